Background: an optimization exercise with open tools, aiming at small area, a short achievable clock period and few clock cycles per item. Do not read the settings as production practice.
Where RTL was checked, it was by simulation tests only, not by an equivalence proof against the original.
Order is by start time. A run may have started before the one above it ended, and the first run may already hold edits.
Not every run is shown, and edits may drop behaviour that the tests do not exercise.
For runs 11 to 13, 16 to 20, 22, 23, 25, 27 and 34, only the layout was checked, not whether the RTL still works.

==> design/flow/design.v <==
module rs144_dec (
  input  wire        clk,
  input  wire        rst,
  input  wire        in_valid,
  output wire        in_ready,
  input  wire [7:0]  in_data,
  output wire        out_valid,
  input  wire        out_ready,
  output wire        out_fail,
  output wire [2:0]  out_nerr,
  output wire [31:0] out_pos,
  output wire [31:0] out_val
);
  function automatic [7:0] gf_mul(input [7:0] a, input [7:0] b);
    integer i;
    reg [7:0] p, aa;
    begin
      p  = 8'h00;
      aa = a;
      for (i = 0; i < 8; i = i + 1) begin
        if (b[i]) p = p ^ aa;
        aa = {aa[6:0], 1'b0} ^ (aa[7] ? 8'h1D : 8'h00);
      end
      gf_mul = p;
    end
  endfunction
  function automatic [7:0] gf_inv(input [7:0] a);
    begin
      case (a)
      8'h00: gf_inv = 8'h00;
      8'h01: gf_inv = 8'h01;
      8'h02: gf_inv = 8'h8e;
      8'h03: gf_inv = 8'hf4;
      8'h04: gf_inv = 8'h47;
      8'h05: gf_inv = 8'ha7;
      8'h06: gf_inv = 8'h7a;
      8'h07: gf_inv = 8'hba;
      8'h08: gf_inv = 8'had;
      8'h09: gf_inv = 8'h9d;
      8'h0a: gf_inv = 8'hdd;
      8'h0b: gf_inv = 8'h98;
      8'h0c: gf_inv = 8'h3d;
      8'h0d: gf_inv = 8'haa;
      8'h0e: gf_inv = 8'h5d;
      8'h0f: gf_inv = 8'h96;
      8'h10: gf_inv = 8'hd8;
      8'h11: gf_inv = 8'h72;
      8'h12: gf_inv = 8'hc0;
      8'h13: gf_inv = 8'h58;
      8'h14: gf_inv = 8'he0;
      8'h15: gf_inv = 8'h3e;
      8'h16: gf_inv = 8'h4c;
      8'h17: gf_inv = 8'h66;
      8'h18: gf_inv = 8'h90;
      8'h19: gf_inv = 8'hde;
      8'h1a: gf_inv = 8'h55;
      8'h1b: gf_inv = 8'h80;
      8'h1c: gf_inv = 8'ha0;
      8'h1d: gf_inv = 8'h83;
      8'h1e: gf_inv = 8'h4b;
      8'h1f: gf_inv = 8'h2a;
      8'h20: gf_inv = 8'h6c;
      8'h21: gf_inv = 8'hed;
      8'h22: gf_inv = 8'h39;
      8'h23: gf_inv = 8'h51;
      8'h24: gf_inv = 8'h60;
      8'h25: gf_inv = 8'h56;
      8'h26: gf_inv = 8'h2c;
      8'h27: gf_inv = 8'h8a;
      8'h28: gf_inv = 8'h70;
      8'h29: gf_inv = 8'hd0;
      8'h2a: gf_inv = 8'h1f;
      8'h2b: gf_inv = 8'h4a;
      8'h2c: gf_inv = 8'h26;
      8'h2d: gf_inv = 8'h8b;
      8'h2e: gf_inv = 8'h33;
      8'h2f: gf_inv = 8'h6e;
      8'h30: gf_inv = 8'h48;
      8'h31: gf_inv = 8'h89;
      8'h32: gf_inv = 8'h6f;
      8'h33: gf_inv = 8'h2e;
      8'h34: gf_inv = 8'ha4;
      8'h35: gf_inv = 8'hc3;
      8'h36: gf_inv = 8'h40;
      8'h37: gf_inv = 8'h5e;
      8'h38: gf_inv = 8'h50;
      8'h39: gf_inv = 8'h22;
      8'h3a: gf_inv = 8'hcf;
      8'h3b: gf_inv = 8'ha9;
      8'h3c: gf_inv = 8'hab;
      8'h3d: gf_inv = 8'h0c;
      8'h3e: gf_inv = 8'h15;
      8'h3f: gf_inv = 8'he1;
      8'h40: gf_inv = 8'h36;
      8'h41: gf_inv = 8'h5f;
      8'h42: gf_inv = 8'hf8;
      8'h43: gf_inv = 8'hd5;
      8'h44: gf_inv = 8'h92;
      8'h45: gf_inv = 8'h4e;
      8'h46: gf_inv = 8'ha6;
      8'h47: gf_inv = 8'h04;
      8'h48: gf_inv = 8'h30;
      8'h49: gf_inv = 8'h88;
      8'h4a: gf_inv = 8'h2b;
      8'h4b: gf_inv = 8'h1e;
      8'h4c: gf_inv = 8'h16;
      8'h4d: gf_inv = 8'h67;
      8'h4e: gf_inv = 8'h45;
      8'h4f: gf_inv = 8'h93;
      8'h50: gf_inv = 8'h38;
      8'h51: gf_inv = 8'h23;
      8'h52: gf_inv = 8'h68;
      8'h53: gf_inv = 8'h8c;
      8'h54: gf_inv = 8'h81;
      8'h55: gf_inv = 8'h1a;
      8'h56: gf_inv = 8'h25;
      8'h57: gf_inv = 8'h61;
      8'h58: gf_inv = 8'h13;
      8'h59: gf_inv = 8'hc1;
      8'h5a: gf_inv = 8'hcb;
      8'h5b: gf_inv = 8'h63;
      8'h5c: gf_inv = 8'h97;
      8'h5d: gf_inv = 8'h0e;
      8'h5e: gf_inv = 8'h37;
      8'h5f: gf_inv = 8'h41;
      8'h60: gf_inv = 8'h24;
      8'h61: gf_inv = 8'h57;
      8'h62: gf_inv = 8'hca;
      8'h63: gf_inv = 8'h5b;
      8'h64: gf_inv = 8'hb9;
      8'h65: gf_inv = 8'hc4;
      8'h66: gf_inv = 8'h17;
      8'h67: gf_inv = 8'h4d;
      8'h68: gf_inv = 8'h52;
      8'h69: gf_inv = 8'h8d;
      8'h6a: gf_inv = 8'hef;
      8'h6b: gf_inv = 8'hb3;
      8'h6c: gf_inv = 8'h20;
      8'h6d: gf_inv = 8'hec;
      8'h6e: gf_inv = 8'h2f;
      8'h6f: gf_inv = 8'h32;
      8'h70: gf_inv = 8'h28;
      8'h71: gf_inv = 8'hd1;
      8'h72: gf_inv = 8'h11;
      8'h73: gf_inv = 8'hd9;
      8'h74: gf_inv = 8'he9;
      8'h75: gf_inv = 8'hfb;
      8'h76: gf_inv = 8'hda;
      8'h77: gf_inv = 8'h79;
      8'h78: gf_inv = 8'hdb;
      8'h79: gf_inv = 8'h77;
      8'h7a: gf_inv = 8'h06;
      8'h7b: gf_inv = 8'hbb;
      8'h7c: gf_inv = 8'h84;
      8'h7d: gf_inv = 8'hcd;
      8'h7e: gf_inv = 8'hfe;
      8'h7f: gf_inv = 8'hfc;
      8'h80: gf_inv = 8'h1b;
      8'h81: gf_inv = 8'h54;
      8'h82: gf_inv = 8'ha1;
      8'h83: gf_inv = 8'h1d;
      8'h84: gf_inv = 8'h7c;
      8'h85: gf_inv = 8'hcc;
      8'h86: gf_inv = 8'he4;
      8'h87: gf_inv = 8'hb0;
      8'h88: gf_inv = 8'h49;
      8'h89: gf_inv = 8'h31;
      8'h8a: gf_inv = 8'h27;
      8'h8b: gf_inv = 8'h2d;
      8'h8c: gf_inv = 8'h53;
      8'h8d: gf_inv = 8'h69;
      8'h8e: gf_inv = 8'h02;
      8'h8f: gf_inv = 8'hf5;
      8'h90: gf_inv = 8'h18;
      8'h91: gf_inv = 8'hdf;
      8'h92: gf_inv = 8'h44;
      8'h93: gf_inv = 8'h4f;
      8'h94: gf_inv = 8'h9b;
      8'h95: gf_inv = 8'hbc;
      8'h96: gf_inv = 8'h0f;
      8'h97: gf_inv = 8'h5c;
      8'h98: gf_inv = 8'h0b;
      8'h99: gf_inv = 8'hdc;
      8'h9a: gf_inv = 8'hbd;
      8'h9b: gf_inv = 8'h94;
      8'h9c: gf_inv = 8'hac;
      8'h9d: gf_inv = 8'h09;
      8'h9e: gf_inv = 8'hc7;
      8'h9f: gf_inv = 8'ha2;
      8'ha0: gf_inv = 8'h1c;
      8'ha1: gf_inv = 8'h82;
      8'ha2: gf_inv = 8'h9f;
      8'ha3: gf_inv = 8'hc6;
      8'ha4: gf_inv = 8'h34;
      8'ha5: gf_inv = 8'hc2;
      8'ha6: gf_inv = 8'h46;
      8'ha7: gf_inv = 8'h05;
      8'ha8: gf_inv = 8'hce;
      8'ha9: gf_inv = 8'h3b;
      8'haa: gf_inv = 8'h0d;
      8'hab: gf_inv = 8'h3c;
      8'hac: gf_inv = 8'h9c;
      8'had: gf_inv = 8'h08;
      8'hae: gf_inv = 8'hbe;
      8'haf: gf_inv = 8'hb7;
      8'hb0: gf_inv = 8'h87;
      8'hb1: gf_inv = 8'he5;
      8'hb2: gf_inv = 8'hee;
      8'hb3: gf_inv = 8'h6b;
      8'hb4: gf_inv = 8'heb;
      8'hb5: gf_inv = 8'hf2;
      8'hb6: gf_inv = 8'hbf;
      8'hb7: gf_inv = 8'haf;
      8'hb8: gf_inv = 8'hc5;
      8'hb9: gf_inv = 8'h64;
      8'hba: gf_inv = 8'h07;
      8'hbb: gf_inv = 8'h7b;
      8'hbc: gf_inv = 8'h95;
      8'hbd: gf_inv = 8'h9a;
      8'hbe: gf_inv = 8'hae;
      8'hbf: gf_inv = 8'hb6;
      8'hc0: gf_inv = 8'h12;
      8'hc1: gf_inv = 8'h59;
      8'hc2: gf_inv = 8'ha5;
      8'hc3: gf_inv = 8'h35;
      8'hc4: gf_inv = 8'h65;
      8'hc5: gf_inv = 8'hb8;
      8'hc6: gf_inv = 8'ha3;
      8'hc7: gf_inv = 8'h9e;
      8'hc8: gf_inv = 8'hd2;
      8'hc9: gf_inv = 8'hf7;
      8'hca: gf_inv = 8'h62;
      8'hcb: gf_inv = 8'h5a;
      8'hcc: gf_inv = 8'h85;
      8'hcd: gf_inv = 8'h7d;
      8'hce: gf_inv = 8'ha8;
      8'hcf: gf_inv = 8'h3a;
      8'hd0: gf_inv = 8'h29;
      8'hd1: gf_inv = 8'h71;
      8'hd2: gf_inv = 8'hc8;
      8'hd3: gf_inv = 8'hf6;
      8'hd4: gf_inv = 8'hf9;
      8'hd5: gf_inv = 8'h43;
      8'hd6: gf_inv = 8'hd7;
      8'hd7: gf_inv = 8'hd6;
      8'hd8: gf_inv = 8'h10;
      8'hd9: gf_inv = 8'h73;
      8'hda: gf_inv = 8'h76;
      8'hdb: gf_inv = 8'h78;
      8'hdc: gf_inv = 8'h99;
      8'hdd: gf_inv = 8'h0a;
      8'hde: gf_inv = 8'h19;
      8'hdf: gf_inv = 8'h91;
      8'he0: gf_inv = 8'h14;
      8'he1: gf_inv = 8'h3f;
      8'he2: gf_inv = 8'he6;
      8'he3: gf_inv = 8'hf0;
      8'he4: gf_inv = 8'h86;
      8'he5: gf_inv = 8'hb1;
      8'he6: gf_inv = 8'he2;
      8'he7: gf_inv = 8'hf1;
      8'he8: gf_inv = 8'hfa;
      8'he9: gf_inv = 8'h74;
      8'hea: gf_inv = 8'hf3;
      8'heb: gf_inv = 8'hb4;
      8'hec: gf_inv = 8'h6d;
      8'hed: gf_inv = 8'h21;
      8'hee: gf_inv = 8'hb2;
      8'hef: gf_inv = 8'h6a;
      8'hf0: gf_inv = 8'he3;
      8'hf1: gf_inv = 8'he7;
      8'hf2: gf_inv = 8'hb5;
      8'hf3: gf_inv = 8'hea;
      8'hf4: gf_inv = 8'h03;
      8'hf5: gf_inv = 8'h8f;
      8'hf6: gf_inv = 8'hd3;
      8'hf7: gf_inv = 8'hc9;
      8'hf8: gf_inv = 8'h42;
      8'hf9: gf_inv = 8'hd4;
      8'hfa: gf_inv = 8'he8;
      8'hfb: gf_inv = 8'h75;
      8'hfc: gf_inv = 8'h7f;
      8'hfd: gf_inv = 8'hff;
      8'hfe: gf_inv = 8'h7e;
      8'hff: gf_inv = 8'hfd;
      endcase
    end
  endfunction
  function automatic [7:0] alpha_pow(input integer j);
    integer i;
    reg [7:0] p;
    begin
      p = 8'h01;
      for (i = 0; i < j; i = i + 1)
        p = {p[6:0], 1'b0} ^ (p[7] ? 8'h1D : 8'h00);
      alpha_pow = p;
    end
  endfunction
  function automatic [7:0] chien_start(input integer i);
    begin
      case (i)
        0:       chien_start = 8'h01;
        1:       chien_start = 8'h81;
        2:       chien_start = 8'h12;
        3:       chien_start = 8'he7;
        default: chien_start = 8'h19;
      endcase
    end
  endfunction
  localparam [2:0] S_IN    = 3'd0,
                   S_BM_D  = 3'd1,
                   S_BM_U  = 3'd2,
                   S_OMEGA = 3'd3,
                   S_CHIEN = 3'd4,
                   S_FIN   = 3'd5,
                   S_OUT   = 3'd6;
  reg  [2:0] state;
  reg  [7:0] cnt;            
  reg  [2:0] r;              
  reg  [7:0] syn   [0:7];
  reg  [7:0] lam   [0:4];    
  reg  [7:0] bb    [0:4];    
  reg  [7:0] gam;
  reg  [7:0] delta;
  reg  [3:0] len;            
  reg  [7:0] tl    [0:4];    
  reg  [7:0] tw    [0:3];    
  reg  [2:0] nfound;
  reg        fail;
  reg  [7:0] pos   [0:3];
  reg  [7:0] val   [0:3];
  assign in_ready  = (state == S_IN);
  assign out_valid = (state == S_OUT);
  assign out_fail  = fail;
  assign out_nerr  = nfound;
  assign out_pos   = {pos[3], pos[2], pos[1], pos[0]};
  assign out_val   = {val[3], val[2], val[1], val[0]};
  reg [7:0] disc;            
  reg [7:0] omega [0:3];     
  reg [7:0] lam_val;         
  reg [7:0] lam_odd;         
  reg [7:0] om_val;          
  reg [7:0] err_val;
  integer i, k;
  always @* begin
    disc = 8'h00;
    for (i = 0; i < 5; i = i + 1)
      if ({1'b0, r} >= i[3:0])
        disc = disc ^ gf_mul(lam[i], syn[r - i[2:0]]);
    for (i = 0; i < 4; i = i + 1) begin
      omega[i] = 8'h00;
      for (k = 0; k <= i; k = k + 1)
        omega[i] = omega[i] ^ gf_mul(lam[k], syn[i - k]);
    end
    lam_val = tl[0] ^ tl[1] ^ tl[2] ^ tl[3] ^ tl[4];
    lam_odd = tl[1] ^ tl[3];
    om_val  = tw[0] ^ tw[1] ^ tw[2] ^ tw[3];
    err_val = gf_mul(om_val, gf_inv(lam_odd));
  end
  always @(posedge clk) begin
    if (rst) begin
      state  <= S_IN;
      cnt    <= 8'd0;
      r      <= 3'd0;
      nfound <= 3'd0;
      fail   <= 1'b0;
      for (i = 0; i < 4; i = i + 1) begin
        pos[i] <= 8'h00;
        val[i] <= 8'h00;
      end
    end else begin
      case (state)
        S_IN: begin
          if (in_valid) begin
            for (i = 0; i < 8; i = i + 1)
              syn[i] <= (cnt == 8'd0 ? 8'h00 : gf_mul(syn[i], alpha_pow(i))) ^ in_data;
            if (cnt == 8'd143) begin
              cnt   <= 8'd0;
              r     <= 3'd0;
              len   <= 4'd0;
              gam   <= 8'h01;
              lam[0] <= 8'h01;
              bb[0]  <= 8'h01;
              for (i = 1; i < 5; i = i + 1) begin
                lam[i] <= 8'h00;
                bb[i]  <= 8'h00;
              end
              state <= S_BM_D;
            end else begin
              cnt <= cnt + 8'd1;
            end
          end
        end
        S_BM_D: begin
          delta <= disc;
          state <= S_BM_U;
        end
        S_BM_U: begin
          lam[0] <= gf_mul(gam, lam[0]);
          for (i = 1; i < 5; i = i + 1)
            lam[i] <= gf_mul(gam, lam[i]) ^ gf_mul(delta, bb[i-1]);
          if (delta != 8'h00 && {len, 1'b0} <= {2'b00, r}) begin
            for (i = 0; i < 5; i = i + 1)
              bb[i] <= lam[i];
            len <= {1'b0, r} + 4'd1 - len;
            gam <= delta;
          end else begin
            bb[0] <= 8'h00;
            for (i = 1; i < 5; i = i + 1)
              bb[i] <= bb[i-1];
          end
          r <= r + 3'd1;
          state <= (r == 3'd7) ? S_OMEGA : S_BM_D;
        end
        S_OMEGA: begin
          for (i = 0; i < 5; i = i + 1)
            tl[i] <= gf_mul(lam[i], chien_start(i));
          for (i = 0; i < 4; i = i + 1)
            tw[i] <= gf_mul(omega[i], chien_start(i));
          nfound <= 3'd0;
          cnt    <= 8'd0;
          state  <= S_CHIEN;
        end
        S_CHIEN: begin
          if (lam_val == 8'h00) begin
            if (nfound < 3'd4) begin
              pos[nfound[1:0]] <= cnt;
              val[nfound[1:0]] <= err_val;
            end
            nfound <= nfound + 3'd1;
          end
          for (i = 0; i < 5; i = i + 1)
            tl[i] <= gf_mul(tl[i], alpha_pow(i));
          for (i = 0; i < 4; i = i + 1)
            tw[i] <= gf_mul(tw[i], alpha_pow(i));
          if (cnt == 8'd143) begin
            cnt   <= 8'd0;
            state <= S_FIN;
          end else begin
            cnt <= cnt + 8'd1;
          end
        end
        S_FIN: begin
          if (len > 4'd4 || {1'b0, nfound} != len) begin
            fail   <= 1'b1;
            nfound <= 3'd0;
            for (i = 0; i < 4; i = i + 1) begin
              pos[i] <= 8'h00;
              val[i] <= 8'h00;
            end
          end else begin
            fail <= 1'b0;
            for (i = 0; i < 4; i = i + 1)
              if (i[2:0] >= nfound) begin
                pos[i] <= 8'h00;
                val[i] <= 8'h00;
              end
          end
          state <= S_OUT;
        end
        S_OUT: begin
          if (out_ready)
            state <= S_IN;
        end
        default: state <= S_IN;
      endcase
    end
  end
endmodule
==> design/flow/run.sh <==
#!/bin/bash
# synth_recipe.tcl (not shown) runs the flow's synth.tcl, then flattens the netlist and writes it again
# the make line also repeats each setting of config.mk as NAME=value (left out here)
make -C /OpenROAD-flow-scripts/flow DESIGN_CONFIG=/design/flow/config.mk WORK_HOME=/design/flow/orfs CLKGATE_MAP_FILE= SYNTH_SCRIPT=/design/flow/synth_recipe.tcl finish
==> design/flow/config.mk <==
export PLATFORM = sky130hd
export DESIGN_NAME = rs144_dec
export DESIGN_NICKNAME = rs144_dec
export VERILOG_FILES = /design/flow/design.v
export SDC_FILE = /design/flow/constraint.sdc
export NUM_CORES = 4
export LEC_CHECK = 0
export CAP_MARGIN = 20
export CORE_MARGIN = 2
export CORE_UTILIZATION = 30
export PLACE_DENSITY = 0.45
export SLEW_MARGIN = 20
==> design/flow/constraint.sdc <==
create_clock -name core_clock -period 10.0 [get_ports {clk}]
set_input_delay 2.0000 -clock core_clock [delete_from_list [all_inputs] [get_ports {clk}]]
set_output_delay 2.0000 -clock core_clock [all_outputs]
set_load 0.01 [all_outputs]
==> results of run 1 <==
==> flip-flops by register name, indices dropped and copies added, names as in the netlist, 4 cells and up <==
signal	count
bb	32
cnt	8
delta	8
gam	8
lam	40
len	4
pos	32
syn	64
tl	40
tw	32
val	32
==> layout make-up <==
| class | instances | area, µm² |
|---|---|---|
| tap | 2030 | 2540 |
| multi-input combinational | 5099 | 34700 |
| clock inverter | 23 | 248 |
| clock buffer | 57 | 1150 |
| sequential | 310 | 9130 |
| fill | 16056 | 102000 |
| inverter | 52 | 195 |
| timing repair buffer | 272 | 2260 |
==> worst min-delay path by stage <==
stage | startpoint | endpoint | slack [ps] | cells after the start
2_1_floorplan | lam[0][1]$_SDFFCE_PN0P_ | tl[0][1]$_DFFE_PP_ | 420 | 0
3_3_place_gp | fail$_SDFFE_PP0P_ | fail$_SDFFE_PP0P_ | 550 | 2
3_5_place_dp | fail$_SDFFE_PP0P_ | fail$_SDFFE_PP0P_ | 540 | 2
4_1_cts | fail$_SDFFE_PP0P_ | fail$_SDFFE_PP0P_ | 560 | 2
5_1_grt | fail$_SDFFE_PP0P_ | fail$_SDFFE_PP0P_ | 580 | 2
6_report | fail$_SDFFE_PP0P_ | fail$_SDFFE_PP0P_ | 540 | 2
==> worst max-delay path, stage by stage, from the launching register on <==
cell and delay [ps]:
sky130_fd_sc_hd__dfxtp_1 500, sky130_fd_sc_hd__ha_1 230, sky130_fd_sc_hd__buf_4 380, sky130_fd_sc_hd__ha_1 510, sky130_fd_sc_hd__buf_4 380, sky130_fd_sc_hd__or3_1 420, sky130_fd_sc_hd__or3_1 430, sky130_fd_sc_hd__mux2i_1 810
sky130_fd_sc_hd__nand2b_1 220, sky130_fd_sc_hd__xnor2_1 140, sky130_fd_sc_hd__xnor2_1 160, sky130_fd_sc_hd__xnor2_1 180, sky130_fd_sc_hd__xnor2_1 160, sky130_fd_sc_hd__xnor2_1 150, sky130_fd_sc_hd__xnor2_1 170, sky130_fd_sc_hd__xnor3_1 240
==> metrics by stage <==
step                area (µm²)  hold WS [ps]  utilization, %
floorplan                46100           421               -
global placement         48800           550            32.1
detailed placement       48800           543            32.1
CTS                      50200           555            33.0
global route             50300           585            33.0
finish                   50300           541            33.0
==> logic make-up (layout without fill, tap and decap cells) <==
kind of cell             count (synthesis)  after routing  synth area share, %
multiplexers                           116            116                 2.99
adder cells (fa/ha/maj)                 34             34                0.939
AO/OA/AOI/OAI                          722            722                 10.8
XOR/XNOR                              1942           1942                 40.0
AND/OR/NAND/NOR                       2285           2285                 20.0
flip-flops                             310            310                 19.8
buffers and inverters                  590            404                 5.44
==> Yosys cell counts, types with 29 or more instances <==
| library cell | n |
|---|---|
| sky130_fd_sc_hd__a31oi_1 | 42 |
| sky130_fd_sc_hd__buf_2 | 71 |
| sky130_fd_sc_hd__nor2b_1 | 41 |
| sky130_fd_sc_hd__xnor3_1 | 51 |
| sky130_fd_sc_hd__a21oi_1 | 152 |
| sky130_fd_sc_hd__clkbuf_1 | 342 |
| sky130_fd_sc_hd__xnor2_1 | 1420 |
| sky130_fd_sc_hd__xor2_1 | 409 |
| sky130_fd_sc_hd__nand3_1 | 66 |
| sky130_fd_sc_hd__a22oi_1 | 76 |
| sky130_fd_sc_hd__mux2i_1 | 59 |
| sky130_fd_sc_hd__nor2_1 | 423 |
| sky130_fd_sc_hd__mux2_2 | 44 |
| sky130_fd_sc_hd__nand2_1 | 1558 |
| sky130_fd_sc_hd__nor3_1 | 58 |
| sky130_fd_sc_hd__edfxtp_1 | 292 |
| sky130_fd_sc_hd__a222oi_1 | 37 |
| sky130_fd_sc_hd__nand2b_1 | 38 |
| sky130_fd_sc_hd__o211ai_1 | 29 |
| sky130_fd_sc_hd__ha_1 | 33 |
| sky130_fd_sc_hd__o21ai_0 | 135 |
| sky130_fd_sc_hd__inv_1 | 44 |
| sky130_fd_sc_hd__buf_1 | 90 |
==> routing by layer <==
layer  vias to the layer above  track usage (%)
li1                      19137                -
met1                     20585             34.6
met2                      2055             39.4
met3                       434             2.98
met4                         2             11.2
met5                         -                0
==> qor_table.md, run 1 <==
| Step | Result | Value |
|:---|:---|:---|
| clocking | Number of buffers created by CTS | 43 |
| critical path | Origin of the worst setup path | r[1]$_SDFFE_PP0P_ |
| logic synthesis | Dominant register cell in the synthesized netlist | sky130_fd_sc_hd__edfxtp_1 |
| route | DRC violation count after routing | 0 |
| logic synthesis | Number of flip-flops and latches in the synthesized netlist | 310 |
| logic synthesis | Area share of the largest cell type after synthesis | 27.0% |
| critical path | Data arrival time of the critical path | 5730 ps |
| critical path | Nature of the critical path endpoint | flop |
| critical path | Flop-to-flop setup slack | 4630 ps |
| die | Die Width | 396 µm |
| timing | Post-route worst setup slack | 4630 ps |
| clocking | Hold buffer count at CTS | 0 |
| die | Die outline height | 396 µm |
| logic synthesis | Post-synth EDFFs | 292 |
| clocking | Clock tree from TritonCTS | done |
| critical path | Number of cells on the worst reg-to-reg path | 15 |
| die | Row cnt | 143 |
| logic synthesis | Syn_nets | 6045 |
| timing | Final hold violation count | 0 |
| critical path | Kind of critical path | flop to flop |
| route | Detailed-routing iteration count for the pre-antenna-repair pass | 13 |
| final layout | Non-filler cells in the finished layout | 7843 |
| placed design | Last weighted congestion value of the routability-driven placer | 0.924 |
| route | Routed wire length | 203000 µm |
| route | Number of DRC violations after detailed-routing iteration 0 | 4956 |
| route | Number of vias per cell | 5.38 |
| clocking | Bufs on Longest Clock Path | 3 |
| logic synthesis | Share of flip-flops with an asynchronous set or reset after synthesis | 0% |
| timing | Final number of max-transition violations | 0 |
| grt | Via count of the first global-routing pass | 40414 |
| critical path | Worst R2R Start | r[1]$_SDFFE_PP0P_ |
| clocking | H-Tree Depth | 2 |
| clocking | Clock Latency Late Sink | 640 ps |
| clocking | Clock root buffer | sky130_fd_sc_hd__clkbuf_16 |
| logic synthesis | Synthesized cell area | 0.0461 mm² |
| grt | Global router's overall resource usage | 25.1% |
| timing | Final Critical Period | 5370 ps |
| final layout | Antenna Cells | 0 |
| timing | Final cycle utilization of the critical path | 53.7% |
| logic synthesis | Largest cells by area after synthesis | sky130_fd_sc_hd__xnor2_1 27%, sky130_fd_sc_hd__edfxtp_1 19%, sky130_fd_sc_hd__nand2_1 13% |
| status | Result of the run | complete, no violations |
| route | Met2 WL | 90400 µm |
| critical path | End point of the critical path | delta[2]$_DFFE_PP_ |
| grt | Global-route wire length before repair | 294000 µm |
| critical path | Biggest fanout along the worst timing path | 34 |
| die | Count of pins on the block boundary | 82 |
| logic synthesis | Count of distinct cell types in the synthesized netlist | 106 |
| timing | Final setup viols | 0 |
| logic synthesis | Top cell type by total area after synthesis | sky130_fd_sc_hd__xnor2_1 |
| route | Met3 wire length | 15000 µm |
| route | Top Metal Used | met5 |
| timing | FMAX | 186 MHz |
| die | Die area | 0.157 mm² |
| route | Drt wl/cell | 25.9 µm |
| timing | Fin Setup TNS | 0 ps |
| route | Vias after detailed routing | 42213 |
| placed design | Worst setup slack before clock tree synthesis | 4400 ps |
| route | Antenna-violating nets left | 0 |
| min path | Min-delay worst type | flop to flop |
| timing | Actual transition at the worst max-transition pin | 1190 ps |
| grt | Total gr overflow | 0 |
| final layout | Number of nets at the end of the flow | 5824 |
| placed design | Total of buffers placed on input and output ports | 81 |
| clocking | Clock Sink Count | 310 |
| grt | Largest net degree at the start of global routing | 88 |
| logic synthesis | Sequential cell area fraction in the yosys report | 19.8% |
| placed design | Instance count after placement with tap cells included | 7762 |
| logic synthesis | Number of instances in the synthesized netlist | 5999 |
| final layout | Leading cell type in the layout, fill and taps excluded | sky130_fd_sc_hd__nand2_1 |
| logic synthesis | Mean instance size in the synthesized netlist | 7.68 µm² |
| placed design | Half-perimeter wire length after placement | 135000 µm |
| clocking | Clock input transition at the sequential cells of the worst setup and hold paths | 60 ps |
| timing | Clk_skew | 39.8 ps |
| clocking | Post-CTS setup buffers | 0 |
| critical path | Data required time at the worst endpoint | 10360 ps |
| timing | Unrepaired setup endpoints after global routing | no |
| critical path | Worst setup SP type | flop |
| final layout | Ratio of cells with drive above 1 in the final layout | 7.41% |
| grt | Number of antenna violations at the first check in global routing | 4 |
| die | Placeable Area | 0.152 mm² |
| critical path | Capture point of the worst reg-to-reg path | delta[2]$_DFFE_PP_ |
| timing | Relative slew margins | 20.5% |
| clocking | Resize count post-CTS | 0 |
| final layout | Synth-to-Final Area Change | 9.07% |
| die | Starting Density | 30.3% |
| job | Max-cap viol count | 0 |
| final layout | Most frequent cells in the layout | 1556 x sky130_fd_sc_hd__nand2_1, 1412 x sky130_fd_sc_hd__xnor2_1, 421 x sky130_fd_sc_hd__nor2_1 |
| route | Metal1 wirelength | 87800 µm |
| logic synthesis | Warnings, synthesis | 7 |
Testbench counts, summed over its fixed seeds: cycles 245,600, items 800.
Power of run 1 is not shown: the default activity estimate is doubtful for this run.
==> run 2: changes to the inputs <==
--- a/design/flow/design.v
+++ b/design/flow/design.v
@@ -296,174 +296,245 @@
       alpha_pow = p;
     end
   endfunction
-  function automatic [7:0] chien_start(input integer i);
-    begin
-      case (i)
-        0:       chien_start = 8'h01;
-        1:       chien_start = 8'h81;
-        2:       chien_start = 8'h12;
-        3:       chien_start = 8'he7;
-        default: chien_start = 8'h19;
-      endcase
-    end
-  endfunction
-  localparam [2:0] S_IN    = 3'd0,
-                   S_BM_D  = 3'd1,
-                   S_BM_U  = 3'd2,
-                   S_OMEGA = 3'd3,
-                   S_CHIEN = 3'd4,
-                   S_FIN   = 3'd5,
-                   S_OUT   = 3'd6;
-  reg  [2:0] state;
-  reg  [7:0] cnt;            
-  reg  [2:0] r;              
-  reg  [7:0] syn   [0:7];
-  reg  [7:0] lam   [0:4];    
-  reg  [7:0] bb    [0:4];    
-  reg  [7:0] gam;
-  reg  [7:0] delta;
-  reg  [3:0] len;            
-  reg  [7:0] tl    [0:4];    
-  reg  [7:0] tw    [0:3];    
-  reg  [2:0] nfound;
-  reg        fail;
-  reg  [7:0] pos   [0:3];
-  reg  [7:0] val   [0:3];
-  assign in_ready  = (state == S_IN);
-  assign out_valid = (state == S_OUT);
-  assign out_fail  = fail;
-  assign out_nerr  = nfound;
-  assign out_pos   = {pos[3], pos[2], pos[1], pos[0]};
-  assign out_val   = {val[3], val[2], val[1], val[0]};
-  reg [7:0] disc;            
-  reg [7:0] omega [0:3];     
-  reg [7:0] lam_val;         
-  reg [7:0] lam_odd;         
-  reg [7:0] om_val;          
-  reg [7:0] err_val;
-  integer i, k;
+  integer i;
+  reg  [7:0] syn [0:7];
+  reg  [7:0] acnt;           
+  reg        afull;          
+  reg        in_rdy;
+  reg  [2:0] bph;            
+  localparam [2:0] B_IDLE = 3'd0, B_INIT = 3'd1, B_BM = 3'd2, B_OM = 3'd3,
+                   B_DONE = 3'd4, B_HAND = 3'd5;
+  wire       b_idle = (bph == B_IDLE);
+  wire       acc   = in_valid & in_rdy;
+  wire       alast = (acnt == 8'd143);
+  reg  [7:0] syn_nx [0:7];
   always @* begin
-    disc = 8'h00;
-    for (i = 0; i < 5; i = i + 1)
-      if ({1'b0, r} >= i[3:0])
-        disc = disc ^ gf_mul(lam[i], syn[r - i[2:0]]);
-    for (i = 0; i < 4; i = i + 1) begin
-      omega[i] = 8'h00;
-      for (k = 0; k <= i; k = k + 1)
-        omega[i] = omega[i] ^ gf_mul(lam[k], syn[i - k]);
-    end
-    lam_val = tl[0] ^ tl[1] ^ tl[2] ^ tl[3] ^ tl[4];
-    lam_odd = tl[1] ^ tl[3];
-    om_val  = tw[0] ^ tw[1] ^ tw[2] ^ tw[3];
-    err_val = gf_mul(om_val, gf_inv(lam_odd));
+    for (i = 0; i < 8; i = i + 1)
+      syn_nx[i] = ((acnt == 8'd0) ? 8'h00 : gf_mul(syn[i], alpha_pow(i))) ^ in_data;
   end
+  wire       b_load_now  = acc & alast & b_idle;
+  wire       b_load_full = afull & b_idle;
+  wire       b_load      = b_load_now | b_load_full;
+  wire       afull_nx    = afull ? ~b_idle : (acc & alast & ~b_idle);
+  assign in_ready = in_rdy;
   always @(posedge clk) begin
     if (rst) begin
-      state  <= S_IN;
-      cnt    <= 8'd0;
-      r      <= 3'd0;
-      nfound <= 3'd0;
-      fail   <= 1'b0;
-      for (i = 0; i < 4; i = i + 1) begin
-        pos[i] <= 8'h00;
-        val[i] <= 8'h00;
+      acnt   <= 8'd0;
+      afull  <= 1'b0;
+      in_rdy <= 1'b1;
+    end else begin
+      if (acc)
+        acnt <= alast ? 8'd0 : acnt + 8'd1;
+      afull  <= afull_nx;
+      in_rdy <= ~afull_nx;
+    end
+    if (acc)
+      for (i = 0; i < 8; i = i + 1)
+        syn[i] <= syn_nx[i];
+  end
+  reg  [7:0] S   [0:7];
+  reg  [7:0] lam [0:4];      
+  reg  [7:0] E   [0:4];      
+  reg  [7:0] gam, d, tmp;
+  reg  [3:0] L;
+  reg  [2:0] k;              
+  reg  [3:0] sc;              
+  wire [7:0] s0 = S[2];      
+  wire       s0nz = |s0;
+  wire       bm   = (bph == B_BM);
+  wire       om   = (bph == B_OM);
+  wire       dph  = (bm | om) & (sc < 4'd5);         
+  wire       uph  = bm & (sc >= 4'd5);               
+  wire       ua   = uph & sc[0];                     
+  wire       ub   = uph & ~sc[0];                    
+  wire       ufirst = (sc == 4'd6);                  
+  wire [7:0] ma = ub ? E[0] : lam[0];
+  wire [7:0] mb = dph ? S[0] : (ua ? gam : d);
+  wire [7:0] prod = gf_mul(ma, mb);
+  wire       cond  = (|d) && ({L, 1'b0} <= {2'b00, k});
+  wire       dmask = bm | ({1'b0, sc[2:0]} <= {1'b0, k});
+  wire [7:0] lam_new = tmp ^ (ufirst ? 8'h00 : prod);
+  wire [7:0] e_push  = cond ? lam[0] : (ufirst ? 8'h00 : E[0]);
+  wire       lam_rot = dph | ub;
+  wire       e_rot   = (bm & (sc < 4'd4)) | ub | (om & (sc == 4'd5));
+  wire       c_commit;       
+  wire       c_load_b;       
+  always @(posedge clk) begin
+    if (b_load) begin
+      for (i = 0; i < 8; i = i + 1)
+        S[i] <= b_load_now ? syn_nx[(10 - i) % 8] : syn[(10 - i) % 8];
+    end else begin
+      for (i = 0; i < 7; i = i + 1)
+        S[i] <= S[i+1];
+      S[7] <= S[0];
+    end
+    if (bph == B_INIT) begin
+      lam[0] <= 8'h01;
+      lam[1] <= s0;
+      lam[2] <= 8'h00;
+      lam[3] <= 8'h00;
+      lam[4] <= 8'h00;
+      E[0]   <= s0nz ? 8'h01 : 8'h00;
+      E[1]   <= s0nz ? 8'h00 : 8'h01;
+      E[2]   <= 8'h00;
+      E[3]   <= 8'h00;
+      E[4]   <= 8'h00;
+      gam    <= s0nz ? s0 : 8'h01;
+      L      <= s0nz ? 4'd1 : 4'd0;
+    end else begin
+      if (lam_rot) begin
+        for (i = 0; i < 4; i = i + 1)
+          lam[i] <= lam[i+1];
+        lam[4] <= ub ? lam_new : lam[0];
       end
+      if (e_rot) begin
+        for (i = 0; i < 4; i = i + 1)
+          E[i] <= E[i+1];
+        E[4] <= ub ? e_push : (om ? d : E[0]);
+      end
+      if (bm && sc == 4'd14 && cond) begin
+        gam <= d;
+        L   <= {1'b0, k} + 4'd1 - L;
+      end
+    end
+    if (dph) begin
+      if (sc == 4'd0)
+        d <= dmask ? prod : 8'h00;
+      else if (dmask)
+        d <= d ^ prod;
+    end
+    if (ua)
+      tmp <= prod;
+  end
+  always @(posedge clk) begin
+    if (rst) begin
+      bph <= B_IDLE;
     end else begin
-      case (state)
-        S_IN: begin
-          if (in_valid) begin
-            for (i = 0; i < 8; i = i + 1)
-              syn[i] <= (cnt == 8'd0 ? 8'h00 : gf_mul(syn[i], alpha_pow(i))) ^ in_data;
-            if (cnt == 8'd143) begin
-              cnt   <= 8'd0;
-              r     <= 3'd0;
-              len   <= 4'd0;
-              gam   <= 8'h01;
-              lam[0] <= 8'h01;
-              bb[0]  <= 8'h01;
-              for (i = 1; i < 5; i = i + 1) begin
-                lam[i] <= 8'h00;
-                bb[i]  <= 8'h00;
-              end
-              state <= S_BM_D;
-            end else begin
-              cnt <= cnt + 8'd1;
-            end
-          end
-        end
-        S_BM_D: begin
-          delta <= disc;
-          state <= S_BM_U;
-        end
-        S_BM_U: begin
-          lam[0] <= gf_mul(gam, lam[0]);
-          for (i = 1; i < 5; i = i + 1)
-            lam[i] <= gf_mul(gam, lam[i]) ^ gf_mul(delta, bb[i-1]);
-          if (delta != 8'h00 && {len, 1'b0} <= {2'b00, r}) begin
-            for (i = 0; i < 5; i = i + 1)
-              bb[i] <= lam[i];
-            len <= {1'b0, r} + 4'd1 - len;
-            gam <= delta;
-          end else begin
-            bb[0] <= 8'h00;
-            for (i = 1; i < 5; i = i + 1)
-              bb[i] <= bb[i-1];
-          end
-          r <= r + 3'd1;
-          state <= (r == 3'd7) ? S_OMEGA : S_BM_D;
-        end
-        S_OMEGA: begin
-          for (i = 0; i < 5; i = i + 1)
-            tl[i] <= gf_mul(lam[i], chien_start(i));
-          for (i = 0; i < 4; i = i + 1)
-            tw[i] <= gf_mul(omega[i], chien_start(i));
-          nfound <= 3'd0;
-          cnt    <= 8'd0;
-          state  <= S_CHIEN;
-        end
-        S_CHIEN: begin
-          if (lam_val == 8'h00) begin
-            if (nfound < 3'd4) begin
-              pos[nfound[1:0]] <= cnt;
-              val[nfound[1:0]] <= err_val;
-            end
-            nfound <= nfound + 3'd1;
-          end
-          for (i = 0; i < 5; i = i + 1)
-            tl[i] <= gf_mul(tl[i], alpha_pow(i));
-          for (i = 0; i < 4; i = i + 1)
-            tw[i] <= gf_mul(tw[i], alpha_pow(i));
-          if (cnt == 8'd143) begin
-            cnt   <= 8'd0;
-            state <= S_FIN;
-          end else begin
-            cnt <= cnt + 8'd1;
+      case (bph)
+        B_IDLE: if (b_load) bph <= B_INIT;
+        B_INIT: begin
+          bph <= B_BM;
+          k   <= 3'd1;
+          sc   <= 4'd0;
+        end
+        B_BM: begin
+          if (sc == 4'd14) begin
+            sc <= 4'd0;
+            if (k == 3'd7) begin
+              k   <= 3'd0;
+              bph <= B_OM;
+            end else
+              k <= k + 3'd1;
+          end else
+            sc <= sc + 4'd1;
+        end
+        B_OM: begin
+          if (sc == 4'd6) begin
+            sc <= 4'd0;
+            k <= k + 3'd1;
+          end else
+            sc <= sc + 4'd1;
+          if (k == 3'd3 && sc == 4'd5)
+            bph <= B_DONE;
+        end
+        B_DONE: if (c_load_b) bph <= B_HAND;
+        B_HAND: if (c_commit) bph <= B_IDLE;
+        default: bph <= B_IDLE;
+      endcase
+    end
+  end
+  reg  [7:0] tl [0:4];
+  reg  [7:0] tw [0:3];
+  reg        c_run;
+  reg  [7:0] cpos;
+  reg        v1, first1, last1, r1;
+  reg  [7:0] pos1, inv1, ov1;
+  reg        ov_valid, o_fail;
+  reg  [2:0] o_nerr, nf;
+  reg  [2:0] wL;
+  reg        wbig;
+  reg  [7:0] pos [0:3];
+  reg  [7:0] val [0:3];
+  wire       c_free   = ~c_run | (cpos == 8'd0);
+  wire       c_abort  = v1 & first1 & ov_valid & ~out_ready;
+  assign     c_commit = v1 & first1 & ~c_abort;
+  assign     c_load_b = (bph == B_DONE) & c_free;
+  wire       c_load   = c_load_b | c_abort;
+  wire [7:0] lam_val = tl[0] ^ tl[1] ^ tl[2] ^ tl[3] ^ tl[4];
+  wire [7:0] lam_odd = tl[1] ^ tl[3];
+  wire [7:0] om_val  = tw[0] ^ tw[1] ^ tw[2] ^ tw[3];
+  always @(posedge clk) begin
+    if (c_load) begin
+      for (i = 0; i < 5; i = i + 1)
+        tl[i] <= lam[i];
+      for (i = 0; i < 4; i = i + 1)
+        tw[i] <= E[i+1];
+    end else begin
+      for (i = 1; i < 5; i = i + 1)
+        tl[i] <= gf_mul(tl[i], alpha_pow(255 - i));
+      for (i = 1; i < 4; i = i + 1)
+        tw[i] <= gf_mul(tw[i], alpha_pow(255 - i));
+    end
+    if (c_load)
+      cpos <= 8'd143;
+    else
+      cpos <= cpos - 8'd1;
+    r1     <= ~|lam_val;
+    inv1   <= gf_inv(lam_odd);
+    ov1    <= om_val;
+    pos1   <= cpos;
+    first1 <= (cpos == 8'd143);
+    last1  <= (cpos == 8'd0);
+  end
+  wire [1:0] wl_cur  = first1 ? L[1:0] : wL[1:0];
+  wire [2:0] nf_cur  = first1 ? 3'd0 : nf;
+  wire [1:0] slot    = wl_cur - 2'd1 - nf_cur[1:0];
+  wire [2:0] nf_fin  = nf_cur + {2'b00, r1};
+  wire [7:0] err_val = gf_mul(ov1, inv1);
+  wire       wr      = v1 & ~c_abort;
+  wire       fin_fail = wbig | (nf_fin != wL);
+  always @(posedge clk) begin
+    if (rst) begin
+      c_run    <= 1'b0;
+      v1       <= 1'b0;
+      ov_valid <= 1'b0;
+    end else begin
+      if (c_load)
+        c_run <= 1'b1;
+      else if (cpos == 8'd0)
+        c_run <= 1'b0;
+      v1 <= c_run & ~c_abort;
+      if (ov_valid & out_ready)
+        ov_valid <= 1'b0;
+      if (wr & last1)
+        ov_valid <= 1'b1;
+    end
+    if (wr) begin
+      if (first1) begin
+        wL   <= L[2:0];
+        wbig <= (L > 4'd4);
+      end
+      nf <= nf_fin;
+      if (r1)
+        for (i = 0; i < 4; i = i + 1)
+          if (slot == i[1:0]) begin
+            pos[i] <= pos1;
+            val[i] <= err_val;
           end
-        end
-        S_FIN: begin
-          if (len > 4'd4 || {1'b0, nfound} != len) begin
-            fail   <= 1'b1;
-            nfound <= 3'd0;
-            for (i = 0; i < 4; i = i + 1) begin
-              pos[i] <= 8'h00;
-              val[i] <= 8'h00;
-            end
-          end else begin
-            fail <= 1'b0;
-            for (i = 0; i < 4; i = i + 1)
-              if (i[2:0] >= nfound) begin
-                pos[i] <= 8'h00;
-                val[i] <= 8'h00;
-              end
+      if (last1) begin
+        o_fail <= fin_fail;
+        o_nerr <= fin_fail ? 3'd0 : nf_fin;
+        for (i = 0; i < 4; i = i + 1)
+          if (fin_fail || i[2:0] >= wL) begin
+            pos[i] <= 8'h00;
+            val[i] <= 8'h00;
           end
-          state <= S_OUT;
-        end
-        S_OUT: begin
-          if (out_ready)
-            state <= S_IN;
-        end
-        default: state <= S_IN;
-      endcase
+      end
     end
   end
+  assign out_valid = ov_valid;
+  assign out_fail  = o_fail;
+  assign out_nerr  = o_nerr;
+  assign out_pos   = {pos[3], pos[2], pos[1], pos[0]};
+  assign out_val   = {val[3], val[2], val[1], val[0]};
 endmodule
==> qor_table.md, run 2 <==
| Step | Result | Value | vs previous |
|:---|:---|:---|:---|
| final layout | Ratio of cells with drive above 1 in the final layout | 6.10% | was 7.41% |
| critical path | Worst R2R Start | bph[1]$_SDFFE_PP0P_ | was r[1]$_SDFFE_PP0P_ |
| logic synthesis | Syn_nets | 2978 | was 6045 |
| logic synthesis | Count of distinct cell types in the synthesized netlist | 90 | was 106 |
| logic synthesis | Mean instance size in the synthesized netlist | 8.67 µm² | was 7.68 µm² |
| timing | Actual transition at the worst max-transition pin | 1050 ps | was 1190 ps |
| min path | Launch point of the worst hold path | cpos[1]$_SDFF_PN1_ | was fail$_SDFFE_PP0P_ |
| die | Die area | 0.0871 mm² | was 0.157 mm² |
| logic synthesis | Sequential cell area fraction in the yosys report | 43.1% | was 19.8% |
| logic synthesis | Count leader, synth | sky130_fd_sc_hd__nand2_1 | unchanged |
| critical path | Biggest fanout along the worst timing path | 15 | was 34 |
| route | Vias after detailed routing | 20879 | was 42213 |
| clocking | H-Tree Depth | 2 | unchanged |
| clocking | Clock root buffer | sky130_fd_sc_hd__clkbuf_16 | unchanged |
| final layout | Number of nets at the end of the flow | 2921 | was 5824 |
| grt | Global-route wire length before repair | 124000 µm | was 294000 µm |
| route | Detailed-routing iteration count for the pre-antenna-repair pass | 8 | was 13 |
| timing | Hold Slack | 404 ps | was 541 ps |
| final layout | Top Registers | S x64, syn x64 | was syn x64, lam x40, tl x40 |
| clocking | Bufs on Longest Clock Path | 3 | unchanged |
| clocking | Post-CTS setup buffers | 0 | unchanged |
| clocking | Clock tree from TritonCTS | done | unchanged |
| logic synthesis | Share of flip-flops with an asynchronous set or reset after synthesis | 0% | unchanged |
| logic synthesis | Area share of the largest cell type after synthesis | 25.3% | was 27.0% |
| grt | Via count of the first global-routing pass | 20327 | was 40414 |
| route | Number of vias per cell | 5.15 | was 5.38 |
| clocking | Resize count post-CTS | 0 | unchanged |
| final layout | Antenna Cells | 0 | unchanged |
| logic synthesis | Largest cells by area after synthesis | sky130_fd_sc_hd__edfxtp_1 25%, sky130_fd_sc_hd__dfxtp_1 18%, sky130_fd_sc_hd__xnor2_1 10% | was sky130_fd_sc_hd__xnor2_1 27%, sky130_fd_sc_hd__edfxtp_1 19%, sky130_fd_sc_hd__nand2_1 13% |
| final layout | Most frequent cells in the layout | 633 x sky130_fd_sc_hd__nand2_1, 298 x sky130_fd_sc_hd__xnor2_1, 231 x sky130_fd_sc_hd__a21oi_1 | was 1556 x sky130_fd_sc_hd__nand2_1, 1412 x sky130_fd_sc_hd__xnor2_1, 421 x sky130_fd_sc_hd__nor2_1 |
| grt | Number of antenna violations at the first check in global routing | 0 | was 4 |
| die | Starting Density | 30.3% | about the same |
| timing | FMAX | 227 MHz | was 186 MHz |
| grt | Total gr overflow | 0 | unchanged |
| logic synthesis | Number of flip-flops and latches in the synthesized netlist | 441 | was 310 |
| critical path | Data arrival time of the critical path | 4870 ps | was 5730 ps |
| final layout | Synth-to-Final Area Change | 13.3% | was 9.07% |
| timing | Unrepaired setup endpoints after global routing | no | unchanged |
| critical path | Capture point of the worst reg-to-reg path | lam[4][1]$_SDFFE_PP0P_ | was delta[2]$_DFFE_PP_ |
| critical path | Worst setup SP type | flop | unchanged |
| critical path | Kind of critical path | flop to flop | unchanged |
| status | Result of the run | complete, no violations | unchanged |
| timing | Final number of max-transition violations | 0 | unchanged |
| timing | Relative slew margins | 29.4% | was 20.5% |
| logic synthesis | Dominant register cell in the synthesized netlist | sky130_fd_sc_hd__dfxtp_1 | was sky130_fd_sc_hd__edfxtp_1 |
| final layout | Number of inserted filler cells in the final layout | 8754 | was 16056 |
| route | Number of DRC violations after detailed-routing iteration 0 | 1885 | was 4956 |
| job | Max-cap viol count | 0 | unchanged |
| route | Antenna-violating nets left | 0 | unchanged |
| logic synthesis | Warnings, synthesis | 10 | was 7 |
| route | Drt wl/cell | 19.8 µm | was 25.9 µm |
| min path | Instance count along the most critical hold path | 0 | was 2 |
| critical path | Data required time at the worst endpoint | 10470 ps | was 10360 ps |
| route | DRC violation count after routing | 0 | unchanged |
| die | Die outline height | 295 µm | was 396 µm |
| logic synthesis | Commonest cells in the netlist | 635 x sky130_fd_sc_hd__nand2_1, 301 x sky130_fd_sc_hd__xnor2_1, 231 x sky130_fd_sc_hd__a21oi_1 | was 1558 x sky130_fd_sc_hd__nand2_1, 1420 x sky130_fd_sc_hd__xnor2_1, 423 x sky130_fd_sc_hd__nor2_1 |
| placed design | Half-perimeter wire length after placement | 53100 µm | was 135000 µm |
| critical path | Number of cells on the worst reg-to-reg path | 10 | was 15 |
| clocking | Clock Latency Late Sink | 610 ps | was 640 ps |
| min path | Worst hold path endpoint | pos1[1]$_DFF_P_ | was fail$_SDFFE_PP0P_ |
| die | Count of pins on the block boundary | 82 | unchanged |
| logic synthesis | Synthesized cell area | 0.0254 mm² | was 0.0461 mm² |
| placed design | Total of buffers placed on input and output ports | 81 | unchanged |
| die | Row cnt | 106 | was 143 |
| placed design | Worst setup slack before clock tree synthesis | 5350 ps | was 4400 ps |
| timing | Post-route worst setup slack | 5600 ps | was 4630 ps |
| clocking | Clock Sink Count | 441 | was 310 |
| final layout | Leading cell type in the layout, fill and taps excluded | sky130_fd_sc_hd__nand2_1 | unchanged |
| critical path | Nature of the critical path endpoint | flop | unchanged |
| clocking | Hold buffer count at CTS | 0 | unchanged |
| timing | Final cycle utilization of the critical path | 44.0% | was 53.7% |
| timing | Final hold violation count | 0 | unchanged |
| grt | Largest net degree at the start of global routing | 105 | was 88 |
| logic synthesis | Top cell type by total area after synthesis | sky130_fd_sc_hd__edfxtp_1 | was sky130_fd_sc_hd__xnor2_1 |
| die | Placeable Area | 0.0838 mm² | was 0.152 mm² |
| logic synthesis | Number of instances in the synthesized netlist | 2932 | was 5999 |
| timing | Clk_skew | 18.7 ps | was 39.8 ps |
| clocking | Clock input transition at the sequential cells of the worst setup and hold paths | 60 ps | about the same |
| placed design | Last weighted congestion value of the routability-driven placer | 0.908 | was 0.924 |
| die | Die Width | 295 µm | was 396 µm |
| critical path | Flop-to-flop setup slack | 5600 ps | was 4630 ps |
| min path | Min-delay worst type | flop to flop | unchanged |
| clocking | Number of buffers created by CTS | 52 | was 43 |
| route | Routed wire length | 80400 µm | was 203000 µm |
| timing | Final Critical Period | 4400 ps | was 5370 ps |
| grt | Global router's overall resource usage | 18.1% | was 25.1% |
| logic synthesis | Post-synth EDFFs | 214 | was 292 |
| timing | Fin Setup TNS | 0 ps | unchanged |
| timing | Final setup viols | 0 | unchanged |
-- run 2: cell count changes after synthesis, sizes merged, moves of 78 or more --
cell / delta
nand2: -922
xor2: -305
dfxtp: +209
edfxtp: -78
a21oi: +80
clkbuf: -161
nor2: -213
xnor2: -1136
buf: -147
-- run 2: final cells by class --
type | instances | area [µm²] | share of cell area (%)
Clock buffer | 79 | 1500 | 5.19
Clock inverter | 19 | 155 | 0.539
Inverter | 33 | 124 | 0.430
Multi-Input combinational cell | 2228 | 13500 | 47.0
Sequential cell | 441 | 11000 | 38.1
Tap cell | 1134 | 1420 | 4.93
Timing Repair Buffer | 119 | 1100 | 3.81
-- run 2: logic make-up (layout without fill, tap and decap cells) --
group,after synthesis,count (layout),synth area share (%)
adder cells (fa/ha/maj),34,34,1.70
buffers and inverters,263,250,4.30
XOR/XNOR,439,439,15.9
AO/OA/AOI/OAI,660,660,16.0
AND/OR/NAND/NOR,1072,1072,17.9
flip-flops,441,441,43.1
multiplexers,23,23,1.12
-- run 2: worst max path at each step --
stage / from / endpoint / slack [ps] / depth (start not counted)
2_1_floorplan: out_ready / nf[0]$_DFFE_PP_ / 5810 / 3
3_3_place_gp: in_valid / S[4][2]$_DFF_P_ / 5400 / 9
3_5_place_dp: in_valid / S[1][4]$_DFF_P_ / 5350 / 9
4_1_cts: bph[1]$_SDFFE_PP0P_ / lam[4][1]$_SDFFE_PP0P_ / 5660 / 10
5_1_grt: bph[1]$_SDFFE_PP0P_ / lam[4][1]$_SDFFE_PP0P_ / 5280 / 10
6_report: bph[1]$_SDFFE_PP0P_ / lam[4][1]$_SDFFE_PP0P_ / 5600 / 10
-- run 2: metal layers --
layer | global-route usage (%) | vias to the layer above | part of all wire, %
li1 | - | 10017 | -
met2 | 28.2 | 659 | 44
met5 | 0 | - | 0
met3 | 2.50 | 140 | 5.8
met4 | 5.68 | 0 | 2.8
met1 | 25.8 | 10063 | 47
-- run 2: worst max-delay path, stage by stage (launching register included) --
cell and delay (ps):
sky130_fd_sc_hd__dfxtp_1 710, sky130_fd_sc_hd__nor3b_2 740, sky130_fd_sc_hd__a21boi_0 250, sky130_fd_sc_hd__o31ai_1 930, sky130_fd_sc_hd__nor2_2 90, sky130_fd_sc_hd__xor2_1 220, sky130_fd_sc_hd__xnor3_1 470, sky130_fd_sc_hd__xnor2_2 260
sky130_fd_sc_hd__nand2_1 100, sky130_fd_sc_hd__xor2_1 360, sky130_fd_sc_hd__a21oi_1 120
-- run 2: per-stage QoR --
stage / area, µm² / utilization (%) / instances
final: 28800 / 34.4 / 4053
after global routing: 28800 / 34.4 / 4053
after CTS: 28800 / 34.4 / 4053
after detailed placement: 27200 / 32.4 / 3955
after global placement: 27100 / 32.4 / 3955
after floorplan: 25400 / - / 2932
Testbench counts for the RTL of run 2, summed over its fixed seeds: cycles 117,440, items 800.
Power of run 2 is not shown: the default activity estimate is doubtful for this run.
==> run 3: changes to the inputs <==
==> design/flow/design.v (replaced) <==
module rs144_dec (
  input  wire        clk,
  input  wire        rst,
  input  wire        in_valid,
  output wire        in_ready,
  input  wire [7:0]  in_data,
  output wire        out_valid,
  input  wire        out_ready,
  output wire        out_fail,
  output wire [2:0]  out_nerr,
  output wire [31:0] out_pos,
  output wire [31:0] out_val
);
  function automatic [7:0] gf_mul(input [7:0] a, input [7:0] b);
    integer i;
    reg [7:0] p, aa;
    begin
      p  = 8'h00;
      aa = a;
      for (i = 0; i < 8; i = i + 1) begin
        if (b[i]) p = p ^ aa;
        aa = {aa[6:0], 1'b0} ^ (aa[7] ? 8'h1D : 8'h00);
      end
      gf_mul = p;
    end
  endfunction
  function automatic [7:0] to_tower(input [7:0] a);
    begin
      to_tower = ({8{a[0]}} & 8'h01) ^ ({8{a[1]}} & 8'h2b) ^ ({8{a[2]}} & 8'h40) ^
                 ({8{a[3]}} & 8'h21) ^ ({8{a[4]}} & 8'h32) ^ ({8{a[5]}} & 8'hc1) ^
                 ({8{a[6]}} & 8'h48) ^ ({8{a[7]}} & 8'h16);
    end
  endfunction
  function automatic [7:0] from_tower(input [7:0] a);
    begin
      from_tower = ({8{a[0]}} & 8'h01) ^ ({8{a[1]}} & 8'h4e) ^ ({8{a[2]}} & 8'h99) ^
                   ({8{a[3]}} & 8'h44) ^ ({8{a[4]}} & 8'h57) ^ ({8{a[5]}} & 8'h09) ^
                   ({8{a[6]}} & 8'h04) ^ ({8{a[7]}} & 8'h25);
    end
  endfunction
  function automatic [3:0] g16_mul(input [3:0] a, input [3:0] b);
    integer i;
    reg [3:0] p, aa;
    begin
      p  = 4'h0;
      aa = a;
      for (i = 0; i < 4; i = i + 1) begin
        if (b[i]) p = p ^ aa;
        aa = {aa[2:0], 1'b0} ^ (aa[3] ? 4'h3 : 4'h0);
      end
      g16_mul = p;
    end
  endfunction
  function automatic [3:0] g16_inv(input [3:0] a);
    begin
      case (a)
        4'h0: g16_inv = 4'h0;  4'h1: g16_inv = 4'h1;  4'h2: g16_inv = 4'h9;  4'h3: g16_inv = 4'he;
        4'h4: g16_inv = 4'hd;  4'h5: g16_inv = 4'hb;  4'h6: g16_inv = 4'h7;  4'h7: g16_inv = 4'h6;
        4'h8: g16_inv = 4'hf;  4'h9: g16_inv = 4'h2;  4'ha: g16_inv = 4'hc;  4'hb: g16_inv = 4'h5;
        4'hc: g16_inv = 4'ha;  4'hd: g16_inv = 4'h4;  4'he: g16_inv = 4'h3;  4'hf: g16_inv = 4'h8;
      endcase
    end
  endfunction
  function automatic [7:0] tw_mul(input [7:0] a, input [7:0] b);
    reg [3:0] hh, ll, mm;
    begin
      hh = g16_mul(a[7:4], b[7:4]);
      ll = g16_mul(a[3:0], b[3:0]);
      mm = g16_mul(a[7:4] ^ a[3:0], b[7:4] ^ b[3:0]);
      tw_mul = {mm ^ ll, ll ^ g16_mul(hh, 4'hf)};
    end
  endfunction
  function automatic [3:0] tw_norm(input [7:0] b);
    begin
      tw_norm = g16_mul(g16_mul(b[7:4], b[7:4]), 4'hf) ^ g16_mul(b[7:4], b[3:0]) ^
                g16_mul(b[3:0], b[3:0]);
    end
  endfunction
  function automatic [7:0] tw_conj(input [7:0] b);
    begin
      tw_conj = {b[7:4], b[3:0] ^ b[7:4]};
    end
  endfunction
  function automatic [7:0] alpha_pow(input integer j);
    integer i;
    reg [7:0] p;
    begin
      p = 8'h01;
      for (i = 0; i < j; i = i + 1)
        p = {p[6:0], 1'b0} ^ (p[7] ? 8'h1D : 8'h00);
      alpha_pow = p;
    end
  endfunction
  integer i;
  reg        in_rdy;         
  reg  [7:0] acnt;           
  reg        v_r, v_first, v_last;
  reg  [7:0] d_r;
  reg  [7:0] syn [0:7];
  reg  [2:0] bph, bph_nx;    
  localparam [2:0] B_IDLE = 3'd0, B_INIT = 3'd1, B_BM = 3'd2, B_OM = 3'd3,
                   B_DONE = 3'd4, B_HAND = 3'd5;
  wire       acc     = in_valid & in_rdy;
  wire [7:0] acnt_nx = acc ? ((acnt == 8'd143) ? 8'd0 : acnt + 8'd1) : acnt;
  reg  [7:0] syn_nx [0:7];
  always @* begin
    for (i = 0; i < 8; i = i + 1)
      syn_nx[i] = (v_first ? 8'h00 : gf_mul(syn[i], alpha_pow(i))) ^ d_r;
  end
  wire       b_load = v_r & v_last;
  assign in_ready = in_rdy;
  always @(posedge clk) begin
    if (rst) begin
      acnt   <= 8'd0;
      in_rdy <= 1'b1;
      v_r    <= 1'b0;
    end else begin
      acnt   <= acnt_nx;
      in_rdy <= ~((acnt_nx == 8'd143) && (bph_nx != B_IDLE));
      v_r    <= acc;
    end
    d_r     <= in_data;
    v_first <= (acnt == 8'd0);
    v_last  <= (acnt == 8'd143);
    if (v_r)
      for (i = 0; i < 8; i = i + 1)
        syn[i] <= syn_nx[i];
  end
  reg  [7:0] S   [0:7];
  reg  [7:0] lam [0:4];      
  reg  [7:0] E   [0:4];      
  reg  [7:0] gam, d, tmp;
  reg  [3:0] L;
  reg  [2:0] k, k_nx;        
  reg  [3:0] sc, sc_nx;      
  reg        f_init, f_dph, f_d0, f_dmask, f_ua, f_ub, f_ufirst, f_lrot, f_erot, f_om, f_gl;
  wire [7:0] s0   = S[2];    
  wire       s0nz = |s0;
  wire [7:0] ma   = f_ub ? E[0] : lam[0];
  wire [7:0] mb   = f_dph ? S[0] : (f_ua ? gam : d);
  wire [7:0] prod = gf_mul(ma, mb);
  wire       cond    = (|d) && ({L, 1'b0} <= {2'b00, k});
  wire [7:0] lam_new = tmp ^ (f_ufirst ? 8'h00 : prod);
  wire [7:0] e_push  = cond ? lam[0] : (f_ufirst ? 8'h00 : E[0]);
  wire       c_commit;       
  wire       c_load_b;       
  always @* begin
    bph_nx = bph;
    k_nx   = k;
    sc_nx  = sc;
    case (bph)
      B_IDLE: if (b_load) bph_nx = B_INIT;
      B_INIT: begin
        bph_nx = B_BM;
        k_nx   = 3'd1;
        sc_nx  = 4'd0;
      end
      B_BM: begin
        if (sc == 4'd14) begin
          sc_nx = 4'd0;
          k_nx  = k + 3'd1;              
          if (k == 3'd7) bph_nx = B_OM;
        end else
          sc_nx = sc + 4'd1;
      end
      B_OM: begin
        if (sc == 4'd6) begin
          sc_nx = 4'd0;
          k_nx  = k + 3'd1;
        end else
          sc_nx = sc + 4'd1;
        if (k == 3'd3 && sc == 4'd5) bph_nx = B_DONE;
      end
      B_DONE: if (c_load_b) bph_nx = B_HAND;
      B_HAND: if (c_commit) bph_nx = B_IDLE;
      default: bph_nx = B_IDLE;
    endcase
  end
  wire bm_nx = (bph_nx == B_BM);
  wire om_nx = (bph_nx == B_OM);
  wire up_nx = bm_nx & (sc_nx >= 4'd5);
  always @(posedge clk) begin
    if (rst)
      bph <= B_IDLE;
    else
      bph <= bph_nx;
    k  <= k_nx;
    sc <= sc_nx;
    f_init   <= (bph_nx == B_INIT);
    f_dph    <= (bm_nx | om_nx) & (sc_nx < 4'd5);
    f_d0     <= (sc_nx == 4'd0);
    f_dmask  <= bm_nx | ({1'b0, sc_nx[2:0]} <= {1'b0, k_nx});
    f_ua     <= up_nx & sc_nx[0];
    f_ub     <= up_nx & ~sc_nx[0];
    f_ufirst <= (sc_nx == 4'd6);
    f_lrot   <= ((bm_nx | om_nx) & (sc_nx < 4'd5)) | (up_nx & ~sc_nx[0]);
    f_erot   <= (bm_nx & (sc_nx < 4'd4)) | (up_nx & ~sc_nx[0]) | (om_nx & (sc_nx == 4'd5));
    f_om     <= om_nx;
    f_gl     <= bm_nx & (sc_nx == 4'd14);
  end
  always @(posedge clk) begin
    if (b_load) begin
      for (i = 0; i < 8; i = i + 1)
        S[i] <= syn_nx[(10 - i) % 8];
    end else begin
      for (i = 0; i < 7; i = i + 1)
        S[i] <= S[i+1];
      S[7] <= S[0];
    end
    if (f_init) begin
      lam[0] <= 8'h01;
      lam[1] <= s0;
      lam[2] <= 8'h00;
      lam[3] <= 8'h00;
      lam[4] <= 8'h00;
      E[0]   <= s0nz ? 8'h01 : 8'h00;
      E[1]   <= s0nz ? 8'h00 : 8'h01;
      E[2]   <= 8'h00;
      E[3]   <= 8'h00;
      E[4]   <= 8'h00;
      gam    <= s0nz ? s0 : 8'h01;
      L      <= s0nz ? 4'd1 : 4'd0;
    end else begin
      if (f_lrot) begin
        for (i = 0; i < 4; i = i + 1)
          lam[i] <= lam[i+1];
        lam[4] <= f_ub ? lam_new : lam[0];
      end
      if (f_erot) begin
        for (i = 0; i < 4; i = i + 1)
          E[i] <= E[i+1];
        E[4] <= f_ub ? e_push : (f_om ? d : E[0]);
      end
      if (f_gl && cond) begin
        gam <= d;
        L   <= {1'b0, k} + 4'd1 - L;
      end
    end
    if (f_dph) begin
      if (f_d0)
        d <= f_dmask ? prod : 8'h00;
      else if (f_dmask)
        d <= d ^ prod;
    end
    if (f_ua)
      tmp <= prod;
  end
  reg  [7:0] tl [0:4];
  reg  [7:0] tw [0:3];
  reg        c_run, c_free;
  reg  [7:0] cpos;
  reg        v1, r1, first1, last1;
  reg  [7:0] lo1, ot1;       
  reg        v2, r2, first2, last2;
  reg  [7:0] n2;             
  reg  [3:0] di2;            
  reg        ov_valid, o_fail;
  reg  [2:0] o_nerr, nf;
  reg  [2:0] wL;
  reg        wbig;
  reg  [7:0] wpos;
  reg  [7:0] pos [0:3];
  reg  [7:0] val [0:3];
  wire       c_abort  = v2 & first2 & ov_valid & ~out_ready;
  assign     c_commit = v2 & first2 & ~c_abort;
  assign     c_load_b = (bph == B_DONE) & c_free;
  wire       c_load   = c_load_b | c_abort;
  wire       c_run_nx = c_load | (c_run & (cpos != 8'd0));
  wire [7:0] cpos_nx  = c_load ? 8'd143 : cpos - 8'd1;
  wire [7:0] lam_val = tl[0] ^ tl[1] ^ tl[2] ^ tl[3] ^ tl[4];
  wire [7:0] lam_odd = tl[1] ^ tl[3];
  wire [7:0] om_val  = tw[0] ^ tw[1] ^ tw[2] ^ tw[3];
  always @(posedge clk) begin
    if (c_load) begin
      for (i = 0; i < 5; i = i + 1)
        tl[i] <= lam[i];
      for (i = 0; i < 4; i = i + 1)
        tw[i] <= E[i+1];
    end else begin
      for (i = 1; i < 5; i = i + 1)
        tl[i] <= gf_mul(tl[i], alpha_pow(255 - i));
      for (i = 1; i < 4; i = i + 1)
        tw[i] <= gf_mul(tw[i], alpha_pow(255 - i));
    end
    cpos <= cpos_nx;
    r1     <= ~|lam_val;
    lo1    <= to_tower(lam_odd);
    ot1    <= to_tower(om_val);
    first1 <= (cpos == 8'd143);
    last1  <= (cpos == 8'd0);
    r2     <= r1;
    n2     <= tw_mul(ot1, tw_conj(lo1));
    di2    <= g16_inv(tw_norm(lo1));
    first2 <= first1;
    last2  <= last1;
  end
  wire [7:0] err_t   = {g16_mul(n2[7:4], di2), g16_mul(n2[3:0], di2)};
  wire [7:0] err_val = from_tower(err_t);
  wire [7:0] pos_w   = first2 ? 8'd143 : wpos;
  wire [2:0] wl_cur  = first2 ? L[2:0] : wL;
  wire [2:0] nf_cur  = first2 ? 3'd0 : nf;
  wire [1:0] slot    = wl_cur[1:0] - 2'd1 - nf_cur[1:0];
  wire [2:0] nf_fin  = nf_cur + {2'b00, r2};
  wire       wr      = v2 & ~c_abort;
  wire       fin_fail = wbig | (nf_fin != wL);
  always @(posedge clk) begin
    if (rst) begin
      c_run    <= 1'b0;
      c_free   <= 1'b1;
      v1       <= 1'b0;
      v2       <= 1'b0;
      ov_valid <= 1'b0;
    end else begin
      c_run  <= c_run_nx;
      c_free <= ~c_run_nx | (cpos_nx == 8'd0);
      v1     <= c_run & ~c_abort;
      v2     <= v1 & ~c_abort;
      if (ov_valid & out_ready)
        ov_valid <= 1'b0;
      if (wr & last2)
        ov_valid <= 1'b1;
    end
    if (wr) begin
      if (first2) begin
        wL   <= L[2:0];
        wbig <= (L > 4'd4);
      end
      wpos <= pos_w - 8'd1;
      nf   <= nf_fin;
      if (r2)
        for (i = 0; i < 4; i = i + 1)
          if (slot == i[1:0]) begin
            pos[i] <= pos_w;
            val[i] <= err_val;
          end
      if (last2) begin
        o_fail <= fin_fail;
        o_nerr <= fin_fail ? 3'd0 : nf_fin;
        for (i = 0; i < 4; i = i + 1)
          if (fin_fail || i[2:0] >= wL) begin
            pos[i] <= 8'h00;
            val[i] <= 8'h00;
          end
      end
    end
  end
  assign out_valid = ov_valid;
  assign out_fail  = o_fail;
  assign out_nerr  = o_nerr;
  assign out_pos   = {pos[3], pos[2], pos[1], pos[0]};
  assign out_val   = {val[3], val[2], val[1], val[0]};
endmodule
==> qor_table.md, run 3 <==
| Step | Result | Value | vs previous |
|:---|:---|:---|:---|
| clocking | Bufs on Longest Clock Path | 3 | unchanged |
| timing | Post-route worst setup slack | 5600 ps | about the same |
| min path | Min-delay worst type | flop to flop | unchanged |
| route | Number of DRC violations after detailed-routing iteration 0 | 854 | was 1885 |
| logic synthesis | Post-synth EDFFs | 215 | was 214 |
| clocking | Clock input transition at the sequential cells of the worst setup and hold paths | 60 ps | about the same |
| route | DRC violation count after routing | 0 | unchanged |
| critical path | Flop-to-flop setup slack | 6140 ps | was 5600 ps |
| die | Row cnt | 103 | was 106 |
| timing | Final cycle utilization of the critical path | 44.0% | about the same |
| status | Result of the run | complete, no violations | unchanged |
| final layout | Non-filler cells in the finished layout | 3629 | was 4053 |
| logic synthesis | Commonest cells in the netlist | 451 x sky130_fd_sc_hd__nand2_1, 307 x sky130_fd_sc_hd__xnor2_1, 277 x sky130_fd_sc_hd__nor2_1 | was 635 x sky130_fd_sc_hd__nand2_1, 301 x sky130_fd_sc_hd__xnor2_1, 231 x sky130_fd_sc_hd__a21oi_1 |
| logic synthesis | Largest cells by area after synthesis | sky130_fd_sc_hd__edfxtp_1 27%, sky130_fd_sc_hd__dfxtp_1 22%, sky130_fd_sc_hd__xnor2_1 11% | was sky130_fd_sc_hd__edfxtp_1 25%, sky130_fd_sc_hd__dfxtp_1 18%, sky130_fd_sc_hd__xnor2_1 10% |
| timing | FMAX | 227 MHz | about the same |
| clocking | Clock Latency Late Sink | 610 ps | about the same |
| clocking | H-Tree Depth | 2 | unchanged |
| die | Count of pins on the block boundary | 82 | unchanged |
| grt | Via count of the first global-routing pass | 16477 | was 20327 |
| clocking | Clock root buffer | sky130_fd_sc_hd__clkbuf_16 | unchanged |
| logic synthesis | Sequential cell area fraction in the yosys report | 48.7% | was 43.1% |
| logic synthesis | Synthesized cell area | 0.0241 mm² | was 0.0254 mm² |
| final layout | Register area | 0.0117 mm² | was 0.0110 mm² |
| timing | Final setup viols | 0 | unchanged |
| final layout | Top Registers | S x64, syn x64 | unchanged |
| clocking | Post-CTS setup buffers | 0 | unchanged |
| placed design | Half-perimeter wire length after placement | 41900 µm | was 53100 µm |
| critical path | Capture point of the worst reg-to-reg path | lam[4][3]$_SDFFE_PP0P_ | was lam[4][1]$_SDFFE_PP0P_ |
| logic synthesis | Dominant register cell in the synthesized netlist | sky130_fd_sc_hd__dfxtp_1 | unchanged |
| final layout | Combined area of the multi-input logic cells | 0.0116 mm² | was 0.0135 mm² |
| final layout | Most frequent cells in the layout | 450 x sky130_fd_sc_hd__nand2_1, 307 x sky130_fd_sc_hd__xnor2_1, 275 x sky130_fd_sc_hd__nor2_1 | was 633 x sky130_fd_sc_hd__nand2_1, 298 x sky130_fd_sc_hd__xnor2_1, 231 x sky130_fd_sc_hd__a21oi_1 |
| grt | Largest net degree at the start of global routing | 79 | was 105 |
| timing | Unrepaired setup endpoints after global routing | no | unchanged |
| route | Number of vias per cell | 4.61 | was 5.15 |
| final layout | Number of nets at the end of the flow | 2579 | was 2921 |
| critical path | Data arrival time of the critical path | 4650 ps | was 4870 ps |
| min path | Instance count along the most critical hold path | 0 | unchanged |
| clocking | Number of buffers created by CTS | 54 | was 52 |
| grt | Total gr overflow | 0 | unchanged |
| route | Antenna-violating nets left | 0 | unchanged |
| timing | Clk_skew | 23.4 ps | was 18.7 ps |
| logic synthesis | Warnings, synthesis | 10 | unchanged |
| die | Starting Density | 30.4% | was 30.3% |
| logic synthesis | Share of flip-flops with an asynchronous set or reset after synthesis | 0% | unchanged |
| route | Vias after detailed routing | 16719 | was 20879 |
| grt | Global-route wire length before repair | 95700 µm | was 124000 µm |
| placed design | Worst setup slack before clock tree synthesis | 4950 ps | was 5350 ps |
| critical path | Data required time at the worst endpoint | 10240 ps | was 10470 ps |
| final layout | Synth-to-Final Area Change | 14.4% | was 13.3% |
| job | Max-cap viol count | 0 | unchanged |
| timing | Final number of max-transition violations | 0 | unchanged |
| timing | Actual transition at the worst max-transition pin | 1070 ps | was 1050 ps |
| final layout | Ratio of cells with drive above 1 in the final layout | 5.47% | was 6.10% |
| placed design | Total of buffers placed on input and output ports | 81 | unchanged |
| critical path | Number of cells on the worst reg-to-reg path | 11 | was 10 |
| critical path | Worst R2R Start | f_ub$_DFF_P_ | was bph[1]$_SDFFE_PP0P_ |
| grt | Number of antenna violations at the first check in global routing | 0 | unchanged |
| logic synthesis | Count of distinct cell types in the synthesized netlist | 63 | was 90 |
| timing | Final Critical Period | 4400 ps | about the same |
| logic synthesis | Syn_nets | 2571 | was 2978 |
| timing | Relative slew margins | 29.0% | was 29.4% |
| clocking | Resize count post-CTS | 0 | unchanged |
| die | Die area | 0.0827 mm² | was 0.0871 mm² |
| clocking | Hold buffer count at CTS | 0 | unchanged |
| route | Drt wl/cell | 16.7 µm | was 19.8 µm |
| die | Die outline height | 287 µm | was 295 µm |
| critical path | Kind of critical path | primary input to flop | was flop to flop |
| logic synthesis | Count leader, synth | sky130_fd_sc_hd__nand2_1 | unchanged |
| logic synthesis | Mean instance size in the synthesized netlist | 9.55 µm² | was 8.67 µm² |
| critical path | Worst setup SP type | primary input | was flop |
| placed design | Instance count after placement with tap cells included | 3527 | was 3955 |
| logic synthesis | Area share of the largest cell type after synthesis | 26.8% | was 25.3% |
| critical path | Biggest fanout along the worst timing path | 47 | was 15 |
| critical path | Nature of the critical path endpoint | flop | unchanged |
| timing | Final hold violation count | 0 | unchanged |
| timing | Fin Setup TNS | 0 ps | unchanged |
| die | Die Width | 287 µm | was 295 µm |
| route | Routed wire length | 60600 µm | was 80400 µm |
| grt | Global router's overall resource usage | 14.6% | was 18.1% |
| final layout | Number of inserted filler cells in the final layout | 8033 | was 8754 |
| logic synthesis | Number of flip-flops and latches in the synthesized netlist | 479 | was 441 |
| placed design | Last weighted congestion value of the routability-driven placer | 0.782 | was 0.908 |
| final layout | Antenna Cells | 0 | unchanged |
| die | Placeable Area | 0.0793 mm² | was 0.0838 mm² |
| min path | Worst hold path endpoint | r2$_DFF_P_ | was pos1[1]$_DFF_P_ |
| logic synthesis | Number of instances in the synthesized netlist | 2525 | was 2932 |
| min path | Launch point of the worst hold path | r1$_DFF_P_ | was cpos[1]$_SDFF_PN1_ |
| final layout | Leading cell type in the layout, fill and taps excluded | sky130_fd_sc_hd__nand2_1 | unchanged |
| route | Detailed-routing iteration count for the pre-antenna-repair pass | 5 | was 8 |
| clocking | Clock Sink Count | 479 | was 441 |
| clocking | Clock tree from TritonCTS | done | unchanged |
| logic synthesis | Top cell type by total area after synthesis | sky130_fd_sc_hd__edfxtp_1 | unchanged |
-- run 3: cell count changes in the layout (fill, tap and decap cells not counted), sizes merged, moves of 58 or more --
cell and change:
a21oi -164, mux2i +60, nand2 -186, nand3 -58
nor2 +65, o22ai -63
-- run 3: area by class of cell --
cell class / instances / share of cell area (%)
clock inverters: 27 / 0.826
inverters: 72 / 0.980
well taps: 1050 / 4.76
clock buffers: 75 / 5.54
multi-input cells: 1832 / 42.0
repair buffers: 94 / 3.29
flip-flops and latches: 479 / 42.6
-- run 3: kinds of logic (layout without fill, tap and decap cells) --
family	after synthesis	count (layout)	share of synthesized area (%)
multiplexers	94	94	4.21
flip-flops	479	479	48.7
AO/OA/AOI/OAI	297	297	7.42
adder cells (fa/ha/maj)	34	34	1.80
XOR/XNOR	489	489	18.2
AND/OR/NAND/NOR	918	918	16.2
buffers and inverters	214	268	3.46
-- run 3: per-layer routing --
| metal | global-route usage, % | share of wire [%] | vias to the layer above |
|---|---|---|---|
| met2 | 23.9 | 46 | 298 |
| met5 | 0 | 0 | - |
| met3 | 1.78 | 3.5 | 71 |
| met1 | 20.3 | 48 | 7992 |
| li1 | - | - | 8358 |
| met4 | 3.62 | 1.8 | 0 |
-- run 3: how the worst max path moves through the flow --
stage                    from            endpoint  slack, ps  cells past startpoint
global route        out_ready    tw[2][2]$_DFF_P_       5340                      8
global placement    out_ready  tw[0][2]$_DFFE_PN_       5010                      7
finish              out_ready  tw[0][2]$_DFFE_PN_       5600                      7
detailed placement  out_ready  tw[0][2]$_DFFE_PN_       4950                      7
floorplan           out_ready    o_fail$_DFFE_PP_       1300                      3
CTS                 out_ready  tw[0][4]$_DFFE_PN_       5580                      7
-- run 3: worst max-delay path, stage by stage --
cell and delay (ps):
sky130_fd_sc_hd__clkdlybuf4s50_1 410, sky130_fd_sc_hd__nor2b_1 370, sky130_fd_sc_hd__nand3_1 130, sky130_fd_sc_hd__and2_2 220
sky130_fd_sc_hd__buf_4 270, sky130_fd_sc_hd__inv_2 640, sky130_fd_sc_hd__buf_4 520
-- run 3: stage by stage --
| step | util, % | cell area, µm² | hold WS [ps] |
|---|---|---|---|
| after CTS | 34.8 | 27600 | 332 |
| after floorplan | - | 24100 | 310 |
| after global routing | 34.8 | 27600 | 337 |
| final | 34.8 | 27600 | 328 |
| after global placement | 32.6 | 25800 | 313 |
| after detailed placement | 32.6 | 25800 | 318 |
Testbench counts for the RTL of run 3, summed over its fixed seeds: cycles 117,456, items 800.
Power of run 3 is not shown: the default activity estimate is doubtful for this run.
==> run 4: changes to the inputs <==
==> design/flow/flow/run.sh (new file) <==
#!/bin/bash
# Standard layout, with timing repair aimed below the design's period.
set -euo pipefail
bash standard.sh SETUP_SLACK_MARGIN=6.5 finish > flow_make.log 2>&1
==> design/flow/standard.sh (new file) <==
#!/bin/bash
# synth_recipe.tcl (not shown) runs the flow's synth.tcl, then flattens the netlist and writes it again
# the make line also repeats each setting of config.mk as NAME=value (left out here)
make -C /OpenROAD-flow-scripts/flow DESIGN_CONFIG=/design/flow/config.mk WORK_HOME=/design/flow/orfs CLKGATE_MAP_FILE= SYNTH_SCRIPT=/design/flow/synth_recipe.tcl "${@:-finish}"
removed: design/flow/run.sh
==> qor_table.md, run 4 <==
| Step | Result | Value | vs previous |
|:---|:---|:---|:---|
| critical path | Biggest fanout along the worst timing path | 50 | was 47 |
| route | Number of DRC violations after detailed-routing iteration 0 | 991 | was 854 |
| critical path | End point of the critical path | tw[0][3]$_DFFE_PN_ | was tw[0][2]$_DFFE_PN_ |
| status | Result of the run | complete, no violations | unchanged |
| logic synthesis | Number of flip-flops and latches in the synthesized netlist | 479 | unchanged |
| final layout | Non-filler cells in the finished layout | 3632 | was 3629 |
| timing | Clk_skew | 53.0 ps | was 23.4 ps |
| logic synthesis | Area share of the largest cell type after synthesis | 26.8% | unchanged |
| route | Routed wire length | 60300 µm | was 60600 µm |
| clocking | Clock tree from TritonCTS | done | unchanged |
| critical path | Data required time at the worst endpoint | 10270 ps | was 10240 ps |
| route | Drt wl/cell | 16.6 µm | was 16.7 µm |
| grt | Global router's overall resource usage | 14.4% | was 14.6% |
| die | Count of pins on the block boundary | 82 | unchanged |
| die | Row cnt | 103 | unchanged |
| job | Max-cap viol count | 0 | unchanged |
| final layout | Most frequent cells in the layout | 450 x sky130_fd_sc_hd__nand2_1, 303 x sky130_fd_sc_hd__xnor2_1, 276 x sky130_fd_sc_hd__nor2_1 | was 450 x sky130_fd_sc_hd__nand2_1, 307 x sky130_fd_sc_hd__xnor2_1, 275 x sky130_fd_sc_hd__nor2_1 |
| final layout | Antenna Cells | 0 | unchanged |
| placed design | Half-perimeter wire length after placement | 41900 µm | about the same |
| route | Number of vias per cell | 4.58 | was 4.61 |
| logic synthesis | Largest cells by area after synthesis | sky130_fd_sc_hd__edfxtp_1 27%, sky130_fd_sc_hd__dfxtp_1 22%, sky130_fd_sc_hd__xnor2_1 11% | unchanged |
| die | Starting Density | 30.4% | unchanged |
| critical path | Kind of critical path | primary input to flop | unchanged |
| die | Die area | 0.0827 mm² | unchanged |
| placed design | Last weighted congestion value of the routability-driven placer | 0.800 | was 0.782 |
| final layout | Number of nets at the end of the flow | 2581 | was 2579 |
| critical path | Worst setup SP type | primary input | unchanged |
| logic synthesis | Top cell type by total area after synthesis | sky130_fd_sc_hd__edfxtp_1 | unchanged |
| logic synthesis | Share of flip-flops with an asynchronous set or reset after synthesis | 0% | unchanged |
| critical path | Data arrival time of the critical path | 3690 ps | was 4650 ps |
| critical path | Capture point of the worst reg-to-reg path | d[6]$_DFFE_PP_ | was lam[4][3]$_SDFFE_PP0P_ |
| timing | Hold Slack | 325 ps | was 328 ps |
| critical path | Origin of the worst setup path | out_ready | unchanged |
| clocking | H-Tree Depth | 2 | unchanged |
| critical path | Worst R2R Start | lam[0][6]$_SDFFE_PP0P_ | was f_ub$_DFF_P_ |
| critical path | Number of cells on the worst reg-to-reg path | 10 | was 11 |
| final layout | Ratio of cells with drive above 1 in the final layout | 6.47% | was 5.47% |
| route | Detailed-routing iteration count for the pre-antenna-repair pass | 5 | unchanged |
| timing | Fin Setup TNS | 0 ps | unchanged |
| route | Antenna-violating nets left | 0 | unchanged |
| timing | Final hold violation count | 0 | unchanged |
| timing | Final setup viols | 0 | unchanged |
| logic synthesis | Count of distinct cell types in the synthesized netlist | 63 | unchanged |
| clocking | Clock Latency Late Sink | 630 ps | was 610 ps |
| timing | Final Critical Period | 3420 ps | was 4400 ps |
| logic synthesis | Sequential cell area fraction in the yosys report | 48.7% | unchanged |
| critical path | Flop-to-flop setup slack | 6760 ps | was 6140 ps |
| grt | Largest net degree at the start of global routing | 79 | unchanged |
| timing | Unrepaired setup endpoints after global routing | yes | was no |
| logic synthesis | Dominant register cell in the synthesized netlist | sky130_fd_sc_hd__dfxtp_1 | unchanged |
| clocking | Post-CTS setup buffers | 0 | unchanged |
| logic synthesis | Post-synth EDFFs | 215 | unchanged |
| min path | Min-delay worst type | flop to flop | unchanged |
| logic synthesis | Warnings, synthesis | 10 | unchanged |
| grt | Number of antenna violations at the first check in global routing | 0 | unchanged |
| timing | Actual transition at the worst max-transition pin | 1070 ps | about the same |
| timing | FMAX | 292 MHz | was 227 MHz |
| grt | Global-route wire length before repair | 94300 µm | was 95700 µm |
| placed design | Total of buffers placed on input and output ports | 81 | unchanged |
| clocking | Clock Sink Count | 479 | unchanged |
| grt | Via count of the first global-routing pass | 16193 | was 16477 |
| final layout | Synth-to-Final Area Change | 15.3% | was 14.4% |
| logic synthesis | Number of instances in the synthesized netlist | 2525 | unchanged |
| final layout | Top Registers | S x64, syn x64 | unchanged |
| route | DRC violation count after routing | 0 | unchanged |
| timing | Final cycle utilization of the critical path | 34.2% | was 44.0% |
| final layout | Leading cell type in the layout, fill and taps excluded | sky130_fd_sc_hd__nand2_1 | unchanged |
| logic synthesis | Commonest cells in the netlist | 451 x sky130_fd_sc_hd__nand2_1, 307 x sky130_fd_sc_hd__xnor2_1, 277 x sky130_fd_sc_hd__nor2_1 | unchanged |
| clocking | Clock input transition at the sequential cells of the worst setup and hold paths | 60 ps | about the same |
| clocking | Number of buffers created by CTS | 55 | was 54 |
| route | Vias after detailed routing | 16620 | was 16719 |
| final layout | Number of inserted filler cells in the final layout | 8032 | was 8033 |
| timing | Relative slew margins | 29.0% | about the same |
| clocking | Bufs on Longest Clock Path | 3 | unchanged |
| logic synthesis | Synthesized cell area | 0.0241 mm² | unchanged |
| clocking | Clock root buffer | sky130_fd_sc_hd__clkbuf_16 | unchanged |
| die | Placeable Area | 0.0793 mm² | unchanged |
| placed design | Instance count after placement with tap cells included | 3527 | unchanged |
| logic synthesis | Syn_nets | 2571 | unchanged |
| timing | Final number of max-transition violations | 0 | unchanged |
| logic synthesis | Mean instance size in the synthesized netlist | 9.55 µm² | unchanged |
| logic synthesis | Count leader, synth | sky130_fd_sc_hd__nand2_1 | unchanged |
| grt | Total gr overflow | 0 | unchanged |
| die | Die outline height | 287 µm | unchanged |
| final layout | Post-layout utilization of the core | 35.1% | was 34.8% |
| critical path | Nature of the critical path endpoint | flop | unchanged |
| die | Die Width | 287 µm | unchanged |
==> run 4: cell count changes in the layout (fill, tap and decap cells not counted), sizes merged <==
cell / delta
dlygate4sd2: +70
clkbuf: +11
bufinv: -1
clkinv: -5
clkinvlp: -2
clkdlybuf4s50: -70
==> run 4: through the flow <==
step                      worst slack, ps  area [µm²]
after CTS                            6520       27700
after floorplan                      5910       24100
after detailed placement             5240       25800
after global placement               5280       25800
after global routing                 6480       27800
final                                6580       27800
==> run 4: worst max-delay path, stage by stage <==
cell                              delay, ps
sky130_fd_sc_hd__clkdlybuf4s50_1        460
sky130_fd_sc_hd__nor2b_4                200
sky130_fd_sc_hd__nand3_1                 90
sky130_fd_sc_hd__and2_1                 160
sky130_fd_sc_hd__buf_4                  290
sky130_fd_sc_hd__inv_16                 180
sky130_fd_sc_hd__buf_12                 240
==> run 4: repair_timing <==
item	CTS	global route
cloned	0	1
resized for setup	89	15
hold buffers	0	0
pin swaps	0	0
endpoints found under the setup margin	164	55
==> run 4: how the worst min path moves through the flow <==
stage | from | to | slack [ps] | cells past startpoint
3_5_place_dp | last1$_DFF_P_ | last2$_DFF_P_ | 310 | 0
3_3_place_gp | last1$_DFF_P_ | last2$_DFF_P_ | 310 | 0
2_1_floorplan | first1$_DFF_P_ | first2$_DFF_P_ | 310 | 0
6_report | first1$_DFF_P_ | first2$_DFF_P_ | 320 | 0
5_1_grt | last1$_DFF_P_ | last2$_DFF_P_ | 330 | 0
4_1_cts | last1$_DFF_P_ | last2$_DFF_P_ | 320 | 0
==> run 4: cells by family after synthesis <==
kind of cell | synth area share (%)
xor+xnor | 18.2
buf+inv | 3.46
compound gates | 7.42
fa+ha+maj | 1.80
mux | 4.21
simple gates | 16.2
flops | 48.7
==> run 4: routing by layer <==
metal	wire length (µm)	share of wire (%)	track usage, %	up-vias
li1	-	-	-	8365
met1	29000	48	19.8	7897
met2	27700	46	23.5	271
met3	2090	3.5	1.82	87
met4	1490	2.5	4.41	0
met5	0	0	0	-
==> run 4: area by class of cell <==
type	instances	area (µm²)	area share (%)
Sequential cell	479	11800	42.3
Multi-Input combinational cell	1832	11700	42.0
Clock buffer	86	1750	6.29
Tap cell	1050	1310	4.72
Timing Repair Buffer	94	837	3.01
Inverter	72	292	1.05
Clock inverter	18	173	0.621
Timing Repair inverter	1	8.76	0.0315
Power of run 4 is not shown: the default activity estimate is doubtful for this run.
==> run 5: changes to the inputs <==
==> design/flow/flow/run.sh (replaced) <==
#!/bin/bash
# Standard layout, with timing repair aimed below the design's period.
set -euo pipefail
bash standard.sh SETUP_SLACK_MARGIN=7.0 finish > flow_make.log 2>&1
==> qor_table.md, run 5 <==
| Step | Result | Value | vs previous |
|:---|:---|:---|:---|
| final layout | Ratio of cells with drive above 1 in the final layout | 13.7% | was 6.47% |
| die | Die area | 0.0827 mm² | unchanged |
| critical path | Worst R2R Start | E[0][7]$_SDFFCE_PP0P_ | was lam[0][6]$_SDFFE_PP0P_ |
| final layout | Most frequent cells in the layout | 449 x sky130_fd_sc_hd__nand2_1, 290 x sky130_fd_sc_hd__xnor2_1, 276 x sky130_fd_sc_hd__nor2_1 | was 450 x sky130_fd_sc_hd__nand2_1, 303 x sky130_fd_sc_hd__xnor2_1, 276 x sky130_fd_sc_hd__nor2_1 |
| critical path | End point of the critical path | out_pos[18] | was tw[0][3]$_DFFE_PN_ |
| die | Count of pins on the block boundary | 82 | unchanged |
| grt | Number of antenna violations at the first check in global routing | 0 | unchanged |
| critical path | Nature of the critical path endpoint | output pin | was flop |
| timing | Clk_skew | 34.9 ps | was 53.0 ps |
| logic synthesis | Number of instances in the synthesized netlist | 2525 | unchanged |
| timing | Post-route worst setup slack | 6800 ps | was 6580 ps |
| route | Number of DRC violations after detailed-routing iteration 0 | 1165 | was 991 |
| logic synthesis | Post-synth EDFFs | 215 | unchanged |
| logic synthesis | Synthesized cell area | 0.0241 mm² | unchanged |
| route | DRC violation count after routing | 0 | unchanged |
| critical path | Worst setup SP type | flop | was primary input |
| die | Placeable Area | 0.0793 mm² | unchanged |
| logic synthesis | Warnings, synthesis | 10 | unchanged |
| placed design | Worst setup slack before clock tree synthesis | 5340 ps | was 5240 ps |
| logic synthesis | Sequential cell area fraction in the yosys report | 48.7% | unchanged |
| timing | Final hold violation count | 0 | unchanged |
| clocking | Clock root buffer | sky130_fd_sc_hd__clkbuf_16 | unchanged |
| critical path | Data required time at the worst endpoint | 8000 ps | was 10270 ps |
| job | Max-cap viol count | 0 | unchanged |
| logic synthesis | Count leader, synth | sky130_fd_sc_hd__nand2_1 | unchanged |
| logic synthesis | Area share of the largest cell type after synthesis | 26.8% | unchanged |
| final layout | Antenna Cells | 0 | unchanged |
| grt | Total gr overflow | 0 | unchanged |
| route | Met2 WL | 28800 µm | was 27700 µm |
| final layout | Leading cell type in the layout, fill and taps excluded | sky130_fd_sc_hd__nand2_1 | unchanged |
| clocking | Hold buffer count at CTS | 0 | unchanged |
| critical path | Cell family with the largest share of critical-path delay | flip-flops | was buffers and inverters |
| clocking | Bufs on Longest Clock Path | 3 | unchanged |
| clocking | Clock Latency Late Sink | 610 ps | was 630 ps |
| logic synthesis | Share of flip-flops with an asynchronous set or reset after synthesis | 0% | unchanged |
| clocking | H-Tree Depth | 2 | unchanged |
| critical path | Slowest Stage Delay on Critical Path | 440 ps | was 460 ps |
| final layout | Number of inserted filler cells in the final layout | 7989 | was 8032 |
| critical path | Origin of the worst setup path | pos[2][2]$_DFFE_PP_ | was out_ready |
| route | Number of vias per cell | 4.55 | was 4.58 |
| route | Antenna-violating nets left | 0 | unchanged |
| status | Result of the run | complete, no violations | unchanged |
| logic synthesis | Commonest cells in the netlist | 451 x sky130_fd_sc_hd__nand2_1, 307 x sky130_fd_sc_hd__xnor2_1, 277 x sky130_fd_sc_hd__nor2_1 | unchanged |
| critical path | Data arrival time of the critical path | 1200 ps | was 3690 ps |
| die | Die outline height | 287 µm | unchanged |
| placed design | Instance count after placement with tap cells included | 3529 | was 3527 |
| route | Top Metal Used | met4 | unchanged |
| final layout | Post-layout utilization of the core | 36.3% | was 35.1% |
| logic synthesis | Count of distinct cell types in the synthesized netlist | 63 | unchanged |
| timing | Final Critical Period | 3200 ps | was 3420 ps |
| grt | Largest net degree at the start of global routing | 79 | unchanged |
| die | Die Width | 287 µm | unchanged |
| timing | Relative slew margins | 36.5% | was 29.0% |
| logic synthesis | Top cell type by total area after synthesis | sky130_fd_sc_hd__edfxtp_1 | unchanged |
| logic synthesis | Largest cells by area after synthesis | sky130_fd_sc_hd__edfxtp_1 27%, sky130_fd_sc_hd__dfxtp_1 22%, sky130_fd_sc_hd__xnor2_1 11% | unchanged |
| critical path | Capture point of the worst reg-to-reg path | lam[4][4]$_SDFFE_PP0P_ | was d[6]$_DFFE_PP_ |
| grt | Global router's overall resource usage | 14.8% | was 14.4% |
| timing | Final cycle utilization of the critical path | 32.0% | was 34.2% |
| route | Routed wire length | 62300 µm | was 60300 µm |
| clocking | Clock input transition at the sequential cells of the worst setup and hold paths | 60 ps | about the same |
| critical path | Number of cells on the worst reg-to-reg path | 11 | was 10 |
| critical path | Buffers & Inverters on Critical Path | 1 | was 4 |
| die | Starting Density | 30.4% | unchanged |
| route | Drt wl/cell | 16.7 µm | was 16.6 µm |
| final layout | Synth-to-Final Area Change | 19.4% | was 15.3% |
| clocking | Number of buffers created by CTS | 55 | unchanged |
| grt | Via count of the first global-routing pass | 16937 | was 16193 |
| min path | Instance count along the most critical hold path | 0 | unchanged |
| min path | Min-delay worst type | flop to flop | unchanged |
| placed design | Last weighted congestion value of the routability-driven placer | 0.795 | was 0.800 |
| critical path | List of cells traversed by the critical path | buf_2 | was clkdlybuf4s50_1, nor2b_4, nand3_1, and2_1, buf_4, inv_16, buf_12 |
| clocking | Clock tree from TritonCTS | done | unchanged |
| timing | Unrepaired setup endpoints after global routing | yes | unchanged |
| placed design | Half-perimeter wire length after placement | 42100 µm | was 41900 µm |
| timing | Final setup viols | 0 | unchanged |
| timing | Final number of max-transition violations | 0 | unchanged |
| critical path | Master of the slowest instance on the critical path | sky130_fd_sc_hd__edfxtp_1 | was sky130_fd_sc_hd__clkdlybuf4s50_1 |
| final layout | Non-filler cells in the finished layout | 3720 | was 3632 |
| clocking | Clock Sink Count | 479 | unchanged |
| logic synthesis | Mean instance size in the synthesized netlist | 9.55 µm² | unchanged |
| critical path | Biggest fanout along the worst timing path | 2 | was 50 |
| die | Row cnt | 103 | unchanged |
| final layout | Number of nets at the end of the flow | 2670 | was 2581 |
| route | Vias after detailed routing | 16926 | was 16620 |
| grt | Global-route wire length before repair | 97800 µm | was 94300 µm |
| route | Metal1 wirelength | 29600 µm | was 29000 µm |
| placed design | Total of buffers placed on input and output ports | 81 | unchanged |
| logic synthesis | Number of flip-flops and latches in the synthesized netlist | 479 | unchanged |
| final layout | Top Registers | S x64, syn x64 | unchanged |
| logic synthesis | Syn_nets | 2571 | unchanged |
| timing | Fin Setup TNS | 0 ps | unchanged |
| route | Met3 wire length | 2520 µm | was 2090 µm |
| logic synthesis | Dominant register cell in the synthesized netlist | sky130_fd_sc_hd__dfxtp_1 | unchanged |
| timing | FMAX | 312 MHz | was 292 MHz |
| critical path | Total stage count of the critical path | 1 | was 7 |
| timing | Actual transition at the worst max-transition pin | 953 ps | was 1070 ps |
| critical path | Flop-to-flop setup slack | 7130 ps | was 6760 ps |
| route | Detailed-routing iteration count for the pre-antenna-repair pass | 5 | unchanged |
| critical path | Kind of critical path | flop to output pin | was primary input to flop |
run 5: layer usage:
layer | up-vias | global-route usage [%]
li1 | 8534 | -
met1 | 8004 | 20.4
met2 | 301 | 24.4
met3 | 87 | 2.12
met4 | 0 | 3.87
met5 | - | 0
run 5: area by class of cell:
class / instances / area [µm²] / share of cell area (%)
sequential: 479 / 11800 / 40.9
clock buffer: 72 / 1520 / 5.29
tap: 1050 / 1310 / 4.56
multi-input combinational: 1833 / 12000 / 41.5
timing repair buffer: 182 / 1550 / 5.40
clock inverter: 31 / 353 / 1.23
timing repair inverter: 1 / 8.76 / 0.0304
inverter: 72 / 299 / 1.04
run 5: metrics by stage:
stage,hold WS (ps),instance area [µm²]
floorplan,310,24200
global placement,311,25800
detailed placement,314,25800
CTS,325,28300
global route,336,28800
finish,324,28800
run 5: what timing repair did:
action | 4_1_cts | 5_1_grt
pin swaps | 6 | 7
gates resized for setup | 369 | 51
cloned | 4 | 2
setup buffers | 54 | 28
endpoints found under the setup margin | 311 | 127
run 5: kinds of logic after synthesis:
group	count (synthesis)	synth area share [%]
AND/OR/NAND/NOR	918	16.2
AO/OA/AOI/OAI	297	7.42
adder cells (fa/ha/maj)	34	1.80
buffers and inverters	214	3.46
XOR/XNOR	489	18.2
multiplexers	94	4.21
flip-flops	479	48.7
run 5: worst min-delay path by stage:
| stage | start | endpoint | slack, ps |
|---|---|---|---|
| after global routing | first1$_DFF_P_ | first2$_DFF_P_ | 340 |
| after global placement | first1$_DFF_P_ | first2$_DFF_P_ | 310 |
| final | first1$_DFF_P_ | first2$_DFF_P_ | 320 |
| after CTS | first1$_DFF_P_ | first2$_DFF_P_ | 320 |
| after floorplan | first1$_DFF_P_ | first2$_DFF_P_ | 310 |
| after detailed placement | first1$_DFF_P_ | first2$_DFF_P_ | 310 |
Power of run 5 is not shown: the default activity estimate is doubtful for this run.
==> run 6: changes to the inputs <==
==> design/flow/flow/run.sh (replaced) <==
#!/bin/bash
# Standard layout, with timing repair aimed below the design's period.
set -euo pipefail
bash standard.sh SETUP_SLACK_MARGIN=7.5 finish > flow_make.log 2>&1
==> qor_table.md, run 6 <==
| Step | Result | Value | vs previous |
|:---|:---|:---|:---|
| final layout | Number of inserted filler cells in the final layout | 7814 | was 7989 |
| grt | Number of antenna violations at the first check in global routing | 0 | unchanged |
| timing | Final number of max-transition violations | 0 | unchanged |
| grt | Total gr overflow | 0 | unchanged |
| logic synthesis | Post-synth EDFFs | 215 | unchanged |
| timing | Clk_skew | 25.5 ps | was 34.9 ps |
| logic synthesis | Dominant register cell in the synthesized netlist | sky130_fd_sc_hd__dfxtp_1 | unchanged |
| die | Placeable Area | 0.0793 mm² | unchanged |
| clocking | Hold buffer count at CTS | 0 | unchanged |
| critical path | Data arrival time of the critical path | 1220 ps | was 1200 ps |
| timing | Final hold violation count | 0 | unchanged |
| critical path | List of cells traversed by the critical path | buf_2 | unchanged |
| min path | Min-delay worst type | flop to flop | unchanged |
| route | Antenna-violating nets left | 0 | unchanged |
| route | Number of vias per cell | 4.59 | was 4.55 |
| clocking | Clock root buffer | sky130_fd_sc_hd__clkbuf_16 | unchanged |
| critical path | Data required time at the worst endpoint | 8000 ps | about the same |
| critical path | Master of the slowest instance on the critical path | sky130_fd_sc_hd__edfxtp_1 | unchanged |
| logic synthesis | Synthesized cell area | 0.0241 mm² | unchanged |
| timing | Unrepaired setup endpoints after global routing | yes | unchanged |
| placed design | Total of buffers placed on input and output ports | 81 | unchanged |
| clocking | Clock Sink Count | 479 | unchanged |
| critical path | Origin of the worst setup path | val[1][4]$_DFFE_PP_ | was pos[2][2]$_DFFE_PP_ |
| grt | Largest net degree at the start of global routing | 67 | was 79 |
| die | Count of pins on the block boundary | 82 | unchanged |
| die | Die area | 0.0827 mm² | unchanged |
| route | Vias after detailed routing | 17662 | was 16926 |
| logic synthesis | Syn_nets | 2571 | unchanged |
| logic synthesis | Area share of the largest cell type after synthesis | 26.8% | unchanged |
| timing | Fin Setup TNS | 0 ps | unchanged |
| grt | Via count of the first global-routing pass | 17512 | was 16937 |
| min path | Instance count along the most critical hold path | 0 | unchanged |
| min path | Launch point of the worst hold path | first1$_DFF_P_ | unchanged |
| job | Max-cap viol count | 0 | unchanged |
| logic synthesis | Count leader, synth | sky130_fd_sc_hd__nand2_1 | unchanged |
| clocking | Clock input transition at the sequential cells of the worst setup and hold paths | 60 ps | about the same |
| logic synthesis | Largest cells by area after synthesis | sky130_fd_sc_hd__edfxtp_1 27%, sky130_fd_sc_hd__dfxtp_1 22%, sky130_fd_sc_hd__xnor2_1 11% | unchanged |
| logic synthesis | Number of instances in the synthesized netlist | 2525 | unchanged |
| status | Result of the run | complete, no violations | unchanged |
| final layout | Most frequent cells in the layout | 414 x sky130_fd_sc_hd__nand2_1, 264 x sky130_fd_sc_hd__xnor2_1, 257 x sky130_fd_sc_hd__nor2_1 | was 449 x sky130_fd_sc_hd__nand2_1, 290 x sky130_fd_sc_hd__xnor2_1, 276 x sky130_fd_sc_hd__nor2_1 |
| final layout | Synth-to-Final Area Change | 30.0% | was 19.4% |
| timing | Relative slew margins | 29.0% | was 36.5% |
| critical path | Kind of critical path | flop to output pin | unchanged |
| placed design | Half-perimeter wire length after placement | 42000 µm | was 42100 µm |
| logic synthesis | Sequential cell area fraction in the yosys report | 48.7% | unchanged |
| critical path | Flop-to-flop setup slack | 7200 ps | was 7130 ps |
| critical path | Biggest fanout along the worst timing path | 2 | unchanged |
| clocking | Bufs on Longest Clock Path | 3 | unchanged |
| timing | Final Critical Period | 3220 ps | was 3200 ps |
| final layout | Ratio of cells with drive above 1 in the final layout | 24.2% | was 13.7% |
| grt | Global-route wire length before repair | 102000 µm | was 97800 µm |
| critical path | Nature of the critical path endpoint | output pin | unchanged |
| route | Drt wl/cell | 17.4 µm | was 16.7 µm |
| die | Die Width | 287 µm | unchanged |
| route | Routed wire length | 67000 µm | was 62300 µm |
| grt | Global router's overall resource usage | 15.7% | was 14.8% |
| critical path | Cell family with the largest share of critical-path delay | flip-flops | unchanged |
| die | Row cnt | 103 | unchanged |
| placed design | Last weighted congestion value of the routability-driven placer | 0.767 | was 0.795 |
| route | Detailed-routing iteration count for the pre-antenna-repair pass | 9 | was 5 |
| final layout | Antenna Cells | 0 | unchanged |
| clocking | Clock tree from TritonCTS | done | unchanged |
| clocking | H-Tree Depth | 2 | unchanged |
| logic synthesis | Share of flip-flops with an asynchronous set or reset after synthesis | 0% | unchanged |
| die | Starting Density | 30.4% | unchanged |
| final layout | Register area | 0.0118 mm² | about the same |
| placed design | Instance count after placement with tap cells included | 3529 | unchanged |
| final layout | Top Registers | S x64, syn x64 | unchanged |
| critical path | Worst R2R Start | E[0][6]$_SDFFCE_PP0P_ | was E[0][7]$_SDFFCE_PP0P_ |
| logic synthesis | Number of flip-flops and latches in the synthesized netlist | 479 | unchanged |
| clocking | Number of buffers created by CTS | 54 | was 55 |
| timing | Final cycle utilization of the critical path | 32.2% | was 32.0% |
| route | Number of DRC violations after detailed-routing iteration 0 | 1097 | was 1165 |
| critical path | Number of cells on the worst reg-to-reg path | 11 | unchanged |
| final layout | Number of nets at the end of the flow | 2795 | was 2670 |
| timing | Actual transition at the worst max-transition pin | 1060 ps | was 953 ps |
| critical path | Worst setup SP type | flop | unchanged |
| logic synthesis | Top cell type by total area after synthesis | sky130_fd_sc_hd__edfxtp_1 | unchanged |
| logic synthesis | Warnings, synthesis | 10 | unchanged |
| timing | FMAX | 311 MHz | was 312 MHz |
| critical path | Buffers & Inverters on Critical Path | 1 | unchanged |
| die | Die outline height | 287 µm | unchanged |
| final layout | Combined area of the multi-input logic cells | 0.0130 mm² | was 0.0120 mm² |
| logic synthesis | Mean instance size in the synthesized netlist | 9.55 µm² | unchanged |
| critical path | Capture point of the worst reg-to-reg path | d[4]$_DFFE_PP_ | was lam[4][4]$_SDFFE_PP0P_ |
| final layout | Non-filler cells in the finished layout | 3845 | was 3720 |
| clocking | Clock Latency Late Sink | 620 ps | was 610 ps |
| final layout | Leading cell type in the layout, fill and taps excluded | sky130_fd_sc_hd__nand2_1 | unchanged |
| timing | Final setup viols | 0 | unchanged |
| logic synthesis | Count of distinct cell types in the synthesized netlist | 63 | unchanged |
| min path | Worst hold path endpoint | first2$_DFF_P_ | unchanged |
| logic synthesis | Commonest cells in the netlist | 451 x sky130_fd_sc_hd__nand2_1, 307 x sky130_fd_sc_hd__xnor2_1, 277 x sky130_fd_sc_hd__nor2_1 | unchanged |
| critical path | Slowest Stage Delay on Critical Path | 440 ps | about the same |
| route | DRC violation count after routing | 0 | unchanged |
-- run 6: cells by family after synthesis --
family	Yosys count	share of synthesized area, %
AND/OR/NAND/NOR	918	16.2
adder cells (fa/ha/maj)	34	1.80
flip-flops	479	48.7
buffers and inverters	214	3.46
AO/OA/AOI/OAI	297	7.42
XOR/XNOR	489	18.2
multiplexers	94	4.21
-- run 6: metrics by stage --
stage                     setup WS, ps  hold WS, ps  area (µm²)  util (%)
after floorplan                   5910          310       24600         -
after global placement            5610          310       26100      32.9
after detailed placement          5570          314       26100      33.0
after CTS                         6750          325       30000      37.8
after global routing              6750          336       31300      39.5
final                             6780          324       31300      39.5
-- run 6: final cells by class --
cell class / count / share of cell area [%]
sequential: 479 / 37.7
multi-input combinational: 1837 / 41.6
clock buffer: 74 / 4.91
tap: 1050 / 4.19
inverter: 72 / 0.990
timing repair buffer: 305 / 9.64
clock inverter: 28 / 0.938
-- run 6: layer usage --
metal	wire length, µm	part of all wire [%]	global-route usage, %
met5	0	0	0
met4	1500	2.2	4.41
met3	2670	4.0	1.95
met2	32300	48	26.6
met1	30500	46	20.9
-- run 6: worst max path at each step --
stage	cells after the start	to	slack, ps
6_report	1	out_val[12]	6780
5_1_grt	1	out_val[12]	6750
4_1_cts	1	out_val[4]	6750
3_5_place_dp	6	tw[0][2]$_DFFE_PN_	5570
3_3_place_gp	6	tw[0][2]$_DFFE_PN_	5610
2_1_floorplan	3	o_fail$_DFFE_PP_	5910
-- run 6: timing repair --
action | 4_1_cts | 5_1_grt
cloned | 16 | 10
pin swaps | 50 | 73
setup buffers | 130 | 58
endpoints found under the setup margin | 348 | 210
gates resized for setup | 504 | 166
Power of run 6 is not shown: the default activity estimate is doubtful for this run.
==> run 7: changes to the inputs <==
==> design/flow/flow/run.sh (replaced) <==
#!/bin/bash
# Standard layout, with timing repair aimed below the design's period.
set -euo pipefail
bash standard.sh SETUP_SLACK_MARGIN=7.0 finish > flow_make.log 2>&1
--- a/design/flow/config.mk
+++ b/design/flow/config.mk
@@ -7,6 +7,6 @@
 export LEC_CHECK = 0
 export CAP_MARGIN = 20
 export CORE_MARGIN = 2
-export CORE_UTILIZATION = 30
-export PLACE_DENSITY = 0.45
+export CORE_UTILIZATION = 60
+export PLACE_DENSITY = 0.7
 export SLEW_MARGIN = 20
==> qor_table.md, run 7 <==
| Step | Result | Value | vs previous |
|:---|:---|:---|:---|
| status | Result of the run | complete, no violations | unchanged |
| logic synthesis | Area share of the largest cell type after synthesis | 26.8% | unchanged |
| logic synthesis | Count of distinct cell types in the synthesized netlist | 63 | unchanged |
| logic synthesis | Top cell type by total area after synthesis | sky130_fd_sc_hd__edfxtp_1 | unchanged |
| logic synthesis | Synthesized cell area | 0.0241 mm² | unchanged |
| timing | Final number of max-transition violations | 0 | unchanged |
| die | Die outline height | 204 µm | was 287 µm |
| critical path | Cell family with the largest share of critical-path delay | flip-flops | unchanged |
| route | Routed wire length | 57500 µm | was 67000 µm |
| route | Met3 wire length | 3210 µm | was 2670 µm |
| logic synthesis | Dominant register cell in the synthesized netlist | sky130_fd_sc_hd__dfxtp_1 | unchanged |
| route | Met2 WL | 26900 µm | was 32300 µm |
| clocking | Clock root buffer | sky130_fd_sc_hd__clkbuf_16 | unchanged |
| timing | Unrepaired setup endpoints after global routing | yes | unchanged |
| route | Metal1 wirelength | 25800 µm | was 30500 µm |
| route | Detailed-routing iteration count for the pre-antenna-repair pass | 6 | was 9 |
| logic synthesis | Number of instances in the synthesized netlist | 2525 | unchanged |
| placed design | Half-perimeter wire length after placement | 37300 µm | was 42000 µm |
| timing | Fin Setup TNS | 0 ps | unchanged |
| grt | Global router's overall resource usage | 27.0% | was 15.7% |
| route | DRC violation count after routing | 0 | unchanged |
| timing | Clk_skew | 35.3 ps | was 25.5 ps |
| grt | Number of antenna violations at the first check in global routing | 0 | unchanged |
| clocking | Number of buffers created by CTS | 48 | was 54 |
| die | Placeable Area | 0.0397 mm² | was 0.0793 mm² |
| grt | Largest net degree at the start of global routing | 79 | was 67 |
| die | Starting Density | 60.7% | was 30.4% |
| timing | Actual transition at the worst max-transition pin | 1070 ps | was 1060 ps |
| timing | Final cycle utilization of the critical path | 32.1% | was 32.2% |
| final layout | Synth-to-Final Area Change | 16.3% | was 30.0% |
| critical path | Flop-to-flop setup slack | 6930 ps | was 7200 ps |
| clocking | H-Tree Depth | 2 | unchanged |
| logic synthesis | Count leader, synth | sky130_fd_sc_hd__nand2_1 | unchanged |
| timing | Hold Slack | 327 ps | was 324 ps |
| logic synthesis | Share of flip-flops with an asynchronous set or reset after synthesis | 0% | unchanged |
| route | Drt wl/cell | 17.9 µm | was 17.4 µm |
| timing | Final Critical Period | 3210 ps | was 3220 ps |
| logic synthesis | Commonest cells in the netlist | 451 x sky130_fd_sc_hd__nand2_1, 307 x sky130_fd_sc_hd__xnor2_1, 277 x sky130_fd_sc_hd__nor2_1 | unchanged |
| critical path | Kind of critical path | flop to output pin | unchanged |
| placed design | Total of buffers placed on input and output ports | 81 | unchanged |
| final layout | Antenna Cells | 0 | unchanged |
| final layout | Register area | 0.0118 mm² | about the same |
| die | Die area | 0.0418 mm² | was 0.0827 mm² |
| critical path | List of cells traversed by the critical path | buf_2 | unchanged |
| final layout | Number of nets at the end of the flow | 2687 | was 2795 |
| route | Number of DRC violations after detailed-routing iteration 0 | 1204 | was 1097 |
| critical path | Slowest Stage Delay on Critical Path | 440 ps | about the same |
| grt | Total gr overflow | 0 | unchanged |
| final layout | Number of inserted filler cells in the final layout | 3006 | was 7814 |
| timing | Final hold violation count | 0 | unchanged |
| logic synthesis | Number of flip-flops and latches in the synthesized netlist | 479 | unchanged |
| critical path | Data arrival time of the critical path | 1210 ps | was 1220 ps |
| min path | Min-delay worst type | flop to flop | unchanged |
| critical path | Master of the slowest instance on the critical path | sky130_fd_sc_hd__edfxtp_1 | unchanged |
| logic synthesis | Largest cells by area after synthesis | sky130_fd_sc_hd__edfxtp_1 27%, sky130_fd_sc_hd__dfxtp_1 22%, sky130_fd_sc_hd__xnor2_1 11% | unchanged |
| final layout | Leading cell type in the layout, fill and taps excluded | sky130_fd_sc_hd__nand2_1 | unchanged |
| grt | Global-route wire length before repair | 89400 µm | was 102000 µm |
| critical path | Biggest fanout along the worst timing path | 2 | unchanged |
| clocking | Clock Latency Late Sink | 610 ps | was 620 ps |
| logic synthesis | Mean instance size in the synthesized netlist | 9.55 µm² | unchanged |
| placed design | Last weighted congestion value of the routability-driven placer | 0.853 | was 0.767 |
| logic synthesis | Warnings, synthesis | 10 | unchanged |
| timing | Final setup viols | 0 | unchanged |
| logic synthesis | Post-synth EDFFs | 215 | unchanged |
| timing | FMAX | 312 MHz | was 311 MHz |
| final layout | Top Registers | S x64, syn x64 | unchanged |
| route | Vias after detailed routing | 17694 | was 17662 |
| timing | Relative slew margins | 28.5% | was 29.0% |
| grt | Via count of the first global-routing pass | 16800 | was 17512 |
| die | Count of pins on the block boundary | 82 | unchanged |
| critical path | Buffers & Inverters on Critical Path | 1 | unchanged |
| critical path | Data required time at the worst endpoint | 8000 ps | about the same |
| die | Die Width | 204 µm | was 287 µm |
| logic synthesis | Sequential cell area fraction in the yosys report | 48.7% | unchanged |
| clocking | Clock input transition at the sequential cells of the worst setup and hold paths | 60 ps | about the same |
| final layout | Ratio of cells with drive above 1 in the final layout | 14.4% | was 24.2% |
| route | Antenna-violating nets left | 0 | unchanged |
| critical path | Worst setup SP type | flop | unchanged |
| critical path | Nature of the critical path endpoint | output pin | unchanged |
| job | Max-cap viol count | 0 | unchanged |
| route | Number of vias per cell | 5.52 | was 4.59 |
| logic synthesis | Syn_nets | 2571 | unchanged |
| clocking | Clock tree from TritonCTS | done | unchanged |
| clocking | Bufs on Longest Clock Path | 3 | unchanged |
| final layout | Most frequent cells in the layout | 449 x sky130_fd_sc_hd__nand2_1, 288 x sky130_fd_sc_hd__xnor2_1, 272 x sky130_fd_sc_hd__nor2_1 | was 414 x sky130_fd_sc_hd__nand2_1, 264 x sky130_fd_sc_hd__xnor2_1, 257 x sky130_fd_sc_hd__nor2_1 |
| final layout | Combined area of the multi-input logic cells | 0.0120 mm² | was 0.0130 mm² |
| die | Row cnt | 73 | was 103 |
| clocking | Clock Sink Count | 479 | unchanged |
| route | Top Metal Used | met4 | unchanged |
[run 7: worst register-to-register path: stages (launching register included)]
cell and delay, ps:
sky130_fd_sc_hd__edfxtp_1 440, sky130_fd_sc_hd__buf_6 160, sky130_fd_sc_hd__buf_8 120, sky130_fd_sc_hd__xor2_4 150, sky130_fd_sc_hd__mux2i_4 200, sky130_fd_sc_hd__buf_6 160, sky130_fd_sc_hd__xnor2_2 60, sky130_fd_sc_hd__nor2_1 160
sky130_fd_sc_hd__xnor3_1 450, sky130_fd_sc_hd__xnor2_2 170, sky130_fd_sc_hd__xnor2_2 370, sky130_fd_sc_hd__buf_4 200, sky130_fd_sc_hd__xnor2_2 100, sky130_fd_sc_hd__o21ai_1 70
[run 7: cells by family (layout without fill, tap and decap cells)]
family | Yosys count | after routing | share of synthesized area [%]
compound gates | 297 | 297 | 7.42
xor+xnor | 489 | 489 | 18.2
fa+ha+maj | 34 | 34 | 1.80
buf+inv | 214 | 368 | 3.46
flops | 479 | 479 | 48.7
mux | 94 | 94 | 4.21
simple gates | 918 | 920 | 16.2
[run 7: worst paths after layout]
path	start	to	depth (start not counted)
min	first1$_DFF_P_	first2$_DFF_P_	0
max reg2reg	E[0][7]$_SDFFCE_PP0P_	d[3]$_DFFE_PP_	13
min reg2reg	first1$_DFF_P_	first2$_DFF_P_	0
max	pos[3][4]$_DFFE_PP_	out_pos[28]	1
[run 7: timing repair]
action                     CTS  global route
pin swaps                    4            26
gates cloned                 5             1
setup buffers               61            49
resized for setup          335            85
hold endpoints to repair     0             0
setup endpoints to repair  298           127
hold buffers                 0             0
[run 7: area by class of cell]
class,instances,share of cell area (%)
Clock inverter,24,0.718
Inverter,72,1.04
Tap cell,525,2.34
Clock buffer,66,4.97
Multi-Input combinational cell,1834,42.9
Timing Repair Buffer,206,6.04
Sequential cell,479,42.0
[run 7: per-stage QoR]
step / std cells / setup slack, ps / util, % / instance area, µm²
2_1_floorplan: 2525 / 5910 / - / 24200
3_3_place_gp: 3000 / 5730 / 63.3 / 25200
3_5_place_dp: 3000 / 5700 / 63.3 / 25200
4_1_cts: 3156 / 6760 / 68.5 / 27200
5_1_grt: 3206 / 6760 / 70.6 / 28000
6_report: 3206 / 6790 / 70.6 / 28000
[run 7: layer usage]
layer / vias up / GRT usage [%]
li1: 8571 / -
met1: 8454 / 37.7
met2: 564 / 43.5
met3: 105 / 3.41
met4: 0 / 9.76
met5: - / 0
Power of run 7 is not shown: the default activity estimate is doubtful for this run.
==> run 8: changes to the inputs <==
--- a/design/flow/config.mk
+++ b/design/flow/config.mk
@@ -8,5 +8,7 @@
 export CAP_MARGIN = 20
 export CORE_MARGIN = 2
 export CORE_UTILIZATION = 60
+export CTS_CLUSTER_DIAMETER = 100
+export CTS_CLUSTER_SIZE = 30
 export PLACE_DENSITY = 0.7
 export SLEW_MARGIN = 20
==> qor_table.md, run 8 <==
| Step | Result | Value | vs previous |
|:---|:---|:---|:---|
| min path | Worst hold path endpoint | r2$_DFF_P_ | was first2$_DFF_P_ |
| die | Starting Density | 60.7% | unchanged |
| final layout | Top Registers | S x64, syn x64 | unchanged |
| die | Die outline height | 204 µm | unchanged |
| grt | Number of antenna violations at the first check in global routing | 0 | unchanged |
| job | Max-cap viol count | 0 | unchanged |
| critical path | Data required time at the worst endpoint | 8000 ps | about the same |
| route | Number of vias per cell | 5.55 | was 5.52 |
| clocking | Hold buffer count at CTS | 0 | unchanged |
| grt | Largest net degree at the start of global routing | 79 | unchanged |
| logic synthesis | Syn_nets | 2571 | unchanged |
| critical path | List of cells traversed by the critical path | buf_2 | unchanged |
| timing | Final setup viols | 0 | unchanged |
| min path | Launch point of the worst hold path | r1$_DFF_P_ | was first1$_DFF_P_ |
| logic synthesis | Dominant register cell in the synthesized netlist | sky130_fd_sc_hd__dfxtp_1 | unchanged |
| logic synthesis | Warnings, synthesis | 10 | unchanged |
| final layout | Post-layout utilization of the core | 68.0% | was 70.6% |
| timing | Unrepaired setup endpoints after global routing | yes | unchanged |
| clocking | Clock root buffer | sky130_fd_sc_hd__clkbuf_16 | unchanged |
| logic synthesis | Mean instance size in the synthesized netlist | 9.55 µm² | unchanged |
| timing | Clk_skew | 47.0 ps | was 35.3 ps |
| final layout | Ratio of cells with drive above 1 in the final layout | 12.6% | was 14.4% |
| clocking | Clock tree from TritonCTS | done | unchanged |
| final layout | Combined area of the multi-input logic cells | 0.0120 mm² | about the same |
| logic synthesis | Top cell type by total area after synthesis | sky130_fd_sc_hd__edfxtp_1 | unchanged |
| min path | Min-delay worst type | flop to flop | unchanged |
| final layout | Number of nets at the end of the flow | 2655 | was 2687 |
| timing | Final cycle utilization of the critical path | 32.4% | was 32.1% |
| logic synthesis | Number of instances in the synthesized netlist | 2525 | unchanged |
| grt | Most congested layer reported by global routing | met2 | unchanged |
| placed design | Total of buffers placed on input and output ports | 81 | unchanged |
| die | Row cnt | 73 | unchanged |
| placed design | Last weighted congestion value of the routability-driven placer | 0.853 | unchanged |
| final layout | Number of inserted filler cells in the final layout | 3169 | was 3006 |
| die | Die area | 0.0418 mm² | unchanged |
| logic synthesis | Largest cells by area after synthesis | sky130_fd_sc_hd__edfxtp_1 27%, sky130_fd_sc_hd__dfxtp_1 22%, sky130_fd_sc_hd__xnor2_1 11% | unchanged |
| route | Antenna-violating nets left | 0 | unchanged |
| critical path | Nature of the critical path endpoint | output pin | unchanged |
| logic synthesis | Area share of the largest cell type after synthesis | 26.8% | unchanged |
| placed design | Half-perimeter wire length after placement | 37300 µm | unchanged |
| timing | Post-route worst setup slack | 6760 ps | was 6790 ps |
| critical path | Worst setup SP type | flop | unchanged |
| timing | Final hold violation count | 0 | unchanged |
| critical path | Slowest Stage Delay on Critical Path | 480 ps | was 440 ps |
| critical path | Buffers & Inverters on Critical Path | 1 | unchanged |
| logic synthesis | Share of flip-flops with an asynchronous set or reset after synthesis | 0% | unchanged |
| critical path | Biggest fanout along the worst timing path | 2 | unchanged |
| critical path | Number of cells on the worst reg-to-reg path | 12 | was 13 |
| critical path | Master of the slowest instance on the critical path | sky130_fd_sc_hd__edfxtp_1 | unchanged |
| critical path | Cell family with the largest share of critical-path delay | flip-flops | unchanged |
| final layout | Synth-to-Final Area Change | 12.1% | was 16.3% |
| final layout | Register area | 0.0118 mm² | about the same |
| logic synthesis | Count leader, synth | sky130_fd_sc_hd__nand2_1 | unchanged |
| logic synthesis | Post-synth EDFFs | 215 | unchanged |
| critical path | Worst R2R Start | E[0][7]$_SDFFCE_PP0P_ | unchanged |
| die | Placeable Area | 0.0397 mm² | unchanged |
| critical path | Flop-to-flop setup slack | 7060 ps | was 6930 ps |
| route | Routed wire length | 56700 µm | was 57500 µm |
| route | Vias after detailed routing | 17467 | was 17694 |
| clocking | H-Tree Depth | 1 | was 2 |
| logic synthesis | Commonest cells in the netlist | 451 x sky130_fd_sc_hd__nand2_1, 307 x sky130_fd_sc_hd__xnor2_1, 277 x sky130_fd_sc_hd__nor2_1 | unchanged |
| grt | Total gr overflow | 0 | unchanged |
| route | Number of DRC violations after detailed-routing iteration 0 | 1208 | was 1204 |
| route | Drt wl/cell | 18.0 µm | was 17.9 µm |
| grt | Global-route wire length before repair | 87000 µm | was 89400 µm |
| timing | Relative slew margins | 30.3% | was 28.5% |
| final layout | Leading cell type in the layout, fill and taps excluded | sky130_fd_sc_hd__nand2_1 | unchanged |
| route | Detailed-routing iteration count for the pre-antenna-repair pass | 5 | was 6 |
| timing | FMAX | 308 MHz | was 312 MHz |
| die | Count of pins on the block boundary | 82 | unchanged |
| status | Result of the run | complete, no violations | unchanged |
| critical path | Capture point of the worst reg-to-reg path | d[3]$_DFFE_PP_ | unchanged |
| grt | Global router's overall resource usage | 26.1% | was 27.0% |
| clocking | Number of buffers created by CTS | 20 | was 48 |
| clocking | Bufs on Longest Clock Path | 3 | unchanged |
| clocking | Clock Latency Late Sink | 590 ps | was 610 ps |
| timing | Final number of max-transition violations | 0 | unchanged |
| clocking | Clock input transition at the sequential cells of the worst setup and hold paths | 120 ps | was 60 ps |
| route | DRC violation count after routing | 0 | unchanged |
| min path | Instance count along the most critical hold path | 0 | unchanged |
| logic synthesis | Synthesized cell area | 0.0241 mm² | unchanged |
| logic synthesis | Count of distinct cell types in the synthesized netlist | 63 | unchanged |
| final layout | Non-filler cells in the finished layout | 3148 | was 3206 |
| placed design | Worst setup slack before clock tree synthesis | 5700 ps | unchanged |
| timing | Actual transition at the worst max-transition pin | 1050 ps | was 1070 ps |
| critical path | Data arrival time of the critical path | 1240 ps | was 1210 ps |
| placed design | Instance count after placement with tap cells included | 3000 | unchanged |
| final layout | Antenna Cells | 0 | unchanged |
| grt | Routing usage on met3 | 2.06% | was 3.41% |
| timing | Fin Setup TNS | 0 ps | unchanged |
| logic synthesis | Sequential cell area fraction in the yosys report | 48.7% | unchanged |
| grt | Via count of the first global-routing pass | 16202 | was 16800 |
| final layout | Most frequent cells in the layout | 448 x sky130_fd_sc_hd__nand2_1, 291 x sky130_fd_sc_hd__xnor2_1, 274 x sky130_fd_sc_hd__nor2_1 | was 449 x sky130_fd_sc_hd__nand2_1, 288 x sky130_fd_sc_hd__xnor2_1, 272 x sky130_fd_sc_hd__nor2_1 |
| critical path | Kind of critical path | flop to output pin | unchanged |
| clocking | Clock Sink Count | 479 | unchanged |
| grt | Met1 track demand over resource in global routing | 37.9% | was 37.7% |
| timing | Final Critical Period | 3240 ps | was 3210 ps |
| logic synthesis | Number of flip-flops and latches in the synthesized netlist | 479 | unchanged |
| grt | Met2 Usage GRT | 42.3% | was 43.5% |
| die | Die Width | 204 µm | unchanged |
==> run 8: cell counts after synthesis <==
Identical to the previous run, type by type.
==> run 8: what timing repair did <==
action | CTS | global route
hold endpoints to repair | 0 | 0
gates cloned | 5 | 4
gates resized for setup | 336 | 80
setup endpoints to repair | 298 | 142
setup buffers | 57 | 46
pin swaps | 4 | 18
==> run 8: final cells by class <==
type                       instances  share of cell area (%)
multi-input combinational       1835                    44.4
timing repair buffer             200                    6.11
sequential                       479                    43.7
tap                              525                    2.43
inverter                          72                    1.12
timing repair inverter             1                  0.0417
clock buffer                      32                    2.10
clock inverter                     4                   0.185
==> run 8: cells by family (layout without fill, tap and decap cells) <==
logic type | after synthesis | in the layout | share of synthesized area [%]
AND/OR/NAND/NOR | 918 | 921 | 16.2
XOR/XNOR | 489 | 489 | 18.2
flip-flops | 479 | 479 | 48.7
AO/OA/AOI/OAI | 297 | 297 | 7.42
buffers and inverters | 214 | 309 | 3.46
multiplexers | 94 | 94 | 4.21
adder cells (fa/ha/maj) | 34 | 34 | 1.80
==> run 8: worst max path at each step <==
stage                                    from            endpoint  slack (ps)  cells past startpoint
after floorplan                     out_ready    o_fail$_DFFE_PP_        5910                      3
after global placement              out_ready  tw[0][3]$_DFFE_PN_        5730                      6
after detailed placement            out_ready    tl[3][0]$_DFF_P_        5700                      7
after CTS                 pos[3][4]$_DFFE_PP_         out_pos[28]        6750                      1
after global routing      pos[3][4]$_DFFE_PP_         out_pos[28]        6750                      1
final                     pos[3][4]$_DFFE_PP_         out_pos[28]        6760                      1
==> run 8: layer usage <==
metal	vias to the layer above	wire (µm)
met4	0	1300
met3	76	3160
met2	555	26600
met5	-	0
met1	8369	25600
li1	8467	-
==> run 8: per-stage QoR <==
| stage | hold slack [ps] | cell area [µm²] |
|---|---|---|
| 6_report | 342 | 27000 |
| 5_1_grt | 356 | 27000 |
| 4_1_cts | 344 | 26200 |
| 3_5_place_dp | 316 | 25200 |
| 3_3_place_gp | 316 | 25200 |
| 2_1_floorplan | 310 | 24200 |
Power of run 8 is not shown: the default activity estimate is doubtful for this run.
==> run 9: changes to the inputs <==
--- a/design/flow/design.v
+++ b/design/flow/design.v
@@ -94,35 +94,30 @@
   integer i;
   reg        in_rdy;         
   reg  [7:0] acnt;           
-  reg        v_r, v_first, v_last;
-  reg  [7:0] d_r;
   reg  [7:0] syn [0:7];
   reg  [2:0] bph, bph_nx;    
   localparam [2:0] B_IDLE = 3'd0, B_INIT = 3'd1, B_BM = 3'd2, B_OM = 3'd3,
                    B_DONE = 3'd4, B_HAND = 3'd5;
   wire       acc     = in_valid & in_rdy;
-  wire [7:0] acnt_nx = acc ? ((acnt == 8'd143) ? 8'd0 : acnt + 8'd1) : acnt;
+  wire       afirst  = (acnt == 8'd0);
+  wire       alast   = (acnt == 8'd143);
+  wire [7:0] acnt_nx = acc ? (alast ? 8'd0 : acnt + 8'd1) : acnt;
   reg  [7:0] syn_nx [0:7];
   always @* begin
     for (i = 0; i < 8; i = i + 1)
-      syn_nx[i] = (v_first ? 8'h00 : gf_mul(syn[i], alpha_pow(i))) ^ d_r;
+      syn_nx[i] = (afirst ? 8'h00 : gf_mul(syn[i], alpha_pow(i))) ^ in_data;
   end
-  wire       b_load = v_r & v_last;
+  wire       b_load = acc & alast;
   assign in_ready = in_rdy;
   always @(posedge clk) begin
     if (rst) begin
       acnt   <= 8'd0;
       in_rdy <= 1'b1;
-      v_r    <= 1'b0;
     end else begin
       acnt   <= acnt_nx;
       in_rdy <= ~((acnt_nx == 8'd143) && (bph_nx != B_IDLE));
-      v_r    <= acc;
     end
-    d_r     <= in_data;
-    v_first <= (acnt == 8'd0);
-    v_last  <= (acnt == 8'd143);
-    if (v_r)
+    if (acc)
       for (i = 0; i < 8; i = i + 1)
         syn[i] <= syn_nx[i];
   end
@@ -303,6 +298,22 @@
   wire [2:0] nf_fin  = nf_cur + {2'b00, r2};
   wire       wr      = v2 & ~c_abort;
   wire       fin_fail = wbig | (nf_fin != wL);
+  reg  [3:0] upd;
+  reg  [7:0] pos_t [0:3];
+  reg  [7:0] val_t [0:3];
+  always @* begin
+    for (i = 0; i < 4; i = i + 1) begin
+      if (wr & last2 & (fin_fail | (i[2:0] >= wL))) begin
+        upd[i]   = 1'b1;
+        pos_t[i] = 8'h00;
+        val_t[i] = 8'h00;
+      end else begin
+        upd[i]   = wr & r2 & (slot == i[1:0]);
+        pos_t[i] = pos_w;
+        val_t[i] = err_val;
+      end
+    end
+  end
   always @(posedge clk) begin
     if (rst) begin
       c_run    <= 1'b0;
@@ -327,22 +338,15 @@
       end
       wpos <= pos_w - 8'd1;
       nf   <= nf_fin;
-      if (r2)
-        for (i = 0; i < 4; i = i + 1)
-          if (slot == i[1:0]) begin
-            pos[i] <= pos_w;
-            val[i] <= err_val;
-          end
       if (last2) begin
         o_fail <= fin_fail;
         o_nerr <= fin_fail ? 3'd0 : nf_fin;
-        for (i = 0; i < 4; i = i + 1)
-          if (fin_fail || i[2:0] >= wL) begin
-            pos[i] <= 8'h00;
-            val[i] <= 8'h00;
-          end
       end
     end
+    for (i = 0; i < 4; i = i + 1) begin
+      pos[i] <= pos[i] ^ ({8{upd[i]}} & (pos_t[i] ^ pos[i]));
+      val[i] <= val[i] ^ ({8{upd[i]}} & (val_t[i] ^ val[i]));
+    end
   end
   assign out_valid = ov_valid;
   assign out_fail  = o_fail;
==> design/flow/flow/run.sh (replaced) <==
#!/bin/bash
# Standard layout, with timing repair aimed below the design's period.
set -euo pipefail
bash standard.sh SETUP_SLACK_MARGIN=7.2 finish > flow_make.log 2>&1
--- a/design/flow/config.mk
+++ b/design/flow/config.mk
@@ -9,6 +9,6 @@
 export CORE_MARGIN = 2
 export CORE_UTILIZATION = 60
 export CTS_CLUSTER_DIAMETER = 100
-export CTS_CLUSTER_SIZE = 30
+export CTS_CLUSTER_SIZE = 24
 export PLACE_DENSITY = 0.7
 export SLEW_MARGIN = 20
==> qor_table.md, run 9 <==
| Step | Result | Value | vs previous |
|:---|:---|:---|:---|
| clocking | Hold buffer count at CTS | 0 | unchanged |
| timing | Final cycle utilization of the critical path | 31.5% | was 32.4% |
| route | Number of vias per cell | 5.57 | was 5.55 |
| timing | Final setup viols | 0 | unchanged |
| placed design | Instance count after placement with tap cells included | 2893 | was 3000 |
| route | DRC violation count after routing | 0 | unchanged |
| final layout | Most frequent cells in the layout | 454 x sky130_fd_sc_hd__nand2_1, 321 x sky130_fd_sc_hd__xnor2_1, 228 x sky130_fd_sc_hd__dfxtp_1 | was 448 x sky130_fd_sc_hd__nand2_1, 291 x sky130_fd_sc_hd__xnor2_1, 274 x sky130_fd_sc_hd__nor2_1 |
| route | Vias after detailed routing | 17066 | was 17467 |
| die | Die outline height | 203 µm | was 204 µm |
| job | Max-cap viol count | 0 | unchanged |
| logic synthesis | Mean instance size in the synthesized netlist | 9.79 µm² | was 9.55 µm² |
| critical path | Data required time at the worst endpoint | 8000 ps | about the same |
| grt | Via count of the first global-routing pass | 16024 | was 16202 |
| grt | Global-route wire length before repair | 87700 µm | was 87000 µm |
| critical path | Buffers & Inverters on Critical Path | 1 | unchanged |
| critical path | Biggest fanout along the worst timing path | 1 | was 2 |
| die | Row cnt | 72 | was 73 |
| logic synthesis | Number of flip-flops and latches in the synthesized netlist | 468 | was 479 |
| logic synthesis | Commonest cells in the netlist | 475 x sky130_fd_sc_hd__nand2_1, 336 x sky130_fd_sc_hd__xnor2_1, 253 x sky130_fd_sc_hd__dfxtp_1 | was 451 x sky130_fd_sc_hd__nand2_1, 307 x sky130_fd_sc_hd__xnor2_1, 277 x sky130_fd_sc_hd__nor2_1 |
| placed design | Last weighted congestion value of the routability-driven placer | 0.863 | was 0.853 |
| min path | Min-delay worst type | flop to flop | unchanged |
| logic synthesis | Synthesized cell area | 0.0236 mm² | was 0.0241 mm² |
| placed design | Placement-stage cell area | 0.0249 mm² | was 0.0252 mm² |
| clocking | H-Tree Depth | 1 | unchanged |
| timing | Actual transition at the worst max-transition pin | 835 ps | was 1050 ps |
| clocking | Clock tree from TritonCTS | done | unchanged |
| route | Antenna-violating nets left | 0 | unchanged |
| final layout | Antenna Cells | 0 | unchanged |
| final layout | Ratio of cells with drive above 1 in the final layout | 16.2% | was 12.6% |
| logic synthesis | Share of flip-flops with an asynchronous set or reset after synthesis | 0% | unchanged |
| logic synthesis | Dominant register cell in the synthesized netlist | sky130_fd_sc_hd__dfxtp_1 | unchanged |
| logic synthesis | Number of instances in the synthesized netlist | 2416 | was 2525 |
| timing | Final number of max-transition violations | 0 | unchanged |
| clocking | Number of buffers created by CTS | 23 | was 20 |
| placed design | Total of buffers placed on input and output ports | 81 | unchanged |
| logic synthesis | Top cell type by total area after synthesis | sky130_fd_sc_hd__edfxtp_1 | unchanged |
| critical path | Kind of critical path | flop to output pin | unchanged |
| timing | Relative slew margins | 44.3% | was 30.3% |
| logic synthesis | Warnings, synthesis | 12 | was 10 |
| critical path | Master of the slowest instance on the critical path | sky130_fd_sc_hd__edfxtp_1 | unchanged |
| final layout | Non-filler cells in the finished layout | 3063 | was 3148 |
| die | Starting Density | 61.0% | was 60.7% |
| clocking | Clock Latency Late Sink | 590 ps | about the same |
| logic synthesis | Area share of the largest cell type after synthesis | 27.3% | was 26.8% |
| status | Result of the run | complete, no violations | unchanged |
| final layout | Leading cell type in the layout, fill and taps excluded | sky130_fd_sc_hd__nand2_1 | unchanged |
| timing | Fin Setup TNS | 0 ps | unchanged |
| critical path | Nature of the critical path endpoint | output pin | unchanged |
| clocking | Bufs on Longest Clock Path | 3 | unchanged |
| route | Routed wire length | 57400 µm | was 56700 µm |
| placed design | Half-perimeter wire length after placement | 35300 µm | was 37300 µm |
| critical path | List of cells traversed by the critical path | buf_6 | was buf_2 |
| clocking | Clock Sink Count | 468 | was 479 |
| timing | Final hold violation count | 0 | unchanged |
| route | Number of DRC violations after detailed-routing iteration 0 | 1569 | was 1208 |
| clocking | Clock root buffer | sky130_fd_sc_hd__clkbuf_16 | unchanged |
| grt | Largest net degree at the start of global routing | 67 | was 79 |
| timing | Clk_skew | 44.2 ps | was 47.0 ps |
| die | Count of pins on the block boundary | 82 | unchanged |
| die | Die area | 0.0410 mm² | was 0.0418 mm² |
| final layout | Number of nets at the end of the flow | 2578 | was 2655 |
| route | Drt wl/cell | 18.8 µm | was 18.0 µm |
| critical path | Cell family with the largest share of critical-path delay | flip-flops | unchanged |
| logic synthesis | Syn_nets | 2465 | was 2571 |
| timing | Unrepaired setup endpoints after global routing | yes | unchanged |
| grt | Number of antenna violations at the first check in global routing | 0 | unchanged |
| grt | Total gr overflow | 0 | unchanged |
| grt | Global router's overall resource usage | 26.5% | was 26.1% |
| route | Detailed-routing iteration count for the pre-antenna-repair pass | 6 | was 5 |
| critical path | Data arrival time of the critical path | 1150 ps | was 1240 ps |
| timing | Final Critical Period | 3150 ps | was 3240 ps |
| clocking | Clock input transition at the sequential cells of the worst setup and hold paths | 100 ps | was 120 ps |
| timing | FMAX | 317 MHz | was 308 MHz |
| logic synthesis | Count of distinct cell types in the synthesized netlist | 68 | was 63 |
| logic synthesis | Post-synth EDFFs | 215 | unchanged |
| final layout | Synth-to-Final Area Change | 15.8% | was 12.1% |
| logic synthesis | Largest cells by area after synthesis | sky130_fd_sc_hd__edfxtp_1 27%, sky130_fd_sc_hd__dfxtp_1 21%, sky130_fd_sc_hd__xnor2_1 12% | was sky130_fd_sc_hd__edfxtp_1 27%, sky130_fd_sc_hd__dfxtp_1 22%, sky130_fd_sc_hd__xnor2_1 11% |
| die | Placeable Area | 0.0387 mm² | was 0.0397 mm² |
| critical path | Worst setup SP type | flop | unchanged |
| critical path | Slowest Stage Delay on Critical Path | 420 ps | was 480 ps |
| die | Die Width | 203 µm | was 204 µm |
| final layout | Post-route cell area | 0.0274 mm² | was 0.0270 mm² |
| logic synthesis | Count leader, synth | sky130_fd_sc_hd__nand2_1 | unchanged |
| logic synthesis | Sequential cell area fraction in the yosys report | 48.7% | about the same |
[run 9: repair_timing]
action,4_1_cts,5_1_grt
setup buffers,65,46
pin swaps,29,61
resized for setup,394,100
setup endpoints to repair,515,210
gates cloned,9,9
[run 9: logic make-up (layout without fill, tap and decap cells)]
| group | Yosys count | in the layout | synth area share (%) |
|---|---|---|---|
| compound gates | 242 | 243 | 6.20 |
| xor+xnor | 481 | 481 | 18.9 |
| fa+ha+maj | 37 | 37 | 1.99 |
| buf+inv | 196 | 322 | 3.38 |
| flops | 468 | 468 | 48.7 |
| mux | 109 | 109 | 5.04 |
| simple gates | 883 | 885 | 15.8 |
[run 9: area by class of cell]
cell class / count / area, µm²
clock buffers: 39 / 636
fillers: 2877 / 11300
well taps: 518 / 648
clock inverters: 2 / 36.3
inverters: 62 / 265
repair buffers: 219 / 2110
flip-flops and latches: 468 / 11600
multi-input cells: 1755 / 12100
[run 9: routing by layer]
layer  share of wire [%]  vias up  wire length (µm)  global-route usage [%]
li1                    -     8202                 -                       -
met1                  44     8261             25300                    38.6
met2                  48      547             27300                    43.8
met3                 6.8       56              3890                    2.41
met4                 1.6        0               906                    5.06
met5                   0        -                 0                       0
[run 9: worst paths after layout]
kind | startpoint | end | slack [ps] | cells after the start
setup / recovery | flop | out_pos[0] | 6850 | 1
hold / removal | last1$_DFF_P_ | last2$_DFF_P_ | 340 | 0
setup reg to reg | f_ua$_DFF_P_ | lam[4][2]$_SDFFE_PP0P_ | 7150 | 13
hold reg to reg | last1$_DFF_P_ | last2$_DFF_P_ | 340 | 0
[run 9: stage by stage]
step                      worst slack [ps]  utilization [%]  hold slack [ps]
after floorplan                       5600                -              310
after global placement                4760             64.2              316
after detailed placement              4730             64.2              321
after CTS                             6830             68.0              343
after global routing                  6820             70.7              354
final                                 6850             70.7              342
Testbench counts for the RTL of run 9, summed over its fixed seeds: cycles 117,448, items 800.
Power of run 9 is not shown: the default activity estimate is doubtful for this run.
==> run 10: changes to the inputs <==
==> design/flow/flow/run.sh (replaced) <==
#!/bin/bash
# Standard layout, with timing repair aimed below the design's period.
set -euo pipefail
bash standard.sh SETUP_SLACK_MARGIN=7.0 finish > flow_make.log 2>&1
--- a/design/flow/config.mk
+++ b/design/flow/config.mk
@@ -9,6 +9,6 @@
 export CORE_MARGIN = 2
 export CORE_UTILIZATION = 60
 export CTS_CLUSTER_DIAMETER = 100
-export CTS_CLUSTER_SIZE = 24
+export CTS_CLUSTER_SIZE = 20
 export PLACE_DENSITY = 0.7
 export SLEW_MARGIN = 20
==> qor_table.md, run 10 <==
| Step | Result | Value | vs previous |
|:---|:---|:---|:---|
| final layout | Combined area of the multi-input logic cells | 0.0118 mm² | was 0.0121 mm² |
| logic synthesis | Syn_nets | 2465 | unchanged |
| die | Starting Density | 61.0% | unchanged |
| final layout | Synth-to-Final Area Change | 11.9% | was 15.8% |
| clocking | Bufs on Longest Clock Path | 3 | unchanged |
| logic synthesis | Dominant register cell in the synthesized netlist | sky130_fd_sc_hd__dfxtp_1 | unchanged |
| final layout | Antenna Cells | 0 | unchanged |
| route | DRC violation count after routing | 0 | unchanged |
| route | Antenna-violating nets left | 0 | unchanged |
| die | Count of pins on the block boundary | 82 | unchanged |
| critical path | Biggest fanout along the worst timing path | 1 | unchanged |
| clocking | Clock tree from TritonCTS | done | unchanged |
| route | Vias after detailed routing | 16619 | was 17066 |
| timing | Unrepaired setup endpoints after global routing | yes | unchanged |
| logic synthesis | Share of flip-flops with an asynchronous set or reset after synthesis | 0% | unchanged |
| timing | Clk_skew | 16.5 ps | was 44.2 ps |
| clocking | Hold buffer count at CTS | 0 | unchanged |
| grt | Number of antenna violations at the first check in global routing | 0 | unchanged |
| clocking | Clock Latency Late Sink | 580 ps | was 590 ps |
| grt | Total gr overflow | 0 | unchanged |
| placed design | Last weighted congestion value of the routability-driven placer | 0.855 | was 0.863 |
| final layout | Non-filler cells in the finished layout | 3011 | was 3063 |
| timing | Fin Setup TNS | 0 ps | unchanged |
| route | Detailed-routing iteration count for the pre-antenna-repair pass | 6 | unchanged |
| placed design | Total of buffers placed on input and output ports | 81 | unchanged |
| die | Die area | 0.0410 mm² | unchanged |
| clocking | Number of buffers created by CTS | 27 | was 23 |
| route | Routed wire length | 54400 µm | was 57400 µm |
| grt | Via count of the first global-routing pass | 15849 | was 16024 |
| grt | Global router's overall resource usage | 26.1% | was 26.5% |
| placed design | Half-perimeter wire length after placement | 35000 µm | was 35300 µm |
| logic synthesis | Largest cells by area after synthesis | sky130_fd_sc_hd__edfxtp_1 27%, sky130_fd_sc_hd__dfxtp_1 21%, sky130_fd_sc_hd__xnor2_1 12% | unchanged |
| final layout | Most frequent cells in the layout | 472 x sky130_fd_sc_hd__nand2_1, 325 x sky130_fd_sc_hd__xnor2_1, 233 x sky130_fd_sc_hd__dfxtp_1 | was 454 x sky130_fd_sc_hd__nand2_1, 321 x sky130_fd_sc_hd__xnor2_1, 228 x sky130_fd_sc_hd__dfxtp_1 |
| min path | Min-delay worst type | flop to flop | unchanged |
| grt | Global-route wire length before repair | 85700 µm | was 87700 µm |
| status | Result of the run | complete, no violations | unchanged |
| logic synthesis | Mean instance size in the synthesized netlist | 9.79 µm² | unchanged |
| logic synthesis | Number of flip-flops and latches in the synthesized netlist | 468 | unchanged |
| critical path | Buffers & Inverters on Critical Path | 1 | unchanged |
| final layout | Number of nets at the end of the flow | 2522 | was 2578 |
| timing | FMAX | 318 MHz | was 317 MHz |
| final layout | Register area | 0.0116 mm² | about the same |
| job | Max-cap viol count | 0 | unchanged |
| die | Die Width | 203 µm | unchanged |
| clocking | Clock Sink Count | 468 | unchanged |
| logic synthesis | Count leader, synth | sky130_fd_sc_hd__nand2_1 | unchanged |
| logic synthesis | Area share of the largest cell type after synthesis | 27.3% | unchanged |
| critical path | Data arrival time of the critical path | 1150 ps | about the same |
| die | Placeable Area | 0.0387 mm² | unchanged |
| clocking | H-Tree Depth | 1 | unchanged |
| timing | Final hold violation count | 0 | unchanged |
| logic synthesis | Top cell type by total area after synthesis | sky130_fd_sc_hd__edfxtp_1 | unchanged |
| route | Number of vias per cell | 5.52 | was 5.57 |
| logic synthesis | Count of distinct cell types in the synthesized netlist | 68 | unchanged |
| critical path | Master of the slowest instance on the critical path | sky130_fd_sc_hd__edfxtp_1 | unchanged |
| route | Number of DRC violations after detailed-routing iteration 0 | 1239 | was 1569 |
| grt | Largest net degree at the start of global routing | 69 | was 67 |
| logic synthesis | Commonest cells in the netlist | 475 x sky130_fd_sc_hd__nand2_1, 336 x sky130_fd_sc_hd__xnor2_1, 253 x sky130_fd_sc_hd__dfxtp_1 | unchanged |
| logic synthesis | Synthesized cell area | 0.0236 mm² | unchanged |
| final layout | Leading cell type in the layout, fill and taps excluded | sky130_fd_sc_hd__nand2_1 | unchanged |
| timing | Final Critical Period | 3150 ps | about the same |
| logic synthesis | Sequential cell area fraction in the yosys report | 48.7% | unchanged |
| final layout | Number of inserted filler cells in the final layout | 3009 | was 2877 |
| final layout | Ratio of cells with drive above 1 in the final layout | 12.4% | was 16.2% |
| timing | Final cycle utilization of the critical path | 31.5% | about the same |
| critical path | List of cells traversed by the critical path | buf_2 | was buf_6 |
| logic synthesis | Warnings, synthesis | 12 | unchanged |
| clocking | Clock input transition at the sequential cells of the worst setup and hold paths | 80 ps | was 100 ps |
| critical path | Kind of critical path | flop to output pin | unchanged |
| final layout | Post-layout utilization of the core | 68.3% | was 70.7% |
| critical path | Nature of the critical path endpoint | output pin | unchanged |
| placed design | Instance count after placement with tap cells included | 2892 | was 2893 |
| clocking | Clock root buffer | sky130_fd_sc_hd__clkbuf_16 | unchanged |
| logic synthesis | Number of instances in the synthesized netlist | 2416 | unchanged |
| die | Row cnt | 72 | unchanged |
| timing | Actual transition at the worst max-transition pin | 787 ps | was 835 ps |
| timing | Final number of max-transition violations | 0 | unchanged |
| timing | Final setup viols | 0 | unchanged |
| critical path | Worst setup SP type | flop | unchanged |
| route | Drt wl/cell | 18.1 µm | was 18.8 µm |
| critical path | Data required time at the worst endpoint | 8000 ps | about the same |
| logic synthesis | Post-synth EDFFs | 215 | unchanged |
| critical path | Slowest Stage Delay on Critical Path | 410 ps | was 420 ps |
| die | Die outline height | 203 µm | unchanged |
| timing | Relative slew margins | 47.5% | was 44.3% |
| critical path | Cell family with the largest share of critical-path delay | flip-flops | unchanged |
[run 10: per-layer routing]
layer	vias to the layer above	track usage (%)	wire, µm
li1	8070	-	-
met1	7985	37.1	24400
met5	-	0	0
met3	76	3.32	3360
met4	0	6.00	1120
met2	488	42.9	25600
[run 10: cell families (layout without fill, tap and decap cells)]
family / Yosys count / after routing / share of synthesized area [%]
simple gates: 883 / 885 / 15.8
compound gates: 242 / 243 / 6.20
flops: 468 / 468 / 48.7
buf+inv: 196 / 270 / 3.38
mux: 109 / 109 / 5.04
fa+ha+maj: 37 / 37 / 1.99
xor+xnor: 481 / 481 / 18.9
[run 10: layout make-up]
| cell class | count | area share, % |
|---|---|---|
| Sequential cell | 468 | 43.7 |
| Inverter | 62 | 0.912 |
| Clock buffer | 47 | 2.92 |
| Multi-Input combinational cell | 1755 | 44.7 |
| Clock inverter | 2 | 0.0662 |
| Tap cell | 518 | 2.45 |
| Timing Repair Buffer | 159 | 5.28 |
[run 10: repair_timing]
action	4_1_cts	5_1_grt
setup buffers	33	25
resized for setup	342	46
cloned	8	4
pin swaps	16	17
setup endpoints to repair	447	231
[run 10: final timing paths]
path                  startpoint              to  slack (ps)  cells after the start
setup reg to reg    f_ua$_DFF_P_  d[3]$_DFFE_PP_        7090                      9
hold / removal    first1$_DFF_P_  first2$_DFF_P_         340                      0
setup / recovery            flop     out_val[25]        6850                      1
hold reg to reg   first1$_DFF_P_  first2$_DFF_P_         340                      0
[run 10: per-stage QoR]
stage          worst slack (ps)  hold slack, ps  instance area [µm²]
6_report                   6850             335                26500
5_1_grt                    6820             340                26500
4_1_cts                    6830             337                26000
3_5_place_dp               4740             316                24800
3_3_place_gp               4790             315                24800
2_1_floorplan              5600             310                24000
Power of run 10 is not shown: the default activity estimate is doubtful for this run.
==> run 11: changes to the inputs <==
--- a/design/flow/design.v
+++ b/design/flow/design.v
@@ -244,16 +244,13 @@
   reg  [7:0] tw [0:3];
   reg        c_run, c_free;
   reg  [7:0] cpos;
-  reg        v1, r1, first1, last1;
-  reg  [7:0] lo1, ot1;       
   reg        v2, r2, first2, last2;
-  reg  [7:0] n2;             
-  reg  [3:0] di2;            
+  reg  [7:0] n2;
+  reg  [3:0] nrm2;
   reg        ov_valid, o_fail;
   reg  [2:0] o_nerr, nf;
   reg  [2:0] wL;
   reg        wbig;
-  reg  [7:0] wpos;
   reg  [7:0] pos [0:3];
   reg  [7:0] val [0:3];
   wire       c_abort  = v2 & first2 & ov_valid & ~out_ready;
@@ -278,23 +275,19 @@
         tw[i] <= gf_mul(tw[i], alpha_pow(255 - i));
     end
     cpos <= cpos_nx;
-    r1     <= ~|lam_val;
-    lo1    <= to_tower(lam_odd);
-    ot1    <= to_tower(om_val);
-    first1 <= (cpos == 8'd143);
-    last1  <= (cpos == 8'd0);
-    r2     <= r1;
-    n2     <= tw_mul(ot1, tw_conj(lo1));
-    di2    <= g16_inv(tw_norm(lo1));
-    first2 <= first1;
-    last2  <= last1;
+    r2     <= ~|lam_val;
+    n2     <= tw_mul(to_tower(om_val), tw_conj(to_tower(lam_odd)));
+    nrm2   <= tw_norm(to_tower(lam_odd));
+    first2 <= (cpos == 8'd143);
+    last2  <= (cpos == 8'd0);
   end
+  wire [3:0] di2     = g16_inv(nrm2);
   wire [7:0] err_t   = {g16_mul(n2[7:4], di2), g16_mul(n2[3:0], di2)};
   wire [7:0] err_val = from_tower(err_t);
-  wire [7:0] pos_w   = first2 ? 8'd143 : wpos;
-  wire [2:0] wl_cur  = first2 ? L[2:0] : wL;
+  wire [7:0] pos_w   = last2 ? 8'd0 : cpos + 8'd1;    
+  wire [1:0] wl_cur  = first2 ? L[1:0] : wL[1:0];
   wire [2:0] nf_cur  = first2 ? 3'd0 : nf;
-  wire [1:0] slot    = wl_cur[1:0] - 2'd1 - nf_cur[1:0];
+  wire [1:0] slot    = wl_cur - 2'd1 - nf_cur[1:0];
   wire [2:0] nf_fin  = nf_cur + {2'b00, r2};
   wire       wr      = v2 & ~c_abort;
   wire       fin_fail = wbig | (nf_fin != wL);
@@ -318,14 +311,12 @@
     if (rst) begin
       c_run    <= 1'b0;
       c_free   <= 1'b1;
-      v1       <= 1'b0;
       v2       <= 1'b0;
       ov_valid <= 1'b0;
     end else begin
       c_run  <= c_run_nx;
       c_free <= ~c_run_nx | (cpos_nx == 8'd0);
-      v1     <= c_run & ~c_abort;
-      v2     <= v1 & ~c_abort;
+      v2     <= c_run & ~c_abort;
       if (ov_valid & out_ready)
         ov_valid <= 1'b0;
       if (wr & last2)
@@ -336,7 +327,6 @@
         wL   <= L[2:0];
         wbig <= (L > 4'd4);
       end
-      wpos <= pos_w - 8'd1;
       nf   <= nf_fin;
       if (last2) begin
         o_fail <= fin_fail;
--- a/design/flow/config.mk
+++ b/design/flow/config.mk
@@ -7,8 +7,8 @@
 export LEC_CHECK = 0
 export CAP_MARGIN = 20
 export CORE_MARGIN = 2
-export CORE_UTILIZATION = 60
+export CORE_UTILIZATION = 75
 export CTS_CLUSTER_DIAMETER = 100
 export CTS_CLUSTER_SIZE = 20
-export PLACE_DENSITY = 0.7
+export PLACE_DENSITY = 0.8
 export SLEW_MARGIN = 20
==> qor_table.md, run 11 <==
| Step | Result | Value | vs previous |
|:---|:---|:---|:---|
| status | Result of the run | complete, no violations | unchanged |
| route | Drt wl/cell | 21.9 µm | was 18.1 µm |
| logic synthesis | Number of flip-flops and latches in the synthesized netlist | 440 | was 468 |
| final layout | Most frequent cells in the layout | 446 x sky130_fd_sc_hd__nand2_1, 301 x sky130_fd_sc_hd__xnor2_1, 255 x sky130_fd_sc_hd__nor2_1 | was 472 x sky130_fd_sc_hd__nand2_1, 325 x sky130_fd_sc_hd__xnor2_1, 233 x sky130_fd_sc_hd__dfxtp_1 |
| final layout | Post-route cell area | 0.0262 mm² | was 0.0265 mm² |
| route | DRC violation count after routing | 0 | unchanged |
| logic synthesis | Adder-cell share of the synthesized area | 1.81% | was 1.99% |
| logic synthesis | Syn_nets | 2375 | was 2465 |
| grt | Global router's overall resource usage | 35.7% | was 26.1% |
| timing | Final number of max-transition violations | 0 | unchanged |
| logic synthesis | Mean instance size in the synthesized netlist | 9.69 µm² | was 9.79 µm² |
| clocking | Hold buffer count at CTS | 0 | unchanged |
| timing | Final hold violation count | 0 | unchanged |
| logic synthesis | Post-synthesis compound-gate area fraction | 6.22% | was 6.20% |
| logic synthesis | Share of flip-flops with an asynchronous set or reset after synthesis | 0% | unchanged |
| placed design | Last weighted congestion value of the routability-driven placer | 0.893 | was 0.855 |
| final layout | Ratio of cells with drive above 1 in the final layout | 16.7% | was 12.4% |
| route | Number of vias per cell | 6.28 | was 5.52 |
| final layout | Number of nets at the end of the flow | 2495 | was 2522 |
| min path | Min-delay worst type | flop to flop | unchanged |
| logic synthesis | Number of instances in the synthesized netlist | 2331 | was 2416 |
| die | Die Width | 178 µm | was 203 µm |
| route | Detailed-routing iteration count for the pre-antenna-repair pass | 6 | unchanged |
| logic synthesis | Area fraction in and, or, nand and nor cells after synthesis | 15.9% | was 15.8% |
| clocking | H-Tree Depth | 1 | unchanged |
| grt | Largest net degree at the start of global routing | 69 | unchanged |
| logic synthesis | Mux share of post-synthesis cell area | 4.36% | was 5.04% |
| die | Placeable Area | 0.0296 mm² | was 0.0387 mm² |
| timing | Relative slew margins | 30.2% | was 47.5% |
| critical path | Data required time at the worst endpoint | 10430 ps | was 8000 ps |
| clocking | Clock tree from TritonCTS | done | unchanged |
| logic synthesis | Count leader, synth | sky130_fd_sc_hd__nand2_1 | unchanged |
| die | Die outline height | 178 µm | was 203 µm |
| logic synthesis | Dominant register cell in the synthesized netlist | sky130_fd_sc_hd__dfxtp_1 | unchanged |
| critical path | Worst setup SP type | flop | unchanged |
| logic synthesis | Post-synth EDFFs | 207 | was 215 |
| timing | Final setup viols | 0 | unchanged |
| route | Routed wire length | 62600 µm | was 54400 µm |
| critical path | Flop-to-flop setup slack | 6720 ps | was 7090 ps |
| logic synthesis | Main combinational cell family by area after synthesis | XOR/XNOR gates | unchanged |
| logic synthesis | Synthesized cell area | 0.0226 mm² | was 0.0236 mm² |
| logic synthesis | Count of distinct cell types in the synthesized netlist | 72 | was 68 |
| grt | Number of antenna violations at the first check in global routing | 2 | was 0 |
| critical path | Data arrival time of the critical path | 3710 ps | was 1150 ps |
| clocking | Bufs on Longest Clock Path | 3 | unchanged |
| die | Die area | 0.0315 mm² | was 0.0410 mm² |
| logic synthesis | Share of the synthesized netlist area taken by xor and xnor gates | 20.3% | was 18.9% |
| timing | Fin Setup TNS | 0 ps | unchanged |
| placed design | Half-perimeter wire length after placement | 35500 µm | was 35000 µm |
| final layout | Leading cell type in the layout, fill and taps excluded | sky130_fd_sc_hd__nand2_1 | unchanged |
| die | Count of pins on the block boundary | 82 | unchanged |
| timing | Unrepaired setup endpoints after global routing | yes | unchanged |
| grt | Via count of the first global-routing pass | 16624 | was 15849 |
| grt | Global-route wire length before repair | 88200 µm | was 85700 µm |
| grt | Total gr overflow | 0 | unchanged |
| placed design | Placement-stage cell area | 0.0238 mm² | was 0.0248 mm² |
| timing | Final cycle utilization of the critical path | 32.8% | was 31.5% |
| final layout | Antenna Cells | 0 | unchanged |
| clocking | Number of buffers created by CTS | 25 | was 27 |
| clocking | Clock root buffer | sky130_fd_sc_hd__clkbuf_16 | unchanged |
| logic synthesis | Area share of the largest cell type after synthesis | 27.5% | was 27.3% |
| route | Antenna-violating nets left | 0 | unchanged |
| timing | Clk_skew | 22.8 ps | was 16.5 ps |
| route | Number of DRC violations after detailed-routing iteration 0 | 2315 | was 1239 |
| die | Row cnt | 63 | was 72 |
| critical path | Nature of the critical path endpoint | flop | was output pin |
| placed design | Total of buffers placed on input and output ports | 81 | unchanged |
| clocking | Clock input transition at the sequential cells of the worst setup and hold paths | 90 ps | was 80 ps |
| route | Vias after detailed routing | 17938 | was 16619 |
| clocking | Clock Latency Late Sink | 570 ps | was 580 ps |
| final layout | Synth-to-Final Area Change | 15.8% | was 11.9% |
| logic synthesis | Largest cells by area after synthesis | sky130_fd_sc_hd__edfxtp_1 28%, sky130_fd_sc_hd__dfxtp_1 21%, sky130_fd_sc_hd__xnor2_1 13% | was sky130_fd_sc_hd__edfxtp_1 27%, sky130_fd_sc_hd__dfxtp_1 21%, sky130_fd_sc_hd__xnor2_1 12% |
| logic synthesis | Sequential cell area fraction in the yosys report | 48.2% | was 48.7% |
| timing | FMAX | 305 MHz | was 318 MHz |
| timing | Actual transition at the worst max-transition pin | 1050 ps | was 787 ps |
| clocking | Clock Sink Count | 440 | was 468 |
| logic synthesis | Commonest cells in the netlist | 448 x sky130_fd_sc_hd__nand2_1, 330 x sky130_fd_sc_hd__xnor2_1, 265 x sky130_fd_sc_hd__nor2_1 | was 475 x sky130_fd_sc_hd__nand2_1, 336 x sky130_fd_sc_hd__xnor2_1, 253 x sky130_fd_sc_hd__dfxtp_1 |
| job | Max-cap viol count | 0 | unchanged |
| logic synthesis | Warnings, synthesis | 12 | unchanged |
| critical path | Biggest fanout along the worst timing path | 4 | was 1 |
| critical path | Kind of critical path | flop to flop | was flop to output pin |
| timing | Final Critical Period | 3280 ps | was 3150 ps |
| die | Starting Density | 76.2% | was 61.0% |
| logic synthesis | Top cell type by total area after synthesis | sky130_fd_sc_hd__edfxtp_1 | unchanged |
==> run 11: cell families (layout without fill, tap and decap cells) <==
kind of cell,after synthesis,in the layout
simple gates,861,861
fa+ha+maj,32,32
buf+inv,188,324
xor+xnor,482,482
flops,440,440
compound gates,233,234
mux,95,95
==> run 11: metal layers <==
layer | part of all wire (%) | global-route usage, % | up-vias | routed length (µm)
li1 | - | - | 7899 | -
met4 | 4.1 | 12.1 | 4 | 2590
met2 | 50 | 61.1 | 1166 | 31000
met1 | 37 | 47.5 | 8622 | 23200
met3 | 9.2 | 3.94 | 247 | 5750
met5 | 0.042 | 0 | - | 26
==> run 11: final timing paths <==
path,start,endpoint,cells after the start
min reg2reg,S[6][4]$_DFF_P_,S[5][4]$_DFF_P_,2
max,tl[1][0]$_DFF_P_,di2[1]$_DFF_P_,12
min,S[6][4]$_DFF_P_,S[5][4]$_DFF_P_,2
max reg2reg,tl[1][0]$_DFF_P_,di2[1]$_DFF_P_,12
==> run 11: through the flow <==
stage | setup WS, ps | hold WS, ps | utilization, % | std cells
after floorplan | 6010 | 399 | - | 2331
after global placement | 5320 | 403 | 80.4 | 2702
after detailed placement | 5260 | 413 | 80.4 | 2702
after CTS | 6830 | 433 | 85.5 | 2800
after global routing | 6660 | 442 | 88.2 | 2858
final | 6720 | 434 | 88.2 | 2858
==> run 11: final cells by class <==
cell class                      instances  area, µm²
Clock buffer                           43        693
Sequential cell                       440      10900
Inverter                               73        298
Multi-Input combinational cell       1704      11900
Tap cell                              390        488
Timing Repair Buffer                  207       1800
Clock inverter                          1       20.0
Fill cell                            1382       3480
==> run 11: worst max-delay path, cell delays in order (launching register included) <==
cell and delay (ps):
sky130_fd_sc_hd__dfxtp_4 380, sky130_fd_sc_hd__xnor2_4 170, sky130_fd_sc_hd__xnor2_2 290, sky130_fd_sc_hd__xnor2_2 130, sky130_fd_sc_hd__ha_4 310, sky130_fd_sc_hd__inv_6 40
sky130_fd_sc_hd__ha_4 310, sky130_fd_sc_hd__nor2_4 60, sky130_fd_sc_hd__a211oi_2 240, sky130_fd_sc_hd__nor3_2 80, sky130_fd_sc_hd__a211oi_2 370, sky130_fd_sc_hd__xnor2_2 190
sky130_fd_sc_hd__mux4_2 540
==> run 11: repair_timing <==
item	in CTS	in global routing
setup buffers	46	56
hold endpoints to repair	0	0
gates cloned	8	2
resized for setup	398	64
pin swaps	36	51
setup endpoints to repair	427	184
Power of run 11 is not shown: default switching activity piles up to over one toggle a cycle in this logic, so the estimate is an artifact.
==> run 12: changes to the inputs <==
--- a/design/flow/design.v
+++ b/design/flow/design.v
@@ -244,9 +244,11 @@
   reg  [7:0] tw [0:3];
   reg        c_run, c_free;
   reg  [7:0] cpos;
+  reg        v1, r1, first1, last1;
+  reg  [7:0] lo1, ot1;       
   reg        v2, r2, first2, last2;
-  reg  [7:0] n2;
-  reg  [3:0] nrm2;
+  reg  [7:0] n2;             
+  reg  [3:0] di2;            
   reg        ov_valid, o_fail;
   reg  [2:0] o_nerr, nf;
   reg  [2:0] wL;
@@ -275,19 +277,23 @@
         tw[i] <= gf_mul(tw[i], alpha_pow(255 - i));
     end
     cpos <= cpos_nx;
-    r2     <= ~|lam_val;
-    n2     <= tw_mul(to_tower(om_val), tw_conj(to_tower(lam_odd)));
-    nrm2   <= tw_norm(to_tower(lam_odd));
-    first2 <= (cpos == 8'd143);
-    last2  <= (cpos == 8'd0);
+    r1     <= ~|lam_val;
+    lo1    <= to_tower(lam_odd);
+    ot1    <= to_tower(om_val);
+    first1 <= (cpos == 8'd143);
+    last1  <= (cpos == 8'd0);
+    r2     <= r1;
+    n2     <= tw_mul(ot1, tw_conj(lo1));
+    di2    <= g16_inv(tw_norm(lo1));
+    first2 <= first1;
+    last2  <= last1;
   end
-  wire [3:0] di2     = g16_inv(nrm2);
   wire [7:0] err_t   = {g16_mul(n2[7:4], di2), g16_mul(n2[3:0], di2)};
   wire [7:0] err_val = from_tower(err_t);
-  wire [7:0] pos_w   = last2 ? 8'd0 : cpos + 8'd1;    
-  wire [1:0] wl_cur  = first2 ? L[1:0] : wL[1:0];
+  wire [7:0] pos_w   = (cpos[7:1] == 7'd71) ? {7'd0, cpos[0]} : cpos + 8'd2;
+  wire [2:0] wl_cur  = first2 ? L[2:0] : wL;
   wire [2:0] nf_cur  = first2 ? 3'd0 : nf;
-  wire [1:0] slot    = wl_cur - 2'd1 - nf_cur[1:0];
+  wire [1:0] slot    = wl_cur[1:0] - 2'd1 - nf_cur[1:0];
   wire [2:0] nf_fin  = nf_cur + {2'b00, r2};
   wire       wr      = v2 & ~c_abort;
   wire       fin_fail = wbig | (nf_fin != wL);
@@ -311,12 +317,14 @@
     if (rst) begin
       c_run    <= 1'b0;
       c_free   <= 1'b1;
+      v1       <= 1'b0;
       v2       <= 1'b0;
       ov_valid <= 1'b0;
     end else begin
       c_run  <= c_run_nx;
       c_free <= ~c_run_nx | (cpos_nx == 8'd0);
-      v2     <= c_run & ~c_abort;
+      v1     <= c_run & ~c_abort;
+      v2     <= v1 & ~c_abort;
       if (ov_valid & out_ready)
         ov_valid <= 1'b0;
       if (wr & last2)
--- a/design/flow/config.mk
+++ b/design/flow/config.mk
@@ -7,8 +7,8 @@
 export LEC_CHECK = 0
 export CAP_MARGIN = 20
 export CORE_MARGIN = 2
-export CORE_UTILIZATION = 75
+export CORE_UTILIZATION = 60
 export CTS_CLUSTER_DIAMETER = 100
 export CTS_CLUSTER_SIZE = 20
-export PLACE_DENSITY = 0.8
+export PLACE_DENSITY = 0.7
 export SLEW_MARGIN = 20
==> qor_table.md, run 12 <==
| Step | Result | Value | vs previous |
|:---|:---|:---|:---|
| logic synthesis | Syn_nets | 2309 | was 2375 |
| route | Routed wire length | 52600 µm | was 62600 µm |
| clocking | Hold buffer count at CTS | 0 | unchanged |
| die | Placeable Area | 0.0378 mm² | was 0.0296 mm² |
| logic synthesis | Dominant register cell in the synthesized netlist | sky130_fd_sc_hd__dfxtp_1 | unchanged |
| route | Antenna-violating nets left | 0 | unchanged |
| critical path | Slowest Stage Delay on Critical Path | 420 ps | was 540 ps |
| logic synthesis | Commonest cells in the netlist | 334 x sky130_fd_sc_hd__xnor2_1, 290 x sky130_fd_sc_hd__nand2_1, 253 x sky130_fd_sc_hd__dfxtp_1 | was 448 x sky130_fd_sc_hd__nand2_1, 330 x sky130_fd_sc_hd__xnor2_1, 265 x sky130_fd_sc_hd__nor2_1 |
| die | Die Width | 200 µm | was 178 µm |
| placed design | Worst setup slack before clock tree synthesis | 5010 ps | was 5260 ps |
| critical path | Master of the slowest instance on the critical path | sky130_fd_sc_hd__edfxtp_1 | was sky130_fd_sc_hd__mux4_2 |
| logic synthesis | Largest cells by area after synthesis | sky130_fd_sc_hd__edfxtp_1 27%, sky130_fd_sc_hd__dfxtp_1 22%, sky130_fd_sc_hd__xnor2_1 13% | was sky130_fd_sc_hd__edfxtp_1 28%, sky130_fd_sc_hd__dfxtp_1 21%, sky130_fd_sc_hd__xnor2_1 13% |
| timing | Fin Setup TNS | 0 ps | unchanged |
| final layout | Number of nets at the end of the flow | 2371 | was 2495 |
| critical path | Flop-to-flop setup slack | 7070 ps | was 6720 ps |
| timing | Final setup viols | 0 | unchanged |
| critical path | Kind of critical path | flop to output pin | was flop to flop |
| die | Row cnt | 71 | was 63 |
| logic synthesis | Mean instance size in the synthesized netlist | 10.2 µm² | was 9.69 µm² |
| die | Starting Density | 61.2% | was 76.2% |
| clocking | H-Tree Depth | 1 | unchanged |
| route | Vias after detailed routing | 15864 | was 17938 |
| logic synthesis | Count of distinct cell types in the synthesized netlist | 73 | was 72 |
| grt | Met1 track demand over resource in global routing | 36.5% | was 47.5% |
| timing | Final hold violation count | 0 | unchanged |
| route | Drt wl/cell | 18.4 µm | was 21.9 µm |
| route | Number of vias per cell | 5.56 | was 6.28 |
| grt | Total gr overflow | 0 | unchanged |
| critical path | Number of cells on the worst reg-to-reg path | 10 | was 12 |
| critical path | Data required time at the worst endpoint | 8000 ps | was 10430 ps |
| grt | Most congested layer reported by global routing | met2 | unchanged |
| critical path | List of cells traversed by the critical path | buf_2 | was xnor2_4, xnor2_2, xnor2_2, ha_4, inv_6, ha_4, nor2_4, a211oi_2, nor3_2, a211oi_2, xnor2_2, mux4_2 |
| min path | Instance count along the most critical hold path | 0 | was 2 |
| timing | FMAX | 317 MHz | was 305 MHz |
| critical path | Worst R2R Start | f_ub$_DFF_P_ | was tl[1][0]$_DFF_P_ |
| critical path | Buffers & Inverters on Critical Path | 1 | unchanged |
| logic synthesis | Synthesized cell area | 0.0232 mm² | was 0.0226 mm² |
| critical path | Total stage count of the critical path | 1 | was 12 |
| clocking | Clock tree from TritonCTS | done | unchanged |
| timing | Final number of max-transition violations | 0 | unchanged |
| min path | Min-delay worst type | flop to flop | unchanged |
| final layout | Antenna Cells | 0 | unchanged |
| critical path | Capture point of the worst reg-to-reg path | lam[4][3]$_SDFFE_PP0P_ | was di2[1]$_DFF_P_ |
| min path | Worst hold path endpoint | first2$_DFF_P_ | was S[5][4]$_DFF_P_ |
| route | Detailed-routing iteration count for the pre-antenna-repair pass | 5 | was 6 |
| die | Die area | 0.0402 mm² | was 0.0315 mm² |
| timing | Final Critical Period | 3150 ps | was 3280 ps |
| grt | Global-route wire length before repair | 83300 µm | was 88200 µm |
| grt | Met2 Usage GRT | 42.6% | was 61.1% |
| logic synthesis | Number of instances in the synthesized netlist | 2261 | was 2331 |
| die | Count of pins on the block boundary | 82 | unchanged |
| clocking | Number of buffers created by CTS | 26 | was 25 |
| logic synthesis | Top cell type by total area after synthesis | sky130_fd_sc_hd__edfxtp_1 | unchanged |
| route | DRC violation count after routing | 0 | unchanged |
| critical path | Data arrival time of the critical path | 1150 ps | was 3710 ps |
| grt | Number of antenna violations at the first check in global routing | 0 | was 2 |
| timing | Final cycle utilization of the critical path | 31.5% | was 32.8% |
| final layout | Ratio of cells with drive above 1 in the final layout | 14.7% | was 16.7% |
| clocking | Clock Sink Count | 460 | was 440 |
| placed design | Half-perimeter wire length after placement | 34800 µm | was 35500 µm |
| route | Number of DRC violations after detailed-routing iteration 0 | 1202 | was 2315 |
| critical path | Cell family with the largest share of critical-path delay | flip-flops | was XOR/XNOR gates |
| clocking | Clock input transition at the sequential cells of the worst setup and hold paths | 90 ps | about the same |
| timing | Clk_skew | 24.7 ps | was 22.8 ps |
| clocking | Clock Latency Late Sink | 570 ps | about the same |
| final layout | Synth-to-Final Area Change | 12.0% | was 15.8% |
| timing | Actual transition at the worst max-transition pin | 1010 ps | was 1050 ps |
| clocking | Bufs on Longest Clock Path | 3 | unchanged |
| timing | Unrepaired setup endpoints after global routing | yes | unchanged |
| critical path | Nature of the critical path endpoint | output pin | was flop |
| status | Result of the run | complete, no violations | unchanged |
| placed design | Total of buffers placed on input and output ports | 81 | unchanged |
| logic synthesis | Number of flip-flops and latches in the synthesized netlist | 460 | was 440 |
| clocking | Clock root buffer | sky130_fd_sc_hd__clkbuf_16 | unchanged |
| die | Die outline height | 200 µm | was 178 µm |
| critical path | Worst setup SP type | flop | unchanged |
| job | Max-cap viol count | 0 | unchanged |
| logic synthesis | Area share of the largest cell type after synthesis | 26.8% | was 27.5% |
| placed design | Instance count after placement with tap cells included | 2739 | was 2702 |
| final layout | Most frequent cells in the layout | 323 x sky130_fd_sc_hd__xnor2_1, 287 x sky130_fd_sc_hd__nand2_1, 241 x sky130_fd_sc_hd__nor2_1 | was 446 x sky130_fd_sc_hd__nand2_1, 301 x sky130_fd_sc_hd__xnor2_1, 255 x sky130_fd_sc_hd__nor2_1 |
| critical path | Biggest fanout along the worst timing path | 1 | was 4 |
| grt | Routing usage on met3 | 3.02% | was 3.94% |
| logic synthesis | Post-synth EDFFs | 207 | unchanged |
| grt | Largest net degree at the start of global routing | 68 | was 69 |
| final layout | Leading cell type in the layout, fill and taps excluded | sky130_fd_sc_hd__xnor2_1 | was sky130_fd_sc_hd__nand2_1 |
| placed design | Last weighted congestion value of the routability-driven placer | 0.851 | was 0.893 |
| logic synthesis | Count leader, synth | sky130_fd_sc_hd__xnor2_1 | was sky130_fd_sc_hd__nand2_1 |
| min path | Launch point of the worst hold path | first1$_DFF_P_ | was S[6][4]$_DFF_P_ |
| timing | Relative slew margins | 32.4% | was 30.2% |
| grt | Via count of the first global-routing pass | 15272 | was 16624 |
| logic synthesis | Sequential cell area fraction in the yosys report | 48.7% | was 48.2% |
| logic synthesis | Warnings, synthesis | 12 | unchanged |
| grt | Global router's overall resource usage | 25.6% | was 35.7% |
| logic synthesis | Share of flip-flops with an asynchronous set or reset after synthesis | 0% | unchanged |
| final layout | Non-filler cells in the finished layout | 2854 | was 2858 |
| timing | Post-route worst setup slack | 6850 ps | was 6720 ps |
[run 12: cell count changes in the layout (fill, tap and decap cells not counted), moves of 10 or more]
cell	previous run	this run
sky130_fd_sc_hd__nand2_1	446	287
sky130_fd_sc_hd__mux2_2	15	77
sky130_fd_sc_hd__buf_4	96	56
sky130_fd_sc_hd__dfxtp_1	212	238
sky130_fd_sc_hd__xnor2_2	37	12
sky130_fd_sc_hd__xnor2_1	301	323
sky130_fd_sc_hd__xnor2_4	19	1
sky130_fd_sc_hd__xor2_1	116	132
sky130_fd_sc_hd__nor2_1	255	241
sky130_fd_sc_hd__nor2b_1	41	31
[run 12: kinds of logic (layout without fill, tap and decap cells)]
| logic type | Yosys count | after routing | share of synthesized area [%] |
|---|---|---|---|
| buf+inv | 193 | 274 | 3.34 |
| compound gates | 244 | 245 | 6.53 |
| xor+xnor | 483 | 483 | 19.0 |
| flops | 460 | 460 | 48.7 |
| simple gates | 686 | 686 | 12.7 |
| mux | 159 | 159 | 7.75 |
| fa+ha+maj | 36 | 36 | 1.98 |
[run 12: what timing repair did]
| action | CTS | global route |
|---|---|---|
| pin swaps | 13 | 12 |
| setup endpoints to repair | 444 | 195 |
| gates cloned | 6 | 3 |
| setup buffers | 41 | 17 |
| hold endpoints to repair | 0 | 0 |
| resized for setup | 354 | 42 |
[run 12: how the worst max path moves through the flow]
stage / from / endpoint / slack [ps]
after floorplan: in_valid / in_rdy$_SDFF_PP1_ / 6170
after global placement: in_valid / f_erot$_DFF_P_ / 5040
after detailed placement: in_valid / f_erot$_DFF_P_ / 5010
after CTS: o_fail$_DFFE_PP_ / out_fail / 6840
after global routing: o_fail$_DFFE_PP_ / out_fail / 6820
final: o_fail$_DFFE_PP_ / out_fail / 6850
[run 12: layout make-up]
class                   count  area (µm²)
multi-input cells        1609       11600
inverters                  69         287
clock buffers              47         729
clock inverters             1        16.3
flip-flops and latches    460       11300
repair buffers            157        1350
well taps                 511         639
fillers                  2993       11900
[run 12: layer usage]
| metal | share of wire [%] | wire length [µm] |
|---|---|---|
| met2 | 48 | 25100 |
| met4 | 1.4 | 714 |
| met5 | 0 | 0 |
| met1 | 45 | 23800 |
| met3 | 5.6 | 2970 |
[run 12: per-stage QoR]
step           util (%)  cell area [µm²]  hold WS (ps)
4_1_cts            67.5            25500           333
3_5_place_dp       64.4            24400           317
3_3_place_gp       64.4            24400           315
2_1_floorplan         -            23400           310
5_1_grt            68.5            25900           341
6_report           68.5            25900           328
Power of run 12 is not shown: the default activity estimate is doubtful for this run.
==> run 13: changes to the inputs <==
--- a/design/flow/design.v
+++ b/design/flow/design.v
@@ -53,12 +53,14 @@
   endfunction
   function automatic [3:0] g16_inv(input [3:0] a);
     begin
-      case (a)
-        4'h0: g16_inv = 4'h0;  4'h1: g16_inv = 4'h1;  4'h2: g16_inv = 4'h9;  4'h3: g16_inv = 4'he;
-        4'h4: g16_inv = 4'hd;  4'h5: g16_inv = 4'hb;  4'h6: g16_inv = 4'h7;  4'h7: g16_inv = 4'h6;
-        4'h8: g16_inv = 4'hf;  4'h9: g16_inv = 4'h2;  4'ha: g16_inv = 4'hc;  4'hb: g16_inv = 4'h5;
-        4'hc: g16_inv = 4'ha;  4'hd: g16_inv = 4'h4;  4'he: g16_inv = 4'h3;  4'hf: g16_inv = 4'h8;
-      endcase
+      g16_inv[0] = a[0] ^ a[1] ^ a[2] ^ (a[0] & a[2]) ^ (a[1] & a[2]) ^ (a[0] & a[1] & a[2]) ^
+                   a[3] ^ (a[1] & a[2] & a[3]);
+      g16_inv[1] = (a[0] & a[1]) ^ (a[0] & a[2]) ^ (a[1] & a[2]) ^ a[3] ^ (a[1] & a[3]) ^
+                   (a[0] & a[1] & a[3]);
+      g16_inv[2] = (a[0] & a[1]) ^ a[2] ^ (a[0] & a[2]) ^ a[3] ^ (a[0] & a[3]) ^
+                   (a[0] & a[2] & a[3]);
+      g16_inv[3] = a[1] ^ a[2] ^ a[3] ^ (a[0] & a[3]) ^ (a[1] & a[3]) ^ (a[2] & a[3]) ^
+                   (a[1] & a[2] & a[3]);
     end
   endfunction
   function automatic [7:0] tw_mul(input [7:0] a, input [7:0] b);
@@ -244,11 +246,9 @@
   reg  [7:0] tw [0:3];
   reg        c_run, c_free;
   reg  [7:0] cpos;
-  reg        v1, r1, first1, last1;
-  reg  [7:0] lo1, ot1;       
   reg        v2, r2, first2, last2;
-  reg  [7:0] n2;             
-  reg  [3:0] di2;            
+  reg  [7:0] n2;
+  reg  [3:0] nrm2;
   reg        ov_valid, o_fail;
   reg  [2:0] o_nerr, nf;
   reg  [2:0] wL;
@@ -277,23 +277,19 @@
         tw[i] <= gf_mul(tw[i], alpha_pow(255 - i));
     end
     cpos <= cpos_nx;
-    r1     <= ~|lam_val;
-    lo1    <= to_tower(lam_odd);
-    ot1    <= to_tower(om_val);
-    first1 <= (cpos == 8'd143);
-    last1  <= (cpos == 8'd0);
-    r2     <= r1;
-    n2     <= tw_mul(ot1, tw_conj(lo1));
-    di2    <= g16_inv(tw_norm(lo1));
-    first2 <= first1;
-    last2  <= last1;
+    r2     <= ~|lam_val;
+    n2     <= tw_mul(to_tower(om_val), tw_conj(to_tower(lam_odd)));
+    nrm2   <= tw_norm(to_tower(lam_odd));
+    first2 <= (cpos == 8'd143);
+    last2  <= (cpos == 8'd0);
   end
+  wire [3:0] di2     = g16_inv(nrm2);
   wire [7:0] err_t   = {g16_mul(n2[7:4], di2), g16_mul(n2[3:0], di2)};
   wire [7:0] err_val = from_tower(err_t);
-  wire [7:0] pos_w   = (cpos[7:1] == 7'd71) ? {7'd0, cpos[0]} : cpos + 8'd2;
-  wire [2:0] wl_cur  = first2 ? L[2:0] : wL;
+  wire [7:0] pos_w   = last2 ? 8'd0 : cpos + 8'd1;    
+  wire [1:0] wl_cur  = first2 ? L[1:0] : wL[1:0];
   wire [2:0] nf_cur  = first2 ? 3'd0 : nf;
-  wire [1:0] slot    = wl_cur[1:0] - 2'd1 - nf_cur[1:0];
+  wire [1:0] slot    = wl_cur - 2'd1 - nf_cur[1:0];
   wire [2:0] nf_fin  = nf_cur + {2'b00, r2};
   wire       wr      = v2 & ~c_abort;
   wire       fin_fail = wbig | (nf_fin != wL);
@@ -317,14 +313,12 @@
     if (rst) begin
       c_run    <= 1'b0;
       c_free   <= 1'b1;
-      v1       <= 1'b0;
       v2       <= 1'b0;
       ov_valid <= 1'b0;
     end else begin
       c_run  <= c_run_nx;
       c_free <= ~c_run_nx | (cpos_nx == 8'd0);
-      v1     <= c_run & ~c_abort;
-      v2     <= v1 & ~c_abort;
+      v2     <= c_run & ~c_abort;
       if (ov_valid & out_ready)
         ov_valid <= 1'b0;
       if (wr & last2)
==> qor_table.md, run 13 <==
| Step | Result | Value | vs previous |
|:---|:---|:---|:---|
| status | Result of the run | complete, no violations | unchanged |
| logic synthesis | Main combinational cell family by area after synthesis | XOR/XNOR gates | unchanged |
| logic synthesis | Share of the synthesized netlist area taken by xor and xnor gates | 20.1% | was 19.0% |
| logic synthesis | Post-synthesis compound-gate area fraction | 6.92% | was 6.53% |
| logic synthesis | Mux share of post-synthesis cell area | 7.49% | was 7.75% |
| timing | Actual transition at the worst max-transition pin | 1030 ps | was 1010 ps |
| die | Row cnt | 71 | unchanged |
| logic synthesis | Number of flip-flops and latches in the synthesized netlist | 440 | was 460 |
| timing | Unrepaired setup endpoints after global routing | yes | unchanged |
| grt | Total gr overflow | 0 | unchanged |
| clocking | Number of buffers created by CTS | 26 | unchanged |
| placed design | Half-perimeter wire length after placement | 34400 µm | was 34800 µm |
| logic synthesis | Share of flip-flops with an asynchronous set or reset after synthesis | 0% | unchanged |
| min path | Min-delay worst type | flop to flop | unchanged |
| timing | Final Critical Period | 3210 ps | was 3150 ps |
| clocking | Clock Sink Count | 440 | was 460 |
| grt | Via count of the first global-routing pass | 15129 | was 15272 |
| grt | Global router's overall resource usage | 26.7% | was 25.6% |
| logic synthesis | Warnings, synthesis | 12 | unchanged |
| critical path | Nature of the critical path endpoint | flop | was output pin |
| placed design | Last weighted congestion value of the routability-driven placer | 0.865 | was 0.851 |
| logic synthesis | Post-synth EDFFs | 207 | unchanged |
| critical path | Worst setup SP type | flop | unchanged |
| logic synthesis | Synthesized cell area | 0.0227 mm² | was 0.0232 mm² |
| route | Detailed-routing iteration count for the pre-antenna-repair pass | 7 | was 5 |
| critical path | Data required time at the worst endpoint | 10310 ps | was 8000 ps |
| timing | Relative slew margins | 31.5% | was 32.4% |
| critical path | Worst R2R Start | nrm2[1]$_DFF_P_ | was f_ub$_DFF_P_ |
| grt | Global-route wire length before repair | 83000 µm | was 83300 µm |
| logic synthesis | Count of distinct cell types in the synthesized netlist | 71 | was 73 |
| timing | Final cycle utilization of the critical path | 32.1% | was 31.5% |
| timing | Post-route worst setup slack | 6790 ps | was 6850 ps |
| critical path | Data arrival time of the critical path | 3520 ps | was 1150 ps |
| route | Drt wl/cell | 18.9 µm | was 18.4 µm |
| placed design | Worst setup slack before clock tree synthesis | 5140 ps | was 5010 ps |
| timing | Fin Setup TNS | 0 ps | unchanged |
| critical path | Cell family with the largest share of critical-path delay | XOR/XNOR gates | was flip-flops |
| die | Die Width | 199 µm | was 200 µm |
| final layout | Number of nets at the end of the flow | 2404 | was 2371 |
| timing | Clk_skew | 18.0 ps | was 24.7 ps |
| route | Number of DRC violations after detailed-routing iteration 0 | 1225 | was 1202 |
| route | Number of vias per cell | 5.54 | was 5.56 |
| placed design | Total of buffers placed on input and output ports | 81 | unchanged |
| logic synthesis | Adder-cell share of the synthesized area | 1.72% | was 1.98% |
| die | Die area | 0.0395 mm² | was 0.0402 mm² |
| final layout | Antenna Cells | 0 | unchanged |
| logic synthesis | Mean instance size in the synthesized netlist | 10.4 µm² | was 10.2 µm² |
| route | DRC violation count after routing | 0 | unchanged |
| logic synthesis | Syn_nets | 2236 | was 2309 |
| clocking | Clock tree from TritonCTS | done | unchanged |
| final layout | Most frequent cells in the layout | 270 x sky130_fd_sc_hd__xnor2_1, 241 x sky130_fd_sc_hd__nand2_1, 230 x sky130_fd_sc_hd__nor2_1 | was 323 x sky130_fd_sc_hd__xnor2_1, 287 x sky130_fd_sc_hd__nand2_1, 241 x sky130_fd_sc_hd__nor2_1 |
| logic synthesis | Area share of the largest cell type after synthesis | 27.3% | was 26.8% |
| timing | Final hold violation count | 0 | unchanged |
| critical path | Biggest fanout along the worst timing path | 5 | was 1 |
| route | Vias after detailed routing | 16024 | was 15864 |
| logic synthesis | Sequential cell area fraction in the yosys report | 47.8% | was 48.7% |
| min path | Instance count along the most critical hold path | 1 | was 0 |
| job | Max-cap viol count | 0 | unchanged |
| critical path | List of cells traversed by the critical path | ha_1, xnor2_1, xnor2_1, or3_1, nand2_1, nand2_1, xnor3_2, xnor3_1, xnor3_2, xnor2_4, nor2_2 | was buf_2 |
| logic synthesis | Number of instances in the synthesized netlist | 2194 | was 2261 |
| clocking | H-Tree Depth | 1 | unchanged |
| route | Antenna-violating nets left | 0 | unchanged |
| final layout | Synth-to-Final Area Change | 18.6% | was 12.0% |
| clocking | Clock root buffer | sky130_fd_sc_hd__clkbuf_16 | unchanged |
| timing | Final setup viols | 0 | unchanged |
| logic synthesis | Count leader, synth | sky130_fd_sc_hd__xnor2_1 | unchanged |
| logic synthesis | Commonest cells in the netlist | 307 x sky130_fd_sc_hd__xnor2_1, 247 x sky130_fd_sc_hd__nand2_1, 246 x sky130_fd_sc_hd__nor2_1 | was 334 x sky130_fd_sc_hd__xnor2_1, 290 x sky130_fd_sc_hd__nand2_1, 253 x sky130_fd_sc_hd__dfxtp_1 |
| clocking | Clock Latency Late Sink | 570 ps | about the same |
| clocking | Clock input transition at the sequential cells of the worst setup and hold paths | 90 ps | about the same |
| die | Starting Density | 60.7% | was 61.2% |
| logic synthesis | Dominant register cell in the synthesized netlist | sky130_fd_sc_hd__dfxtp_1 | unchanged |
| logic synthesis | Top cell type by total area after synthesis | sky130_fd_sc_hd__edfxtp_1 | unchanged |
| critical path | Number of cells on the worst reg-to-reg path | 11 | was 10 |
| final layout | Ratio of cells with drive above 1 in the final layout | 22.3% | was 14.7% |
| timing | Final number of max-transition violations | 0 | unchanged |
| logic synthesis | Largest cells by area after synthesis | sky130_fd_sc_hd__edfxtp_1 27%, sky130_fd_sc_hd__dfxtp_1 21%, sky130_fd_sc_hd__xnor2_1 12% | was sky130_fd_sc_hd__edfxtp_1 27%, sky130_fd_sc_hd__dfxtp_1 22%, sky130_fd_sc_hd__xnor2_1 13% |
| die | Count of pins on the block boundary | 82 | unchanged |
| die | Die outline height | 199 µm | was 200 µm |
| clocking | Hold buffer count at CTS | 0 | unchanged |
| route | Routed wire length | 54800 µm | was 52600 µm |
| critical path | Buffers & Inverters on Critical Path | 0 | was 1 |
| min path | Launch point of the worst hold path | S[6][1]$_DFF_P_ | was first1$_DFF_P_ |
| clocking | Bufs on Longest Clock Path | 3 | unchanged |
| critical path | Master of the slowest instance on the critical path | sky130_fd_sc_hd__or3_1 | was sky130_fd_sc_hd__edfxtp_1 |
| timing | FMAX | 311 MHz | was 317 MHz |
| critical path | Kind of critical path | flop to flop | was flop to output pin |
| final layout | Leading cell type in the layout, fill and taps excluded | sky130_fd_sc_hd__xnor2_1 | unchanged |
| timing | Hold Slack | 449 ps | was 328 ps |
| grt | Largest net degree at the start of global routing | 84 | was 68 |
| die | Placeable Area | 0.0375 mm² | was 0.0378 mm² |
| critical path | Slowest Stage Delay on Critical Path | 390 ps | was 420 ps |
| min path | Worst hold path endpoint | S[5][1]$_DFF_P_ | was first2$_DFF_P_ |
| logic synthesis | Area fraction in and, or, nand and nor cells after synthesis | 12.6% | was 12.7% |
| final layout | Number of inserted filler cells in the final layout | 2728 | was 2993 |
| grt | Number of antenna violations at the first check in global routing | 0 | unchanged |
| critical path | Flop-to-flop setup slack | 6790 ps | was 7070 ps |
## run 13: worst max-delay path by stage
stage / from / endpoint / slack, ps / cells after the start
final: nrm2[1]$_DFF_P_ / flop / 6790 / 11
after global routing: nrm2[1]$_DFF_P_ / flop / 6660 / 11
after CTS: nrm2[1]$_DFF_P_ / flop / 6820 / 11
after detailed placement: in_valid / f_erot$_DFF_P_ / 5140 / 10
after global placement: in_valid / f_erot$_DFF_P_ / 5170 / 10
after floorplan: in_valid / in_rdy$_SDFF_PP1_ / 6300 / 7
## run 13: cells by family (layout without fill, tap and decap cells)
logic type / Yosys count / count (layout)
mux: 152 / 152
fa+ha+maj: 30 / 30
buf+inv: 184 / 371
flops: 440 / 440
xor+xnor: 473 / 473
compound gates: 258 / 259
simple gates: 657 / 657
## run 13: metal layers
layer  share of wire [%]  vias up  track usage, %  wire length, µm
met3                 5.4       64            3.19             2960
li1                    -     7710               -                -
met5                   0        -               0                0
met2                  48      469            44.4            26600
met4                 1.6        0            5.22              891
met1                  44     7781            37.8            24400
## run 13: cell type report
class / instances / area [µm²] / share of cell area [%]
Multi-Input combinational cell: 1571 / 12100 / 44.9
Sequential cell: 440 / 10900 / 40.5
Timing Repair Buffer: 249 / 2210 / 8.19
Clock buffer: 46 / 757 / 2.81
Tap cell: 511 / 639 / 2.37
Inverter: 74 / 285 / 1.06
Clock inverter: 2 / 21.3 / 0.0789
## run 13: repair_timing
action                                  4_1_cts  5_1_grt
gates cloned                                  9        2
resized for setup                           392      110
hold endpoints to repair                      0        0
pin swaps                                    33       64
setup buffers                                72       70
endpoints found under the setup margin      421      232
## run 13: stage by stage
step	area (µm²)	std cells	utilization, %
floorplan	23100	2194	-
global placement	24100	2692	64.2
detailed placement	24100	2692	64.2
CTS	25800	2821	68.9
global route	27000	2893	71.9
finish	27000	2893	71.9
## run 13: worst reg2reg max path, cell delays in order, from the launching register on
cell	delay, ps
sky130_fd_sc_hd__dfxtp_4	380
sky130_fd_sc_hd__ha_1	220
sky130_fd_sc_hd__xnor2_1	200
sky130_fd_sc_hd__xnor2_1	180
sky130_fd_sc_hd__or3_1	390
sky130_fd_sc_hd__nand2_1	200
sky130_fd_sc_hd__nand2_1	100
sky130_fd_sc_hd__xnor3_2	390
sky130_fd_sc_hd__xnor3_1	250
sky130_fd_sc_hd__xnor3_2	320
sky130_fd_sc_hd__xnor2_4	230
sky130_fd_sc_hd__nor2_2	80
Power of run 13 is not shown: the default activity estimate is doubtful for this run.
==> run 14: changes to the inputs <==
--- a/design/flow/design.v
+++ b/design/flow/design.v
@@ -53,14 +53,12 @@
   endfunction
   function automatic [3:0] g16_inv(input [3:0] a);
     begin
-      g16_inv[0] = a[0] ^ a[1] ^ a[2] ^ (a[0] & a[2]) ^ (a[1] & a[2]) ^ (a[0] & a[1] & a[2]) ^
-                   a[3] ^ (a[1] & a[2] & a[3]);
-      g16_inv[1] = (a[0] & a[1]) ^ (a[0] & a[2]) ^ (a[1] & a[2]) ^ a[3] ^ (a[1] & a[3]) ^
-                   (a[0] & a[1] & a[3]);
-      g16_inv[2] = (a[0] & a[1]) ^ a[2] ^ (a[0] & a[2]) ^ a[3] ^ (a[0] & a[3]) ^
-                   (a[0] & a[2] & a[3]);
-      g16_inv[3] = a[1] ^ a[2] ^ a[3] ^ (a[0] & a[3]) ^ (a[1] & a[3]) ^ (a[2] & a[3]) ^
-                   (a[1] & a[2] & a[3]);
+      case (a)
+        4'h0: g16_inv = 4'h0;  4'h1: g16_inv = 4'h1;  4'h2: g16_inv = 4'h9;  4'h3: g16_inv = 4'he;
+        4'h4: g16_inv = 4'hd;  4'h5: g16_inv = 4'hb;  4'h6: g16_inv = 4'h7;  4'h7: g16_inv = 4'h6;
+        4'h8: g16_inv = 4'hf;  4'h9: g16_inv = 4'h2;  4'ha: g16_inv = 4'hc;  4'hb: g16_inv = 4'h5;
+        4'hc: g16_inv = 4'ha;  4'hd: g16_inv = 4'h4;  4'he: g16_inv = 4'h3;  4'hf: g16_inv = 4'h8;
+      endcase
     end
   endfunction
   function automatic [7:0] tw_mul(input [7:0] a, input [7:0] b);
@@ -246,9 +244,11 @@
   reg  [7:0] tw [0:3];
   reg        c_run, c_free;
   reg  [7:0] cpos;
+  reg        v1, r1, first1, last1;
+  reg  [7:0] lo1, ot1;       
   reg        v2, r2, first2, last2;
-  reg  [7:0] n2;
-  reg  [3:0] nrm2;
+  reg  [7:0] n2;             
+  reg  [3:0] di2;            
   reg        ov_valid, o_fail;
   reg  [2:0] o_nerr, nf;
   reg  [2:0] wL;
@@ -259,7 +259,8 @@
   assign     c_commit = v2 & first2 & ~c_abort;
   assign     c_load_b = (bph == B_DONE) & c_free;
   wire       c_load   = c_load_b | c_abort;
-  wire       c_run_nx = c_load | (c_run & (cpos != 8'd0));
+  wire       c_done;         
+  wire       c_run_nx = c_load | (c_run & (cpos != 8'd0) & ~c_done);
   wire [7:0] cpos_nx  = c_load ? 8'd143 : cpos - 8'd1;
   wire [7:0] lam_val = tl[0] ^ tl[1] ^ tl[2] ^ tl[3] ^ tl[4];
   wire [7:0] lam_odd = tl[1] ^ tl[3];
@@ -277,28 +278,35 @@
         tw[i] <= gf_mul(tw[i], alpha_pow(255 - i));
     end
     cpos <= cpos_nx;
-    r2     <= ~|lam_val;
-    n2     <= tw_mul(to_tower(om_val), tw_conj(to_tower(lam_odd)));
-    nrm2   <= tw_norm(to_tower(lam_odd));
-    first2 <= (cpos == 8'd143);
-    last2  <= (cpos == 8'd0);
+    r1     <= ~|lam_val;
+    lo1    <= to_tower(lam_odd);
+    ot1    <= to_tower(om_val);
+    first1 <= (cpos == 8'd143);
+    last1  <= (cpos == 8'd0);
+    r2     <= r1;
+    n2     <= tw_mul(ot1, tw_conj(lo1));
+    di2    <= g16_inv(tw_norm(lo1));
+    first2 <= first1;
+    last2  <= last1;
   end
-  wire [3:0] di2     = g16_inv(nrm2);
   wire [7:0] err_t   = {g16_mul(n2[7:4], di2), g16_mul(n2[3:0], di2)};
   wire [7:0] err_val = from_tower(err_t);
-  wire [7:0] pos_w   = last2 ? 8'd0 : cpos + 8'd1;    
-  wire [1:0] wl_cur  = first2 ? L[1:0] : wL[1:0];
+  wire [7:0] pos_w   = (cpos[7:1] == 7'd71) ? {7'd0, cpos[0]} : cpos + 8'd2;
+  wire [2:0] wl_cur  = first2 ? L[2:0] : wL;
+  wire       big_cur = first2 ? (L > 4'd4) : wbig;
   wire [2:0] nf_cur  = first2 ? 3'd0 : nf;
-  wire [1:0] slot    = wl_cur - 2'd1 - nf_cur[1:0];
+  wire [1:0] slot    = wl_cur[1:0] - 2'd1 - nf_cur[1:0];
   wire [2:0] nf_fin  = nf_cur + {2'b00, r2};
   wire       wr      = v2 & ~c_abort;
-  wire       fin_fail = wbig | (nf_fin != wL);
+  wire       fin_fail = big_cur | (nf_fin != wl_cur);
+  wire       fin     = wr & (last2 | ((big_cur | (nf_fin == wl_cur)) & ~last1));
+  assign     c_done  = fin & ~last2;
   reg  [3:0] upd;
   reg  [7:0] pos_t [0:3];
   reg  [7:0] val_t [0:3];
   always @* begin
     for (i = 0; i < 4; i = i + 1) begin
-      if (wr & last2 & (fin_fail | (i[2:0] >= wL))) begin
+      if (fin & (fin_fail | (i[2:0] >= wl_cur))) begin
         upd[i]   = 1'b1;
         pos_t[i] = 8'h00;
         val_t[i] = 8'h00;
@@ -313,15 +321,17 @@
     if (rst) begin
       c_run    <= 1'b0;
       c_free   <= 1'b1;
+      v1       <= 1'b0;
       v2       <= 1'b0;
       ov_valid <= 1'b0;
     end else begin
       c_run  <= c_run_nx;
       c_free <= ~c_run_nx | (cpos_nx == 8'd0);
-      v2     <= c_run & ~c_abort;
+      v1     <= c_run & ~c_abort & ~c_done;
+      v2     <= v1 & ~c_abort & ~c_done;
       if (ov_valid & out_ready)
         ov_valid <= 1'b0;
-      if (wr & last2)
+      if (fin)
         ov_valid <= 1'b1;
     end
     if (wr) begin
@@ -330,7 +340,7 @@
         wbig <= (L > 4'd4);
       end
       nf   <= nf_fin;
-      if (last2) begin
+      if (fin) begin
         o_fail <= fin_fail;
         o_nerr <= fin_fail ? 3'd0 : nf_fin;
       end
==> qor_table.md, run 14 <==
| Step | Result | Value | vs previous |
|:---|:---|:---|:---|
| route | Vias after detailed routing | 16578 | was 16024 |
| logic synthesis | Post-synthesis compound-gate area fraction | 6.50% | was 6.92% |
| status | Result of the run | complete, no violations | unchanged |
| logic synthesis | Mean instance size in the synthesized netlist | 9.70 µm² | was 10.4 µm² |
| clocking | Clock input transition at the sequential cells of the worst setup and hold paths | 90 ps | about the same |
| final layout | Ratio of cells with drive above 1 in the final layout | 11.9% | was 22.3% |
| critical path | Data arrival time of the critical path | 1170 ps | was 3520 ps |
| logic synthesis | Area fraction in and, or, nand and nor cells after synthesis | 15.9% | was 12.6% |
| clocking | Bufs on Longest Clock Path | 3 | unchanged |
| timing | Fin Setup TNS | 0 ps | unchanged |
| logic synthesis | Count leader, synth | sky130_fd_sc_hd__nand2_1 | was sky130_fd_sc_hd__xnor2_1 |
| final layout | Number of inserted filler cells in the final layout | 2974 | was 2728 |
| timing | Unrepaired setup endpoints after global routing | yes | unchanged |
| timing | Actual transition at the worst max-transition pin | 1010 ps | was 1030 ps |
| clocking | Hold buffer count at CTS | 0 | unchanged |
| logic synthesis | Area share of the largest cell type after synthesis | 26.7% | was 27.3% |
| final layout | Antenna Cells | 0 | unchanged |
| logic synthesis | Main combinational cell family by area after synthesis | XOR/XNOR gates | unchanged |
| route | Antenna-violating nets left | 0 | unchanged |
| grt | Global-route wire length before repair | 87200 µm | was 83000 µm |
| clocking | Number of buffers created by CTS | 27 | was 26 |
| logic synthesis | Adder-cell share of the synthesized area | 1.96% | was 1.72% |
| critical path | Kind of critical path | flop to output pin | was flop to flop |
| critical path | Worst setup SP type | flop | unchanged |
| critical path | List of cells traversed by the critical path | buf_6 | was ha_1, xnor2_1, xnor2_1, or3_1, nand2_1, nand2_1, xnor3_2, xnor3_1, xnor3_2, xnor2_4, nor2_2 |
| die | Row cnt | 72 | was 71 |
| logic synthesis | Number of instances in the synthesized netlist | 2403 | was 2194 |
| final layout | Synth-to-Final Area Change | 12.7% | was 18.6% |
| final layout | Combined area of the multi-input logic cells | 0.0116 mm² | was 0.0121 mm² |
| timing | Relative slew margins | 32.2% | was 31.5% |
| timing | Final hold violation count | 0 | unchanged |
| critical path | Biggest fanout along the worst timing path | 1 | was 5 |
| die | Die area | 0.0404 mm² | was 0.0395 mm² |
| clocking | Clock Latency Late Sink | 590 ps | was 570 ps |
| timing | Final number of max-transition violations | 0 | unchanged |
| logic synthesis | Synthesized cell area | 0.0233 mm² | was 0.0227 mm² |
| final layout | Most frequent cells in the layout | 494 x sky130_fd_sc_hd__nand2_1, 332 x sky130_fd_sc_hd__xnor2_1, 236 x sky130_fd_sc_hd__dfxtp_1 | was 270 x sky130_fd_sc_hd__xnor2_1, 241 x sky130_fd_sc_hd__nand2_1, 230 x sky130_fd_sc_hd__nor2_1 |
| logic synthesis | Mux share of post-synthesis cell area | 4.78% | was 7.49% |
| placed design | Half-perimeter wire length after placement | 36100 µm | was 34400 µm |
| critical path | Data required time at the worst endpoint | 8000 ps | was 10310 ps |
| logic synthesis | Dominant register cell in the synthesized netlist | sky130_fd_sc_hd__dfxtp_1 | unchanged |
| die | Count of pins on the block boundary | 82 | unchanged |
| grt | Global router's overall resource usage | 26.8% | was 26.7% |
| timing | Final setup viols | 0 | unchanged |
| critical path | Flop-to-flop setup slack | 7110 ps | was 6790 ps |
| clocking | Clock tree from TritonCTS | done | unchanged |
| logic synthesis | Share of flip-flops with an asynchronous set or reset after synthesis | 0% | unchanged |
| placed design | Last weighted congestion value of the routability-driven placer | 0.882 | was 0.865 |
| job | Max-cap viol count | 0 | unchanged |
| route | Number of vias per cell | 5.51 | was 5.54 |
| grt | Largest net degree at the start of global routing | 90 | was 84 |
| timing | Final Critical Period | 3170 ps | was 3210 ps |
| route | Drt wl/cell | 18.5 µm | was 18.9 µm |
| placed design | Instance count after placement with tap cells included | 2881 | was 2692 |
| critical path | Buffers & Inverters on Critical Path | 1 | was 0 |
| timing | FMAX | 316 MHz | was 311 MHz |
| logic synthesis | Syn_nets | 2451 | was 2236 |
| logic synthesis | Share of the synthesized netlist area taken by xor and xnor gates | 19.1% | was 20.1% |
| logic synthesis | Count of distinct cell types in the synthesized netlist | 72 | was 71 |
| die | Placeable Area | 0.0385 mm² | was 0.0375 mm² |
| grt | Number of antenna violations at the first check in global routing | 0 | unchanged |
| timing | Final cycle utilization of the critical path | 31.7% | was 32.1% |
| final layout | Leading cell type in the layout, fill and taps excluded | sky130_fd_sc_hd__nand2_1 | was sky130_fd_sc_hd__xnor2_1 |
| logic synthesis | Top cell type by total area after synthesis | sky130_fd_sc_hd__edfxtp_1 | unchanged |
| placed design | Total of buffers placed on input and output ports | 81 | unchanged |
| die | Die Width | 201 µm | was 199 µm |
| logic synthesis | Warnings, synthesis | 12 | unchanged |
| final layout | Non-filler cells in the finished layout | 3008 | was 2893 |
| route | Detailed-routing iteration count for the pre-antenna-repair pass | 6 | was 7 |
| route | DRC violation count after routing | 0 | unchanged |
| route | Routed wire length | 55500 µm | was 54800 µm |
| logic synthesis | Sequential cell area fraction in the yosys report | 48.4% | was 47.8% |
| placed design | Placement-stage cell area | 0.0245 mm² | was 0.0241 mm² |
| die | Starting Density | 60.6% | was 60.7% |
| final layout | Register area | 0.0113 mm² | was 0.0109 mm² |
| logic synthesis | Commonest cells in the netlist | 495 x sky130_fd_sc_hd__nand2_1, 341 x sky130_fd_sc_hd__xnor2_1, 253 x sky130_fd_sc_hd__dfxtp_1 | was 307 x sky130_fd_sc_hd__xnor2_1, 247 x sky130_fd_sc_hd__nand2_1, 246 x sky130_fd_sc_hd__nor2_1 |
| logic synthesis | Post-synth EDFFs | 207 | unchanged |
| final layout | Post-route cell area | 0.0263 mm² | was 0.0270 mm² |
| min path | Min-delay worst type | flop to flop | unchanged |
| logic synthesis | Number of flip-flops and latches in the synthesized netlist | 460 | was 440 |
| clocking | Clock Sink Count | 460 | was 440 |
| critical path | Master of the slowest instance on the critical path | sky130_fd_sc_hd__edfxtp_1 | was sky130_fd_sc_hd__or3_1 |
| critical path | Slowest Stage Delay on Critical Path | 430 ps | was 390 ps |
| critical path | Nature of the critical path endpoint | output pin | was flop |
| die | Die outline height | 201 µm | was 199 µm |
| clocking | Clock root buffer | sky130_fd_sc_hd__clkbuf_16 | unchanged |
| grt | Via count of the first global-routing pass | 15932 | was 15129 |
| final layout | Post-layout utilization of the core | 68.3% | was 71.9% |
| logic synthesis | Largest cells by area after synthesis | sky130_fd_sc_hd__edfxtp_1 27%, sky130_fd_sc_hd__dfxtp_1 22%, sky130_fd_sc_hd__xnor2_1 13% | was sky130_fd_sc_hd__edfxtp_1 27%, sky130_fd_sc_hd__dfxtp_1 21%, sky130_fd_sc_hd__xnor2_1 12% |
| route | Number of DRC violations after detailed-routing iteration 0 | 1183 | was 1225 |
| timing | Clk_skew | 29.4 ps | was 18.0 ps |
| final layout | Number of nets at the end of the flow | 2518 | was 2404 |
| clocking | H-Tree Depth | 1 | unchanged |
| grt | Total gr overflow | 0 | unchanged |
| critical path | Cell family with the largest share of critical-path delay | flip-flops | was XOR/XNOR gates |
==> run 14: through the flow <==
step	hold slack, ps	worst slack (ps)
after floorplan	310	6590
after global placement	319	5460
after detailed placement	321	5370
after CTS	341	6800
after global routing	349	6790
final	335	6830
==> run 14: cell families (layout without fill, tap and decap cells) <==
group	after synthesis	after routing
xor gates and xnor gates	483	483
and+or+nand+nor	874	874
DFF	460	460
buffers and inverters	197	283
muxes	104	104
adders and majority gates	36	36
AOI/OAI and AO/OA	249	250
==> run 14: metal layers <==
metal	track usage, %	vias up	share of wire, %
li1	-	8056	-
met1	37.2	7995	45
met2	46.1	459	49
met3	2.30	68	4.8
met4	5.82	0	1.8
met5	0	-	0
==> run 14: path summary, 6_finish.rpt <==
kind                            from        endpoint  cells past startpoint
max          o_nerr[2]$_SDFFCE_PN0P_     out_nerr[2]                      1
min                   first1$_DFF_P_  first2$_DFF_P_                      0
max reg2reg           d[0]$_DFFE_PP_  d[7]$_DFFE_PP_                      8
min reg2reg           first1$_DFF_P_  first2$_DFF_P_                      0
==> run 14: layout make-up <==
type,count,share of cell area (%)
sequential,460,43.1
multi-input combinational,1747,44.2
timing repair buffer,168,6.13
clock inverter,4,0.172
clock buffer,45,2.83
timing repair inverter,1,0.0619
inverter,65,1.03
tap,518,2.47
==> run 14: timing repair <==
item,4_1_cts,5_1_grt
resized for setup,334,39
setup buffers,30,34
hold endpoints to repair,0,0
endpoints found under the setup margin,370,194
cloned,12,2
pin swaps,12,10
Testbench counts for the RTL of run 14, summed over its fixed seeds: cycles 116,677, items 800.
Power of run 14 is not shown: the default activity estimate is doubtful for this run.
==> run 15: changes to the inputs <==
==> design/flow/flow/run.sh (replaced) <==
#!/bin/bash
# Standard layout, with timing repair aimed below the design's period.
set -euo pipefail
bash standard.sh SETUP_SLACK_MARGIN=6.85 finish > flow_make.log 2>&1
==> qor_table.md, run 15 <==
| Step | Result | Value | vs previous |
|:---|:---|:---|:---|
| final layout | Leading cell type in the layout, fill and taps excluded | sky130_fd_sc_hd__nand2_1 | unchanged |
| grt | Number of antenna violations at the first check in global routing | 0 | unchanged |
| clocking | Clock tree from TritonCTS | done | unchanged |
| die | Row cnt | 72 | unchanged |
| logic synthesis | Dominant register cell in the synthesized netlist | sky130_fd_sc_hd__dfxtp_1 | unchanged |
| die | Die area | 0.0404 mm² | unchanged |
| min path | Min-delay worst type | flop to flop | unchanged |
| timing | Final number of max-transition violations | 0 | unchanged |
| route | Antenna-violating nets left | 0 | unchanged |
| status | Result of the run | complete, no violations | unchanged |
| route | Number of vias per cell | 5.51 | about the same |
| min path | Worst hold path endpoint | first2$_DFF_P_ | unchanged |
| clocking | Bufs on Longest Clock Path | 3 | unchanged |
| critical path | Worst R2R Start | f_ub$_DFF_P_ | was d[0]$_DFFE_PP_ |
| grt | Global-route wire length before repair | 85900 µm | was 87200 µm |
| timing | Final cycle utilization of the critical path | 31.6% | was 31.7% |
| timing | Relative slew margins | 34.1% | was 32.2% |
| logic synthesis | Synthesized cell area | 0.0233 mm² | unchanged |
| critical path | Buffers & Inverters on Critical Path | 1 | unchanged |
| final layout | Most frequent cells in the layout | 494 x sky130_fd_sc_hd__nand2_1, 335 x sky130_fd_sc_hd__xnor2_1, 239 x sky130_fd_sc_hd__dfxtp_1 | was 494 x sky130_fd_sc_hd__nand2_1, 332 x sky130_fd_sc_hd__xnor2_1, 236 x sky130_fd_sc_hd__dfxtp_1 |
| placed design | Total of buffers placed on input and output ports | 81 | unchanged |
| final layout | Number of nets at the end of the flow | 2479 | was 2518 |
| route | Detailed-routing iteration count for the pre-antenna-repair pass | 6 | unchanged |
| grt | Total gr overflow | 0 | unchanged |
| critical path | Kind of critical path | flop to output pin | unchanged |
| critical path | Data required time at the worst endpoint | 8000 ps | about the same |
| critical path | Biggest fanout along the worst timing path | 1 | unchanged |
| timing | Actual transition at the worst max-transition pin | 988 ps | was 1010 ps |
| final layout | Synth-to-Final Area Change | 10.2% | was 12.7% |
| clocking | Clock root buffer | sky130_fd_sc_hd__clkbuf_16 | unchanged |
| timing | Unrepaired setup endpoints after global routing | yes | unchanged |
| critical path | Master of the slowest instance on the critical path | sky130_fd_sc_hd__edfxtp_1 | unchanged |
| clocking | Clock input transition at the sequential cells of the worst setup and hold paths | 80 ps | was 90 ps |
| critical path | Worst setup SP type | flop | unchanged |
| final layout | Antenna Cells | 0 | unchanged |
| logic synthesis | Largest cells by area after synthesis | sky130_fd_sc_hd__edfxtp_1 27%, sky130_fd_sc_hd__dfxtp_1 22%, sky130_fd_sc_hd__xnor2_1 13% | unchanged |
| critical path | Slowest Stage Delay on Critical Path | 410 ps | was 430 ps |
| route | Number of DRC violations after detailed-routing iteration 0 | 1294 | was 1183 |
| clocking | Number of buffers created by CTS | 26 | was 27 |
| final layout | Ratio of cells with drive above 1 in the final layout | 9.51% | was 11.9% |
| min path | Instance count along the most critical hold path | 0 | unchanged |
| grt | Via count of the first global-routing pass | 15936 | was 15932 |
| logic synthesis | Count of distinct cell types in the synthesized netlist | 72 | unchanged |
| critical path | Capture point of the worst reg-to-reg path | d[2]$_DFFE_PP_ | was d[7]$_DFFE_PP_ |
| die | Die outline height | 201 µm | unchanged |
| clocking | Hold buffer count at CTS | 0 | unchanged |
| grt | Largest net degree at the start of global routing | 69 | was 90 |
| logic synthesis | Syn_nets | 2451 | unchanged |
| logic synthesis | Area share of the largest cell type after synthesis | 26.7% | unchanged |
| logic synthesis | Number of instances in the synthesized netlist | 2403 | unchanged |
| job | Max-cap viol count | 0 | unchanged |
| timing | Final hold violation count | 0 | unchanged |
| timing | Final Critical Period | 3160 ps | was 3170 ps |
| die | Placeable Area | 0.0385 mm² | unchanged |
| logic synthesis | Top cell type by total area after synthesis | sky130_fd_sc_hd__edfxtp_1 | unchanged |
| grt | Global router's overall resource usage | 26.3% | was 26.8% |
| logic synthesis | Commonest cells in the netlist | 495 x sky130_fd_sc_hd__nand2_1, 341 x sky130_fd_sc_hd__xnor2_1, 253 x sky130_fd_sc_hd__dfxtp_1 | unchanged |
| placed design | Last weighted congestion value of the routability-driven placer | 0.858 | was 0.882 |
| critical path | Data arrival time of the critical path | 1160 ps | was 1170 ps |
| logic synthesis | Count leader, synth | sky130_fd_sc_hd__nand2_1 | unchanged |
| logic synthesis | Mean instance size in the synthesized netlist | 9.70 µm² | unchanged |
| placed design | Half-perimeter wire length after placement | 36400 µm | was 36100 µm |
| logic synthesis | Number of flip-flops and latches in the synthesized netlist | 460 | unchanged |
| clocking | H-Tree Depth | 1 | unchanged |
| timing | Final setup viols | 0 | unchanged |
| logic synthesis | Share of flip-flops with an asynchronous set or reset after synthesis | 0% | unchanged |
| die | Count of pins on the block boundary | 82 | unchanged |
| route | DRC violation count after routing | 0 | unchanged |
| timing | Clk_skew | 25.0 ps | was 29.4 ps |
| clocking | Clock Sink Count | 460 | unchanged |
| timing | FMAX | 317 MHz | was 316 MHz |
| critical path | Cell family with the largest share of critical-path delay | flip-flops | unchanged |
| clocking | Clock Latency Late Sink | 590 ps | about the same |
| die | Die Width | 201 µm | unchanged |
| route | Vias after detailed routing | 16358 | was 16578 |
| critical path | Flop-to-flop setup slack | 6920 ps | was 7110 ps |
| min path | Launch point of the worst hold path | first1$_DFF_P_ | unchanged |
| die | Starting Density | 60.6% | unchanged |
| logic synthesis | Warnings, synthesis | 12 | unchanged |
| critical path | List of cells traversed by the critical path | buf_2 | was buf_6 |
| route | Drt wl/cell | 18.2 µm | was 18.5 µm |
| critical path | Nature of the critical path endpoint | output pin | unchanged |
| critical path | Number of cells on the worst reg-to-reg path | 10 | was 8 |
| logic synthesis | Sequential cell area fraction in the yosys report | 48.4% | unchanged |
| route | Routed wire length | 54000 µm | was 55500 µm |
| logic synthesis | Post-synth EDFFs | 207 | unchanged |
| final layout | Post-layout utilization of the core | 66.8% | was 68.3% |
| timing | Fin Setup TNS | 0 ps | unchanged |
## run 15: cell counts after synthesis
No cell type changed its count.
## run 15: layout make-up
cell class              instances  area (µm²)
fillers                      3108       12800
multi-input cells            1746       11500
flip-flops and latches        460       11300
repair buffers                131        1180
clock buffers                  47         729
well taps                     518         648
inverters                      65         278
clock inverters                 1        30.0
repair inverters                1        16.3
## run 15: per-layer routing
metal,track usage (%),vias up,wire length [µm]
li1,-,7970,-
met1,35.6,7903,23800
met2,45.4,414,26300
met3,2.79,71,2670
met4,6.53,0,1170
met5,0,-,0
## run 15: what timing repair did
action / in CTS / in global routing
pin swaps: 9 / 2
gates resized for setup: 314 / 22
setup endpoints to repair: 361 / 129
gates cloned: 7 / 2
setup buffers: 18 / 12
hold endpoints to repair: 0 / 0
## run 15: through the flow
step | cells | setup slack, ps | hold WS (ps) | instance area (µm²)
2_1_floorplan | 2403 | 6590 | 310 | 23500
5_1_grt | 2969 | 6800 | 341 | 25700
3_5_place_dp | 2882 | 5230 | 313 | 24500
6_report | 2969 | 6840 | 334 | 25700
3_3_place_gp | 2882 | 5250 | 319 | 24500
4_1_cts | 2955 | 6820 | 340 | 25400
## run 15: cell families after synthesis
kind of cell / count (synthesis) / synth area share (%)
xor+xnor: 483 / 19.1
compound gates: 249 / 6.50
mux: 104 / 4.78
simple gates: 874 / 15.9
fa+ha+maj: 36 / 1.96
buf+inv: 197 / 3.37
flops: 460 / 48.4
## run 15: worst max-delay path by stage
stage	startpoint	to	slack [ps]	cells past startpoint
final	o_fail$_DFFE_PP_	out_fail	6840	1
after global routing	flop	out_pos[7]	6800	1
after CTS	flop	out_val[19]	6820	1
after detailed placement	out_ready	c_free$_SDFF_PP1_	5230	10
after global placement	out_ready	c_free$_SDFF_PP1_	5250	10
after floorplan	out_ready	flop	6590	6
Power of run 15 is not shown: the default activity estimate is doubtful for this run.
==> run 16: changes to the inputs <==
--- a/design/flow/design.v
+++ b/design/flow/design.v
@@ -128,7 +128,13 @@
   reg  [3:0] L;
   reg  [2:0] k, k_nx;        
   reg  [3:0] sc, sc_nx;      
-  reg        f_init, f_dph, f_d0, f_dmask, f_ua, f_ub, f_ufirst, f_lrot, f_erot, f_om, f_gl;
+  reg        f_dph, f_dmask, f_ua, f_ub, f_erot;
+  wire       f_init   = (bph == B_INIT);
+  wire       f_om     = (bph == B_OM);
+  wire       f_d0     = (sc == 4'd0);
+  wire       f_ufirst = (sc == 4'd6);
+  wire       f_lrot   = f_dph | f_ub;
+  wire       f_gl     = (bph == B_BM) & (sc == 4'd14);
   wire [7:0] s0   = S[2];    
   wire       s0nz = |s0;
   wire [7:0] ma   = f_ub ? E[0] : lam[0];
@@ -181,17 +187,11 @@
       bph <= bph_nx;
     k  <= k_nx;
     sc <= sc_nx;
-    f_init   <= (bph_nx == B_INIT);
     f_dph    <= (bm_nx | om_nx) & (sc_nx < 4'd5);
-    f_d0     <= (sc_nx == 4'd0);
     f_dmask  <= bm_nx | ({1'b0, sc_nx[2:0]} <= {1'b0, k_nx});
     f_ua     <= up_nx & sc_nx[0];
     f_ub     <= up_nx & ~sc_nx[0];
-    f_ufirst <= (sc_nx == 4'd6);
-    f_lrot   <= ((bm_nx | om_nx) & (sc_nx < 4'd5)) | (up_nx & ~sc_nx[0]);
     f_erot   <= (bm_nx & (sc_nx < 4'd4)) | (up_nx & ~sc_nx[0]) | (om_nx & (sc_nx == 4'd5));
-    f_om     <= om_nx;
-    f_gl     <= bm_nx & (sc_nx == 4'd14);
   end
   always @(posedge clk) begin
     if (b_load) begin
==> qor_table.md, run 16 <==
| Step | Result | Value | vs previous |
|:---|:---|:---|:---|
| timing | Fin Setup TNS | 0 ps | unchanged |
| logic synthesis | Sequential cell area fraction in the yosys report | 48.8% | was 48.4% |
| critical path | Flop-to-flop setup slack | 6980 ps | was 6920 ps |
| critical path | Worst setup SP type | flop | unchanged |
| logic synthesis | Count of distinct cell types in the synthesized netlist | 67 | was 72 |
| logic synthesis | Count leader, synth | sky130_fd_sc_hd__nand2_1 | unchanged |
| placed design | Total of buffers placed on input and output ports | 81 | unchanged |
| critical path | Buffers & Inverters on Critical Path | 1 | unchanged |
| clocking | H-Tree Depth | 1 | unchanged |
| logic synthesis | Post-synthesis compound-gate area fraction | 6.31% | was 6.50% |
| logic synthesis | Synthesized cell area | 0.0229 mm² | was 0.0233 mm² |
| final layout | Leading cell type in the layout, fill and taps excluded | sky130_fd_sc_hd__nand2_1 | unchanged |
| critical path | Worst R2R Start | lo1[3]$_DFF_P_ | was f_ub$_DFF_P_ |
| grt | Number of antenna violations at the first check in global routing | 0 | unchanged |
| critical path | Data arrival time of the critical path | 1170 ps | was 1160 ps |
| logic synthesis | Syn_nets | 2307 | was 2451 |
| placed design | Last weighted congestion value of the routability-driven placer | 0.866 | was 0.858 |
| critical path | Cell family with the largest share of critical-path delay | flip-flops | unchanged |
| critical path | Slowest Stage Delay on Critical Path | 460 ps | was 410 ps |
| final layout | Ratio of cells with drive above 1 in the final layout | 14.1% | was 9.51% |
| critical path | List of cells traversed by the critical path | buf_6 | was buf_2 |
| logic synthesis | Warnings, synthesis | 12 | unchanged |
| logic synthesis | Mean instance size in the synthesized netlist | 10.1 µm² | was 9.70 µm² |
| clocking | Bufs on Longest Clock Path | 3 | unchanged |
| logic synthesis | Mux share of post-synthesis cell area | 7.53% | was 4.78% |
| route | Met2 WL | 26300 µm | about the same |
| critical path | Data required time at the worst endpoint | 8000 ps | about the same |
| critical path | Master of the slowest instance on the critical path | sky130_fd_sc_hd__edfxtp_1 | unchanged |
| logic synthesis | Main combinational cell family by area after synthesis | XOR/XNOR gates | unchanged |
| clocking | Hold buffer count at CTS | 0 | unchanged |
| route | Routed wire length | 53500 µm | was 54000 µm |
| timing | Actual transition at the worst max-transition pin | 900 ps | was 988 ps |
| timing | FMAX | 316 MHz | was 317 MHz |
| timing | Clk_skew | 9.79 ps | was 25.0 ps |
| critical path | Biggest fanout along the worst timing path | 1 | unchanged |
| die | Row cnt | 71 | was 72 |
| clocking | Clock input transition at the sequential cells of the worst setup and hold paths | 80 ps | about the same |
| die | Count of pins on the block boundary | 82 | unchanged |
| timing | Relative slew margins | 40.0% | was 34.1% |
| min path | Instance count along the most critical hold path | 0 | unchanged |
| timing | Final Critical Period | 3170 ps | was 3160 ps |
| timing | Hold Slack | 330 ps | was 334 ps |
| critical path | Nature of the critical path endpoint | output pin | unchanged |
| timing | Final hold violation count | 0 | unchanged |
| clocking | Number of buffers created by CTS | 26 | unchanged |
| status | Result of the run | complete, no violations | unchanged |
| grt | Via count of the first global-routing pass | 15292 | was 15936 |
| critical path | Kind of critical path | flop to output pin | unchanged |
| logic synthesis | Share of flip-flops with an asynchronous set or reset after synthesis | 0% | unchanged |
| clocking | Clock tree from TritonCTS | done | unchanged |
| final layout | Synth-to-Final Area Change | 12.0% | was 10.2% |
| route | Detailed-routing iteration count for the pre-antenna-repair pass | 5 | was 6 |
| logic synthesis | Adder-cell share of the synthesized area | 2.00% | was 1.96% |
| die | Starting Density | 60.9% | was 60.6% |
| die | Die area | 0.0397 mm² | was 0.0404 mm² |
| logic synthesis | Share of the synthesized netlist area taken by xor and xnor gates | 18.9% | was 19.1% |
| clocking | Clock Latency Late Sink | 560 ps | was 590 ps |
| timing | Post-route worst setup slack | 6830 ps | was 6840 ps |
| logic synthesis | Number of instances in the synthesized netlist | 2259 | was 2403 |
| timing | Final setup viols | 0 | unchanged |
| route | DRC violation count after routing | 0 | unchanged |
| route | Antenna-violating nets left | 0 | unchanged |
| grt | Global-route wire length before repair | 84200 µm | was 85900 µm |
| die | Die outline height | 199 µm | was 201 µm |
| grt | Global router's overall resource usage | 27.2% | was 26.3% |
| timing | Final number of max-transition violations | 0 | unchanged |
| clocking | Clock Sink Count | 454 | was 460 |
| final layout | Number of nets at the end of the flow | 2362 | was 2479 |
| grt | Total gr overflow | 0 | unchanged |
| timing | Unrepaired setup endpoints after global routing | yes | unchanged |
| route | Top Metal Used | met4 | unchanged |
| clocking | Clock root buffer | sky130_fd_sc_hd__clkbuf_16 | unchanged |
| final layout | Antenna Cells | 0 | unchanged |
| die | Die Width | 199 µm | was 201 µm |
| route | Number of DRC violations after detailed-routing iteration 0 | 1147 | was 1294 |
| critical path | Capture point of the worst reg-to-reg path | di2[1]$_DFF_P_ | was d[2]$_DFFE_PP_ |
| final layout | Post-layout utilization of the core | 68.2% | was 66.8% |
| logic synthesis | Largest cells by area after synthesis | sky130_fd_sc_hd__edfxtp_1 27%, sky130_fd_sc_hd__dfxtp_1 22%, sky130_fd_sc_hd__xnor2_1 12% | was sky130_fd_sc_hd__edfxtp_1 27%, sky130_fd_sc_hd__dfxtp_1 22%, sky130_fd_sc_hd__xnor2_1 13% |
| die | Placeable Area | 0.0376 mm² | was 0.0385 mm² |
| logic synthesis | Top cell type by total area after synthesis | sky130_fd_sc_hd__edfxtp_1 | unchanged |
| final layout | Most frequent cells in the layout | 397 x sky130_fd_sc_hd__nand2_1, 315 x sky130_fd_sc_hd__xnor2_1, 234 x sky130_fd_sc_hd__dfxtp_1 | was 494 x sky130_fd_sc_hd__nand2_1, 335 x sky130_fd_sc_hd__xnor2_1, 239 x sky130_fd_sc_hd__dfxtp_1 |
| logic synthesis | Number of flip-flops and latches in the synthesized netlist | 454 | was 460 |
| logic synthesis | Dominant register cell in the synthesized netlist | sky130_fd_sc_hd__dfxtp_1 | unchanged |
| placed design | Worst setup slack before clock tree synthesis | 4610 ps | was 5230 ps |
| timing | Final cycle utilization of the critical path | 31.7% | was 31.6% |
| route | Vias after detailed routing | 15777 | was 16358 |
| route | Number of vias per cell | 5.55 | was 5.51 |
| min path | Worst hold path endpoint | first2$_DFF_P_ | unchanged |
| placed design | Half-perimeter wire length after placement | 35300 µm | was 36400 µm |
| logic synthesis | Area share of the largest cell type after synthesis | 27.2% | was 26.7% |
| route | Met3 wire length | 2640 µm | was 2670 µm |
| logic synthesis | Commonest cells in the netlist | 397 x sky130_fd_sc_hd__nand2_1, 318 x sky130_fd_sc_hd__xnor2_1, 247 x sky130_fd_sc_hd__dfxtp_1 | was 495 x sky130_fd_sc_hd__nand2_1, 341 x sky130_fd_sc_hd__xnor2_1, 253 x sky130_fd_sc_hd__dfxtp_1 |
| min path | Launch point of the worst hold path | first1$_DFF_P_ | unchanged |
| logic synthesis | Post-synth EDFFs | 207 | unchanged |
| logic synthesis | Area fraction in and, or, nand and nor cells after synthesis | 13.4% | was 15.9% |
| route | Metal1 wirelength | 23800 µm | about the same |
| job | Max-cap viol count | 0 | unchanged |
| route | Drt wl/cell | 18.8 µm | was 18.2 µm |
| critical path | Number of cells on the worst reg-to-reg path | 9 | was 10 |
| grt | Largest net degree at the start of global routing | 62 | was 69 |
| min path | Min-delay worst type | flop to flop | unchanged |
-- run 16: changes by cell type after synthesis, moves of 9 or more --
| cell | delta |
|---|---|
| sky130_fd_sc_hd__nand2_1 | -98 |
| sky130_fd_sc_hd__xor2_1 | +10 |
| sky130_fd_sc_hd__nor3_1 | -9 |
| sky130_fd_sc_hd__and2_1 | +18 |
| sky130_fd_sc_hd__xnor2_1 | -23 |
| sky130_fd_sc_hd__mux2i_1 | -19 |
| sky130_fd_sc_hd__mux2_2 | +72 |
| sky130_fd_sc_hd__o21ai_0 | -10 |
| sky130_fd_sc_hd__a21oi_1 | +16 |
| sky130_fd_sc_hd__nor2b_1 | -25 |
| sky130_fd_sc_hd__inv_1 | -14 |
| sky130_fd_sc_hd__nor2_1 | -20 |
-- run 16: logic make-up after synthesis --
family	after synthesis
compound gates	242
flops	454
simple gates	729
fa+ha+maj	36
buf+inv	173
xor+xnor	468
mux	157
-- run 16: worst max-delay path by stage --
stage / start / to / slack [ps] / depth (start not counted)
2_1_floorplan: in_valid / S[1][0]$_DFF_P_ / 6580 / 7
6_report: o_fail$_DFFE_PP_ / out_fail / 6830 / 1
5_1_grt: lo1[3]$_DFF_P_ / di2[3]$_DFF_P_ / 6720 / 11
3_5_place_dp: in_valid / in_rdy$_SDFF_PP1_ / 4610 / 9
4_1_cts: o_fail$_DFFE_PP_ / out_fail / 6810 / 1
3_3_place_gp: in_valid / in_rdy$_SDFF_PP1_ / 4660 / 9
-- run 16: stage by stage --
stage	instance area (µm²)	instances
CTS	25400	2827
detailed placement	24300	2741
floorplan	23400	2259
finish	25600	2844
global route	25600	2844
global placement	24300	2741
-- run 16: per-layer routing --
metal  vias up  GRT usage (%)
met5         -              0
met4         0           4.26
met3        62           2.63
met2       402           47.3
met1      7686           37.5
li1       7627              -
-- run 16: layout make-up --
| cell class | instances | area, µm² |
|---|---|---|
| Inverter | 48 | 186 |
| Sequential cell | 454 | 11200 |
| Timing Repair Buffer | 149 | 1350 |
| Clock buffer | 46 | 747 |
| Tap cell | 511 | 639 |
| Clock inverter | 1 | 8.76 |
| Multi-Input combinational cell | 1635 | 11500 |
| Fill cell | 2947 | 11900 |
-- run 16: repair_timing --
| action | 4_1_cts | 5_1_grt |
|---|---|---|
| resized for setup | 323 | 35 |
| cloned | 11 | 0 |
| endpoints found under the setup margin | 385 | 111 |
| pin swaps | 9 | 3 |
| setup buffers | 28 | 17 |
Power of run 16 is not shown: the default activity estimate is doubtful for this run.
==> run 17: changes to the inputs <==
--- a/design/flow/config.mk
+++ b/design/flow/config.mk
@@ -5,10 +5,10 @@
 export SDC_FILE = /design/flow/constraint.sdc
 export NUM_CORES = 4
 export LEC_CHECK = 0
-export CAP_MARGIN = 20
+export CAP_MARGIN = 5
 export CORE_MARGIN = 2
 export CORE_UTILIZATION = 60
 export CTS_CLUSTER_DIAMETER = 100
 export CTS_CLUSTER_SIZE = 20
 export PLACE_DENSITY = 0.7
-export SLEW_MARGIN = 20
+export SLEW_MARGIN = 5
==> qor_table.md, run 17 <==
| Step | Result | Value | vs previous |
|:---|:---|:---|:---|
| status | Result of the run | complete, no violations | unchanged |
| critical path | Buffers & Inverters on Critical Path | 1 | unchanged |
| grt | Global-route wire length before repair | 84200 µm | unchanged |
| timing | FMAX | 316 MHz | unchanged |
| logic synthesis | Number of flip-flops and latches in the synthesized netlist | 454 | unchanged |
| logic synthesis | Top cell type by total area after synthesis | sky130_fd_sc_hd__edfxtp_1 | unchanged |
| die | Row cnt | 71 | unchanged |
| min path | Instance count along the most critical hold path | 0 | unchanged |
| logic synthesis | Dominant register cell in the synthesized netlist | sky130_fd_sc_hd__dfxtp_1 | unchanged |
| clocking | H-Tree Depth | 1 | unchanged |
| die | Die area | 0.0397 mm² | unchanged |
| timing | Final setup viols | 0 | unchanged |
| final layout | Antenna Cells | 0 | unchanged |
| logic synthesis | Synthesized cell area | 0.0229 mm² | unchanged |
| grt | Met2 Usage GRT | 47.3% | unchanged |
| critical path | Nature of the critical path endpoint | output pin | unchanged |
| final layout | Combined area of the multi-input logic cells | 0.0115 mm² | unchanged |
| critical path | Worst R2R Start | lo1[3]$_DFF_P_ | unchanged |
| logic synthesis | Largest cells by area after synthesis | sky130_fd_sc_hd__edfxtp_1 27%, sky130_fd_sc_hd__dfxtp_1 22%, sky130_fd_sc_hd__xnor2_1 12% | unchanged |
| clocking | Bufs on Longest Clock Path | 3 | unchanged |
| grt | Number of antenna violations at the first check in global routing | 0 | unchanged |
| timing | Clk_skew | 9.79 ps | unchanged |
| logic synthesis | Count leader, synth | sky130_fd_sc_hd__nand2_1 | unchanged |
| critical path | List of cells traversed by the critical path | buf_6 | unchanged |
| critical path | Slowest Stage Delay on Critical Path | 460 ps | about the same |
| placed design | Total of buffers placed on input and output ports | 81 | unchanged |
| route | Drt wl/cell | 18.8 µm | unchanged |
| placed design | Placement-stage cell area | 0.0243 mm² | unchanged |
| critical path | Capture point of the worst reg-to-reg path | di2[1]$_DFF_P_ | unchanged |
| critical path | Cell family with the largest share of critical-path delay | flip-flops | unchanged |
| critical path | Kind of critical path | flop to output pin | unchanged |
| min path | Min-delay worst type | flop to flop | unchanged |
| critical path | Data required time at the worst endpoint | 8000 ps | about the same |
| grt | Global router's overall resource usage | 27.2% | unchanged |
| timing | Actual transition at the worst max-transition pin | 900 ps | unchanged |
| timing | Final hold violation count | 0 | unchanged |
| die | Starting Density | 60.9% | unchanged |
| logic synthesis | Sequential cell area fraction in the yosys report | 48.8% | unchanged |
| clocking | Clock input transition at the sequential cells of the worst setup and hold paths | 80 ps | about the same |
| final layout | Number of nets at the end of the flow | 2362 | unchanged |
| route | DRC violation count after routing | 0 | unchanged |
| final layout | Number of inserted filler cells in the final layout | 2947 | unchanged |
| logic synthesis | Area share of the largest cell type after synthesis | 27.2% | unchanged |
| logic synthesis | Post-synth EDFFs | 207 | unchanged |
| logic synthesis | Syn_nets | 2307 | unchanged |
| route | Vias after detailed routing | 15777 | unchanged |
| job | Max-cap viol count | 0 | unchanged |
| grt | Met1 track demand over resource in global routing | 37.5% | unchanged |
| clocking | Clock tree from TritonCTS | done | unchanged |
| logic synthesis | Share of flip-flops with an asynchronous set or reset after synthesis | 0% | unchanged |
| final layout | Leading cell type in the layout, fill and taps excluded | sky130_fd_sc_hd__nand2_1 | unchanged |
| final layout | Post-route cell area | 0.0256 mm² | unchanged |
| grt | Most congested layer reported by global routing | met2 | unchanged |
| timing | Unrepaired setup endpoints after global routing | yes | unchanged |
| die | Die Width | 199 µm | unchanged |
| grt | Routing usage on met3 | 2.63% | unchanged |
| route | Number of DRC violations after detailed-routing iteration 0 | 1147 | unchanged |
| critical path | Number of cells on the worst reg-to-reg path | 9 | unchanged |
| grt | Via count of the first global-routing pass | 15292 | unchanged |
| grt | Total gr overflow | 0 | unchanged |
| critical path | Flop-to-flop setup slack | 6980 ps | about the same |
| clocking | Clock Latency Late Sink | 560 ps | about the same |
| critical path | Data arrival time of the critical path | 1170 ps | about the same |
| placed design | Last weighted congestion value of the routability-driven placer | 0.866 | unchanged |
| clocking | Clock Sink Count | 454 | unchanged |
| logic synthesis | Count of distinct cell types in the synthesized netlist | 67 | unchanged |
| timing | Final number of max-transition violations | 0 | unchanged |
| timing | Final cycle utilization of the critical path | 31.7% | unchanged |
| timing | Final Critical Period | 3170 ps | unchanged |
| route | Detailed-routing iteration count for the pre-antenna-repair pass | 5 | unchanged |
| die | Die outline height | 199 µm | unchanged |
| route | Number of vias per cell | 5.55 | unchanged |
| clocking | Clock root buffer | sky130_fd_sc_hd__clkbuf_16 | unchanged |
| logic synthesis | Number of instances in the synthesized netlist | 2259 | unchanged |
| route | Routed wire length | 53500 µm | unchanged |
| timing | Fin Setup TNS | 0 ps | unchanged |
| final layout | Register area | 0.0112 mm² | unchanged |
| min path | Worst hold path endpoint | first2$_DFF_P_ | unchanged |
| critical path | Worst setup SP type | flop | unchanged |
| logic synthesis | Commonest cells in the netlist | 397 x sky130_fd_sc_hd__nand2_1, 318 x sky130_fd_sc_hd__xnor2_1, 247 x sky130_fd_sc_hd__dfxtp_1 | unchanged |
| logic synthesis | Mean instance size in the synthesized netlist | 10.1 µm² | unchanged |
| min path | Launch point of the worst hold path | first1$_DFF_P_ | unchanged |
| die | Placeable Area | 0.0376 mm² | unchanged |
| critical path | Biggest fanout along the worst timing path | 1 | unchanged |
| final layout | Most frequent cells in the layout | 397 x sky130_fd_sc_hd__nand2_1, 315 x sky130_fd_sc_hd__xnor2_1, 234 x sky130_fd_sc_hd__dfxtp_1 | unchanged |
| clocking | Number of buffers created by CTS | 26 | unchanged |
| route | Antenna-violating nets left | 0 | unchanged |
| final layout | Ratio of cells with drive above 1 in the final layout | 14.1% | unchanged |
| logic synthesis | Warnings, synthesis | 12 | unchanged |
| grt | Largest net degree at the start of global routing | 62 | unchanged |
| timing | Relative slew margins | 40.0% | unchanged |
| critical path | Master of the slowest instance on the critical path | sky130_fd_sc_hd__edfxtp_1 | unchanged |
| final layout | Synth-to-Final Area Change | 12.0% | unchanged |
| die | Count of pins on the block boundary | 82 | unchanged |
| placed design | Half-perimeter wire length after placement | 35300 µm | unchanged |
-- run 17: through the flow --
| step | hold slack [ps] | setup slack (ps) | util [%] | cells |
|---|---|---|---|---|
| 6_report | 330 | 6830 | 68.2 | 2844 |
| 5_1_grt | 342 | 6720 | 68.2 | 2844 |
| 4_1_cts | 334 | 6810 | 67.5 | 2827 |
| 3_5_place_dp | 315 | 4610 | 64.5 | 2741 |
| 3_3_place_gp | 315 | 4660 | 64.5 | 2741 |
| 2_1_floorplan | 310 | 6580 | - | 2259 |
-- run 17: timing repair --
| action | CTS | global route |
|---|---|---|
| hold buffers | 0 | 0 |
| cloned | 11 | 0 |
| resized for setup | 323 | 35 |
| endpoints found under the setup margin | 385 | 111 |
| setup buffers | 28 | 17 |
| pin swaps | 9 | 3 |
-- run 17: final cells by class --
type | instances | share of cell area (%)
sequential | 454 | 43.6
clock inverter | 1 | 0.0342
clock buffer | 46 | 2.91
timing repair buffer | 149 | 5.28
multi-input combinational | 1635 | 44.9
inverter | 48 | 0.727
tap | 511 | 2.49
-- run 17: kinds of logic (layout without fill, tap and decap cells) --
kind of cell	after synthesis	after routing	synth area share, %
fa+ha+maj	36	36	2.00
buf+inv	173	244	3.07
flops	454	454	48.8
xor+xnor	468	468	18.9
mux	157	157	7.53
compound gates	242	243	6.31
simple gates	729	731	13.4
-- run 17: metal layers --
| metal | up-vias | wire length (µm) |
|---|---|---|
| li1 | 7627 | - |
| met1 | 7686 | 23800 |
| met2 | 402 | 26300 |
| met3 | 62 | 2640 |
| met4 | 0 | 786 |
| met5 | - | 0 |
-- run 17: how the worst max path moves through the flow --
stage / from / endpoint / slack (ps) / cells after the start
after floorplan: in_valid / S[1][0]$_DFF_P_ / 6580 / 7
after global placement: in_valid / in_rdy$_SDFF_PP1_ / 4660 / 9
after detailed placement: in_valid / in_rdy$_SDFF_PP1_ / 4610 / 9
after CTS: o_fail$_DFFE_PP_ / out_fail / 6810 / 1
after global routing: lo1[3]$_DFF_P_ / di2[3]$_DFF_P_ / 6720 / 11
final: o_fail$_DFFE_PP_ / out_fail / 6830 / 1
Power of run 17 is not shown: the default activity estimate is doubtful for this run.
==> run 18: changes to the inputs <==
--- a/design/flow/design.v
+++ b/design/flow/design.v
@@ -237,8 +237,7 @@
       else if (f_dmask)
         d <= d ^ prod;
     end
-    if (f_ua)
-      tmp <= prod;
+    tmp <= prod;               
   end
   reg  [7:0] tl [0:4];
   reg  [7:0] tw [0:3];
--- a/design/flow/config.mk
+++ b/design/flow/config.mk
@@ -5,10 +5,10 @@
 export SDC_FILE = /design/flow/constraint.sdc
 export NUM_CORES = 4
 export LEC_CHECK = 0
-export CAP_MARGIN = 5
+export CAP_MARGIN = 20
 export CORE_MARGIN = 2
 export CORE_UTILIZATION = 60
 export CTS_CLUSTER_DIAMETER = 100
 export CTS_CLUSTER_SIZE = 20
 export PLACE_DENSITY = 0.7
-export SLEW_MARGIN = 5
+export SLEW_MARGIN = 20
==> qor_table.md, run 18 <==
| Step | Result | Value | vs previous |
|:---|:---|:---|:---|
| logic synthesis | Count of distinct cell types in the synthesized netlist | 65 | was 67 |
| min path | Worst hold path endpoint | first2$_DFF_P_ | unchanged |
| final layout | Number of nets at the end of the flow | 2385 | was 2362 |
| timing | Final hold violation count | 0 | unchanged |
| clocking | Number of buffers created by CTS | 27 | was 26 |
| logic synthesis | Largest cells by area after synthesis | sky130_fd_sc_hd__edfxtp_1 26%, sky130_fd_sc_hd__dfxtp_1 22%, sky130_fd_sc_hd__xnor2_1 12% | was sky130_fd_sc_hd__edfxtp_1 27%, sky130_fd_sc_hd__dfxtp_1 22%, sky130_fd_sc_hd__xnor2_1 12% |
| job | Max-cap viol count | 0 | unchanged |
| timing | FMAX | 315 MHz | was 316 MHz |
| critical path | Cell family with the largest share of critical-path delay | flip-flops | unchanged |
| clocking | Hold buffer count at CTS | 0 | unchanged |
| grt | Global router's overall resource usage | 27.0% | was 27.2% |
| final layout | Ratio of cells with drive above 1 in the final layout | 13.1% | was 14.1% |
| logic synthesis | Number of instances in the synthesized netlist | 2303 | was 2259 |
| critical path | Kind of critical path | flop to output pin | unchanged |
| clocking | Clock root buffer | sky130_fd_sc_hd__clkbuf_16 | unchanged |
| final layout | Antenna Cells | 0 | unchanged |
| die | Row cnt | 71 | unchanged |
| min path | Min-delay worst type | flop to flop | unchanged |
| logic synthesis | Dominant register cell in the synthesized netlist | sky130_fd_sc_hd__dfxtp_1 | unchanged |
| route | Drt wl/cell | 18.7 µm | was 18.8 µm |
| critical path | Data arrival time of the critical path | 1170 ps | about the same |
| min path | Instance count along the most critical hold path | 0 | unchanged |
| timing | Final cycle utilization of the critical path | 31.7% | about the same |
| route | Number of vias per cell | 5.58 | was 5.55 |
| timing | Fin Setup TNS | 0 ps | unchanged |
| final layout | Synth-to-Final Area Change | 10.8% | was 12.0% |
| final layout | Number of inserted filler cells in the final layout | 3072 | was 2947 |
| final layout | Post-route cell area | 0.0254 mm² | was 0.0256 mm² |
| placed design | Placement-stage cell area | 0.0242 mm² | was 0.0243 mm² |
| timing | Final setup viols | 0 | unchanged |
| critical path | Biggest fanout along the worst timing path | 1 | unchanged |
| clocking | Bufs on Longest Clock Path | 3 | unchanged |
| clocking | Clock Sink Count | 454 | unchanged |
| placed design | Total of buffers placed on input and output ports | 81 | unchanged |
| clocking | H-Tree Depth | 1 | unchanged |
| logic synthesis | Warnings, synthesis | 12 | unchanged |
| logic synthesis | Count leader, synth | sky130_fd_sc_hd__nand2_1 | unchanged |
| critical path | Nature of the critical path endpoint | output pin | unchanged |
| die | Count of pins on the block boundary | 82 | unchanged |
| critical path | Buffers & Inverters on Critical Path | 1 | unchanged |
| timing | Relative slew margins | 38.5% | was 40.0% |
| clocking | Clock tree from TritonCTS | done | unchanged |
| logic synthesis | Top cell type by total area after synthesis | sky130_fd_sc_hd__edfxtp_1 | unchanged |
| placed design | Half-perimeter wire length after placement | 36200 µm | was 35300 µm |
| die | Die Width | 200 µm | was 199 µm |
| grt | Largest net degree at the start of global routing | 68 | was 62 |
| timing | Actual transition at the worst max-transition pin | 915 ps | was 900 ps |
| placed design | Last weighted congestion value of the routability-driven placer | 0.879 | was 0.866 |
| logic synthesis | Commonest cells in the netlist | 409 x sky130_fd_sc_hd__nand2_1, 322 x sky130_fd_sc_hd__xnor2_1, 255 x sky130_fd_sc_hd__dfxtp_1 | was 397 x sky130_fd_sc_hd__nand2_1, 318 x sky130_fd_sc_hd__xnor2_1, 247 x sky130_fd_sc_hd__dfxtp_1 |
| critical path | Flop-to-flop setup slack | 6960 ps | was 6980 ps |
| timing | Final Critical Period | 3170 ps | about the same |
| clocking | Clock Latency Late Sink | 560 ps | about the same |
| logic synthesis | Synthesized cell area | 0.0229 mm² | about the same |
| route | Routed wire length | 53700 µm | was 53500 µm |
| die | Die area | 0.0398 mm² | was 0.0397 mm² |
| grt | Number of antenna violations at the first check in global routing | 0 | unchanged |
| clocking | Clock input transition at the sequential cells of the worst setup and hold paths | 90 ps | was 80 ps |
| critical path | Master of the slowest instance on the critical path | sky130_fd_sc_hd__edfxtp_1 | unchanged |
| grt | Global-route wire length before repair | 84200 µm | about the same |
| timing | Post-route worst setup slack | 6830 ps | about the same |
| critical path | Worst R2R Start | E[0][4]$_SDFFCE_PP0P_ | was lo1[3]$_DFF_P_ |
| route | Vias after detailed routing | 15993 | was 15777 |
| min path | Launch point of the worst hold path | first1$_DFF_P_ | unchanged |
| placed design | Worst setup slack before clock tree synthesis | 5260 ps | was 4610 ps |
| logic synthesis | Syn_nets | 2351 | was 2307 |
| logic synthesis | Area share of the largest cell type after synthesis | 26.1% | was 27.2% |
| critical path | Number of cells on the worst reg-to-reg path | 9 | unchanged |
| logic synthesis | Share of flip-flops with an asynchronous set or reset after synthesis | 0% | unchanged |
| timing | Unrepaired setup endpoints after global routing | yes | unchanged |
| critical path | Worst setup SP type | flop | unchanged |
| route | DRC violation count after routing | 0 | unchanged |
| die | Placeable Area | 0.0377 mm² | was 0.0376 mm² |
| final layout | Post-layout utilization of the core | 67.4% | was 68.2% |
| logic synthesis | Sequential cell area fraction in the yosys report | 48.3% | was 48.8% |
| status | Result of the run | complete, no violations | unchanged |
| timing | Clk_skew | 29.6 ps | was 9.79 ps |
| critical path | Slowest Stage Delay on Critical Path | 440 ps | was 460 ps |
| die | Die outline height | 200 µm | was 199 µm |
| grt | Total gr overflow | 0 | unchanged |
| route | Antenna-violating nets left | 0 | unchanged |
| logic synthesis | Mean instance size in the synthesized netlist | 9.96 µm² | was 10.1 µm² |
| critical path | Capture point of the worst reg-to-reg path | d[3]$_DFFE_PP_ | was di2[1]$_DFF_P_ |
| grt | Via count of the first global-routing pass | 15558 | was 15292 |
| logic synthesis | Number of flip-flops and latches in the synthesized netlist | 454 | unchanged |
| critical path | List of cells traversed by the critical path | buf_2 | was buf_6 |
| logic synthesis | Post-synth EDFFs | 199 | was 207 |
| route | Number of DRC violations after detailed-routing iteration 0 | 1090 | was 1147 |
| final layout | Leading cell type in the layout, fill and taps excluded | sky130_fd_sc_hd__nand2_1 | unchanged |
| critical path | Total stage count of the critical path | 1 | unchanged |
| die | Starting Density | 60.9% | about the same |
| critical path | Data required time at the worst endpoint | 8000 ps | about the same |
| timing | Final number of max-transition violations | 0 | unchanged |
| route | Detailed-routing iteration count for the pre-antenna-repair pass | 5 | unchanged |
| final layout | Most frequent cells in the layout | 408 x sky130_fd_sc_hd__nand2_1, 319 x sky130_fd_sc_hd__xnor2_1, 243 x sky130_fd_sc_hd__dfxtp_1 | was 397 x sky130_fd_sc_hd__nand2_1, 315 x sky130_fd_sc_hd__xnor2_1, 234 x sky130_fd_sc_hd__dfxtp_1 |
-- run 18: cell types whose count changed after synthesis, moves of 4 or more --
cell                       change
sky130_fd_sc_hd__and2_1        -4
sky130_fd_sc_hd__nand2_1      +12
sky130_fd_sc_hd__or2_2         +4
sky130_fd_sc_hd__o21ai_1       -4
sky130_fd_sc_hd__dfxtp_1       +8
sky130_fd_sc_hd__buf_1         +9
sky130_fd_sc_hd__edfxtp_1      -8
sky130_fd_sc_hd__o211ai_1      +7
sky130_fd_sc_hd__mux2_2        -6
sky130_fd_sc_hd__a21oi_1       +7
sky130_fd_sc_hd__xnor3_1       -7
sky130_fd_sc_hd__xnor2_1       +4
sky130_fd_sc_hd__xor2_1       +12
-- run 18: worst reg2reg max path: cells and delay by family, from the launching register on --
family          cells  cell delay (ps)
flops               1              550
simple gates        1              160
compound gates      4             1100
xor+xnor            3              550
mux                 1              450
-- run 18: layer usage --
metal  wire length (µm)  track usage [%]  up-vias
met5                  0                0        -
li1                   -                -     7719
met3               2490             2.26       85
met4               1470             7.54        0
met2              26500             46.7      403
met1              23300             36.4     7786
-- run 18: metrics by stage --
stage               hold slack, ps  instances
global route                   341       2866
finish                         329       2866
CTS                            335       2864
detailed placement             314       2778
global placement               314       2778
floorplan                      310       2303
-- run 18: worst max-delay path by stage --
stage	to	slack, ps
floorplan	in_rdy$_SDFF_PP1_	6040
global placement	in_rdy$_SDFF_PP1_	5280
detailed placement	in_rdy$_SDFF_PP1_	5260
CTS	in_rdy$_SDFF_PP1_	6760
global route	in_rdy$_SDFF_PP1_	6780
finish	out_pos[19]	6830
-- run 18: cell families after synthesis --
| group | Yosys count | synth area share (%) |
|---|---|---|
| compound gates | 256 | 6.71 |
| xor+xnor | 479 | 19.0 |
| fa+ha+maj | 36 | 2.00 |
| buf+inv | 183 | 3.21 |
| flops | 454 | 48.3 |
| mux | 153 | 7.32 |
| simple gates | 742 | 13.5 |
-- run 18: cell type report --
class	count	area (µm²)	share of cell area, %
clock buffers	45	753	2.96
clock inverters	2	25.0	0.0985
inverters	50	196	0.773
multi-input cells	1667	11400	45.0
flip-flops and latches	454	11100	43.7
well taps	511	639	2.52
repair buffers	137	1270	5.00
-- run 18: timing repair --
item                                   4_1_cts  5_1_grt
resized for setup                          327       18
setup endpoints to repair                  441      115
pin swaps                                    9        1
endpoints found under the hold margin        0        0
gates cloned                                11        0
setup buffers                               28        2
Power of run 18 is not shown: the default activity estimate is doubtful for this run.
==> run 19: changes to the inputs <==
--- a/design/flow/design.v
+++ b/design/flow/design.v
@@ -339,14 +339,23 @@
         wbig <= (L > 4'd4);
       end
       nf   <= nf_fin;
+    end
+    if (rst) begin
+      o_fail <= 1'b0;
+      o_nerr <= 3'd0;
+      for (i = 0; i < 4; i = i + 1) begin
+        pos[i] <= 8'h00;
+        val[i] <= 8'h00;
+      end
+    end else begin
       if (fin) begin
         o_fail <= fin_fail;
         o_nerr <= fin_fail ? 3'd0 : nf_fin;
       end
-    end
-    for (i = 0; i < 4; i = i + 1) begin
-      pos[i] <= pos[i] ^ ({8{upd[i]}} & (pos_t[i] ^ pos[i]));
-      val[i] <= val[i] ^ ({8{upd[i]}} & (val_t[i] ^ val[i]));
+      for (i = 0; i < 4; i = i + 1) begin
+        pos[i] <= pos[i] ^ ({8{upd[i]}} & (pos_t[i] ^ pos[i]));
+        val[i] <= val[i] ^ ({8{upd[i]}} & (val_t[i] ^ val[i]));
+      end
     end
   end
   assign out_valid = ov_valid;
==> design/flow/flow/run.sh (replaced) <==
#!/bin/bash
# Standard layout, with timing repair aimed below the design's period.
set -euo pipefail
bash standard.sh SETUP_SLACK_MARGIN=6.95 finish > flow_make.log 2>&1
==> qor_table.md, run 19 <==
| Step | Result | Value | vs previous |
|:---|:---|:---|:---|
| job | Max-cap viol count | 0 | unchanged |
| clocking | Clock input transition at the sequential cells of the worst setup and hold paths | 90 ps | about the same |
| final layout | Number of nets at the end of the flow | 2484 | was 2385 |
| logic synthesis | Synthesized cell area | 0.0230 mm² | was 0.0229 mm² |
| grt | Number of antenna violations at the first check in global routing | 0 | unchanged |
| timing | Final setup viols | 0 | unchanged |
| clocking | Clock Latency Late Sink | 580 ps | was 560 ps |
| die | Die area | 0.0399 mm² | was 0.0398 mm² |
| placed design | Half-perimeter wire length after placement | 35500 µm | was 36200 µm |
| route | DRC violation count after routing | 0 | unchanged |
| placed design | Total of buffers placed on input and output ports | 81 | unchanged |
| die | Die Width | 200 µm | about the same |
| critical path | Nature of the critical path endpoint | output pin | unchanged |
| logic synthesis | Number of flip-flops and latches in the synthesized netlist | 454 | unchanged |
| route | Number of DRC violations after detailed-routing iteration 0 | 1197 | was 1090 |
| logic synthesis | Commonest cells in the netlist | 409 x sky130_fd_sc_hd__nand2_1, 323 x sky130_fd_sc_hd__dfxtp_1, 314 x sky130_fd_sc_hd__xnor2_1 | was 409 x sky130_fd_sc_hd__nand2_1, 322 x sky130_fd_sc_hd__xnor2_1, 255 x sky130_fd_sc_hd__dfxtp_1 |
| route | Routed wire length | 55100 µm | was 53700 µm |
| critical path | Biggest fanout along the worst timing path | 2 | was 1 |
| logic synthesis | Sequential cell area fraction in the yosys report | 45.2% | was 48.3% |
| timing | Final Critical Period | 3050 ps | was 3170 ps |
| logic synthesis | Top cell type by total area after synthesis | sky130_fd_sc_hd__dfxtp_1 | was sky130_fd_sc_hd__edfxtp_1 |
| final layout | Synth-to-Final Area Change | 14.8% | was 10.8% |
| logic synthesis | Syn_nets | 2421 | was 2351 |
| die | Count of pins on the block boundary | 82 | unchanged |
| die | Row cnt | 71 | unchanged |
| final layout | Ratio of cells with drive above 1 in the final layout | 18.1% | was 13.1% |
| critical path | Cell family with the largest share of critical-path delay | flip-flops | unchanged |
| logic synthesis | Post-synth EDFFs | 131 | was 199 |
| clocking | H-Tree Depth | 1 | unchanged |
| logic synthesis | Count leader, synth | sky130_fd_sc_hd__nand2_1 | unchanged |
| timing | Final hold violation count | 0 | unchanged |
| grt | Global-route wire length before repair | 85000 µm | was 84200 µm |
| grt | Largest net degree at the start of global routing | 52 | was 68 |
| route | Detailed-routing iteration count for the pre-antenna-repair pass | 5 | unchanged |
| route | Vias after detailed routing | 16452 | was 15993 |
| clocking | Bufs on Longest Clock Path | 3 | unchanged |
| final layout | Post-route cell area | 0.0264 mm² | was 0.0254 mm² |
| grt | Global router's overall resource usage | 27.1% | was 27.0% |
| grt | Total gr overflow | 0 | unchanged |
| die | Die outline height | 200 µm | about the same |
| timing | FMAX | 327 MHz | was 315 MHz |
| logic synthesis | Count of distinct cell types in the synthesized netlist | 75 | was 65 |
| logic synthesis | Share of flip-flops with an asynchronous set or reset after synthesis | 0% | unchanged |
| critical path | Kind of critical path | flop to output pin | unchanged |
| logic synthesis | Dominant register cell in the synthesized netlist | sky130_fd_sc_hd__dfxtp_1 | unchanged |
| critical path | Worst setup SP type | flop | unchanged |
| status | Result of the run | complete, no violations | unchanged |
| logic synthesis | Warnings, synthesis | 12 | unchanged |
| min path | Min-delay worst type | flop to flop | unchanged |
| clocking | Clock Sink Count | 454 | unchanged |
| timing | Final number of max-transition violations | 0 | unchanged |
| timing | Clk_skew | 25.3 ps | was 29.6 ps |
| clocking | Clock root buffer | sky130_fd_sc_hd__clkbuf_16 | unchanged |
| placed design | Placement-stage cell area | 0.0241 mm² | was 0.0242 mm² |
| final layout | Most frequent cells in the layout | 406 x sky130_fd_sc_hd__nand2_1, 306 x sky130_fd_sc_hd__xnor2_1, 238 x sky130_fd_sc_hd__dfxtp_1 | was 408 x sky130_fd_sc_hd__nand2_1, 319 x sky130_fd_sc_hd__xnor2_1, 243 x sky130_fd_sc_hd__dfxtp_1 |
| critical path | Data arrival time of the critical path | 1050 ps | was 1170 ps |
| final layout | Leading cell type in the layout, fill and taps excluded | sky130_fd_sc_hd__nand2_1 | unchanged |
| die | Starting Density | 61.0% | was 60.9% |
| timing | Fin Setup TNS | 0 ps | unchanged |
| critical path | List of cells traversed by the critical path | buf_6 | was buf_2 |
| timing | Unrepaired setup endpoints after global routing | yes | unchanged |
| logic synthesis | Largest cells by area after synthesis | sky130_fd_sc_hd__dfxtp_1 28%, sky130_fd_sc_hd__edfxtp_1 17%, sky130_fd_sc_hd__xnor2_1 12% | was sky130_fd_sc_hd__edfxtp_1 26%, sky130_fd_sc_hd__dfxtp_1 22%, sky130_fd_sc_hd__xnor2_1 12% |
| logic synthesis | Area share of the largest cell type after synthesis | 28.1% | was 26.1% |
| grt | Via count of the first global-routing pass | 15471 | was 15558 |
| critical path | Slowest Stage Delay on Critical Path | 370 ps | was 440 ps |
| die | Placeable Area | 0.0377 mm² | unchanged |
| clocking | Hold buffer count at CTS | 0 | unchanged |
| clocking | Clock tree from TritonCTS | done | unchanged |
| timing | Actual transition at the worst max-transition pin | 912 ps | was 915 ps |
| critical path | Data required time at the worst endpoint | 8000 ps | about the same |
| route | Drt wl/cell | 18.6 µm | was 18.7 µm |
| critical path | Buffers & Inverters on Critical Path | 1 | unchanged |
| route | Antenna-violating nets left | 0 | unchanged |
| timing | Relative slew margins | 39.2% | was 38.5% |
| placed design | Last weighted congestion value of the routability-driven placer | 0.854 | was 0.879 |
| logic synthesis | Mean instance size in the synthesized netlist | 9.69 µm² | was 9.96 µm² |
| route | Number of vias per cell | 5.55 | was 5.58 |
| logic synthesis | Number of instances in the synthesized netlist | 2373 | was 2303 |
| critical path | Master of the slowest instance on the critical path | sky130_fd_sc_hd__dfxtp_2 | was sky130_fd_sc_hd__edfxtp_1 |
| final layout | Antenna Cells | 0 | unchanged |
| timing | Final cycle utilization of the critical path | 30.5% | was 31.7% |
| clocking | Number of buffers created by CTS | 26 | was 27 |
## run 19: changes by cell type after synthesis, sizes merged, moves of 5 or more
| cell | delta |
|---|---|
| xnor2 | -9 |
| edfxtp | -68 |
| mux2i | +35 |
| o211ai | -14 |
| a211oi | +28 |
| clkbuf | +9 |
| dfxtp | +68 |
| nor2 | +13 |
| inv | -5 |
| xnor3 | +7 |
| xor2 | +7 |
| mux2 | +7 |
| o21a | -8 |
| nand2b | -5 |
## run 19: routing by layer
layer  vias up  track usage (%)  share of wire [%]  routed length (µm)
met2       405             45.4                 48               26500
met4         0             6.86                2.2                1190
met1      7962             37.7                 45               24800
li1       8006                -                  -                   -
met3        79             2.76                4.8                2660
met5         -                0                  0                   0
## run 19: timing repair
item                       4_1_cts  5_1_grt
gates cloned                    14        4
setup endpoints to repair      375      189
pin swaps                        7       10
setup buffers                   36       30
resized for setup              486       28
## run 19: final timing paths
check | start | to | slack, ps | cells after the start
worst min register to register | first1$_DFF_P_ | first2$_DFF_P_ | 330 | 0
worst min-delay path | first1$_DFF_P_ | first2$_DFF_P_ | 330 | 0
worst max register to register | f_ua$_DFF_P_ | d[7]$_DFFE_PP_ | 7070 | 8
worst max-delay path | flop | out_val[18] | 6950 | 1
## run 19: through the flow
step                cells  hold WS, ps  setup slack, ps  utilization [%]
floorplan            2373          310             5820                -
global placement     2835          315             4890             64.1
detailed placement   2835          319             4820             64.1
CTS                  2930          330             6920             68.9
global route         2964          337             6910             70.1
finish               2964          328             6950             70.1
## run 19: cell families after synthesis
family / Yosys count / synth area share (%)
flip-flops: 454 / 45.2
AND/OR/NAND/NOR: 760 / 14.0
XOR/XNOR: 484 / 19.5
buffers and inverters: 188 / 3.44
AO/OA/AOI/OAI: 257 / 6.75
adder cells (fa/ha/maj): 36 / 1.99
multiplexers: 194 / 9.12
## run 19: cell type report
cell class              count  area, µm²
repair buffers            174       2030
clock inverters             1       16.3
fillers                  2935      11300
repair inverters            2       17.5
well taps                 511        639
flip-flops and latches    454      10500
clock buffers              44        749
inverters                  44        185
multi-input cells        1734      12200
Power of run 19 is not shown: the default activity estimate is doubtful for this run.
==> run 20: changes to the inputs <==
--- a/design/flow/design.v
+++ b/design/flow/design.v
@@ -123,26 +123,25 @@
   end
   reg  [7:0] S   [0:7];
   reg  [7:0] lam [0:4];      
-  reg  [7:0] E   [0:4];      
+  reg  [7:0] E   [0:3];      
   reg  [7:0] gam, d, tmp;
   reg  [3:0] L;
   reg  [2:0] k, k_nx;        
   reg  [3:0] sc, sc_nx;      
-  reg        f_dph, f_dmask, f_ua, f_ub, f_erot;
+  reg        f_dph, f_dmask, f_ub, f_lrot, f_erot;
   wire       f_init   = (bph == B_INIT);
   wire       f_om     = (bph == B_OM);
   wire       f_d0     = (sc == 4'd0);
-  wire       f_ufirst = (sc == 4'd6);
-  wire       f_lrot   = f_dph | f_ub;
-  wire       f_gl     = (bph == B_BM) & (sc == 4'd14);
+  wire       f_b0     = (sc == 4'd13);           
+  wire       f_l0     = (bph == B_BM) & (sc == 4'd14);
   wire [7:0] s0   = S[2];    
   wire       s0nz = |s0;
   wire [7:0] ma   = f_ub ? E[0] : lam[0];
-  wire [7:0] mb   = f_dph ? S[0] : (f_ua ? gam : d);
+  wire [7:0] mb   = f_dph ? S[0] : (f_ub ? d : gam);
   wire [7:0] prod = gf_mul(ma, mb);
   wire       cond    = (|d) && ({L, 1'b0} <= {2'b00, k});
-  wire [7:0] lam_new = tmp ^ (f_ufirst ? 8'h00 : prod);
-  wire [7:0] e_push  = cond ? lam[0] : (f_ufirst ? 8'h00 : E[0]);
+  wire [7:0] lam_new = tmp ^ prod;
+  wire [7:0] e_push  = f_b0 ? (cond ? lam[1] : 8'h00) : (cond ? lam[0] : E[0]);
   wire       c_commit;       
   wire       c_load_b;       
   always @* begin
@@ -179,7 +178,7 @@
   end
   wire bm_nx = (bph_nx == B_BM);
   wire om_nx = (bph_nx == B_OM);
-  wire up_nx = bm_nx & (sc_nx >= 4'd5);
+  wire up_nx = bm_nx & (sc_nx >= 4'd6) & (sc_nx <= 4'd13);
   always @(posedge clk) begin
     if (rst)
       bph <= B_IDLE;
@@ -189,9 +188,9 @@
     sc <= sc_nx;
     f_dph    <= (bm_nx | om_nx) & (sc_nx < 4'd5);
     f_dmask  <= bm_nx | ({1'b0, sc_nx[2:0]} <= {1'b0, k_nx});
-    f_ua     <= up_nx & sc_nx[0];
-    f_ub     <= up_nx & ~sc_nx[0];
-    f_erot   <= (bm_nx & (sc_nx < 4'd4)) | (up_nx & ~sc_nx[0]) | (om_nx & (sc_nx == 4'd5));
+    f_ub     <= up_nx & sc_nx[0];
+    f_lrot   <= ((bm_nx | om_nx) & (sc_nx < 4'd5)) | (bm_nx & (sc_nx == 4'd5)) | (up_nx & sc_nx[0]);
+    f_erot   <= (bm_nx & (sc_nx < 4'd3)) | (up_nx & sc_nx[0]) | (om_nx & (sc_nx == 4'd5));
   end
   always @(posedge clk) begin
     if (b_load) begin
@@ -208,11 +207,10 @@
       lam[2] <= 8'h00;
       lam[3] <= 8'h00;
       lam[4] <= 8'h00;
-      E[0]   <= s0nz ? 8'h01 : 8'h00;
-      E[1]   <= s0nz ? 8'h00 : 8'h01;
+      E[0]   <= s0nz ? 8'h00 : 8'h01;
+      E[1]   <= 8'h00;
       E[2]   <= 8'h00;
-      E[3]   <= 8'h00;
-      E[4]   <= 8'h00;
+      E[3]   <= s0nz ? 8'h01 : 8'h00;
       gam    <= s0nz ? s0 : 8'h01;
       L      <= s0nz ? 4'd1 : 4'd0;
     end else begin
@@ -220,13 +218,14 @@
         for (i = 0; i < 4; i = i + 1)
           lam[i] <= lam[i+1];
         lam[4] <= f_ub ? lam_new : lam[0];
-      end
+      end else if (f_l0)
+        lam[0] <= prod;
       if (f_erot) begin
-        for (i = 0; i < 4; i = i + 1)
+        for (i = 0; i < 3; i = i + 1)
           E[i] <= E[i+1];
-        E[4] <= f_ub ? e_push : (f_om ? d : E[0]);
+        E[3] <= f_ub ? e_push : (f_om ? d : E[0]);
       end
-      if (f_gl && cond) begin
+      if (f_l0 && cond) begin
         gam <= d;
         L   <= {1'b0, k} + 4'd1 - L;
       end
@@ -269,7 +268,7 @@
       for (i = 0; i < 5; i = i + 1)
         tl[i] <= lam[i];
       for (i = 0; i < 4; i = i + 1)
-        tw[i] <= E[i+1];
+        tw[i] <= E[i];
     end else begin
       for (i = 1; i < 5; i = i + 1)
         tl[i] <= gf_mul(tl[i], alpha_pow(255 - i));
==> qor_table.md, run 20 <==
| Step | Result | Value | vs previous |
|:---|:---|:---|:---|
| route | DRC violation count after routing | 0 | unchanged |
| die | Placeable Area | 0.0374 mm² | was 0.0377 mm² |
| critical path | Flop-to-flop setup slack | 7040 ps | was 7070 ps |
| critical path | Cell family with the largest share of critical-path delay | simple AND/OR/NAND/NOR gates | was flip-flops |
| timing | Final setup viols | 0 | unchanged |
| timing | Actual transition at the worst max-transition pin | 927 ps | was 912 ps |
| final layout | Synth-to-Final Area Change | 15.5% | was 14.8% |
| critical path | Kind of critical path | primary input to flop | was flop to output pin |
| logic synthesis | Largest cells by area after synthesis | sky130_fd_sc_hd__dfxtp_1 28%, sky130_fd_sc_hd__edfxtp_1 17%, sky130_fd_sc_hd__xnor2_1 12% | unchanged |
| route | Detailed-routing iteration count for the pre-antenna-repair pass | 6 | was 5 |
| critical path | Data arrival time of the critical path | 3500 ps | was 1050 ps |
| clocking | H-Tree Depth | 1 | unchanged |
| die | Count of pins on the block boundary | 82 | unchanged |
| logic synthesis | Number of instances in the synthesized netlist | 2353 | was 2373 |
| logic synthesis | Warnings, synthesis | 12 | unchanged |
| logic synthesis | Area share of the largest cell type after synthesis | 27.9% | was 28.1% |
| critical path | Worst setup SP type | primary input | was flop |
| job | Max-cap viol count | 0 | unchanged |
| status | Result of the run | complete, no violations | unchanged |
| logic synthesis | Dominant register cell in the synthesized netlist | sky130_fd_sc_hd__dfxtp_1 | unchanged |
| logic synthesis | Top cell type by total area after synthesis | sky130_fd_sc_hd__dfxtp_1 | unchanged |
| critical path | Data required time at the worst endpoint | 10440 ps | was 8000 ps |
| logic synthesis | Commonest cells in the netlist | 399 x sky130_fd_sc_hd__nand2_1, 318 x sky130_fd_sc_hd__xnor2_1, 315 x sky130_fd_sc_hd__dfxtp_1 | was 409 x sky130_fd_sc_hd__nand2_1, 323 x sky130_fd_sc_hd__dfxtp_1, 314 x sky130_fd_sc_hd__xnor2_1 |
| die | Row cnt | 71 | unchanged |
| clocking | Clock input transition at the sequential cells of the worst setup and hold paths | 80 ps | was 90 ps |
| die | Die outline height | 198 µm | was 200 µm |
| critical path | List of cells traversed by the critical path | buf_8, nand2_8, clkinvlp_4, clkbuf_16, nand4_1, buf_4, nor3_1, a31oi_2, nor3_2, o21ai_1 | was buf_6 |
| grt | Global-route wire length before repair | 87800 µm | was 85000 µm |
| route | Routed wire length | 56400 µm | was 55100 µm |
| die | Die area | 0.0392 mm² | was 0.0399 mm² |
| die | Starting Density | 60.4% | was 61.0% |
| placed design | Half-perimeter wire length after placement | 37100 µm | was 35500 µm |
| timing | Unrepaired setup endpoints after global routing | yes | unchanged |
| min path | Worst hold path endpoint | first2$_DFF_P_ | unchanged |
| route | Number of DRC violations after detailed-routing iteration 0 | 1426 | was 1197 |
| logic synthesis | Count of distinct cell types in the synthesized netlist | 71 | was 75 |
| logic synthesis | Sequential cell area fraction in the yosys report | 45.3% | was 45.2% |
| grt | Via count of the first global-routing pass | 15913 | was 15471 |
| clocking | Bufs on Longest Clock Path | 3 | unchanged |
| clocking | Number of buffers created by CTS | 26 | unchanged |
| grt | Largest net degree at the start of global routing | 53 | was 52 |
| clocking | Clock Latency Late Sink | 570 ps | was 580 ps |
| final layout | Ratio of cells with drive above 1 in the final layout | 18.4% | was 18.1% |
| logic synthesis | Count leader, synth | sky130_fd_sc_hd__nand2_1 | unchanged |
| route | Antenna-violating nets left | 0 | unchanged |
| timing | Final cycle utilization of the critical path | 30.6% | was 30.5% |
| final layout | Most frequent cells in the layout | 394 x sky130_fd_sc_hd__nand2_1, 308 x sky130_fd_sc_hd__xnor2_1, 234 x sky130_fd_sc_hd__dfxtp_1 | was 406 x sky130_fd_sc_hd__nand2_1, 306 x sky130_fd_sc_hd__xnor2_1, 238 x sky130_fd_sc_hd__dfxtp_1 |
| min path | Min-delay worst type | flop to flop | unchanged |
| critical path | Master of the slowest instance on the critical path | sky130_fd_sc_hd__nor3_2 | was sky130_fd_sc_hd__dfxtp_2 |
| timing | Clk_skew | 22.6 ps | was 25.3 ps |
| logic synthesis | Mean instance size in the synthesized netlist | 9.60 µm² | was 9.69 µm² |
| grt | Total gr overflow | 0 | unchanged |
| timing | Relative slew margins | 37.8% | was 39.2% |
| final layout | Number of nets at the end of the flow | 2490 | was 2484 |
| final layout | Leading cell type in the layout, fill and taps excluded | sky130_fd_sc_hd__nand2_1 | unchanged |
| die | Die Width | 198 µm | was 200 µm |
| final layout | Antenna Cells | 0 | unchanged |
| placed design | Last weighted congestion value of the routability-driven placer | 0.878 | was 0.854 |
| grt | Global router's overall resource usage | 28.2% | was 27.1% |
| critical path | Biggest fanout along the worst timing path | 4 | was 2 |
| route | Number of vias per cell | 5.64 | was 5.55 |
| placed design | Total of buffers placed on input and output ports | 81 | unchanged |
| logic synthesis | Synthesized cell area | 0.0226 mm² | was 0.0230 mm² |
| critical path | Number of cells on the worst reg-to-reg path | 10 | was 8 |
| min path | Launch point of the worst hold path | first1$_DFF_P_ | unchanged |
| critical path | Worst R2R Start | f_ub$_DFF_P_ | was f_ua$_DFF_P_ |
| timing | Fin Setup TNS | 0 ps | unchanged |
| route | Vias after detailed routing | 16708 | was 16452 |
| placed design | Worst setup slack before clock tree synthesis | 4340 ps | was 4820 ps |
| timing | Final number of max-transition violations | 0 | unchanged |
| logic synthesis | Share of flip-flops with an asynchronous set or reset after synthesis | 0% | unchanged |
| timing | Post-route worst setup slack | 6940 ps | was 6950 ps |
| critical path | Capture point of the worst reg-to-reg path | lam[4][2]$_SDFFE_PP0P_ | was d[7]$_DFFE_PP_ |
| timing | Final Critical Period | 3060 ps | was 3050 ps |
| clocking | Clock root buffer | sky130_fd_sc_hd__clkbuf_16 | unchanged |
| grt | Number of antenna violations at the first check in global routing | 0 | unchanged |
| clocking | Clock tree from TritonCTS | done | unchanged |
| timing | Final hold violation count | 0 | unchanged |
| logic synthesis | Post-synth EDFFs | 131 | unchanged |
| clocking | Clock Sink Count | 446 | was 454 |
| critical path | Buffers & Inverters on Critical Path | 4 | was 1 |
| route | Drt wl/cell | 19.0 µm | was 18.6 µm |
| logic synthesis | Syn_nets | 2405 | was 2421 |
| critical path | Nature of the critical path endpoint | flop | was output pin |
| critical path | Slowest Stage Delay on Critical Path | 280 ps | was 370 ps |
| min path | Instance count along the most critical hold path | 0 | unchanged |
| timing | FMAX | 327 MHz | about the same |
| logic synthesis | Number of flip-flops and latches in the synthesized netlist | 446 | was 454 |
run 20: cell types whose count changed after synthesis, sizes merged, moves of 6 or more:
cell,change
mux2i,-26
nand2b,+11
nor2,-6
a211oi,+13
clkbuf,-6
and2,-6
mux2,-8
and3,+10
a21oi,+10
dfxtp,-8
nand2,-10
run 20: how the worst max path moves through the flow:
stage / from / end / cells after the start
2_1_floorplan: in_valid / S[0][0]$_DFF_P_ / 8
3_3_place_gp: in_valid / f_dmask$_DFF_P_ / 12
3_5_place_dp: in_valid / f_dmask$_DFF_P_ / 12
4_1_cts: in_rdy$_SDFF_PP1_ / in_ready / 1
5_1_grt: in_valid / in_rdy$_SDFF_PP1_ / 10
6_report: in_valid / in_rdy$_SDFF_PP1_ / 10
run 20: kinds of logic (layout without fill, tap and decap cells):
kind of cell    after synthesis  count (layout)  share of synthesized area (%)
simple gates                743             747                           13.9
mux                         160             160                           7.57
xor+xnor                    483             483                           19.7
compound gates              298             298                           8.03
buf+inv                     183             280                           3.21
flops                       446             446                           45.3
fa+ha+maj                    40              40                           2.25
run 20: per-layer routing:
layer / track usage, % / wire length (µm)
met3: 2.50 / 2900
met5: 0 / 0
met2: 45.6 / 25700
met4: 6.63 / 1350
met1: 41.2 / 26500
run 20: layout make-up:
| type | instances | area [µm²] |
|---|---|---|
| Clock buffer | 43 | 736 |
| Clock inverter | 1 | 16.3 |
| Fill cell | 2813 | 11300 |
| Inverter | 48 | 200 |
| Multi-Input combinational cell | 1728 | 12200 |
| Sequential cell | 446 | 10300 |
| Tap cell | 511 | 639 |
| Timing Repair Buffer | 187 | 1970 |
| Timing Repair inverter | 1 | 8.76 |
run 20: worst register-to-register path, delay by kind of cell, from the launching register on:
family                 cells  cell delay (ps)
XOR/XNOR                   3              960
AND/OR/NAND/NOR            3              450
multiplexers               2              710
flip-flops                 1              400
AO/OA/AOI/OAI              1               80
buffers and inverters      1              230
run 20: what timing repair did:
| item | CTS | global route |
|---|---|---|
| hold buffers | 0 | 0 |
| gates cloned | 14 | 2 |
| hold endpoints to repair | 0 | 0 |
| endpoints found under the setup margin | 385 | 139 |
| setup buffers | 51 | 32 |
| pin swaps | 18 | 16 |
| gates resized for setup | 425 | 72 |
run 20: stage by stage:
stage	cells	instance area (µm²)	hold WS, ps	utilization (%)
floorplan	2353	23000	310	-
global placement	2822	23800	313	63.7
detailed placement	2822	23800	318	63.7
CTS	2931	25400	338	68.0
global route	2965	26100	345	69.8
finish	2965	26100	333	69.8
Power of run 20 is not shown: the default activity estimate is doubtful for this run.
==> run 21: changes to the inputs <==
--- a/design/flow/design.v
+++ b/design/flow/design.v
@@ -338,23 +338,14 @@
         wbig <= (L > 4'd4);
       end
       nf   <= nf_fin;
-    end
-    if (rst) begin
-      o_fail <= 1'b0;
-      o_nerr <= 3'd0;
-      for (i = 0; i < 4; i = i + 1) begin
-        pos[i] <= 8'h00;
-        val[i] <= 8'h00;
-      end
-    end else begin
       if (fin) begin
         o_fail <= fin_fail;
         o_nerr <= fin_fail ? 3'd0 : nf_fin;
       end
-      for (i = 0; i < 4; i = i + 1) begin
-        pos[i] <= pos[i] ^ ({8{upd[i]}} & (pos_t[i] ^ pos[i]));
-        val[i] <= val[i] ^ ({8{upd[i]}} & (val_t[i] ^ val[i]));
-      end
+    end
+    for (i = 0; i < 4; i = i + 1) begin
+      pos[i] <= pos[i] ^ ({8{upd[i]}} & (pos_t[i] ^ pos[i]));
+      val[i] <= val[i] ^ ({8{upd[i]}} & (val_t[i] ^ val[i]));
     end
   end
   assign out_valid = ov_valid;
==> design/flow/flow/run.sh (replaced) <==
#!/bin/bash
# Standard layout, with timing repair aimed below the design's period.
set -euo pipefail
bash standard.sh SETUP_SLACK_MARGIN=6.85 finish > flow_make.log 2>&1
==> qor_table.md, run 21 <==
| Step | Result | Value | vs previous |
|:---|:---|:---|:---|
| status | Result of the run | complete, no violations | unchanged |
| final layout | Most frequent cells in the layout | 531 x sky130_fd_sc_hd__nand2_1, 320 x sky130_fd_sc_hd__xnor2_1, 233 x sky130_fd_sc_hd__dfxtp_1 | was 394 x sky130_fd_sc_hd__nand2_1, 308 x sky130_fd_sc_hd__xnor2_1, 234 x sky130_fd_sc_hd__dfxtp_1 |
| timing | Actual transition at the worst max-transition pin | 1070 ps | was 927 ps |
| timing | Final Critical Period | 3170 ps | was 3060 ps |
| logic synthesis | Share of flip-flops with an asynchronous set or reset after synthesis | 0% | unchanged |
| clocking | Bufs on Longest Clock Path | 3 | unchanged |
| clocking | Clock root buffer | sky130_fd_sc_hd__clkbuf_16 | unchanged |
| critical path | Flop-to-flop setup slack | 6870 ps | was 7040 ps |
| min path | Min-delay worst type | flop to flop | unchanged |
| placed design | Placement-stage cell area | 0.0240 mm² | was 0.0238 mm² |
| timing | Clk_skew | 13.1 ps | was 22.6 ps |
| final layout | Number of inserted filler cells in the final layout | 3076 | was 2813 |
| logic synthesis | Commonest cells in the netlist | 534 x sky130_fd_sc_hd__nand2_1, 324 x sky130_fd_sc_hd__xnor2_1, 247 x sky130_fd_sc_hd__dfxtp_1 | was 399 x sky130_fd_sc_hd__nand2_1, 318 x sky130_fd_sc_hd__xnor2_1, 315 x sky130_fd_sc_hd__dfxtp_1 |
| timing | Relative slew margins | 28.5% | was 37.8% |
| critical path | Master of the slowest instance on the critical path | sky130_fd_sc_hd__edfxtp_1 | was sky130_fd_sc_hd__nor3_2 |
| route | Number of vias per cell | 5.56 | was 5.64 |
| critical path | Kind of critical path | flop to output pin | was primary input to flop |
| final layout | Number of nets at the end of the flow | 2474 | was 2490 |
| grt | Via count of the first global-routing pass | 15936 | was 15913 |
| die | Starting Density | 60.8% | was 60.4% |
| critical path | Data arrival time of the critical path | 1170 ps | was 3500 ps |
| clocking | Clock input transition at the sequential cells of the worst setup and hold paths | 90 ps | was 80 ps |
| clocking | Number of buffers created by CTS | 26 | unchanged |
| final layout | Register area | 0.0109 mm² | was 0.0103 mm² |
| critical path | Nature of the critical path endpoint | output pin | was flop |
| placed design | Total of buffers placed on input and output ports | 81 | unchanged |
| logic synthesis | Share of the synthesized netlist area taken by xor and xnor gates | 19.4% | was 19.7% |
| die | Count of pins on the block boundary | 82 | unchanged |
| critical path | Slowest Stage Delay on Critical Path | 440 ps | was 280 ps |
| logic synthesis | Adder-cell share of the synthesized area | 2.22% | was 2.25% |
| critical path | List of cells traversed by the critical path | buf_2 | was buf_8, nand2_8, clkinvlp_4, clkbuf_16, nand4_1, buf_4, nor3_1, a31oi_2, nor3_2, o21ai_1 |
| die | Die area | 0.0397 mm² | was 0.0392 mm² |
| critical path | Buffers & Inverters on Critical Path | 1 | was 4 |
| final layout | Leading cell type in the layout, fill and taps excluded | sky130_fd_sc_hd__nand2_1 | unchanged |
| logic synthesis | Main combinational cell family by area after synthesis | XOR/XNOR gates | unchanged |
| critical path | Biggest fanout along the worst timing path | 1 | was 4 |
| logic synthesis | Post-synth EDFFs | 199 | was 131 |
| logic synthesis | Mux share of post-synthesis cell area | 3.97% | was 7.57% |
| route | Met2 WL | 26600 µm | was 25700 µm |
| logic synthesis | Synthesized cell area | 0.0229 mm² | was 0.0226 mm² |
| logic synthesis | Dominant register cell in the synthesized netlist | sky130_fd_sc_hd__dfxtp_1 | unchanged |
| route | Met3 wire length | 3280 µm | was 2900 µm |
| die | Placeable Area | 0.0377 mm² | was 0.0374 mm² |
| final layout | Post-route cell area | 0.0254 mm² | was 0.0261 mm² |
| logic synthesis | Warnings, synthesis | 12 | unchanged |
| critical path | Cell family with the largest share of critical-path delay | flip-flops | was simple AND/OR/NAND/NOR gates |
| logic synthesis | Syn_nets | 2440 | was 2405 |
| logic synthesis | Area fraction in and, or, nand and nor cells after synthesis | 16.5% | was 13.9% |
| route | DRC violation count after routing | 0 | unchanged |
| final layout | Synth-to-Final Area Change | 10.8% | was 15.5% |
| timing | Final setup viols | 0 | unchanged |
| clocking | Clock Latency Late Sink | 570 ps | about the same |
| logic synthesis | Count of distinct cell types in the synthesized netlist | 70 | was 71 |
| route | Number of DRC violations after detailed-routing iteration 0 | 1325 | was 1426 |
| clocking | Clock tree from TritonCTS | done | unchanged |
| timing | Final number of max-transition violations | 0 | unchanged |
| die | Row cnt | 71 | unchanged |
| grt | Largest net degree at the start of global routing | 68 | was 53 |
| route | Drt wl/cell | 18.6 µm | was 19.0 µm |
| job | Max-cap viol count | 0 | unchanged |
| final layout | Ratio of cells with drive above 1 in the final layout | 10.6% | was 18.4% |
| logic synthesis | Mean instance size in the synthesized netlist | 9.59 µm² | was 9.60 µm² |
| logic synthesis | Count leader, synth | sky130_fd_sc_hd__nand2_1 | unchanged |
| placed design | Half-perimeter wire length after placement | 36600 µm | was 37100 µm |
| logic synthesis | Post-synthesis compound-gate area fraction | 6.70% | was 8.03% |
| logic synthesis | Largest cells by area after synthesis | sky130_fd_sc_hd__edfxtp_1 26%, sky130_fd_sc_hd__dfxtp_1 22%, sky130_fd_sc_hd__xnor2_1 12% | was sky130_fd_sc_hd__dfxtp_1 28%, sky130_fd_sc_hd__edfxtp_1 17%, sky130_fd_sc_hd__xnor2_1 12% |
| placed design | Last weighted congestion value of the routability-driven placer | 0.877 | was 0.878 |
| route | Antenna-violating nets left | 0 | unchanged |
| critical path | Worst setup SP type | flop | was primary input |
| critical path | Data required time at the worst endpoint | 8000 ps | was 10440 ps |
| timing | Final cycle utilization of the critical path | 31.7% | was 30.6% |
| die | Die outline height | 199 µm | was 198 µm |
| timing | Unrepaired setup endpoints after global routing | yes | unchanged |
| logic synthesis | Area share of the largest cell type after synthesis | 26.1% | was 27.9% |
| grt | Total gr overflow | 0 | unchanged |
| die | Die Width | 199 µm | was 198 µm |
| timing | Hold Slack | 325 ps | was 333 ps |
| route | Detailed-routing iteration count for the pre-antenna-repair pass | 5 | was 6 |
| route | Metal1 wirelength | 23900 µm | was 26500 µm |
| final layout | Combined area of the multi-input logic cells | 0.0116 mm² | was 0.0122 mm² |
| logic synthesis | Sequential cell area fraction in the yosys report | 47.7% | was 45.3% |
| final layout | Antenna Cells | 0 | unchanged |
| route | Routed wire length | 55000 µm | was 56400 µm |
| timing | Final hold violation count | 0 | unchanged |
| timing | Fin Setup TNS | 0 ps | unchanged |
| logic synthesis | Top cell type by total area after synthesis | sky130_fd_sc_hd__edfxtp_1 | was sky130_fd_sc_hd__dfxtp_1 |
| grt | Number of antenna violations at the first check in global routing | 0 | unchanged |
| timing | FMAX | 315 MHz | was 327 MHz |
| route | Vias after detailed routing | 16423 | was 16708 |
| logic synthesis | Number of instances in the synthesized netlist | 2388 | was 2353 |
| clocking | H-Tree Depth | 1 | unchanged |
| grt | Global-route wire length before repair | 86500 µm | was 87800 µm |
| grt | Global router's overall resource usage | 27.5% | was 28.2% |
| route | Top Metal Used | met4 | unchanged |
| logic synthesis | Number of flip-flops and latches in the synthesized netlist | 446 | unchanged |
| clocking | Clock Sink Count | 446 | unchanged |
==> run 21: cells by family after synthesis <==
logic type,count (synthesis)
compound gates,248
xor+xnor,481
fa+ha+maj,40
buf+inv,185
flops,446
mux,79
simple gates,909
==> run 21: worst paths after layout <==
check	startpoint	endpoint	depth (start not counted)
worst max-delay path	o_fail$_DFFE_PP_	out_fail	1
worst min-delay path	first1$_DFF_P_	first2$_DFF_P_	0
worst max register to register	first2$_DFF_P_	flop	10
worst min register to register	first1$_DFF_P_	first2$_DFF_P_	0
==> run 21: through the flow <==
stage	setup WS (ps)	util, %	cells
global route	6730	67.4	2953
floorplan	6150	-	2388
finish	6830	67.4	2953
detailed placement	5550	63.8	2858
CTS	6780	66.7	2941
global placement	5590	63.8	2858
==> run 21: cell type report <==
type	count	share of cell area (%)
multi-input combinational	1758	45.5
timing repair buffer	141	5.11
clock inverter	3	0.133
inverter	49	0.749
clock buffer	45	2.84
tap	511	2.52
sequential	446	43.1
==> run 21: timing repair <==
action | 4_1_cts | 5_1_grt
endpoints found under the setup margin | 404 | 209
pin swaps | 15 | 6
gates cloned | 7 | 3
gates resized for setup | 322 | 27
setup buffers | 28 | 9
hold buffers | 0 | 0
==> run 21: metal layers <==
metal  track usage (%)  up-vias
met3              2.95       73
met1              37.6     7925
met5                 0        -
li1                  -     7926
met4              6.15        0
met2              47.3      499
Testbench counts for the RTL of run 21, summed over its fixed seeds: cycles 116,677, items 800.
Power of run 21 is not shown: the default activity estimate is doubtful for this run.
==> run 22: changes to the inputs <==
--- a/design/flow/design.v
+++ b/design/flow/design.v
@@ -338,14 +338,23 @@
         wbig <= (L > 4'd4);
       end
       nf   <= nf_fin;
+    end
+    if (rst) begin
+      o_fail <= 1'b0;
+      o_nerr <= 3'd0;
+      for (i = 0; i < 4; i = i + 1) begin
+        pos[i] <= 8'h00;
+        val[i] <= 8'h00;
+      end
+    end else begin
       if (fin) begin
         o_fail <= fin_fail;
         o_nerr <= fin_fail ? 3'd0 : nf_fin;
       end
-    end
-    for (i = 0; i < 4; i = i + 1) begin
-      pos[i] <= pos[i] ^ ({8{upd[i]}} & (pos_t[i] ^ pos[i]));
-      val[i] <= val[i] ^ ({8{upd[i]}} & (val_t[i] ^ val[i]));
+      for (i = 0; i < 4; i = i + 1) begin
+        pos[i] <= pos[i] ^ ({8{upd[i]}} & (pos_t[i] ^ pos[i]));
+        val[i] <= val[i] ^ ({8{upd[i]}} & (val_t[i] ^ val[i]));
+      end
     end
   end
   assign out_valid = ov_valid;
==> qor_table.md, run 22 <==
| Step | Result | Value | vs previous |
|:---|:---|:---|:---|
| status | Result of the run | complete, no violations | unchanged |
| final layout | Antenna Cells | 0 | unchanged |
| logic synthesis | Sequential cell area fraction in the yosys report | 45.3% | was 47.7% |
| critical path | Biggest fanout along the worst timing path | 2 | was 1 |
| logic synthesis | Area share of the largest cell type after synthesis | 27.9% | was 26.1% |
| timing | Final cycle utilization of the critical path | 31.3% | was 31.7% |
| placed design | Half-perimeter wire length after placement | 37000 µm | was 36600 µm |
| timing | Relative slew margins | 34.4% | was 28.5% |
| logic synthesis | Count of distinct cell types in the synthesized netlist | 71 | was 70 |
| grt | Largest net degree at the start of global routing | 66 | was 68 |
| timing | Final setup viols | 0 | unchanged |
| placed design | Last weighted congestion value of the routability-driven placer | 0.879 | was 0.877 |
| die | Die area | 0.0392 mm² | was 0.0397 mm² |
| route | Routed wire length | 56200 µm | was 55000 µm |
| clocking | Clock input transition at the sequential cells of the worst setup and hold paths | 90 ps | about the same |
| grt | Global-route wire length before repair | 86200 µm | was 86500 µm |
| critical path | Number of cells on the worst reg-to-reg path | 9 | was 10 |
| grt | Number of antenna violations at the first check in global routing | 0 | unchanged |
| route | DRC violation count after routing | 0 | unchanged |
| placed design | Total of buffers placed on input and output ports | 81 | unchanged |
| critical path | Buffers & Inverters on Critical Path | 1 | unchanged |
| logic synthesis | Number of instances in the synthesized netlist | 2353 | was 2388 |
| critical path | Data required time at the worst endpoint | 8000 ps | about the same |
| timing | Unrepaired setup endpoints after global routing | no | was yes |
| critical path | Data arrival time of the critical path | 1130 ps | was 1170 ps |
| min path | Instance count along the most critical hold path | 0 | unchanged |
| final layout | Synth-to-Final Area Change | 13.1% | was 10.8% |
| logic synthesis | Count leader, synth | sky130_fd_sc_hd__nand2_1 | unchanged |
| critical path | Cell family with the largest share of critical-path delay | flip-flops | unchanged |
| final layout | Number of nets at the end of the flow | 2449 | was 2474 |
| clocking | Clock Latency Late Sink | 570 ps | about the same |
| die | Count of pins on the block boundary | 82 | unchanged |
| logic synthesis | Syn_nets | 2405 | was 2440 |
| critical path | Nature of the critical path endpoint | output pin | unchanged |
| final layout | Most frequent cells in the layout | 393 x sky130_fd_sc_hd__nand2_1, 313 x sky130_fd_sc_hd__xnor2_1, 252 x sky130_fd_sc_hd__dfxtp_1 | was 531 x sky130_fd_sc_hd__nand2_1, 320 x sky130_fd_sc_hd__xnor2_1, 233 x sky130_fd_sc_hd__dfxtp_1 |
| clocking | Bufs on Longest Clock Path | 3 | unchanged |
| critical path | Total stage count of the critical path | 1 | unchanged |
| route | Detailed-routing iteration count for the pre-antenna-repair pass | 5 | unchanged |
| critical path | Master of the slowest instance on the critical path | sky130_fd_sc_hd__dfxtp_2 | was sky130_fd_sc_hd__edfxtp_1 |
| grt | Via count of the first global-routing pass | 15547 | was 15936 |
| route | Antenna-violating nets left | 0 | unchanged |
| clocking | Clock Sink Count | 446 | unchanged |
| route | Vias after detailed routing | 16399 | was 16423 |
| timing | FMAX | 320 MHz | was 315 MHz |
| clocking | Number of buffers created by CTS | 26 | unchanged |
| critical path | Slowest Stage Delay on Critical Path | 340 ps | was 440 ps |
| clocking | Clock root buffer | sky130_fd_sc_hd__clkbuf_16 | unchanged |
| clocking | Clock tree from TritonCTS | done | unchanged |
| timing | Final number of max-transition violations | 0 | unchanged |
| die | Starting Density | 60.4% | was 60.8% |
| logic synthesis | Number of flip-flops and latches in the synthesized netlist | 446 | unchanged |
| grt | Global router's overall resource usage | 28.0% | was 27.5% |
| final layout | Ratio of cells with drive above 1 in the final layout | 15.4% | was 10.6% |
| die | Placeable Area | 0.0374 mm² | was 0.0377 mm² |
| final layout | Post-route cell area | 0.0255 mm² | was 0.0254 mm² |
| timing | Hold Slack | 342 ps | was 325 ps |
| final layout | Non-filler cells in the finished layout | 2924 | was 2953 |
| critical path | Kind of critical path | flop to output pin | unchanged |
| timing | Final hold violation count | 0 | unchanged |
| timing | Clk_skew | 26.9 ps | was 13.1 ps |
| timing | Fin Setup TNS | 0 ps | unchanged |
| logic synthesis | Synthesized cell area | 0.0226 mm² | was 0.0229 mm² |
| min path | Min-delay worst type | flop to flop | unchanged |
| die | Die Width | 198 µm | was 199 µm |
| clocking | Hold buffer count at CTS | 0 | unchanged |
| logic synthesis | Commonest cells in the netlist | 399 x sky130_fd_sc_hd__nand2_1, 318 x sky130_fd_sc_hd__xnor2_1, 315 x sky130_fd_sc_hd__dfxtp_1 | was 534 x sky130_fd_sc_hd__nand2_1, 324 x sky130_fd_sc_hd__xnor2_1, 247 x sky130_fd_sc_hd__dfxtp_1 |
| logic synthesis | Post-synth EDFFs | 131 | was 199 |
| clocking | H-Tree Depth | 1 | unchanged |
| placed design | Placement-stage cell area | 0.0237 mm² | was 0.0240 mm² |
| timing | Actual transition at the worst max-transition pin | 980 ps | was 1070 ps |
| final layout | Leading cell type in the layout, fill and taps excluded | sky130_fd_sc_hd__nand2_1 | unchanged |
| die | Row cnt | 71 | unchanged |
| logic synthesis | Top cell type by total area after synthesis | sky130_fd_sc_hd__dfxtp_1 | was sky130_fd_sc_hd__edfxtp_1 |
| logic synthesis | Mean instance size in the synthesized netlist | 9.60 µm² | was 9.59 µm² |
| route | Number of DRC violations after detailed-routing iteration 0 | 1336 | was 1325 |
| timing | Final Critical Period | 3130 ps | was 3170 ps |
| route | Number of vias per cell | 5.61 | was 5.56 |
| job | Max-cap viol count | 0 | unchanged |
| route | Drt wl/cell | 19.2 µm | was 18.6 µm |
| grt | Total gr overflow | 0 | unchanged |
| critical path | List of cells traversed by the critical path | clkdlybuf4s15_2 | was buf_2 |
| die | Die outline height | 198 µm | was 199 µm |
| logic synthesis | Share of flip-flops with an asynchronous set or reset after synthesis | 0% | unchanged |
| logic synthesis | Dominant register cell in the synthesized netlist | sky130_fd_sc_hd__dfxtp_1 | unchanged |
| logic synthesis | Largest cells by area after synthesis | sky130_fd_sc_hd__dfxtp_1 28%, sky130_fd_sc_hd__edfxtp_1 17%, sky130_fd_sc_hd__xnor2_1 12% | was sky130_fd_sc_hd__edfxtp_1 26%, sky130_fd_sc_hd__dfxtp_1 22%, sky130_fd_sc_hd__xnor2_1 12% |
| logic synthesis | Warnings, synthesis | 12 | unchanged |
| critical path | Worst setup SP type | flop | unchanged |
| placed design | Instance count after placement with tap cells included | 2824 | was 2858 |
run 22: path summary, 6_finish.rpt:
path | from | to | slack [ps]
max | flop | out_pos[21] | 6870
min | first1$_DFF_P_ | first2$_DFF_P_ | 340
max reg2reg | f_ub$_DFF_P_ | d[0]$_DFFE_PP_ | 7010
min reg2reg | first1$_DFF_P_ | first2$_DFF_P_ | 340
run 22: layout make-up:
| class | count | area (µm²) |
|---|---|---|
| Fill cell | 2932 | 11900 |
| Sequential cell | 446 | 10300 |
| Clock buffer | 43 | 736 |
| Clock inverter | 1 | 16.3 |
| Tap cell | 511 | 639 |
| Multi-Input combinational cell | 1727 | 12000 |
| Inverter | 48 | 191 |
| Timing Repair Buffer | 148 | 1620 |
run 22: per-layer routing:
| metal | vias up | wire (µm) | global-route usage (%) | part of all wire, % |
|---|---|---|---|---|
| met5 | - | 0 | 0 | 0 |
| met4 | 0 | 1280 | 7.16 | 2.3 |
| met3 | 82 | 3780 | 3.01 | 6.7 |
| met2 | 557 | 25400 | 44.1 | 45 |
| met1 | 7843 | 25700 | 41.1 | 46 |
| li1 | 7917 | - | - | - |
run 22: metrics by stage:
stage	util (%)	setup slack (ps)
after detailed placement	63.5	5180
after global routing	68.3	6810
after global placement	63.5	5220
after CTS	67.4	6850
final	68.3	6870
after floorplan	-	5660
run 22: cells by family (layout without fill, tap and decap cells):
kind of cell / Yosys count / count (layout) / share of synthesized area, %
DFF: 446 / 446 / 45.3
adders and majority gates: 40 / 40 / 2.25
muxes: 160 / 160 / 7.57
xor gates and xnor gates: 483 / 483 / 19.7
and+or+nand+nor: 743 / 745 / 13.9
buffers and inverters: 183 / 240 / 3.21
AOI/OAI and AO/OA: 298 / 299 / 8.03
run 22: worst reg2reg max path, delay by kind of cell (launching register included):
| kind | cells | cell delay, ps |
|---|---|---|
| xor+xnor | 4 | 1250 |
| flops | 1 | 430 |
| mux | 1 | 410 |
| compound gates | 2 | 350 |
| buf+inv | 1 | 190 |
| simple gates | 1 | 110 |
run 22: what timing repair did:
action                                  CTS  global route
pin swaps                                 5            17
resized for setup                       286            96
endpoints found under the setup margin  371           139
setup buffers                            20            21
cloned                                    9             6
Power of run 22 is not shown: the default activity estimate is doubtful for this run.
==> run 23: changes to the inputs <==
--- a/design/flow/config.mk
+++ b/design/flow/config.mk
@@ -7,8 +7,8 @@
 export LEC_CHECK = 0
 export CAP_MARGIN = 20
 export CORE_MARGIN = 2
-export CORE_UTILIZATION = 60
+export CORE_UTILIZATION = 50
 export CTS_CLUSTER_DIAMETER = 100
 export CTS_CLUSTER_SIZE = 20
-export PLACE_DENSITY = 0.7
+export PLACE_DENSITY = 0.6
 export SLEW_MARGIN = 20
==> qor_table.md, run 23 <==
| Step | Result | Value | vs previous |
|:---|:---|:---|:---|
| die | Die outline height | 217 µm | was 198 µm |
| route | DRC violation count after routing | 0 | unchanged |
| placed design | Worst setup slack before clock tree synthesis | 4440 ps | was 5180 ps |
| logic synthesis | Commonest cells in the netlist | 399 x sky130_fd_sc_hd__nand2_1, 318 x sky130_fd_sc_hd__xnor2_1, 315 x sky130_fd_sc_hd__dfxtp_1 | unchanged |
| critical path | Nature of the critical path endpoint | output pin | unchanged |
| logic synthesis | Post-synthesis compound-gate area fraction | 8.03% | unchanged |
| route | Drt wl/cell | 18.7 µm | was 19.2 µm |
| timing | FMAX | 321 MHz | was 320 MHz |
| clocking | Number of buffers created by CTS | 26 | unchanged |
| die | Die area | 0.0469 mm² | was 0.0392 mm² |
| logic synthesis | Number of flip-flops and latches in the synthesized netlist | 446 | unchanged |
| critical path | Cell family with the largest share of critical-path delay | flip-flops | unchanged |
| final layout | Most frequent cells in the layout | 394 x sky130_fd_sc_hd__nand2_1, 311 x sky130_fd_sc_hd__xnor2_1, 244 x sky130_fd_sc_hd__dfxtp_1 | was 393 x sky130_fd_sc_hd__nand2_1, 313 x sky130_fd_sc_hd__xnor2_1, 252 x sky130_fd_sc_hd__dfxtp_1 |
| status | Result of the run | complete, no violations | unchanged |
| timing | Clk_skew | 16.6 ps | was 26.9 ps |
| die | Placeable Area | 0.0444 mm² | was 0.0374 mm² |
| critical path | Master of the slowest instance on the critical path | sky130_fd_sc_hd__dfxtp_2 | unchanged |
| route | Routed wire length | 56300 µm | was 56200 µm |
| grt | Via count of the first global-routing pass | 15719 | was 15547 |
| critical path | Slowest Stage Delay on Critical Path | 330 ps | was 340 ps |
| logic synthesis | Count of distinct cell types in the synthesized netlist | 71 | unchanged |
| final layout | Leading cell type in the layout, fill and taps excluded | sky130_fd_sc_hd__nand2_1 | unchanged |
| critical path | Data arrival time of the critical path | 1110 ps | was 1130 ps |
| final layout | Synth-to-Final Area Change | 13.3% | was 13.1% |
| timing | Final Critical Period | 3110 ps | was 3130 ps |
| timing | Final cycle utilization of the critical path | 31.1% | was 31.3% |
| critical path | Worst setup SP type | flop | unchanged |
| logic synthesis | Number of instances in the synthesized netlist | 2353 | unchanged |
| job | Max-cap viol count | 0 | unchanged |
| timing | Final number of max-transition violations | 0 | unchanged |
| route | Detailed-routing iteration count for the pre-antenna-repair pass | 5 | unchanged |
| logic synthesis | Syn_nets | 2405 | unchanged |
| clocking | Hold buffer count at CTS | 0 | unchanged |
| final layout | Number of nets at the end of the flow | 2459 | was 2449 |
| route | Number of DRC violations after detailed-routing iteration 0 | 1062 | was 1336 |
| placed design | Total of buffers placed on input and output ports | 81 | unchanged |
| timing | Final hold violation count | 0 | unchanged |
| logic synthesis | Area fraction in and, or, nand and nor cells after synthesis | 13.9% | unchanged |
| logic synthesis | Area share of the largest cell type after synthesis | 27.9% | unchanged |
| critical path | List of cells traversed by the critical path | clkdlybuf4s15_2 | unchanged |
| grt | Largest net degree at the start of global routing | 66 | unchanged |
| clocking | Bufs on Longest Clock Path | 3 | unchanged |
| logic synthesis | Top cell type by total area after synthesis | sky130_fd_sc_hd__dfxtp_1 | unchanged |
| die | Die Width | 217 µm | was 198 µm |
| logic synthesis | Sequential cell area fraction in the yosys report | 45.3% | unchanged |
| clocking | Clock Sink Count | 446 | unchanged |
| die | Row cnt | 77 | was 71 |
| clocking | Clock Latency Late Sink | 570 ps | about the same |
| logic synthesis | Dominant register cell in the synthesized netlist | sky130_fd_sc_hd__dfxtp_1 | unchanged |
| logic synthesis | Adder-cell share of the synthesized area | 2.25% | unchanged |
| route | Number of vias per cell | 5.37 | was 5.61 |
| clocking | H-Tree Depth | 1 | unchanged |
| logic synthesis | Share of the synthesized netlist area taken by xor and xnor gates | 19.7% | unchanged |
| final layout | Number of inserted filler cells in the final layout | 3924 | was 2932 |
| logic synthesis | Count leader, synth | sky130_fd_sc_hd__nand2_1 | unchanged |
| route | Antenna-violating nets left | 0 | unchanged |
| clocking | Clock input transition at the sequential cells of the worst setup and hold paths | 90 ps | about the same |
| logic synthesis | Synthesized cell area | 0.0226 mm² | unchanged |
| critical path | Kind of critical path | flop to output pin | unchanged |
| critical path | Biggest fanout along the worst timing path | 2 | unchanged |
| timing | Unrepaired setup endpoints after global routing | yes | was no |
| logic synthesis | Main combinational cell family by area after synthesis | XOR/XNOR gates | unchanged |
| placed design | Half-perimeter wire length after placement | 37500 µm | was 37000 µm |
| die | Count of pins on the block boundary | 82 | unchanged |
| critical path | Data required time at the worst endpoint | 8000 ps | about the same |
| min path | Min-delay worst type | flop to flop | unchanged |
| grt | Number of antenna violations at the first check in global routing | 0 | unchanged |
| timing | Final setup viols | 0 | unchanged |
| timing | Post-route worst setup slack | 6890 ps | was 6870 ps |
| grt | Global-route wire length before repair | 87900 µm | was 86200 µm |
| clocking | Clock tree from TritonCTS | done | unchanged |
| grt | Total gr overflow | 0 | unchanged |
| logic synthesis | Mux share of post-synthesis cell area | 7.57% | unchanged |
| clocking | Clock root buffer | sky130_fd_sc_hd__clkbuf_16 | unchanged |
| logic synthesis | Post-synth EDFFs | 131 | unchanged |
| timing | Relative slew margins | 25.9% | was 34.4% |
| placed design | Last weighted congestion value of the routability-driven placer | 0.855 | was 0.879 |
| timing | Fin Setup TNS | 0 ps | unchanged |
| timing | Actual transition at the worst max-transition pin | 1100 ps | was 980 ps |
| logic synthesis | Warnings, synthesis | 12 | unchanged |
| critical path | Buffers & Inverters on Critical Path | 1 | unchanged |
| final layout | Ratio of cells with drive above 1 in the final layout | 16.5% | was 15.4% |
| logic synthesis | Mean instance size in the synthesized netlist | 9.60 µm² | unchanged |
| logic synthesis | Share of flip-flops with an asynchronous set or reset after synthesis | 0% | unchanged |
| grt | Global router's overall resource usage | 23.4% | was 28.0% |
| die | Starting Density | 50.9% | was 60.4% |
| logic synthesis | Largest cells by area after synthesis | sky130_fd_sc_hd__dfxtp_1 28%, sky130_fd_sc_hd__edfxtp_1 17%, sky130_fd_sc_hd__xnor2_1 12% | unchanged |
| final layout | Antenna Cells | 0 | unchanged |
| route | Vias after detailed routing | 16201 | was 16399 |
-- run 23: cell count changes in the layout (fill, tap and decap cells not counted), moves of 8 or more --
cell / previous run / this run
sky130_fd_sc_hd__clkbuf_2: 8 / 0
sky130_fd_sc_hd__buf_2: 27 / 68
sky130_fd_sc_hd__dfxtp_2: 59 / 68
sky130_fd_sc_hd__dfxtp_1: 252 / 244
sky130_fd_sc_hd__buf_4: 38 / 48
sky130_fd_sc_hd__clkdlybuf4s15_2: 36 / 4
-- run 23: layout make-up --
class | instances | area [µm²] | share of cell area (%)
Clock inverter | 2 | 13.8 | 0.0538
Timing Repair Buffer | 159 | 1510 | 5.90
Tap cell | 592 | 741 | 2.89
Clock buffer | 43 | 756 | 2.95
Multi-Input combinational cell | 1726 | 12100 | 47.1
Sequential cell | 446 | 10300 | 40.4
Inverter | 48 | 189 | 0.738
-- run 23: per-layer routing --
| metal | global-route usage [%] | vias to the layer above | wire [µm] |
|---|---|---|---|
| li1 | - | 7947 | - |
| met1 | 30.4 | 7841 | 24700 |
| met2 | 41.9 | 337 | 27900 |
| met3 | 2.19 | 76 | 2320 |
| met4 | 5.98 | 0 | 1390 |
| met5 | 0 | - | 0 |
-- run 23: per-stage QoR --
step           util, %  hold WS (ps)  cell area, µm²  cells
4_1_cts           56.5           341           25100   2976
5_1_grt           57.6           352           25600   3016
3_3_place_gp      53.6           318           23800   2902
2_1_floorplan        -           310           22900   2353
6_report          57.6           339           25600   3016
3_5_place_dp      53.6           317           23800   2902
-- run 23: final timing paths --
path	startpoint	to	slack, ps	cells past startpoint
worst min register to register	first1$_DFF_P_	first2$_DFF_P_	340	0
worst max register to register	f_ub$_DFF_P_	d[7]$_DFFE_PP_	6920	9
worst min-delay path	first1$_DFF_P_	first2$_DFF_P_	340	0
worst max-delay path	flop	out_pos[7]	6890	1
-- run 23: cell families after synthesis --
| logic type | count (synthesis) |
|---|---|
| xor+xnor | 483 |
| simple gates | 743 |
| compound gates | 298 |
| fa+ha+maj | 40 |
| buf+inv | 183 |
| mux | 160 |
| flops | 446 |
-- run 23: repair_timing --
item	CTS	global route
hold endpoints to repair	0	0
resized for setup	371	60
setup buffers	20	34
pin swaps	5	21
endpoints found under the setup margin	385	142
cloned	9	6
Power of run 23 is not shown: the default activity estimate is doubtful for this run.
==> run 24: changes to the inputs <==
--- a/design/flow/design.v
+++ b/design/flow/design.v
@@ -94,30 +94,35 @@
   integer i;
   reg        in_rdy;         
   reg  [7:0] acnt;           
+  reg        v_r, v_first, v_last;
+  reg  [7:0] d_r;
   reg  [7:0] syn [0:7];
   reg  [2:0] bph, bph_nx;    
   localparam [2:0] B_IDLE = 3'd0, B_INIT = 3'd1, B_BM = 3'd2, B_OM = 3'd3,
                    B_DONE = 3'd4, B_HAND = 3'd5;
   wire       acc     = in_valid & in_rdy;
-  wire       afirst  = (acnt == 8'd0);
-  wire       alast   = (acnt == 8'd143);
-  wire [7:0] acnt_nx = acc ? (alast ? 8'd0 : acnt + 8'd1) : acnt;
+  wire [7:0] acnt_nx = acc ? ((acnt == 8'd143) ? 8'd0 : acnt + 8'd1) : acnt;
   reg  [7:0] syn_nx [0:7];
   always @* begin
     for (i = 0; i < 8; i = i + 1)
-      syn_nx[i] = (afirst ? 8'h00 : gf_mul(syn[i], alpha_pow(i))) ^ in_data;
+      syn_nx[i] = (v_first ? 8'h00 : gf_mul(syn[i], alpha_pow(i))) ^ d_r;
   end
-  wire       b_load = acc & alast;
+  wire       b_load = v_r & v_last;
   assign in_ready = in_rdy;
   always @(posedge clk) begin
     if (rst) begin
       acnt   <= 8'd0;
       in_rdy <= 1'b1;
+      v_r    <= 1'b0;
     end else begin
       acnt   <= acnt_nx;
       in_rdy <= ~((acnt_nx == 8'd143) && (bph_nx != B_IDLE));
+      v_r    <= acc;
     end
-    if (acc)
+    d_r     <= in_data;
+    v_first <= (acnt == 8'd0);
+    v_last  <= (acnt == 8'd143);
+    if (v_r)
       for (i = 0; i < 8; i = i + 1)
         syn[i] <= syn_nx[i];
   end
==> design/flow/flow/run.sh (replaced) <==
#!/bin/bash
# Standard layout, with timing repair aimed below the design's period.
set -euo pipefail
bash standard.sh SETUP_SLACK_MARGIN=6.8 finish > flow_make.log 2>&1
--- a/design/flow/config.mk
+++ b/design/flow/config.mk
@@ -7,8 +7,8 @@
 export LEC_CHECK = 0
 export CAP_MARGIN = 20
 export CORE_MARGIN = 2
-export CORE_UTILIZATION = 50
+export CORE_UTILIZATION = 60
 export CTS_CLUSTER_DIAMETER = 100
 export CTS_CLUSTER_SIZE = 20
-export PLACE_DENSITY = 0.6
+export PLACE_DENSITY = 0.7
 export SLEW_MARGIN = 20
==> qor_table.md, run 24 <==
| Step | Result | Value | vs previous |
|:---|:---|:---|:---|
| logic synthesis | Share of flip-flops with an asynchronous set or reset after synthesis | 0% | unchanged |
| logic synthesis | Area share of the largest cell type after synthesis | 28.5% | was 27.9% |
| logic synthesis | Warnings, synthesis | 12 | unchanged |
| timing | Final hold violation count | 0 | unchanged |
| final layout | Most frequent cells in the layout | 551 x sky130_fd_sc_hd__nand2_1, 306 x sky130_fd_sc_hd__dfxtp_1, 294 x sky130_fd_sc_hd__xnor2_1 | was 394 x sky130_fd_sc_hd__nand2_1, 311 x sky130_fd_sc_hd__xnor2_1, 244 x sky130_fd_sc_hd__dfxtp_1 |
| timing | Final setup viols | 0 | unchanged |
| final layout | Synth-to-Final Area Change | 10.3% | was 13.3% |
| timing | Clk_skew | 24.8 ps | was 16.6 ps |
| grt | Via count of the first global-routing pass | 16111 | was 15719 |
| clocking | Clock tree from TritonCTS | done | unchanged |
| status | Result of the run | complete, no violations | unchanged |
| timing | Final Critical Period | 3160 ps | was 3110 ps |
| clocking | H-Tree Depth | 1 | unchanged |
| critical path | Buffers & Inverters on Critical Path | 1 | unchanged |
| final layout | Post-layout utilization of the core | 67.1% | was 57.6% |
| job | Max-cap viol count | 0 | unchanged |
| route | Drt wl/cell | 17.7 µm | was 18.7 µm |
| critical path | Nature of the critical path endpoint | output pin | unchanged |
| grt | Total gr overflow | 0 | unchanged |
| logic synthesis | Synthesized cell area | 0.0229 mm² | was 0.0226 mm² |
| die | Die outline height | 199 µm | was 217 µm |
| clocking | Clock Latency Late Sink | 570 ps | about the same |
| grt | Global-route wire length before repair | 85700 µm | was 87900 µm |
| logic synthesis | Count of distinct cell types in the synthesized netlist | 69 | was 71 |
| route | Vias after detailed routing | 16868 | was 16201 |
| grt | Global router's overall resource usage | 27.2% | was 23.4% |
| placed design | Last weighted congestion value of the routability-driven placer | 0.900 | was 0.855 |
| die | Die area | 0.0397 mm² | was 0.0469 mm² |
| timing | Final number of max-transition violations | 0 | unchanged |
| clocking | Hold buffer count at CTS | 0 | unchanged |
| timing | Unrepaired setup endpoints after global routing | no | was yes |
| logic synthesis | Number of flip-flops and latches in the synthesized netlist | 457 | was 446 |
| placed design | Half-perimeter wire length after placement | 37000 µm | was 37500 µm |
| logic synthesis | Commonest cells in the netlist | 555 x sky130_fd_sc_hd__nand2_1, 326 x sky130_fd_sc_hd__dfxtp_1, 300 x sky130_fd_sc_hd__xnor2_1 | was 399 x sky130_fd_sc_hd__nand2_1, 318 x sky130_fd_sc_hd__xnor2_1, 315 x sky130_fd_sc_hd__dfxtp_1 |
| die | Placeable Area | 0.0376 mm² | was 0.0444 mm² |
| die | Row cnt | 71 | was 77 |
| clocking | Bufs on Longest Clock Path | 3 | unchanged |
| timing | Final cycle utilization of the critical path | 31.6% | was 31.1% |
| die | Count of pins on the block boundary | 82 | unchanged |
| timing | Actual transition at the worst max-transition pin | 1080 ps | was 1100 ps |
| route | DRC violation count after routing | 0 | unchanged |
| placed design | Total of buffers placed on input and output ports | 81 | unchanged |
| critical path | Cell family with the largest share of critical-path delay | flip-flops | unchanged |
| final layout | Number of nets at the end of the flow | 2576 | was 2459 |
| critical path | Kind of critical path | flop to output pin | unchanged |
| route | Number of vias per cell | 5.53 | was 5.37 |
| route | Number of DRC violations after detailed-routing iteration 0 | 1177 | was 1062 |
| critical path | Slowest Stage Delay on Critical Path | 350 ps | was 330 ps |
| final layout | Antenna Cells | 0 | unchanged |
| route | Routed wire length | 54000 µm | was 56300 µm |
| clocking | Number of buffers created by CTS | 26 | unchanged |
| die | Die Width | 199 µm | was 217 µm |
| grt | Largest net degree at the start of global routing | 67 | was 66 |
| logic synthesis | Post-synth EDFFs | 131 | unchanged |
| critical path | Data arrival time of the critical path | 1160 ps | was 1110 ps |
| clocking | Clock Sink Count | 457 | was 446 |
| logic synthesis | Largest cells by area after synthesis | sky130_fd_sc_hd__dfxtp_1 29%, sky130_fd_sc_hd__edfxtp_1 17%, sky130_fd_sc_hd__xnor2_1 11% | was sky130_fd_sc_hd__dfxtp_1 28%, sky130_fd_sc_hd__edfxtp_1 17%, sky130_fd_sc_hd__xnor2_1 12% |
| logic synthesis | Sequential cell area fraction in the yosys report | 45.7% | was 45.3% |
| final layout | Ratio of cells with drive above 1 in the final layout | 8.11% | was 16.5% |
| logic synthesis | Mean instance size in the synthesized netlist | 9.09 µm² | was 9.60 µm² |
| logic synthesis | Top cell type by total area after synthesis | sky130_fd_sc_hd__dfxtp_1 | unchanged |
| timing | FMAX | 317 MHz | was 321 MHz |
| logic synthesis | Count leader, synth | sky130_fd_sc_hd__nand2_1 | unchanged |
| logic synthesis | Number of instances in the synthesized netlist | 2517 | was 2353 |
| final layout | Non-filler cells in the finished layout | 3051 | was 3016 |
| clocking | Clock input transition at the sequential cells of the worst setup and hold paths | 90 ps | about the same |
| route | Antenna-violating nets left | 0 | unchanged |
| logic synthesis | Syn_nets | 2569 | was 2405 |
| critical path | Data required time at the worst endpoint | 8000 ps | about the same |
| logic synthesis | Dominant register cell in the synthesized netlist | sky130_fd_sc_hd__dfxtp_1 | unchanged |
| grt | Number of antenna violations at the first check in global routing | 1 | was 0 |
| critical path | Biggest fanout along the worst timing path | 2 | unchanged |
| route | Detailed-routing iteration count for the pre-antenna-repair pass | 5 | unchanged |
| timing | Relative slew margins | 27.7% | was 25.9% |
| critical path | List of cells traversed by the critical path | clkdlybuf4s15_1 | was clkdlybuf4s15_2 |
| clocking | Clock root buffer | sky130_fd_sc_hd__clkbuf_16 | unchanged |
| critical path | Master of the slowest instance on the critical path | sky130_fd_sc_hd__dfxtp_1 | was sky130_fd_sc_hd__dfxtp_2 |
| min path | Min-delay worst type | flop to flop | unchanged |
| die | Starting Density | 60.9% | was 50.9% |
| critical path | Worst setup SP type | flop | unchanged |
| final layout | Leading cell type in the layout, fill and taps excluded | sky130_fd_sc_hd__nand2_1 | unchanged |
| placed design | Instance count after placement with tap cells included | 2976 | was 2902 |
| timing | Fin Setup TNS | 0 ps | unchanged |
[run 24: cell types whose count changed after synthesis, sizes merged, moves of 18 or more]
cell    before  now
nand2      399  555
xor2       149  179
nand2b      26   50
xnor2      320  300
mux2        84   13
nor2       198  250
clkbuf     100  118
a21oi       81   61
a211oi      50   21
a22oi       10   40
[run 24: final cells by class]
class,count,area (µm²)
clock buffer,44,749
fill,3108,12400
inverter,48,200
multi-input combinational,1870,12000
sequential,457,10500
tap,511,639
timing repair buffer,121,1110
[run 24: what timing repair did]
action / 4_1_cts / 5_1_grt
setup buffers: 23 / 4
gates cloned: 4 / 0
endpoints found under the setup margin: 233 / 132
pin swaps: 8 / 1
gates resized for setup: 155 / 95
[run 24: worst paths after layout]
path / startpoint / end / slack [ps] / cells after the start
max: flop / out_pos[18] / 6840 / 1
max reg2reg: lam[0][6]$_SDFFE_PP0P_ / d[0]$_DFFE_PP_ / 6900 / 8
min reg2reg: first1$_DFF_P_ / first2$_DFF_P_ / 340 / 0
min: first1$_DFF_P_ / first2$_DFF_P_ / 340 / 0
[run 24: metrics by stage]
step	hold WS, ps	setup slack (ps)	area (µm²)
after global placement	315	5460	24000
after global routing	349	6800	25200
after floorplan	310	6710	23100
after detailed placement	314	5440	24000
final	337	6840	25200
after CTS	338	6800	25200
[run 24: cell families (layout without fill, tap and decap cells)]
group                      after synthesis  in the layout  share of synthesized area [%]
and+or+nand+nor                        989            990                           18.1
xor gates and xnor gates               492            492                           19.7
DFF                                    457            457                           45.7
AOI/OAI and AO/OA                      272            272                           7.41
buffers and inverters                  191            213                           3.30
muxes                                   76             76                           3.59
adders and majority gates               40             40                           2.22
[run 24: metal layers]
layer	routed length (µm)	track usage (%)
met3	3120	3.04
met4	1430	7.08
met5	13	0
met1	23500	37.0
met2	25900	46.2
Testbench counts for the RTL of run 24, summed over its fixed seeds: cycles 116,685, items 800.
Power of run 24 is not shown: the default activity estimate is doubtful for this run.
==> run 25: changes to the inputs <==
--- a/design/flow/design.v
+++ b/design/flow/design.v
@@ -102,6 +102,7 @@
                    B_DONE = 3'd4, B_HAND = 3'd5;
   wire       acc     = in_valid & in_rdy;
   wire [7:0] acnt_nx = acc ? ((acnt == 8'd143) ? 8'd0 : acnt + 8'd1) : acnt;
+  wire       alast_nx = acc ? (acnt == 8'd142) : (acnt == 8'd143);
   reg  [7:0] syn_nx [0:7];
   always @* begin
     for (i = 0; i < 8; i = i + 1)
@@ -116,7 +117,7 @@
       v_r    <= 1'b0;
     end else begin
       acnt   <= acnt_nx;
-      in_rdy <= ~((acnt_nx == 8'd143) && (bph_nx != B_IDLE));
+      in_rdy <= ~(alast_nx & (bph_nx != B_IDLE));
       v_r    <= acc;
     end
     d_r     <= in_data;
==> design/flow/flow/run.sh (replaced) <==
#!/bin/bash
# Standard layout, with timing repair aimed below the design's period.
set -euo pipefail
bash standard.sh SETUP_SLACK_MARGIN=6.9 finish > flow_make.log 2>&1
--- a/design/flow/config.mk
+++ b/design/flow/config.mk
@@ -7,8 +7,8 @@
 export LEC_CHECK = 0
 export CAP_MARGIN = 20
 export CORE_MARGIN = 2
-export CORE_UTILIZATION = 60
+export CORE_UTILIZATION = 50
 export CTS_CLUSTER_DIAMETER = 100
 export CTS_CLUSTER_SIZE = 20
-export PLACE_DENSITY = 0.7
+export PLACE_DENSITY = 0.6
 export SLEW_MARGIN = 20
==> qor_table.md, run 25 <==
| Step | Result | Value | vs previous |
|:---|:---|:---|:---|
| logic synthesis | Top cell type by total area after synthesis | sky130_fd_sc_hd__dfxtp_1 | unchanged |
| final layout | Number of nets at the end of the flow | 2602 | was 2576 |
| critical path | Biggest fanout along the worst timing path | 2 | unchanged |
| final layout | Ratio of cells with drive above 1 in the final layout | 13.6% | was 8.11% |
| placed design | Worst setup slack before clock tree synthesis | 5380 ps | was 5440 ps |
| die | Die outline height | 220 µm | was 199 µm |
| clocking | Clock input transition at the sequential cells of the worst setup and hold paths | 90 ps | about the same |
| grt | Number of antenna violations at the first check in global routing | 0 | was 1 |
| logic synthesis | Share of flip-flops with an asynchronous set or reset after synthesis | 0% | unchanged |
| placed design | Half-perimeter wire length after placement | 39100 µm | was 37000 µm |
| clocking | Clock Latency Late Sink | 600 ps | was 570 ps |
| grt | Via count of the first global-routing pass | 16306 | was 16111 |
| min path | Min-delay worst type | flop to flop | unchanged |
| timing | Unrepaired setup endpoints after global routing | yes | was no |
| final layout | Leading cell type in the layout, fill and taps excluded | sky130_fd_sc_hd__nand2_1 | unchanged |
| logic synthesis | Mean instance size in the synthesized netlist | 9.24 µm² | was 9.09 µm² |
| clocking | Number of buffers created by CTS | 26 | unchanged |
| grt | Global router's overall resource usage | 23.3% | was 27.2% |
| critical path | Nature of the critical path endpoint | output pin | unchanged |
| timing | FMAX | 326 MHz | was 317 MHz |
| final layout | Antenna Cells | 0 | unchanged |
| timing | Final number of max-transition violations | 0 | unchanged |
| placed design | Total of buffers placed on input and output ports | 81 | unchanged |
| final layout | Synth-to-Final Area Change | 11.5% | was 10.3% |
| logic synthesis | Warnings, synthesis | 12 | unchanged |
| critical path | Worst setup SP type | flop | unchanged |
| critical path | Master of the slowest instance on the critical path | sky130_fd_sc_hd__dfxtp_4 | was sky130_fd_sc_hd__dfxtp_1 |
| critical path | Buffers & Inverters on Critical Path | 1 | unchanged |
| logic synthesis | Number of instances in the synthesized netlist | 2525 | was 2517 |
| route | Number of vias per cell | 5.34 | was 5.53 |
| critical path | Kind of critical path | flop to output pin | unchanged |
| logic synthesis | Dominant register cell in the synthesized netlist | sky130_fd_sc_hd__dfxtp_1 | unchanged |
| logic synthesis | Sequential cell area fraction in the yosys report | 44.8% | was 45.7% |
| route | Drt wl/cell | 18.0 µm | was 17.7 µm |
| status | Result of the run | complete, no violations | unchanged |
| grt | Total gr overflow | 0 | unchanged |
| grt | Largest net degree at the start of global routing | 68 | was 67 |
| logic synthesis | Area share of the largest cell type after synthesis | 28.0% | was 28.5% |
| clocking | Clock root buffer | sky130_fd_sc_hd__clkbuf_16 | unchanged |
| route | Routed wire length | 57200 µm | was 54000 µm |
| critical path | Data arrival time of the critical path | 1070 ps | was 1160 ps |
| final layout | Combined area of the multi-input logic cells | 0.0125 mm² | was 0.0120 mm² |
| timing | Relative slew margins | 28.2% | was 27.7% |
| critical path | Data required time at the worst endpoint | 8000 ps | about the same |
| timing | Fin Setup TNS | 0 ps | unchanged |
| timing | Clk_skew | 37.6 ps | was 24.8 ps |
| timing | Actual transition at the worst max-transition pin | 1070 ps | was 1080 ps |
| die | Die area | 0.0484 mm² | was 0.0397 mm² |
| logic synthesis | Syn_nets | 2578 | was 2569 |
| route | Detailed-routing iteration count for the pre-antenna-repair pass | 8 | was 5 |
| timing | Final Critical Period | 3070 ps | was 3160 ps |
| final layout | Number of inserted filler cells in the final layout | 4238 | was 3108 |
| logic synthesis | Count of distinct cell types in the synthesized netlist | 74 | was 69 |
| logic synthesis | Commonest cells in the netlist | 539 x sky130_fd_sc_hd__nand2_1, 326 x sky130_fd_sc_hd__dfxtp_1, 272 x sky130_fd_sc_hd__xnor2_1 | was 555 x sky130_fd_sc_hd__nand2_1, 326 x sky130_fd_sc_hd__dfxtp_1, 300 x sky130_fd_sc_hd__xnor2_1 |
| clocking | Bufs on Longest Clock Path | 3 | unchanged |
| final layout | Most frequent cells in the layout | 535 x sky130_fd_sc_hd__nand2_1, 266 x sky130_fd_sc_hd__xnor2_1, 248 x sky130_fd_sc_hd__dfxtp_1 | was 551 x sky130_fd_sc_hd__nand2_1, 306 x sky130_fd_sc_hd__dfxtp_1, 294 x sky130_fd_sc_hd__xnor2_1 |
| timing | Final setup viols | 0 | unchanged |
| die | Starting Density | 50.4% | was 60.9% |
| logic synthesis | Largest cells by area after synthesis | sky130_fd_sc_hd__dfxtp_1 28%, sky130_fd_sc_hd__edfxtp_1 17%, sky130_fd_sc_hd__xnor2_1 10% | was sky130_fd_sc_hd__dfxtp_1 29%, sky130_fd_sc_hd__edfxtp_1 17%, sky130_fd_sc_hd__xnor2_1 11% |
| die | Count of pins on the block boundary | 82 | unchanged |
| route | Antenna-violating nets left | 0 | unchanged |
| timing | Final cycle utilization of the critical path | 30.7% | was 31.6% |
| die | Die Width | 220 µm | was 199 µm |
| route | Number of DRC violations after detailed-routing iteration 0 | 1250 | was 1177 |
| logic synthesis | Synthesized cell area | 0.0233 mm² | was 0.0229 mm² |
| clocking | H-Tree Depth | 1 | unchanged |
| route | Vias after detailed routing | 16954 | was 16868 |
| critical path | Slowest Stage Delay on Critical Path | 360 ps | was 350 ps |
| job | Max-cap viol count | 0 | unchanged |
| logic synthesis | Number of flip-flops and latches in the synthesized netlist | 457 | unchanged |
| placed design | Last weighted congestion value of the routability-driven placer | 0.882 | was 0.900 |
| route | DRC violation count after routing | 0 | unchanged |
| placed design | Instance count after placement with tap cells included | 3086 | was 2976 |
| final layout | Register area | 0.0106 mm² | was 0.0105 mm² |
| grt | Global-route wire length before repair | 90000 µm | was 85700 µm |
| clocking | Hold buffer count at CTS | 0 | unchanged |
| logic synthesis | Post-synth EDFFs | 131 | unchanged |
| timing | Final hold violation count | 0 | unchanged |
| clocking | Clock Sink Count | 457 | unchanged |
| logic synthesis | Count leader, synth | sky130_fd_sc_hd__nand2_1 | unchanged |
| timing | Hold Slack | 333 ps | was 337 ps |
| timing | Post-route worst setup slack | 6930 ps | was 6840 ps |
| critical path | Cell family with the largest share of critical-path delay | flip-flops | unchanged |
| die | Placeable Area | 0.0463 mm² | was 0.0376 mm² |
| die | Row cnt | 79 | was 71 |
| critical path | List of cells traversed by the critical path | buf_6 | was clkdlybuf4s15_1 |
| clocking | Clock tree from TritonCTS | done | unchanged |
| final layout | Non-filler cells in the finished layout | 3172 | was 3051 |
## run 25: cell families (layout without fill, tap and decap cells)
| kind of cell | Yosys count | count (layout) | synth area share [%] |
|---|---|---|---|
| adder cells (fa/ha/maj) | 41 | 41 | 2.23 |
| multiplexers | 101 | 101 | 4.72 |
| flip-flops | 457 | 457 | 44.8 |
| AND/OR/NAND/NOR | 944 | 947 | 17.1 |
| buffers and inverters | 190 | 227 | 3.31 |
| AO/OA/AOI/OAI | 330 | 330 | 9.11 |
| XOR/XNOR | 462 | 462 | 18.7 |
## run 25: per-stage QoR
stage               area (µm²)  utilization, %
floorplan                23600               -
global placement         24600            53.1
CTS                      25800            55.7
global route             26000            56.2
finish                   26000            56.2
detailed placement       24600            53.2
## run 25: metal layers
| metal | vias to the layer above | track usage, % | share of wire, % |
|---|---|---|---|
| met1 | 8169 | 32.4 | 46 |
| met2 | 321 | 39.2 | 48 |
| met3 | 64 | 2.26 | 4.0 |
| met5 | - | 0 | 0 |
| li1 | 8400 | - | - |
| met4 | 0 | 5.50 | 1.9 |
## run 25: final timing paths
check / startpoint / end / slack, ps / cells after the start
worst max register to register: lam[0][7]$_SDFFE_PP0P_ / d[5]$_DFFE_PP_ / 6950 / 8
worst min-delay path: r1$_DFF_P_ / r2$_DFF_P_ / 330 / 0
worst max-delay path: in_rdy$_SDFF_PP1_ / in_ready / 6930 / 1
worst min register to register: r1$_DFF_P_ / r2$_DFF_P_ / 330 / 0
## run 25: what timing repair did
| item | in CTS | in global routing |
|---|---|---|
| gates resized for setup | 404 | 33 |
| endpoints found under the setup margin | 247 | 92 |
| gates cloned | 7 | 1 |
| pin swaps | 11 | 2 |
| setup buffers | 29 | 5 |
## run 25: layout make-up
| class | instances | share of cell area, % |
|---|---|---|
| inverter | 51 | 0.799 |
| timing repair buffer | 132 | 4.62 |
| clock inverter | 1 | 0.0626 |
| tap | 607 | 2.92 |
| clock buffer | 43 | 2.79 |
| sequential | 457 | 40.6 |
| multi-input combinational | 1881 | 48.2 |
Power of run 25 is not shown: the default activity estimate is doubtful for this run.
==> run 26: changes to the inputs <==
--- a/design/flow/design.v
+++ b/design/flow/design.v
@@ -102,7 +102,6 @@
                    B_DONE = 3'd4, B_HAND = 3'd5;
   wire       acc     = in_valid & in_rdy;
   wire [7:0] acnt_nx = acc ? ((acnt == 8'd143) ? 8'd0 : acnt + 8'd1) : acnt;
-  wire       alast_nx = acc ? (acnt == 8'd142) : (acnt == 8'd143);
   reg  [7:0] syn_nx [0:7];
   always @* begin
     for (i = 0; i < 8; i = i + 1)
@@ -117,7 +116,7 @@
       v_r    <= 1'b0;
     end else begin
       acnt   <= acnt_nx;
-      in_rdy <= ~(alast_nx & (bph_nx != B_IDLE));
+      in_rdy <= ~((acnt_nx == 8'd143) && (bph_nx != B_IDLE));
       v_r    <= acc;
     end
     d_r     <= in_data;
--- a/design/flow/config.mk
+++ b/design/flow/config.mk
@@ -7,8 +7,8 @@
 export LEC_CHECK = 0
 export CAP_MARGIN = 20
 export CORE_MARGIN = 2
-export CORE_UTILIZATION = 50
+export CORE_UTILIZATION = 60
 export CTS_CLUSTER_DIAMETER = 100
 export CTS_CLUSTER_SIZE = 20
-export PLACE_DENSITY = 0.6
+export PLACE_DENSITY = 0.7
 export SLEW_MARGIN = 20
==> qor_table.md, run 26 <==
| Step | Result | Value | vs previous |
|:---|:---|:---|:---|
| final layout | Number of nets at the end of the flow | 2599 | was 2602 |
| route | Number of DRC violations after detailed-routing iteration 0 | 1072 | was 1250 |
| logic synthesis | Share of flip-flops with an asynchronous set or reset after synthesis | 0% | unchanged |
| timing | Relative slew margins | 27.5% | was 28.2% |
| logic synthesis | Sequential cell area fraction in the yosys report | 45.7% | was 44.8% |
| final layout | Most frequent cells in the layout | 551 x sky130_fd_sc_hd__nand2_1, 295 x sky130_fd_sc_hd__xnor2_1, 251 x sky130_fd_sc_hd__dfxtp_1 | was 535 x sky130_fd_sc_hd__nand2_1, 266 x sky130_fd_sc_hd__xnor2_1, 248 x sky130_fd_sc_hd__dfxtp_1 |
| logic synthesis | Count of distinct cell types in the synthesized netlist | 69 | was 74 |
| critical path | Total stage count of the critical path | 1 | unchanged |
| critical path | Worst R2R Start | bph[1]$_SDFF_PP0_ | was lam[0][7]$_SDFFE_PP0P_ |
| clocking | Clock tree from TritonCTS | done | unchanged |
| grt | Number of antenna violations at the first check in global routing | 0 | unchanged |
| clocking | Clock Sink Count | 457 | unchanged |
| logic synthesis | Adder-cell share of the synthesized area | 2.22% | was 2.23% |
| grt | Global router's overall resource usage | 27.1% | was 23.3% |
| timing | FMAX | 327 MHz | was 326 MHz |
| logic synthesis | Mux share of post-synthesis cell area | 3.59% | was 4.72% |
| critical path | Nature of the critical path endpoint | output pin | unchanged |
| timing | Final number of max-transition violations | 0 | unchanged |
| timing | Final setup viols | 0 | unchanged |
| logic synthesis | Largest cells by area after synthesis | sky130_fd_sc_hd__dfxtp_1 29%, sky130_fd_sc_hd__edfxtp_1 17%, sky130_fd_sc_hd__xnor2_1 11% | was sky130_fd_sc_hd__dfxtp_1 28%, sky130_fd_sc_hd__edfxtp_1 17%, sky130_fd_sc_hd__xnor2_1 10% |
| logic synthesis | Share of the synthesized netlist area taken by xor and xnor gates | 19.7% | was 18.7% |
| critical path | Worst setup SP type | flop | unchanged |
| logic synthesis | Area fraction in and, or, nand and nor cells after synthesis | 18.1% | was 17.1% |
| logic synthesis | Warnings, synthesis | 12 | unchanged |
| logic synthesis | Synthesized cell area | 0.0229 mm² | was 0.0233 mm² |
| final layout | Antenna Cells | 0 | unchanged |
| logic synthesis | Main combinational cell family by area after synthesis | XOR/XNOR gates | unchanged |
| die | Die Width | 199 µm | was 220 µm |
| route | Routed wire length | 54200 µm | was 57200 µm |
| clocking | H-Tree Depth | 1 | unchanged |
| critical path | Flop-to-flop setup slack | 7020 ps | was 6950 ps |
| critical path | Data arrival time of the critical path | 1060 ps | was 1070 ps |
| critical path | Capture point of the worst reg-to-reg path | in_rdy$_SDFF_PP1_ | was d[5]$_DFFE_PP_ |
| die | Die outline height | 199 µm | was 220 µm |
| critical path | List of cells traversed by the critical path | buf_2 | was buf_6 |
| timing | Fin Setup TNS | 0 ps | unchanged |
| grt | Total gr overflow | 0 | unchanged |
| route | Antenna-violating nets left | 0 | unchanged |
| timing | Unrepaired setup endpoints after global routing | yes | unchanged |
| final layout | Number of inserted filler cells in the final layout | 3065 | was 4238 |
| critical path | Buffers & Inverters on Critical Path | 1 | unchanged |
| final layout | Leading cell type in the layout, fill and taps excluded | sky130_fd_sc_hd__nand2_1 | unchanged |
| clocking | Bufs on Longest Clock Path | 3 | unchanged |
| logic synthesis | Commonest cells in the netlist | 555 x sky130_fd_sc_hd__nand2_1, 326 x sky130_fd_sc_hd__dfxtp_1, 300 x sky130_fd_sc_hd__xnor2_1 | was 539 x sky130_fd_sc_hd__nand2_1, 326 x sky130_fd_sc_hd__dfxtp_1, 272 x sky130_fd_sc_hd__xnor2_1 |
| job | Max-cap viol count | 0 | unchanged |
| clocking | Clock Latency Late Sink | 580 ps | was 600 ps |
| route | DRC violation count after routing | 0 | unchanged |
| critical path | Cell family with the largest share of critical-path delay | flip-flops | unchanged |
| die | Die area | 0.0397 mm² | was 0.0484 mm² |
| route | Detailed-routing iteration count for the pre-antenna-repair pass | 7 | was 8 |
| timing | Final Critical Period | 3060 ps | was 3070 ps |
| timing | Actual transition at the worst max-transition pin | 1090 ps | was 1070 ps |
| logic synthesis | Count leader, synth | sky130_fd_sc_hd__nand2_1 | unchanged |
| logic synthesis | Area share of the largest cell type after synthesis | 28.5% | was 28.0% |
| placed design | Total of buffers placed on input and output ports | 81 | unchanged |
| die | Row cnt | 71 | was 79 |
| critical path | Master of the slowest instance on the critical path | sky130_fd_sc_hd__dfxtp_4 | unchanged |
| route | Number of vias per cell | 5.50 | was 5.34 |
| clocking | Hold buffer count at CTS | 0 | unchanged |
| die | Starting Density | 60.9% | was 50.4% |
| placed design | Half-perimeter wire length after placement | 36700 µm | was 39100 µm |
| grt | Via count of the first global-routing pass | 16124 | was 16306 |
| placed design | Last weighted congestion value of the routability-driven placer | 0.884 | was 0.882 |
| logic synthesis | Number of flip-flops and latches in the synthesized netlist | 457 | unchanged |
| logic synthesis | Dominant register cell in the synthesized netlist | sky130_fd_sc_hd__dfxtp_1 | unchanged |
| route | Vias after detailed routing | 16913 | was 16954 |
| logic synthesis | Top cell type by total area after synthesis | sky130_fd_sc_hd__dfxtp_1 | unchanged |
| logic synthesis | Post-synthesis compound-gate area fraction | 7.41% | was 9.11% |
| die | Placeable Area | 0.0376 mm² | was 0.0463 mm² |
| critical path | End point of the critical path | in_ready | unchanged |
| final layout | Ratio of cells with drive above 1 in the final layout | 12.4% | was 13.6% |
| final layout | Synth-to-Final Area Change | 10.7% | was 11.5% |
| clocking | Clock root buffer | sky130_fd_sc_hd__clkbuf_16 | unchanged |
| clocking | Number of buffers created by CTS | 27 | was 26 |
| min path | Min-delay worst type | flop to flop | unchanged |
| timing | Clk_skew | 20.8 ps | was 37.6 ps |
| timing | Final cycle utilization of the critical path | 30.6% | was 30.7% |
| route | Drt wl/cell | 17.6 µm | was 18.0 µm |
| timing | Final hold violation count | 0 | unchanged |
| critical path | Number of cells on the worst reg-to-reg path | 7 | was 8 |
| critical path | Kind of critical path | flop to output pin | unchanged |
| critical path | Slowest Stage Delay on Critical Path | 350 ps | was 360 ps |
| critical path | Origin of the worst setup path | in_rdy$_SDFF_PP1_ | unchanged |
| clocking | Clock input transition at the sequential cells of the worst setup and hold paths | 80 ps | was 90 ps |
| critical path | Biggest fanout along the worst timing path | 2 | unchanged |
| die | Count of pins on the block boundary | 82 | unchanged |
| grt | Global-route wire length before repair | 85500 µm | was 90000 µm |
| logic synthesis | Syn_nets | 2569 | was 2578 |
| grt | Largest net degree at the start of global routing | 67 | was 68 |
| logic synthesis | Number of instances in the synthesized netlist | 2517 | was 2525 |
| critical path | Data required time at the worst endpoint | 8000 ps | about the same |
| logic synthesis | Post-synth EDFFs | 131 | unchanged |
| status | Result of the run | complete, no violations | unchanged |
| logic synthesis | Mean instance size in the synthesized netlist | 9.09 µm² | was 9.24 µm² |
[run 26: worst min path at each step]
stage	from	endpoint	depth (start not counted)
after global routing	first1$_DFF_P_	first2$_DFF_P_	0
after floorplan	first1$_DFF_P_	first2$_DFF_P_	0
after detailed placement	first1$_DFF_P_	first2$_DFF_P_	0
after global placement	first1$_DFF_P_	first2$_DFF_P_	0
after CTS	first1$_DFF_P_	first2$_DFF_P_	0
final	first1$_DFF_P_	first2$_DFF_P_	0
[run 26: cells by family after synthesis]
family / Yosys count
simple gates: 989
xor+xnor: 492
flops: 457
compound gates: 272
buf+inv: 191
mux: 76
fa+ha+maj: 40
[run 26: stage by stage]
step	instances	cell area [µm²]	hold WS (ps)	setup WS [ps]	utilization [%]
2_1_floorplan	2517	23100	310	6710	-
3_3_place_gp	2975	24000	316	5650	63.9
3_5_place_dp	2975	24000	313	5530	63.9
4_1_cts	3061	25100	338	6910	66.9
5_1_grt	3075	25300	352	6860	67.4
6_report	3075	25300	337	6940	67.4
[run 26: metal layers]
| layer | routed length [µm] | up-vias | global-route usage [%] |
|---|---|---|---|
| met3 | 2850 | 87 | 3.17 |
| met1 | 24200 | 8084 | 37.4 |
| met5 | 0 | - | 0 |
| met2 | 25700 | 455 | 45.2 |
| met4 | 1420 | 0 | 7.46 |
| li1 | - | 8287 | - |
[run 26: cell type report]
type | instances | area [µm²] | share of cell area [%]
inverters | 48 | 190 | 0.751
multi-input cells | 1871 | 12100 | 47.7
repair buffers | 142 | 1070 | 4.22
well taps | 511 | 639 | 2.53
clock inverters | 3 | 41.3 | 0.163
flip-flops and latches | 457 | 10600 | 41.7
clock buffers | 43 | 736 | 2.91
[run 26: repair_timing]
action / CTS / global route
setup buffers: 36 / 14
endpoints found under the setup margin: 242 / 90
gates resized for setup: 392 / 21
gates cloned: 4 / 0
hold endpoints to repair: 0 / 0
pin swaps: 11 / 6
Testbench counts for the RTL of run 26, summed over its fixed seeds: cycles 116,685, items 800.
Power of run 26 is not shown: the default activity estimate is doubtful for this run.
==> run 27: changes to the inputs <==
--- a/design/flow/design.v
+++ b/design/flow/design.v
@@ -102,6 +102,7 @@
                    B_DONE = 3'd4, B_HAND = 3'd5;
   wire       acc     = in_valid & in_rdy;
   wire [7:0] acnt_nx = acc ? ((acnt == 8'd143) ? 8'd0 : acnt + 8'd1) : acnt;
+  wire       alast_nx = acc ? (acnt == 8'd142) : (acnt == 8'd143);
   reg  [7:0] syn_nx [0:7];
   always @* begin
     for (i = 0; i < 8; i = i + 1)
@@ -116,7 +117,7 @@
       v_r    <= 1'b0;
     end else begin
       acnt   <= acnt_nx;
-      in_rdy <= ~((acnt_nx == 8'd143) && (bph_nx != B_IDLE));
+      in_rdy <= ~(alast_nx & (bph_nx != B_IDLE));
       v_r    <= acc;
     end
     d_r     <= in_data;
==> qor_table.md, run 27 <==
| Step | Result | Value | vs previous |
|:---|:---|:---|:---|
| timing | Final number of max-transition violations | 0 | unchanged |
| logic synthesis | Commonest cells in the netlist | 539 x sky130_fd_sc_hd__nand2_1, 326 x sky130_fd_sc_hd__dfxtp_1, 272 x sky130_fd_sc_hd__xnor2_1 | was 555 x sky130_fd_sc_hd__nand2_1, 326 x sky130_fd_sc_hd__dfxtp_1, 300 x sky130_fd_sc_hd__xnor2_1 |
| timing | Unrepaired setup endpoints after global routing | yes | unchanged |
| final layout | Synth-to-Final Area Change | 11.1% | was 10.7% |
| final layout | Most frequent cells in the layout | 535 x sky130_fd_sc_hd__nand2_1, 263 x sky130_fd_sc_hd__xnor2_1, 249 x sky130_fd_sc_hd__dfxtp_1 | was 551 x sky130_fd_sc_hd__nand2_1, 295 x sky130_fd_sc_hd__xnor2_1, 251 x sky130_fd_sc_hd__dfxtp_1 |
| final layout | Combined area of the multi-input logic cells | 0.0126 mm² | was 0.0121 mm² |
| timing | Final cycle utilization of the critical path | 30.7% | was 30.6% |
| min path | Instance count along the most critical hold path | 0 | unchanged |
| critical path | Slowest Stage Delay on Critical Path | 370 ps | was 350 ps |
| critical path | Data required time at the worst endpoint | 8000 ps | about the same |
| placed design | Total of buffers placed on input and output ports | 81 | unchanged |
| grt | Via count of the first global-routing pass | 16574 | was 16124 |
| final layout | Antenna Cells | 0 | unchanged |
| critical path | Data arrival time of the critical path | 1070 ps | was 1060 ps |
| critical path | Capture point of the worst reg-to-reg path | d[4]$_DFFE_PP_ | was in_rdy$_SDFF_PP1_ |
| critical path | Worst R2R Start | f_ub$_DFF_P_ | was bph[1]$_SDFF_PP0_ |
| clocking | Clock tree from TritonCTS | done | unchanged |
| logic synthesis | Syn_nets | 2578 | was 2569 |
| critical path | Worst setup SP type | flop | unchanged |
| status | Result of the run | complete, no violations | unchanged |
| critical path | Buffers & Inverters on Critical Path | 1 | unchanged |
| timing | Clk_skew | 25.6 ps | was 20.8 ps |
| die | Die Width | 201 µm | was 199 µm |
| critical path | Flop-to-flop setup slack | 6990 ps | was 7020 ps |
| placed design | Worst setup slack before clock tree synthesis | 5600 ps | was 5530 ps |
| critical path | Master of the slowest instance on the critical path | sky130_fd_sc_hd__dfxtp_4 | unchanged |
| timing | FMAX | 326 MHz | was 327 MHz |
| grt | Total gr overflow | 0 | unchanged |
| min path | Min-delay worst type | flop to flop | unchanged |
| critical path | Number of cells on the worst reg-to-reg path | 9 | was 7 |
| clocking | Clock root buffer | sky130_fd_sc_hd__clkbuf_16 | unchanged |
| grt | Largest net degree at the start of global routing | 68 | was 67 |
| critical path | Biggest fanout along the worst timing path | 2 | unchanged |
| route | Detailed-routing iteration count for the pre-antenna-repair pass | 5 | was 7 |
| logic synthesis | Synthesized cell area | 0.0233 mm² | was 0.0229 mm² |
| final layout | Ratio of cells with drive above 1 in the final layout | 13.9% | was 12.4% |
| logic synthesis | Mean instance size in the synthesized netlist | 9.24 µm² | was 9.09 µm² |
| logic synthesis | Post-synth EDFFs | 131 | unchanged |
| route | Vias after detailed routing | 17228 | was 16913 |
| job | Max-cap viol count | 0 | unchanged |
| timing | Final Critical Period | 3070 ps | was 3060 ps |
| grt | Global-route wire length before repair | 89500 µm | was 85500 µm |
| die | Placeable Area | 0.0385 mm² | was 0.0376 mm² |
| logic synthesis | Top cell type by total area after synthesis | sky130_fd_sc_hd__dfxtp_1 | unchanged |
| critical path | Kind of critical path | flop to output pin | unchanged |
| clocking | Clock Latency Late Sink | 590 ps | was 580 ps |
| logic synthesis | Number of instances in the synthesized netlist | 2525 | was 2517 |
| route | Number of DRC violations after detailed-routing iteration 0 | 1323 | was 1072 |
| final layout | Number of inserted filler cells in the final layout | 3147 | was 3065 |
| die | Die outline height | 201 µm | was 199 µm |
| final layout | Non-filler cells in the finished layout | 3087 | was 3075 |
| clocking | Number of buffers created by CTS | 27 | unchanged |
| logic synthesis | Sequential cell area fraction in the yosys report | 44.8% | was 45.7% |
| logic synthesis | Number of flip-flops and latches in the synthesized netlist | 457 | unchanged |
| logic synthesis | Dominant register cell in the synthesized netlist | sky130_fd_sc_hd__dfxtp_1 | unchanged |
| die | Count of pins on the block boundary | 82 | unchanged |
| final layout | Register area | 0.0106 mm² | about the same |
| final layout | Leading cell type in the layout, fill and taps excluded | sky130_fd_sc_hd__nand2_1 | unchanged |
| final layout | Post-route cell area | 0.0259 mm² | was 0.0253 mm² |
| route | DRC violation count after routing | 0 | unchanged |
| logic synthesis | Area share of the largest cell type after synthesis | 28.0% | was 28.5% |
| clocking | Hold buffer count at CTS | 0 | unchanged |
| placed design | Last weighted congestion value of the routability-driven placer | 0.912 | was 0.884 |
| timing | Relative slew margins | 24.1% | was 27.5% |
| logic synthesis | Warnings, synthesis | 12 | unchanged |
| timing | Actual transition at the worst max-transition pin | 1130 ps | was 1090 ps |
| clocking | Clock input transition at the sequential cells of the worst setup and hold paths | 90 ps | was 80 ps |
| final layout | Number of nets at the end of the flow | 2606 | was 2599 |
| placed design | Placement-stage cell area | 0.0245 mm² | was 0.0240 mm² |
| route | Drt wl/cell | 18.1 µm | was 17.6 µm |
| route | Number of vias per cell | 5.58 | was 5.50 |
| logic synthesis | Share of flip-flops with an asynchronous set or reset after synthesis | 0% | unchanged |
| grt | Global router's overall resource usage | 27.1% | about the same |
| critical path | Cell family with the largest share of critical-path delay | flip-flops | unchanged |
| timing | Fin Setup TNS | 0 ps | unchanged |
| grt | Number of antenna violations at the first check in global routing | 0 | unchanged |
| clocking | Bufs on Longest Clock Path | 3 | unchanged |
| timing | Post-route worst setup slack | 6930 ps | was 6940 ps |
| route | Routed wire length | 55800 µm | was 54200 µm |
| timing | Final hold violation count | 0 | unchanged |
| die | Die area | 0.0405 mm² | was 0.0397 mm² |
| critical path | List of cells traversed by the critical path | buf_6 | was buf_2 |
| placed design | Instance count after placement with tap cells included | 2995 | was 2975 |
| die | Starting Density | 60.6% | was 60.9% |
| logic synthesis | Largest cells by area after synthesis | sky130_fd_sc_hd__dfxtp_1 28%, sky130_fd_sc_hd__edfxtp_1 17%, sky130_fd_sc_hd__xnor2_1 10% | was sky130_fd_sc_hd__dfxtp_1 29%, sky130_fd_sc_hd__edfxtp_1 17%, sky130_fd_sc_hd__xnor2_1 11% |
| placed design | Half-perimeter wire length after placement | 37500 µm | was 36700 µm |
| min path | Launch point of the worst hold path | first1$_DFF_P_ | unchanged |
| logic synthesis | Count leader, synth | sky130_fd_sc_hd__nand2_1 | unchanged |
| logic synthesis | Count of distinct cell types in the synthesized netlist | 74 | was 69 |
| min path | Worst hold path endpoint | first2$_DFF_P_ | unchanged |
| critical path | Nature of the critical path endpoint | output pin | unchanged |
| route | Antenna-violating nets left | 0 | unchanged |
| timing | Final setup viols | 0 | unchanged |
| clocking | Clock Sink Count | 457 | unchanged |
| die | Row cnt | 72 | was 71 |
| clocking | H-Tree Depth | 1 | unchanged |
-- run 27: cell types whose count changed after synthesis, moves of 15 or more --
cell / before / now
sky130_fd_sc_hd__a211oi_1: 21 / 43
sky130_fd_sc_hd__a21oi_1: 61 / 82
sky130_fd_sc_hd__a22oi_1: 40 / 8
sky130_fd_sc_hd__clkbuf_1: 118 / 103
sky130_fd_sc_hd__nand2_1: 555 / 539
sky130_fd_sc_hd__nor2_1: 248 / 226
sky130_fd_sc_hd__o211ai_1: 3 / 20
sky130_fd_sc_hd__xnor2_1: 300 / 272
-- run 27: worst max-delay path by stage --
stage / cells after the start / to / from / slack (ps)
5_1_grt: 1 / out_val[10] / flop / 6880
6_report: 1 / out_val[10] / flop / 6930
2_1_floorplan: 7 / flop / out_ready / 6850
3_5_place_dp: 7 / flop / out_ready / 5600
4_1_cts: 12 / di2[0]$_DFF_P_ / lo1[0]$_DFF_P_ / 6880
3_3_place_gp: 7 / tw[0][2]$_DFFE_PN_ / out_ready / 5750
-- run 27: metal layers --
metal | wire length (µm) | global-route usage, %
met5 | 0 | 0
met4 | 1270 | 6.85
met3 | 3070 | 3.30
met2 | 26900 | 45.9
met1 | 24600 | 36.9
-- run 27: area by class of cell --
cell class	count	area share [%]
inverter	51	0.739
sequential	457	40.8
timing repair buffer	133	4.45
multi-input combinational	1883	48.6
clock inverter	4	0.145
clock buffer	41	2.81
tap	518	2.50
-- run 27: worst register-to-register path, cell delays in order, from the launching register on --
cell	delay (ps)
sky130_fd_sc_hd__dfxtp_4	430
sky130_fd_sc_hd__buf_16	190
sky130_fd_sc_hd__mux2_2	410
sky130_fd_sc_hd__o21a_1	270
sky130_fd_sc_hd__a211o_1	300
sky130_fd_sc_hd__a211o_1	280
sky130_fd_sc_hd__a211oi_2	310
sky130_fd_sc_hd__a211o_1	290
sky130_fd_sc_hd__and2_1	190
sky130_fd_sc_hd__o21ai_1	70
-- run 27: metrics by stage --
stage          hold slack [ps]  util [%]
2_1_floorplan              310         -
3_3_place_gp               320      63.6
3_5_place_dp               318      63.6
4_1_cts                    346      66.3
5_1_grt                    348      67.4
6_report                   338      67.4
-- run 27: cell families (layout without fill, tap and decap cells) --
kind of cell    Yosys count  count (layout)  share of synthesized area, %
compound gates          330             330                          9.11
xor+xnor                462             462                          18.7
fa+ha+maj                41              41                          2.23
buf+inv                 190             229                          3.31
flops                   457             457                          44.8
mux                     101             101                          4.72
simple gates            944             949                          17.1
-- run 27: what timing repair did --
action | CTS | global route
setup buffers | 22 | 16
setup endpoints to repair | 245 | 93
pin swaps | 7 | 4
endpoints found under the hold margin | 0 | 0
cloned | 7 | 2
gates resized for setup | 381 | 49
Power of run 27 is not shown: the default activity estimate is doubtful for this run.
==> run 28: changes to the inputs <==
--- a/design/flow/design.v
+++ b/design/flow/design.v
@@ -102,7 +102,6 @@
                    B_DONE = 3'd4, B_HAND = 3'd5;
   wire       acc     = in_valid & in_rdy;
   wire [7:0] acnt_nx = acc ? ((acnt == 8'd143) ? 8'd0 : acnt + 8'd1) : acnt;
-  wire       alast_nx = acc ? (acnt == 8'd142) : (acnt == 8'd143);
   reg  [7:0] syn_nx [0:7];
   always @* begin
     for (i = 0; i < 8; i = i + 1)
@@ -117,7 +116,7 @@
       v_r    <= 1'b0;
     end else begin
       acnt   <= acnt_nx;
-      in_rdy <= ~(alast_nx & (bph_nx != B_IDLE));
+      in_rdy <= ~((acnt_nx == 8'd143) && (bph_nx != B_IDLE));
       v_r    <= acc;
     end
     d_r     <= in_data;
==> design/flow/flow/run.sh (replaced) <==
#!/bin/bash
# Standard layout, with timing repair aimed below the design's period.
set -euo pipefail
bash standard.sh SETUP_SLACK_MARGIN=6.95 finish > flow_make.log 2>&1
==> qor_table.md, run 28 <==
| Step | Result | Value | vs previous |
|:---|:---|:---|:---|
| logic synthesis | Count leader, synth | sky130_fd_sc_hd__nand2_1 | unchanged |
| die | Die Width | 199 µm | was 201 µm |
| clocking | Bufs on Longest Clock Path | 3 | unchanged |
| final layout | Register area | 0.0106 mm² | about the same |
| route | Met2 WL | 26100 µm | was 26900 µm |
| critical path | Data required time at the worst endpoint | 8000 ps | about the same |
| logic synthesis | Number of flip-flops and latches in the synthesized netlist | 457 | unchanged |
| clocking | Number of buffers created by CTS | 26 | was 27 |
| logic synthesis | Commonest cells in the netlist | 555 x sky130_fd_sc_hd__nand2_1, 326 x sky130_fd_sc_hd__dfxtp_1, 300 x sky130_fd_sc_hd__xnor2_1 | was 539 x sky130_fd_sc_hd__nand2_1, 326 x sky130_fd_sc_hd__dfxtp_1, 272 x sky130_fd_sc_hd__xnor2_1 |
| route | Detailed-routing iteration count for the pre-antenna-repair pass | 5 | unchanged |
| die | Placeable Area | 0.0376 mm² | was 0.0385 mm² |
| timing | FMAX | 328 MHz | was 326 MHz |
| timing | Final Critical Period | 3050 ps | was 3070 ps |
| clocking | Clock input transition at the sequential cells of the worst setup and hold paths | 90 ps | about the same |
| grt | Via count of the first global-routing pass | 16437 | was 16574 |
| logic synthesis | Largest cells by area after synthesis | sky130_fd_sc_hd__dfxtp_1 29%, sky130_fd_sc_hd__edfxtp_1 17%, sky130_fd_sc_hd__xnor2_1 11% | was sky130_fd_sc_hd__dfxtp_1 28%, sky130_fd_sc_hd__edfxtp_1 17%, sky130_fd_sc_hd__xnor2_1 10% |
| placed design | Half-perimeter wire length after placement | 37200 µm | was 37500 µm |
| timing | Final hold violation count | 0 | unchanged |
| timing | Final cycle utilization of the critical path | 30.5% | was 30.7% |
| logic synthesis | Main combinational cell family by area after synthesis | XOR/XNOR gates | unchanged |
| placed design | Last weighted congestion value of the routability-driven placer | 0.877 | was 0.912 |
| logic synthesis | Number of instances in the synthesized netlist | 2517 | was 2525 |
| logic synthesis | Syn_nets | 2569 | was 2578 |
| logic synthesis | Share of the synthesized netlist area taken by xor and xnor gates | 19.7% | was 18.7% |
| die | Die outline height | 199 µm | was 201 µm |
| logic synthesis | Warnings, synthesis | 12 | unchanged |
| clocking | Clock root buffer | sky130_fd_sc_hd__clkbuf_16 | unchanged |
| logic synthesis | Post-synth EDFFs | 131 | unchanged |
| route | Vias after detailed routing | 17032 | was 17228 |
| timing | Unrepaired setup endpoints after global routing | yes | unchanged |
| grt | Number of antenna violations at the first check in global routing | 0 | unchanged |
| final layout | Synth-to-Final Area Change | 13.0% | was 11.1% |
| clocking | Clock Latency Late Sink | 580 ps | was 590 ps |
| final layout | Combined area of the multi-input logic cells | 0.0121 mm² | was 0.0126 mm² |
| logic synthesis | Post-synthesis compound-gate area fraction | 7.41% | was 9.11% |
| die | Die area | 0.0397 mm² | was 0.0405 mm² |
| grt | Largest net degree at the start of global routing | 67 | was 68 |
| critical path | Biggest fanout along the worst timing path | 3 | was 2 |
| clocking | Clock Sink Count | 457 | unchanged |
| placed design | Total of buffers placed on input and output ports | 81 | unchanged |
| timing | Clk_skew | 17.9 ps | was 25.6 ps |
| route | DRC violation count after routing | 0 | unchanged |
| grt | Total gr overflow | 0 | unchanged |
| logic synthesis | Adder-cell share of the synthesized area | 2.22% | was 2.23% |
| critical path | List of cells traversed by the critical path | buf_6 | unchanged |
| grt | Global router's overall resource usage | 27.3% | was 27.1% |
| status | Result of the run | complete, no violations | unchanged |
| die | Row cnt | 71 | was 72 |
| critical path | Kind of critical path | flop to output pin | unchanged |
| logic synthesis | Synthesized cell area | 0.0229 mm² | was 0.0233 mm² |
| route | Number of DRC violations after detailed-routing iteration 0 | 1199 | was 1323 |
| logic synthesis | Top cell type by total area after synthesis | sky130_fd_sc_hd__dfxtp_1 | unchanged |
| die | Starting Density | 60.9% | was 60.6% |
| final layout | Number of inserted filler cells in the final layout | 3022 | was 3147 |
| final layout | Most frequent cells in the layout | 551 x sky130_fd_sc_hd__nand2_1, 291 x sky130_fd_sc_hd__xnor2_1, 244 x sky130_fd_sc_hd__dfxtp_1 | was 535 x sky130_fd_sc_hd__nand2_1, 263 x sky130_fd_sc_hd__xnor2_1, 249 x sky130_fd_sc_hd__dfxtp_1 |
| logic synthesis | Share of flip-flops with an asynchronous set or reset after synthesis | 0% | unchanged |
| timing | Relative slew margins | 32.0% | was 24.1% |
| critical path | Master of the slowest instance on the critical path | sky130_fd_sc_hd__dfxtp_4 | unchanged |
| timing | Fin Setup TNS | 0 ps | unchanged |
| timing | Actual transition at the worst max-transition pin | 1020 ps | was 1130 ps |
| clocking | Clock tree from TritonCTS | done | unchanged |
| critical path | Slowest Stage Delay on Critical Path | 360 ps | was 370 ps |
| logic synthesis | Count of distinct cell types in the synthesized netlist | 69 | was 74 |
| route | Number of vias per cell | 5.52 | was 5.58 |
| route | Top Metal Used | met4 | unchanged |
| critical path | Data arrival time of the critical path | 1050 ps | was 1070 ps |
| final layout | Leading cell type in the layout, fill and taps excluded | sky130_fd_sc_hd__nand2_1 | unchanged |
| critical path | Nature of the critical path endpoint | output pin | unchanged |
| die | Count of pins on the block boundary | 82 | unchanged |
| final layout | Antenna Cells | 0 | unchanged |
| logic synthesis | Sequential cell area fraction in the yosys report | 45.7% | was 44.8% |
| timing | Final number of max-transition violations | 0 | unchanged |
| route | Drt wl/cell | 17.7 µm | was 18.1 µm |
| grt | Global-route wire length before repair | 86400 µm | was 89500 µm |
| route | Met3 wire length | 3050 µm | was 3070 µm |
| route | Metal1 wirelength | 24200 µm | was 24600 µm |
| job | Max-cap viol count | 0 | unchanged |
| critical path | Worst setup SP type | flop | unchanged |
| route | Antenna-violating nets left | 0 | unchanged |
| timing | Final setup viols | 0 | unchanged |
| route | Routed wire length | 54700 µm | was 55800 µm |
| logic synthesis | Area fraction in and, or, nand and nor cells after synthesis | 18.1% | was 17.1% |
| final layout | Number of nets at the end of the flow | 2608 | was 2606 |
| logic synthesis | Mux share of post-synthesis cell area | 3.59% | was 4.72% |
| critical path | Buffers & Inverters on Critical Path | 1 | unchanged |
| critical path | Cell family with the largest share of critical-path delay | flip-flops | unchanged |
| clocking | H-Tree Depth | 1 | unchanged |
| min path | Min-delay worst type | flop to flop | unchanged |
| final layout | Ratio of cells with drive above 1 in the final layout | 13.4% | was 13.9% |
| logic synthesis | Area share of the largest cell type after synthesis | 28.5% | was 28.0% |
| logic synthesis | Mean instance size in the synthesized netlist | 9.09 µm² | was 9.24 µm² |
| logic synthesis | Dominant register cell in the synthesized netlist | sky130_fd_sc_hd__dfxtp_1 | unchanged |
-- run 28: stage by stage --
stage	util [%]	instances	setup WS, ps	instance area (µm²)	hold WS (ps)
final	68.8	3083	6950	25800	330
after global routing	68.8	3083	6910	25800	343
after CTS	67.5	3060	6910	25400	335
after detailed placement	63.9	2974	5590	24000	319
after global placement	63.9	2974	5670	24000	314
after floorplan	-	2517	6720	23100	310
-- run 28: cell families after synthesis --
group | after synthesis
adders and majority gates | 40
AOI/OAI and AO/OA | 272
muxes | 76
buffers and inverters | 191
and+or+nand+nor | 989
DFF | 457
xor gates and xnor gates | 492
-- run 28: routing by layer --
layer / vias to the layer above / global-route usage (%)
li1: 8286 / -
met1: 8178 / 37.6
met2: 480 / 45.6
met3: 88 / 2.97
met4: 0 / 7.96
met5: - / 0
-- run 28: worst paths after layout --
path              cells past startpoint        endpoint  slack (ps)                  start
setup / recovery                      1       out_valid        6950  ov_valid$_SDFFE_PP0P_
hold / removal                        0  first2$_DFF_P_         330         first1$_DFF_P_
setup reg to reg                     11  d[0]$_DFFE_PP_        7030  E[0][7]$_SDFFCE_PP0P_
hold reg to reg                       0  first2$_DFF_P_         330         first1$_DFF_P_
-- run 28: layout make-up --
cell class,instances,share of cell area (%)
Inverter,48,0.755
Timing Repair Buffer,153,5.93
Tap cell,511,2.47
Clock buffer,43,2.85
Clock inverter,1,0.0194
Sequential cell,457,41.0
Multi-Input combinational cell,1870,47.0
-- run 28: repair_timing --
item | CTS | global route
cloned | 2 | 0
hold buffers | 0 | 0
resized for setup | 445 | 59
setup buffers | 40 | 23
pin swaps | 14 | 10
setup endpoints to repair | 252 | 173
Testbench counts for the RTL of run 28, summed over its fixed seeds: cycles 116,685, items 800.
Power of run 28 is not shown: the default activity estimate is doubtful for this run.
==> run 29: changes to the inputs <==
==> design/flow/flow/run.sh (replaced) <==
#!/bin/bash
# Standard layout, with timing repair aimed below the design's period.
set -euo pipefail
bash standard.sh SETUP_SLACK_MARGIN=6.9 finish > flow_make.log 2>&1
--- a/design/flow/config.mk
+++ b/design/flow/config.mk
@@ -9,6 +9,6 @@
 export CORE_MARGIN = 2
 export CORE_UTILIZATION = 60
 export CTS_CLUSTER_DIAMETER = 100
-export CTS_CLUSTER_SIZE = 20
-export PLACE_DENSITY = 0.7
+export CTS_CLUSTER_SIZE = 24
+export PLACE_DENSITY = 0.8
 export SLEW_MARGIN = 20
==> qor_table.md, run 29 <==
| Step | Result | Value | vs previous |
|:---|:---|:---|:---|
| status | Result of the run | complete, no violations | unchanged |
| clocking | Clock Latency Late Sink | 580 ps | about the same |
| final layout | Ratio of cells with drive above 1 in the final layout | 13.3% | was 13.4% |
| placed design | Total of buffers placed on input and output ports | 81 | unchanged |
| placed design | Last weighted congestion value of the routability-driven placer | 0.895 | was 0.877 |
| logic synthesis | Sequential cell area fraction in the yosys report | 45.7% | unchanged |
| placed design | Half-perimeter wire length after placement | 36100 µm | was 37200 µm |
| critical path | Number of cells on the worst reg-to-reg path | 10 | was 11 |
| logic synthesis | Warnings, synthesis | 12 | unchanged |
| critical path | Biggest fanout along the worst timing path | 2 | was 3 |
| logic synthesis | Number of flip-flops and latches in the synthesized netlist | 457 | unchanged |
| clocking | H-Tree Depth | 1 | unchanged |
| logic synthesis | Share of flip-flops with an asynchronous set or reset after synthesis | 0% | unchanged |
| timing | Relative slew margins | 31.3% | was 32.0% |
| clocking | Hold buffer count at CTS | 0 | unchanged |
| timing | Final number of max-transition violations | 0 | unchanged |
| route | Vias after detailed routing | 17295 | was 17032 |
| final layout | Synth-to-Final Area Change | 11.1% | was 13.0% |
| logic synthesis | Number of instances in the synthesized netlist | 2517 | unchanged |
| clocking | Number of buffers created by CTS | 23 | was 26 |
| critical path | Buffers & Inverters on Critical Path | 1 | unchanged |
| critical path | Worst R2R Start | f_ub$_DFF_P_ | was E[0][7]$_SDFFCE_PP0P_ |
| grt | Total gr overflow | 0 | unchanged |
| logic synthesis | Dominant register cell in the synthesized netlist | sky130_fd_sc_hd__dfxtp_1 | unchanged |
| route | Number of vias per cell | 5.62 | was 5.52 |
| critical path | Total stage count of the critical path | 1 | unchanged |
| die | Placeable Area | 0.0376 mm² | unchanged |
| route | Drt wl/cell | 17.5 µm | was 17.7 µm |
| die | Row cnt | 71 | unchanged |
| logic synthesis | Syn_nets | 2569 | unchanged |
| route | Number of DRC violations after detailed-routing iteration 0 | 1453 | was 1199 |
| grt | Via count of the first global-routing pass | 16509 | was 16437 |
| die | Die area | 0.0397 mm² | unchanged |
| logic synthesis | Synthesized cell area | 0.0229 mm² | unchanged |
| die | Count of pins on the block boundary | 82 | unchanged |
| timing | Final setup viols | 0 | unchanged |
| timing | Fin Setup TNS | 0 ps | unchanged |
| timing | FMAX | 325 MHz | was 328 MHz |
| critical path | Cell family with the largest share of critical-path delay | flip-flops | unchanged |
| timing | Final cycle utilization of the critical path | 30.7% | was 30.5% |
| logic synthesis | Commonest cells in the netlist | 555 x sky130_fd_sc_hd__nand2_1, 326 x sky130_fd_sc_hd__dfxtp_1, 300 x sky130_fd_sc_hd__xnor2_1 | unchanged |
| logic synthesis | Count of distinct cell types in the synthesized netlist | 69 | unchanged |
| critical path | Kind of critical path | flop to output pin | unchanged |
| critical path | List of cells traversed by the critical path | buf_2 | was buf_6 |
| route | Detailed-routing iteration count for the pre-antenna-repair pass | 5 | unchanged |
| min path | Launch point of the worst hold path | first1$_DFF_P_ | unchanged |
| logic synthesis | Largest cells by area after synthesis | sky130_fd_sc_hd__dfxtp_1 29%, sky130_fd_sc_hd__edfxtp_1 17%, sky130_fd_sc_hd__xnor2_1 11% | unchanged |
| timing | Final Critical Period | 3070 ps | was 3050 ps |
| logic synthesis | Mean instance size in the synthesized netlist | 9.09 µm² | unchanged |
| critical path | Data arrival time of the critical path | 1070 ps | was 1050 ps |
| critical path | Data required time at the worst endpoint | 8000 ps | about the same |
| die | Die outline height | 199 µm | unchanged |
| route | Antenna-violating nets left | 0 | unchanged |
| min path | Min-delay worst type | flop to flop | unchanged |
| final layout | Antenna Cells | 0 | unchanged |
| clocking | Bufs on Longest Clock Path | 3 | unchanged |
| logic synthesis | Count leader, synth | sky130_fd_sc_hd__nand2_1 | unchanged |
| grt | Largest net degree at the start of global routing | 67 | unchanged |
| timing | Final hold violation count | 0 | unchanged |
| timing | Actual transition at the worst max-transition pin | 1030 ps | was 1020 ps |
| critical path | Nature of the critical path endpoint | output pin | unchanged |
| grt | Global-route wire length before repair | 84800 µm | was 86400 µm |
| timing | Unrepaired setup endpoints after global routing | yes | unchanged |
| critical path | Master of the slowest instance on the critical path | sky130_fd_sc_hd__dfxtp_2 | was sky130_fd_sc_hd__dfxtp_4 |
| clocking | Clock input transition at the sequential cells of the worst setup and hold paths | 100 ps | was 90 ps |
| grt | Global router's overall resource usage | 26.5% | was 27.3% |
| critical path | Worst setup SP type | flop | unchanged |
| die | Die Width | 199 µm | unchanged |
| final layout | Number of nets at the end of the flow | 2605 | was 2608 |
| route | Routed wire length | 53900 µm | was 54700 µm |
| clocking | Clock tree from TritonCTS | done | unchanged |
| logic synthesis | Top cell type by total area after synthesis | sky130_fd_sc_hd__dfxtp_1 | unchanged |
| logic synthesis | Area share of the largest cell type after synthesis | 28.5% | unchanged |
| final layout | Most frequent cells in the layout | 551 x sky130_fd_sc_hd__nand2_1, 289 x sky130_fd_sc_hd__xnor2_1, 245 x sky130_fd_sc_hd__dfxtp_1 | was 551 x sky130_fd_sc_hd__nand2_1, 291 x sky130_fd_sc_hd__xnor2_1, 244 x sky130_fd_sc_hd__dfxtp_1 |
| route | DRC violation count after routing | 0 | unchanged |
| min path | Instance count along the most critical hold path | 0 | unchanged |
| clocking | Clock Sink Count | 457 | unchanged |
| logic synthesis | Post-synth EDFFs | 131 | unchanged |
| die | Starting Density | 60.9% | unchanged |
| timing | Clk_skew | 46.2 ps | was 17.9 ps |
| clocking | Clock root buffer | sky130_fd_sc_hd__clkbuf_16 | unchanged |
| critical path | Slowest Stage Delay on Critical Path | 360 ps | about the same |
| final layout | Leading cell type in the layout, fill and taps excluded | sky130_fd_sc_hd__nand2_1 | unchanged |
| grt | Number of antenna violations at the first check in global routing | 0 | unchanged |
| job | Max-cap viol count | 0 | unchanged |
run 29: cells by family after synthesis:
logic type | count (synthesis) | share of synthesized area, %
AOI/OAI and AO/OA | 272 | 7.41
muxes | 76 | 3.59
and+or+nand+nor | 989 | 18.1
xor gates and xnor gates | 492 | 19.7
buffers and inverters | 191 | 3.30
DFF | 457 | 45.7
adders and majority gates | 40 | 2.22
run 29: path summary, 6_finish.rpt:
kind,endpoint,slack (ps)
min reg2reg,first2$_DFF_P_,330
max,out_pos[10],6930
max reg2reg,lam[4][5]$_SDFFE_PP0P_,6970
min,first2$_DFF_P_,330
run 29: layout make-up:
cell class	instances	area [µm²]
timing repair buffer	153	1210
clock buffer	35	621
sequential	457	10600
inverter	48	190
clock inverter	4	48.8
tap	511	639
multi-input combinational	1870	12100
fill	2912	12200
run 29: layer usage:
metal,vias to the layer above,GRT usage (%),share of wire [%]
li1,8308,-,-
met1,8238,35.0,42
met2,641,45.6,49
met3,108,2.97,6.6
met4,0,8.57,2.8
met5,-,0,0
run 29: metrics by stage:
| stage | util [%] | setup slack (ps) | cells | instance area [µm²] | hold WS, ps |
|---|---|---|---|---|---|
| 2_1_floorplan | - | 6710 | 2517 | 23100 | 310 |
| 3_3_place_gp | 63.9 | 5690 | 2975 | 24000 | 316 |
| 3_5_place_dp | 63.9 | 5590 | 2975 | 24000 | 317 |
| 4_1_cts | 66.6 | 6880 | 3056 | 25000 | 329 |
| 5_1_grt | 67.6 | 6900 | 3078 | 25400 | 332 |
| 6_report | 67.6 | 6930 | 3078 | 25400 | 329 |
run 29: timing repair:
item | CTS | global route
setup buffers | 40 | 21
pin swaps | 10 | 8
resized for setup | 391 | 44
endpoints found under the setup margin | 246 | 127
cloned | 2 | 1
Power of run 29 is not shown: the default activity estimate is doubtful for this run.
==> run 30: changes to the inputs <==
==> design/flow/config.mk (replaced) <==
export PLATFORM = sky130hd
export DESIGN_NAME = rs144_dec
export DESIGN_NICKNAME = rs144_dec
export VERILOG_FILES = /design/flow/design.v
export SDC_FILE = /design/flow/constraint.sdc
export NUM_CORES = 4
export LEC_CHECK = 0
export ABC_AREA = 1
export CAP_MARGIN = 20
export CORE_MARGIN = 2
export CORE_UTILIZATION = 60
export CTS_CLUSTER_DIAMETER = 100
export CTS_CLUSTER_SIZE = 20
export PLACE_DENSITY = 0.7
export SLEW_MARGIN = 20
==> qor_table.md, run 30 <==
| Step | Result | Value | vs previous |
|:---|:---|:---|:---|
| logic synthesis | Count of distinct cell types in the synthesized netlist | 56 | was 69 |
| logic synthesis | Largest cells by area after synthesis | sky130_fd_sc_hd__dfxtp_1 28%, sky130_fd_sc_hd__edfxtp_1 17%, sky130_fd_sc_hd__nand2_1 15% | was sky130_fd_sc_hd__dfxtp_1 29%, sky130_fd_sc_hd__edfxtp_1 17%, sky130_fd_sc_hd__xnor2_1 11% |
| route | Number of vias per cell | 5.34 | was 5.62 |
| logic synthesis | Top cell type by total area after synthesis | sky130_fd_sc_hd__dfxtp_1 | unchanged |
| timing | Final cycle utilization of the critical path | 30.7% | about the same |
| final layout | Antenna Cells | 0 | unchanged |
| final layout | Number of nets at the end of the flow | 3099 | was 2605 |
| timing | Post-route worst setup slack | 6930 ps | about the same |
| route | Vias after detailed routing | 19150 | was 17295 |
| placed design | Total of buffers placed on input and output ports | 81 | unchanged |
| final layout | Number of inserted filler cells in the final layout | 3326 | was 2912 |
| logic synthesis | Share of flip-flops with an asynchronous set or reset after synthesis | 0% | unchanged |
| timing | Final Critical Period | 3070 ps | about the same |
| timing | Fin Setup TNS | 0 ps | unchanged |
| critical path | Data required time at the worst endpoint | 8000 ps | about the same |
| timing | Final number of max-transition violations | 0 | unchanged |
| grt | Via count of the first global-routing pass | 18295 | was 16509 |
| grt | Number of antenna violations at the first check in global routing | 0 | unchanged |
| logic synthesis | Synthesized cell area | 0.0237 mm² | was 0.0229 mm² |
| clocking | Clock root buffer | sky130_fd_sc_hd__clkbuf_16 | unchanged |
| critical path | Worst setup SP type | flop | unchanged |
| die | Die area | 0.0411 mm² | was 0.0397 mm² |
| critical path | Buffers & Inverters on Critical Path | 1 | unchanged |
| clocking | Clock Latency Late Sink | 580 ps | about the same |
| route | Antenna-violating nets left | 0 | unchanged |
| clocking | Clock Sink Count | 457 | unchanged |
| clocking | H-Tree Depth | 1 | unchanged |
| grt | Largest net degree at the start of global routing | 75 | was 67 |
| status | Result of the run | complete, no violations | unchanged |
| logic synthesis | Main combinational cell family by area after synthesis | simple AND/OR/NAND/NOR gates | was XOR/XNOR gates |
| min path | Min-delay worst type | flop to flop | unchanged |
| final layout | Combined area of the multi-input logic cells | 0.0118 mm² | was 0.0121 mm² |
| logic synthesis | Number of instances in the synthesized netlist | 2991 | was 2517 |
| route | Number of DRC violations after detailed-routing iteration 0 | 1425 | was 1453 |
| critical path | Worst R2R Start | L[1]$_SDFFCE_PP0P_ | was f_ub$_DFF_P_ |
| final layout | Synth-to-Final Area Change | 9.44% | was 11.1% |
| final layout | Leading cell type in the layout, fill and taps excluded | sky130_fd_sc_hd__nand2_1 | unchanged |
| job | Max-cap viol count | 0 | unchanged |
| logic synthesis | Area share of the largest cell type after synthesis | 27.5% | was 28.5% |
| logic synthesis | Post-synthesis compound-gate area fraction | 7.93% | was 7.41% |
| critical path | Number of cells on the worst reg-to-reg path | 6 | was 10 |
| critical path | End point of the critical path | out_valid | was out_pos[10] |
| route | Detailed-routing iteration count for the pre-antenna-repair pass | 5 | unchanged |
| logic synthesis | Warnings, synthesis | 12 | unchanged |
| clocking | Number of buffers created by CTS | 26 | was 23 |
| critical path | Origin of the worst setup path | ov_valid$_SDFFE_PP0P_ |  |
| logic synthesis | Sequential cell area fraction in the yosys report | 44.1% | was 45.7% |
| route | DRC violation count after routing | 0 | unchanged |
| critical path | Nature of the critical path endpoint | output pin | unchanged |
| route | Drt wl/cell | 16.5 µm | was 17.5 µm |
| clocking | Clock tree from TritonCTS | done | unchanged |
| critical path | Biggest fanout along the worst timing path | 2 | unchanged |
| min path | Launch point of the worst hold path | r1$_DFF_P_ | was first1$_DFF_P_ |
| die | Count of pins on the block boundary | 82 | unchanged |
| timing | Relative slew margins | 29.8% | was 31.3% |
| critical path | Slowest Stage Delay on Critical Path | 350 ps | was 360 ps |
| logic synthesis | Count leader, synth | sky130_fd_sc_hd__nand2_1 | unchanged |
| timing | Final setup viols | 0 | unchanged |
| critical path | Data arrival time of the critical path | 1070 ps | about the same |
| die | Starting Density | 61.1% | was 60.9% |
| die | Die outline height | 203 µm | was 199 µm |
| logic synthesis | Syn_nets | 3043 | was 2569 |
| logic synthesis | Adder-cell share of the synthesized area | 2.14% | was 2.22% |
| die | Die Width | 203 µm | was 199 µm |
| timing | FMAX | 326 MHz | was 325 MHz |
| clocking | Clock input transition at the sequential cells of the worst setup and hold paths | 90 ps | was 100 ps |
| route | Routed wire length | 59000 µm | was 53900 µm |
| logic synthesis | Post-synth EDFFs | 131 | unchanged |
| final layout | Register area | 0.0106 mm² | about the same |
| critical path | Flop-to-flop setup slack | 7060 ps | was 6970 ps |
| critical path | Kind of critical path | flop to output pin | unchanged |
| critical path | Master of the slowest instance on the critical path | sky130_fd_sc_hd__dfxtp_2 | unchanged |
| grt | Global router's overall resource usage | 28.4% | was 26.5% |
| logic synthesis | Commonest cells in the netlist | 941 x sky130_fd_sc_hd__nand2_1, 326 x sky130_fd_sc_hd__dfxtp_1, 259 x sky130_fd_sc_hd__inv_1 | was 555 x sky130_fd_sc_hd__nand2_1, 326 x sky130_fd_sc_hd__dfxtp_1, 300 x sky130_fd_sc_hd__xnor2_1 |
| placed design | Worst setup slack before clock tree synthesis | 5060 ps | was 5590 ps |
| timing | Clk_skew | 15.9 ps | was 46.2 ps |
| critical path | Capture point of the worst reg-to-reg path | gam[4]$_DFFE_PP_ | was lam[4][5]$_SDFFE_PP0P_ |
| die | Placeable Area | 0.0388 mm² | was 0.0376 mm² |
| timing | Actual transition at the worst max-transition pin | 1050 ps | was 1030 ps |
| final layout | Ratio of cells with drive above 1 in the final layout | 12.9% | was 13.3% |
| timing | Final hold violation count | 0 | unchanged |
| logic synthesis | Area fraction in and, or, nand and nor cells after synthesis | 22.7% | was 18.1% |
| final layout | Most frequent cells in the layout | 924 x sky130_fd_sc_hd__nand2_1, 255 x sky130_fd_sc_hd__dfxtp_1, 250 x sky130_fd_sc_hd__inv_1 | was 551 x sky130_fd_sc_hd__nand2_1, 289 x sky130_fd_sc_hd__xnor2_1, 245 x sky130_fd_sc_hd__dfxtp_1 |
| logic synthesis | Mean instance size in the synthesized netlist | 7.93 µm² | was 9.09 µm² |
| logic synthesis | Dominant register cell in the synthesized netlist | sky130_fd_sc_hd__dfxtp_1 | unchanged |
| logic synthesis | Share of the synthesized netlist area taken by xor and xnor gates | 15.9% | was 19.7% |
| placed design | Half-perimeter wire length after placement | 41200 µm | was 36100 µm |
| critical path | Cell family with the largest share of critical-path delay | flip-flops | unchanged |
| die | Row cnt | 72 | was 71 |
| critical path | Total stage count of the critical path | 1 | unchanged |
| clocking | Bufs on Longest Clock Path | 3 | unchanged |
| logic synthesis | Number of flip-flops and latches in the synthesized netlist | 457 | unchanged |
| grt | Total gr overflow | 0 | unchanged |
| grt | Global-route wire length before repair | 94900 µm | was 84800 µm |
| timing | Unrepaired setup endpoints after global routing | no | was yes |
| logic synthesis | Mux share of post-synthesis cell area | 0.380% | was 3.59% |
| critical path | List of cells traversed by the critical path | buf_2 | unchanged |
| placed design | Last weighted congestion value of the routability-driven placer | 0.946 | was 0.895 |
-- run 30: cell count changes after synthesis, sizes merged, moves of 46 or more --
| cell | delta |
|---|---|
| xnor2 | -102 |
| nand3 | +80 |
| inv | +244 |
| nor2 | -89 |
| o21ai | +104 |
| mux2i | -63 |
| xor2 | +46 |
| nand2b | -50 |
| a21oi | +59 |
| nand2 | +417 |
-- run 30: stage by stage --
stage          instance area [µm²]  hold slack (ps)  cells  util [%]
2_1_floorplan                23900              310   2991         -
3_3_place_gp                 24900              314   3498      64.0
3_5_place_dp                 24900              315   3498      64.0
4_1_cts                      25700              340   3575      66.2
5_1_grt                      25900              351   3583      66.8
6_report                     25900              337   3583      66.8
-- run 30: logic make-up after synthesis --
| group | count (synthesis) |
|---|---|
| XOR/XNOR | 423 |
| flip-flops | 457 |
| adder cells (fa/ha/maj) | 40 |
| AO/OA/AOI/OAI | 347 |
| buffers and inverters | 401 |
| multiplexers | 8 |
| AND/OR/NAND/NOR | 1315 |
-- run 30: repair_timing --
| item | in CTS | in global routing |
|---|---|---|
| hold buffers | 0 | 0 |
| endpoints found under the setup margin | 250 | 95 |
| gates resized for setup | 368 | 48 |
| pin swaps | 3 | 8 |
| setup buffers | 26 | 5 |
| cloned | 5 | 3 |
-- run 30: worst min-delay path by stage --
stage,to,slack [ps],depth (start not counted)
2_1_floorplan,first2$_DFF_P_,310,0
3_3_place_gp,r2$_DFF_P_,310,0
3_5_place_dp,first2$_DFF_P_,320,0
4_1_cts,r2$_DFF_P_,340,0
5_1_grt,first2$_DFF_P_,350,0
6_report,r2$_DFF_P_,340,0
-- run 30: final cells by class --
cell class	count	share of cell area, %
Clock buffer	45	2.86
Timing Repair Buffer	130	3.74
Sequential cell	457	40.7
Tap cell	518	2.50
Clock inverter	1	0.0193
Timing Repair inverter	3	0.0723
Inverter	296	4.45
Multi-Input combinational cell	2133	45.7
-- run 30: routing by layer --
| layer | routed length, µm | GRT usage, % | vias up |
|---|---|---|---|
| li1 | - | - | 9493 |
| met1 | 25500 | 37.7 | 8960 |
| met2 | 28800 | 49.6 | 598 |
| met3 | 3020 | 2.36 | 99 |
| met4 | 1690 | 8.08 | 0 |
| met5 | 0 | 0 | - |
Power of run 30 is not shown: the default activity estimate is doubtful for this run.
==> run 31: changes to the inputs <==
--- a/design/flow/config.mk
+++ b/design/flow/config.mk
@@ -5,7 +5,7 @@
 export SDC_FILE = /design/flow/constraint.sdc
 export NUM_CORES = 4
 export LEC_CHECK = 0
-export ABC_AREA = 1
+export ABC_CLOCK_PERIOD_IN_PS = 3000
 export CAP_MARGIN = 20
 export CORE_MARGIN = 2
 export CORE_UTILIZATION = 60
==> qor_table.md, run 31 <==
| Step | Result | Value | vs previous |
|:---|:---|:---|:---|
| status | Result of the run | complete, no violations | unchanged |
| placed design | Last weighted congestion value of the routability-driven placer | 0.884 | was 0.946 |
| clocking | Clock Latency Late Sink | 580 ps | about the same |
| die | Starting Density | 60.9% | was 61.1% |
| die | Count of pins on the block boundary | 82 | unchanged |
| final layout | Post-route cell area | 0.0253 mm² | was 0.0259 mm² |
| timing | Final Critical Period | 3060 ps | was 3070 ps |
| logic synthesis | Mean instance size in the synthesized netlist | 9.09 µm² | was 7.93 µm² |
| logic synthesis | Count leader, synth | sky130_fd_sc_hd__nand2_1 | unchanged |
| logic synthesis | Dominant register cell in the synthesized netlist | sky130_fd_sc_hd__dfxtp_1 | unchanged |
| logic synthesis | Mux share of post-synthesis cell area | 3.59% | was 0.380% |
| critical path | Slowest Stage Delay on Critical Path | 350 ps | about the same |
| final layout | Ratio of cells with drive above 1 in the final layout | 12.4% | was 12.9% |
| logic synthesis | Share of flip-flops with an asynchronous set or reset after synthesis | 0% | unchanged |
| placed design | Half-perimeter wire length after placement | 36700 µm | was 41200 µm |
| critical path | Number of cells on the worst reg-to-reg path | 7 | was 6 |
| final layout | Post-layout utilization of the core | 67.4% | was 66.8% |
| final layout | Number of nets at the end of the flow | 2599 | was 3099 |
| logic synthesis | Area share of the largest cell type after synthesis | 28.5% | was 27.5% |
| timing | Post-route worst setup slack | 6940 ps | was 6930 ps |
| clocking | Clock root buffer | sky130_fd_sc_hd__clkbuf_16 | unchanged |
| logic synthesis | Post-synth EDFFs | 131 | unchanged |
| timing | Final hold violation count | 0 | unchanged |
| route | Routed wire length | 54200 µm | was 59000 µm |
| logic synthesis | Synthesized cell area | 0.0229 mm² | was 0.0237 mm² |
| grt | Number of antenna violations at the first check in global routing | 0 | unchanged |
| critical path | Kind of critical path | flop to output pin | unchanged |
| clocking | Bufs on Longest Clock Path | 3 | unchanged |
| critical path | Master of the slowest instance on the critical path | sky130_fd_sc_hd__dfxtp_4 | was sky130_fd_sc_hd__dfxtp_2 |
| critical path | Total stage count of the critical path | 1 | unchanged |
| route | Drt wl/cell | 17.6 µm | was 16.5 µm |
| logic synthesis | Count of distinct cell types in the synthesized netlist | 69 | was 56 |
| timing | Final cycle utilization of the critical path | 30.6% | was 30.7% |
| route | Detailed-routing iteration count for the pre-antenna-repair pass | 7 | was 5 |
| critical path | Worst R2R Start | bph[1]$_SDFF_PP0_ | was L[1]$_SDFFCE_PP0P_ |
| critical path | Cell family with the largest share of critical-path delay | flip-flops | unchanged |
| clocking | Clock input transition at the sequential cells of the worst setup and hold paths | 80 ps | was 90 ps |
| timing | Relative slew margins | 27.5% | was 29.8% |
| logic synthesis | Number of instances in the synthesized netlist | 2517 | was 2991 |
| timing | Final setup viols | 0 | unchanged |
| logic synthesis | Sequential cell area fraction in the yosys report | 45.7% | was 44.1% |
| placed design | Placement-stage cell area | 0.0240 mm² | was 0.0249 mm² |
| timing | Unrepaired setup endpoints after global routing | yes | was no |
| timing | Actual transition at the worst max-transition pin | 1090 ps | was 1050 ps |
| route | Antenna-violating nets left | 0 | unchanged |
| grt | Total gr overflow | 0 | unchanged |
| logic synthesis | Number of flip-flops and latches in the synthesized netlist | 457 | unchanged |
| final layout | Synth-to-Final Area Change | 10.7% | was 9.44% |
| route | DRC violation count after routing | 0 | unchanged |
| grt | Global router's overall resource usage | 27.1% | was 28.4% |
| critical path | Data arrival time of the critical path | 1060 ps | was 1070 ps |
| grt | Global-route wire length before repair | 85500 µm | was 94900 µm |
| grt | Largest net degree at the start of global routing | 67 | was 75 |
| logic synthesis | Largest cells by area after synthesis | sky130_fd_sc_hd__dfxtp_1 29%, sky130_fd_sc_hd__edfxtp_1 17%, sky130_fd_sc_hd__xnor2_1 11% | was sky130_fd_sc_hd__dfxtp_1 28%, sky130_fd_sc_hd__edfxtp_1 17%, sky130_fd_sc_hd__nand2_1 15% |
| die | Die outline height | 199 µm | was 203 µm |
| final layout | Antenna Cells | 0 | unchanged |
| timing | Fin Setup TNS | 0 ps | unchanged |
| timing | Clk_skew | 20.8 ps | was 15.9 ps |
| critical path | Biggest fanout along the worst timing path | 2 | unchanged |
| logic synthesis | Commonest cells in the netlist | 555 x sky130_fd_sc_hd__nand2_1, 326 x sky130_fd_sc_hd__dfxtp_1, 300 x sky130_fd_sc_hd__xnor2_1 | was 941 x sky130_fd_sc_hd__nand2_1, 326 x sky130_fd_sc_hd__dfxtp_1, 259 x sky130_fd_sc_hd__inv_1 |
| critical path | End point of the critical path | in_ready | was out_valid |
| critical path | Data required time at the worst endpoint | 8000 ps | about the same |
| grt | Via count of the first global-routing pass | 16124 | was 18295 |
| logic synthesis | Warnings, synthesis | 12 | unchanged |
| logic synthesis | Post-synthesis compound-gate area fraction | 7.41% | was 7.93% |
| critical path | Nature of the critical path endpoint | output pin | unchanged |
| die | Die area | 0.0397 mm² | was 0.0411 mm² |
| logic synthesis | Adder-cell share of the synthesized area | 2.22% | was 2.14% |
| logic synthesis | Syn_nets | 2569 | was 3043 |
| logic synthesis | Area fraction in and, or, nand and nor cells after synthesis | 18.1% | was 22.7% |
| die | Die Width | 199 µm | was 203 µm |
| logic synthesis | Top cell type by total area after synthesis | sky130_fd_sc_hd__dfxtp_1 | unchanged |
| critical path | List of cells traversed by the critical path | buf_2 | unchanged |
| placed design | Total of buffers placed on input and output ports | 81 | unchanged |
| die | Placeable Area | 0.0376 mm² | was 0.0388 mm² |
| final layout | Most frequent cells in the layout | 551 x sky130_fd_sc_hd__nand2_1, 295 x sky130_fd_sc_hd__xnor2_1, 251 x sky130_fd_sc_hd__dfxtp_1 | was 924 x sky130_fd_sc_hd__nand2_1, 255 x sky130_fd_sc_hd__dfxtp_1, 250 x sky130_fd_sc_hd__inv_1 |
| clocking | H-Tree Depth | 1 | unchanged |
| job | Max-cap viol count | 0 | unchanged |
| clocking | Hold buffer count at CTS | 0 | unchanged |
| critical path | Worst setup SP type | flop | unchanged |
| clocking | Clock tree from TritonCTS | done | unchanged |
| clocking | Clock Sink Count | 457 | unchanged |
| route | Vias after detailed routing | 16913 | was 19150 |
| logic synthesis | Main combinational cell family by area after synthesis | XOR/XNOR gates | was simple AND/OR/NAND/NOR gates |
| route | Number of vias per cell | 5.50 | was 5.34 |
| timing | FMAX | 327 MHz | was 326 MHz |
| critical path | Flop-to-flop setup slack | 7020 ps | was 7060 ps |
| route | Number of DRC violations after detailed-routing iteration 0 | 1072 | was 1425 |
| placed design | Worst setup slack before clock tree synthesis | 5530 ps | was 5060 ps |
| die | Row cnt | 71 | was 72 |
| logic synthesis | Share of the synthesized netlist area taken by xor and xnor gates | 19.7% | was 15.9% |
| critical path | Capture point of the worst reg-to-reg path | in_rdy$_SDFF_PP1_ | was gam[4]$_DFFE_PP_ |
| critical path | Buffers & Inverters on Critical Path | 1 | unchanged |
| critical path | Origin of the worst setup path | in_rdy$_SDFF_PP1_ | was ov_valid$_SDFFE_PP0P_ |
| timing | Final number of max-transition violations | 0 | unchanged |
| clocking | Number of buffers created by CTS | 27 | was 26 |
| min path | Min-delay worst type | flop to flop | unchanged |
| final layout | Leading cell type in the layout, fill and taps excluded | sky130_fd_sc_hd__nand2_1 | unchanged |
[run 31: stage by stage]
stage	hold slack, ps	cells
after global routing	352	3075
after CTS	338	3061
after detailed placement	313	2975
after global placement	316	2975
final	337	3075
after floorplan	310	2517
[run 31: metal layers]
layer | part of all wire (%) | global-route usage (%) | up-vias
met1 | 45 | 37.4 | 8084
met2 | 47 | 45.2 | 455
met5 | 0 | 0 | -
li1 | - | - | 8287
met4 | 2.6 | 7.46 | 0
met3 | 5.3 | 3.17 | 87
[run 31: how the worst min path moves through the flow]
stage / from / end / depth (start not counted)
floorplan: first1$_DFF_P_ / first2$_DFF_P_ / 0
global placement: first1$_DFF_P_ / first2$_DFF_P_ / 0
detailed placement: first1$_DFF_P_ / first2$_DFF_P_ / 0
CTS: first1$_DFF_P_ / first2$_DFF_P_ / 0
global route: first1$_DFF_P_ / first2$_DFF_P_ / 0
finish: first1$_DFF_P_ / first2$_DFF_P_ / 0
[run 31: timing repair]
| item | in CTS | in global routing |
|---|---|---|
| gates cloned | 4 | 0 |
| pin swaps | 11 | 6 |
| resized for setup | 392 | 21 |
| setup buffers | 36 | 14 |
| endpoints found under the setup margin | 242 | 90 |
[run 31: final cells by class]
cell class,count,area [µm²]
tap,511,639
timing repair buffer,142,1070
clock inverter,3,41.3
clock buffer,43,736
multi-input combinational,1871,12100
fill,3065,12300
inverter,48,190
sequential,457,10600
[run 31: cells by family (layout without fill, tap and decap cells)]
family / count (synthesis) / in the layout
adders and majority gates: 40 / 40
xor gates and xnor gates: 492 / 492
DFF: 457 / 457
AOI/OAI and AO/OA: 272 / 272
muxes: 76 / 76
and+or+nand+nor: 989 / 991
buffers and inverters: 191 / 236
Power of run 31 is not shown: the default activity estimate is doubtful for this run.
==> run 32: changes to the inputs <==
--- a/design/flow/config.mk
+++ b/design/flow/config.mk
@@ -5,7 +5,6 @@
 export SDC_FILE = /design/flow/constraint.sdc
 export NUM_CORES = 4
 export LEC_CHECK = 0
-export ABC_CLOCK_PERIOD_IN_PS = 3000
 export CAP_MARGIN = 20
 export CORE_MARGIN = 2
 export CORE_UTILIZATION = 60
@@ -13,3 +12,4 @@
 export CTS_CLUSTER_SIZE = 20
 export PLACE_DENSITY = 0.7
 export SLEW_MARGIN = 20
+export TNS_END_PERCENT = 30
==> qor_table.md, run 32 <==
| Step | Result | Value | vs previous |
|:---|:---|:---|:---|
| logic synthesis | Area fraction in and, or, nand and nor cells after synthesis | 18.1% | unchanged |
| critical path | Data arrival time of the critical path | 1180 ps | was 1060 ps |
| critical path | Capture point of the worst reg-to-reg path | lam[4][5]$_SDFFE_PP0P_ | was in_rdy$_SDFF_PP1_ |
| critical path | End point of the critical path | out_pos[25] | was in_ready |
| route | DRC violation count after routing | 0 | unchanged |
| critical path | Buffers & Inverters on Critical Path | 1 | unchanged |
| clocking | Bufs on Longest Clock Path | 3 | unchanged |
| logic synthesis | Dominant register cell in the synthesized netlist | sky130_fd_sc_hd__dfxtp_1 | unchanged |
| clocking | Clock Sink Count | 457 | unchanged |
| logic synthesis | Number of flip-flops and latches in the synthesized netlist | 457 | unchanged |
| clocking | Clock root buffer | sky130_fd_sc_hd__clkbuf_16 | unchanged |
| grt | Total gr overflow | 0 | unchanged |
| final layout | Number of nets at the end of the flow | 2590 | was 2599 |
| timing | Actual transition at the worst max-transition pin | 925 ps | was 1090 ps |
| route | Routed wire length | 54300 µm | was 54200 µm |
| timing | Clk_skew | 26.4 ps | was 20.8 ps |
| route | Number of vias per cell | 5.49 | was 5.50 |
| logic synthesis | Count of distinct cell types in the synthesized netlist | 69 | unchanged |
| logic synthesis | Syn_nets | 2569 | unchanged |
| critical path | List of cells traversed by the critical path | clkdlybuf4s15_1 | was buf_2 |
| timing | Relative slew margins | 38.2% | was 27.5% |
| critical path | Worst R2R Start | E[0][7]$_SDFFCE_PP0P_ | was bph[1]$_SDFF_PP0_ |
| final layout | Post-layout utilization of the core | 67.7% | was 67.4% |
| grt | Global-route wire length before repair | 86300 µm | was 85500 µm |
| route | Detailed-routing iteration count for the pre-antenna-repair pass | 5 | was 7 |
| clocking | Clock Latency Late Sink | 570 ps | was 580 ps |
| min path | Launch point of the worst hold path | first1$_DFF_P_ | unchanged |
| clocking | Number of buffers created by CTS | 26 | was 27 |
| route | Antenna-violating nets left | 0 | unchanged |
| logic synthesis | Largest cells by area after synthesis | sky130_fd_sc_hd__dfxtp_1 29%, sky130_fd_sc_hd__edfxtp_1 17%, sky130_fd_sc_hd__xnor2_1 11% | unchanged |
| critical path | Flop-to-flop setup slack | 6980 ps | was 7020 ps |
| critical path | Worst setup SP type | flop | unchanged |
| logic synthesis | Adder-cell share of the synthesized area | 2.22% | unchanged |
| critical path | Slowest Stage Delay on Critical Path | 370 ps | was 350 ps |
| logic synthesis | Sequential cell area fraction in the yosys report | 45.7% | unchanged |
| die | Die outline height | 199 µm | unchanged |
| critical path | Data required time at the worst endpoint | 8000 ps | about the same |
| critical path | Biggest fanout along the worst timing path | 2 | unchanged |
| timing | Final cycle utilization of the critical path | 31.8% | was 30.6% |
| timing | Unrepaired setup endpoints after global routing | yes | unchanged |
| logic synthesis | Number of instances in the synthesized netlist | 2517 | unchanged |
| grt | Largest net degree at the start of global routing | 67 | unchanged |
| placed design | Placement-stage cell area | 0.0240 mm² | about the same |
| logic synthesis | Share of the synthesized netlist area taken by xor and xnor gates | 19.7% | unchanged |
| critical path | Nature of the critical path endpoint | output pin | unchanged |
| die | Die area | 0.0397 mm² | unchanged |
| timing | Final setup viols | 0 | unchanged |
| final layout | Ratio of cells with drive above 1 in the final layout | 7.75% | was 12.4% |
| logic synthesis | Area share of the largest cell type after synthesis | 28.5% | unchanged |
| route | Vias after detailed routing | 16841 | was 16913 |
| die | Die Width | 199 µm | unchanged |
| placed design | Half-perimeter wire length after placement | 37200 µm | was 36700 µm |
| critical path | Kind of critical path | flop to output pin | unchanged |
| grt | Number of antenna violations at the first check in global routing | 0 | unchanged |
| logic synthesis | Share of flip-flops with an asynchronous set or reset after synthesis | 0% | unchanged |
| timing | Final hold violation count | 0 | unchanged |
| logic synthesis | Commonest cells in the netlist | 555 x sky130_fd_sc_hd__nand2_1, 326 x sky130_fd_sc_hd__dfxtp_1, 300 x sky130_fd_sc_hd__xnor2_1 | unchanged |
| logic synthesis | Main combinational cell family by area after synthesis | XOR/XNOR gates | unchanged |
| final layout | Synth-to-Final Area Change | 11.3% | was 10.7% |
| final layout | Antenna Cells | 0 | unchanged |
| critical path | Master of the slowest instance on the critical path | sky130_fd_sc_hd__dfxtp_1 | was sky130_fd_sc_hd__dfxtp_4 |
| logic synthesis | Synthesized cell area | 0.0229 mm² | unchanged |
| timing | Post-route worst setup slack | 6820 ps | was 6940 ps |
| logic synthesis | Post-synthesis compound-gate area fraction | 7.41% | unchanged |
| die | Row cnt | 71 | unchanged |
| timing | FMAX | 314 MHz | was 327 MHz |
| clocking | Clock tree from TritonCTS | done | unchanged |
| logic synthesis | Count leader, synth | sky130_fd_sc_hd__nand2_1 | unchanged |
| placed design | Total of buffers placed on input and output ports | 81 | unchanged |
| logic synthesis | Mux share of post-synthesis cell area | 3.59% | unchanged |
| min path | Min-delay worst type | flop to flop | unchanged |
| logic synthesis | Top cell type by total area after synthesis | sky130_fd_sc_hd__dfxtp_1 | unchanged |
| timing | Final number of max-transition violations | 0 | unchanged |
| die | Count of pins on the block boundary | 82 | unchanged |
| logic synthesis | Warnings, synthesis | 12 | unchanged |
| final layout | Leading cell type in the layout, fill and taps excluded | sky130_fd_sc_hd__nand2_1 | unchanged |
| grt | Global router's overall resource usage | 27.3% | was 27.1% |
| logic synthesis | Post-synth EDFFs | 131 | unchanged |
| placed design | Last weighted congestion value of the routability-driven placer | 0.903 | was 0.884 |
| final layout | Post-route cell area | 0.0255 mm² | was 0.0253 mm² |
| die | Placeable Area | 0.0376 mm² | unchanged |
| timing | Fin Setup TNS | 0 ps | unchanged |
| placed design | Worst setup slack before clock tree synthesis | 5460 ps | was 5530 ps |
| timing | Final Critical Period | 3180 ps | was 3060 ps |
| route | Number of DRC violations after detailed-routing iteration 0 | 1108 | was 1072 |
| min path | Instance count along the most critical hold path | 0 | unchanged |
| critical path | Total stage count of the critical path | 1 | unchanged |
| status | Result of the run | complete, no violations | unchanged |
| critical path | Cell family with the largest share of critical-path delay | flip-flops | unchanged |
| die | Starting Density | 60.9% | unchanged |
| clocking | H-Tree Depth | 1 | unchanged |
| critical path | Number of cells on the worst reg-to-reg path | 10 | was 7 |
| logic synthesis | Mean instance size in the synthesized netlist | 9.09 µm² | unchanged |
| final layout | Most frequent cells in the layout | 551 x sky130_fd_sc_hd__nand2_1, 306 x sky130_fd_sc_hd__dfxtp_1, 295 x sky130_fd_sc_hd__xnor2_1 | was 551 x sky130_fd_sc_hd__nand2_1, 295 x sky130_fd_sc_hd__xnor2_1, 251 x sky130_fd_sc_hd__dfxtp_1 |
| grt | Via count of the first global-routing pass | 16075 | was 16124 |
| clocking | Clock input transition at the sequential cells of the worst setup and hold paths | 80 ps | about the same |
| route | Drt wl/cell | 17.7 µm | was 17.6 µm |
| job | Max-cap viol count | 0 | unchanged |
-- run 32: metal layers --
layer | wire length [µm] | vias to the layer above | share of wire (%) | track usage (%)
li1 | - | 8259 | - | -
met1 | 23900 | 8004 | 44 | 37.7
met2 | 26000 | 488 | 48 | 46.4
met3 | 3200 | 90 | 5.9 | 2.45
met4 | 1180 | 0 | 2.2 | 6.63
met5 | 0 | - | 0 | 0
-- run 32: final cells by class --
| class | instances | area [µm²] |
|---|---|---|
| multi-input cells | 1869 | 12000 |
| inverters | 48 | 193 |
| flip-flops and latches | 457 | 10500 |
| well taps | 511 | 639 |
| repair buffers | 136 | 1370 |
| clock inverters | 2 | 21.3 |
| fillers | 3014 | 12100 |
| clock buffers | 43 | 714 |
-- run 32: worst min path at each step --
stage                                end  slack, ps
after global routing      first2$_DFF_P_        340
after floorplan           first2$_DFF_P_        310
after global placement    first2$_DFF_P_        320
after CTS                 first2$_DFF_P_        330
final                     first2$_DFF_P_        330
after detailed placement  first2$_DFF_P_        320
-- run 32: logic make-up after synthesis --
family | Yosys count
fa+ha+maj | 40
xor+xnor | 492
compound gates | 272
mux | 76
flops | 457
simple gates | 989
buf+inv | 191
-- run 32: repair_timing --
item / CTS / global route
cloned: 3 / 0
pin swaps: 13 / 11
setup endpoints to repair: 249 / 142
hold buffers: 0 / 0
setup buffers: 20 / 21
resized for setup: 190 / 38
-- run 32: metrics by stage --
| step | std cells | hold WS (ps) |
|---|---|---|
| final | 3066 | 331 |
| after global placement | 2977 | 316 |
| after CTS | 3045 | 333 |
| after global routing | 3066 | 343 |
| after detailed placement | 2977 | 316 |
| after floorplan | 2517 | 310 |
Power of run 32 is not shown: the default activity estimate is doubtful for this run.
==> run 33: changes to the inputs <==
--- a/design/flow/config.mk
+++ b/design/flow/config.mk
@@ -12,4 +12,4 @@
 export CTS_CLUSTER_SIZE = 20
 export PLACE_DENSITY = 0.7
 export SLEW_MARGIN = 20
-export TNS_END_PERCENT = 30
+export TNS_END_PERCENT = 0
==> qor_table.md, run 33 <==
| Step | Result | Value | vs previous |
|:---|:---|:---|:---|
| route | Number of DRC violations after detailed-routing iteration 0 | 1123 | was 1108 |
| final layout | Synth-to-Final Area Change | 9.61% | was 11.3% |
| critical path | Buffers & Inverters on Critical Path | 1 | unchanged |
| logic synthesis | Count leader, synth | sky130_fd_sc_hd__nand2_1 | unchanged |
| clocking | Clock tree from TritonCTS | done | unchanged |
| critical path | Cell family with the largest share of critical-path delay | flip-flops | unchanged |
| die | Die area | 0.0397 mm² | unchanged |
| clocking | Number of buffers created by CTS | 26 | unchanged |
| clocking | Clock input transition at the sequential cells of the worst setup and hold paths | 90 ps | was 80 ps |
| critical path | Slowest Stage Delay on Critical Path | 350 ps | was 370 ps |
| logic synthesis | Mean instance size in the synthesized netlist | 9.09 µm² | unchanged |
| die | Row cnt | 71 | unchanged |
| route | Routed wire length | 54000 µm | was 54300 µm |
| min path | Min-delay worst type | flop to flop | unchanged |
| clocking | Clock Latency Late Sink | 600 ps | was 570 ps |
| grt | Via count of the first global-routing pass | 15881 | was 16075 |
| final layout | Ratio of cells with drive above 1 in the final layout | 8.33% | was 7.75% |
| logic synthesis | Syn_nets | 2569 | unchanged |
| logic synthesis | Largest cells by area after synthesis | sky130_fd_sc_hd__dfxtp_1 29%, sky130_fd_sc_hd__edfxtp_1 17%, sky130_fd_sc_hd__xnor2_1 11% | unchanged |
| clocking | Bufs on Longest Clock Path | 3 | unchanged |
| critical path | List of cells traversed by the critical path | clkdlybuf4s15_1 | unchanged |
| die | Placeable Area | 0.0376 mm² | unchanged |
| critical path | Data arrival time of the critical path | 1180 ps | about the same |
| logic synthesis | Count of distinct cell types in the synthesized netlist | 69 | unchanged |
| timing | Relative slew margins | 36.4% | was 38.2% |
| final layout | Leading cell type in the layout, fill and taps excluded | sky130_fd_sc_hd__nand2_1 | unchanged |
| timing | FMAX | 314 MHz | about the same |
| route | Number of vias per cell | 5.52 | was 5.49 |
| final layout | Most frequent cells in the layout | 551 x sky130_fd_sc_hd__nand2_1, 314 x sky130_fd_sc_hd__dfxtp_1, 295 x sky130_fd_sc_hd__xnor2_1 | was 551 x sky130_fd_sc_hd__nand2_1, 306 x sky130_fd_sc_hd__dfxtp_1, 295 x sky130_fd_sc_hd__xnor2_1 |
| critical path | Kind of critical path | flop to output pin | unchanged |
| logic synthesis | Post-synth EDFFs | 131 | unchanged |
| route | Drt wl/cell | 17.7 µm | about the same |
| grt | Largest net degree at the start of global routing | 67 | unchanged |
| critical path | Worst setup SP type | flop | unchanged |
| timing | Final setup viols | 0 | unchanged |
| timing | Clk_skew | 29.1 ps | was 26.4 ps |
| timing | Final cycle utilization of the critical path | 31.8% | about the same |
| die | Starting Density | 60.9% | unchanged |
| placed design | Last weighted congestion value of the routability-driven placer | 0.887 | was 0.903 |
| critical path | Master of the slowest instance on the critical path | sky130_fd_sc_hd__dfxtp_2 | was sky130_fd_sc_hd__dfxtp_1 |
| logic synthesis | Share of flip-flops with an asynchronous set or reset after synthesis | 0% | unchanged |
| logic synthesis | Commonest cells in the netlist | 555 x sky130_fd_sc_hd__nand2_1, 326 x sky130_fd_sc_hd__dfxtp_1, 300 x sky130_fd_sc_hd__xnor2_1 | unchanged |
| route | Detailed-routing iteration count for the pre-antenna-repair pass | 5 | unchanged |
| final layout | Number of inserted filler cells in the final layout | 3077 | was 3014 |
| timing | Final number of max-transition violations | 0 | unchanged |
| route | Antenna-violating nets left | 0 | unchanged |
| grt | Number of antenna violations at the first check in global routing | 0 | unchanged |
| final layout | Number of nets at the end of the flow | 2579 | was 2590 |
| grt | Global-route wire length before repair | 84500 µm | was 86300 µm |
| critical path | Nature of the critical path endpoint | output pin | unchanged |
| clocking | H-Tree Depth | 1 | unchanged |
| timing | Unrepaired setup endpoints after global routing | yes | unchanged |
| logic synthesis | Synthesized cell area | 0.0229 mm² | unchanged |
| logic synthesis | Number of flip-flops and latches in the synthesized netlist | 457 | unchanged |
| critical path | Data required time at the worst endpoint | 8000 ps | about the same |
| clocking | Clock root buffer | sky130_fd_sc_hd__clkbuf_16 | unchanged |
| timing | Fin Setup TNS | 0 ps | unchanged |
| logic synthesis | Area share of the largest cell type after synthesis | 28.5% | unchanged |
| grt | Total gr overflow | 0 | unchanged |
| die | Die Width | 199 µm | unchanged |
| timing | Final hold violation count | 0 | unchanged |
| final layout | Antenna Cells | 0 | unchanged |
| status | Result of the run | complete, no violations | unchanged |
| die | Die outline height | 199 µm | unchanged |
| logic synthesis | Dominant register cell in the synthesized netlist | sky130_fd_sc_hd__dfxtp_1 | unchanged |
| grt | Global router's overall resource usage | 26.8% | was 27.3% |
| job | Max-cap viol count | 0 | unchanged |
| logic synthesis | Warnings, synthesis | 12 | unchanged |
| placed design | Half-perimeter wire length after placement | 37000 µm | was 37200 µm |
| logic synthesis | Sequential cell area fraction in the yosys report | 45.7% | unchanged |
| critical path | Biggest fanout along the worst timing path | 2 | unchanged |
| clocking | Hold buffer count at CTS | 0 | unchanged |
| die | Count of pins on the block boundary | 82 | unchanged |
| timing | Actual transition at the worst max-transition pin | 954 ps | was 925 ps |
| timing | Final Critical Period | 3180 ps | about the same |
| clocking | Clock Sink Count | 457 | unchanged |
| route | Vias after detailed routing | 16866 | was 16841 |
| placed design | Total of buffers placed on input and output ports | 81 | unchanged |
| logic synthesis | Number of instances in the synthesized netlist | 2517 | unchanged |
| logic synthesis | Top cell type by total area after synthesis | sky130_fd_sc_hd__dfxtp_1 | unchanged |
| route | DRC violation count after routing | 0 | unchanged |
run 33: cells by family (layout without fill, tap and decap cells):
kind of cell             after synthesis  count (layout)  synth area share (%)
AO/OA/AOI/OAI                        272             272                  7.41
adder cells (fa/ha/maj)               40              40                  2.22
buffers and inverters                191             219                  3.30
flip-flops                           457             457                  45.7
AND/OR/NAND/NOR                      989             989                  18.1
multiplexers                          76              76                  3.59
XOR/XNOR                             492             492                  19.7
run 33: metal layers:
layer  track usage [%]  part of all wire (%)  up-vias
li1                  -                     -     8252
met1              37.1                    45     8055
met2              45.1                    48      467
met3              2.51                   5.3       92
met4              7.30                   2.5        0
met5                 0                     0        -
run 33: repair_timing:
action                                  4_1_cts  5_1_grt
resized for setup                           102      162
endpoints found under the setup margin      247      225
pin swaps                                     6       11
setup buffers                                17       13
cloned                                        1        1
run 33: metrics by stage:
stage	cells	utilization, %	setup WS [ps]	cell area [µm²]	hold slack (ps)
after floorplan	2517	-	6710	23000	310
final	3056	66.7	6820	25100	337
after CTS	3042	66.4	6700	25000	339
after detailed placement	2978	63.7	5410	24000	315
after global placement	2978	63.7	5490	24000	317
after global routing	3056	66.7	6780	25100	349
run 33: final cells by class:
cell class / instances / area, µm² / area share (%)
Tap cell: 511 / 639 / 2.55
Multi-Input combinational cell: 1869 / 12000 / 47.9
Inverter: 48 / 193 / 0.769
Clock inverter: 1 / 16.3 / 0.0649
Timing Repair Buffer: 125 / 1010 / 4.03
Sequential cell: 457 / 10500 / 41.8
Clock buffer: 45 / 732 / 2.92
run 33: worst paths after layout:
kind                                              from             end  slack (ps)  cells past startpoint
worst max-delay path                              flop     out_pos[27]        6820                      1
worst min-delay path                    first1$_DFF_P_  first2$_DFF_P_         340                      0
worst max register to register  lam[0][6]$_SDFFE_PP0P_  d[0]$_DFFE_PP_        6830                      8
worst min register to register          first1$_DFF_P_  first2$_DFF_P_         340                      0
Power of run 33 is not shown: the default activity estimate is doubtful for this run.
==> run 34: changes to the inputs <==
--- a/design/flow/design.v
+++ b/design/flow/design.v
@@ -102,6 +102,7 @@
                    B_DONE = 3'd4, B_HAND = 3'd5;
   wire       acc     = in_valid & in_rdy;
   wire [7:0] acnt_nx = acc ? ((acnt == 8'd143) ? 8'd0 : acnt + 8'd1) : acnt;
+  wire       alast_nx = acc ? (acnt == 8'd142) : (acnt == 8'd143);
   reg  [7:0] syn_nx [0:7];
   always @* begin
     for (i = 0; i < 8; i = i + 1)
@@ -116,7 +117,7 @@
       v_r    <= 1'b0;
     end else begin
       acnt   <= acnt_nx;
-      in_rdy <= ~((acnt_nx == 8'd143) && (bph_nx != B_IDLE));
+      in_rdy <= ~(alast_nx & (bph_nx != B_IDLE));
       v_r    <= acc;
     end
     d_r     <= in_data;
@@ -253,7 +254,7 @@
   reg  [7:0] n2;             
   reg  [3:0] di2;            
   reg        ov_valid, o_fail;
-  reg  [2:0] o_nerr, nf;
+  reg  [2:0] o_nerr, rem;     
   reg  [2:0] wL;
   reg        wbig;
   reg  [7:0] pos [0:3];
@@ -297,12 +298,12 @@
   wire [7:0] pos_w   = (cpos[7:1] == 7'd71) ? {7'd0, cpos[0]} : cpos + 8'd2;
   wire [2:0] wl_cur  = first2 ? L[2:0] : wL;
   wire       big_cur = first2 ? (L > 4'd4) : wbig;
-  wire [2:0] nf_cur  = first2 ? 3'd0 : nf;
-  wire [1:0] slot    = wl_cur[1:0] - 2'd1 - nf_cur[1:0];
-  wire [2:0] nf_fin  = nf_cur + {2'b00, r2};
+  wire [2:0] rem_cur = first2 ? L[2:0] : rem;
+  wire [1:0] slot    = rem_cur[1:0] - 2'd1;
+  wire [2:0] rem_fin = rem_cur - {2'b00, r2};
   wire       wr      = v2 & ~c_abort;
-  wire       fin_fail = big_cur | (nf_fin != wl_cur);
-  wire       fin     = wr & (last2 | ((big_cur | (nf_fin == wl_cur)) & ~last1));
+  wire       fin_fail = big_cur | (rem_fin != 3'd0);
+  wire       fin     = wr & (last2 | ((big_cur | (rem_fin == 3'd0)) & ~last1));
   assign     c_done  = fin & ~last2;
   reg  [3:0] upd;
   reg  [7:0] pos_t [0:3];
@@ -342,7 +343,7 @@
         wL   <= L[2:0];
         wbig <= (L > 4'd4);
       end
-      nf   <= nf_fin;
+      rem  <= rem_fin;
     end
     if (rst) begin
       o_fail <= 1'b0;
@@ -354,7 +355,7 @@
     end else begin
       if (fin) begin
         o_fail <= fin_fail;
-        o_nerr <= fin_fail ? 3'd0 : nf_fin;
+        o_nerr <= fin_fail ? 3'd0 : wl_cur;
       end
       for (i = 0; i < 4; i = i + 1) begin
         pos[i] <= pos[i] ^ ({8{upd[i]}} & (pos_t[i] ^ pos[i]));
--- a/design/flow/config.mk
+++ b/design/flow/config.mk
@@ -12,4 +12,3 @@
 export CTS_CLUSTER_SIZE = 20
 export PLACE_DENSITY = 0.7
 export SLEW_MARGIN = 20
-export TNS_END_PERCENT = 0
==> qor_table.md, run 34 <==
| Step | Result | Value | vs previous |
|:---|:---|:---|:---|
| timing | Actual transition at the worst max-transition pin | 1070 ps | was 954 ps |
| timing | Final Critical Period | 3050 ps | was 3180 ps |
| clocking | Number of buffers created by CTS | 26 | unchanged |
| critical path | Master of the slowest instance on the critical path | sky130_fd_sc_hd__dfxtp_4 | was sky130_fd_sc_hd__dfxtp_2 |
| route | Drt wl/cell | 18.2 µm | was 17.7 µm |
| critical path | Nature of the critical path endpoint | output pin | unchanged |
| grt | Via count of the first global-routing pass | 15649 | was 15881 |
| logic synthesis | Number of instances in the synthesized netlist | 2347 | was 2517 |
| clocking | Clock input transition at the sequential cells of the worst setup and hold paths | 90 ps | about the same |
| placed design | Half-perimeter wire length after placement | 36000 µm | was 37000 µm |
| route | Number of vias per cell | 5.53 | was 5.52 |
| route | Routed wire length | 52800 µm | was 54000 µm |
| critical path | Worst setup SP type | flop | unchanged |
| route | Met3 wire length | 2930 µm | was 2870 µm |
| die | Row cnt | 71 | unchanged |
| die | Die area | 0.0399 mm² | was 0.0397 mm² |
| route | Number of DRC violations after detailed-routing iteration 0 | 1116 | was 1123 |
| clocking | Clock Sink Count | 457 | unchanged |
| timing | Final number of max-transition violations | 0 | unchanged |
| logic synthesis | Sequential cell area fraction in the yosys report | 45.5% | was 45.7% |
| critical path | Data required time at the worst endpoint | 8000 ps | about the same |
| grt | Global-route wire length before repair | 83700 µm | was 84500 µm |
| route | DRC violation count after routing | 0 | unchanged |
| clocking | Clock tree from TritonCTS | done | unchanged |
| logic synthesis | Dominant register cell in the synthesized netlist | sky130_fd_sc_hd__dfxtp_1 | unchanged |
| route | Detailed-routing iteration count for the pre-antenna-repair pass | 6 | was 5 |
| die | Die outline height | 200 µm | was 199 µm |
| logic synthesis | Top cell type by total area after synthesis | sky130_fd_sc_hd__dfxtp_1 | unchanged |
| logic synthesis | Count leader, synth | sky130_fd_sc_hd__dfxtp_1 | was sky130_fd_sc_hd__nand2_1 |
| final layout | Antenna Cells | 0 | unchanged |
| clocking | Hold buffer count at CTS | 0 | unchanged |
| placed design | Total of buffers placed on input and output ports | 81 | unchanged |
| critical path | Buffers & Inverters on Critical Path | 1 | unchanged |
| grt | Largest net degree at the start of global routing | 66 | was 67 |
| route | Antenna-violating nets left | 0 | unchanged |
| route | Vias after detailed routing | 16055 | was 16866 |
| route | Met2 WL | 24900 µm | was 25700 µm |
| critical path | Kind of critical path | flop to output pin | unchanged |
| final layout | Synth-to-Final Area Change | 9.92% | was 9.61% |
| critical path | Data arrival time of the critical path | 1050 ps | was 1180 ps |
| final layout | Ratio of cells with drive above 1 in the final layout | 17.3% | was 8.33% |
| job | Max-cap viol count | 0 | unchanged |
| critical path | List of cells traversed by the critical path | buf_2 | was clkdlybuf4s15_1 |
| timing | Relative slew margins | 28.9% | was 36.4% |
| logic synthesis | Warnings, synthesis | 12 | unchanged |
| timing | Fin Setup TNS | 0 ps | unchanged |
| die | Count of pins on the block boundary | 82 | unchanged |
| grt | Global router's overall resource usage | 26.3% | was 26.8% |
| logic synthesis | Mean instance size in the synthesized netlist | 9.80 µm² | was 9.09 µm² |
| logic synthesis | Share of flip-flops with an asynchronous set or reset after synthesis | 0% | unchanged |
| logic synthesis | Commonest cells in the netlist | 326 x sky130_fd_sc_hd__dfxtp_1, 311 x sky130_fd_sc_hd__nand2_1, 282 x sky130_fd_sc_hd__xnor2_1 | was 555 x sky130_fd_sc_hd__nand2_1, 326 x sky130_fd_sc_hd__dfxtp_1, 300 x sky130_fd_sc_hd__xnor2_1 |
| critical path | Slowest Stage Delay on Critical Path | 360 ps | was 350 ps |
| timing | Final hold violation count | 0 | unchanged |
| critical path | Biggest fanout along the worst timing path | 2 | unchanged |
| grt | Total gr overflow | 0 | unchanged |
| logic synthesis | Largest cells by area after synthesis | sky130_fd_sc_hd__dfxtp_1 28%, sky130_fd_sc_hd__edfxtp_1 17%, sky130_fd_sc_hd__xnor2_1 11% | was sky130_fd_sc_hd__dfxtp_1 29%, sky130_fd_sc_hd__edfxtp_1 17%, sky130_fd_sc_hd__xnor2_1 11% |
| logic synthesis | Number of flip-flops and latches in the synthesized netlist | 457 | unchanged |
| status | Result of the run | complete, no violations | unchanged |
| die | Placeable Area | 0.0378 mm² | was 0.0376 mm² |
| clocking | H-Tree Depth | 1 | unchanged |
| logic synthesis | Post-synth EDFFs | 131 | unchanged |
| final layout | Post-layout utilization of the core | 67.0% | was 66.7% |
| critical path | Cell family with the largest share of critical-path delay | flip-flops | unchanged |
| final layout | Leading cell type in the layout, fill and taps excluded | sky130_fd_sc_hd__nand2_1 | unchanged |
| timing | FMAX | 327 MHz | was 314 MHz |
| timing | Hold Slack | 329 ps | was 337 ps |
| timing | Clk_skew | 31.4 ps | was 29.1 ps |
| die | Starting Density | 60.9% | about the same |
| clocking | Clock root buffer | sky130_fd_sc_hd__clkbuf_16 | unchanged |
| logic synthesis | Count of distinct cell types in the synthesized netlist | 69 | unchanged |
| final layout | Most frequent cells in the layout | 311 x sky130_fd_sc_hd__nand2_1, 278 x sky130_fd_sc_hd__xnor2_1, 267 x sky130_fd_sc_hd__nor2_1 | was 551 x sky130_fd_sc_hd__nand2_1, 314 x sky130_fd_sc_hd__dfxtp_1, 295 x sky130_fd_sc_hd__xnor2_1 |
| timing | Final setup viols | 0 | unchanged |
| grt | Number of antenna violations at the first check in global routing | 0 | unchanged |
| min path | Min-delay worst type | flop to flop | unchanged |
| logic synthesis | Synthesized cell area | 0.0230 mm² | was 0.0229 mm² |
| logic synthesis | Area share of the largest cell type after synthesis | 28.4% | was 28.5% |
| clocking | Bufs on Longest Clock Path | 3 | unchanged |
| route | Metal1 wirelength | 23900 µm | was 24000 µm |
| final layout | Number of nets at the end of the flow | 2426 | was 2579 |
| timing | Unrepaired setup endpoints after global routing | yes | unchanged |
| final layout | Number of inserted filler cells in the final layout | 3010 | was 3077 |
| die | Die Width | 200 µm | was 199 µm |
| placed design | Last weighted congestion value of the routability-driven placer | 0.867 | was 0.887 |
| timing | Final cycle utilization of the critical path | 30.5% | was 31.8% |
| route | Top Metal Used | met4 | unchanged |
| logic synthesis | Syn_nets | 2399 | was 2569 |
| clocking | Clock Latency Late Sink | 570 ps | was 600 ps |
==> run 34: cell type report <==
class	instances	area [µm²]	share of cell area [%]
Clock inverter	1	5.00	0.0198
Tap cell	511	639	2.53
Clock buffer	45	743	2.94
Multi-Input combinational cell	1704	12100	47.7
Timing Repair Buffer	140	1090	4.31
Inverter	45	174	0.688
Sequential cell	457	10600	41.8
==> run 34: worst paths after layout <==
| path | startpoint | cells past startpoint | slack [ps] | end |
|---|---|---|---|---|
| worst max-delay path | in_rdy$_SDFF_PP1_ | 1 | 6950 | in_ready |
| worst min-delay path | first1$_DFF_P_ | 0 | 330 | first2$_DFF_P_ |
| worst min register to register | first1$_DFF_P_ | 0 | 330 | first2$_DFF_P_ |
| worst max register to register | E[0][3]$_SDFFCE_PP0P_ | 9 | 6970 | d[3]$_DFFE_PP_ |
==> run 34: cells by family (layout without fill, tap and decap cells) <==
kind of cell / after synthesis / in the layout / synth area share, %
AOI/OAI and AO/OA: 270 / 270 / 7.35
xor gates and xnor gates: 482 / 482 / 19.7
adders and majority gates: 40 / 40 / 2.21
buffers and inverters: 187 / 231 / 3.44
DFF: 457 / 457 / 45.5
muxes: 151 / 151 / 7.56
and+or+nand+nor: 760 / 761 / 14.3
==> run 34: metal layers <==
metal,vias up,global-route usage [%]
met2,449,44.7
li1,7812,-
met1,7718,36.4
met4,0,5.95
met5,-,0
met3,76,2.84
==> run 34: timing repair <==
action,in CTS,in global routing
gates cloned,4,2
pin swaps,6,3
setup buffers,39,1
gates resized for setup,385,24
setup endpoints to repair,250,94
==> run 34: metrics by stage <==
step,instance area [µm²],worst slack (ps),std cells
floorplan,23300,6610,2347
global placement,24100,5470,2811
global route,25300,6870,2903
CTS,25200,6910,2900
finish,25300,6950,2903
detailed placement,24100,5410,2811
Power of run 34 is not shown: the default activity estimate is doubtful for this run.
==> run 35: changes to the inputs <==
--- a/design/flow/design.v
+++ b/design/flow/design.v
@@ -102,7 +102,6 @@
                    B_DONE = 3'd4, B_HAND = 3'd5;
   wire       acc     = in_valid & in_rdy;
   wire [7:0] acnt_nx = acc ? ((acnt == 8'd143) ? 8'd0 : acnt + 8'd1) : acnt;
-  wire       alast_nx = acc ? (acnt == 8'd142) : (acnt == 8'd143);
   reg  [7:0] syn_nx [0:7];
   always @* begin
     for (i = 0; i < 8; i = i + 1)
@@ -117,7 +116,7 @@
       v_r    <= 1'b0;
     end else begin
       acnt   <= acnt_nx;
-      in_rdy <= ~(alast_nx & (bph_nx != B_IDLE));
+      in_rdy <= ~((acnt_nx == 8'd143) && (bph_nx != B_IDLE));
       v_r    <= acc;
     end
     d_r     <= in_data;
@@ -254,7 +253,7 @@
   reg  [7:0] n2;             
   reg  [3:0] di2;            
   reg        ov_valid, o_fail;
-  reg  [2:0] o_nerr, rem;     
+  reg  [2:0] o_nerr, nf;
   reg  [2:0] wL;
   reg        wbig;
   reg  [7:0] pos [0:3];
@@ -298,12 +297,12 @@
   wire [7:0] pos_w   = (cpos[7:1] == 7'd71) ? {7'd0, cpos[0]} : cpos + 8'd2;
   wire [2:0] wl_cur  = first2 ? L[2:0] : wL;
   wire       big_cur = first2 ? (L > 4'd4) : wbig;
-  wire [2:0] rem_cur = first2 ? L[2:0] : rem;
-  wire [1:0] slot    = rem_cur[1:0] - 2'd1;
-  wire [2:0] rem_fin = rem_cur - {2'b00, r2};
+  wire [2:0] nf_cur  = first2 ? 3'd0 : nf;
+  wire [1:0] slot    = wl_cur[1:0] - 2'd1 - nf_cur[1:0];
+  wire [2:0] nf_fin  = nf_cur + {2'b00, r2};
   wire       wr      = v2 & ~c_abort;
-  wire       fin_fail = big_cur | (rem_fin != 3'd0);
-  wire       fin     = wr & (last2 | ((big_cur | (rem_fin == 3'd0)) & ~last1));
+  wire       fin_fail = big_cur | (nf_fin != wl_cur);
+  wire       fin     = wr & (last2 | ((big_cur | (nf_fin == wl_cur)) & ~last1));
   assign     c_done  = fin & ~last2;
   reg  [3:0] upd;
   reg  [7:0] pos_t [0:3];
@@ -343,7 +342,7 @@
         wL   <= L[2:0];
         wbig <= (L > 4'd4);
       end
-      rem  <= rem_fin;
+      nf   <= nf_fin;
     end
     if (rst) begin
       o_fail <= 1'b0;
@@ -355,7 +354,7 @@
     end else begin
       if (fin) begin
         o_fail <= fin_fail;
-        o_nerr <= fin_fail ? 3'd0 : wl_cur;
+        o_nerr <= fin_fail ? 3'd0 : nf_fin;
       end
       for (i = 0; i < 4; i = i + 1) begin
         pos[i] <= pos[i] ^ ({8{upd[i]}} & (pos_t[i] ^ pos[i]));
--- a/design/flow/config.mk
+++ b/design/flow/config.mk
@@ -7,8 +7,8 @@
 export LEC_CHECK = 0
 export CAP_MARGIN = 20
 export CORE_MARGIN = 2
-export CORE_UTILIZATION = 60
+export CORE_UTILIZATION = 65
 export CTS_CLUSTER_DIAMETER = 100
 export CTS_CLUSTER_SIZE = 20
-export PLACE_DENSITY = 0.7
+export PLACE_DENSITY = 0.75
 export SLEW_MARGIN = 20
==> qor_table.md, run 35 <==
| Step | Result | Value | vs previous |
|:---|:---|:---|:---|
| status | Result of the run | complete, no violations | unchanged |
| grt | Global router's overall resource usage | 28.6% | was 26.3% |
| route | Drt wl/cell | 17.6 µm | was 18.2 µm |
| critical path | Kind of critical path | flop to output pin | unchanged |
| final layout | Number of nets at the end of the flow | 2593 | was 2426 |
| logic synthesis | Number of flip-flops and latches in the synthesized netlist | 457 | unchanged |
| min path | Worst hold path endpoint | first2$_DFF_P_ | unchanged |
| logic synthesis | Synthesized cell area | 0.0229 mm² | was 0.0230 mm² |
| logic synthesis | Count of distinct cell types in the synthesized netlist | 69 | unchanged |
| clocking | Number of buffers created by CTS | 27 | was 26 |
| logic synthesis | Dominant register cell in the synthesized netlist | sky130_fd_sc_hd__dfxtp_1 | unchanged |
| route | Vias after detailed routing | 17093 | was 16055 |
| timing | Clk_skew | 36.8 ps | was 31.4 ps |
| placed design | Half-perimeter wire length after placement | 36000 µm | about the same |
| final layout | Most frequent cells in the layout | 551 x sky130_fd_sc_hd__nand2_1, 292 x sky130_fd_sc_hd__xnor2_1, 247 x sky130_fd_sc_hd__dfxtp_1 | was 311 x sky130_fd_sc_hd__nand2_1, 278 x sky130_fd_sc_hd__xnor2_1, 267 x sky130_fd_sc_hd__nor2_1 |
| clocking | Bufs on Longest Clock Path | 3 | unchanged |
| logic synthesis | Top cell type by total area after synthesis | sky130_fd_sc_hd__dfxtp_1 | unchanged |
| die | Starting Density | 66.0% | was 60.9% |
| timing | Fin Setup TNS | 0 ps | unchanged |
| clocking | Clock input transition at the sequential cells of the worst setup and hold paths | 90 ps | about the same |
| clocking | Clock root buffer | sky130_fd_sc_hd__clkbuf_16 | unchanged |
| placed design | Total of buffers placed on input and output ports | 81 | unchanged |
| logic synthesis | Area share of the largest cell type after synthesis | 28.5% | was 28.4% |
| critical path | Master of the slowest instance on the critical path | sky130_fd_sc_hd__dfxtp_4 | unchanged |
| critical path | Data arrival time of the critical path | 1060 ps | was 1050 ps |
| route | Number of DRC violations after detailed-routing iteration 0 | 1258 | was 1116 |
| logic synthesis | Sequential cell area fraction in the yosys report | 45.7% | was 45.5% |
| timing | Final Critical Period | 3060 ps | was 3050 ps |
| critical path | Worst setup SP type | flop | unchanged |
| timing | Final setup viols | 0 | unchanged |
| route | Number of vias per cell | 5.67 | was 5.53 |
| logic synthesis | Warnings, synthesis | 12 | unchanged |
| clocking | Clock Sink Count | 457 | unchanged |
| die | Die area | 0.0367 mm² | was 0.0399 mm² |
| timing | Actual transition at the worst max-transition pin | 891 ps | was 1070 ps |
| clocking | Clock tree from TritonCTS | done | unchanged |
| timing | FMAX | 327 MHz | about the same |
| final layout | Post-layout utilization of the core | 72.9% | was 67.0% |
| critical path | List of cells traversed by the critical path | buf_2 | unchanged |
| grt | Total gr overflow | 0 | unchanged |
| critical path | Total stage count of the critical path | 1 | unchanged |
| die | Die outline height | 192 µm | was 200 µm |
| timing | Final cycle utilization of the critical path | 30.6% | was 30.5% |
| clocking | H-Tree Depth | 1 | unchanged |
| min path | Min-delay worst type | flop to flop | unchanged |
| critical path | Worst R2R Start | lam[0][6]$_SDFFE_PP0P_ | was E[0][3]$_SDFFCE_PP0P_ |
| logic synthesis | Largest cells by area after synthesis | sky130_fd_sc_hd__dfxtp_1 29%, sky130_fd_sc_hd__edfxtp_1 17%, sky130_fd_sc_hd__xnor2_1 11% | was sky130_fd_sc_hd__dfxtp_1 28%, sky130_fd_sc_hd__edfxtp_1 17%, sky130_fd_sc_hd__xnor2_1 11% |
| critical path | Data required time at the worst endpoint | 8000 ps | about the same |
| route | DRC violation count after routing | 0 | unchanged |
| job | Max-cap viol count | 0 | unchanged |
| die | Row cnt | 68 | was 71 |
| grt | Largest net degree at the start of global routing | 67 | was 66 |
| critical path | Nature of the critical path endpoint | output pin | unchanged |
| critical path | Buffers & Inverters on Critical Path | 1 | unchanged |
| critical path | Number of cells on the worst reg-to-reg path | 8 | was 9 |
| logic synthesis | Share of flip-flops with an asynchronous set or reset after synthesis | 0% | unchanged |
| final layout | Antenna Cells | 0 | unchanged |
| timing | Unrepaired setup endpoints after global routing | yes | unchanged |
| timing | Final number of max-transition violations | 0 | unchanged |
| route | Detailed-routing iteration count for the pre-antenna-repair pass | 6 | unchanged |
| grt | Via count of the first global-routing pass | 16234 | was 15649 |
| route | Antenna-violating nets left | 0 | unchanged |
| critical path | Biggest fanout along the worst timing path | 2 | unchanged |
| clocking | Clock Latency Late Sink | 580 ps | was 570 ps |
| timing | Final hold violation count | 0 | unchanged |
| critical path | Cell family with the largest share of critical-path delay | flip-flops | unchanged |
| critical path | Slowest Stage Delay on Critical Path | 380 ps | was 360 ps |
| logic synthesis | Number of instances in the synthesized netlist | 2517 | was 2347 |
| grt | Number of antenna violations at the first check in global routing | 0 | unchanged |
| timing | Relative slew margins | 40.2% | was 28.9% |
| logic synthesis | Post-synth EDFFs | 131 | unchanged |
| min path | Launch point of the worst hold path | first1$_DFF_P_ | unchanged |
| logic synthesis | Count leader, synth | sky130_fd_sc_hd__nand2_1 | was sky130_fd_sc_hd__dfxtp_1 |
| die | Count of pins on the block boundary | 82 | unchanged |
| critical path | Flop-to-flop setup slack | 6990 ps | was 6970 ps |
| logic synthesis | Mean instance size in the synthesized netlist | 9.09 µm² | was 9.80 µm² |
| grt | Global-route wire length before repair | 84300 µm | was 83700 µm |
| critical path | Capture point of the worst reg-to-reg path | d[0]$_DFFE_PP_ | was d[3]$_DFFE_PP_ |
| route | Routed wire length | 53200 µm | was 52800 µm |
| logic synthesis | Commonest cells in the netlist | 555 x sky130_fd_sc_hd__nand2_1, 326 x sky130_fd_sc_hd__dfxtp_1, 300 x sky130_fd_sc_hd__xnor2_1 | was 326 x sky130_fd_sc_hd__dfxtp_1, 311 x sky130_fd_sc_hd__nand2_1, 282 x sky130_fd_sc_hd__xnor2_1 |
| final layout | Leading cell type in the layout, fill and taps excluded | sky130_fd_sc_hd__nand2_1 | unchanged |
| die | Die Width | 192 µm | was 200 µm |
| min path | Instance count along the most critical hold path | 0 | unchanged |
| final layout | Ratio of cells with drive above 1 in the final layout | 12.4% | was 17.3% |
| die | Placeable Area | 0.0346 mm² | was 0.0378 mm² |
| final layout | Synth-to-Final Area Change | 10.3% | was 9.92% |
| placed design | Last weighted congestion value of the routability-driven placer | 0.928 | was 0.867 |
| logic synthesis | Syn_nets | 2569 | was 2399 |
## run 35: changes by cell type in the layout (fill, tap and decap cells not counted), moves of 11 or more
cell and change:
sky130_fd_sc_hd__mux2_2 -69, sky130_fd_sc_hd__xnor2_1 +14, sky130_fd_sc_hd__a22oi_2 -15, sky130_fd_sc_hd__nand2_1 +240, sky130_fd_sc_hd__nor2_1 -27, sky130_fd_sc_hd__and2_1 +11
## run 35: timing repair
item	4_1_cts	5_1_grt
hold buffers	0	0
gates cloned	2	0
setup buffers	31	14
setup endpoints to repair	243	88
hold endpoints to repair	0	0
gates resized for setup	386	32
pin swaps	10	4
## run 35: per-layer routing
metal  routed length [µm]  global-route usage [%]  share of wire (%)  up-vias
li1                     -                       -                  -     8266
met1                22700                    38.8                 43     8183
met2                25800                    48.8                 48      551
met3                 3540                    3.45                6.6       93
met4                 1140                    7.13                2.1        0
met5                    0                       0                  0        -
## run 35: worst max path at each step
stage	start	endpoint	slack, ps
global placement	out_ready	c_free$_SDFF_PP1_	5660
finish	in_rdy$_SDFF_PP1_	in_ready	6940
CTS	out_ready	c_free$_SDFF_PP1_	6880
global route	first2$_DFF_P_	flop	6870
floorplan	out_ready	c_free$_SDFF_PP1_	6710
detailed placement	out_ready	c_free$_SDFF_PP1_	5590
## run 35: cell families (layout without fill, tap and decap cells)
family          after synthesis  after routing  share of synthesized area [%]
mux                          76             76                           3.59
flops                       457            457                           45.7
buf+inv                     191            233                           3.30
simple gates                989            989                           18.1
fa+ha+maj                    40             40                           2.22
xor+xnor                    492            492                           19.7
compound gates              272            272                           7.41
## run 35: final cells by class
cell class                      count  area [µm²]
Fill cell                        2608        9400
Tap cell                          455         569
Multi-Input combinational cell   1869       12100
Sequential cell                   457       10600
Clock inverter                      3        41.3
Inverter                           48         188
Timing Repair Buffer              138        1050
Clock buffer                       44         739
## run 35: per-stage QoR
stage	worst slack [ps]	hold slack [ps]	instance area (µm²)	std cells
after detailed placement	5590	314	23900	2920
final	6940	340	25200	3014
after floorplan	6710	310	23100	2517
after CTS	6880	340	25000	3000
after global placement	5660	316	23900	2920
after global routing	6870	342	25200	3014
Testbench counts for the RTL of run 35, summed over its fixed seeds: cycles 116,685, items 800.
Power of run 35 is not shown: the default activity estimate is doubtful for this run.
==> run 36: changes to the inputs <==
==> design/flow/flow/run.sh (replaced) <==
#!/bin/bash
# Standard layout, with timing repair aimed below the design's period.
set -euo pipefail
bash standard.sh SETUP_SLACK_MARGIN=6.95 finish > flow_make.log 2>&1
--- a/design/flow/config.mk
+++ b/design/flow/config.mk
@@ -8,7 +8,7 @@
 export CAP_MARGIN = 20
 export CORE_MARGIN = 2
 export CORE_UTILIZATION = 65
-export CTS_CLUSTER_DIAMETER = 100
-export CTS_CLUSTER_SIZE = 20
+export CTS_CLUSTER_DIAMETER = 80
+export CTS_CLUSTER_SIZE = 16
 export PLACE_DENSITY = 0.75
 export SLEW_MARGIN = 20
==> qor_table.md, run 36 <==
| Step | Result | Value | vs previous |
|:---|:---|:---|:---|
| critical path | Data arrival time of the critical path | 1030 ps | was 1060 ps |
| placed design | Last weighted congestion value of the routability-driven placer | 0.905 | was 0.928 |
| critical path | Total stage count of the critical path | 1 | unchanged |
| final layout | Most frequent cells in the layout | 551 x sky130_fd_sc_hd__nand2_1, 290 x sky130_fd_sc_hd__xnor2_1, 256 x sky130_fd_sc_hd__dfxtp_1 | was 551 x sky130_fd_sc_hd__nand2_1, 292 x sky130_fd_sc_hd__xnor2_1, 247 x sky130_fd_sc_hd__dfxtp_1 |
| logic synthesis | Warnings, synthesis | 12 | unchanged |
| logic synthesis | Commonest cells in the netlist | 555 x sky130_fd_sc_hd__nand2_1, 326 x sky130_fd_sc_hd__dfxtp_1, 300 x sky130_fd_sc_hd__xnor2_1 | unchanged |
| clocking | Number of buffers created by CTS | 34 | was 27 |
| logic synthesis | Post-synth EDFFs | 131 | unchanged |
| grt | Largest net degree at the start of global routing | 67 | unchanged |
| grt | Via count of the first global-routing pass | 16318 | was 16234 |
| timing | Final setup viols | 0 | unchanged |
| route | Routed wire length | 54700 µm | was 53200 µm |
| critical path | Master of the slowest instance on the critical path | sky130_fd_sc_hd__dfxtp_2 | was sky130_fd_sc_hd__dfxtp_4 |
| final layout | Antenna Cells | 0 | unchanged |
| route | Drt wl/cell | 18.0 µm | was 17.6 µm |
| critical path | Kind of critical path | flop to output pin | unchanged |
| placed design | Half-perimeter wire length after placement | 36300 µm | was 36000 µm |
| logic synthesis | Syn_nets | 2569 | unchanged |
| final layout | Synth-to-Final Area Change | 12.5% | was 10.3% |
| die | Placeable Area | 0.0346 mm² | unchanged |
| critical path | List of cells traversed by the critical path | buf_2 | unchanged |
| critical path | Buffers & Inverters on Critical Path | 1 | unchanged |
| critical path | Slowest Stage Delay on Critical Path | 360 ps | was 380 ps |
| die | Die area | 0.0367 mm² | unchanged |
| route | Detailed-routing iteration count for the pre-antenna-repair pass | 6 | unchanged |
| logic synthesis | Count of distinct cell types in the synthesized netlist | 69 | unchanged |
| timing | Relative slew margins | 31.1% | was 40.2% |
| clocking | Clock tree from TritonCTS | done | unchanged |
| logic synthesis | Number of flip-flops and latches in the synthesized netlist | 457 | unchanged |
| grt | Global-route wire length before repair | 85900 µm | was 84300 µm |
| final layout | Leading cell type in the layout, fill and taps excluded | sky130_fd_sc_hd__nand2_1 | unchanged |
| critical path | Data required time at the worst endpoint | 8000 ps | about the same |
| logic synthesis | Dominant register cell in the synthesized netlist | sky130_fd_sc_hd__dfxtp_1 | unchanged |
| logic synthesis | Number of instances in the synthesized netlist | 2517 | unchanged |
| critical path | Worst setup SP type | flop | unchanged |
| clocking | Hold buffer count at CTS | 0 | unchanged |
| logic synthesis | Count leader, synth | sky130_fd_sc_hd__nand2_1 | unchanged |
| route | Antenna-violating nets left | 0 | unchanged |
| grt | Total gr overflow | 0 | unchanged |
| logic synthesis | Share of flip-flops with an asynchronous set or reset after synthesis | 0% | unchanged |
| die | Count of pins on the block boundary | 82 | unchanged |
| critical path | Cell family with the largest share of critical-path delay | flip-flops | unchanged |
| final layout | Combined area of the multi-input logic cells | 0.0122 mm² | was 0.0121 mm² |
| final layout | Number of inserted filler cells in the final layout | 2535 | was 2608 |
| timing | Final number of max-transition violations | 0 | unchanged |
| placed design | Instance count after placement with tap cells included | 2921 | was 2920 |
| grt | Global router's overall resource usage | 29.3% | was 28.6% |
| die | Row cnt | 68 | unchanged |
| logic synthesis | Area share of the largest cell type after synthesis | 28.5% | unchanged |
| clocking | Bufs on Longest Clock Path | 3 | unchanged |
| job | Max-cap viol count | 0 | unchanged |
| route | Number of DRC violations after detailed-routing iteration 0 | 1230 | was 1258 |
| logic synthesis | Synthesized cell area | 0.0229 mm² | unchanged |
| die | Die outline height | 192 µm | unchanged |
| clocking | Clock input transition at the sequential cells of the worst setup and hold paths | 70 ps | was 90 ps |
| clocking | Clock root buffer | sky130_fd_sc_hd__clkbuf_16 | unchanged |
| final layout | Non-filler cells in the finished layout | 3034 | was 3014 |
| route | Number of vias per cell | 5.68 | was 5.67 |
| route | DRC violation count after routing | 0 | unchanged |
| placed design | Total of buffers placed on input and output ports | 81 | unchanged |
| logic synthesis | Top cell type by total area after synthesis | sky130_fd_sc_hd__dfxtp_1 | unchanged |
| die | Die Width | 192 µm | unchanged |
| timing | Final Critical Period | 3030 ps | was 3060 ps |
| route | Vias after detailed routing | 17240 | was 17093 |
| status | Result of the run | complete, no violations | unchanged |
| clocking | Clock Latency Late Sink | 530 ps | was 580 ps |
| logic synthesis | Sequential cell area fraction in the yosys report | 45.7% | unchanged |
| timing | Final hold violation count | 0 | unchanged |
| timing | FMAX | 330 MHz | was 327 MHz |
| timing | Actual transition at the worst max-transition pin | 1030 ps | was 891 ps |
| min path | Instance count along the most critical hold path | 0 | unchanged |
| timing | Fin Setup TNS | 0 ps | unchanged |
| final layout | Ratio of cells with drive above 1 in the final layout | 13.7% | was 12.4% |
| critical path | Nature of the critical path endpoint | output pin | unchanged |
| clocking | H-Tree Depth | 2 | was 1 |
| timing | Clk_skew | 22.7 ps | was 36.8 ps |
| timing | Final cycle utilization of the critical path | 30.3% | was 30.6% |
| clocking | Clock Sink Count | 457 | unchanged |
| critical path | Biggest fanout along the worst timing path | 2 | unchanged |
| die | Starting Density | 66.0% | unchanged |
| logic synthesis | Largest cells by area after synthesis | sky130_fd_sc_hd__dfxtp_1 29%, sky130_fd_sc_hd__edfxtp_1 17%, sky130_fd_sc_hd__xnor2_1 11% | unchanged |
| critical path | Number of cells on the worst reg-to-reg path | 9 | was 8 |
| final layout | Register area | 0.0106 mm² | about the same |
| logic synthesis | Mean instance size in the synthesized netlist | 9.09 µm² | unchanged |
| min path | Min-delay worst type | flop to flop | unchanged |
| grt | Number of antenna violations at the first check in global routing | 0 | unchanged |
| final layout | Number of nets at the end of the flow | 2609 | was 2593 |
| timing | Unrepaired setup endpoints after global routing | yes | unchanged |
## run 36: cell count changes in the layout (fill, tap and decap cells not counted), moves of 3 or more
cell	previous run	this run
sky130_fd_sc_hd__a22oi_1	37	22
sky130_fd_sc_hd__nor2_4	7	10
sky130_fd_sc_hd__clkbuf_16	27	36
sky130_fd_sc_hd__a22oi_2	3	18
sky130_fd_sc_hd__dfxtp_1	247	256
sky130_fd_sc_hd__dfxtp_2	71	61
sky130_fd_sc_hd__buf_4	47	52
## run 36: area by class of cell
| type | count | share of cell area, % |
|---|---|---|
| timing repair buffer | 146 | 4.40 |
| clock inverter | 3 | 0.243 |
| multi-input combinational | 1870 | 47.6 |
| clock buffer | 55 | 3.74 |
| tap | 455 | 2.21 |
| inverter | 48 | 0.739 |
| sequential | 457 | 41.1 |
## run 36: cell families (layout without fill, tap and decap cells)
group	Yosys count	after routing	synth area share, %
mux	76	76	3.59
buf+inv	191	252	3.30
xor+xnor	492	492	19.7
fa+ha+maj	40	40	2.22
compound gates	272	272	7.41
flops	457	457	45.7
simple gates	989	990	18.1
## run 36: worst paths after layout
path | startpoint | to | slack [ps]
worst min register to register | r1$_DFF_P_ | r2$_DFF_P_ | 340
worst max register to register | E[0][5]$_SDFFCE_PP0P_ | lam[4][5]$_SDFFE_PP0P_ | 7080
worst min-delay path | r1$_DFF_P_ | r2$_DFF_P_ | 340
worst max-delay path | flop | out_pos[11] | 6970
## run 36: repair_timing
item / 4_1_cts / 5_1_grt
resized for setup: 391 / 53
gates cloned: 3 / 1
hold endpoints to repair: 0 / 0
setup buffers: 30 / 21
pin swaps: 10 / 10
setup endpoints to repair: 251 / 97
## run 36: metal layers
layer	up-vias	part of all wire, %	global-route usage, %
met1	8198	43	39.9
li1	8314	-	-
met2	628	48	49.0
met3	100	6.7	3.44
met5	-	0	0
met4	0	2.7	9.29
## run 36: per-stage QoR
stage	setup slack, ps	instance area (µm²)	hold slack, ps	utilization (%)
2_1_floorplan	6720	23100	310	-
3_3_place_gp	5650	24000	315	69.2
3_5_place_dp	5510	24000	323	69.2
4_1_cts	6950	25300	343	73.0
5_1_grt	6920	25700	353	74.3
6_report	6970	25700	342	74.3
Power of run 36 is not shown: the default activity estimate is doubtful for this run.
==> run 37: changes to the inputs <==
--- a/design/flow/config.mk
+++ b/design/flow/config.mk
@@ -7,8 +7,8 @@
 export LEC_CHECK = 0
 export CAP_MARGIN = 20
 export CORE_MARGIN = 2
-export CORE_UTILIZATION = 65
-export CTS_CLUSTER_DIAMETER = 80
-export CTS_CLUSTER_SIZE = 16
-export PLACE_DENSITY = 0.75
+export CORE_UTILIZATION = 60
+export CTS_CLUSTER_DIAMETER = 60
+export CTS_CLUSTER_SIZE = 12
+export PLACE_DENSITY = 0.7
 export SLEW_MARGIN = 20
==> qor_table.md, run 37 <==
| Step | Result | Value | vs previous |
|:---|:---|:---|:---|
| grt | Global router's overall resource usage | 27.9% | was 29.3% |
| logic synthesis | Area share of the largest cell type after synthesis | 28.5% | unchanged |
| logic synthesis | Post-synth EDFFs | 131 | unchanged |
| clocking | Number of buffers created by CTS | 46 | was 34 |
| min path | Min-delay worst type | flop to flop | unchanged |
| clocking | H-Tree Depth | 2 | unchanged |
| grt | Via count of the first global-routing pass | 16845 | was 16318 |
| die | Die area | 0.0397 mm² | was 0.0367 mm² |
| timing | Final hold violation count | 0 | unchanged |
| timing | Actual transition at the worst max-transition pin | 1030 ps | about the same |
| route | Number of DRC violations after detailed-routing iteration 0 | 1245 | was 1230 |
| logic synthesis | Top cell type by total area after synthesis | sky130_fd_sc_hd__dfxtp_1 | unchanged |
| final layout | Combined area of the multi-input logic cells | 0.0121 mm² | was 0.0122 mm² |
| critical path | Master of the slowest instance on the critical path | sky130_fd_sc_hd__dfxtp_2 | unchanged |
| route | Detailed-routing iteration count for the pre-antenna-repair pass | 5 | was 6 |
| die | Die Width | 199 µm | was 192 µm |
| clocking | Clock root buffer | sky130_fd_sc_hd__clkbuf_16 | unchanged |
| route | Vias after detailed routing | 17247 | was 17240 |
| timing | Final cycle utilization of the critical path | 30.2% | was 30.3% |
| final layout | Leading cell type in the layout, fill and taps excluded | sky130_fd_sc_hd__nand2_1 | unchanged |
| placed design | Total of buffers placed on input and output ports | 81 | unchanged |
| logic synthesis | Number of flip-flops and latches in the synthesized netlist | 457 | unchanged |
| grt | Largest net degree at the start of global routing | 67 | unchanged |
| timing | Clk_skew | 16.7 ps | was 22.7 ps |
| final layout | Ratio of cells with drive above 1 in the final layout | 13.7% | about the same |
| critical path | Data arrival time of the critical path | 1020 ps | was 1030 ps |
| timing | FMAX | 331 MHz | was 330 MHz |
| logic synthesis | Commonest cells in the netlist | 555 x sky130_fd_sc_hd__nand2_1, 326 x sky130_fd_sc_hd__dfxtp_1, 300 x sky130_fd_sc_hd__xnor2_1 | unchanged |
| critical path | Worst R2R Start | E[0][7]$_SDFFCE_PP0P_ | was E[0][5]$_SDFFCE_PP0P_ |
| die | Die outline height | 199 µm | was 192 µm |
| logic synthesis | Sequential cell area fraction in the yosys report | 45.7% | unchanged |
| die | Placeable Area | 0.0376 mm² | was 0.0346 mm² |
| route | Routed wire length | 55300 µm | was 54700 µm |
| grt | Global-route wire length before repair | 87600 µm | was 85900 µm |
| critical path | Number of cells on the worst reg-to-reg path | 10 | was 9 |
| critical path | Cell family with the largest share of critical-path delay | flip-flops | unchanged |
| final layout | Number of inserted filler cells in the final layout | 3007 | was 2535 |
| job | Max-cap viol count | 0 | unchanged |
| critical path | Worst setup SP type | flop | unchanged |
| logic synthesis | Number of instances in the synthesized netlist | 2517 | unchanged |
| logic synthesis | Count leader, synth | sky130_fd_sc_hd__nand2_1 | unchanged |
| clocking | Hold buffer count at CTS | 0 | unchanged |
| critical path | Nature of the critical path endpoint | output pin | unchanged |
| logic synthesis | Largest cells by area after synthesis | sky130_fd_sc_hd__dfxtp_1 29%, sky130_fd_sc_hd__edfxtp_1 17%, sky130_fd_sc_hd__xnor2_1 11% | unchanged |
| logic synthesis | Share of flip-flops with an asynchronous set or reset after synthesis | 0% | unchanged |
| logic synthesis | Mean instance size in the synthesized netlist | 9.09 µm² | unchanged |
| logic synthesis | Post-synthesis compound-gate area fraction | 7.41% | unchanged |
| logic synthesis | Mux share of post-synthesis cell area | 3.59% | unchanged |
| clocking | Bufs on Longest Clock Path | 3 | unchanged |
| clocking | Clock tree from TritonCTS | done | unchanged |
| route | Drt wl/cell | 17.8 µm | was 18.0 µm |
| status | Result of the run | complete, no violations | unchanged |
| final layout | Synth-to-Final Area Change | 14.1% | was 12.5% |
| logic synthesis | Main combinational cell family by area after synthesis | XOR/XNOR gates | unchanged |
| die | Count of pins on the block boundary | 82 | unchanged |
| critical path | End point of the critical path | out_pos[11] | unchanged |
| placed design | Worst setup slack before clock tree synthesis | 5590 ps | was 5510 ps |
| timing | Final Critical Period | 3020 ps | was 3030 ps |
| timing | Unrepaired setup endpoints after global routing | yes | unchanged |
| grt | Number of antenna violations at the first check in global routing | 0 | unchanged |
| timing | Post-route worst setup slack | 6980 ps | was 6970 ps |
| placed design | Half-perimeter wire length after placement | 37200 µm | was 36300 µm |
| critical path | Buffers & Inverters on Critical Path | 1 | unchanged |
| timing | Hold Slack | 326 ps | was 342 ps |
| logic synthesis | Adder-cell share of the synthesized area | 2.22% | unchanged |
| final layout | Number of nets at the end of the flow | 2611 | was 2609 |
| die | Starting Density | 60.9% | was 66.0% |
| final layout | Most frequent cells in the layout | 551 x sky130_fd_sc_hd__nand2_1, 291 x sky130_fd_sc_hd__xnor2_1, 248 x sky130_fd_sc_hd__dfxtp_1 | was 551 x sky130_fd_sc_hd__nand2_1, 290 x sky130_fd_sc_hd__xnor2_1, 256 x sky130_fd_sc_hd__dfxtp_1 |
| logic synthesis | Dominant register cell in the synthesized netlist | sky130_fd_sc_hd__dfxtp_1 | unchanged |
| critical path | Total stage count of the critical path | 1 | unchanged |
| die | Row cnt | 71 | was 68 |
| final layout | Antenna Cells | 0 | unchanged |
| clocking | Clock input transition at the sequential cells of the worst setup and hold paths | 60 ps | was 70 ps |
| logic synthesis | Syn_nets | 2569 | unchanged |
| critical path | Kind of critical path | flop to output pin | unchanged |
| critical path | Slowest Stage Delay on Critical Path | 360 ps | about the same |
| route | Antenna-violating nets left | 0 | unchanged |
| critical path | List of cells traversed by the critical path | buf_6 | was buf_2 |
| logic synthesis | Warnings, synthesis | 12 | unchanged |
| placed design | Last weighted congestion value of the routability-driven placer | 0.877 | was 0.905 |
| grt | Total gr overflow | 0 | unchanged |
| critical path | Data required time at the worst endpoint | 8000 ps | about the same |
| logic synthesis | Area fraction in and, or, nand and nor cells after synthesis | 18.1% | unchanged |
| clocking | Clock Sink Count | 457 | unchanged |
| placed design | Placement-stage cell area | 0.0240 mm² | about the same |
| critical path | Capture point of the worst reg-to-reg path | lam[4][7]$_SDFFE_PP0P_ | was lam[4][5]$_SDFFE_PP0P_ |
| timing | Fin Setup TNS | 0 ps | unchanged |
| critical path | Biggest fanout along the worst timing path | 2 | unchanged |
| logic synthesis | Count of distinct cell types in the synthesized netlist | 69 | unchanged |
| final layout | Post-route cell area | 0.0261 mm² | was 0.0257 mm² |
| route | Number of vias per cell | 5.57 | was 5.68 |
| logic synthesis | Synthesized cell area | 0.0229 mm² | unchanged |
| route | DRC violation count after routing | 0 | unchanged |
| critical path | Flop-to-flop setup slack | 7040 ps | was 7080 ps |
| timing | Relative slew margins | 31.4% | was 31.1% |
| clocking | Clock Latency Late Sink | 570 ps | was 530 ps |
| timing | Final number of max-transition violations | 0 | unchanged |
| timing | Final setup viols | 0 | unchanged |
| final layout | Register area | 0.0106 mm² | about the same |
| logic synthesis | Share of the synthesized netlist area taken by xor and xnor gates | 19.7% | unchanged |
run 37: cell count changes in the layout (fill, tap and decap cells not counted), moves of 3 or more:
cell,previous run,this run
sky130_fd_sc_hd__a22oi_1,22,35
sky130_fd_sc_hd__a22oi_2,18,5
sky130_fd_sc_hd__buf_2,72,42
sky130_fd_sc_hd__buf_4,52,46
sky130_fd_sc_hd__buf_6,2,29
sky130_fd_sc_hd__clkbuf_1,19,22
sky130_fd_sc_hd__clkbuf_16,36,47
sky130_fd_sc_hd__dfxtp_1,256,248
sky130_fd_sc_hd__dfxtp_2,61,69
run 37: layout make-up:
type	count	share of cell area [%]
inverters	48	0.748
repair buffers	137	4.59
well taps	511	2.45
multi-input cells	1869	46.5
clock inverters	7	0.302
clock buffers	70	4.87
flip-flops and latches	457	40.5
run 37: kinds of logic (layout without fill, tap and decap cells):
kind of cell,Yosys count,in the layout
XOR/XNOR,492,492
AND/OR/NAND/NOR,989,989
multiplexers,76,76
buffers and inverters,191,262
flip-flops,457,457
adder cells (fa/ha/maj),40,40
AO/OA/AOI/OAI,272,272
run 37: metrics by stage:
step,utilization (%),cells
global route,69.5,3099
CTS,68.3,3082
global placement,63.9,2974
finish,69.5,3099
detailed placement,63.9,2974
floorplan,-,2517
run 37: worst min path at each step:
| stage | startpoint | end | slack [ps] | cells past startpoint |
|---|---|---|---|---|
| after CTS | first1$_DFF_P_ | first2$_DFF_P_ | 330 | 0 |
| after detailed placement | first1$_DFF_P_ | first2$_DFF_P_ | 320 | 0 |
| after floorplan | first1$_DFF_P_ | first2$_DFF_P_ | 310 | 0 |
| final | first1$_DFF_P_ | first2$_DFF_P_ | 330 | 0 |
| after global placement | first1$_DFF_P_ | first2$_DFF_P_ | 310 | 0 |
| after global routing | first1$_DFF_P_ | first2$_DFF_P_ | 340 | 0 |
run 37: repair_timing:
action / 4_1_cts / 5_1_grt
gates resized for setup: 383 / 83
hold endpoints to repair: 0 / 0
pin swaps: 11 / 13
setup buffers: 30 / 17
setup endpoints to repair: 252 / 188
cloned: 1 / 0
run 37: layer usage:
metal	global-route usage, %	share of wire (%)	up-vias
met3	4.34	6.2	99
met4	9.23	2.7	0
met1	37.5	43	8293
met5	0	0	-
li1	-	-	8326
met2	46.2	48	529
Power of run 37 is not shown: the default activity estimate is doubtful for this run.
==> run 38: changes to the inputs <==
==> design/flow/flow/run.sh (replaced) <==
#!/bin/bash
# Standard layout, with timing repair aimed below the design's period.
set -euo pipefail
bash standard.sh SETUP_SLACK_MARGIN=6.9 finish > flow_make.log 2>&1
--- a/design/flow/config.mk
+++ b/design/flow/config.mk
@@ -8,7 +8,7 @@
 export CAP_MARGIN = 20
 export CORE_MARGIN = 2
 export CORE_UTILIZATION = 60
-export CTS_CLUSTER_DIAMETER = 60
-export CTS_CLUSTER_SIZE = 12
+export CTS_CLUSTER_DIAMETER = 80
+export CTS_CLUSTER_SIZE = 16
 export PLACE_DENSITY = 0.7
 export SLEW_MARGIN = 20
==> qor_table.md, run 38 <==
| Step | Result | Value | vs previous |
|:---|:---|:---|:---|
| logic synthesis | Number of instances in the synthesized netlist | 2517 | unchanged |
| critical path | Data required time at the worst endpoint | 8000 ps | about the same |
| timing | FMAX | 328 MHz | was 331 MHz |
| critical path | Kind of critical path | flop to output pin | unchanged |
| grt | Total gr overflow | 0 | unchanged |
| clocking | Number of buffers created by CTS | 34 | was 46 |
| final layout | Leading cell type in the layout, fill and taps excluded | sky130_fd_sc_hd__nand2_1 | unchanged |
| timing | Final setup viols | 0 | unchanged |
| placed design | Half-perimeter wire length after placement | 36700 µm | was 37200 µm |
| critical path | Number of cells on the worst reg-to-reg path | 9 | was 10 |
| final layout | Register area | 0.0106 mm² | about the same |
| critical path | Slowest Stage Delay on Critical Path | 350 ps | was 360 ps |
| critical path | Master of the slowest instance on the critical path | sky130_fd_sc_hd__dfxtp_2 | unchanged |
| critical path | Buffers & Inverters on Critical Path | 1 | unchanged |
| die | Die outline height | 199 µm | unchanged |
| min path | Min-delay worst type | flop to flop | unchanged |
| logic synthesis | Post-synth EDFFs | 131 | unchanged |
| logic synthesis | Synthesized cell area | 0.0229 mm² | unchanged |
| critical path | Cell family with the largest share of critical-path delay | flip-flops | unchanged |
| critical path | Biggest fanout along the worst timing path | 2 | unchanged |
| min path | Instance count along the most critical hold path | 0 | unchanged |
| route | Detailed-routing iteration count for the pre-antenna-repair pass | 5 | unchanged |
| grt | Most congested layer reported by global routing | met2 | unchanged |
| timing | Relative slew margins | 28.2% | was 31.4% |
| logic synthesis | Syn_nets | 2569 | unchanged |
| logic synthesis | Sequential cell area fraction in the yosys report | 45.7% | unchanged |
| grt | Via count of the first global-routing pass | 16211 | was 16845 |
| timing | Post-route worst setup slack | 6950 ps | was 6980 ps |
| timing | Actual transition at the worst max-transition pin | 1080 ps | was 1030 ps |
| route | Routed wire length | 54400 µm | was 55300 µm |
| logic synthesis | Largest cells by area after synthesis | sky130_fd_sc_hd__dfxtp_1 29%, sky130_fd_sc_hd__edfxtp_1 17%, sky130_fd_sc_hd__xnor2_1 11% | unchanged |
| die | Placeable Area | 0.0376 mm² | unchanged |
| grt | Global router's overall resource usage | 27.4% | was 27.9% |
| timing | Fin Setup TNS | 0 ps | unchanged |
| final layout | Combined area of the multi-input logic cells | 0.0121 mm² | about the same |
| min path | Worst hold path endpoint | first2$_DFF_P_ | unchanged |
| logic synthesis | Top cell type by total area after synthesis | sky130_fd_sc_hd__dfxtp_1 | unchanged |
| logic synthesis | Count leader, synth | sky130_fd_sc_hd__nand2_1 | unchanged |
| clocking | Clock Latency Late Sink | 570 ps | about the same |
| timing | Final Critical Period | 3050 ps | was 3020 ps |
| logic synthesis | Dominant register cell in the synthesized netlist | sky130_fd_sc_hd__dfxtp_1 | unchanged |
| grt | Met2 Usage GRT | 45.1% | was 46.2% |
| final layout | Synth-to-Final Area Change | 11.3% | was 14.1% |
| clocking | Clock Sink Count | 457 | unchanged |
| placed design | Worst setup slack before clock tree synthesis | 5530 ps | was 5590 ps |
| logic synthesis | Number of flip-flops and latches in the synthesized netlist | 457 | unchanged |
| timing | Clk_skew | 30.3 ps | was 16.7 ps |
| clocking | H-Tree Depth | 2 | unchanged |
| grt | Global-route wire length before repair | 85900 µm | was 87600 µm |
| logic synthesis | Warnings, synthesis | 12 | unchanged |
| min path | Launch point of the worst hold path | first1$_DFF_P_ | unchanged |
| status | Result of the run | complete, no violations | unchanged |
| die | Row cnt | 71 | unchanged |
| placed design | Last weighted congestion value of the routability-driven placer | 0.884 | was 0.877 |
| route | Antenna-violating nets left | 0 | unchanged |
| grt | Largest net degree at the start of global routing | 67 | unchanged |
| route | Number of vias per cell | 5.51 | was 5.57 |
| route | Number of DRC violations after detailed-routing iteration 0 | 1017 | was 1245 |
| final layout | Antenna Cells | 0 | unchanged |
| clocking | Clock tree from TritonCTS | done | unchanged |
| grt | Number of antenna violations at the first check in global routing | 0 | unchanged |
| critical path | Flop-to-flop setup slack | 7040 ps | about the same |
| die | Die Width | 199 µm | unchanged |
| clocking | Clock input transition at the sequential cells of the worst setup and hold paths | 70 ps | was 60 ps |
| clocking | Clock root buffer | sky130_fd_sc_hd__clkbuf_16 | unchanged |
| route | Vias after detailed routing | 16958 | was 17247 |
| logic synthesis | Count of distinct cell types in the synthesized netlist | 69 | unchanged |
| final layout | Post-route cell area | 0.0255 mm² | was 0.0261 mm² |
| grt | Met1 track demand over resource in global routing | 37.5% | about the same |
| logic synthesis | Area share of the largest cell type after synthesis | 28.5% | unchanged |
| final layout | Most frequent cells in the layout | 551 x sky130_fd_sc_hd__nand2_1, 295 x sky130_fd_sc_hd__xnor2_1, 260 x sky130_fd_sc_hd__dfxtp_1 | was 551 x sky130_fd_sc_hd__nand2_1, 291 x sky130_fd_sc_hd__xnor2_1, 248 x sky130_fd_sc_hd__dfxtp_1 |
| critical path | Capture point of the worst reg-to-reg path | lam[4][5]$_SDFFE_PP0P_ | was lam[4][7]$_SDFFE_PP0P_ |
| timing | Final number of max-transition violations | 0 | unchanged |
| job | Max-cap viol count | 0 | unchanged |
| timing | Unrepaired setup endpoints after global routing | no | was yes |
| grt | Routing usage on met3 | 3.29% | was 4.34% |
| final layout | Ratio of cells with drive above 1 in the final layout | 12.2% | was 13.7% |
| placed design | Placement-stage cell area | 0.0240 mm² | about the same |
| logic synthesis | Commonest cells in the netlist | 555 x sky130_fd_sc_hd__nand2_1, 326 x sky130_fd_sc_hd__dfxtp_1, 300 x sky130_fd_sc_hd__xnor2_1 | unchanged |
| die | Starting Density | 60.9% | unchanged |
| critical path | Worst R2R Start | E[0][2]$_SDFFCE_PP0P_ | was E[0][7]$_SDFFCE_PP0P_ |
| timing | Final hold violation count | 0 | unchanged |
| placed design | Total of buffers placed on input and output ports | 81 | unchanged |
| final layout | Number of inserted filler cells in the final layout | 3057 | was 3007 |
| critical path | Data arrival time of the critical path | 1050 ps | was 1020 ps |
| critical path | Worst setup SP type | flop | unchanged |
| route | DRC violation count after routing | 0 | unchanged |
| die | Count of pins on the block boundary | 82 | unchanged |
| timing | Final cycle utilization of the critical path | 30.5% | was 30.2% |
| critical path | List of cells traversed by the critical path | buf_2 | was buf_6 |
| clocking | Bufs on Longest Clock Path | 3 | unchanged |
| route | Drt wl/cell | 17.7 µm | was 17.8 µm |
| critical path | Nature of the critical path endpoint | output pin | unchanged |
| final layout | Number of nets at the end of the flow | 2595 | was 2611 |
| logic synthesis | Share of flip-flops with an asynchronous set or reset after synthesis | 0% | unchanged |
| logic synthesis | Mean instance size in the synthesized netlist | 9.09 µm² | unchanged |
| die | Die area | 0.0397 mm² | unchanged |
[run 38: logic make-up after synthesis]
kind of cell             count (synthesis)  synth area share [%]
flip-flops                             457                  45.7
AO/OA/AOI/OAI                          272                  7.41
adder cells (fa/ha/maj)                 40                  2.22
AND/OR/NAND/NOR                        989                  18.1
buffers and inverters                  191                  3.30
multiplexers                            76                  3.59
XOR/XNOR                               492                  19.7
[run 38: layout make-up]
| type | count | area share [%] |
|---|---|---|
| Clock buffer | 55 | 3.74 |
| Clock inverter | 3 | 0.162 |
| Multi-Input combinational cell | 1869 | 47.5 |
| Sequential cell | 457 | 41.5 |
| Timing Repair Buffer | 133 | 3.91 |
| Inverter | 48 | 0.747 |
| Tap cell | 511 | 2.51 |
[run 38: metrics by stage]
stage | hold WS (ps) | std cells | utilization, %
2_1_floorplan | 310 | 2517 | -
3_3_place_gp | 316 | 2975 | 63.9
3_5_place_dp | 313 | 2975 | 63.9
4_1_cts | 337 | 3064 | 67.2
5_1_grt | 349 | 3076 | 67.7
6_report | 334 | 3076 | 67.7
[run 38: routing by layer]
metal  share of wire [%]  wire length (µm)  vias to the layer above
li1                    -                 -                     8271
met1                  44             24100                     8123
met2                  47             25700                      458
met3                 5.6              3040                      106
met4                 2.9              1570                        0
met5                   0                 0                        -
[run 38: worst max-delay path by stage]
stage	start	depth (start not counted)	endpoint	slack, ps
after global placement	out_ready	8	c_free$_SDFF_PP1_	5650
final	flop	1	out_pos[11]	6950
after floorplan	out_ready	8	c_free$_SDFF_PP1_	6710
after detailed placement	out_ready	8	c_free$_SDFF_PP1_	5530
after CTS	di2[3]$_DFF_P_	9	flop	6900
after global routing	flop	1	out_pos[18]	6910
[run 38: what timing repair did]
action,CTS,global route
setup buffers,29,12
resized for setup,378,32
setup endpoints to repair,245,77
gates cloned,2,0
hold buffers,0,0
pin swaps,12,8
Power of run 38 is not shown: the default activity estimate is doubtful for this run.
==> run 39: changes to the inputs <==
==> design/flow/flow/run.sh (replaced) <==
#!/bin/bash
# Standard layout, with timing repair aimed below the design's period.
set -euo pipefail
bash standard.sh SETUP_SLACK_MARGIN=6.95 finish > flow_make.log 2>&1
==> qor_table.md, run 39 <==
| Step | Result | Value | vs previous |
|:---|:---|:---|:---|
| clocking | Hold buffer count at CTS | 0 | unchanged |
| die | Placeable Area | 0.0376 mm² | unchanged |
| grt | Global router's overall resource usage | 27.8% | was 27.4% |
| critical path | Number of cells on the worst reg-to-reg path | 9 | unchanged |
| logic synthesis | Syn_nets | 2569 | unchanged |
| die | Count of pins on the block boundary | 82 | unchanged |
| logic synthesis | Sequential cell area fraction in the yosys report | 45.7% | unchanged |
| route | Vias after detailed routing | 17121 | was 16958 |
| job | Max-cap viol count | 0 | unchanged |
| final layout | Antenna Cells | 0 | unchanged |
| final layout | Non-filler cells in the finished layout | 3094 | was 3076 |
| status | Result of the run | complete, no violations | unchanged |
| logic synthesis | Dominant register cell in the synthesized netlist | sky130_fd_sc_hd__dfxtp_1 | unchanged |
| final layout | Post-layout utilization of the core | 69.1% | was 67.7% |
| timing | Final cycle utilization of the critical path | 30.3% | was 30.5% |
| placed design | Half-perimeter wire length after placement | 37200 µm | was 36700 µm |
| die | Row cnt | 71 | unchanged |
| clocking | Bufs on Longest Clock Path | 3 | unchanged |
| placed design | Total of buffers placed on input and output ports | 81 | unchanged |
| critical path | List of cells traversed by the critical path | buf_6 | was buf_2 |
| logic synthesis | Area fraction in and, or, nand and nor cells after synthesis | 18.1% | unchanged |
| clocking | H-Tree Depth | 2 | unchanged |
| route | Number of DRC violations after detailed-routing iteration 0 | 1165 | was 1017 |
| min path | Instance count along the most critical hold path | 0 | unchanged |
| route | Routed wire length | 55300 µm | was 54400 µm |
| critical path | Biggest fanout along the worst timing path | 2 | unchanged |
| critical path | Kind of critical path | flop to output pin | unchanged |
| critical path | Master of the slowest instance on the critical path | sky130_fd_sc_hd__dfxtp_2 | unchanged |
| min path | Min-delay worst type | flop to flop | unchanged |
| final layout | Leading cell type in the layout, fill and taps excluded | sky130_fd_sc_hd__nand2_1 | unchanged |
| logic synthesis | Share of the synthesized netlist area taken by xor and xnor gates | 19.7% | unchanged |
| die | Die Width | 199 µm | unchanged |
| clocking | Clock root buffer | sky130_fd_sc_hd__clkbuf_16 | unchanged |
| critical path | Worst setup SP type | flop | unchanged |
| critical path | Worst R2R Start | E[0][7]$_SDFFCE_PP0P_ | was E[0][2]$_SDFFCE_PP0P_ |
| timing | Final Critical Period | 3030 ps | was 3050 ps |
| route | DRC violation count after routing | 0 | unchanged |
| timing | Final number of max-transition violations | 0 | unchanged |
| grt | Largest net degree at the start of global routing | 67 | unchanged |
| final layout | Ratio of cells with drive above 1 in the final layout | 13.7% | was 12.2% |
| logic synthesis | Number of instances in the synthesized netlist | 2517 | unchanged |
| critical path | Data arrival time of the critical path | 1030 ps | was 1050 ps |
| min path | Worst hold path endpoint | first2$_DFF_P_ | unchanged |
| critical path | Capture point of the worst reg-to-reg path | d[4]$_DFFE_PP_ | was lam[4][5]$_SDFFE_PP0P_ |
| logic synthesis | Number of flip-flops and latches in the synthesized netlist | 457 | unchanged |
| logic synthesis | Top cell type by total area after synthesis | sky130_fd_sc_hd__dfxtp_1 | unchanged |
| logic synthesis | Area share of the largest cell type after synthesis | 28.5% | unchanged |
| timing | Unrepaired setup endpoints after global routing | yes | was no |
| grt | Via count of the first global-routing pass | 16725 | was 16211 |
| logic synthesis | Mean instance size in the synthesized netlist | 9.09 µm² | unchanged |
| timing | Fin Setup TNS | 0 ps | unchanged |
| die | Die outline height | 199 µm | unchanged |
| critical path | Data required time at the worst endpoint | 8000 ps | about the same |
| route | Number of vias per cell | 5.53 | was 5.51 |
| logic synthesis | Post-synth EDFFs | 131 | unchanged |
| logic synthesis | Share of flip-flops with an asynchronous set or reset after synthesis | 0% | unchanged |
| route | Detailed-routing iteration count for the pre-antenna-repair pass | 5 | unchanged |
| logic synthesis | Largest cells by area after synthesis | sky130_fd_sc_hd__dfxtp_1 29%, sky130_fd_sc_hd__edfxtp_1 17%, sky130_fd_sc_hd__xnor2_1 11% | unchanged |
| timing | Relative slew margins | 30.2% | was 28.2% |
| grt | Total gr overflow | 0 | unchanged |
| critical path | Cell family with the largest share of critical-path delay | flip-flops | unchanged |
| logic synthesis | Commonest cells in the netlist | 555 x sky130_fd_sc_hd__nand2_1, 326 x sky130_fd_sc_hd__dfxtp_1, 300 x sky130_fd_sc_hd__xnor2_1 | unchanged |
| timing | Final hold violation count | 0 | unchanged |
| logic synthesis | Count of distinct cell types in the synthesized netlist | 69 | unchanged |
| timing | Actual transition at the worst max-transition pin | 1050 ps | was 1080 ps |
| final layout | Number of nets at the end of the flow | 2613 | was 2595 |
| final layout | Most frequent cells in the layout | 551 x sky130_fd_sc_hd__nand2_1, 290 x sky130_fd_sc_hd__xnor2_1, 247 x sky130_fd_sc_hd__dfxtp_1 | was 551 x sky130_fd_sc_hd__nand2_1, 295 x sky130_fd_sc_hd__xnor2_1, 260 x sky130_fd_sc_hd__dfxtp_1 |
| logic synthesis | Warnings, synthesis | 12 | unchanged |
| timing | Final setup viols | 0 | unchanged |
| grt | Global-route wire length before repair | 87200 µm | was 85900 µm |
| placed design | Last weighted congestion value of the routability-driven placer | 0.877 | was 0.884 |
| logic synthesis | Synthesized cell area | 0.0229 mm² | unchanged |
| critical path | Buffers & Inverters on Critical Path | 1 | unchanged |
| clocking | Clock Sink Count | 457 | unchanged |
| timing | Clk_skew | 19.4 ps | was 30.3 ps |
| clocking | Clock input transition at the sequential cells of the worst setup and hold paths | 70 ps | about the same |
| die | Starting Density | 60.9% | unchanged |
| timing | FMAX | 330 MHz | was 328 MHz |
| critical path | Flop-to-flop setup slack | 7040 ps | about the same |
| grt | Number of antenna violations at the first check in global routing | 0 | unchanged |
| timing | Hold Slack | 328 ps | was 334 ps |
| route | Antenna-violating nets left | 0 | unchanged |
| min path | Launch point of the worst hold path | first1$_DFF_P_ | unchanged |
| final layout | Synth-to-Final Area Change | 13.5% | was 11.3% |
| die | Die area | 0.0397 mm² | unchanged |
| critical path | Nature of the critical path endpoint | output pin | unchanged |
| logic synthesis | Mux share of post-synthesis cell area | 3.59% | unchanged |
| clocking | Clock tree from TritonCTS | done | unchanged |
| logic synthesis | Count leader, synth | sky130_fd_sc_hd__nand2_1 | unchanged |
| critical path | Slowest Stage Delay on Critical Path | 360 ps | was 350 ps |
| logic synthesis | Main combinational cell family by area after synthesis | XOR/XNOR gates | unchanged |
| logic synthesis | Post-synthesis compound-gate area fraction | 7.41% | unchanged |
| clocking | Clock Latency Late Sink | 560 ps | was 570 ps |
| placed design | Instance count after placement with tap cells included | 2974 | was 2975 |
| route | Drt wl/cell | 17.9 µm | was 17.7 µm |
| logic synthesis | Adder-cell share of the synthesized area | 2.22% | unchanged |
| clocking | Number of buffers created by CTS | 35 | was 34 |
## run 39: cell count changes in the layout (fill, tap and decap cells not counted), sizes merged
cell           before  now
buf               121  137
bufbuf              2    1
bufinv              0    1
clkbuf             57   56
clkdlybuf4s15       0    1
nor2              250  251
or3                 6    7
## run 39: routing by layer
metal | global-route usage, % | up-vias | wire, µm
met3 | 3.93 | 90 | 3240
met4 | 8.21 | 0 | 1250
li1 | - | 8305 | -
met2 | 46.5 | 499 | 26500
met1 | 37.4 | 8227 | 24300
met5 | 0 | - | 0
## run 39: worst max-delay path by stage
stage / startpoint / end / slack [ps] / depth (start not counted)
5_1_grt: E[0][2]$_SDFFCE_PP0P_ / lam[4][5]$_SDFFE_PP0P_ / 6910 / 9
3_5_place_dp: out_ready / c_free$_SDFF_PP1_ / 5590 / 8
2_1_floorplan: out_ready / tl[1][2]$_DFF_P_ / 6720 / 7
3_3_place_gp: out_ready / c_free$_SDFF_PP1_ / 5670 / 8
4_1_cts: lo1[3]$_DFF_P_ / di2[3]$_DFF_P_ / 6910 / 13
6_report: flop / out_pos[11] / 6970 / 1
## run 39: cell families (layout without fill, tap and decap cells)
kind of cell	count (synthesis)	after routing
xor gates and xnor gates	492	492
DFF	457	457
and+or+nand+nor	989	991
AOI/OAI and AO/OA	272	272
muxes	76	76
buffers and inverters	191	255
adders and majority gates	40	40
## run 39: what timing repair did
item,in CTS,in global routing
pin swaps,15,11
resized for setup,407,71
gates cloned,3,0
setup buffers,39,19
setup endpoints to repair,253,179
## run 39: layout make-up
cell class	count	area, µm²
inverters	48	195
repair buffers	148	1310
fillers	3015	11600
multi-input cells	1871	12200
clock inverters	4	53.8
flip-flops and latches	457	10600
well taps	511	639
clock buffers	55	993
## run 39: through the flow
| stage | area, µm² | worst slack (ps) |
|---|---|---|
| floorplan | 23100 | 6720 |
| global placement | 24000 | 5670 |
| detailed placement | 24000 | 5590 |
| CTS | 25500 | 6910 |
| global route | 26000 | 6910 |
| finish | 26000 | 6970 |
Power of run 39 is not shown: the default activity estimate is doubtful for this run.
==> run 40: changes to the inputs <==
==> design/flow/flow/run.sh (replaced) <==
#!/bin/bash
# Standard layout, with timing repair aimed below the design's period.
set -euo pipefail
bash standard.sh SETUP_SLACK_MARGIN=6.9 finish > flow_make.log 2>&1
--- a/design/flow/config.mk
+++ b/design/flow/config.mk
@@ -7,8 +7,8 @@
 export LEC_CHECK = 0
 export CAP_MARGIN = 20
 export CORE_MARGIN = 2
-export CORE_UTILIZATION = 60
+export CORE_UTILIZATION = 55
 export CTS_CLUSTER_DIAMETER = 80
 export CTS_CLUSTER_SIZE = 16
-export PLACE_DENSITY = 0.7
+export PLACE_DENSITY = 0.65
 export SLEW_MARGIN = 20
==> qor_table.md, run 40 <==
| Step | Result | Value | vs previous |
|:---|:---|:---|:---|
| final layout | Antenna Cells | 0 | unchanged |
| logic synthesis | Mux share of post-synthesis cell area | 3.59% | unchanged |
| timing | Hold Slack | 328 ps | about the same |
| final layout | Ratio of cells with drive above 1 in the final layout | 12.5% | was 13.7% |
| placed design | Last weighted congestion value of the routability-driven placer | 0.881 | was 0.877 |
| logic synthesis | Main combinational cell family by area after synthesis | XOR/XNOR gates | unchanged |
| status | Result of the run | complete, no violations | unchanged |
| clocking | Clock root buffer | sky130_fd_sc_hd__clkbuf_16 | unchanged |
| critical path | Slowest Stage Delay on Critical Path | 350 ps | was 360 ps |
| critical path | Nature of the critical path endpoint | output pin | unchanged |
| logic synthesis | Share of flip-flops with an asynchronous set or reset after synthesis | 0% | unchanged |
| final layout | Combined area of the multi-input logic cells | 0.0121 mm² | was 0.0122 mm² |
| placed design | Placement-stage cell area | 0.0241 mm² | was 0.0240 mm² |
| clocking | Clock Sink Count | 457 | unchanged |
| clocking | Clock tree from TritonCTS | done | unchanged |
| clocking | Clock Latency Late Sink | 560 ps | about the same |
| grt | Total gr overflow | 0 | unchanged |
| critical path | Capture point of the worst reg-to-reg path | E[3][1]$_SDFFCE_PP0P_ | was d[4]$_DFFE_PP_ |
| grt | Global-route wire length before repair | 88500 µm | was 87200 µm |
| critical path | Total stage count of the critical path | 1 | unchanged |
| clocking | H-Tree Depth | 2 | unchanged |
| die | Count of pins on the block boundary | 82 | unchanged |
| final layout | Register area | 0.0106 mm² | about the same |
| clocking | Bufs on Longest Clock Path | 3 | unchanged |
| logic synthesis | Number of flip-flops and latches in the synthesized netlist | 457 | unchanged |
| logic synthesis | Area share of the largest cell type after synthesis | 28.5% | unchanged |
| logic synthesis | Count of distinct cell types in the synthesized netlist | 69 | unchanged |
| final layout | Most frequent cells in the layout | 551 x sky130_fd_sc_hd__nand2_1, 291 x sky130_fd_sc_hd__xnor2_1, 257 x sky130_fd_sc_hd__dfxtp_1 | was 551 x sky130_fd_sc_hd__nand2_1, 290 x sky130_fd_sc_hd__xnor2_1, 247 x sky130_fd_sc_hd__dfxtp_1 |
| grt | Via count of the first global-routing pass | 16322 | was 16725 |
| final layout | Number of inserted filler cells in the final layout | 3521 | was 3015 |
| logic synthesis | Top cell type by total area after synthesis | sky130_fd_sc_hd__dfxtp_1 | unchanged |
| timing | Clk_skew | 22.4 ps | was 19.4 ps |
| critical path | Biggest fanout along the worst timing path | 2 | unchanged |
| logic synthesis | Number of instances in the synthesized netlist | 2517 | unchanged |
| final layout | Post-route cell area | 0.0256 mm² | was 0.0260 mm² |
| final layout | Non-filler cells in the finished layout | 3104 | was 3094 |
| route | Routed wire length | 55100 µm | was 55300 µm |
| placed design | Total of buffers placed on input and output ports | 81 | unchanged |
| critical path | Data required time at the worst endpoint | 8000 ps | about the same |
| critical path | Cell family with the largest share of critical-path delay | flip-flops | unchanged |
| job | Max-cap viol count | 0 | unchanged |
| critical path | Number of cells on the worst reg-to-reg path | 6 | was 9 |
| timing | FMAX | 328 MHz | was 330 MHz |
| logic synthesis | Post-synthesis compound-gate area fraction | 7.41% | unchanged |
| route | Detailed-routing iteration count for the pre-antenna-repair pass | 5 | unchanged |
| final layout | Number of nets at the end of the flow | 2601 | was 2613 |
| route | Antenna-violating nets left | 0 | unchanged |
| final layout | Leading cell type in the layout, fill and taps excluded | sky130_fd_sc_hd__nand2_1 | unchanged |
| die | Starting Density | 55.9% | was 60.9% |
| logic synthesis | Mean instance size in the synthesized netlist | 9.09 µm² | unchanged |
| logic synthesis | Count leader, synth | sky130_fd_sc_hd__nand2_1 | unchanged |
| logic synthesis | Sequential cell area fraction in the yosys report | 45.7% | unchanged |
| route | Number of DRC violations after detailed-routing iteration 0 | 1317 | was 1165 |
| die | Die area | 0.0432 mm² | was 0.0397 mm² |
| grt | Number of antenna violations at the first check in global routing | 0 | unchanged |
| die | Die outline height | 208 µm | was 199 µm |
| logic synthesis | Dominant register cell in the synthesized netlist | sky130_fd_sc_hd__dfxtp_1 | unchanged |
| logic synthesis | Synthesized cell area | 0.0229 mm² | unchanged |
| route | Number of vias per cell | 5.41 | was 5.53 |
| clocking | Clock input transition at the sequential cells of the worst setup and hold paths | 70 ps | about the same |
| critical path | Flop-to-flop setup slack | 7020 ps | was 7040 ps |
| die | Die Width | 208 µm | was 199 µm |
| route | DRC violation count after routing | 0 | unchanged |
| min path | Min-delay worst type | flop to flop | unchanged |
| logic synthesis | Commonest cells in the netlist | 555 x sky130_fd_sc_hd__nand2_1, 326 x sky130_fd_sc_hd__dfxtp_1, 300 x sky130_fd_sc_hd__xnor2_1 | unchanged |
| critical path | Worst setup SP type | flop | unchanged |
| timing | Relative slew margins | 33.9% | was 30.2% |
| critical path | Kind of critical path | flop to output pin | unchanged |
| route | Drt wl/cell | 17.8 µm | was 17.9 µm |
| critical path | Worst R2R Start | d[0]$_DFFE_PP_ | was E[0][7]$_SDFFCE_PP0P_ |
| placed design | Half-perimeter wire length after placement | 37500 µm | was 37200 µm |
| die | Row cnt | 74 | was 71 |
| logic synthesis | Syn_nets | 2569 | unchanged |
| critical path | End point of the critical path | out_pos[4] | was out_pos[11] |
| die | Placeable Area | 0.0409 mm² | was 0.0376 mm² |
| timing | Actual transition at the worst max-transition pin | 990 ps | was 1050 ps |
| timing | Final hold violation count | 0 | unchanged |
| timing | Final number of max-transition violations | 0 | unchanged |
| logic synthesis | Area fraction in and, or, nand and nor cells after synthesis | 18.1% | unchanged |
| logic synthesis | Post-synth EDFFs | 131 | unchanged |
| clocking | Number of buffers created by CTS | 36 | was 35 |
| final layout | Synth-to-Final Area Change | 11.8% | was 13.5% |
| logic synthesis | Adder-cell share of the synthesized area | 2.22% | unchanged |
| timing | Final cycle utilization of the critical path | 30.5% | was 30.3% |
| placed design | Instance count after placement with tap cells included | 2998 | was 2974 |
| grt | Largest net degree at the start of global routing | 67 | unchanged |
| logic synthesis | Share of the synthesized netlist area taken by xor and xnor gates | 19.7% | unchanged |
| timing | Fin Setup TNS | 0 ps | unchanged |
| critical path | Data arrival time of the critical path | 1050 ps | was 1030 ps |
| critical path | Buffers & Inverters on Critical Path | 1 | unchanged |
| logic synthesis | Largest cells by area after synthesis | sky130_fd_sc_hd__dfxtp_1 29%, sky130_fd_sc_hd__edfxtp_1 17%, sky130_fd_sc_hd__xnor2_1 11% | unchanged |
| route | Vias after detailed routing | 16795 | was 17121 |
| grt | Global router's overall resource usage | 25.2% | was 27.8% |
| timing | Final Critical Period | 3050 ps | was 3030 ps |
| critical path | List of cells traversed by the critical path | buf_2 | was buf_6 |
| timing | Final setup viols | 0 | unchanged |
| logic synthesis | Warnings, synthesis | 12 | unchanged |
| timing | Unrepaired setup endpoints after global routing | no | was yes |
| critical path | Master of the slowest instance on the critical path | sky130_fd_sc_hd__dfxtp_1 | was sky130_fd_sc_hd__dfxtp_2 |
==> run 40: cell counts after synthesis <==
Identical to the previous run, type by type.
==> run 40: worst min-delay path by stage <==
| stage | startpoint | slack, ps | endpoint | cells past startpoint |
|---|---|---|---|---|
| 2_1_floorplan | first1$_DFF_P_ | 310 | first2$_DFF_P_ | 0 |
| 3_5_place_dp | r1$_DFF_P_ | 310 | r2$_DFF_P_ | 0 |
| 4_1_cts | first1$_DFF_P_ | 330 | first2$_DFF_P_ | 0 |
| 6_report | first1$_DFF_P_ | 330 | first2$_DFF_P_ | 0 |
| 5_1_grt | first1$_DFF_P_ | 350 | first2$_DFF_P_ | 0 |
| 3_3_place_gp | first1$_DFF_P_ | 320 | first2$_DFF_P_ | 0 |
==> run 40: area by class of cell <==
cell class	count	area share [%]
repair buffers	137	4.01
clock inverters	6	0.235
well taps	532	2.60
inverters	48	0.743
clock buffers	55	3.88
multi-input cells	1869	47.2
flip-flops and latches	457	41.3
==> run 40: metrics by stage <==
step           util [%]  worst slack [ps]
3_3_place_gp       58.8              5640
4_1_cts            62.0              6890
2_1_floorplan         -              6710
3_5_place_dp       58.8              5560
6_report           62.5              6950
5_1_grt            62.5              6850
==> run 40: cells by family (layout without fill, tap and decap cells) <==
kind of cell	Yosys count	after routing
simple gates	989	989
fa+ha+maj	40	40
xor+xnor	492	492
buf+inv	191	246
compound gates	272	272
mux	76	76
flops	457	457
==> run 40: per-layer routing <==
metal / global-route usage [%] / up-vias / part of all wire (%)
li1: - / 8286 / -
met1: 34.8 / 7999 / 45
met2: 42.1 / 444 / 48
met3: 3.12 / 66 / 5.3
met4: 6.02 / 0 / 1.8
met5: 0 / - / 0
==> run 40: repair_timing <==
item | CTS | global route
gates cloned | 1 | 0
endpoints found under the hold margin | 0 | 0
pin swaps | 9 | 8
gates resized for setup | 379 | 30
setup buffers | 30 | 14
endpoints found under the setup margin | 248 | 88
hold buffers | 0 | 0
Power of run 40 is not shown: the default activity estimate is doubtful for this run.
==> run 41: changes to the inputs <==
--- a/design/flow/config.mk
+++ b/design/flow/config.mk
@@ -7,8 +7,8 @@
 export LEC_CHECK = 0
 export CAP_MARGIN = 20
 export CORE_MARGIN = 2
-export CORE_UTILIZATION = 55
+export CORE_UTILIZATION = 60
 export CTS_CLUSTER_DIAMETER = 80
-export CTS_CLUSTER_SIZE = 16
-export PLACE_DENSITY = 0.65
+export CTS_CLUSTER_SIZE = 18
+export PLACE_DENSITY = 0.7
 export SLEW_MARGIN = 20
==> qor_table.md, run 41 <==
| Step | Result | Value | vs previous |
|:---|:---|:---|:---|
| grt | Number of antenna violations at the first check in global routing | 0 | unchanged |
| clocking | Clock input transition at the sequential cells of the worst setup and hold paths | 80 ps | was 70 ps |
| final layout | Number of nets at the end of the flow | 2592 | was 2601 |
| logic synthesis | Number of instances in the synthesized netlist | 2517 | unchanged |
| logic synthesis | Count of distinct cell types in the synthesized netlist | 69 | unchanged |
| route | Antenna-violating nets left | 0 | unchanged |
| critical path | Buffers & Inverters on Critical Path | 1 | unchanged |
| clocking | H-Tree Depth | 1 | was 2 |
| clocking | Clock Sink Count | 457 | unchanged |
| clocking | Number of buffers created by CTS | 29 | was 36 |
| critical path | Data required time at the worst endpoint | 8000 ps | about the same |
| route | Detailed-routing iteration count for the pre-antenna-repair pass | 5 | unchanged |
| final layout | Synth-to-Final Area Change | 10.6% | was 11.8% |
| critical path | Biggest fanout along the worst timing path | 2 | unchanged |
| timing | FMAX | 327 MHz | was 328 MHz |
| die | Placeable Area | 0.0376 mm² | was 0.0409 mm² |
| clocking | Bufs on Longest Clock Path | 3 | unchanged |
| clocking | Clock tree from TritonCTS | done | unchanged |
| final layout | Ratio of cells with drive above 1 in the final layout | 12.1% | was 12.5% |
| die | Starting Density | 60.9% | was 55.9% |
| grt | Largest net degree at the start of global routing | 67 | unchanged |
| placed design | Half-perimeter wire length after placement | 36700 µm | was 37500 µm |
| critical path | Master of the slowest instance on the critical path | sky130_fd_sc_hd__dfxtp_1 | unchanged |
| critical path | Data arrival time of the critical path | 1060 ps | was 1050 ps |
| logic synthesis | Number of flip-flops and latches in the synthesized netlist | 457 | unchanged |
| logic synthesis | Count leader, synth | sky130_fd_sc_hd__nand2_1 | unchanged |
| die | Count of pins on the block boundary | 82 | unchanged |
| critical path | End point of the critical path | out_pos[11] | was out_pos[4] |
| critical path | Total stage count of the critical path | 1 | unchanged |
| critical path | Worst R2R Start | f_ub$_DFF_P_ | was d[0]$_DFFE_PP_ |
| placed design | Placement-stage cell area | 0.0240 mm² | was 0.0241 mm² |
| logic synthesis | Area share of the largest cell type after synthesis | 28.5% | unchanged |
| timing | Relative slew margins | 27.8% | was 33.9% |
| logic synthesis | Share of flip-flops with an asynchronous set or reset after synthesis | 0% | unchanged |
| logic synthesis | Post-synth EDFFs | 131 | unchanged |
| min path | Min-delay worst type | flop to flop | unchanged |
| critical path | Number of cells on the worst reg-to-reg path | 9 | was 6 |
| logic synthesis | Syn_nets | 2569 | unchanged |
| timing | Actual transition at the worst max-transition pin | 1080 ps | was 990 ps |
| critical path | Flop-to-flop setup slack | 6990 ps | was 7020 ps |
| grt | Via count of the first global-routing pass | 16070 | was 16322 |
| final layout | Leading cell type in the layout, fill and taps excluded | sky130_fd_sc_hd__nand2_1 | unchanged |
| timing | Final setup viols | 0 | unchanged |
| clocking | Clock root buffer | sky130_fd_sc_hd__clkbuf_16 | unchanged |
| logic synthesis | Warnings, synthesis | 12 | unchanged |
| grt | Global-route wire length before repair | 85200 µm | was 88500 µm |
| timing | Final Critical Period | 3060 ps | was 3050 ps |
| die | Die area | 0.0397 mm² | was 0.0432 mm² |
| status | Result of the run | complete, no violations | unchanged |
| timing | Final hold violation count | 0 | unchanged |
| final layout | Antenna Cells | 0 | unchanged |
| placed design | Last weighted congestion value of the routability-driven placer | 0.884 | was 0.881 |
| critical path | Kind of critical path | flop to output pin | unchanged |
| timing | Fin Setup TNS | 0 ps | unchanged |
| die | Die Width | 199 µm | was 208 µm |
| logic synthesis | Commonest cells in the netlist | 555 x sky130_fd_sc_hd__nand2_1, 326 x sky130_fd_sc_hd__dfxtp_1, 300 x sky130_fd_sc_hd__xnor2_1 | unchanged |
| logic synthesis | Synthesized cell area | 0.0229 mm² | unchanged |
| logic synthesis | Sequential cell area fraction in the yosys report | 45.7% | unchanged |
| die | Die outline height | 199 µm | was 208 µm |
| final layout | Post-route cell area | 0.0253 mm² | was 0.0256 mm² |
| grt | Total gr overflow | 0 | unchanged |
| placed design | Total of buffers placed on input and output ports | 81 | unchanged |
| logic synthesis | Largest cells by area after synthesis | sky130_fd_sc_hd__dfxtp_1 29%, sky130_fd_sc_hd__edfxtp_1 17%, sky130_fd_sc_hd__xnor2_1 11% | unchanged |
| route | Vias after detailed routing | 17000 | was 16795 |
| critical path | Worst setup SP type | flop | unchanged |
| timing | Final number of max-transition violations | 0 | unchanged |
| job | Max-cap viol count | 0 | unchanged |
| final layout | Most frequent cells in the layout | 551 x sky130_fd_sc_hd__nand2_1, 294 x sky130_fd_sc_hd__xnor2_1, 257 x sky130_fd_sc_hd__dfxtp_1 | was 551 x sky130_fd_sc_hd__nand2_1, 291 x sky130_fd_sc_hd__xnor2_1, 257 x sky130_fd_sc_hd__dfxtp_1 |
| route | DRC violation count after routing | 0 | unchanged |
| timing | Clk_skew | 14.9 ps | was 22.4 ps |
| route | Drt wl/cell | 17.6 µm | was 17.8 µm |
| timing | Final cycle utilization of the critical path | 30.6% | was 30.5% |
| critical path | List of cells traversed by the critical path | buf_2 | unchanged |
| die | Row cnt | 71 | was 74 |
| route | Number of DRC violations after detailed-routing iteration 0 | 968 | was 1317 |
| route | Routed wire length | 53900 µm | was 55100 µm |
| timing | Unrepaired setup endpoints after global routing | no | unchanged |
| logic synthesis | Mean instance size in the synthesized netlist | 9.09 µm² | unchanged |
| logic synthesis | Top cell type by total area after synthesis | sky130_fd_sc_hd__dfxtp_1 | unchanged |
| logic synthesis | Dominant register cell in the synthesized netlist | sky130_fd_sc_hd__dfxtp_1 | unchanged |
| clocking | Clock Latency Late Sink | 570 ps | was 560 ps |
| critical path | Cell family with the largest share of critical-path delay | flip-flops | unchanged |
| critical path | Capture point of the worst reg-to-reg path | d[0]$_DFFE_PP_ | was E[3][1]$_SDFFCE_PP0P_ |
| critical path | Slowest Stage Delay on Critical Path | 350 ps | about the same |
| route | Number of vias per cell | 5.54 | was 5.41 |
| grt | Global router's overall resource usage | 26.9% | was 25.2% |
| critical path | Nature of the critical path endpoint | output pin | unchanged |
-- run 41: metal layers --
layer	track usage [%]	vias up	routed length (µm)
li1	-	8272	-
met1	37.6	8142	24000
met2	44.3	482	25300
met3	2.75	104	2980
met4	7.82	0	1600
met5	0	-	0
-- run 41: kinds of logic after synthesis --
kind of cell,synth area share (%)
AOI/OAI and AO/OA,7.41
xor gates and xnor gates,19.7
adders and majority gates,2.22
buffers and inverters,3.30
DFF,45.7
muxes,3.59
and+or+nand+nor,18.1
-- run 41: through the flow --
stage / setup WS, ps / utilization (%) / hold WS [ps] / instances
6_report: 6940 / 67.3 / 337 / 3068
5_1_grt: 6900 / 67.3 / 351 / 3068
4_1_cts: 6910 / 66.8 / 338 / 3058
3_5_place_dp: 5530 / 63.9 / 313 / 2975
3_3_place_gp: 5650 / 63.9 / 316 / 2975
2_1_floorplan: 6710 / - / 310 / 2517
-- run 41: how the worst min path moves through the flow --
| stage | cells after the start | end | startpoint |
|---|---|---|---|
| 3_3_place_gp | 0 | first2$_DFF_P_ | first1$_DFF_P_ |
| 2_1_floorplan | 0 | first2$_DFF_P_ | first1$_DFF_P_ |
| 4_1_cts | 0 | first2$_DFF_P_ | first1$_DFF_P_ |
| 5_1_grt | 0 | first2$_DFF_P_ | first1$_DFF_P_ |
| 6_report | 0 | first2$_DFF_P_ | first1$_DFF_P_ |
| 3_5_place_dp | 0 | first2$_DFF_P_ | first1$_DFF_P_ |
-- run 41: repair_timing --
action                     CTS  global route
cloned                       4             0
hold buffers                 0             0
setup buffers               31            10
resized for setup          384            34
setup endpoints to repair  242            92
pin swaps                   11             4
-- run 41: final cells by class --
class | count | area (µm²)
Fill cell | 3080 | 12300
Multi-Input combinational cell | 1871 | 12100
Sequential cell | 457 | 10600
Timing Repair Buffer | 133 | 991
Clock buffer | 46 | 790
Tap cell | 511 | 639
Inverter | 48 | 195
Clock inverter | 2 | 13.8
Power of run 41 is not shown: the default activity estimate is doubtful for this run.
==> run 42: changes to the inputs <==
--- a/design/flow/config.mk
+++ b/design/flow/config.mk
@@ -9,6 +9,7 @@
 export CORE_MARGIN = 2
 export CORE_UTILIZATION = 60
 export CTS_CLUSTER_DIAMETER = 80
-export CTS_CLUSTER_SIZE = 18
+export CTS_CLUSTER_SIZE = 16
+export GPL_TIMING_DRIVEN = 0
 export PLACE_DENSITY = 0.7
 export SLEW_MARGIN = 20
==> qor_table.md, run 42 <==
| Step | Result | Value | vs previous |
|:---|:---|:---|:---|
| status | Result of the run | complete, no violations | unchanged |
| die | Starting Density | 60.9% | unchanged |
| critical path | Capture point of the worst reg-to-reg path | lam[4][5]$_SDFFE_PP0P_ | was d[0]$_DFFE_PP_ |
| critical path | Slowest Stage Delay on Critical Path | 360 ps | was 350 ps |
| timing | Final hold violation count | 0 | unchanged |
| die | Row cnt | 71 | unchanged |
| critical path | Data required time at the worst endpoint | 8000 ps | about the same |
| placed design | Last weighted congestion value of the routability-driven placer | 0.935 | was 0.884 |
| logic synthesis | Count leader, synth | sky130_fd_sc_hd__nand2_1 | unchanged |
| logic synthesis | Commonest cells in the netlist | 555 x sky130_fd_sc_hd__nand2_1, 326 x sky130_fd_sc_hd__dfxtp_1, 300 x sky130_fd_sc_hd__xnor2_1 | unchanged |
| timing | FMAX | 327 MHz | about the same |
| route | Detailed-routing iteration count for the pre-antenna-repair pass | 6 | was 5 |
| final layout | Register area | 0.0105 mm² | was 0.0106 mm² |
| timing | Final number of max-transition violations | 0 | unchanged |
| grt | Via count of the first global-routing pass | 16736 | was 16070 |
| critical path | Cell family with the largest share of critical-path delay | flip-flops | unchanged |
| clocking | Clock Latency Late Sink | 570 ps | about the same |
| placed design | Instance count after placement with tap cells included | 3110 | was 2975 |
| critical path | Data arrival time of the critical path | 1060 ps | about the same |
| job | Max-cap viol count | 0 | unchanged |
| route | Antenna-violating nets left | 0 | unchanged |
| grt | Number of antenna violations at the first check in global routing | 1 | was 0 |
| timing | Actual transition at the worst max-transition pin | 922 ps | was 1080 ps |
| timing | Relative slew margins | 38.5% | was 27.8% |
| critical path | Worst R2R Start | lam[0][4]$_SDFFE_PP0P_ | was f_ub$_DFF_P_ |
| route | Number of vias per cell | 5.49 | was 5.54 |
| critical path | Flop-to-flop setup slack | 7000 ps | was 6990 ps |
| critical path | Master of the slowest instance on the critical path | sky130_fd_sc_hd__dfxtp_4 | was sky130_fd_sc_hd__dfxtp_1 |
| logic synthesis | Sequential cell area fraction in the yosys report | 45.7% | unchanged |
| final layout | Synth-to-Final Area Change | 13.3% | was 10.6% |
| timing | Clk_skew | 25.6 ps | was 14.9 ps |
| placed design | Half-perimeter wire length after placement | 41900 µm | was 36700 µm |
| timing | Final Critical Period | 3060 ps | about the same |
| die | Placeable Area | 0.0376 mm² | unchanged |
| logic synthesis | Top cell type by total area after synthesis | sky130_fd_sc_hd__dfxtp_1 | unchanged |
| logic synthesis | Warnings, synthesis | 12 | unchanged |
| logic synthesis | Area share of the largest cell type after synthesis | 28.5% | unchanged |
| clocking | Clock Sink Count | 457 | unchanged |
| final layout | Ratio of cells with drive above 1 in the final layout | 11.6% | was 12.1% |
| route | Met2 WL | 27200 µm | was 25300 µm |
| critical path | Buffers & Inverters on Critical Path | 1 | unchanged |
| logic synthesis | Share of flip-flops with an asynchronous set or reset after synthesis | 0% | unchanged |
| grt | Largest net degree at the start of global routing | 40 | was 67 |
| critical path | Number of cells on the worst reg-to-reg path | 9 | unchanged |
| route | DRC violation count after routing | 0 | unchanged |
| grt | Global router's overall resource usage | 29.1% | was 26.9% |
| final layout | Combined area of the multi-input logic cells | 0.0121 mm² | about the same |
| final layout | Number of inserted filler cells in the final layout | 3048 | was 3080 |
| clocking | H-Tree Depth | 2 | was 1 |
| route | Met3 wire length | 3710 µm | was 2980 µm |
| critical path | Biggest fanout along the worst timing path | 2 | unchanged |
| die | Die Width | 199 µm | unchanged |
| logic synthesis | Dominant register cell in the synthesized netlist | sky130_fd_sc_hd__dfxtp_1 | unchanged |
| min path | Worst hold path endpoint | r2$_DFF_P_ | was first2$_DFF_P_ |
| final layout | Non-filler cells in the finished layout | 3195 | was 3068 |
| grt | Global-route wire length before repair | 90000 µm | was 85200 µm |
| critical path | Kind of critical path | flop to output pin | unchanged |
| route | Drt wl/cell | 18.1 µm | was 17.6 µm |
| clocking | Number of buffers created by CTS | 35 | was 29 |
| critical path | Worst setup SP type | flop | unchanged |
| min path | Instance count along the most critical hold path | 0 | unchanged |
| min path | Launch point of the worst hold path | r1$_DFF_P_ | was first1$_DFF_P_ |
| logic synthesis | Largest cells by area after synthesis | sky130_fd_sc_hd__dfxtp_1 29%, sky130_fd_sc_hd__edfxtp_1 17%, sky130_fd_sc_hd__xnor2_1 11% | unchanged |
| critical path | Nature of the critical path endpoint | output pin | unchanged |
| route | Routed wire length | 57800 µm | was 53900 µm |
| timing | Final setup viols | 0 | unchanged |
| clocking | Clock tree from TritonCTS | done | unchanged |
| clocking | Clock root buffer | sky130_fd_sc_hd__clkbuf_16 | unchanged |
| route | Vias after detailed routing | 17537 | was 17000 |
| die | Die area | 0.0397 mm² | unchanged |
| clocking | Clock input transition at the sequential cells of the worst setup and hold paths | 70 ps | was 80 ps |
| timing | Fin Setup TNS | 0 ps | unchanged |
| logic synthesis | Number of instances in the synthesized netlist | 2517 | unchanged |
| route | Metal1 wirelength | 25400 µm | was 24000 µm |
| critical path | List of cells traversed by the critical path | buf_2 | unchanged |
| logic synthesis | Number of flip-flops and latches in the synthesized netlist | 457 | unchanged |
| clocking | Bufs on Longest Clock Path | 3 | unchanged |
| logic synthesis | Synthesized cell area | 0.0229 mm² | unchanged |
| min path | Min-delay worst type | flop to flop | unchanged |
| logic synthesis | Count of distinct cell types in the synthesized netlist | 69 | unchanged |
| final layout | Most frequent cells in the layout | 552 x sky130_fd_sc_hd__nand2_1, 292 x sky130_fd_sc_hd__xnor2_1, 277 x sky130_fd_sc_hd__dfxtp_1 | was 551 x sky130_fd_sc_hd__nand2_1, 294 x sky130_fd_sc_hd__xnor2_1, 257 x sky130_fd_sc_hd__dfxtp_1 |
| logic synthesis | Syn_nets | 2569 | unchanged |
| grt | Total gr overflow | 0 | unchanged |
| placed design | Total of buffers placed on input and output ports | 81 | unchanged |
| final layout | Number of nets at the end of the flow | 2715 | was 2592 |
| final layout | Leading cell type in the layout, fill and taps excluded | sky130_fd_sc_hd__nand2_1 | unchanged |
| route | Number of DRC violations after detailed-routing iteration 0 | 1402 | was 968 |
| timing | Unrepaired setup endpoints after global routing | yes | was no |
| logic synthesis | Post-synth EDFFs | 131 | unchanged |
| timing | Final cycle utilization of the critical path | 30.6% | about the same |
| die | Die outline height | 199 µm | unchanged |
| route | Top Metal Used | met4 | unchanged |
| die | Count of pins on the block boundary | 82 | unchanged |
| logic synthesis | Mean instance size in the synthesized netlist | 9.09 µm² | unchanged |
run 42: cell counts after synthesis:
Identical to the previous run, type by type.
run 42: routing by layer:
metal / global-route usage [%] / up-vias
met2: 48.3 / 533
met4: 8.40 / 0
met3: 4.61 / 101
met5: 0 / -
li1: - / 8522
met1: 39.4 / 8381
run 42: repair_timing:
item | in CTS | in global routing
gates cloned | 0 | 1
setup buffers | 15 | 11
hold buffers | 0 | 0
gates resized for setup | 372 | 51
pin swaps | 8 | 9
setup endpoints to repair | 251 | 68
run 42: logic make-up after synthesis:
logic type	share of synthesized area, %
flops	45.7
simple gates	18.1
fa+ha+maj	2.22
mux	3.59
xor+xnor	19.7
compound gates	7.41
buf+inv	3.30
run 42: cell type report:
| type | instances | area share [%] |
|---|---|---|
| Tap cell | 511 | 2.47 |
| Buffer | 143 | 2.82 |
| Clock inverter | 5 | 0.203 |
| Multi-Input combinational cell | 1869 | 46.7 |
| Clock buffer | 52 | 3.71 |
| Inverter | 48 | 0.715 |
| Sequential cell | 457 | 40.6 |
| Timing Repair Buffer | 109 | 2.72 |
| Antenna cell | 1 | 0.00966 |
run 42: metrics by stage:
step | setup slack, ps | area, µm² | util [%] | hold WS, ps
after floorplan | 6710 | 23100 | - | 310
after global placement | 5430 | 24600 | 65.4 | 315
after detailed placement | 5390 | 24600 | 65.5 | 322
after CTS | 6890 | 25700 | 68.3 | 333
after global routing | 6870 | 25900 | 69.0 | 334
final | 6940 | 25900 | 69.0 | 330
run 42: worst max path at each step:
| stage | start | end | cells after the start |
|---|---|---|---|
| after CTS | first2$_DFF_P_ | flop | 17 |
| final | ov_valid$_SDFFE_PP0P_ | out_valid | 1 |
| after global placement | out_ready | tl[3][1]$_DFF_P_ | 8 |
| after floorplan | out_ready | c_free$_SDFF_PP1_ | 8 |
| after global routing | first2$_DFF_P_ | flop | 17 |
| after detailed placement | out_ready | tl[1][0]$_DFF_P_ | 8 |
Power of run 42 is not shown: the default activity estimate is doubtful for this run.
==> run 43: changes to the inputs <==
--- a/design/flow/config.mk
+++ b/design/flow/config.mk
@@ -10,6 +10,6 @@
 export CORE_UTILIZATION = 60
 export CTS_CLUSTER_DIAMETER = 80
 export CTS_CLUSTER_SIZE = 16
-export GPL_TIMING_DRIVEN = 0
+export GPL_ROUTABILITY_DRIVEN = 0
 export PLACE_DENSITY = 0.7
 export SLEW_MARGIN = 20
==> qor_table.md, run 43 <==
| Step | Result | Value | vs previous |
|:---|:---|:---|:---|
| timing | Final number of max-transition violations | 0 | unchanged |
| final layout | Ratio of cells with drive above 1 in the final layout | 12.2% | was 11.6% |
| status | Result of the run | complete, no violations | unchanged |
| min path | Instance count along the most critical hold path | 0 | unchanged |
| die | Row cnt | 71 | unchanged |
| logic synthesis | Post-synth EDFFs | 131 | unchanged |
| placed design | Total of buffers placed on input and output ports | 81 | unchanged |
| min path | Launch point of the worst hold path | first1$_DFF_P_ | was r1$_DFF_P_ |
| timing | Hold Slack | 334 ps | was 330 ps |
| timing | Final hold violation count | 0 | unchanged |
| logic synthesis | Commonest cells in the netlist | 555 x sky130_fd_sc_hd__nand2_1, 326 x sky130_fd_sc_hd__dfxtp_1, 300 x sky130_fd_sc_hd__xnor2_1 | unchanged |
| timing | Unrepaired setup endpoints after global routing | no | was yes |
| grt | Largest net degree at the start of global routing | 67 | was 40 |
| timing | FMAX | 328 MHz | was 327 MHz |
| logic synthesis | Dominant register cell in the synthesized netlist | sky130_fd_sc_hd__dfxtp_1 | unchanged |
| critical path | List of cells traversed by the critical path | buf_2 | unchanged |
| grt | Total gr overflow | 0 | unchanged |
| final layout | Number of inserted filler cells in the final layout | 3057 | was 3048 |
| timing | Final Critical Period | 3050 ps | was 3060 ps |
| timing | Clk_skew | 30.3 ps | was 25.6 ps |
| logic synthesis | Number of instances in the synthesized netlist | 2517 | unchanged |
| final layout | Number of nets at the end of the flow | 2595 | was 2715 |
| final layout | Leading cell type in the layout, fill and taps excluded | sky130_fd_sc_hd__nand2_1 | unchanged |
| clocking | Bufs on Longest Clock Path | 3 | unchanged |
| critical path | Slowest Stage Delay on Critical Path | 350 ps | was 360 ps |
| route | Detailed-routing iteration count for the pre-antenna-repair pass | 5 | was 6 |
| final layout | Combined area of the multi-input logic cells | 0.0121 mm² | about the same |
| logic synthesis | Count of distinct cell types in the synthesized netlist | 69 | unchanged |
| logic synthesis | Sequential cell area fraction in the yosys report | 45.7% | unchanged |
| die | Die outline height | 199 µm | unchanged |
| timing | Actual transition at the worst max-transition pin | 1080 ps | was 922 ps |
| grt | Most congested layer reported by global routing | met2 | unchanged |
| timing | Fin Setup TNS | 0 ps | unchanged |
| route | Routed wire length | 54400 µm | was 57800 µm |
| critical path | Nature of the critical path endpoint | output pin | unchanged |
| grt | Global router's overall resource usage | 27.4% | was 29.1% |
| die | Die area | 0.0397 mm² | unchanged |
| clocking | Clock root buffer | sky130_fd_sc_hd__clkbuf_16 | unchanged |
| logic synthesis | Synthesized cell area | 0.0229 mm² | unchanged |
| grt | Global-route wire length before repair | 85900 µm | was 90000 µm |
| critical path | Worst setup SP type | flop | unchanged |
| clocking | Clock tree from TritonCTS | done | unchanged |
| grt | Met1 track demand over resource in global routing | 37.5% | was 39.4% |
| logic synthesis | Syn_nets | 2569 | unchanged |
| route | Number of DRC violations after detailed-routing iteration 0 | 1017 | was 1402 |
| critical path | Capture point of the worst reg-to-reg path | lam[4][5]$_SDFFE_PP0P_ | unchanged |
| die | Starting Density | 60.9% | unchanged |
| die | Placeable Area | 0.0376 mm² | unchanged |
| critical path | Flop-to-flop setup slack | 7040 ps | was 7000 ps |
| critical path | Data required time at the worst endpoint | 8000 ps | about the same |
| critical path | Master of the slowest instance on the critical path | sky130_fd_sc_hd__dfxtp_2 | was sky130_fd_sc_hd__dfxtp_4 |
| clocking | Clock Latency Late Sink | 570 ps | about the same |
| final layout | Antenna Cells | 0 | was 1 |
| die | Count of pins on the block boundary | 82 | unchanged |
| grt | Met2 Usage GRT | 45.1% | was 48.3% |
| logic synthesis | Top cell type by total area after synthesis | sky130_fd_sc_hd__dfxtp_1 | unchanged |
| clocking | Number of buffers created by CTS | 34 | was 35 |
| route | Antenna-violating nets left | 0 | unchanged |
| min path | Worst hold path endpoint | first2$_DFF_P_ | was r2$_DFF_P_ |
| final layout | Register area | 0.0106 mm² | was 0.0105 mm² |
| logic synthesis | Largest cells by area after synthesis | sky130_fd_sc_hd__dfxtp_1 29%, sky130_fd_sc_hd__edfxtp_1 17%, sky130_fd_sc_hd__xnor2_1 11% | unchanged |
| min path | Min-delay worst type | flop to flop | unchanged |
| final layout | Most frequent cells in the layout | 551 x sky130_fd_sc_hd__nand2_1, 295 x sky130_fd_sc_hd__xnor2_1, 260 x sky130_fd_sc_hd__dfxtp_1 | was 552 x sky130_fd_sc_hd__nand2_1, 292 x sky130_fd_sc_hd__xnor2_1, 277 x sky130_fd_sc_hd__dfxtp_1 |
| route | Drt wl/cell | 17.7 µm | was 18.1 µm |
| final layout | Post-layout utilization of the core | 67.7% | was 69.0% |
| logic synthesis | Number of flip-flops and latches in the synthesized netlist | 457 | unchanged |
| clocking | Clock Sink Count | 457 | unchanged |
| final layout | Synth-to-Final Area Change | 11.3% | was 13.3% |
| timing | Final cycle utilization of the critical path | 30.5% | was 30.6% |
| critical path | Buffers & Inverters on Critical Path | 1 | unchanged |
| logic synthesis | Warnings, synthesis | 12 | unchanged |
| route | Number of vias per cell | 5.51 | was 5.49 |
| grt | Number of antenna violations at the first check in global routing | 0 | was 1 |
| logic synthesis | Count leader, synth | sky130_fd_sc_hd__nand2_1 | unchanged |
| die | Die Width | 199 µm | unchanged |
| logic synthesis | Share of flip-flops with an asynchronous set or reset after synthesis | 0% | unchanged |
| placed design | Half-perimeter wire length after placement | 36700 µm | was 41900 µm |
| clocking | H-Tree Depth | 2 | unchanged |
| grt | Routing usage on met3 | 3.29% | was 4.61% |
| timing | Relative slew margins | 28.2% | was 38.5% |
| critical path | Worst R2R Start | E[0][2]$_SDFFCE_PP0P_ | was lam[0][4]$_SDFFE_PP0P_ |
| logic synthesis | Area share of the largest cell type after synthesis | 28.5% | unchanged |
| critical path | Kind of critical path | flop to output pin | unchanged |
| grt | Via count of the first global-routing pass | 16211 | was 16736 |
| route | DRC violation count after routing | 0 | unchanged |
| job | Max-cap viol count | 0 | unchanged |
| critical path | Biggest fanout along the worst timing path | 2 | unchanged |
| timing | Final setup viols | 0 | unchanged |
| critical path | Number of cells on the worst reg-to-reg path | 9 | unchanged |
| clocking | Clock input transition at the sequential cells of the worst setup and hold paths | 70 ps | about the same |
| route | Vias after detailed routing | 16958 | was 17537 |
| critical path | Data arrival time of the critical path | 1050 ps | was 1060 ps |
| logic synthesis | Mean instance size in the synthesized netlist | 9.09 µm² | unchanged |
| critical path | Cell family with the largest share of critical-path delay | flip-flops | unchanged |
==> run 43: cell count changes in the layout (fill, tap and decap cells not counted), moves of 7 or more <==
cell and change:
sky130_fd_sc_hd__clkbuf_1 -88, sky130_fd_sc_hd__dfxtp_1 -17, sky130_fd_sc_hd__buf_4 +14, sky130_fd_sc_hd__dfxtp_2 +14
sky130_fd_sc_hd__clkbuf_2 -11, sky130_fd_sc_hd__buf_1 -10, sky130_fd_sc_hd__buf_2 -9, sky130_fd_sc_hd__clkbuf_8 -7
==> run 43: kinds of logic after synthesis <==
group / synth area share (%)
XOR/XNOR: 19.7
AO/OA/AOI/OAI: 7.41
adder cells (fa/ha/maj): 2.22
multiplexers: 3.59
AND/OR/NAND/NOR: 18.1
buffers and inverters: 3.30
flip-flops: 45.7
==> run 43: per-stage QoR <==
step | setup WS (ps) | cells | area (µm²)
5_1_grt | 6910 | 3076 | 25500
3_3_place_gp | 5650 | 2975 | 24000
4_1_cts | 6900 | 3064 | 25200
6_report | 6950 | 3076 | 25500
2_1_floorplan | 6710 | 2517 | 23100
3_5_place_dp | 5530 | 2975 | 24000
==> run 43: metal layers <==
metal | up-vias | share of wire, %
met4 | 0 | 2.9
met3 | 106 | 5.6
met5 | - | 0
met2 | 458 | 47
li1 | 8271 | -
met1 | 8123 | 44
==> run 43: timing repair <==
action | 4_1_cts | 5_1_grt
hold buffers | 0 | 0
pin swaps | 12 | 8
setup buffers | 29 | 12
gates resized for setup | 378 | 32
endpoints found under the setup margin | 245 | 77
gates cloned | 2 | 0
==> run 43: final cells by class <==
class	instances	share of cell area [%]
Tap cell	511	2.51
Inverter	48	0.747
Multi-Input combinational cell	1869	47.5
Clock buffer	55	3.74
Timing Repair Buffer	133	3.91
Clock inverter	3	0.162
Sequential cell	457	41.5
==> run 43: worst max path at each step <==
| stage | startpoint | to | slack, ps | depth (start not counted) |
|---|---|---|---|---|
| finish | flop | out_pos[11] | 6950 | 1 |
| global route | flop | out_pos[18] | 6910 | 1 |
| global placement | out_ready | c_free$_SDFF_PP1_ | 5650 | 8 |
| floorplan | out_ready | c_free$_SDFF_PP1_ | 6710 | 8 |
| CTS | di2[3]$_DFF_P_ | flop | 6900 | 9 |
| detailed placement | out_ready | c_free$_SDFF_PP1_ | 5530 | 8 |
Power of run 43 is not shown: the default activity estimate is doubtful for this run.

separate check: timing with driven ports:
Ports are ideal in the flow. The routed layouts listed here were re-timed in OpenROAD.
Step 1 (the two cells are an assumption about what drives the block):
set clk [get_ports {clk}]
set_driving_cell -lib_cell sky130_fd_sc_hd__clkbuf_16 $clk
set_driving_cell -lib_cell sky130_fd_sc_hd__buf_2 [delete_from_list [all_inputs] $clk]
Step 2 also shifts input and output timing later by t, the mid clock arrival at the registers, as if the neighbouring blocks saw the same clock.
Slacks: ideal ports / drivers / drivers and shift; pairs: ideal ports / drivers.
| run | t (ns) | slack for setup (ns) | worst setup path at the end | latest minus earliest clock arrival (ns) | worst register clock-pin slew, ns |
|---|---|---|---|---|---|
| run 1 | 0.696 | 4.630 / 4.630 / 4.491 | input to register | 0.040 / 0.041 | 0.07 / 0.07 |
| run 2 | 0.661 | 5.601 / 5.601 / 5.318 | input to register | 0.019 / 0.020 | 0.06 / 0.06 |
| run 3 | 0.661 | 5.598 / 5.634 / 4.973 | input to register | 0.024 / 0.024 | 0.07 / 0.07 |
| run 4 | 0.672 | 6.576 / 6.558 / 5.945 | input to register | 0.055 / 0.054 | 0.06 / 0.06 |
| run 5 | 0.657 | 6.800 / 6.739 / 6.413 | input to register | 0.035 / 0.035 | 0.06 / 0.06 |
| run 6 | 0.666 | 6.780 / 6.721 / 6.745 | input to register | 0.032 / 0.032 | 0.06 / 0.06 |
| run 7 | 0.647 | 6.790 / 6.736 / 6.473 | input to register | 0.036 / 0.036 | 0.07 / 0.07 |
| run 8 | 0.616 | 6.756 / 6.703 / 6.455 | input to register | 0.052 / 0.052 | 0.12 / 0.12 |
| run 9 | 0.627 | 6.849 / 6.793 / 6.405 | input to register | 0.046 / 0.045 | 0.10 / 0.10 |
| run 10 | 0.630 | 6.851 / 6.797 / 6.388 | input to register | 0.019 / 0.018 | 0.09 / 0.09 |
| run 11 | 0.618 | 6.718 / 6.718 / 6.176 | input to register | 0.024 / 0.024 | 0.10 / 0.10 |
| run 12 | 0.613 | 6.845 / 6.790 / 6.333 | input to register | 0.027 / 0.027 | 0.09 / 0.09 |
| run 13 | 0.617 | 6.786 / 6.786 / 6.365 | input to register | 0.021 / 0.022 | 0.09 / 0.09 |
| run 14 | 0.632 | 6.832 / 6.779 / 6.346 | input to register | 0.030 / 0.030 | 0.09 / 0.09 |
| run 15 | 0.629 | 6.844 / 6.793 / 6.293 | input to register | 0.025 / 0.025 | 0.09 / 0.09 |
| run 16 | 0.613 | 6.831 / 6.774 / 6.317 | input to register | 0.013 / 0.013 | 0.09 / 0.09 |
| run 17 | 0.613 | 6.831 / 6.774 / 6.317 | input to register | 0.013 / 0.013 | 0.09 / 0.09 |
| run 18 | 0.603 | 6.830 / 6.777 / 6.288 | input to register | 0.031 / 0.031 | 0.09 / 0.09 |
| run 19 | 0.625 | 6.946 / 6.893 / 6.351 | input to register | 0.029 / 0.029 | 0.09 / 0.09 |
| run 20 | 0.603 | 6.944 / 6.907 / 6.339 | input to register | 0.023 / 0.023 | 0.09 / 0.09 |
| run 21 | 0.617 | 6.830 / 6.774 / 6.368 | input to register | 0.015 / 0.015 | 0.09 / 0.09 |
| run 22 | 0.610 | 6.871 / 6.817 / 6.314 | input to register | 0.027 / 0.028 | 0.09 / 0.09 |
| run 23 | 0.619 | 6.889 / 6.829 / 6.337 | input to register | 0.019 / 0.019 | 0.09 / 0.09 |
| run 24 | 0.614 | 6.844 / 6.790 / 6.303 | input to register | 0.034 / 0.034 | 0.09 / 0.09 |
| run 25 | 0.638 | 6.929 / 6.869 / 6.469 | input to register | 0.039 / 0.038 | 0.09 / 0.09 |
| run 26 | 0.627 | 6.945 / 6.888 / 6.361 | input to register | 0.025 / 0.025 | 0.09 / 0.09 |
| run 27 | 0.632 | 6.931 / 6.877 / 6.420 | input to register | 0.026 / 0.026 | 0.09 / 0.09 |
| run 28 | 0.623 | 6.954 / 6.899 / 6.384 | input to register | 0.018 / 0.018 | 0.09 / 0.09 |
| run 29 | 0.617 | 6.926 / 6.872 / 6.372 | input to register | 0.051 / 0.050 | 0.10 / 0.10 |
| run 30 | 0.629 | 6.933 / 6.876 / 6.391 | input to register | 0.016 / 0.016 | 0.09 / 0.09 |
| run 31 | 0.627 | 6.945 / 6.888 / 6.361 | input to register | 0.025 / 0.025 | 0.09 / 0.09 |
| run 32 | 0.614 | 6.819 / 6.764 / 6.412 | input to register | 0.027 / 0.028 | 0.10 / 0.10 |
| run 33 | 0.636 | 6.818 / 6.764 / 6.304 | input to register | 0.034 / 0.034 | 0.09 / 0.09 |
| run 34 | 0.611 | 6.945 / 6.892 / 6.429 | input to register | 0.032 / 0.032 | 0.09 / 0.09 |
| run 35 | 0.615 | 6.944 / 6.889 / 6.480 | input to register | 0.045 / 0.045 | 0.09 / 0.09 |
| run 36 | 0.581 | 6.968 / 6.912 / 6.459 | input to register | 0.025 / 0.026 | 0.08 / 0.08 |
| run 37 | 0.615 | 6.978 / 6.923 / 6.400 | input to register | 0.020 / 0.021 | 0.07 / 0.07 |
| run 38 | 0.605 | 6.954 / 6.899 / 6.515 | input to register | 0.036 / 0.037 | 0.08 / 0.08 |
| run 39 | 0.601 | 6.971 / 6.918 / 6.451 | input to register | 0.020 / 0.019 | 0.08 / 0.08 |
| run 40 | 0.604 | 6.953 / 6.894 / 6.407 | input to register | 0.022 / 0.022 | 0.07 / 0.07 |
| run 41 | 0.619 | 6.939 / 6.883 / 6.409 | input to register | 0.021 / 0.021 | 0.09 / 0.09 |
| run 42 | 0.613 | 6.942 / 6.888 / 6.415 | input to register | 0.026 / 0.025 | 0.08 / 0.08 |
| run 43 | 0.605 | 6.954 / 6.899 / 6.515 | input to register | 0.036 / 0.037 | 0.08 / 0.08 |
After both steps every run listed still meets setup and hold. The setup slack of run 4, which loses most, moves by -0.018 ns with the drivers and by -0.631 ns with both steps.
